Background: an optimization exercise with open tools, aiming at small area and a short achievable clock period. Do not read the settings as production practice.
RTL that was checked went through simulation tests only; none was proved equivalent to the original.
Runs are listed by start time; runs that overlapped did not see each other's results, and the first one shown may already differ from the original design.
The series may have gaps, and a smaller design here may also do less where the tests do not look.
For runs 2, 3, 5 to 7, 9, 12 and 16, only the layout was checked, not whether the RTL still works.
Power is estimated from default activity; no workload was simulated.

**design/flow/run.sh**
```bash
#!/bin/bash
# synth_recipe.tcl (not shown) runs the flow's synth.tcl, then flattens the netlist and writes it again
# the make line also repeats each setting of config.mk as NAME=value (left out here)
make -C /OpenROAD-flow-scripts/flow DESIGN_CONFIG=/design/flow/config.mk WORK_HOME=/design/flow/orfs CLKGATE_MAP_FILE= SYNTH_SCRIPT=/design/flow/synth_recipe.tcl finish
```
**design/flow/config.mk**
```make
export PLATFORM = sky130hd
export DESIGN_NAME = ocosh_mdu
export DESIGN_NICKNAME = ocosh_mdu
export VERILOG_FILES = /design/flow/design.v
export SDC_FILE = /design/flow/constraint.sdc
export NUM_CORES = 4
export LEC_CHECK = 0
export CAP_MARGIN = 20
export CORE_MARGIN = 2
export CORE_UTILIZATION = 40
export SLEW_MARGIN = 20
```
**design/flow/constraint.sdc**
```tcl
create_clock -name core_clock -period 11.0 [get_ports {clk}]
set_input_delay 2.2000 -clock core_clock [delete_from_list [all_inputs] [get_ports {clk}]]
set_output_delay 2.2000 -clock core_clock [all_outputs]
set_load 0.01 [all_outputs]
```
**design/flow/design.v**
```verilog
module ocosh_mdu (
    input  wire        clk,
    input  wire        rst,
    input  wire        start,
    input  wire [4:0]  op,
    input  wire [31:0] a,
    input  wire [31:0] b,
    input  wire        ct,
    output wire        ready,
    output reg         done,
    output reg  [31:0] result,
    output reg         dv,
    output reg         sat
);
    localparam [4:0] OP_MULLO  = 5'h00;
    localparam [4:0] OP_MULHSS = 5'h01;
    localparam [4:0] OP_MULHUU = 5'h02;
    localparam [4:0] OP_MULHSU = 5'h03;
    localparam [4:0] OP_QUOS   = 5'h08;
    localparam [4:0] OP_QUOU   = 5'h09;
    localparam [4:0] OP_RMDS   = 5'h0A;
    localparam [4:0] OP_RMDU   = 5'h0B;
    localparam [4:0] OP_QMUL   = 5'h10;
    localparam [4:0] OP_ADDS   = 5'h12;
    localparam [4:0] OP_SUBS   = 5'h13;
    localparam [4:0] OP_SHRR   = 5'h14;
    localparam [4:0] OP_SHLS   = 5'h15;
    localparam [4:0] OP_SATH   = 5'h16;
    localparam [1:0] S_IDLE = 2'd0;
    localparam [1:0] S_MUL  = 2'd1;
    localparam [1:0] S_DIV  = 2'd2;
    localparam [1:0] S_FIN  = 2'd3;
    reg [1:0] state;
    assign ready = (state == S_IDLE);
    wire accept = start & ready;
    wire is_mul = (op == OP_MULLO) | (op == OP_MULHSS) | (op == OP_MULHUU) |
                  (op == OP_MULHSU) | (op == OP_QMUL);
    wire is_div = (op == OP_QUOS) | (op == OP_QUOU) | (op == OP_RMDS) |
                  (op == OP_RMDU);
    wire a_signed_mul = (op != OP_MULHUU);
    wire b_signed_mul = (op == OP_MULLO) | (op == OP_MULHSS) | (op == OP_QMUL);
    wire div_signed   = (op == OP_QUOS) | (op == OP_RMDS);
    reg  [31:0] q_res;
    reg         q_sat;
    wire [32:0] add_x = {a[31], a} + {b[31], b};
    wire [32:0] sub_x = {a[31], a} - {b[31], b};
    wire [4:0]  sh    = b[4:0];
    wire [31:0] shr_q    = $signed(a) >>> sh;
    wire [31:0] shr_mask = (32'h1 << sh) - 32'h1;
    wire [31:0] shr_rem  = a & shr_mask;
    wire [31:0] shr_half = (32'h1 << sh) >> 1;
    wire        shr_up   = (sh != 5'd0) &&
                           ((shr_rem > shr_half) ||
                            ((shr_rem == shr_half) && shr_q[0]));
    wire [63:0] shl_x  = {{32{a[31]}}, a} << sh;
    wire        shl_ov = (shl_x[63:31] != {33{shl_x[63]}});
    always @(*) begin
        q_res = 32'h0;
        q_sat = 1'b0;
        case (op)
            OP_ADDS: begin
                if (add_x[32] != add_x[31]) begin
                    q_res = add_x[32] ? 32'h8000_0000 : 32'h7FFF_FFFF;
                    q_sat = 1'b1;
                end else begin
                    q_res = add_x[31:0];
                end
            end
            OP_SUBS: begin
                if (sub_x[32] != sub_x[31]) begin
                    q_res = sub_x[32] ? 32'h8000_0000 : 32'h7FFF_FFFF;
                    q_sat = 1'b1;
                end else begin
                    q_res = sub_x[31:0];
                end
            end
            OP_SHRR: begin
                q_res = shr_q + {31'h0, shr_up};
            end
            OP_SHLS: begin
                if (shl_ov) begin
                    q_res = a[31] ? 32'h8000_0000 : 32'h7FFF_FFFF;
                    q_sat = 1'b1;
                end else begin
                    q_res = shl_x[31:0];
                end
            end
            OP_SATH: begin
                if (!a[31] && (a[30:15] != 16'h0000)) begin
                    q_res = 32'h0000_7FFF;
                    q_sat = 1'b1;
                end else if (a[31] && (a[30:15] != 16'hFFFF)) begin
                    q_res = 32'hFFFF_8000;
                    q_sat = 1'b1;
                end else begin
                    q_res = a;
                end
            end
            default: ;
        endcase
    end
    reg [2:0] mul_k;
    always @(*) begin
        if (ct)
            mul_k = 3'd4;
        else if (b_signed_mul) begin
            if ($signed(b) >= -32'sd128 && $signed(b) < 32'sd128)
                mul_k = 3'd1;
            else if ($signed(b) >= -32'sd32768 && $signed(b) < 32'sd32768)
                mul_k = 3'd2;
            else if ($signed(b) >= -32'sd8388608 && $signed(b) < 32'sd8388608)
                mul_k = 3'd3;
            else
                mul_k = 3'd4;
        end else begin
            if (b < 32'h0000_0100)
                mul_k = 3'd1;
            else if (b < 32'h0001_0000)
                mul_k = 3'd2;
            else if (b < 32'h0100_0000)
                mul_k = 3'd3;
            else
                mul_k = 3'd4;
        end
    end
    reg [31:0] b_aligned;
    always @(*) begin
        case (mul_k)
            3'd1:    b_aligned = {b[7:0], 24'h0};
            3'd2:    b_aligned = {b[15:0], 16'h0};
            3'd3:    b_aligned = {b[23:0], 8'h0};
            default: b_aligned = b;
        endcase
    end
    reg  [4:0]  m_op;
    reg  [32:0] m_a;         
    reg  [31:0] m_b;         
    reg         m_bsigned;
    reg         m_first;
    reg  [2:0]  m_left;
    reg  [63:0] acc;
    wire [8:0]  m_byte = {m_first & m_bsigned & m_b[31], m_b[31:24]};
    wire [41:0] m_pp   = $signed(m_a) * $signed(m_byte);
    wire [63:0] acc_next = {acc[55:0], 8'h0} + {{22{m_pp[41]}}, m_pp};
    wire [32:0] qm_q    = acc_next[63:31];
    wire [30:0] qm_rem  = acc_next[30:0];
    wire        qm_up   = (qm_rem > 31'h4000_0000) ||
                          ((qm_rem == 31'h4000_0000) && qm_q[0]);
    wire [32:0] qm_r    = qm_q + {32'h0, qm_up};
    wire        qm_sat  = (qm_r[32] != qm_r[31]);
    wire [31:0] qm_res  = qm_sat ? (qm_r[32] ? 32'h8000_0000 : 32'h7FFF_FFFF)
                                 : qm_r[31:0];
    reg [31:0] mul_res;
    always @(*) begin
        case (m_op)
            OP_MULLO: mul_res = acc_next[31:0];
            OP_QMUL:  mul_res = qm_res;
            default:  mul_res = acc_next[63:32];
        endcase
    end
    wire        a_neg = div_signed & a[31];
    wire        b_neg = div_signed & b[31];
    wire [31:0] mag_a = a_neg ? (32'h0 - a) : a;
    wire [31:0] mag_b = b_neg ? (32'h0 - b) : b;
    function [5:0] bitlen;
        input [31:0] x;
        integer i;
        begin
            bitlen = 6'd0;
            for (i = 0; i < 32; i = i + 1)
                if (x[i]) bitlen = i[5:0] + 6'd1;
        end
    endfunction
    wire [5:0]  len_a = bitlen(mag_a);
    wire [5:0]  len_b = bitlen(mag_b);
    wire        d_zero = (b == 32'h0);
    wire        d_ovf  = div_signed & (a == 32'h8000_0000) & (b == 32'hFFFF_FFFF);
    wire        d_small = (len_a < len_b);
    wire        d_triv = d_zero | d_ovf | d_small;
    wire [5:0]  d_n     = len_a - len_b + 6'd1;
    wire [4:0]  d_steps = ct ? 5'd16 : d_n[5:1] + {4'h0, d_n[0]};
    wire [5:0]  d_bits  = {d_steps, 1'b0};           
    wire [63:0] d_shift = {32'h0, mag_a} << (6'd32 - d_bits);
    reg  [4:0]  d_op;
    reg  [32:0] d_r;         
    reg  [31:0] d_x;         
    reg  [31:0] d_q;         
    reg  [31:0] d_b;         
    reg  [4:0]  d_left;      
    reg  [4:0]  d_wait;      
    reg         d_qneg;
    reg         d_rneg;
    reg         d_istriv;
    reg  [31:0] d_triv_q;
    reg  [31:0] d_triv_r;
    reg         d_triv_dv;
    wire [32:0] d_r1  = {d_r[31:0], d_x[31]};
    wire        d_ge1 = (d_r1 >= {1'b0, d_b});
    wire [32:0] d_r1s = d_ge1 ? (d_r1 - {1'b0, d_b}) : d_r1;
    wire [32:0] d_r2  = {d_r1s[31:0], d_x[30]};
    wire        d_ge2 = (d_r2 >= {1'b0, d_b});
    wire [32:0] d_r2s = d_ge2 ? (d_r2 - {1'b0, d_b}) : d_r2;
    wire [31:0] d_qf = d_qneg ? (32'h0 - d_q) : d_q;
    wire [31:0] d_rf = d_rneg ? (32'h0 - d_r[31:0]) : d_r[31:0];
    reg [31:0] div_res;
    always @(*) begin
        if (d_istriv)
            div_res = ((d_op == OP_QUOS) || (d_op == OP_QUOU)) ? d_triv_q : d_triv_r;
        else
            div_res = ((d_op == OP_QUOS) || (d_op == OP_QUOU)) ? d_qf : d_rf;
    end
    always @(posedge clk) begin
        if (rst) begin
            state  <= S_IDLE;
            done   <= 1'b0;
            result <= 32'h0;
            dv     <= 1'b0;
            sat    <= 1'b0;
        end else begin
            done <= 1'b0;
            case (state)
                S_IDLE: begin
                    if (accept) begin
                        if (is_mul) begin
                            state     <= S_MUL;
                            m_op      <= op;
                            m_a       <= {a_signed_mul & a[31], a};
                            m_b       <= b_aligned;
                            m_bsigned <= b_signed_mul;
                            m_first   <= 1'b1;
                            m_left    <= mul_k;
                            acc       <= 64'h0;
                        end else if (is_div) begin
                            state     <= S_DIV;
                            d_op      <= op;
                            d_b       <= mag_b;
                            d_r       <= {1'b0, d_shift[63:32]};
                            d_x       <= d_shift[31:0];
                            d_q       <= 32'h0;
                            d_left    <= d_triv ? 5'd0 : d_steps;
                            d_wait    <= ct ? 5'd16 : (d_triv ? 5'd1 : d_steps);
                            d_qneg    <= a_neg ^ b_neg;
                            d_rneg    <= a_neg;
                            d_istriv  <= d_triv;
                            d_triv_q  <= (d_zero || d_ovf) ? a : 32'h0;
                            d_triv_r  <= (d_zero || d_ovf) ? 32'h0 : a;
                            d_triv_dv <= d_zero | d_ovf;
                        end else begin
                            done   <= 1'b1;
                            result <= q_res;
                            dv     <= 1'b0;
                            sat    <= q_sat;
                        end
                    end
                end
                S_MUL: begin
                    acc     <= acc_next;
                    m_b     <= {m_b[23:0], 8'h0};
                    m_first <= 1'b0;
                    m_left  <= m_left - 3'd1;
                    if (m_left == 3'd1) begin
                        state  <= S_IDLE;
                        done   <= 1'b1;
                        result <= mul_res;
                        dv     <= 1'b0;
                        sat    <= (m_op == OP_QMUL) & qm_sat;
                    end
                end
                S_DIV: begin
                    if (d_left != 5'd0) begin
                        d_r    <= d_r2s;
                        d_x    <= {d_x[29:0], 2'b00};
                        d_q    <= {d_q[29:0], d_ge1, d_ge2};
                        d_left <= d_left - 5'd1;
                    end
                    d_wait <= d_wait - 5'd1;
                    if (d_wait == 5'd1)
                        state <= S_FIN;
                end
                S_FIN: begin
                    state  <= S_IDLE;
                    done   <= 1'b1;
                    result <= div_res;
                    dv     <= d_istriv & d_triv_dv;
                    sat    <= 1'b0;
                end
                default: state <= S_IDLE;
            endcase
        end
    end
endmodule
```
==> run notes, run 1 <==
Layout area overhead -> 10.1%
Flop2flop setup slack -> 430 ps
DRC -> 0
Clock latency (worst-skew pair) -> 650 ps
Final min period -> 10570 ps
Period utilisation layout -> 0.961
Flops & latches, synth -> 378
Leakage dissipation -> 22.3 nW
Worst path most repeated cell -> fa_1
Nets -> 6714
Setup violators final -> 0
Yosys top cell by area -> edfxtp_1
Count leader, synth -> nand2_1
Clock transition at the registers of the reported paths -> 60 ps
Row count -> 131
Total chip power -> 0.0124 W
Seq/Total Area, Yosys -> 0.215
# IOs -> 109
Number of global-route vias before repair -> 46500
Syn Std Cell Area -> 51100 um^2
TritonCTS clock tree -> done
Setup crit start kind -> flip-flop
Most used DFF post-synth -> edfxtp_1
Ys async rst share -> 0
Synth warn -> 1
Status -> finished clean
Max Slew Vio Count -> 0
Max_slew headroom -> 0.254
Via Count -> 48800
Placed instance area -> 54700 um^2
CP max stage delay -> 640 ps
Core Area -> 127000 um^2
Cell variety after synth -> 110
Post-Synthesis Net Count -> 6677
RD Place Congestion -> 1.10
Post-synth EDFFs -> 341
WP data arrival -> 11130 ps
Synthesized-area fraction occupied by ao, oa, aoi and oai cells -> 0.201
First-pass GRT wire length -> 315 mm
CTS buffer count -> 49
Post-synthesis mux area share -> 0.0800
Post-route insts no fill -> 7759
Top-area cell type share of the netlist area -> 0.200
Die Ht -> 361 um
Total gr overflow -> 0
Layout Skew -> 55.0 ps
Final instance area -> 56300 um^2
Antenna violations before repair -> 11
Top cells by area, synth -> edfxtp_1 20%, fa_1 9.6%, ha_1 8.3%, xnor2_1 5.2%, mux4_2 4.8%
Vias per cell -> 6.29
PwrDens -> 220 nW/um^2
Max rail drop VDD -> 203 uV
Setup WS post-layout -> 430 ps
CP endpoint kind -> flip-flop
Max frequency -> 94.6 MHz
Routed wire length -> 218 mm
Largest family of logic cells by synthesized area -> compound AO/OA/AOI/OAI gates
XOR/XNOR Fraction of Synth Area -> 0.0676
Tightest Hold Check Type -> flip-flop to flip-flop
Cells after synthesis -> 6017
Hpwl dp -> 172 mm
First DRT Iteration DRCs -> 6219
PortBufs -> 108
Die X -> 361 um
H-tree depth -> 2
Share of cells above drive strength 1 -> 0.102
Mean Syn Cell Area -> 8.49 um^2
Adder-Cell Fraction of Synth Area -> 0.180
ANT nets after route -> 0
Dpl ws -> 267 ps
Critical Setup Path Class -> flip-flop to flip-flop
Clock sink total -> 378
Hold WS -> 524 ps
Simple-gate share of the synthesized area -> 0.197
DRT Pass-1 Iters -> 7
Die area -> 131000 um^2
Worst Max-Slew Pin Slew -> 1120 ps
CP max-delay cell -> xnor2_1
Placed cell count -> 7660
Final Hold Fails -> 0
Clock Tree Root -> clkbuf_16
Largest net degree at the start of global routing -> 80
WP data required -> 11560 ps
Worst-path maximum fanout -> 24
Avg WL per Cell -> 28.1 um
GRT Total Usage -> 0.323
Starting density of the core -> 0.402
Max-cap viol count -> 0
Hold-fix buffers at CTS -> 0
Clock tree buffer depth -> 3
Top cells by count, synth -> 577 x nand2_1, 484 x nor2_1, 448 x a21oi_1
timing repair:
item                       CTS  global route
setup buffers                0             5
setup endpoints to repair    0            31
resized for setup            0             7
state kept, by name, summed over array words and instances, names as in the netlist, 32 cells and up:
register	cells
d_triv_q	32
d_triv_r	32
result	32
m_b	32
m_a	33
d_x	32
d_b	32
d_q	32
d_r	32
acc	56
final cells by class:
class	instances	area, um^2
diodes	4	10.0
fillers	12700	70900
well taps	1662	2080
flip-flops and latches	378	11000
repair buffers	339	2800
clock inverters	33	238
multi-input cells	4852	37300
inverters	434	1630
clock buffers	57	1270
cells in the final DEF, fill, tap and decap left out, drive strengths merged, types with 70 or more instances in the layout:
cell type | netlist | routed
xor2 | 85 | 85
a211oi | 70 | 70
and2 | 265 | 265
clkdlybuf4s50 | 0 | 101
ha | 341 | 341
a21o | 84 | 84
mux4 | 110 | 110
mux2i | 89 | 89
nand2 | 577 | 577
nand3 | 112 | 112
a21oi | 453 | 453
edfxtp | 341 | 341
xnor2 | 306 | 306
nor3 | 135 | 135
buf | 60 | 238
o21ai | 343 | 343
inv | 431 | 438
nor2b | 73 | 73
nor2 | 485 | 485
fa | 246 | 246
worst max-delay path: cells and delay by family (launching register included):
family | cells | cell delay (ps)
buffers and inverters | 5 | 680
and+or+nand+nor | 16 | 3660
adders and majority gates | 7 | 2960
DFF | 1 | 520
AOI/OAI and AO/OA | 8 | 1890
xor gates and xnor gates | 2 | 780
logic make-up (layout without fill, tap and decap cells):
group | Yosys count | count (layout)
other cells | 0 | 4
buf+inv | 787 | 863
simple gates | 2039 | 2039
xor+xnor | 392 | 392
fa+ha+maj | 587 | 587
flops | 378 | 378
compound gates | 1571 | 1571
mux | 263 | 263
through the flow:
stage | utilization | setup TNS (ps)
2_1_floorplan | - | 0
3_3_place_gp | 0.430 | 0
3_5_place_dp | 0.430 | 0
4_1_cts | 0.442 | 0
5_1_grt | 0.442 | -4.21
6_report | 0.442 | 0
routing by layer:
layer  GRT usage  vias to the layer above  part of all wire
met5           0                        -           0.00037
met4       0.176                       12             0.067
met3      0.0586                      632             0.089
li1            -                    21700                 -
met1       0.420                    23700              0.40
met2       0.506                     2661              0.44
power breakdown:
group	switching [W]	total [W]	internal, W
Combinational	0.00578	0.00900	0.00322
Clock	0.000719	0.00158	0.000857
Sequential	0.0000798	0.00178	0.00170
Total	0.00658	0.0124	0.00577
path summary, 6_finish.rpt:
kind,start,to,depth (start not counted)
max,m_b[26],sat,38
min,state[1],state[1],2
max reg2reg,m_b[26],sat,38
min reg2reg,state[1],state[1],2
==> run 2: changes to the inputs <==
==> design/flow/design.v (replaced) <==
module ocosh_mdu (
    input  wire        clk,
    input  wire        rst,
    input  wire        start,
    input  wire [4:0]  op,
    input  wire [31:0] a,
    input  wire [31:0] b,
    input  wire        ct,
    output wire        ready,
    output reg         done,
    output wire [31:0] result,
    output wire        dv,
    output wire        sat
);
    reg  [4:0]  cnt;     
    reg  [4:0]  scnt;    
    reg  [4:0]  dsh;     
    reg         nrm;     
    reg         o_mul;   
    reg         o_q;     
    reg         o_lo;    
    reg  [32:0] ra;      
    reg  [31:0] rb;      
    reg  [31:0] ph;      
    reg  [31:0] pl;      
    reg         bn;      
    reg         neg;     
    reg         rup;     
    reg         satr;    
    reg         dvf;     
    assign ready = (cnt == 5'd0);
    wire accept = start & ready;
    genvar gi;
    wire i_div  = op[3];
    wire i_help = op[4] & (op[2] | op[1]);
    wire i_mul  = ~op[3] & ~i_help;
    wire h_add  = i_help & ~op[2] & ~op[0];
    wire h_sub  = i_help & ~op[2] & op[0];
    wire h_shr  = op[2] & ~op[1] & ~op[0];
    wire h_shl  = op[2] & ~op[1] & op[0];
    wire h_sat  = op[2] & op[1];
    wire i_bs   = ~op[1];                  
    wire i_as   = ~(op[1] & ~op[0]);       
    wire i_ds   = i_div & ~op[0];          
    wire i_an   = i_ds & a[31];
    wire i_bn   = i_ds & b[31];
    wire [31:0] adx = nrm ? (rb ^ {32{bn}}) : (a ^ {32{i_an}});
    wire [31:0] ady = nrm ? 32'h0 : (h_add ? b : h_sub ? ~b : 32'h0);
    wire        adc = nrm ? bn : (h_sub | i_an);
    wire [31:0] ad_a = adx;
    wire [31:0] ad_b = ady;
    wire ad_ci = adc;
    wire [31:0] ad_p = ad_a ^ ad_b;
    wire [31:0] ad_g = ad_a & ad_b;
    wire ad_G0 = ad_g[0] | (ad_p[0] & ad_ci);
    wire ad_G_1 = ad_g[1] | (ad_p[1] & ad_G0);
    wire ad_G_2 = ad_g[3] | (ad_p[3] & ad_g[2]);
    wire ad_P_3 = ad_p[3] & ad_p[2];
    wire ad_G_4 = ad_g[5] | (ad_p[5] & ad_g[4]);
    wire ad_P_5 = ad_p[5] & ad_p[4];
    wire ad_G_6 = ad_g[7] | (ad_p[7] & ad_g[6]);
    wire ad_P_7 = ad_p[7] & ad_p[6];
    wire ad_G_8 = ad_g[9] | (ad_p[9] & ad_g[8]);
    wire ad_P_9 = ad_p[9] & ad_p[8];
    wire ad_G_10 = ad_g[11] | (ad_p[11] & ad_g[10]);
    wire ad_P_11 = ad_p[11] & ad_p[10];
    wire ad_G_12 = ad_g[13] | (ad_p[13] & ad_g[12]);
    wire ad_P_13 = ad_p[13] & ad_p[12];
    wire ad_G_14 = ad_g[15] | (ad_p[15] & ad_g[14]);
    wire ad_P_15 = ad_p[15] & ad_p[14];
    wire ad_G_16 = ad_g[17] | (ad_p[17] & ad_g[16]);
    wire ad_P_17 = ad_p[17] & ad_p[16];
    wire ad_G_18 = ad_g[19] | (ad_p[19] & ad_g[18]);
    wire ad_P_19 = ad_p[19] & ad_p[18];
    wire ad_G_20 = ad_g[21] | (ad_p[21] & ad_g[20]);
    wire ad_P_21 = ad_p[21] & ad_p[20];
    wire ad_G_22 = ad_g[23] | (ad_p[23] & ad_g[22]);
    wire ad_P_23 = ad_p[23] & ad_p[22];
    wire ad_G_24 = ad_g[25] | (ad_p[25] & ad_g[24]);
    wire ad_P_25 = ad_p[25] & ad_p[24];
    wire ad_G_26 = ad_g[27] | (ad_p[27] & ad_g[26]);
    wire ad_P_27 = ad_p[27] & ad_p[26];
    wire ad_G_28 = ad_g[29] | (ad_p[29] & ad_g[28]);
    wire ad_P_29 = ad_p[29] & ad_p[28];
    wire ad_G_30 = ad_g[31] | (ad_p[31] & ad_g[30]);
    wire ad_P_31 = ad_p[31] & ad_p[30];
    wire ad_G_32 = ad_G_2 | (ad_P_3 & ad_G_1);
    wire ad_G_33 = ad_G_6 | (ad_P_7 & ad_G_4);
    wire ad_P_34 = ad_P_7 & ad_P_5;
    wire ad_G_35 = ad_G_10 | (ad_P_11 & ad_G_8);
    wire ad_P_36 = ad_P_11 & ad_P_9;
    wire ad_G_37 = ad_G_14 | (ad_P_15 & ad_G_12);
    wire ad_P_38 = ad_P_15 & ad_P_13;
    wire ad_G_39 = ad_G_18 | (ad_P_19 & ad_G_16);
    wire ad_P_40 = ad_P_19 & ad_P_17;
    wire ad_G_41 = ad_G_22 | (ad_P_23 & ad_G_20);
    wire ad_P_42 = ad_P_23 & ad_P_21;
    wire ad_G_43 = ad_G_26 | (ad_P_27 & ad_G_24);
    wire ad_P_44 = ad_P_27 & ad_P_25;
    wire ad_G_45 = ad_G_30 | (ad_P_31 & ad_G_28);
    wire ad_P_46 = ad_P_31 & ad_P_29;
    wire ad_G_47 = ad_G_33 | (ad_P_34 & ad_G_32);
    wire ad_G_48 = ad_G_37 | (ad_P_38 & ad_G_35);
    wire ad_P_49 = ad_P_38 & ad_P_36;
    wire ad_G_50 = ad_G_41 | (ad_P_42 & ad_G_39);
    wire ad_P_51 = ad_P_42 & ad_P_40;
    wire ad_G_52 = ad_G_45 | (ad_P_46 & ad_G_43);
    wire ad_P_53 = ad_P_46 & ad_P_44;
    wire ad_G_54 = ad_G_48 | (ad_P_49 & ad_G_47);
    wire ad_G_55 = ad_G_52 | (ad_P_53 & ad_G_50);
    wire ad_P_56 = ad_P_53 & ad_P_51;
    wire ad_G_57 = ad_G_55 | (ad_P_56 & ad_G_54);
    wire ad_G_58 = ad_G_50 | (ad_P_51 & ad_G_54);
    wire ad_G_59 = ad_G_35 | (ad_P_36 & ad_G_47);
    wire ad_G_60 = ad_G_39 | (ad_P_40 & ad_G_54);
    wire ad_G_61 = ad_G_43 | (ad_P_44 & ad_G_58);
    wire ad_G_62 = ad_G_4 | (ad_P_5 & ad_G_32);
    wire ad_G_63 = ad_G_8 | (ad_P_9 & ad_G_47);
    wire ad_G_64 = ad_G_12 | (ad_P_13 & ad_G_59);
    wire ad_G_65 = ad_G_16 | (ad_P_17 & ad_G_54);
    wire ad_G_66 = ad_G_20 | (ad_P_21 & ad_G_60);
    wire ad_G_67 = ad_G_24 | (ad_P_25 & ad_G_58);
    wire ad_G_68 = ad_G_28 | (ad_P_29 & ad_G_61);
    wire ad_G_69 = ad_g[2] | (ad_p[2] & ad_G_1);
    wire ad_G_70 = ad_g[4] | (ad_p[4] & ad_G_32);
    wire ad_G_71 = ad_g[6] | (ad_p[6] & ad_G_62);
    wire ad_G_72 = ad_g[8] | (ad_p[8] & ad_G_47);
    wire ad_G_73 = ad_g[10] | (ad_p[10] & ad_G_63);
    wire ad_G_74 = ad_g[12] | (ad_p[12] & ad_G_59);
    wire ad_G_75 = ad_g[14] | (ad_p[14] & ad_G_64);
    wire ad_G_76 = ad_g[16] | (ad_p[16] & ad_G_54);
    wire ad_G_77 = ad_g[18] | (ad_p[18] & ad_G_65);
    wire ad_G_78 = ad_g[20] | (ad_p[20] & ad_G_60);
    wire ad_G_79 = ad_g[22] | (ad_p[22] & ad_G_66);
    wire ad_G_80 = ad_g[24] | (ad_p[24] & ad_G_58);
    wire ad_G_81 = ad_g[26] | (ad_p[26] & ad_G_67);
    wire ad_G_82 = ad_g[28] | (ad_p[28] & ad_G_61);
    wire ad_G_83 = ad_g[30] | (ad_p[30] & ad_G_68);
    wire [31:0] ad_c = {ad_G_83, ad_G_68, ad_G_82, ad_G_61, ad_G_81, ad_G_67, ad_G_80, ad_G_58, ad_G_79, ad_G_66, ad_G_78, ad_G_60, ad_G_77, ad_G_65, ad_G_76, ad_G_54, ad_G_75, ad_G_64, ad_G_74, ad_G_59, ad_G_73, ad_G_63, ad_G_72, ad_G_47, ad_G_71, ad_G_62, ad_G_70, ad_G_32, ad_G_69, ad_G_1, ad_G0, ad_ci};
    wire [31:0] ad = ad_p ^ ad_c;
    wire ad_co = ad_G_57;
    wire        ad_ov = (adx[31] == ady[31]) & (ad[31] != adx[31]);
    wire [4:0]  s    = b[4:0];
    wire        s_nz = (s != 5'd0);
    wire [31:0] sf_hi  = nrm ? ad : ((h_shr & s_nz) ? {32{a[31]}} : a);
    wire [31:0] sf_lo  = (h_shr & ~nrm) ? a : 32'h0;
    wire [4:0]  sf_amt = nrm ? dsh : (h_shr ? (5'd0 - s) : s);
    wire [64:0] sf4 = sf_amt[4] ? {1'b0, sf_hi[15:0], sf_lo, 16'h0} : {1'b0, sf_hi, sf_lo};
    wire [64:0] sf3 = sf_amt[3] ? {sf4[56:0], 8'h0} : sf4;
    wire [64:0] sf2 = sf_amt[2] ? {sf3[60:0], 4'h0} : sf3;
    wire [64:0] sf1 = sf_amt[1] ? {sf2[62:0], 2'h0} : sf2;
    wire [64:0] sf0 = sf_amt[0] ? {sf1[63:0], 1'h0} : sf1;
    wire [32:0] shf = sf0[64:32];
    wire [31:0] tm = ~(32'hFFFF_FFFF << s);           
    wire [31:0] oh = tm & ~{1'b0, tm[31:1]};          
    wire        r_bit = |(a & oh);
    wire        r_stk = |(a & {1'b0, tm[31:1]});
    wire        r_odd = |(a & {oh[30:0], 1'b0}) | (~s_nz & a[0]);
    wire        r_up  = s_nz & r_bit & (r_stk | r_odd);
    wire [30:0] tm_rev;
    generate
        for (gi = 0; gi < 31; gi = gi + 1) begin : g_rev
            assign tm_rev[gi] = tm[30 - gi];
        end
    endgenerate
    wire        l_ov = |((a[30:0] ^ {31{a[31]}}) & tm_rev);
    wire        h_ok = (a[31:15] == {17{a[31]}});
    wire        hs_sat = ((h_add | h_sub) & ad_ov) | (h_shl & l_ov) | (h_sat & ~h_ok);
    wire [31:0] hs_satv = {a[31], {16{h_sat ? a[31] : ~a[31]}}, {15{~a[31]}}};
    wire [31:0] hs_res = hs_sat ? hs_satv :
                         (h_add | h_sub) ? ad :
                         h_sat ? a : shf[31:0];
    function [5:0] bitlen;
        input [31:0] x;
        integer i;
        begin
            bitlen = 6'd0;
            for (i = 0; i < 32; i = i + 1)
                if (x[i]) bitlen = i[5:0] + 6'd1;
        end
    endfunction
    wire        pa = &(a[31:1] | ~a[30:0]);
    wire        pb = &(b[31:1] | ~b[30:0]);
    wire [5:0]  len_a = bitlen(a ^ {32{i_an}});
    wire [5:0]  len_b = bitlen(b ^ {32{i_bn}});
    wire [6:0]  d_diff = {1'b0, len_a} + {6'h0, i_an & pa} - {1'b0, len_b} - {6'h0, i_bn & pb};
    wire        d_zero = (b == 32'h0);
    wire        d_ovf  = i_ds & (a == 32'h8000_0000) & (b == 32'hFFFF_FFFF);
    wire        d_dv   = d_zero | d_ovf;
    wire        d_triv = d_dv | d_diff[6];
    wire [4:0]  d_steps = d_diff[5:1] + 5'd1;        
    wire bs1 = i_bs ? (b[31:7]  == {25{b[31]}}) : (b[31:8]  == 24'h0);
    wire bs2 = i_bs ? (b[31:15] == {17{b[31]}}) : (b[31:16] == 16'h0);
    wire bs3 = i_bs ? (b[31:23] == {9{b[31]}})  : (b[31:24] == 8'h0);
    wire [2:0] mk = ct  ? 3'd4 : bs1 ? 3'd1 : bs2 ? 3'd2 : bs3 ? 3'd3 : 3'd4;
    wire [31:0] b_al = ct  ? b :
                       bs1 ? {b[7:0], 24'h0} :
                       bs2 ? {b[15:0], 16'h0} :
                       bs3 ? {b[23:0], 8'h0} : b;
    wire        m_as = i_mul & i_as & a[31];
    wire        acc_pre = i_mul & op[1] & b_al[31];
    wire [8:0]  bb = {rb[31:24], rb[23]};
    wire [3:0]  bone, btwo, bneg;
    wire [33:0] a34 = {ra[32], ra};
    generate
        for (gi = 0; gi < 4; gi = gi + 1) begin : g_booth
            wire b2 = bb[2 * gi + 2];
            wire b1 = bb[2 * gi + 1];
            wire b0 = bb[2 * gi];
            assign bone[gi] = b1 ^ b0;
            assign btwo[gi] = (b2 & ~b1 & ~b0) | (~b2 & b1 & b0);
            assign bneg[gi] = b2;
        end
    endgenerate
    wire [33:0] px0 = (({34{bone[0]}} & a34) | ({34{btwo[0]}} & {a34[32:0], 1'b0})) ^ {34{bneg[0]}};
    wire [33:0] px1 = (({34{bone[1]}} & a34) | ({34{btwo[1]}} & {a34[32:0], 1'b0})) ^ {34{bneg[1]}};
    wire [33:0] px2 = (({34{bone[2]}} & a34) | ({34{btwo[2]}} & {a34[32:0], 1'b0})) ^ {34{bneg[2]}};
    wire [33:0] px3 = (({34{bone[3]}} & a34) | ({34{btwo[3]}} & {a34[32:0], 1'b0})) ^ {34{bneg[3]}};
    wire [33:0] pu0 = {~px0[33], px0[32:0]};
    wire [33:0] pu1 = {~px1[33], px1[32:0]};
    wire [33:0] pu2 = {~px2[33], px2[32:0]};
    wire [33:0] pu3 = {~px3[33], px3[32:0]};
    wire [33:0] accl = {ph[1:0], pl};
    wire mt1 = pu0[6] ^ pu1[4];
    wire mt2 = pu0[6] & pu1[4];
    wire mt3 = pu0[7] ^ pu1[5];
    wire mt4 = pu0[7] & pu1[5];
    wire mt5 = pu0[8] ^ pu1[6] ^ pu2[4];
    wire mt6 = (pu0[8] & pu1[6]) | (pu0[8] & pu2[4]) | (pu1[6] & pu2[4]);
    wire mt7 = pu0[9] ^ pu1[7] ^ pu2[5];
    wire mt8 = (pu0[9] & pu1[7]) | (pu0[9] & pu2[5]) | (pu1[7] & pu2[5]);
    wire mt9 = pu0[10] ^ pu1[8] ^ pu2[6];
    wire mt10 = (pu0[10] & pu1[8]) | (pu0[10] & pu2[6]) | (pu1[8] & pu2[6]);
    wire mt11 = pu0[11] ^ pu1[9] ^ pu2[7];
    wire mt12 = (pu0[11] & pu1[9]) | (pu0[11] & pu2[7]) | (pu1[9] & pu2[7]);
    wire mt13 = pu0[12] ^ pu1[10] ^ pu2[8];
    wire mt14 = (pu0[12] & pu1[10]) | (pu0[12] & pu2[8]) | (pu1[10] & pu2[8]);
    wire mt15 = pu0[13] ^ pu1[11] ^ pu2[9];
    wire mt16 = (pu0[13] & pu1[11]) | (pu0[13] & pu2[9]) | (pu1[11] & pu2[9]);
    wire mt17 = pu0[14] ^ pu1[12] ^ pu2[10];
    wire mt18 = (pu0[14] & pu1[12]) | (pu0[14] & pu2[10]) | (pu1[12] & pu2[10]);
    wire mt19 = pu0[15] ^ pu1[13] ^ pu2[11];
    wire mt20 = (pu0[15] & pu1[13]) | (pu0[15] & pu2[11]) | (pu1[13] & pu2[11]);
    wire mt21 = pu0[16] ^ pu1[14] ^ pu2[12];
    wire mt22 = (pu0[16] & pu1[14]) | (pu0[16] & pu2[12]) | (pu1[14] & pu2[12]);
    wire mt23 = pu0[17] ^ pu1[15] ^ pu2[13];
    wire mt24 = (pu0[17] & pu1[15]) | (pu0[17] & pu2[13]) | (pu1[15] & pu2[13]);
    wire mt25 = pu0[18] ^ pu1[16] ^ pu2[14];
    wire mt26 = (pu0[18] & pu1[16]) | (pu0[18] & pu2[14]) | (pu1[16] & pu2[14]);
    wire mt27 = pu0[19] ^ pu1[17] ^ pu2[15];
    wire mt28 = (pu0[19] & pu1[17]) | (pu0[19] & pu2[15]) | (pu1[17] & pu2[15]);
    wire mt29 = pu0[20] ^ pu1[18] ^ pu2[16];
    wire mt30 = (pu0[20] & pu1[18]) | (pu0[20] & pu2[16]) | (pu1[18] & pu2[16]);
    wire mt31 = pu0[21] ^ pu1[19] ^ pu2[17];
    wire mt32 = (pu0[21] & pu1[19]) | (pu0[21] & pu2[17]) | (pu1[19] & pu2[17]);
    wire mt33 = pu0[22] ^ pu1[20] ^ pu2[18];
    wire mt34 = (pu0[22] & pu1[20]) | (pu0[22] & pu2[18]) | (pu1[20] & pu2[18]);
    wire mt35 = pu0[23] ^ pu1[21] ^ pu2[19];
    wire mt36 = (pu0[23] & pu1[21]) | (pu0[23] & pu2[19]) | (pu1[21] & pu2[19]);
    wire mt37 = pu0[24] ^ pu1[22] ^ pu2[20];
    wire mt38 = (pu0[24] & pu1[22]) | (pu0[24] & pu2[20]) | (pu1[22] & pu2[20]);
    wire mt39 = pu0[25] ^ pu1[23] ^ pu2[21];
    wire mt40 = (pu0[25] & pu1[23]) | (pu0[25] & pu2[21]) | (pu1[23] & pu2[21]);
    wire mt41 = pu0[26] ^ pu1[24] ^ pu2[22];
    wire mt42 = (pu0[26] & pu1[24]) | (pu0[26] & pu2[22]) | (pu1[24] & pu2[22]);
    wire mt43 = pu0[27] ^ pu1[25] ^ pu2[23];
    wire mt44 = (pu0[27] & pu1[25]) | (pu0[27] & pu2[23]) | (pu1[25] & pu2[23]);
    wire mt45 = pu0[28] ^ pu1[26] ^ pu2[24];
    wire mt46 = (pu0[28] & pu1[26]) | (pu0[28] & pu2[24]) | (pu1[26] & pu2[24]);
    wire mt47 = pu0[29] ^ pu1[27] ^ pu2[25];
    wire mt48 = (pu0[29] & pu1[27]) | (pu0[29] & pu2[25]) | (pu1[27] & pu2[25]);
    wire mt49 = pu0[30] ^ pu1[28] ^ pu2[26];
    wire mt50 = (pu0[30] & pu1[28]) | (pu0[30] & pu2[26]) | (pu1[28] & pu2[26]);
    wire mt51 = pu0[31] ^ pu1[29] ^ pu2[27];
    wire mt52 = (pu0[31] & pu1[29]) | (pu0[31] & pu2[27]) | (pu1[29] & pu2[27]);
    wire mt53 = pu0[32] ^ pu1[30] ^ pu2[28];
    wire mt54 = (pu0[32] & pu1[30]) | (pu0[32] & pu2[28]) | (pu1[30] & pu2[28]);
    wire mt55 = pu0[33] ^ pu1[31] ^ pu2[29];
    wire mt56 = (pu0[33] & pu1[31]) | (pu0[33] & pu2[29]) | (pu1[31] & pu2[29]);
    wire mt57 = pu3[27] ^ accl[25];
    wire mt58 = pu3[27] & accl[25];
    wire mt59 = pu1[32] ^ pu2[30] ^ pu3[28];
    wire mt60 = (pu1[32] & pu2[30]) | (pu1[32] & pu3[28]) | (pu2[30] & pu3[28]);
    wire mt61 = accl[26] ^ 1'b1;
    wire mt62 = accl[26] & 1'b1;
    wire mt63 = pu1[33] ^ pu2[31] ^ pu3[29];
    wire mt64 = (pu1[33] & pu2[31]) | (pu1[33] & pu3[29]) | (pu2[31] & pu3[29]);
    wire mt65 = pu2[32] ^ pu3[30];
    wire mt66 = pu2[32] & pu3[30];
    wire mt67 = pu0[4] ^ pu1[2];
    wire mt68 = pu0[4] & pu1[2];
    wire mt69 = pu0[5] ^ pu1[3];
    wire mt70 = pu0[5] & pu1[3];
    wire mt71 = mt1 ^ pu2[2] ^ pu3[0];
    wire mt72 = (mt1 & pu2[2]) | (mt1 & pu3[0]) | (pu2[2] & pu3[0]);
    wire mt73 = mt2 ^ mt3 ^ pu2[3];
    wire mt74 = (mt2 & mt3) | (mt2 & pu2[3]) | (mt3 & pu2[3]);
    wire mt75 = mt4 ^ mt5 ^ pu3[2];
    wire mt76 = (mt4 & mt5) | (mt4 & pu3[2]) | (mt5 & pu3[2]);
    wire mt77 = mt6 ^ mt7 ^ pu3[3];
    wire mt78 = (mt6 & mt7) | (mt6 & pu3[3]) | (mt7 & pu3[3]);
    wire mt79 = mt8 ^ mt9 ^ pu3[4];
    wire mt80 = (mt8 & mt9) | (mt8 & pu3[4]) | (mt9 & pu3[4]);
    wire mt81 = mt10 ^ mt11 ^ pu3[5];
    wire mt82 = (mt10 & mt11) | (mt10 & pu3[5]) | (mt11 & pu3[5]);
    wire mt83 = mt12 ^ mt13 ^ pu3[6];
    wire mt84 = (mt12 & mt13) | (mt12 & pu3[6]) | (mt13 & pu3[6]);
    wire mt85 = mt14 ^ mt15 ^ pu3[7];
    wire mt86 = (mt14 & mt15) | (mt14 & pu3[7]) | (mt15 & pu3[7]);
    wire mt87 = mt16 ^ mt17 ^ pu3[8];
    wire mt88 = (mt16 & mt17) | (mt16 & pu3[8]) | (mt17 & pu3[8]);
    wire mt89 = mt18 ^ mt19 ^ pu3[9];
    wire mt90 = (mt18 & mt19) | (mt18 & pu3[9]) | (mt19 & pu3[9]);
    wire mt91 = mt20 ^ mt21 ^ pu3[10];
    wire mt92 = (mt20 & mt21) | (mt20 & pu3[10]) | (mt21 & pu3[10]);
    wire mt93 = mt22 ^ mt23 ^ pu3[11];
    wire mt94 = (mt22 & mt23) | (mt22 & pu3[11]) | (mt23 & pu3[11]);
    wire mt95 = mt24 ^ mt25 ^ pu3[12];
    wire mt96 = (mt24 & mt25) | (mt24 & pu3[12]) | (mt25 & pu3[12]);
    wire mt97 = mt26 ^ mt27 ^ pu3[13];
    wire mt98 = (mt26 & mt27) | (mt26 & pu3[13]) | (mt27 & pu3[13]);
    wire mt99 = mt28 ^ mt29 ^ pu3[14];
    wire mt100 = (mt28 & mt29) | (mt28 & pu3[14]) | (mt29 & pu3[14]);
    wire mt101 = mt30 ^ mt31 ^ pu3[15];
    wire mt102 = (mt30 & mt31) | (mt30 & pu3[15]) | (mt31 & pu3[15]);
    wire mt103 = mt32 ^ mt33 ^ pu3[16];
    wire mt104 = (mt32 & mt33) | (mt32 & pu3[16]) | (mt33 & pu3[16]);
    wire mt105 = mt34 ^ mt35 ^ pu3[17];
    wire mt106 = (mt34 & mt35) | (mt34 & pu3[17]) | (mt35 & pu3[17]);
    wire mt107 = mt36 ^ mt37 ^ pu3[18];
    wire mt108 = (mt36 & mt37) | (mt36 & pu3[18]) | (mt37 & pu3[18]);
    wire mt109 = mt38 ^ mt39 ^ pu3[19];
    wire mt110 = (mt38 & mt39) | (mt38 & pu3[19]) | (mt39 & pu3[19]);
    wire mt111 = mt40 ^ mt41 ^ pu3[20];
    wire mt112 = (mt40 & mt41) | (mt40 & pu3[20]) | (mt41 & pu3[20]);
    wire mt113 = mt42 ^ mt43 ^ pu3[21];
    wire mt114 = (mt42 & mt43) | (mt42 & pu3[21]) | (mt43 & pu3[21]);
    wire mt115 = mt44 ^ mt45 ^ pu3[22];
    wire mt116 = (mt44 & mt45) | (mt44 & pu3[22]) | (mt45 & pu3[22]);
    wire mt117 = mt46 ^ mt47 ^ pu3[23];
    wire mt118 = (mt46 & mt47) | (mt46 & pu3[23]) | (mt47 & pu3[23]);
    wire mt119 = mt48 ^ mt49 ^ pu3[24];
    wire mt120 = (mt48 & mt49) | (mt48 & pu3[24]) | (mt49 & pu3[24]);
    wire mt121 = mt50 ^ mt51 ^ pu3[25];
    wire mt122 = (mt50 & mt51) | (mt50 & pu3[25]) | (mt51 & pu3[25]);
    wire mt123 = mt52 ^ mt53 ^ pu3[26];
    wire mt124 = (mt52 & mt53) | (mt52 & pu3[26]) | (mt53 & pu3[26]);
    wire mt125 = mt54 ^ mt55 ^ mt57;
    wire mt126 = (mt54 & mt55) | (mt54 & mt57) | (mt55 & mt57);
    wire mt127 = mt56 ^ mt58 ^ mt59;
    wire mt128 = (mt56 & mt58) | (mt56 & mt59) | (mt58 & mt59);
    wire mt129 = mt60 ^ mt62 ^ mt63;
    wire mt130 = (mt60 & mt62) | (mt60 & mt63) | (mt62 & mt63);
    wire mt131 = mt64 ^ mt65 ^ accl[28];
    wire mt132 = (mt64 & mt65) | (mt64 & accl[28]) | (mt65 & accl[28]);
    wire mt133 = mt66 ^ pu2[33] ^ pu3[31];
    wire mt134 = (mt66 & pu2[33]) | (mt66 & pu3[31]) | (pu2[33] & pu3[31]);
    wire mt135 = pu3[32] ^ accl[30];
    wire mt136 = pu3[32] & accl[30];
    wire mt137 = pu0[2] ^ pu1[0];
    wire mt138 = pu0[2] & pu1[0];
    wire mt139 = pu0[3] ^ pu1[1];
    wire mt140 = pu0[3] & pu1[1];
    wire mt141 = mt67 ^ pu2[0] ^ bneg[2];
    wire mt142 = (mt67 & pu2[0]) | (mt67 & bneg[2]) | (pu2[0] & bneg[2]);
    wire mt143 = mt68 ^ mt69 ^ pu2[1];
    wire mt144 = (mt68 & mt69) | (mt68 & pu2[1]) | (mt69 & pu2[1]);
    wire mt145 = mt70 ^ mt71 ^ bneg[3];
    wire mt146 = (mt70 & mt71) | (mt70 & bneg[3]) | (mt71 & bneg[3]);
    wire mt147 = mt72 ^ mt73 ^ pu3[1];
    wire mt148 = (mt72 & mt73) | (mt72 & pu3[1]) | (mt73 & pu3[1]);
    wire mt149 = mt74 ^ mt75 ^ accl[0];
    wire mt150 = (mt74 & mt75) | (mt74 & accl[0]) | (mt75 & accl[0]);
    wire mt151 = mt76 ^ mt77 ^ accl[1];
    wire mt152 = (mt76 & mt77) | (mt76 & accl[1]) | (mt77 & accl[1]);
    wire mt153 = mt78 ^ mt79 ^ accl[2];
    wire mt154 = (mt78 & mt79) | (mt78 & accl[2]) | (mt79 & accl[2]);
    wire mt155 = mt80 ^ mt81 ^ accl[3];
    wire mt156 = (mt80 & mt81) | (mt80 & accl[3]) | (mt81 & accl[3]);
    wire mt157 = mt82 ^ mt83 ^ accl[4];
    wire mt158 = (mt82 & mt83) | (mt82 & accl[4]) | (mt83 & accl[4]);
    wire mt159 = mt84 ^ mt85 ^ accl[5];
    wire mt160 = (mt84 & mt85) | (mt84 & accl[5]) | (mt85 & accl[5]);
    wire mt161 = mt86 ^ mt87 ^ accl[6];
    wire mt162 = (mt86 & mt87) | (mt86 & accl[6]) | (mt87 & accl[6]);
    wire mt163 = mt88 ^ mt89 ^ accl[7];
    wire mt164 = (mt88 & mt89) | (mt88 & accl[7]) | (mt89 & accl[7]);
    wire mt165 = mt90 ^ mt91 ^ accl[8];
    wire mt166 = (mt90 & mt91) | (mt90 & accl[8]) | (mt91 & accl[8]);
    wire mt167 = mt92 ^ mt93 ^ accl[9];
    wire mt168 = (mt92 & mt93) | (mt92 & accl[9]) | (mt93 & accl[9]);
    wire mt169 = mt94 ^ mt95 ^ accl[10];
    wire mt170 = (mt94 & mt95) | (mt94 & accl[10]) | (mt95 & accl[10]);
    wire mt171 = mt96 ^ mt97 ^ accl[11];
    wire mt172 = (mt96 & mt97) | (mt96 & accl[11]) | (mt97 & accl[11]);
    wire mt173 = mt98 ^ mt99 ^ accl[12];
    wire mt174 = (mt98 & mt99) | (mt98 & accl[12]) | (mt99 & accl[12]);
    wire mt175 = mt100 ^ mt101 ^ accl[13];
    wire mt176 = (mt100 & mt101) | (mt100 & accl[13]) | (mt101 & accl[13]);
    wire mt177 = mt102 ^ mt103 ^ accl[14];
    wire mt178 = (mt102 & mt103) | (mt102 & accl[14]) | (mt103 & accl[14]);
    wire mt179 = mt104 ^ mt105 ^ accl[15];
    wire mt180 = (mt104 & mt105) | (mt104 & accl[15]) | (mt105 & accl[15]);
    wire mt181 = mt106 ^ mt107 ^ accl[16];
    wire mt182 = (mt106 & mt107) | (mt106 & accl[16]) | (mt107 & accl[16]);
    wire mt183 = mt108 ^ mt109 ^ accl[17];
    wire mt184 = (mt108 & mt109) | (mt108 & accl[17]) | (mt109 & accl[17]);
    wire mt185 = mt110 ^ mt111 ^ accl[18];
    wire mt186 = (mt110 & mt111) | (mt110 & accl[18]) | (mt111 & accl[18]);
    wire mt187 = mt112 ^ mt113 ^ accl[19];
    wire mt188 = (mt112 & mt113) | (mt112 & accl[19]) | (mt113 & accl[19]);
    wire mt189 = mt114 ^ mt115 ^ accl[20];
    wire mt190 = (mt114 & mt115) | (mt114 & accl[20]) | (mt115 & accl[20]);
    wire mt191 = mt116 ^ mt117 ^ accl[21];
    wire mt192 = (mt116 & mt117) | (mt116 & accl[21]) | (mt117 & accl[21]);
    wire mt193 = mt118 ^ mt119 ^ accl[22];
    wire mt194 = (mt118 & mt119) | (mt118 & accl[22]) | (mt119 & accl[22]);
    wire mt195 = mt120 ^ mt121 ^ accl[23];
    wire mt196 = (mt120 & mt121) | (mt120 & accl[23]) | (mt121 & accl[23]);
    wire mt197 = mt122 ^ mt123 ^ accl[24];
    wire mt198 = (mt122 & mt123) | (mt122 & accl[24]) | (mt123 & accl[24]);
    wire mt199 = mt124 ^ mt125 ^ 1'b1;
    wire mt200 = (mt124 & mt125) | (mt124 & 1'b1) | (mt125 & 1'b1);
    wire mt201 = mt126 ^ mt127 ^ mt61;
    wire mt202 = (mt126 & mt127) | (mt126 & mt61) | (mt127 & mt61);
    wire mt203 = mt128 ^ mt129 ^ accl[27];
    wire mt204 = (mt128 & mt129) | (mt128 & accl[27]) | (mt129 & accl[27]);
    wire mt205 = mt130 ^ mt131 ^ 1'b1;
    wire mt206 = (mt130 & mt131) | (mt130 & 1'b1) | (mt131 & 1'b1);
    wire mt207 = mt132 ^ mt133 ^ accl[29];
    wire mt208 = (mt132 & mt133) | (mt132 & accl[29]) | (mt133 & accl[29]);
    wire mt209 = mt134 ^ mt135 ^ 1'b1;
    wire mt210 = (mt134 & mt135) | (mt134 & 1'b1) | (mt135 & 1'b1);
    wire mt211 = mt136 ^ pu3[33] ^ accl[31];
    wire mt212 = (mt136 & pu3[33]) | (mt136 & accl[31]) | (pu3[33] & accl[31]);
    wire mt213 = accl[32] ^ 1'b1;
    wire mt214 = accl[32] & 1'b1;
    wire mt215 = accl[33] ^ 1'b1;
    wire mt216 = accl[33] & 1'b1;
    wire [43:0] mt_r0 = {1'b1, mt216, mt214, mt212, mt210, mt208, mt206, mt204, mt202, mt200, mt198, mt196, mt194, mt192, mt190, mt188, mt186, mt184, mt182, mt180, mt178, mt176, mt174, mt172, mt170, mt168, mt166, mt164, mt162, mt160, mt158, mt156, mt154, mt152, mt150, mt148, mt146, mt144, mt142, mt140, mt138, mt137, pu0[1], pu0[0]};
    wire [43:0] mt_r1 = {1'b0, 1'b1, mt215, mt213, mt211, mt209, mt207, mt205, mt203, mt201, mt199, mt197, mt195, mt193, mt191, mt189, mt187, mt185, mt183, mt181, mt179, mt177, mt175, mt173, mt171, mt169, mt167, mt165, mt163, mt161, mt159, mt157, mt155, mt153, mt151, mt149, mt147, mt145, mt143, mt141, mt139, bneg[1], 1'b0, bneg[0]};
    wire [43:0] mv_a = mt_r0;
    wire [43:0] mv_b = mt_r1;
    wire mv_ci = 1'b0;
    wire [43:0] mv_p = mv_a ^ mv_b;
    wire [43:0] mv_g = mv_a & mv_b;
    wire mv_G0 = mv_g[0] | (mv_p[0] & mv_ci);
    wire mv_G_1 = mv_g[1] | (mv_p[1] & mv_G0);
    wire mv_G_2 = mv_g[3] | (mv_p[3] & mv_g[2]);
    wire mv_P_3 = mv_p[3] & mv_p[2];
    wire mv_G_4 = mv_g[5] | (mv_p[5] & mv_g[4]);
    wire mv_P_5 = mv_p[5] & mv_p[4];
    wire mv_G_6 = mv_g[7] | (mv_p[7] & mv_g[6]);
    wire mv_P_7 = mv_p[7] & mv_p[6];
    wire mv_G_8 = mv_g[9] | (mv_p[9] & mv_g[8]);
    wire mv_P_9 = mv_p[9] & mv_p[8];
    wire mv_G_10 = mv_g[11] | (mv_p[11] & mv_g[10]);
    wire mv_P_11 = mv_p[11] & mv_p[10];
    wire mv_G_12 = mv_g[13] | (mv_p[13] & mv_g[12]);
    wire mv_P_13 = mv_p[13] & mv_p[12];
    wire mv_G_14 = mv_g[15] | (mv_p[15] & mv_g[14]);
    wire mv_P_15 = mv_p[15] & mv_p[14];
    wire mv_G_16 = mv_g[17] | (mv_p[17] & mv_g[16]);
    wire mv_P_17 = mv_p[17] & mv_p[16];
    wire mv_G_18 = mv_g[19] | (mv_p[19] & mv_g[18]);
    wire mv_P_19 = mv_p[19] & mv_p[18];
    wire mv_G_20 = mv_g[21] | (mv_p[21] & mv_g[20]);
    wire mv_P_21 = mv_p[21] & mv_p[20];
    wire mv_G_22 = mv_g[23] | (mv_p[23] & mv_g[22]);
    wire mv_P_23 = mv_p[23] & mv_p[22];
    wire mv_G_24 = mv_g[25] | (mv_p[25] & mv_g[24]);
    wire mv_P_25 = mv_p[25] & mv_p[24];
    wire mv_G_26 = mv_g[27] | (mv_p[27] & mv_g[26]);
    wire mv_P_27 = mv_p[27] & mv_p[26];
    wire mv_G_28 = mv_g[29] | (mv_p[29] & mv_g[28]);
    wire mv_P_29 = mv_p[29] & mv_p[28];
    wire mv_G_30 = mv_g[31] | (mv_p[31] & mv_g[30]);
    wire mv_P_31 = mv_p[31] & mv_p[30];
    wire mv_G_32 = mv_g[33] | (mv_p[33] & mv_g[32]);
    wire mv_P_33 = mv_p[33] & mv_p[32];
    wire mv_G_34 = mv_g[35] | (mv_p[35] & mv_g[34]);
    wire mv_P_35 = mv_p[35] & mv_p[34];
    wire mv_G_36 = mv_g[37] | (mv_p[37] & mv_g[36]);
    wire mv_P_37 = mv_p[37] & mv_p[36];
    wire mv_G_38 = mv_g[39] | (mv_p[39] & mv_g[38]);
    wire mv_P_39 = mv_p[39] & mv_p[38];
    wire mv_G_40 = mv_g[41] | (mv_p[41] & mv_g[40]);
    wire mv_P_41 = mv_p[41] & mv_p[40];
    wire mv_G_42 = mv_g[43] | (mv_p[43] & mv_g[42]);
    wire mv_P_43 = mv_p[43] & mv_p[42];
    wire mv_G_44 = mv_G_2 | (mv_P_3 & mv_G_1);
    wire mv_G_45 = mv_G_6 | (mv_P_7 & mv_G_4);
    wire mv_P_46 = mv_P_7 & mv_P_5;
    wire mv_G_47 = mv_G_10 | (mv_P_11 & mv_G_8);
    wire mv_P_48 = mv_P_11 & mv_P_9;
    wire mv_G_49 = mv_G_14 | (mv_P_15 & mv_G_12);
    wire mv_P_50 = mv_P_15 & mv_P_13;
    wire mv_G_51 = mv_G_18 | (mv_P_19 & mv_G_16);
    wire mv_P_52 = mv_P_19 & mv_P_17;
    wire mv_G_53 = mv_G_22 | (mv_P_23 & mv_G_20);
    wire mv_P_54 = mv_P_23 & mv_P_21;
    wire mv_G_55 = mv_G_26 | (mv_P_27 & mv_G_24);
    wire mv_P_56 = mv_P_27 & mv_P_25;
    wire mv_G_57 = mv_G_30 | (mv_P_31 & mv_G_28);
    wire mv_P_58 = mv_P_31 & mv_P_29;
    wire mv_G_59 = mv_G_34 | (mv_P_35 & mv_G_32);
    wire mv_P_60 = mv_P_35 & mv_P_33;
    wire mv_G_61 = mv_G_38 | (mv_P_39 & mv_G_36);
    wire mv_P_62 = mv_P_39 & mv_P_37;
    wire mv_G_63 = mv_G_42 | (mv_P_43 & mv_G_40);
    wire mv_P_64 = mv_P_43 & mv_P_41;
    wire mv_G_65 = mv_G_45 | (mv_P_46 & mv_G_44);
    wire mv_G_66 = mv_G_49 | (mv_P_50 & mv_G_47);
    wire mv_P_67 = mv_P_50 & mv_P_48;
    wire mv_G_68 = mv_G_53 | (mv_P_54 & mv_G_51);
    wire mv_P_69 = mv_P_54 & mv_P_52;
    wire mv_G_70 = mv_G_57 | (mv_P_58 & mv_G_55);
    wire mv_P_71 = mv_P_58 & mv_P_56;
    wire mv_G_72 = mv_G_61 | (mv_P_62 & mv_G_59);
    wire mv_P_73 = mv_P_62 & mv_P_60;
    wire mv_G_74 = mv_G_66 | (mv_P_67 & mv_G_65);
    wire mv_G_75 = mv_G_70 | (mv_P_71 & mv_G_68);
    wire mv_P_76 = mv_P_71 & mv_P_69;
    wire mv_G_77 = mv_G_75 | (mv_P_76 & mv_G_74);
    wire mv_G_78 = mv_G_68 | (mv_P_69 & mv_G_74);
    wire mv_G_79 = mv_G_72 | (mv_P_73 & mv_G_77);
    wire mv_G_80 = mv_G_47 | (mv_P_48 & mv_G_65);
    wire mv_G_81 = mv_G_51 | (mv_P_52 & mv_G_74);
    wire mv_G_82 = mv_G_55 | (mv_P_56 & mv_G_78);
    wire mv_G_83 = mv_G_59 | (mv_P_60 & mv_G_77);
    wire mv_G_84 = mv_G_63 | (mv_P_64 & mv_G_79);
    wire mv_G_85 = mv_G_4 | (mv_P_5 & mv_G_44);
    wire mv_G_86 = mv_G_8 | (mv_P_9 & mv_G_65);
    wire mv_G_87 = mv_G_12 | (mv_P_13 & mv_G_80);
    wire mv_G_88 = mv_G_16 | (mv_P_17 & mv_G_74);
    wire mv_G_89 = mv_G_20 | (mv_P_21 & mv_G_81);
    wire mv_G_90 = mv_G_24 | (mv_P_25 & mv_G_78);
    wire mv_G_91 = mv_G_28 | (mv_P_29 & mv_G_82);
    wire mv_G_92 = mv_G_32 | (mv_P_33 & mv_G_77);
    wire mv_G_93 = mv_G_36 | (mv_P_37 & mv_G_83);
    wire mv_G_94 = mv_G_40 | (mv_P_41 & mv_G_79);
    wire mv_G_95 = mv_g[2] | (mv_p[2] & mv_G_1);
    wire mv_G_96 = mv_g[4] | (mv_p[4] & mv_G_44);
    wire mv_G_97 = mv_g[6] | (mv_p[6] & mv_G_85);
    wire mv_G_98 = mv_g[8] | (mv_p[8] & mv_G_65);
    wire mv_G_99 = mv_g[10] | (mv_p[10] & mv_G_86);
    wire mv_G_100 = mv_g[12] | (mv_p[12] & mv_G_80);
    wire mv_G_101 = mv_g[14] | (mv_p[14] & mv_G_87);
    wire mv_G_102 = mv_g[16] | (mv_p[16] & mv_G_74);
    wire mv_G_103 = mv_g[18] | (mv_p[18] & mv_G_88);
    wire mv_G_104 = mv_g[20] | (mv_p[20] & mv_G_81);
    wire mv_G_105 = mv_g[22] | (mv_p[22] & mv_G_89);
    wire mv_G_106 = mv_g[24] | (mv_p[24] & mv_G_78);
    wire mv_G_107 = mv_g[26] | (mv_p[26] & mv_G_90);
    wire mv_G_108 = mv_g[28] | (mv_p[28] & mv_G_82);
    wire mv_G_109 = mv_g[30] | (mv_p[30] & mv_G_91);
    wire mv_G_110 = mv_g[32] | (mv_p[32] & mv_G_77);
    wire mv_G_111 = mv_g[34] | (mv_p[34] & mv_G_92);
    wire mv_G_112 = mv_g[36] | (mv_p[36] & mv_G_83);
    wire mv_G_113 = mv_g[38] | (mv_p[38] & mv_G_93);
    wire mv_G_114 = mv_g[40] | (mv_p[40] & mv_G_79);
    wire mv_G_115 = mv_g[42] | (mv_p[42] & mv_G_94);
    wire [43:0] mv_c = {mv_G_115, mv_G_94, mv_G_114, mv_G_79, mv_G_113, mv_G_93, mv_G_112, mv_G_83, mv_G_111, mv_G_92, mv_G_110, mv_G_77, mv_G_109, mv_G_91, mv_G_108, mv_G_82, mv_G_107, mv_G_90, mv_G_106, mv_G_78, mv_G_105, mv_G_89, mv_G_104, mv_G_81, mv_G_103, mv_G_88, mv_G_102, mv_G_74, mv_G_101, mv_G_87, mv_G_100, mv_G_80, mv_G_99, mv_G_86, mv_G_98, mv_G_65, mv_G_97, mv_G_85, mv_G_96, mv_G_44, mv_G_95, mv_G_1, mv_G0, mv_ci};
    wire [43:0] mv = mv_p ^ mv_c;
    wire mv_co = mv_G_84;
    wire [21:0] ahi = ph[23:2];
    wire [21:0] ahi_p_a = ahi;
    wire [21:0] ahi_p_b = 22'h0;
    wire ahi_p_ci = 1'b1;
    wire [21:0] ahi_p_p = ahi_p_a ^ ahi_p_b;
    wire [21:0] ahi_p_g = ahi_p_a & ahi_p_b;
    wire ahi_p_G0 = ahi_p_g[0] | (ahi_p_p[0] & ahi_p_ci);
    wire ahi_p_G_1 = ahi_p_g[1] | (ahi_p_p[1] & ahi_p_G0);
    wire ahi_p_G_2 = ahi_p_g[3] | (ahi_p_p[3] & ahi_p_g[2]);
    wire ahi_p_P_3 = ahi_p_p[3] & ahi_p_p[2];
    wire ahi_p_G_4 = ahi_p_g[5] | (ahi_p_p[5] & ahi_p_g[4]);
    wire ahi_p_P_5 = ahi_p_p[5] & ahi_p_p[4];
    wire ahi_p_G_6 = ahi_p_g[7] | (ahi_p_p[7] & ahi_p_g[6]);
    wire ahi_p_P_7 = ahi_p_p[7] & ahi_p_p[6];
    wire ahi_p_G_8 = ahi_p_g[9] | (ahi_p_p[9] & ahi_p_g[8]);
    wire ahi_p_P_9 = ahi_p_p[9] & ahi_p_p[8];
    wire ahi_p_G_10 = ahi_p_g[11] | (ahi_p_p[11] & ahi_p_g[10]);
    wire ahi_p_P_11 = ahi_p_p[11] & ahi_p_p[10];
    wire ahi_p_G_12 = ahi_p_g[13] | (ahi_p_p[13] & ahi_p_g[12]);
    wire ahi_p_P_13 = ahi_p_p[13] & ahi_p_p[12];
    wire ahi_p_G_14 = ahi_p_g[15] | (ahi_p_p[15] & ahi_p_g[14]);
    wire ahi_p_P_15 = ahi_p_p[15] & ahi_p_p[14];
    wire ahi_p_G_16 = ahi_p_g[17] | (ahi_p_p[17] & ahi_p_g[16]);
    wire ahi_p_P_17 = ahi_p_p[17] & ahi_p_p[16];
    wire ahi_p_G_18 = ahi_p_g[19] | (ahi_p_p[19] & ahi_p_g[18]);
    wire ahi_p_P_19 = ahi_p_p[19] & ahi_p_p[18];
    wire ahi_p_G_20 = ahi_p_g[21] | (ahi_p_p[21] & ahi_p_g[20]);
    wire ahi_p_P_21 = ahi_p_p[21] & ahi_p_p[20];
    wire ahi_p_G_22 = ahi_p_G_2 | (ahi_p_P_3 & ahi_p_G_1);
    wire ahi_p_G_23 = ahi_p_G_6 | (ahi_p_P_7 & ahi_p_G_4);
    wire ahi_p_P_24 = ahi_p_P_7 & ahi_p_P_5;
    wire ahi_p_G_25 = ahi_p_G_10 | (ahi_p_P_11 & ahi_p_G_8);
    wire ahi_p_P_26 = ahi_p_P_11 & ahi_p_P_9;
    wire ahi_p_G_27 = ahi_p_G_14 | (ahi_p_P_15 & ahi_p_G_12);
    wire ahi_p_P_28 = ahi_p_P_15 & ahi_p_P_13;
    wire ahi_p_G_29 = ahi_p_G_18 | (ahi_p_P_19 & ahi_p_G_16);
    wire ahi_p_P_30 = ahi_p_P_19 & ahi_p_P_17;
    wire ahi_p_G_31 = ahi_p_G_23 | (ahi_p_P_24 & ahi_p_G_22);
    wire ahi_p_G_32 = ahi_p_G_27 | (ahi_p_P_28 & ahi_p_G_25);
    wire ahi_p_P_33 = ahi_p_P_28 & ahi_p_P_26;
    wire ahi_p_G_34 = ahi_p_G_32 | (ahi_p_P_33 & ahi_p_G_31);
    wire ahi_p_G_35 = ahi_p_G_25 | (ahi_p_P_26 & ahi_p_G_31);
    wire ahi_p_G_36 = ahi_p_G_29 | (ahi_p_P_30 & ahi_p_G_34);
    wire ahi_p_G_37 = ahi_p_G_4 | (ahi_p_P_5 & ahi_p_G_22);
    wire ahi_p_G_38 = ahi_p_G_8 | (ahi_p_P_9 & ahi_p_G_31);
    wire ahi_p_G_39 = ahi_p_G_12 | (ahi_p_P_13 & ahi_p_G_35);
    wire ahi_p_G_40 = ahi_p_G_16 | (ahi_p_P_17 & ahi_p_G_34);
    wire ahi_p_G_41 = ahi_p_G_20 | (ahi_p_P_21 & ahi_p_G_36);
    wire ahi_p_G_42 = ahi_p_g[2] | (ahi_p_p[2] & ahi_p_G_1);
    wire ahi_p_G_43 = ahi_p_g[4] | (ahi_p_p[4] & ahi_p_G_22);
    wire ahi_p_G_44 = ahi_p_g[6] | (ahi_p_p[6] & ahi_p_G_37);
    wire ahi_p_G_45 = ahi_p_g[8] | (ahi_p_p[8] & ahi_p_G_31);
    wire ahi_p_G_46 = ahi_p_g[10] | (ahi_p_p[10] & ahi_p_G_38);
    wire ahi_p_G_47 = ahi_p_g[12] | (ahi_p_p[12] & ahi_p_G_35);
    wire ahi_p_G_48 = ahi_p_g[14] | (ahi_p_p[14] & ahi_p_G_39);
    wire ahi_p_G_49 = ahi_p_g[16] | (ahi_p_p[16] & ahi_p_G_34);
    wire ahi_p_G_50 = ahi_p_g[18] | (ahi_p_p[18] & ahi_p_G_40);
    wire ahi_p_G_51 = ahi_p_g[20] | (ahi_p_p[20] & ahi_p_G_36);
    wire [21:0] ahi_p_c = {ahi_p_G_51, ahi_p_G_36, ahi_p_G_50, ahi_p_G_40, ahi_p_G_49, ahi_p_G_34, ahi_p_G_48, ahi_p_G_39, ahi_p_G_47, ahi_p_G_35, ahi_p_G_46, ahi_p_G_38, ahi_p_G_45, ahi_p_G_31, ahi_p_G_44, ahi_p_G_37, ahi_p_G_43, ahi_p_G_22, ahi_p_G_42, ahi_p_G_1, ahi_p_G0, ahi_p_ci};
    wire [21:0] ahi_p = ahi_p_p ^ ahi_p_c;
    wire ahi_p_co = ahi_p_G_41;
    wire [21:0] ahi_m_a = ahi;
    wire [21:0] ahi_m_b = 22'h3FFFFF;
    wire ahi_m_ci = 1'b0;
    wire [21:0] ahi_m_p = ahi_m_a ^ ahi_m_b;
    wire [21:0] ahi_m_g = ahi_m_a & ahi_m_b;
    wire ahi_m_G0 = ahi_m_g[0] | (ahi_m_p[0] & ahi_m_ci);
    wire ahi_m_G_1 = ahi_m_g[1] | (ahi_m_p[1] & ahi_m_G0);
    wire ahi_m_G_2 = ahi_m_g[3] | (ahi_m_p[3] & ahi_m_g[2]);
    wire ahi_m_P_3 = ahi_m_p[3] & ahi_m_p[2];
    wire ahi_m_G_4 = ahi_m_g[5] | (ahi_m_p[5] & ahi_m_g[4]);
    wire ahi_m_P_5 = ahi_m_p[5] & ahi_m_p[4];
    wire ahi_m_G_6 = ahi_m_g[7] | (ahi_m_p[7] & ahi_m_g[6]);
    wire ahi_m_P_7 = ahi_m_p[7] & ahi_m_p[6];
    wire ahi_m_G_8 = ahi_m_g[9] | (ahi_m_p[9] & ahi_m_g[8]);
    wire ahi_m_P_9 = ahi_m_p[9] & ahi_m_p[8];
    wire ahi_m_G_10 = ahi_m_g[11] | (ahi_m_p[11] & ahi_m_g[10]);
    wire ahi_m_P_11 = ahi_m_p[11] & ahi_m_p[10];
    wire ahi_m_G_12 = ahi_m_g[13] | (ahi_m_p[13] & ahi_m_g[12]);
    wire ahi_m_P_13 = ahi_m_p[13] & ahi_m_p[12];
    wire ahi_m_G_14 = ahi_m_g[15] | (ahi_m_p[15] & ahi_m_g[14]);
    wire ahi_m_P_15 = ahi_m_p[15] & ahi_m_p[14];
    wire ahi_m_G_16 = ahi_m_g[17] | (ahi_m_p[17] & ahi_m_g[16]);
    wire ahi_m_P_17 = ahi_m_p[17] & ahi_m_p[16];
    wire ahi_m_G_18 = ahi_m_g[19] | (ahi_m_p[19] & ahi_m_g[18]);
    wire ahi_m_P_19 = ahi_m_p[19] & ahi_m_p[18];
    wire ahi_m_G_20 = ahi_m_g[21] | (ahi_m_p[21] & ahi_m_g[20]);
    wire ahi_m_P_21 = ahi_m_p[21] & ahi_m_p[20];
    wire ahi_m_G_22 = ahi_m_G_2 | (ahi_m_P_3 & ahi_m_G_1);
    wire ahi_m_G_23 = ahi_m_G_6 | (ahi_m_P_7 & ahi_m_G_4);
    wire ahi_m_P_24 = ahi_m_P_7 & ahi_m_P_5;
    wire ahi_m_G_25 = ahi_m_G_10 | (ahi_m_P_11 & ahi_m_G_8);
    wire ahi_m_P_26 = ahi_m_P_11 & ahi_m_P_9;
    wire ahi_m_G_27 = ahi_m_G_14 | (ahi_m_P_15 & ahi_m_G_12);
    wire ahi_m_P_28 = ahi_m_P_15 & ahi_m_P_13;
    wire ahi_m_G_29 = ahi_m_G_18 | (ahi_m_P_19 & ahi_m_G_16);
    wire ahi_m_P_30 = ahi_m_P_19 & ahi_m_P_17;
    wire ahi_m_G_31 = ahi_m_G_23 | (ahi_m_P_24 & ahi_m_G_22);
    wire ahi_m_G_32 = ahi_m_G_27 | (ahi_m_P_28 & ahi_m_G_25);
    wire ahi_m_P_33 = ahi_m_P_28 & ahi_m_P_26;
    wire ahi_m_G_34 = ahi_m_G_32 | (ahi_m_P_33 & ahi_m_G_31);
    wire ahi_m_G_35 = ahi_m_G_25 | (ahi_m_P_26 & ahi_m_G_31);
    wire ahi_m_G_36 = ahi_m_G_29 | (ahi_m_P_30 & ahi_m_G_34);
    wire ahi_m_G_37 = ahi_m_G_4 | (ahi_m_P_5 & ahi_m_G_22);
    wire ahi_m_G_38 = ahi_m_G_8 | (ahi_m_P_9 & ahi_m_G_31);
    wire ahi_m_G_39 = ahi_m_G_12 | (ahi_m_P_13 & ahi_m_G_35);
    wire ahi_m_G_40 = ahi_m_G_16 | (ahi_m_P_17 & ahi_m_G_34);
    wire ahi_m_G_41 = ahi_m_G_20 | (ahi_m_P_21 & ahi_m_G_36);
    wire ahi_m_G_42 = ahi_m_g[2] | (ahi_m_p[2] & ahi_m_G_1);
    wire ahi_m_G_43 = ahi_m_g[4] | (ahi_m_p[4] & ahi_m_G_22);
    wire ahi_m_G_44 = ahi_m_g[6] | (ahi_m_p[6] & ahi_m_G_37);
    wire ahi_m_G_45 = ahi_m_g[8] | (ahi_m_p[8] & ahi_m_G_31);
    wire ahi_m_G_46 = ahi_m_g[10] | (ahi_m_p[10] & ahi_m_G_38);
    wire ahi_m_G_47 = ahi_m_g[12] | (ahi_m_p[12] & ahi_m_G_35);
    wire ahi_m_G_48 = ahi_m_g[14] | (ahi_m_p[14] & ahi_m_G_39);
    wire ahi_m_G_49 = ahi_m_g[16] | (ahi_m_p[16] & ahi_m_G_34);
    wire ahi_m_G_50 = ahi_m_g[18] | (ahi_m_p[18] & ahi_m_G_40);
    wire ahi_m_G_51 = ahi_m_g[20] | (ahi_m_p[20] & ahi_m_G_36);
    wire [21:0] ahi_m_c = {ahi_m_G_51, ahi_m_G_36, ahi_m_G_50, ahi_m_G_40, ahi_m_G_49, ahi_m_G_34, ahi_m_G_48, ahi_m_G_39, ahi_m_G_47, ahi_m_G_35, ahi_m_G_46, ahi_m_G_38, ahi_m_G_45, ahi_m_G_31, ahi_m_G_44, ahi_m_G_37, ahi_m_G_43, ahi_m_G_22, ahi_m_G_42, ahi_m_G_1, ahi_m_G0, ahi_m_ci};
    wire [21:0] ahi_m = ahi_m_p ^ ahi_m_c;
    wire ahi_m_co = ahi_m_G_41;
    wire [21:0] nhi = (mv[43:42] == 2'b01) ? ahi_p :
                      (mv[43:42] == 2'b11) ? ahi_m : ahi;
    wire [63:0] acc_next = {nhi, mv[41:0]};
    wire [32:0] dd1_a = {1'b0, ph};
    wire [32:0] dd1_b = ~ra;
    wire dd1_ci = 1'b1;
    wire [32:0] dd1_p = dd1_a ^ dd1_b;
    wire [32:0] dd1_g = dd1_a & dd1_b;
    wire dd1_G0 = dd1_g[0] | (dd1_p[0] & dd1_ci);
    wire dd1_G_1 = dd1_g[1] | (dd1_p[1] & dd1_G0);
    wire dd1_G_2 = dd1_g[3] | (dd1_p[3] & dd1_g[2]);
    wire dd1_P_3 = dd1_p[3] & dd1_p[2];
    wire dd1_G_4 = dd1_g[5] | (dd1_p[5] & dd1_g[4]);
    wire dd1_P_5 = dd1_p[5] & dd1_p[4];
    wire dd1_G_6 = dd1_g[7] | (dd1_p[7] & dd1_g[6]);
    wire dd1_P_7 = dd1_p[7] & dd1_p[6];
    wire dd1_G_8 = dd1_g[9] | (dd1_p[9] & dd1_g[8]);
    wire dd1_P_9 = dd1_p[9] & dd1_p[8];
    wire dd1_G_10 = dd1_g[11] | (dd1_p[11] & dd1_g[10]);
    wire dd1_P_11 = dd1_p[11] & dd1_p[10];
    wire dd1_G_12 = dd1_g[13] | (dd1_p[13] & dd1_g[12]);
    wire dd1_P_13 = dd1_p[13] & dd1_p[12];
    wire dd1_G_14 = dd1_g[15] | (dd1_p[15] & dd1_g[14]);
    wire dd1_P_15 = dd1_p[15] & dd1_p[14];
    wire dd1_G_16 = dd1_g[17] | (dd1_p[17] & dd1_g[16]);
    wire dd1_P_17 = dd1_p[17] & dd1_p[16];
    wire dd1_G_18 = dd1_g[19] | (dd1_p[19] & dd1_g[18]);
    wire dd1_P_19 = dd1_p[19] & dd1_p[18];
    wire dd1_G_20 = dd1_g[21] | (dd1_p[21] & dd1_g[20]);
    wire dd1_P_21 = dd1_p[21] & dd1_p[20];
    wire dd1_G_22 = dd1_g[23] | (dd1_p[23] & dd1_g[22]);
    wire dd1_P_23 = dd1_p[23] & dd1_p[22];
    wire dd1_G_24 = dd1_g[25] | (dd1_p[25] & dd1_g[24]);
    wire dd1_P_25 = dd1_p[25] & dd1_p[24];
    wire dd1_G_26 = dd1_g[27] | (dd1_p[27] & dd1_g[26]);
    wire dd1_P_27 = dd1_p[27] & dd1_p[26];
    wire dd1_G_28 = dd1_g[29] | (dd1_p[29] & dd1_g[28]);
    wire dd1_P_29 = dd1_p[29] & dd1_p[28];
    wire dd1_G_30 = dd1_g[31] | (dd1_p[31] & dd1_g[30]);
    wire dd1_P_31 = dd1_p[31] & dd1_p[30];
    wire dd1_G_32 = dd1_G_2 | (dd1_P_3 & dd1_G_1);
    wire dd1_G_33 = dd1_G_6 | (dd1_P_7 & dd1_G_4);
    wire dd1_P_34 = dd1_P_7 & dd1_P_5;
    wire dd1_G_35 = dd1_G_10 | (dd1_P_11 & dd1_G_8);
    wire dd1_P_36 = dd1_P_11 & dd1_P_9;
    wire dd1_G_37 = dd1_G_14 | (dd1_P_15 & dd1_G_12);
    wire dd1_P_38 = dd1_P_15 & dd1_P_13;
    wire dd1_G_39 = dd1_G_18 | (dd1_P_19 & dd1_G_16);
    wire dd1_P_40 = dd1_P_19 & dd1_P_17;
    wire dd1_G_41 = dd1_G_22 | (dd1_P_23 & dd1_G_20);
    wire dd1_P_42 = dd1_P_23 & dd1_P_21;
    wire dd1_G_43 = dd1_G_26 | (dd1_P_27 & dd1_G_24);
    wire dd1_P_44 = dd1_P_27 & dd1_P_25;
    wire dd1_G_45 = dd1_G_30 | (dd1_P_31 & dd1_G_28);
    wire dd1_P_46 = dd1_P_31 & dd1_P_29;
    wire dd1_G_47 = dd1_G_33 | (dd1_P_34 & dd1_G_32);
    wire dd1_G_48 = dd1_G_37 | (dd1_P_38 & dd1_G_35);
    wire dd1_P_49 = dd1_P_38 & dd1_P_36;
    wire dd1_G_50 = dd1_G_41 | (dd1_P_42 & dd1_G_39);
    wire dd1_P_51 = dd1_P_42 & dd1_P_40;
    wire dd1_G_52 = dd1_G_45 | (dd1_P_46 & dd1_G_43);
    wire dd1_P_53 = dd1_P_46 & dd1_P_44;
    wire dd1_G_54 = dd1_G_48 | (dd1_P_49 & dd1_G_47);
    wire dd1_G_55 = dd1_G_52 | (dd1_P_53 & dd1_G_50);
    wire dd1_P_56 = dd1_P_53 & dd1_P_51;
    wire dd1_G_57 = dd1_G_55 | (dd1_P_56 & dd1_G_54);
    wire dd1_G_58 = dd1_G_50 | (dd1_P_51 & dd1_G_54);
    wire dd1_G_59 = dd1_G_35 | (dd1_P_36 & dd1_G_47);
    wire dd1_G_60 = dd1_G_39 | (dd1_P_40 & dd1_G_54);
    wire dd1_G_61 = dd1_G_43 | (dd1_P_44 & dd1_G_58);
    wire dd1_G_62 = dd1_G_4 | (dd1_P_5 & dd1_G_32);
    wire dd1_G_63 = dd1_G_8 | (dd1_P_9 & dd1_G_47);
    wire dd1_G_64 = dd1_G_12 | (dd1_P_13 & dd1_G_59);
    wire dd1_G_65 = dd1_G_16 | (dd1_P_17 & dd1_G_54);
    wire dd1_G_66 = dd1_G_20 | (dd1_P_21 & dd1_G_60);
    wire dd1_G_67 = dd1_G_24 | (dd1_P_25 & dd1_G_58);
    wire dd1_G_68 = dd1_G_28 | (dd1_P_29 & dd1_G_61);
    wire dd1_G_69 = dd1_g[2] | (dd1_p[2] & dd1_G_1);
    wire dd1_G_70 = dd1_g[4] | (dd1_p[4] & dd1_G_32);
    wire dd1_G_71 = dd1_g[6] | (dd1_p[6] & dd1_G_62);
    wire dd1_G_72 = dd1_g[8] | (dd1_p[8] & dd1_G_47);
    wire dd1_G_73 = dd1_g[10] | (dd1_p[10] & dd1_G_63);
    wire dd1_G_74 = dd1_g[12] | (dd1_p[12] & dd1_G_59);
    wire dd1_G_75 = dd1_g[14] | (dd1_p[14] & dd1_G_64);
    wire dd1_G_76 = dd1_g[16] | (dd1_p[16] & dd1_G_54);
    wire dd1_G_77 = dd1_g[18] | (dd1_p[18] & dd1_G_65);
    wire dd1_G_78 = dd1_g[20] | (dd1_p[20] & dd1_G_60);
    wire dd1_G_79 = dd1_g[22] | (dd1_p[22] & dd1_G_66);
    wire dd1_G_80 = dd1_g[24] | (dd1_p[24] & dd1_G_58);
    wire dd1_G_81 = dd1_g[26] | (dd1_p[26] & dd1_G_67);
    wire dd1_G_82 = dd1_g[28] | (dd1_p[28] & dd1_G_61);
    wire dd1_G_83 = dd1_g[30] | (dd1_p[30] & dd1_G_68);
    wire dd1_G_84 = dd1_g[32] | (dd1_p[32] & dd1_G_57);
    wire [32:0] dd1_c = {dd1_G_57, dd1_G_83, dd1_G_68, dd1_G_82, dd1_G_61, dd1_G_81, dd1_G_67, dd1_G_80, dd1_G_58, dd1_G_79, dd1_G_66, dd1_G_78, dd1_G_60, dd1_G_77, dd1_G_65, dd1_G_76, dd1_G_54, dd1_G_75, dd1_G_64, dd1_G_74, dd1_G_59, dd1_G_73, dd1_G_63, dd1_G_72, dd1_G_47, dd1_G_71, dd1_G_62, dd1_G_70, dd1_G_32, dd1_G_69, dd1_G_1, dd1_G0, dd1_ci};
    wire [32:0] dd1 = dd1_p ^ dd1_c;
    wire dd1_co = dd1_G_84;
    wire        dq1 = dd1_co;
    wire [31:0] dr1 = dq1 ? dd1[31:0] : ph;
    wire [32:0] dd2_a = {1'b0, dr1};
    wire [32:0] dd2_b = ~{1'b0, ra[32:1]};
    wire dd2_ci = 1'b1;
    wire [32:0] dd2_p = dd2_a ^ dd2_b;
    wire [32:0] dd2_g = dd2_a & dd2_b;
    wire dd2_G0 = dd2_g[0] | (dd2_p[0] & dd2_ci);
    wire dd2_G_1 = dd2_g[1] | (dd2_p[1] & dd2_G0);
    wire dd2_G_2 = dd2_g[3] | (dd2_p[3] & dd2_g[2]);
    wire dd2_P_3 = dd2_p[3] & dd2_p[2];
    wire dd2_G_4 = dd2_g[5] | (dd2_p[5] & dd2_g[4]);
    wire dd2_P_5 = dd2_p[5] & dd2_p[4];
    wire dd2_G_6 = dd2_g[7] | (dd2_p[7] & dd2_g[6]);
    wire dd2_P_7 = dd2_p[7] & dd2_p[6];
    wire dd2_G_8 = dd2_g[9] | (dd2_p[9] & dd2_g[8]);
    wire dd2_P_9 = dd2_p[9] & dd2_p[8];
    wire dd2_G_10 = dd2_g[11] | (dd2_p[11] & dd2_g[10]);
    wire dd2_P_11 = dd2_p[11] & dd2_p[10];
    wire dd2_G_12 = dd2_g[13] | (dd2_p[13] & dd2_g[12]);
    wire dd2_P_13 = dd2_p[13] & dd2_p[12];
    wire dd2_G_14 = dd2_g[15] | (dd2_p[15] & dd2_g[14]);
    wire dd2_P_15 = dd2_p[15] & dd2_p[14];
    wire dd2_G_16 = dd2_g[17] | (dd2_p[17] & dd2_g[16]);
    wire dd2_P_17 = dd2_p[17] & dd2_p[16];
    wire dd2_G_18 = dd2_g[19] | (dd2_p[19] & dd2_g[18]);
    wire dd2_P_19 = dd2_p[19] & dd2_p[18];
    wire dd2_G_20 = dd2_g[21] | (dd2_p[21] & dd2_g[20]);
    wire dd2_P_21 = dd2_p[21] & dd2_p[20];
    wire dd2_G_22 = dd2_g[23] | (dd2_p[23] & dd2_g[22]);
    wire dd2_P_23 = dd2_p[23] & dd2_p[22];
    wire dd2_G_24 = dd2_g[25] | (dd2_p[25] & dd2_g[24]);
    wire dd2_P_25 = dd2_p[25] & dd2_p[24];
    wire dd2_G_26 = dd2_g[27] | (dd2_p[27] & dd2_g[26]);
    wire dd2_P_27 = dd2_p[27] & dd2_p[26];
    wire dd2_G_28 = dd2_g[29] | (dd2_p[29] & dd2_g[28]);
    wire dd2_P_29 = dd2_p[29] & dd2_p[28];
    wire dd2_G_30 = dd2_g[31] | (dd2_p[31] & dd2_g[30]);
    wire dd2_P_31 = dd2_p[31] & dd2_p[30];
    wire dd2_G_32 = dd2_G_2 | (dd2_P_3 & dd2_G_1);
    wire dd2_G_33 = dd2_G_6 | (dd2_P_7 & dd2_G_4);
    wire dd2_P_34 = dd2_P_7 & dd2_P_5;
    wire dd2_G_35 = dd2_G_10 | (dd2_P_11 & dd2_G_8);
    wire dd2_P_36 = dd2_P_11 & dd2_P_9;
    wire dd2_G_37 = dd2_G_14 | (dd2_P_15 & dd2_G_12);
    wire dd2_P_38 = dd2_P_15 & dd2_P_13;
    wire dd2_G_39 = dd2_G_18 | (dd2_P_19 & dd2_G_16);
    wire dd2_P_40 = dd2_P_19 & dd2_P_17;
    wire dd2_G_41 = dd2_G_22 | (dd2_P_23 & dd2_G_20);
    wire dd2_P_42 = dd2_P_23 & dd2_P_21;
    wire dd2_G_43 = dd2_G_26 | (dd2_P_27 & dd2_G_24);
    wire dd2_P_44 = dd2_P_27 & dd2_P_25;
    wire dd2_G_45 = dd2_G_30 | (dd2_P_31 & dd2_G_28);
    wire dd2_P_46 = dd2_P_31 & dd2_P_29;
    wire dd2_G_47 = dd2_G_33 | (dd2_P_34 & dd2_G_32);
    wire dd2_G_48 = dd2_G_37 | (dd2_P_38 & dd2_G_35);
    wire dd2_P_49 = dd2_P_38 & dd2_P_36;
    wire dd2_G_50 = dd2_G_41 | (dd2_P_42 & dd2_G_39);
    wire dd2_P_51 = dd2_P_42 & dd2_P_40;
    wire dd2_G_52 = dd2_G_45 | (dd2_P_46 & dd2_G_43);
    wire dd2_P_53 = dd2_P_46 & dd2_P_44;
    wire dd2_G_54 = dd2_G_48 | (dd2_P_49 & dd2_G_47);
    wire dd2_G_55 = dd2_G_52 | (dd2_P_53 & dd2_G_50);
    wire dd2_P_56 = dd2_P_53 & dd2_P_51;
    wire dd2_G_57 = dd2_G_55 | (dd2_P_56 & dd2_G_54);
    wire dd2_G_58 = dd2_G_50 | (dd2_P_51 & dd2_G_54);
    wire dd2_G_59 = dd2_G_35 | (dd2_P_36 & dd2_G_47);
    wire dd2_G_60 = dd2_G_39 | (dd2_P_40 & dd2_G_54);
    wire dd2_G_61 = dd2_G_43 | (dd2_P_44 & dd2_G_58);
    wire dd2_G_62 = dd2_G_4 | (dd2_P_5 & dd2_G_32);
    wire dd2_G_63 = dd2_G_8 | (dd2_P_9 & dd2_G_47);
    wire dd2_G_64 = dd2_G_12 | (dd2_P_13 & dd2_G_59);
    wire dd2_G_65 = dd2_G_16 | (dd2_P_17 & dd2_G_54);
    wire dd2_G_66 = dd2_G_20 | (dd2_P_21 & dd2_G_60);
    wire dd2_G_67 = dd2_G_24 | (dd2_P_25 & dd2_G_58);
    wire dd2_G_68 = dd2_G_28 | (dd2_P_29 & dd2_G_61);
    wire dd2_G_69 = dd2_g[2] | (dd2_p[2] & dd2_G_1);
    wire dd2_G_70 = dd2_g[4] | (dd2_p[4] & dd2_G_32);
    wire dd2_G_71 = dd2_g[6] | (dd2_p[6] & dd2_G_62);
    wire dd2_G_72 = dd2_g[8] | (dd2_p[8] & dd2_G_47);
    wire dd2_G_73 = dd2_g[10] | (dd2_p[10] & dd2_G_63);
    wire dd2_G_74 = dd2_g[12] | (dd2_p[12] & dd2_G_59);
    wire dd2_G_75 = dd2_g[14] | (dd2_p[14] & dd2_G_64);
    wire dd2_G_76 = dd2_g[16] | (dd2_p[16] & dd2_G_54);
    wire dd2_G_77 = dd2_g[18] | (dd2_p[18] & dd2_G_65);
    wire dd2_G_78 = dd2_g[20] | (dd2_p[20] & dd2_G_60);
    wire dd2_G_79 = dd2_g[22] | (dd2_p[22] & dd2_G_66);
    wire dd2_G_80 = dd2_g[24] | (dd2_p[24] & dd2_G_58);
    wire dd2_G_81 = dd2_g[26] | (dd2_p[26] & dd2_G_67);
    wire dd2_G_82 = dd2_g[28] | (dd2_p[28] & dd2_G_61);
    wire dd2_G_83 = dd2_g[30] | (dd2_p[30] & dd2_G_68);
    wire dd2_G_84 = dd2_g[32] | (dd2_p[32] & dd2_G_57);
    wire [32:0] dd2_c = {dd2_G_57, dd2_G_83, dd2_G_68, dd2_G_82, dd2_G_61, dd2_G_81, dd2_G_67, dd2_G_80, dd2_G_58, dd2_G_79, dd2_G_66, dd2_G_78, dd2_G_60, dd2_G_77, dd2_G_65, dd2_G_76, dd2_G_54, dd2_G_75, dd2_G_64, dd2_G_74, dd2_G_59, dd2_G_73, dd2_G_63, dd2_G_72, dd2_G_47, dd2_G_71, dd2_G_62, dd2_G_70, dd2_G_32, dd2_G_69, dd2_G_1, dd2_G0, dd2_ci};
    wire [32:0] dd2 = dd2_p ^ dd2_c;
    wire dd2_co = dd2_G_84;
    wire        dq2 = dd2_co;
    wire [31:0] dr2 = dq2 ? dd2[31:0] : dr1;
    wire mul_step = o_mul & (cnt != 5'd0);
    wire div_step = (scnt != 5'd0);
    wire        q_up  = pl[30] & ((|pl[29:0]) | pl[31]);
    wire        q_sat = o_q & ~ph[31] & ph[30];
    wire [31:0] o_x = (o_q ? {ph[30:0], pl[31]} : o_lo ? pl : ph) ^ {32{neg}};
    wire        o_c = o_q ? q_up : (neg | rup);
    wire [31:0] osum_a = o_x;
    wire [31:0] osum_b = 32'h0;
    wire osum_ci = o_c;
    wire [31:0] osum_p = osum_a ^ osum_b;
    wire [31:0] osum_g = osum_a & osum_b;
    wire osum_G0 = osum_g[0] | (osum_p[0] & osum_ci);
    wire osum_G_1 = osum_g[1] | (osum_p[1] & osum_G0);
    wire osum_G_2 = osum_g[3] | (osum_p[3] & osum_g[2]);
    wire osum_P_3 = osum_p[3] & osum_p[2];
    wire osum_G_4 = osum_g[5] | (osum_p[5] & osum_g[4]);
    wire osum_P_5 = osum_p[5] & osum_p[4];
    wire osum_G_6 = osum_g[7] | (osum_p[7] & osum_g[6]);
    wire osum_P_7 = osum_p[7] & osum_p[6];
    wire osum_G_8 = osum_g[9] | (osum_p[9] & osum_g[8]);
    wire osum_P_9 = osum_p[9] & osum_p[8];
    wire osum_G_10 = osum_g[11] | (osum_p[11] & osum_g[10]);
    wire osum_P_11 = osum_p[11] & osum_p[10];
    wire osum_G_12 = osum_g[13] | (osum_p[13] & osum_g[12]);
    wire osum_P_13 = osum_p[13] & osum_p[12];
    wire osum_G_14 = osum_g[15] | (osum_p[15] & osum_g[14]);
    wire osum_P_15 = osum_p[15] & osum_p[14];
    wire osum_G_16 = osum_g[17] | (osum_p[17] & osum_g[16]);
    wire osum_P_17 = osum_p[17] & osum_p[16];
    wire osum_G_18 = osum_g[19] | (osum_p[19] & osum_g[18]);
    wire osum_P_19 = osum_p[19] & osum_p[18];
    wire osum_G_20 = osum_g[21] | (osum_p[21] & osum_g[20]);
    wire osum_P_21 = osum_p[21] & osum_p[20];
    wire osum_G_22 = osum_g[23] | (osum_p[23] & osum_g[22]);
    wire osum_P_23 = osum_p[23] & osum_p[22];
    wire osum_G_24 = osum_g[25] | (osum_p[25] & osum_g[24]);
    wire osum_P_25 = osum_p[25] & osum_p[24];
    wire osum_G_26 = osum_g[27] | (osum_p[27] & osum_g[26]);
    wire osum_P_27 = osum_p[27] & osum_p[26];
    wire osum_G_28 = osum_g[29] | (osum_p[29] & osum_g[28]);
    wire osum_P_29 = osum_p[29] & osum_p[28];
    wire osum_G_30 = osum_g[31] | (osum_p[31] & osum_g[30]);
    wire osum_P_31 = osum_p[31] & osum_p[30];
    wire osum_G_32 = osum_G_2 | (osum_P_3 & osum_G_1);
    wire osum_G_33 = osum_G_6 | (osum_P_7 & osum_G_4);
    wire osum_P_34 = osum_P_7 & osum_P_5;
    wire osum_G_35 = osum_G_10 | (osum_P_11 & osum_G_8);
    wire osum_P_36 = osum_P_11 & osum_P_9;
    wire osum_G_37 = osum_G_14 | (osum_P_15 & osum_G_12);
    wire osum_P_38 = osum_P_15 & osum_P_13;
    wire osum_G_39 = osum_G_18 | (osum_P_19 & osum_G_16);
    wire osum_P_40 = osum_P_19 & osum_P_17;
    wire osum_G_41 = osum_G_22 | (osum_P_23 & osum_G_20);
    wire osum_P_42 = osum_P_23 & osum_P_21;
    wire osum_G_43 = osum_G_26 | (osum_P_27 & osum_G_24);
    wire osum_P_44 = osum_P_27 & osum_P_25;
    wire osum_G_45 = osum_G_30 | (osum_P_31 & osum_G_28);
    wire osum_P_46 = osum_P_31 & osum_P_29;
    wire osum_G_47 = osum_G_33 | (osum_P_34 & osum_G_32);
    wire osum_G_48 = osum_G_37 | (osum_P_38 & osum_G_35);
    wire osum_P_49 = osum_P_38 & osum_P_36;
    wire osum_G_50 = osum_G_41 | (osum_P_42 & osum_G_39);
    wire osum_P_51 = osum_P_42 & osum_P_40;
    wire osum_G_52 = osum_G_45 | (osum_P_46 & osum_G_43);
    wire osum_P_53 = osum_P_46 & osum_P_44;
    wire osum_G_54 = osum_G_48 | (osum_P_49 & osum_G_47);
    wire osum_G_55 = osum_G_52 | (osum_P_53 & osum_G_50);
    wire osum_P_56 = osum_P_53 & osum_P_51;
    wire osum_G_57 = osum_G_55 | (osum_P_56 & osum_G_54);
    wire osum_G_58 = osum_G_50 | (osum_P_51 & osum_G_54);
    wire osum_G_59 = osum_G_35 | (osum_P_36 & osum_G_47);
    wire osum_G_60 = osum_G_39 | (osum_P_40 & osum_G_54);
    wire osum_G_61 = osum_G_43 | (osum_P_44 & osum_G_58);
    wire osum_G_62 = osum_G_4 | (osum_P_5 & osum_G_32);
    wire osum_G_63 = osum_G_8 | (osum_P_9 & osum_G_47);
    wire osum_G_64 = osum_G_12 | (osum_P_13 & osum_G_59);
    wire osum_G_65 = osum_G_16 | (osum_P_17 & osum_G_54);
    wire osum_G_66 = osum_G_20 | (osum_P_21 & osum_G_60);
    wire osum_G_67 = osum_G_24 | (osum_P_25 & osum_G_58);
    wire osum_G_68 = osum_G_28 | (osum_P_29 & osum_G_61);
    wire osum_G_69 = osum_g[2] | (osum_p[2] & osum_G_1);
    wire osum_G_70 = osum_g[4] | (osum_p[4] & osum_G_32);
    wire osum_G_71 = osum_g[6] | (osum_p[6] & osum_G_62);
    wire osum_G_72 = osum_g[8] | (osum_p[8] & osum_G_47);
    wire osum_G_73 = osum_g[10] | (osum_p[10] & osum_G_63);
    wire osum_G_74 = osum_g[12] | (osum_p[12] & osum_G_59);
    wire osum_G_75 = osum_g[14] | (osum_p[14] & osum_G_64);
    wire osum_G_76 = osum_g[16] | (osum_p[16] & osum_G_54);
    wire osum_G_77 = osum_g[18] | (osum_p[18] & osum_G_65);
    wire osum_G_78 = osum_g[20] | (osum_p[20] & osum_G_60);
    wire osum_G_79 = osum_g[22] | (osum_p[22] & osum_G_66);
    wire osum_G_80 = osum_g[24] | (osum_p[24] & osum_G_58);
    wire osum_G_81 = osum_g[26] | (osum_p[26] & osum_G_67);
    wire osum_G_82 = osum_g[28] | (osum_p[28] & osum_G_61);
    wire osum_G_83 = osum_g[30] | (osum_p[30] & osum_G_68);
    wire [31:0] osum_c = {osum_G_83, osum_G_68, osum_G_82, osum_G_61, osum_G_81, osum_G_67, osum_G_80, osum_G_58, osum_G_79, osum_G_66, osum_G_78, osum_G_60, osum_G_77, osum_G_65, osum_G_76, osum_G_54, osum_G_75, osum_G_64, osum_G_74, osum_G_59, osum_G_73, osum_G_63, osum_G_72, osum_G_47, osum_G_71, osum_G_62, osum_G_70, osum_G_32, osum_G_69, osum_G_1, osum_G0, osum_ci};
    wire [31:0] osum = osum_p ^ osum_c;
    wire osum_co = osum_G_57;
    assign result = q_sat ? 32'h7FFF_FFFF : osum;
    assign sat    = satr | q_sat;
    assign dv     = dvf;
    always @(posedge clk) begin
        if (rst) begin
            cnt  <= 5'd0;
            scnt <= 5'd0;
            nrm  <= 1'b0;
            done <= 1'b0;
        end else begin
            done <= accept ? i_help : (cnt == 5'd1);
            if (accept) begin
                cnt  <= i_div ? (ct ? 5'd17 : d_triv ? 5'd2 : d_steps + 5'd1) :
                        i_mul ? {2'b0, mk} : 5'd0;
                scnt <= (i_div & ~d_triv) ? d_steps : 5'd0;
                nrm  <= i_div;
            end else begin
                nrm <= 1'b0;
                if (cnt != 5'd0)
                    cnt <= cnt - 5'd1;
                if (div_step & ~nrm)
                    scnt <= scnt - 5'd1;
            end
        end
    end
    always @(posedge clk) begin
        if (accept) begin
            o_mul <= i_mul;
            o_q   <= i_mul & op[4];
            o_lo  <= (i_mul & (op[1:0] == 2'b00) & ~op[4]) | (i_div & ~op[1]);
            ra    <= {m_as, ad};
            rb    <= i_mul ? b_al : b;
            dsh   <= d_diff[4:0] | 5'd1;                  
            bn    <= i_bn;
            neg   <= i_div & (op[1] ? i_an : (i_an ^ i_bn));
            rup   <= h_shr & r_up;
            satr  <= i_help & hs_sat;
            dvf   <= i_div & d_dv;
            ph    <= i_help ? hs_res : acc_pre ? {32{m_as}} : 32'h0;
            pl    <= acc_pre ? a : 32'h0;
        end else begin
            rb <= {rb[23:0], 8'h0};
            if (nrm) begin
                ra <= shf;
                ph <= dvf ? 32'h0 : ra[31:0];
                pl <= dvf ? ra[31:0] : 32'h0;
            end else if (div_step) begin
                ra <= {2'b0, ra[32:2]};
                ph <= dr2;
                pl <= {pl[29:0], dq1, dq2};
            end else if (mul_step) begin
                ph <= acc_next[63:32];
                pl <= acc_next[31:0];
            end
        end
    end
endmodule
--- a/design/flow/config.mk
+++ b/design/flow/config.mk
@@ -5,6 +5,7 @@
 export SDC_FILE = /design/flow/constraint.sdc
 export NUM_CORES = 4
 export LEC_CHECK = 0
+export ABC_AREA = 1
 export CAP_MARGIN = 20
 export CORE_MARGIN = 2
 export CORE_UTILIZATION = 40
==> run 2 against run 1 <==
Area after synthesis fell by 41%. Final area is 43% lower. Global-route usage up 3.4 points. Highest routed layer unchanged. Still clean.
==> run notes, run 2 <==
Post-Synthesis Net Count -> 4884 (-27%)
DRC -> 0 (unchanged)
Largest net degree at the start of global routing -> 83 (+3.8%)
Worst Hold Path Cells -> 2 (unchanged)
Post-CTS setup buffer count -> 0 (unchanged)
Most used DFF post-synth -> edfxtp_1
Worst Max-Slew Pin Slew -> 1130 ps (+7.84 ps)
Worst-path maximum fanout -> 11 (-54%)
RD Place Congestion -> 1.05 (-4.5%)
Hold-fix buffers at CTS -> 0 (unchanged)
Synth warn -> 1 (unchanged)
Unrepaired setup endpoints after global routing -> false
Clock latency (worst-skew pair) -> 510 ps (-140 ps)
R2R cell count -> 45 (+18%)
Hold_sp -> cnt[1]
Flops & latches, synth -> 153 (-60%)
Most frequent cells in the layout -> 946 x nand2_1, 434 x inv_1, 380 x o21ai_0, 319 x a21oi_1, 257 x xor2_1
Final Core Density -> 0.434 (-0.00884)
Commonest non-fill, non-tap cell in the layout -> nand2_1
Post-synth EDFFs -> 109 (-68%)
Ys async rst share -> 0 (unchanged)
Antenna violations before repair -> 4 (-7)
WP data arrival -> 9540 ps (-1590 ps)
Setup violators final -> 0 (unchanged)
Layout Skew -> 20.2 ps (-34.8 ps)
Die area -> 77200 um^2 (-41%)
TritonCTS clock tree -> done
Seq/Total Area, Yosys -> 0.138 (-0.0765)
First DRT Iteration DRCs -> 4302 (-31%)
Vias per cell -> 6.20 (-1.4%)
Clock sink total -> 153 (-60%)
Reg with most FFs -> ra
PortBufs -> 108 (unchanged)
Top cells by area, synth -> nand2_1 12%, fa_1 11%, edfxtp_1 11%, ha_1 8.8%, xor2_1 7.5%
Worst path most repeated cell -> nand2_1
ANT nets after route -> 0 (unchanged)
Count leader, synth -> nand2_1
Via Count -> 33100 (-32%)
Cells after synthesis -> 4436 (-26%)
Avg WL per Cell -> 26.2 um (-6.7%)
Syn Std Cell Area -> 30000 um^2 (-41%)
CP max stage delay -> 820 ps (+180 ps)
Die X -> 278 um (-23%)
Tightest Hold Check Type -> flip-flop to flip-flop
Clock transition at the registers of the reported paths -> 70 ps (about the same)
Starting density of the core -> 0.404 (+0.00210)
Die Ht -> 278 um (-23%)
Core Area -> 74300 um^2 (-42%)
WP data required -> 11420 ps (-140 ps)
Total gr overflow -> 0 (unchanged)
Max Slew Vio Count -> 0 (unchanged)
Period utilisation layout -> 0.829 (-0.132)
Max-cap viol count -> 0 (unchanged)
Setup crit start kind -> input pin
Final instance area -> 32200 um^2 (-43%)
Flop2flop setup slack -> 2630 ps (+2200 ps)
Max frequency -> 110 MHz (+16%)
CP max-delay cell -> clkdlybuf4s50_1
Total Neg Setup Slack -> 0 ps (unchanged)
Status -> finished clean
Endpoint of the most critical register-to-register path -> ph[20]
CTS buffer count -> 17 (-65%)
Share of cells above drive strength 1 -> 0.0573 (-0.0445)
Max_slew headroom -> 0.248 (-0.00605)
H-tree depth -> 4 (+2)
Number of global-route vias before repair -> 31000 (-33%)
Yosys top cell by area -> nand2_1
Critical Setup Path Class -> input pin to flip-flop
Routed wire length -> 140 mm (-36%)
Clock Tree Root -> clkbuf_16
Post-CTS sizing -> 0 (unchanged)
Placed instance area -> 31700 um^2 (-42%)
First-pass GRT wire length -> 206 mm (-35%)
Nets -> 4800 (-29%)
RR Startpoint -> ra[1]
Clock tree buffer depth -> 2 (-1)
Top-area cell type share of the netlist area -> 0.119 (-0.0818)
CP endpoint kind -> flip-flop
# IOs -> 109 (unchanged)
Layout area overhead -> 7.35%
Largest register FFs -> 33 (-41%)
Hpwl dp -> 107 mm (-38%)
GRT Total Usage -> 0.356 (+0.0337)
Mean Syn Cell Area -> 6.77 um^2 (-20%)
Min-Delay Endpoint -> cnt[1]
Cell variety after synth -> 73 (-34%)
Row count -> 100 (-24%)
Top cells by count, synth -> 948 x nand2_1, 435 x inv_1, 380 x o21ai_0
DRT Pass-1 Iters -> 6 (-1)
Final min period -> 9120 ps (-1450 ps)
Final Hold Fails -> 0 (unchanged)
==> run 2: cell count changes after synthesis, sizes merged, moves of 111 or more <==
cell    before  now
nand3      112  229
xnor2      306   76
xor2        85  257
nor2       485  226
o22ai       15  185
nand2      577  962
and2       265    6
ha         341  211
edfxtp     341  109
o21ai      343  454
a21oi      453  320
==> run 2: worst max path at each step <==
stage | startpoint | endpoint | depth (start not counted)
2_1_floorplan | op[0] | ph[30] | 42
3_3_place_gp | op[1] | ph[29] | 43
3_5_place_dp | op[1] | ph[28] | 40
4_1_cts | op[1] | ph[28] | 40
5_1_grt | op[1] | ph[29] | 43
6_report | b[2] | cnt[1] | 50
==> run 2: cells by family (layout without fill, tap and decap cells) <==
group,Yosys count,after routing,synth area share
flip-flops,153,153,0.138
AND/OR/NAND/NOR,1587,1587,0.227
buffers and inverters,774,703,0.103
multiplexers,6,6,0.00200
other,0,1,0
XOR/XNOR,333,333,0.0972
AO/OA/AOI/OAI,1208,1208,0.235
adder cells (fa/ha/maj),375,375,0.197
==> run 2: per-layer routing <==
metal | GRT usage | vias to the layer above | wire length (um)
met5 | 0 | - | 41
met1 | 0.467 | 15700 | 55800
li1 | - | 14900 | -
met3 | 0.0810 | 428 | 15400
met4 | 0.210 | 6 | 9410
met2 | 0.535 | 2074 | 59200
==> run 2: through the flow <==
stage	hold slack, ps	std cells	setup slack, ps
3_3_place_gp	484	5301	1630
2_1_floorplan	446	4436	2700
6_report	490	5335	1880
4_1_cts	491	5334	2030
3_5_place_dp	481	5302	1530
5_1_grt	516	5334	1300
==> run 2: cell type report <==
type                    instances  area [um^2]
fillers                      8078        42100
diodes                          1         2.50
multi-input cells            3509        22800
clock inverters                13          121
well taps                     969         1210
repair buffers                183         1650
clock buffers                  19          433
flip-flops and latches        153         4160
inverters                     488         1840
==> run 2: critical path, delay by kind of cell <==
| family | cells | cell delay [ps] |
|---|---|---|
| AO/OA/AOI/OAI | 4 | 790 |
| adder cells (fa/ha/maj) | 4 | 1580 |
| buffers and inverters | 5 | 1570 |
| AND/OR/NAND/NOR | 37 | 3350 |
Power of run 2 is not shown: default switching activity piles up to over one toggle a cycle in this logic, so the estimate is an artifact.
==> run 3: changes to the inputs <==
--- a/design/flow/design.v
+++ b/design/flow/design.v
@@ -439,9 +439,12 @@
     wire mt216 = accl[33] & 1'b1;
     wire [43:0] mt_r0 = {1'b1, mt216, mt214, mt212, mt210, mt208, mt206, mt204, mt202, mt200, mt198, mt196, mt194, mt192, mt190, mt188, mt186, mt184, mt182, mt180, mt178, mt176, mt174, mt172, mt170, mt168, mt166, mt164, mt162, mt160, mt158, mt156, mt154, mt152, mt150, mt148, mt146, mt144, mt142, mt140, mt138, mt137, pu0[1], pu0[0]};
     wire [43:0] mt_r1 = {1'b0, 1'b1, mt215, mt213, mt211, mt209, mt207, mt205, mt203, mt201, mt199, mt197, mt195, mt193, mt191, mt189, mt187, mt185, mt183, mt181, mt179, mt177, mt175, mt173, mt171, mt169, mt167, mt165, mt163, mt161, mt159, mt157, mt155, mt153, mt151, mt149, mt147, mt145, mt143, mt141, mt139, bneg[1], 1'b0, bneg[0]};
-    wire [43:0] mv_a = mt_r0;
-    wire [43:0] mv_b = mt_r1;
-    wire mv_ci = 1'b0;
+    wire        dstep = ~o_mul;
+    wire [43:0] cpa_x = dstep ? {11'h0, 1'b0, ph} : mt_r0;
+    wire [43:0] cpa_y = dstep ? {11'h0, ~ra} : mt_r1;
+    wire [43:0] mv_a = cpa_x;
+    wire [43:0] mv_b = cpa_y;
+    wire mv_ci = dstep;
     wire [43:0] mv_p = mv_a ^ mv_b;
     wire [43:0] mv_g = mv_a & mv_b;
     wire mv_G0 = mv_g[0] | (mv_p[0] & mv_ci);
@@ -687,101 +690,8 @@
     wire [21:0] nhi = (mv[43:42] == 2'b01) ? ahi_p :
                       (mv[43:42] == 2'b11) ? ahi_m : ahi;
     wire [63:0] acc_next = {nhi, mv[41:0]};
-    wire [32:0] dd1_a = {1'b0, ph};
-    wire [32:0] dd1_b = ~ra;
-    wire dd1_ci = 1'b1;
-    wire [32:0] dd1_p = dd1_a ^ dd1_b;
-    wire [32:0] dd1_g = dd1_a & dd1_b;
-    wire dd1_G0 = dd1_g[0] | (dd1_p[0] & dd1_ci);
-    wire dd1_G_1 = dd1_g[1] | (dd1_p[1] & dd1_G0);
-    wire dd1_G_2 = dd1_g[3] | (dd1_p[3] & dd1_g[2]);
-    wire dd1_P_3 = dd1_p[3] & dd1_p[2];
-    wire dd1_G_4 = dd1_g[5] | (dd1_p[5] & dd1_g[4]);
-    wire dd1_P_5 = dd1_p[5] & dd1_p[4];
-    wire dd1_G_6 = dd1_g[7] | (dd1_p[7] & dd1_g[6]);
-    wire dd1_P_7 = dd1_p[7] & dd1_p[6];
-    wire dd1_G_8 = dd1_g[9] | (dd1_p[9] & dd1_g[8]);
-    wire dd1_P_9 = dd1_p[9] & dd1_p[8];
-    wire dd1_G_10 = dd1_g[11] | (dd1_p[11] & dd1_g[10]);
-    wire dd1_P_11 = dd1_p[11] & dd1_p[10];
-    wire dd1_G_12 = dd1_g[13] | (dd1_p[13] & dd1_g[12]);
-    wire dd1_P_13 = dd1_p[13] & dd1_p[12];
-    wire dd1_G_14 = dd1_g[15] | (dd1_p[15] & dd1_g[14]);
-    wire dd1_P_15 = dd1_p[15] & dd1_p[14];
-    wire dd1_G_16 = dd1_g[17] | (dd1_p[17] & dd1_g[16]);
-    wire dd1_P_17 = dd1_p[17] & dd1_p[16];
-    wire dd1_G_18 = dd1_g[19] | (dd1_p[19] & dd1_g[18]);
-    wire dd1_P_19 = dd1_p[19] & dd1_p[18];
-    wire dd1_G_20 = dd1_g[21] | (dd1_p[21] & dd1_g[20]);
-    wire dd1_P_21 = dd1_p[21] & dd1_p[20];
-    wire dd1_G_22 = dd1_g[23] | (dd1_p[23] & dd1_g[22]);
-    wire dd1_P_23 = dd1_p[23] & dd1_p[22];
-    wire dd1_G_24 = dd1_g[25] | (dd1_p[25] & dd1_g[24]);
-    wire dd1_P_25 = dd1_p[25] & dd1_p[24];
-    wire dd1_G_26 = dd1_g[27] | (dd1_p[27] & dd1_g[26]);
-    wire dd1_P_27 = dd1_p[27] & dd1_p[26];
-    wire dd1_G_28 = dd1_g[29] | (dd1_p[29] & dd1_g[28]);
-    wire dd1_P_29 = dd1_p[29] & dd1_p[28];
-    wire dd1_G_30 = dd1_g[31] | (dd1_p[31] & dd1_g[30]);
-    wire dd1_P_31 = dd1_p[31] & dd1_p[30];
-    wire dd1_G_32 = dd1_G_2 | (dd1_P_3 & dd1_G_1);
-    wire dd1_G_33 = dd1_G_6 | (dd1_P_7 & dd1_G_4);
-    wire dd1_P_34 = dd1_P_7 & dd1_P_5;
-    wire dd1_G_35 = dd1_G_10 | (dd1_P_11 & dd1_G_8);
-    wire dd1_P_36 = dd1_P_11 & dd1_P_9;
-    wire dd1_G_37 = dd1_G_14 | (dd1_P_15 & dd1_G_12);
-    wire dd1_P_38 = dd1_P_15 & dd1_P_13;
-    wire dd1_G_39 = dd1_G_18 | (dd1_P_19 & dd1_G_16);
-    wire dd1_P_40 = dd1_P_19 & dd1_P_17;
-    wire dd1_G_41 = dd1_G_22 | (dd1_P_23 & dd1_G_20);
-    wire dd1_P_42 = dd1_P_23 & dd1_P_21;
-    wire dd1_G_43 = dd1_G_26 | (dd1_P_27 & dd1_G_24);
-    wire dd1_P_44 = dd1_P_27 & dd1_P_25;
-    wire dd1_G_45 = dd1_G_30 | (dd1_P_31 & dd1_G_28);
-    wire dd1_P_46 = dd1_P_31 & dd1_P_29;
-    wire dd1_G_47 = dd1_G_33 | (dd1_P_34 & dd1_G_32);
-    wire dd1_G_48 = dd1_G_37 | (dd1_P_38 & dd1_G_35);
-    wire dd1_P_49 = dd1_P_38 & dd1_P_36;
-    wire dd1_G_50 = dd1_G_41 | (dd1_P_42 & dd1_G_39);
-    wire dd1_P_51 = dd1_P_42 & dd1_P_40;
-    wire dd1_G_52 = dd1_G_45 | (dd1_P_46 & dd1_G_43);
-    wire dd1_P_53 = dd1_P_46 & dd1_P_44;
-    wire dd1_G_54 = dd1_G_48 | (dd1_P_49 & dd1_G_47);
-    wire dd1_G_55 = dd1_G_52 | (dd1_P_53 & dd1_G_50);
-    wire dd1_P_56 = dd1_P_53 & dd1_P_51;
-    wire dd1_G_57 = dd1_G_55 | (dd1_P_56 & dd1_G_54);
-    wire dd1_G_58 = dd1_G_50 | (dd1_P_51 & dd1_G_54);
-    wire dd1_G_59 = dd1_G_35 | (dd1_P_36 & dd1_G_47);
-    wire dd1_G_60 = dd1_G_39 | (dd1_P_40 & dd1_G_54);
-    wire dd1_G_61 = dd1_G_43 | (dd1_P_44 & dd1_G_58);
-    wire dd1_G_62 = dd1_G_4 | (dd1_P_5 & dd1_G_32);
-    wire dd1_G_63 = dd1_G_8 | (dd1_P_9 & dd1_G_47);
-    wire dd1_G_64 = dd1_G_12 | (dd1_P_13 & dd1_G_59);
-    wire dd1_G_65 = dd1_G_16 | (dd1_P_17 & dd1_G_54);
-    wire dd1_G_66 = dd1_G_20 | (dd1_P_21 & dd1_G_60);
-    wire dd1_G_67 = dd1_G_24 | (dd1_P_25 & dd1_G_58);
-    wire dd1_G_68 = dd1_G_28 | (dd1_P_29 & dd1_G_61);
-    wire dd1_G_69 = dd1_g[2] | (dd1_p[2] & dd1_G_1);
-    wire dd1_G_70 = dd1_g[4] | (dd1_p[4] & dd1_G_32);
-    wire dd1_G_71 = dd1_g[6] | (dd1_p[6] & dd1_G_62);
-    wire dd1_G_72 = dd1_g[8] | (dd1_p[8] & dd1_G_47);
-    wire dd1_G_73 = dd1_g[10] | (dd1_p[10] & dd1_G_63);
-    wire dd1_G_74 = dd1_g[12] | (dd1_p[12] & dd1_G_59);
-    wire dd1_G_75 = dd1_g[14] | (dd1_p[14] & dd1_G_64);
-    wire dd1_G_76 = dd1_g[16] | (dd1_p[16] & dd1_G_54);
-    wire dd1_G_77 = dd1_g[18] | (dd1_p[18] & dd1_G_65);
-    wire dd1_G_78 = dd1_g[20] | (dd1_p[20] & dd1_G_60);
-    wire dd1_G_79 = dd1_g[22] | (dd1_p[22] & dd1_G_66);
-    wire dd1_G_80 = dd1_g[24] | (dd1_p[24] & dd1_G_58);
-    wire dd1_G_81 = dd1_g[26] | (dd1_p[26] & dd1_G_67);
-    wire dd1_G_82 = dd1_g[28] | (dd1_p[28] & dd1_G_61);
-    wire dd1_G_83 = dd1_g[30] | (dd1_p[30] & dd1_G_68);
-    wire dd1_G_84 = dd1_g[32] | (dd1_p[32] & dd1_G_57);
-    wire [32:0] dd1_c = {dd1_G_57, dd1_G_83, dd1_G_68, dd1_G_82, dd1_G_61, dd1_G_81, dd1_G_67, dd1_G_80, dd1_G_58, dd1_G_79, dd1_G_66, dd1_G_78, dd1_G_60, dd1_G_77, dd1_G_65, dd1_G_76, dd1_G_54, dd1_G_75, dd1_G_64, dd1_G_74, dd1_G_59, dd1_G_73, dd1_G_63, dd1_G_72, dd1_G_47, dd1_G_71, dd1_G_62, dd1_G_70, dd1_G_32, dd1_G_69, dd1_G_1, dd1_G0, dd1_ci};
-    wire [32:0] dd1 = dd1_p ^ dd1_c;
-    wire dd1_co = dd1_G_84;
-    wire        dq1 = dd1_co;
-    wire [31:0] dr1 = dq1 ? dd1[31:0] : ph;
+    wire        dq1 = mv_c[33];
+    wire [31:0] dr1 = dq1 ? mv[31:0] : ph;
     wire [32:0] dd2_a = {1'b0, dr1};
     wire [32:0] dd2_b = ~{1'b0, ra[32:1]};
     wire dd2_ci = 1'b1;
--- a/design/flow/config.mk
+++ b/design/flow/config.mk
@@ -9,4 +9,5 @@
 export CAP_MARGIN = 20
 export CORE_MARGIN = 2
 export CORE_UTILIZATION = 40
+export SETUP_SLACK_MARGIN = 3
 export SLEW_MARGIN = 20
==> run 3 against run 2 <==
Global-route usage increased by 1.4 points. Area after synthesis is 2.0% lower. Die area decreased by 2.0%. Still clean. Final area rose by 5.8%. Register-to-register slack lost 210 ps. Sequential cell count unchanged. Count of clock-buffer cells in the layout stayed put.
==> run notes, run 3 <==
Post-route insts no fill -> 5411 (+1.4%)
Layout Skew -> 17.9 ps (-2.24 ps)
Area of the multi-input gates -> 23000 um^2 (+0.99%)
Max-cap viol count -> 0 (unchanged)
Period utilisation layout -> 0.780 (-0.0491)
Layout area overhead -> 15.9%
Antenna violations before repair -> 1 (-3)
Critical Setup Path Class -> flip-flop to flip-flop
Vias per cell -> 6.21 (+0.19%)
Setup violators final -> 0 (unchanged)
Reg with most FFs -> ra
Starting density of the core -> 0.404 (about the same)
Status -> finished clean
Commonest non-fill, non-tap cell in the layout -> nand2_1
Hpwl dp -> 109 mm (+1.8%)
Number of global-route vias before repair -> 31300 (+0.97%)
Share of cells above drive strength 1 -> 0.129 (+0.0719)
Total Neg Setup Slack -> 0 ps (unchanged)
Die area -> 75700 um^2 (-2.0%)
Flops & latches, synth -> 153 (unchanged)
Core Area -> 72800 um^2 (-2.0%)
Top cells by area, synth -> nand2_1 11%, edfxtp_1 11%, fa_1 10%, ha_1 7.6%, xor2_1 7.0%
Synth warn -> 1 (unchanged)
CP max-delay cell -> edfxtp_1
Fill cells -> 7562 (-6.4%)
DRT Pass-1 Iters -> 8 (+2)
DRC -> 0 (unchanged)
Routed wire length -> 144 mm (+2.8%)
First DRT Iteration DRCs -> 4533 (+5.4%)
Clock sink total -> 153 (unchanged)
Avg WL per Cell -> 26.6 um (+1.4%)
WP data arrival -> 8820 ps (-720 ps)
Clock transition at the registers of the reported paths -> 80 ps (about the same)
CP endpoint kind -> flip-flop
TritonCTS clock tree -> done
Mean Syn Cell Area -> 6.67 um^2 (-1.4%)
Count leader, synth -> nand2_1
Unrepaired setup endpoints after global routing -> true
Clock Tree Root -> clkbuf_16
Placed cell count -> 5247 (-1.0%)
Seq/Total Area, Yosys -> 0.141 (+0.00288)
Max frequency -> 117 MHz (+6.3%)
Yosys top cell by area -> nand2_1
Ys async rst share -> 0 (unchanged)
Die Ht -> 275 um (-1.0%)
Cells after synthesis -> 4407 (-0.65%)
First-pass GRT wire length -> 208 mm (+1.1%)
Top cells by count, synth -> 895 x nand2_1, 435 x inv_1, 402 x o21ai_0
Hold-fix buffers at CTS -> 0 (unchanged)
Final Hold Fails -> 0 (unchanged)
Final min period -> 8580 ps (-540 ps)
Most used DFF post-synth -> edfxtp_1
Nets -> 4840 (+0.83%)
ANT nets after route -> 0 (unchanged)
Largest net degree at the start of global routing -> 74 (-11%)
Worst-path maximum fanout -> 8 (-3)
Row count -> 99 (-1.0%)
GRT Total Usage -> 0.370 (+0.0135)
Cell variety after synth -> 75 (+2.7%)
FF+latch area -> 4170 um^2 (+0.24%)
Largest register FFs -> 33 (unchanged)
Via Count -> 33600 (+1.6%)
CTS buffer count -> 17 (unchanged)
Top-area cell type share of the netlist area -> 0.114 (-0.00430)
WP data required -> 11240 ps (-180 ps)
Syn Std Cell Area -> 29400 um^2 (-2.0%)
Final instance area -> 34100 um^2 (+5.8%)
Clock tree buffer depth -> 2 (unchanged)
Worst Max-Slew Pin Slew -> 1150 ps (+22.1 ps)
Die X -> 275 um (-1.0%)
RD Place Congestion -> 1.03 (-2.0%)
# IOs -> 109 (unchanged)
Post-Synthesis Net Count -> 4809 (-1.5%)
Total gr overflow -> 0 (unchanged)
Worst path most repeated cell -> nand2_2
Placed instance area -> 31100 um^2 (-1.7%)
Final Core Density -> 0.468 (+0.0343)
Max_slew headroom -> 0.228 (-0.0194)
Max Slew Vio Count -> 0 (unchanged)
H-tree depth -> 4 (unchanged)
Post-synth EDFFs -> 109 (unchanged)
CP max stage delay -> 560 ps (-260 ps)
Setup crit start kind -> flip-flop
Tightest Hold Check Type -> flip-flop to flip-flop
Most frequent cells in the layout -> 866 x nand2_1, 420 x inv_1, 334 x o21ai_0, 276 x a21oi_1, 235 x xor2_1
Clock latency (worst-skew pair) -> 510 ps (about the same)
PortBufs -> 108 (unchanged)
[run 3: cell count changes after synthesis, moves of 25 or more]
cell      before  now
clkbuf_1     182  207
nor2_1       215  245
ha_1         211  179
o21ai_1       66  118
a21oi_1      319  291
nand2_1      948  895
[run 3: timing repair]
item,CTS,global route
pin swaps,60,88
endpoints found under the setup margin,55,56
gates resized for setup,208,165
cloned,8,6
setup buffers,63,54
[run 3: path summary, 6_finish.rpt]
kind | start | cells after the start | slack [ps] | endpoint
min reg2reg | cnt[1] | 2 | 490 | cnt[1]
max reg2reg | ra[6] | 48 | 2420 | ph[27]
max | ra[6] | 48 | 2420 | ph[27]
min | cnt[1] | 2 | 490 | cnt[1]
[run 3: critical path, delay by kind of cell, from the launching register on]
kind | cells | cell delay [ps]
compound gates | 16 | 2400
xor+xnor | 2 | 330
fa+ha+maj | 8 | 2720
buf+inv | 8 | 1000
flops | 1 | 560
simple gates | 14 | 1270
[run 3: cell families (layout without fill, tap and decap cells)]
logic type,Yosys count,after routing,share of synthesized area
simple gates,1506,1508,0.216
compound gates,1310,1312,0.264
buf+inv,806,846,0.110
fa+ha+maj,329,329,0.178
xor+xnor,300,300,0.0896
flops,153,153,0.141
mux,3,3,0.00102
other cells,0,1,0
[run 3: cell type report]
type                       instances  area share
sequential                       153       0.122
antenna                            1   0.0000734
clock buffer                      19      0.0133
timing repair inverter             5     0.00129
clock inverter                    13     0.00312
inverter                         492      0.0578
tap                              959      0.0352
timing repair buffer             317      0.0907
multi-input combinational       3452       0.676
[run 3: per-stage QoR]
| stage | hold WS (ps) | setup slack [ps] |
|---|---|---|
| 2_1_floorplan | 446 | 3000 |
| 3_3_place_gp | 472 | 1270 |
| 3_5_place_dp | 473 | 1220 |
| 4_1_cts | 484 | 2430 |
| 5_1_grt | 497 | 2070 |
| 6_report | 485 | 2420 |
[run 3: per-layer routing]
metal,track usage,wire length [um]
met1,0.470,55400
met2,0.558,61700
met3,0.0763,14700
met4,0.261,12100
met5,0,0
Power of run 3 is left out for the same reason.
==> run 4: changes to the inputs <==
--- a/design/flow/design.v
+++ b/design/flow/design.v
@@ -13,8 +13,8 @@
     output wire        sat
 );
     reg  [4:0]  cnt;     
-    reg  [4:0]  scnt;    
-    reg  [4:0]  dsh;     
+    reg  [3:0]  sm1;     
+    reg         sact;    
     reg         nrm;     
     reg         o_mul;   
     reg         o_q;     
@@ -144,26 +144,19 @@
     wire        s_nz = (s != 5'd0);
     wire [31:0] sf_hi  = nrm ? ad : ((h_shr & s_nz) ? {32{a[31]}} : a);
     wire [31:0] sf_lo  = (h_shr & ~nrm) ? a : 32'h0;
-    wire [4:0]  sf_amt = nrm ? dsh : (h_shr ? (5'd0 - s) : s);
+    wire [4:0]  sf_amt = nrm ? {sm1, 1'b1} : (h_shr ? (5'd0 - s) : s);
     wire [64:0] sf4 = sf_amt[4] ? {1'b0, sf_hi[15:0], sf_lo, 16'h0} : {1'b0, sf_hi, sf_lo};
     wire [64:0] sf3 = sf_amt[3] ? {sf4[56:0], 8'h0} : sf4;
     wire [64:0] sf2 = sf_amt[2] ? {sf3[60:0], 4'h0} : sf3;
     wire [64:0] sf1 = sf_amt[1] ? {sf2[62:0], 2'h0} : sf2;
     wire [64:0] sf0 = sf_amt[0] ? {sf1[63:0], 1'h0} : sf1;
     wire [32:0] shf = sf0[64:32];
+    wire        sf_lsb = sf0[31];         
     wire [31:0] tm = ~(32'hFFFF_FFFF << s);           
-    wire [31:0] oh = tm & ~{1'b0, tm[31:1]};          
-    wire        r_bit = |(a & oh);
     wire        r_stk = |(a & {1'b0, tm[31:1]});
-    wire        r_odd = |(a & {oh[30:0], 1'b0}) | (~s_nz & a[0]);
-    wire        r_up  = s_nz & r_bit & (r_stk | r_odd);
-    wire [30:0] tm_rev;
-    generate
-        for (gi = 0; gi < 31; gi = gi + 1) begin : g_rev
-            assign tm_rev[gi] = tm[30 - gi];
-        end
-    endgenerate
-    wire        l_ov = |((a[30:0] ^ {31{a[31]}}) & tm_rev);
+    wire        r_up  = s_nz & sf_lsb & (r_stk | shf[0]);
+    wire [6:0]  l_sum = {1'b0, len_a} + {2'b0, s};
+    wire        l_ov  = l_sum[5];
     wire        h_ok = (a[31:15] == {17{a[31]}});
     wire        hs_sat = ((h_add | h_sub) & ad_ov) | (h_shl & l_ov) | (h_sat & ~h_ok);
     wire [31:0] hs_satv = {a[31], {16{h_sat ? a[31] : ~a[31]}}, {15{~a[31]}}};
@@ -181,7 +174,7 @@
     endfunction
     wire        pa = &(a[31:1] | ~a[30:0]);
     wire        pb = &(b[31:1] | ~b[30:0]);
-    wire [5:0]  len_a = bitlen(a ^ {32{i_an}});
+    wire [5:0]  len_a = bitlen(a ^ {32{a[31] & (i_ds | h_shl)}});
     wire [5:0]  len_b = bitlen(b ^ {32{i_bn}});
     wire [6:0]  d_diff = {1'b0, len_a} + {6'h0, i_an & pa} - {1'b0, len_b} - {6'h0, i_bn & pb};
     wire        d_zero = (b == 32'h0);
@@ -221,6 +214,7 @@
     wire [33:0] pu2 = {~px2[33], px2[32:0]};
     wire [33:0] pu3 = {~px3[33], px3[32:0]};
     wire [33:0] accl = {ph[1:0], pl};
+    wire        qrnd = o_q & (cnt == 5'd1);    
     wire mt1 = pu0[6] ^ pu1[4];
     wire mt2 = pu0[6] & pu1[4];
     wire mt3 = pu0[7] ^ pu1[5];
@@ -271,174 +265,180 @@
     wire mt48 = (pu0[29] & pu1[27]) | (pu0[29] & pu2[25]) | (pu1[27] & pu2[25]);
     wire mt49 = pu0[30] ^ pu1[28] ^ pu2[26];
     wire mt50 = (pu0[30] & pu1[28]) | (pu0[30] & pu2[26]) | (pu1[28] & pu2[26]);
-    wire mt51 = pu0[31] ^ pu1[29] ^ pu2[27];
-    wire mt52 = (pu0[31] & pu1[29]) | (pu0[31] & pu2[27]) | (pu1[29] & pu2[27]);
-    wire mt53 = pu0[32] ^ pu1[30] ^ pu2[28];
-    wire mt54 = (pu0[32] & pu1[30]) | (pu0[32] & pu2[28]) | (pu1[30] & pu2[28]);
-    wire mt55 = pu0[33] ^ pu1[31] ^ pu2[29];
-    wire mt56 = (pu0[33] & pu1[31]) | (pu0[33] & pu2[29]) | (pu1[31] & pu2[29]);
-    wire mt57 = pu3[27] ^ accl[25];
-    wire mt58 = pu3[27] & accl[25];
-    wire mt59 = pu1[32] ^ pu2[30] ^ pu3[28];
-    wire mt60 = (pu1[32] & pu2[30]) | (pu1[32] & pu3[28]) | (pu2[30] & pu3[28]);
-    wire mt61 = accl[26] ^ 1'b1;
-    wire mt62 = accl[26] & 1'b1;
-    wire mt63 = pu1[33] ^ pu2[31] ^ pu3[29];
-    wire mt64 = (pu1[33] & pu2[31]) | (pu1[33] & pu3[29]) | (pu2[31] & pu3[29]);
-    wire mt65 = pu2[32] ^ pu3[30];
-    wire mt66 = pu2[32] & pu3[30];
-    wire mt67 = pu0[4] ^ pu1[2];
-    wire mt68 = pu0[4] & pu1[2];
-    wire mt69 = pu0[5] ^ pu1[3];
-    wire mt70 = pu0[5] & pu1[3];
-    wire mt71 = mt1 ^ pu2[2] ^ pu3[0];
-    wire mt72 = (mt1 & pu2[2]) | (mt1 & pu3[0]) | (pu2[2] & pu3[0]);
-    wire mt73 = mt2 ^ mt3 ^ pu2[3];
-    wire mt74 = (mt2 & mt3) | (mt2 & pu2[3]) | (mt3 & pu2[3]);
-    wire mt75 = mt4 ^ mt5 ^ pu3[2];
-    wire mt76 = (mt4 & mt5) | (mt4 & pu3[2]) | (mt5 & pu3[2]);
-    wire mt77 = mt6 ^ mt7 ^ pu3[3];
-    wire mt78 = (mt6 & mt7) | (mt6 & pu3[3]) | (mt7 & pu3[3]);
-    wire mt79 = mt8 ^ mt9 ^ pu3[4];
-    wire mt80 = (mt8 & mt9) | (mt8 & pu3[4]) | (mt9 & pu3[4]);
-    wire mt81 = mt10 ^ mt11 ^ pu3[5];
-    wire mt82 = (mt10 & mt11) | (mt10 & pu3[5]) | (mt11 & pu3[5]);
-    wire mt83 = mt12 ^ mt13 ^ pu3[6];
-    wire mt84 = (mt12 & mt13) | (mt12 & pu3[6]) | (mt13 & pu3[6]);
-    wire mt85 = mt14 ^ mt15 ^ pu3[7];
-    wire mt86 = (mt14 & mt15) | (mt14 & pu3[7]) | (mt15 & pu3[7]);
-    wire mt87 = mt16 ^ mt17 ^ pu3[8];
-    wire mt88 = (mt16 & mt17) | (mt16 & pu3[8]) | (mt17 & pu3[8]);
-    wire mt89 = mt18 ^ mt19 ^ pu3[9];
-    wire mt90 = (mt18 & mt19) | (mt18 & pu3[9]) | (mt19 & pu3[9]);
-    wire mt91 = mt20 ^ mt21 ^ pu3[10];
-    wire mt92 = (mt20 & mt21) | (mt20 & pu3[10]) | (mt21 & pu3[10]);
-    wire mt93 = mt22 ^ mt23 ^ pu3[11];
-    wire mt94 = (mt22 & mt23) | (mt22 & pu3[11]) | (mt23 & pu3[11]);
-    wire mt95 = mt24 ^ mt25 ^ pu3[12];
-    wire mt96 = (mt24 & mt25) | (mt24 & pu3[12]) | (mt25 & pu3[12]);
-    wire mt97 = mt26 ^ mt27 ^ pu3[13];
-    wire mt98 = (mt26 & mt27) | (mt26 & pu3[13]) | (mt27 & pu3[13]);
-    wire mt99 = mt28 ^ mt29 ^ pu3[14];
-    wire mt100 = (mt28 & mt29) | (mt28 & pu3[14]) | (mt29 & pu3[14]);
-    wire mt101 = mt30 ^ mt31 ^ pu3[15];
-    wire mt102 = (mt30 & mt31) | (mt30 & pu3[15]) | (mt31 & pu3[15]);
-    wire mt103 = mt32 ^ mt33 ^ pu3[16];
-    wire mt104 = (mt32 & mt33) | (mt32 & pu3[16]) | (mt33 & pu3[16]);
-    wire mt105 = mt34 ^ mt35 ^ pu3[17];
-    wire mt106 = (mt34 & mt35) | (mt34 & pu3[17]) | (mt35 & pu3[17]);
-    wire mt107 = mt36 ^ mt37 ^ pu3[18];
-    wire mt108 = (mt36 & mt37) | (mt36 & pu3[18]) | (mt37 & pu3[18]);
-    wire mt109 = mt38 ^ mt39 ^ pu3[19];
-    wire mt110 = (mt38 & mt39) | (mt38 & pu3[19]) | (mt39 & pu3[19]);
-    wire mt111 = mt40 ^ mt41 ^ pu3[20];
-    wire mt112 = (mt40 & mt41) | (mt40 & pu3[20]) | (mt41 & pu3[20]);
-    wire mt113 = mt42 ^ mt43 ^ pu3[21];
-    wire mt114 = (mt42 & mt43) | (mt42 & pu3[21]) | (mt43 & pu3[21]);
-    wire mt115 = mt44 ^ mt45 ^ pu3[22];
-    wire mt116 = (mt44 & mt45) | (mt44 & pu3[22]) | (mt45 & pu3[22]);
-    wire mt117 = mt46 ^ mt47 ^ pu3[23];
-    wire mt118 = (mt46 & mt47) | (mt46 & pu3[23]) | (mt47 & pu3[23]);
-    wire mt119 = mt48 ^ mt49 ^ pu3[24];
-    wire mt120 = (mt48 & mt49) | (mt48 & pu3[24]) | (mt49 & pu3[24]);
-    wire mt121 = mt50 ^ mt51 ^ pu3[25];
-    wire mt122 = (mt50 & mt51) | (mt50 & pu3[25]) | (mt51 & pu3[25]);
-    wire mt123 = mt52 ^ mt53 ^ pu3[26];
-    wire mt124 = (mt52 & mt53) | (mt52 & pu3[26]) | (mt53 & pu3[26]);
-    wire mt125 = mt54 ^ mt55 ^ mt57;
-    wire mt126 = (mt54 & mt55) | (mt54 & mt57) | (mt55 & mt57);
-    wire mt127 = mt56 ^ mt58 ^ mt59;
-    wire mt128 = (mt56 & mt58) | (mt56 & mt59) | (mt58 & mt59);
-    wire mt129 = mt60 ^ mt62 ^ mt63;
-    wire mt130 = (mt60 & mt62) | (mt60 & mt63) | (mt62 & mt63);
-    wire mt131 = mt64 ^ mt65 ^ accl[28];
-    wire mt132 = (mt64 & mt65) | (mt64 & accl[28]) | (mt65 & accl[28]);
-    wire mt133 = mt66 ^ pu2[33] ^ pu3[31];
-    wire mt134 = (mt66 & pu2[33]) | (mt66 & pu3[31]) | (pu2[33] & pu3[31]);
-    wire mt135 = pu3[32] ^ accl[30];
-    wire mt136 = pu3[32] & accl[30];
-    wire mt137 = pu0[2] ^ pu1[0];
-    wire mt138 = pu0[2] & pu1[0];
-    wire mt139 = pu0[3] ^ pu1[1];
-    wire mt140 = pu0[3] & pu1[1];
-    wire mt141 = mt67 ^ pu2[0] ^ bneg[2];
-    wire mt142 = (mt67 & pu2[0]) | (mt67 & bneg[2]) | (pu2[0] & bneg[2]);
-    wire mt143 = mt68 ^ mt69 ^ pu2[1];
-    wire mt144 = (mt68 & mt69) | (mt68 & pu2[1]) | (mt69 & pu2[1]);
-    wire mt145 = mt70 ^ mt71 ^ bneg[3];
-    wire mt146 = (mt70 & mt71) | (mt70 & bneg[3]) | (mt71 & bneg[3]);
-    wire mt147 = mt72 ^ mt73 ^ pu3[1];
-    wire mt148 = (mt72 & mt73) | (mt72 & pu3[1]) | (mt73 & pu3[1]);
-    wire mt149 = mt74 ^ mt75 ^ accl[0];
-    wire mt150 = (mt74 & mt75) | (mt74 & accl[0]) | (mt75 & accl[0]);
-    wire mt151 = mt76 ^ mt77 ^ accl[1];
-    wire mt152 = (mt76 & mt77) | (mt76 & accl[1]) | (mt77 & accl[1]);
-    wire mt153 = mt78 ^ mt79 ^ accl[2];
-    wire mt154 = (mt78 & mt79) | (mt78 & accl[2]) | (mt79 & accl[2]);
-    wire mt155 = mt80 ^ mt81 ^ accl[3];
-    wire mt156 = (mt80 & mt81) | (mt80 & accl[3]) | (mt81 & accl[3]);
-    wire mt157 = mt82 ^ mt83 ^ accl[4];
-    wire mt158 = (mt82 & mt83) | (mt82 & accl[4]) | (mt83 & accl[4]);
-    wire mt159 = mt84 ^ mt85 ^ accl[5];
-    wire mt160 = (mt84 & mt85) | (mt84 & accl[5]) | (mt85 & accl[5]);
-    wire mt161 = mt86 ^ mt87 ^ accl[6];
-    wire mt162 = (mt86 & mt87) | (mt86 & accl[6]) | (mt87 & accl[6]);
-    wire mt163 = mt88 ^ mt89 ^ accl[7];
-    wire mt164 = (mt88 & mt89) | (mt88 & accl[7]) | (mt89 & accl[7]);
-    wire mt165 = mt90 ^ mt91 ^ accl[8];
-    wire mt166 = (mt90 & mt91) | (mt90 & accl[8]) | (mt91 & accl[8]);
-    wire mt167 = mt92 ^ mt93 ^ accl[9];
-    wire mt168 = (mt92 & mt93) | (mt92 & accl[9]) | (mt93 & accl[9]);
-    wire mt169 = mt94 ^ mt95 ^ accl[10];
-    wire mt170 = (mt94 & mt95) | (mt94 & accl[10]) | (mt95 & accl[10]);
-    wire mt171 = mt96 ^ mt97 ^ accl[11];
-    wire mt172 = (mt96 & mt97) | (mt96 & accl[11]) | (mt97 & accl[11]);
-    wire mt173 = mt98 ^ mt99 ^ accl[12];
-    wire mt174 = (mt98 & mt99) | (mt98 & accl[12]) | (mt99 & accl[12]);
-    wire mt175 = mt100 ^ mt101 ^ accl[13];
-    wire mt176 = (mt100 & mt101) | (mt100 & accl[13]) | (mt101 & accl[13]);
-    wire mt177 = mt102 ^ mt103 ^ accl[14];
-    wire mt178 = (mt102 & mt103) | (mt102 & accl[14]) | (mt103 & accl[14]);
-    wire mt179 = mt104 ^ mt105 ^ accl[15];
-    wire mt180 = (mt104 & mt105) | (mt104 & accl[15]) | (mt105 & accl[15]);
-    wire mt181 = mt106 ^ mt107 ^ accl[16];
-    wire mt182 = (mt106 & mt107) | (mt106 & accl[16]) | (mt107 & accl[16]);
-    wire mt183 = mt108 ^ mt109 ^ accl[17];
-    wire mt184 = (mt108 & mt109) | (mt108 & accl[17]) | (mt109 & accl[17]);
-    wire mt185 = mt110 ^ mt111 ^ accl[18];
-    wire mt186 = (mt110 & mt111) | (mt110 & accl[18]) | (mt111 & accl[18]);
-    wire mt187 = mt112 ^ mt113 ^ accl[19];
-    wire mt188 = (mt112 & mt113) | (mt112 & accl[19]) | (mt113 & accl[19]);
-    wire mt189 = mt114 ^ mt115 ^ accl[20];
-    wire mt190 = (mt114 & mt115) | (mt114 & accl[20]) | (mt115 & accl[20]);
-    wire mt191 = mt116 ^ mt117 ^ accl[21];
-    wire mt192 = (mt116 & mt117) | (mt116 & accl[21]) | (mt117 & accl[21]);
-    wire mt193 = mt118 ^ mt119 ^ accl[22];
-    wire mt194 = (mt118 & mt119) | (mt118 & accl[22]) | (mt119 & accl[22]);
-    wire mt195 = mt120 ^ mt121 ^ accl[23];
-    wire mt196 = (mt120 & mt121) | (mt120 & accl[23]) | (mt121 & accl[23]);
-    wire mt197 = mt122 ^ mt123 ^ accl[24];
-    wire mt198 = (mt122 & mt123) | (mt122 & accl[24]) | (mt123 & accl[24]);
-    wire mt199 = mt124 ^ mt125 ^ 1'b1;
-    wire mt200 = (mt124 & mt125) | (mt124 & 1'b1) | (mt125 & 1'b1);
-    wire mt201 = mt126 ^ mt127 ^ mt61;
-    wire mt202 = (mt126 & mt127) | (mt126 & mt61) | (mt127 & mt61);
-    wire mt203 = mt128 ^ mt129 ^ accl[27];
-    wire mt204 = (mt128 & mt129) | (mt128 & accl[27]) | (mt129 & accl[27]);
-    wire mt205 = mt130 ^ mt131 ^ 1'b1;
-    wire mt206 = (mt130 & mt131) | (mt130 & 1'b1) | (mt131 & 1'b1);
-    wire mt207 = mt132 ^ mt133 ^ accl[29];
-    wire mt208 = (mt132 & mt133) | (mt132 & accl[29]) | (mt133 & accl[29]);
-    wire mt209 = mt134 ^ mt135 ^ 1'b1;
-    wire mt210 = (mt134 & mt135) | (mt134 & 1'b1) | (mt135 & 1'b1);
-    wire mt211 = mt136 ^ pu3[33] ^ accl[31];
-    wire mt212 = (mt136 & pu3[33]) | (mt136 & accl[31]) | (pu3[33] & accl[31]);
-    wire mt213 = accl[32] ^ 1'b1;
-    wire mt214 = accl[32] & 1'b1;
-    wire mt215 = accl[33] ^ 1'b1;
-    wire mt216 = accl[33] & 1'b1;
-    wire [43:0] mt_r0 = {1'b1, mt216, mt214, mt212, mt210, mt208, mt206, mt204, mt202, mt200, mt198, mt196, mt194, mt192, mt190, mt188, mt186, mt184, mt182, mt180, mt178, mt176, mt174, mt172, mt170, mt168, mt166, mt164, mt162, mt160, mt158, mt156, mt154, mt152, mt150, mt148, mt146, mt144, mt142, mt140, mt138, mt137, pu0[1], pu0[0]};
-    wire [43:0] mt_r1 = {1'b0, 1'b1, mt215, mt213, mt211, mt209, mt207, mt205, mt203, mt201, mt199, mt197, mt195, mt193, mt191, mt189, mt187, mt185, mt183, mt181, mt179, mt177, mt175, mt173, mt171, mt169, mt167, mt165, mt163, mt161, mt159, mt157, mt155, mt153, mt151, mt149, mt147, mt145, mt143, mt141, mt139, bneg[1], 1'b0, bneg[0]};
+    wire mt51 = pu3[24] ^ accl[22];
+    wire mt52 = pu3[24] & accl[22];
+    wire mt53 = pu0[31] ^ pu1[29] ^ pu2[27];
+    wire mt54 = (pu0[31] & pu1[29]) | (pu0[31] & pu2[27]) | (pu1[29] & pu2[27]);
+    wire mt55 = pu3[25] ^ accl[23];
+    wire mt56 = pu3[25] & accl[23];
+    wire mt57 = pu0[32] ^ pu1[30] ^ pu2[28];
+    wire mt58 = (pu0[32] & pu1[30]) | (pu0[32] & pu2[28]) | (pu1[30] & pu2[28]);
+    wire mt59 = pu3[26] ^ accl[24];
+    wire mt60 = pu3[26] & accl[24];
+    wire mt61 = pu0[33] ^ pu1[31] ^ pu2[29];
+    wire mt62 = (pu0[33] & pu1[31]) | (pu0[33] & pu2[29]) | (pu1[31] & pu2[29]);
+    wire mt63 = pu3[27] ^ accl[25] ^ 1'b1;
+    wire mt64 = (pu3[27] & accl[25]) | (pu3[27] & 1'b1) | (accl[25] & 1'b1);
+    wire mt65 = pu1[32] ^ pu2[30] ^ pu3[28];
+    wire mt66 = (pu1[32] & pu2[30]) | (pu1[32] & pu3[28]) | (pu2[30] & pu3[28]);
+    wire mt67 = accl[26] ^ 1'b1;
+    wire mt68 = accl[26] & 1'b1;
+    wire mt69 = pu1[33] ^ pu2[31] ^ pu3[29];
+    wire mt70 = (pu1[33] & pu2[31]) | (pu1[33] & pu3[29]) | (pu2[31] & pu3[29]);
+    wire mt71 = pu2[32] ^ pu3[30];
+    wire mt72 = pu2[32] & pu3[30];
+    wire mt73 = pu0[4] ^ pu1[2];
+    wire mt74 = pu0[4] & pu1[2];
+    wire mt75 = pu0[5] ^ pu1[3];
+    wire mt76 = pu0[5] & pu1[3];
+    wire mt77 = mt1 ^ pu2[2] ^ pu3[0];
+    wire mt78 = (mt1 & pu2[2]) | (mt1 & pu3[0]) | (pu2[2] & pu3[0]);
+    wire mt79 = mt2 ^ mt3 ^ pu2[3];
+    wire mt80 = (mt2 & mt3) | (mt2 & pu2[3]) | (mt3 & pu2[3]);
+    wire mt81 = mt4 ^ mt5 ^ pu3[2];
+    wire mt82 = (mt4 & mt5) | (mt4 & pu3[2]) | (mt5 & pu3[2]);
+    wire mt83 = mt6 ^ mt7 ^ pu3[3];
+    wire mt84 = (mt6 & mt7) | (mt6 & pu3[3]) | (mt7 & pu3[3]);
+    wire mt85 = mt8 ^ mt9 ^ pu3[4];
+    wire mt86 = (mt8 & mt9) | (mt8 & pu3[4]) | (mt9 & pu3[4]);
+    wire mt87 = mt10 ^ mt11 ^ pu3[5];
+    wire mt88 = (mt10 & mt11) | (mt10 & pu3[5]) | (mt11 & pu3[5]);
+    wire mt89 = mt12 ^ mt13 ^ pu3[6];
+    wire mt90 = (mt12 & mt13) | (mt12 & pu3[6]) | (mt13 & pu3[6]);
+    wire mt91 = mt14 ^ mt15 ^ pu3[7];
+    wire mt92 = (mt14 & mt15) | (mt14 & pu3[7]) | (mt15 & pu3[7]);
+    wire mt93 = mt16 ^ mt17 ^ pu3[8];
+    wire mt94 = (mt16 & mt17) | (mt16 & pu3[8]) | (mt17 & pu3[8]);
+    wire mt95 = mt18 ^ mt19 ^ pu3[9];
+    wire mt96 = (mt18 & mt19) | (mt18 & pu3[9]) | (mt19 & pu3[9]);
+    wire mt97 = mt20 ^ mt21 ^ pu3[10];
+    wire mt98 = (mt20 & mt21) | (mt20 & pu3[10]) | (mt21 & pu3[10]);
+    wire mt99 = mt22 ^ mt23 ^ pu3[11];
+    wire mt100 = (mt22 & mt23) | (mt22 & pu3[11]) | (mt23 & pu3[11]);
+    wire mt101 = mt24 ^ mt25 ^ pu3[12];
+    wire mt102 = (mt24 & mt25) | (mt24 & pu3[12]) | (mt25 & pu3[12]);
+    wire mt103 = mt26 ^ mt27 ^ pu3[13];
+    wire mt104 = (mt26 & mt27) | (mt26 & pu3[13]) | (mt27 & pu3[13]);
+    wire mt105 = mt28 ^ mt29 ^ pu3[14];
+    wire mt106 = (mt28 & mt29) | (mt28 & pu3[14]) | (mt29 & pu3[14]);
+    wire mt107 = mt30 ^ mt31 ^ pu3[15];
+    wire mt108 = (mt30 & mt31) | (mt30 & pu3[15]) | (mt31 & pu3[15]);
+    wire mt109 = mt32 ^ mt33 ^ pu3[16];
+    wire mt110 = (mt32 & mt33) | (mt32 & pu3[16]) | (mt33 & pu3[16]);
+    wire mt111 = mt34 ^ mt35 ^ pu3[17];
+    wire mt112 = (mt34 & mt35) | (mt34 & pu3[17]) | (mt35 & pu3[17]);
+    wire mt113 = mt36 ^ mt37 ^ pu3[18];
+    wire mt114 = (mt36 & mt37) | (mt36 & pu3[18]) | (mt37 & pu3[18]);
+    wire mt115 = mt38 ^ mt39 ^ pu3[19];
+    wire mt116 = (mt38 & mt39) | (mt38 & pu3[19]) | (mt39 & pu3[19]);
+    wire mt117 = mt40 ^ mt41 ^ pu3[20];
+    wire mt118 = (mt40 & mt41) | (mt40 & pu3[20]) | (mt41 & pu3[20]);
+    wire mt119 = mt42 ^ mt43 ^ pu3[21];
+    wire mt120 = (mt42 & mt43) | (mt42 & pu3[21]) | (mt43 & pu3[21]);
+    wire mt121 = mt44 ^ mt45 ^ pu3[22];
+    wire mt122 = (mt44 & mt45) | (mt44 & pu3[22]) | (mt45 & pu3[22]);
+    wire mt123 = mt46 ^ mt47 ^ pu3[23];
+    wire mt124 = (mt46 & mt47) | (mt46 & pu3[23]) | (mt47 & pu3[23]);
+    wire mt125 = mt48 ^ mt49 ^ mt51;
+    wire mt126 = (mt48 & mt49) | (mt48 & mt51) | (mt49 & mt51);
+    wire mt127 = mt50 ^ mt52 ^ mt53;
+    wire mt128 = (mt50 & mt52) | (mt50 & mt53) | (mt52 & mt53);
+    wire mt129 = mt54 ^ mt56 ^ mt57;
+    wire mt130 = (mt54 & mt56) | (mt54 & mt57) | (mt56 & mt57);
+    wire mt131 = mt58 ^ mt60 ^ mt61;
+    wire mt132 = (mt58 & mt60) | (mt58 & mt61) | (mt60 & mt61);
+    wire mt133 = mt62 ^ mt64 ^ mt65;
+    wire mt134 = (mt62 & mt64) | (mt62 & mt65) | (mt64 & mt65);
+    wire mt135 = mt66 ^ mt68 ^ mt69;
+    wire mt136 = (mt66 & mt68) | (mt66 & mt69) | (mt68 & mt69);
+    wire mt137 = mt70 ^ mt71 ^ accl[28];
+    wire mt138 = (mt70 & mt71) | (mt70 & accl[28]) | (mt71 & accl[28]);
+    wire mt139 = mt72 ^ pu2[33] ^ pu3[31];
+    wire mt140 = (mt72 & pu2[33]) | (mt72 & pu3[31]) | (pu2[33] & pu3[31]);
+    wire mt141 = pu3[32] ^ accl[30];
+    wire mt142 = pu3[32] & accl[30];
+    wire mt143 = pu0[2] ^ pu1[0];
+    wire mt144 = pu0[2] & pu1[0];
+    wire mt145 = pu0[3] ^ pu1[1];
+    wire mt146 = pu0[3] & pu1[1];
+    wire mt147 = mt73 ^ pu2[0] ^ bneg[2];
+    wire mt148 = (mt73 & pu2[0]) | (mt73 & bneg[2]) | (pu2[0] & bneg[2]);
+    wire mt149 = mt74 ^ mt75 ^ pu2[1];
+    wire mt150 = (mt74 & mt75) | (mt74 & pu2[1]) | (mt75 & pu2[1]);
+    wire mt151 = mt76 ^ mt77 ^ bneg[3];
+    wire mt152 = (mt76 & mt77) | (mt76 & bneg[3]) | (mt77 & bneg[3]);
+    wire mt153 = mt78 ^ mt79 ^ pu3[1];
+    wire mt154 = (mt78 & mt79) | (mt78 & pu3[1]) | (mt79 & pu3[1]);
+    wire mt155 = mt80 ^ mt81 ^ accl[0];
+    wire mt156 = (mt80 & mt81) | (mt80 & accl[0]) | (mt81 & accl[0]);
+    wire mt157 = mt82 ^ mt83 ^ accl[1];
+    wire mt158 = (mt82 & mt83) | (mt82 & accl[1]) | (mt83 & accl[1]);
+    wire mt159 = mt84 ^ mt85 ^ accl[2];
+    wire mt160 = (mt84 & mt85) | (mt84 & accl[2]) | (mt85 & accl[2]);
+    wire mt161 = mt86 ^ mt87 ^ accl[3];
+    wire mt162 = (mt86 & mt87) | (mt86 & accl[3]) | (mt87 & accl[3]);
+    wire mt163 = mt88 ^ mt89 ^ accl[4];
+    wire mt164 = (mt88 & mt89) | (mt88 & accl[4]) | (mt89 & accl[4]);
+    wire mt165 = mt90 ^ mt91 ^ accl[5];
+    wire mt166 = (mt90 & mt91) | (mt90 & accl[5]) | (mt91 & accl[5]);
+    wire mt167 = mt92 ^ mt93 ^ accl[6];
+    wire mt168 = (mt92 & mt93) | (mt92 & accl[6]) | (mt93 & accl[6]);
+    wire mt169 = mt94 ^ mt95 ^ accl[7];
+    wire mt170 = (mt94 & mt95) | (mt94 & accl[7]) | (mt95 & accl[7]);
+    wire mt171 = mt96 ^ mt97 ^ accl[8];
+    wire mt172 = (mt96 & mt97) | (mt96 & accl[8]) | (mt97 & accl[8]);
+    wire mt173 = mt98 ^ mt99 ^ accl[9];
+    wire mt174 = (mt98 & mt99) | (mt98 & accl[9]) | (mt99 & accl[9]);
+    wire mt175 = mt100 ^ mt101 ^ accl[10];
+    wire mt176 = (mt100 & mt101) | (mt100 & accl[10]) | (mt101 & accl[10]);
+    wire mt177 = mt102 ^ mt103 ^ accl[11];
+    wire mt178 = (mt102 & mt103) | (mt102 & accl[11]) | (mt103 & accl[11]);
+    wire mt179 = mt104 ^ mt105 ^ accl[12];
+    wire mt180 = (mt104 & mt105) | (mt104 & accl[12]) | (mt105 & accl[12]);
+    wire mt181 = mt106 ^ mt107 ^ accl[13];
+    wire mt182 = (mt106 & mt107) | (mt106 & accl[13]) | (mt107 & accl[13]);
+    wire mt183 = mt108 ^ mt109 ^ accl[14];
+    wire mt184 = (mt108 & mt109) | (mt108 & accl[14]) | (mt109 & accl[14]);
+    wire mt185 = mt110 ^ mt111 ^ accl[15];
+    wire mt186 = (mt110 & mt111) | (mt110 & accl[15]) | (mt111 & accl[15]);
+    wire mt187 = mt112 ^ mt113 ^ accl[16];
+    wire mt188 = (mt112 & mt113) | (mt112 & accl[16]) | (mt113 & accl[16]);
+    wire mt189 = mt114 ^ mt115 ^ accl[17];
+    wire mt190 = (mt114 & mt115) | (mt114 & accl[17]) | (mt115 & accl[17]);
+    wire mt191 = mt116 ^ mt117 ^ accl[18];
+    wire mt192 = (mt116 & mt117) | (mt116 & accl[18]) | (mt117 & accl[18]);
+    wire mt193 = mt118 ^ mt119 ^ accl[19];
+    wire mt194 = (mt118 & mt119) | (mt118 & accl[19]) | (mt119 & accl[19]);
+    wire mt195 = mt120 ^ mt121 ^ accl[20];
+    wire mt196 = (mt120 & mt121) | (mt120 & accl[20]) | (mt121 & accl[20]);
+    wire mt197 = mt122 ^ mt123 ^ accl[21];
+    wire mt198 = (mt122 & mt123) | (mt122 & accl[21]) | (mt123 & accl[21]);
+    wire mt199 = mt124 ^ mt125 ^ qrnd;
+    wire mt200 = (mt124 & mt125) | (mt124 & qrnd) | (mt125 & qrnd);
+    wire mt201 = mt126 ^ mt127 ^ mt55;
+    wire mt202 = (mt126 & mt127) | (mt126 & mt55) | (mt127 & mt55);
+    wire mt203 = mt128 ^ mt129 ^ mt59;
+    wire mt204 = (mt128 & mt129) | (mt128 & mt59) | (mt129 & mt59);
+    wire mt205 = mt130 ^ mt131 ^ mt63;
+    wire mt206 = (mt130 & mt131) | (mt130 & mt63) | (mt131 & mt63);
+    wire mt207 = mt132 ^ mt133 ^ mt67;
+    wire mt208 = (mt132 & mt133) | (mt132 & mt67) | (mt133 & mt67);
+    wire mt209 = mt134 ^ mt135 ^ accl[27];
+    wire mt210 = (mt134 & mt135) | (mt134 & accl[27]) | (mt135 & accl[27]);
+    wire mt211 = mt136 ^ mt137 ^ 1'b1;
+    wire mt212 = (mt136 & mt137) | (mt136 & 1'b1) | (mt137 & 1'b1);
+    wire mt213 = mt138 ^ mt139 ^ accl[29];
+    wire mt214 = (mt138 & mt139) | (mt138 & accl[29]) | (mt139 & accl[29]);
+    wire mt215 = mt140 ^ mt141 ^ 1'b1;
+    wire mt216 = (mt140 & mt141) | (mt140 & 1'b1) | (mt141 & 1'b1);
+    wire mt217 = mt142 ^ pu3[33] ^ accl[31];
+    wire mt218 = (mt142 & pu3[33]) | (mt142 & accl[31]) | (pu3[33] & accl[31]);
+    wire mt219 = accl[32] ^ 1'b1;
+    wire mt220 = accl[32] & 1'b1;
+    wire mt221 = accl[33] ^ 1'b1;
+    wire mt222 = accl[33] & 1'b1;
+    wire [43:0] mt_r0 = {1'b1, mt222, mt220, mt218, mt216, mt214, mt212, mt210, mt208, mt206, mt204, mt202, mt200, mt198, mt196, mt194, mt192, mt190, mt188, mt186, mt184, mt182, mt180, mt178, mt176, mt174, mt172, mt170, mt168, mt166, mt164, mt162, mt160, mt158, mt156, mt154, mt152, mt150, mt148, mt146, mt144, mt143, pu0[1], pu0[0]};
+    wire [43:0] mt_r1 = {1'b0, 1'b1, mt221, mt219, mt217, mt215, mt213, mt211, mt209, mt207, mt205, mt203, mt201, mt199, mt197, mt195, mt193, mt191, mt189, mt187, mt185, mt183, mt181, mt179, mt177, mt175, mt173, mt171, mt169, mt167, mt165, mt163, mt161, mt159, mt157, mt155, mt153, mt151, mt149, mt147, mt145, bneg[1], 1'b0, bneg[0]};
     wire        dstep = ~o_mul;
     wire [43:0] cpa_x = dstep ? {11'h0, 1'b0, ph} : mt_r0;
     wire [43:0] cpa_y = dstep ? {11'h0, ~ra} : mt_r1;
@@ -788,11 +788,11 @@
     wire        dq2 = dd2_co;
     wire [31:0] dr2 = dq2 ? dd2[31:0] : dr1;
     wire mul_step = o_mul & (cnt != 5'd0);
-    wire div_step = (scnt != 5'd0);
-    wire        q_up  = pl[30] & ((|pl[29:0]) | pl[31]);
+    wire div_step = sact;
+    wire        q_tie = ~|pl[30:0];
     wire        q_sat = o_q & ~ph[31] & ph[30];
-    wire [31:0] o_x = (o_q ? {ph[30:0], pl[31]} : o_lo ? pl : ph) ^ {32{neg}};
-    wire        o_c = o_q ? q_up : (neg | rup);
+    wire [31:0] o_x = (o_q ? {ph[30:0], pl[31] & ~q_tie} : o_lo ? pl : ph) ^ {32{neg}};
+    wire        o_c = neg | rup;
     wire [31:0] osum_a = o_x;
     wire [31:0] osum_b = 32'h0;
     wire osum_ci = o_c;
@@ -891,7 +891,7 @@
     always @(posedge clk) begin
         if (rst) begin
             cnt  <= 5'd0;
-            scnt <= 5'd0;
+            sact <= 1'b0;
             nrm  <= 1'b0;
             done <= 1'b0;
         end else begin
@@ -899,14 +899,18 @@
             if (accept) begin
                 cnt  <= i_div ? (ct ? 5'd17 : d_triv ? 5'd2 : d_steps + 5'd1) :
                         i_mul ? {2'b0, mk} : 5'd0;
-                scnt <= (i_div & ~d_triv) ? d_steps : 5'd0;
+                sact <= i_div & ~d_triv;
+                sm1  <= d_diff[4:1];
                 nrm  <= i_div;
             end else begin
                 nrm <= 1'b0;
                 if (cnt != 5'd0)
                     cnt <= cnt - 5'd1;
-                if (div_step & ~nrm)
-                    scnt <= scnt - 5'd1;
+                if (div_step & ~nrm) begin
+                    if (sm1 == 4'd0)
+                        sact <= 1'b0;
+                    sm1 <= sm1 - 4'd1;
+                end
             end
         end
     end
@@ -917,20 +921,18 @@
             o_lo  <= (i_mul & (op[1:0] == 2'b00) & ~op[4]) | (i_div & ~op[1]);
             ra    <= {m_as, ad};
             rb    <= i_mul ? b_al : b;
-            dsh   <= d_diff[4:0] | 5'd1;                  
             bn    <= i_bn;
             neg   <= i_div & (op[1] ? i_an : (i_an ^ i_bn));
             rup   <= h_shr & r_up;
             satr  <= i_help & hs_sat;
             dvf   <= i_div & d_dv;
-            ph    <= i_help ? hs_res : acc_pre ? {32{m_as}} : 32'h0;
-            pl    <= acc_pre ? a : 32'h0;
+            ph    <= i_help ? hs_res : i_div ? (d_dv ? 32'h0 : ad) :
+                     acc_pre ? {32{m_as}} : 32'h0;
+            pl    <= acc_pre ? a : (i_div & d_dv) ? ad : 32'h0;
         end else begin
             rb <= {rb[23:0], 8'h0};
             if (nrm) begin
                 ra <= shf;
-                ph <= dvf ? 32'h0 : ra[31:0];
-                pl <= dvf ? ra[31:0] : 32'h0;
             end else if (div_step) begin
                 ra <= {2'b0, ra[32:2]};
                 ph <= dr2;
--- a/design/flow/config.mk
+++ b/design/flow/config.mk
@@ -9,5 +9,4 @@
 export CAP_MARGIN = 20
 export CORE_MARGIN = 2
 export CORE_UTILIZATION = 40
-export SETUP_SLACK_MARGIN = 3
 export SLEW_MARGIN = 20
==> run 4 against run 3 <==
Still clean on timing, DRC and antenna. Synthesized cell count fell by 2.7%. Sequential cell count down 4. Worst setup slack got worse by 1600 ps. Sequential share of layout area rose by 0.59 points. Via count down 3.5%. Clock skew grew 3.1 ps.
==> run notes, run 4 <==
Status -> finished clean
TritonCTS clock tree -> done
Worst-path maximum fanout -> 11 (+3)
Yosys top cell by area -> edfxtp_1
Critical Setup Path Class -> flip-flop to flip-flop
Largest register FFs -> 33 (unchanged)
Clock tree buffer depth -> 2 (unchanged)
Seq/Total Area, Yosys -> 0.141 (-0.000214)
CP max-delay cell -> fa_1
Share of cells above drive strength 1 -> 0.0715 (-0.0576)
Cell variety after synth -> 71 (-5.3%)
Top cells by count, synth -> 790 x nand2_1, 503 x inv_1, 451 x o21ai_0
Die area -> 74400 um^2 (-1.8%)
Hold WS -> 481 ps (-3.93 ps)
Core Area -> 71500 um^2 (-1.9%)
R2R cell count -> 57 (+19%)
Top-area cell type share of the netlist area -> 0.113 (-0.000920)
Via Count -> 32400 (-3.5%)
Final Hold Fails -> 0 (unchanged)
Total Neg Setup Slack -> 0 ps (unchanged)
Count leader, synth -> nand2_1
ANT nets after route -> 0 (unchanged)
Syn Std Cell Area -> 28900 um^2 (-1.8%)
DRT Pass-1 Iters -> 7 (-1)
Routed wire length -> 136 mm (-5.2%)
Number of global-route vias before repair -> 30300 (-3.3%)
Setup violators final -> 0 (unchanged)
Max_slew headroom -> 0.145 (-0.0832)
Setup crit start kind -> flip-flop
Setup WS post-layout -> 840 ps (-1580 ps)
Most frequent cells in the layout -> 788 x nand2_1, 501 x inv_1, 444 x o21ai_0, 257 x a21oi_1, 250 x xor2_1
Hold-fix buffers at CTS -> 0 (unchanged)
Largest net degree at the start of global routing -> 89 (+20%)
Tightest Hold Check Type -> flip-flop to flip-flop
WP data required -> 11250 ps (about the same)
Antenna violations before repair -> 6 (+5)
H-tree depth -> 4 (unchanged)
Row count -> 98 (-1.0%)
Worst Hold Path Cells -> 2 (unchanged)
GRT Total Usage -> 0.360 (-0.00949)
Clock sink total -> 149 (-2.6%)
Fill cells -> 7581 (+0.25%)
Mean Syn Cell Area -> 6.74 um^2 (+0.97%)
Clock Tree Root -> clkbuf_16
Top cells by area, synth -> edfxtp_1 11%, fa_1 10%, nand2_1 10%, ha_1 8.0%, o21ai_0 7.8%
First-pass GRT wire length -> 200 mm (-3.7%)
Max frequency -> 98.4 MHz (-16%)
Synth warn -> 1 (unchanged)
First DRT Iteration DRCs -> 4636 (+2.3%)
Layout Skew -> 21.0 ps (+3.07 ps)
Period utilisation layout -> 0.924 (+0.144)
Clock transition at the registers of the reported paths -> 80 ps (about the same)
Commonest non-fill, non-tap cell in the layout -> nand2_1
Clock latency (worst-skew pair) -> 510 ps (about the same)
# IOs -> 109 (unchanged)
Avg WL per Cell -> 26.1 um (-1.9%)
Final min period -> 10160 ps (+1580 ps)
Die X -> 273 um (-0.88%)
Flops & latches, synth -> 149 (-2.6%)
CTS buffer count -> 17 (unchanged)
Max Slew Vio Count -> 0 (unchanged)
PortBufs -> 108 (unchanged)
DRC -> 0 (unchanged)
Worst Max-Slew Pin Slew -> 1270 ps (+124 ps)
CP endpoint kind -> flip-flop
Most used DFF post-synth -> edfxtp_1
Reg with most FFs -> ra
Nets -> 4672 (-3.5%)
Max-cap viol count -> 0 (unchanged)
Starting density of the core -> 0.404 (about the same)
Dpl ws -> 77.1 ps (-1140 ps)
Hpwl dp -> 107 mm (-1.2%)
Vias per cell -> 6.20 (-0.19%)
RD Place Congestion -> 1.04 (+0.91%)
Total gr overflow -> 0 (unchanged)
Post-Synthesis Net Count -> 4695 (-2.4%)
Worst path most repeated cell -> nand2_1
Layout area overhead -> 10.1%
Ys async rst share -> 0 (unchanged)
Cells after synthesis -> 4287 (-2.7%)
CP max stage delay -> 460 ps (-100 ps)
Die Ht -> 273 um (-0.88%)
WP data arrival -> 10410 ps (+1590 ps)
Post-synth EDFFs -> 109 (unchanged)
-- run 4: changes by cell type after synthesis, moves of 28 or more --
cell      before  now
o21ai_1      118   10
nand2_1      895  790
inv_1        435  503
a31oi_1       20   79
nand3_1      216  160
o21ai_0      402  451
a21oi_1      291  258
clkinv_1      12   41
inv_2         41   13
o221ai_1      62   34
-- run 4: layer usage --
metal  GRT usage  vias to the layer above  wire [um]
li1            -                    14600          -
met1       0.462                    15100      52500
met2       0.554                     2205      58700
met3      0.0762                      477      15300
met4       0.220                        6       9820
met5           0                        -         41
-- run 4: cells by family (layout without fill, tap and decap cells) --
| group | after synthesis | count (layout) | share of synthesized area |
|---|---|---|---|
| other cells | 0 | 3 | 0 |
| compound gates | 1269 | 1269 | 0.260 |
| fa+ha+maj | 335 | 335 | 0.184 |
| buf+inv | 854 | 844 | 0.114 |
| xor+xnor | 287 | 287 | 0.0873 |
| flops | 149 | 149 | 0.141 |
| simple gates | 1373 | 1373 | 0.206 |
| mux | 20 | 20 | 0.00693 |
-- run 4: cell type report --
cell class / instances / area, um^2 / area share
antenna: 3 / 7.51 / 0.000236
clock buffer: 18 / 450 / 0.0142
clock inverter: 14 / 148 / 0.00464
inverter: 558 / 2100 / 0.0661
multi-input combinational: 3284 / 21600 / 0.680
sequential: 149 / 4080 / 0.128
tap: 950 / 1190 / 0.0374
timing repair buffer: 254 / 2220 / 0.0697
-- run 4: worst paths after layout --
check             slack [ps]  startpoint      to
setup / recovery         840      rb[24]  ph[31]
hold / removal           480      rb[13]  rb[21]
setup reg to reg         840      rb[24]  ph[31]
hold reg to reg          480      rb[13]  rb[21]
-- run 4: timing repair --
| action | CTS | global route |
|---|---|---|
| resized for setup | 0 | 23 |
| endpoints found under the hold margin | 0 | 0 |
| setup endpoints to repair | 0 | 33 |
| setup buffers | 0 | 7 |
-- run 4: stage by stage --
step	instance area (um^2)	utilization	cells
2_1_floorplan	28900	-	4287
3_3_place_gp	31000	0.434	5185
3_5_place_dp	31000	0.434	5185
4_1_cts	31600	0.442	5217
5_1_grt	31800	0.445	5227
6_report	31800	0.445	5230
-- run 4: worst max-delay path: cells and delay by family (launching register included) --
kind / cells / cell delay [ps]
buf+inv: 8 / 960
simple gates: 18 / 1710
xor+xnor: 1 / 190
flops: 1 / 330
compound gates: 22 / 3580
fa+ha+maj: 8 / 3130
Power of run 4 is left out for the same reason.
==> run 5: changes to the inputs <==
==> design/flow/design.v: back to that of run 2 <==
==> design/flow/flow/run.sh (new file) <==
#!/bin/bash
# Standard layout, with the port buffers made from sky130_fd_sc_hd__buf_2
# instead of the cell buffer_ports picks by itself.
set -euo pipefail
export BUFFER_PORTS_ARGS="-buffer_cell sky130_fd_sc_hd__buf_2"
bash standard.sh > standard.log 2>&1
==> design/flow/standard.sh (new file) <==
#!/bin/bash
# synth_recipe.tcl (not shown) runs the flow's synth.tcl, then flattens the netlist and writes it again
# the make line also repeats each setting of config.mk as NAME=value (left out here)
make -C /OpenROAD-flow-scripts/flow DESIGN_CONFIG=/design/flow/config.mk WORK_HOME=/design/flow/orfs CLKGATE_MAP_FILE= SYNTH_SCRIPT=/design/flow/synth_recipe.tcl "${@:-finish}"
removed: design/flow/run.sh
==> run 5 against run 4 <==
Final area down 0.58%. Final cell count up 1.8%. Synthesized cell count up 3.5%. Non-clock buffer count down 81. Hold slack about the same. Critical path depth down 19. Fmax up 11%. Sequential cell count up 4. Critical endpoint is now ph[28]. Highest routed layer unchanged.
==> run notes, run 5 <==
Status -> finished clean
Die Ht -> 278 um (+1.9%)
GRT Total Usage -> 0.363 (+0.00307)
Ys async rst share -> 0 (unchanged)
Count leader, synth -> nand2_1
Top cells by count, synth -> 948 x nand2_1, 435 x inv_1, 380 x o21ai_0
Setup WS post-layout -> 1860 ps (+1020 ps)
Post-CTS sizing -> 0 (unchanged)
Clock latency (worst-skew pair) -> 510 ps (about the same)
Post-Synthesis Net Count -> 4884 (+4.0%)
Placed cell count -> 5292 (+2.1%)
FF+latch area -> 4160 um^2 (+2.0%)
Post-synth EDFFs -> 109 (unchanged)
Most used DFF post-synth -> edfxtp_1
CP endpoint kind -> flip-flop
DRC -> 0 (unchanged)
Yosys top cell by area -> nand2_1
Hold-fix buffers at CTS -> 0 (unchanged)
Dpl ws -> 1540 ps (+1470 ps)
Flops & latches, synth -> 153 (+2.7%)
Worst-path maximum fanout -> 35 (+24)
Seq/Total Area, Yosys -> 0.138 (-0.00267)
PortBufs -> 108 (unchanged)
Crit path buffers/inverters -> 5 (-3)
Synth warn -> 1 (unchanged)
Worst Max-Slew Pin Slew -> 1030 ps (-243 ps)
Die area -> 77200 um^2 (+3.9%)
Number of global-route vias before repair -> 31500 (+3.9%)
Top-area cell type share of the netlist area -> 0.119 (+0.00522)
Share of cells above drive strength 1 -> 0.0806 (+0.00905)
Fill cells -> 8017 (+5.8%)
Antenna violations before repair -> 5 (-1)
Top cells by area, synth -> nand2_1 12%, fa_1 11%, edfxtp_1 11%, ha_1 8.8%, xor2_1 7.5%
Delay-heaviest family, CP -> compound AO/OA/AOI/OAI gates
DRT Pass-1 Iters -> 6 (-1)
CP max stage delay -> 600 ps (+140 ps)
H-tree depth -> 4 (unchanged)
First DRT Iteration DRCs -> 4471 (-3.6%)
Post-CTS setup buffer count -> 0 (unchanged)
Commonest non-fill, non-tap cell in the layout -> nand2_1
Reg with most FFs -> ra
Vias per cell -> 6.21 (+0.21%)
Largest net degree at the start of global routing -> 66 (-26%)
Routed wire length -> 142 mm (+4.4%)
Most frequent cells in the layout -> 946 x nand2_1, 434 x inv_1, 380 x o21ai_0, 319 x a21oi_1, 257 x xor2_1
Clock sink total -> 153 (+2.7%)
WP data required -> 11240 ps (about the same)
Nets -> 4790 (+2.5%)
Worst Hold Path Cells -> 2 (unchanged)
Area of the multi-input gates -> 22800 um^2 (+5.6%)
TritonCTS clock tree -> done
Max frequency -> 109 MHz (+11%)
Clock tree buffer depth -> 2 (unchanged)
RD Place Congestion -> 1.05 (+0.82%)
Hpwl dp -> 108 mm (+0.25%)
Max-cap viol count -> 0 (unchanged)
Layout Skew -> 27.9 ps (+6.92 ps)
Setup crit start kind -> input pin
Die X -> 278 um (+1.9%)
Total gr overflow -> 0 (unchanged)
Starting density of the core -> 0.404 (about the same)
Critical Setup Path Class -> input pin to flip-flop
Total Neg Setup Slack -> 0 ps (unchanged)
Syn Std Cell Area -> 30000 um^2 (+3.9%)
Clock transition at the registers of the reported paths -> 70 ps (about the same)
Final Core Density -> 0.425 (-0.0194)
Row count -> 100 (+2.0%)
First-pass GRT wire length -> 209 mm (+4.5%)
Layout area overhead -> 5.33%
Clock Tree Root -> clkbuf_16
Max Slew Vio Count -> 0 (unchanged)
Period utilisation layout -> 0.831 (-0.0929)
Setup violators final -> 0 (unchanged)
Tightest Hold Check Type -> flip-flop to flip-flop
Post-route insts no fill -> 5325 (+1.8%)
ANT nets after route -> 0 (unchanged)
Via Count -> 33100 (+2.0%)
WP data arrival -> 9380 ps (-1030 ps)
Crit path depth -> 38 (-33%)
Avg WL per Cell -> 26.7 um (+2.6%)
R2R cell count -> 44 (-23%)
Final min period -> 9140 ps (-1020 ps)
Max_slew headroom -> 0.313 (+0.168)
# IOs -> 109 (unchanged)
Final Hold Fails -> 0 (unchanged)
Worst path most repeated cell -> nand2_1
CTS buffer count -> 17 (unchanged)
Mean Syn Cell Area -> 6.77 um^2 (+0.44%)
Core Area -> 74300 um^2 (+4.0%)
Unrepaired setup endpoints after global routing -> false
CP max-delay cell -> buf_2
Largest register FFs -> 33 (unchanged)
Cell variety after synth -> 73 (+2.8%)
Cells after synthesis -> 4436 (+3.5%)
[run 5: final cells by class]
| type | count | share of cell area |
|---|---|---|
| repair buffers | 173 | 0.0325 |
| clock buffers | 17 | 0.0135 |
| diodes | 1 | 0.0000792 |
| well taps | 969 | 0.0384 |
| multi-input cells | 3509 | 0.722 |
| inverters | 488 | 0.0581 |
| clock inverters | 15 | 0.00447 |
| flip-flops and latches | 153 | 0.131 |
[run 5: worst min-delay path, cell delays in order, from the launching register on]
cell and delay, ps:
dfxtp_1 310, inv_1 70, a21oi_1 60
[run 5: logic make-up after synthesis]
group / synth area share
simple gates: 0.227
flops: 0.138
mux: 0.00200
buf+inv: 0.103
compound gates: 0.235
fa+ha+maj: 0.197
xor+xnor: 0.0972
[run 5: metal layers]
metal | up-vias | global-route usage | part of all wire
li1 | 14900 | - | -
met1 | 15500 | 0.481 | 0.40
met2 | 2226 | 0.546 | 0.42
met3 | 442 | 0.0779 | 0.12
met4 | 6 | 0.209 | 0.065
met5 | - | 0 | 0.00026
[run 5: stage by stage]
stage / hold slack, ps / cell area [um^2]
CTS: 480 / 31600
detailed placement: 468 / 31000
global placement: 460 / 31000
global route: 508 / 31600
finish: 481 / 31600
floorplan: 446 / 30000
[run 5: final timing paths]
path | startpoint | to | slack, ps
worst max-delay path | op[0] | ph[28] | 1860
worst min-delay path | rb[11] | rb[19] | 480
worst max register to register | ra[1] | ph[20] | 2700
worst min register to register | rb[11] | rb[19] | 480
Power of run 5 is left out for the same reason.
## Run 6: large edit since run 5, in outline
design/flow/design.v: 1034 -> 1097 lines; modules unchanged: 0
  ocosh_mdu: edited, 1034 -> 1097 lines, shown in part
==> module ocosh_mdu, changes in run 6, first 47 of 659 lines <==
@@ -13,8 +13,12 @@
     output wire        sat
 );
     reg  [4:0]  cnt;     
-    reg  [4:0]  scnt;    
-    reg  [4:0]  dsh;     
+    reg  [3:0]  sm1;     
+    reg  [5:0]  la;      
+    reg  [5:0]  lb;      
+    reg         ca;      
+    reg         cb;      
+    reg         sact;    
     reg         nrm;     
     reg         o_mul;   
     reg         o_q;     
@@ -45,7 +49,7 @@
     wire i_an   = i_ds & a[31];
     wire i_bn   = i_ds & b[31];
     wire [31:0] adx = nrm ? (rb ^ {32{bn}}) : (a ^ {32{i_an}});
-    wire [31:0] ady = nrm ? 32'h0 : (h_add ? b : h_sub ? ~b : 32'h0);
+    wire [31:0] ady = (b ^ {32{h_sub}}) & {32{~nrm & (h_add | h_sub)}};
     wire        adc = nrm ? bn : (h_sub | i_an);
     wire [31:0] ad_a = adx;
     wire [31:0] ad_b = ady;
@@ -84,79 +88,123 @@
     wire ad_P_29 = ad_p[29] & ad_p[28];
     wire ad_G_30 = ad_g[31] | (ad_p[31] & ad_g[30]);
     wire ad_P_31 = ad_p[31] & ad_p[30];
-    wire ad_G_32 = ad_G_2 | (ad_P_3 & ad_G_1);
-    wire ad_G_33 = ad_G_6 | (ad_P_7 & ad_G_4);
-    wire ad_P_34 = ad_P_7 & ad_P_5;
-    wire ad_G_35 = ad_G_10 | (ad_P_11 & ad_G_8);
-    wire ad_P_36 = ad_P_11 & ad_P_9;
-    wire ad_G_37 = ad_G_14 | (ad_P_15 & ad_G_12);
-    wire ad_P_38 = ad_P_15 & ad_P_13;
-    wire ad_G_39 = ad_G_18 | (ad_P_19 & ad_G_16);
-    wire ad_P_40 = ad_P_19 & ad_P_17;
-    wire ad_G_41 = ad_G_22 | (ad_P_23 & ad_G_20);
-    wire ad_P_42 = ad_P_23 & ad_P_21;
-    wire ad_G_43 = ad_G_26 | (ad_P_27 & ad_G_24);
-    wire ad_P_44 = ad_P_27 & ad_P_25;
-    wire ad_G_45 = ad_G_30 | (ad_P_31 & ad_G_28);
-    wire ad_P_46 = ad_P_31 & ad_P_29;
-    wire ad_G_47 = ad_G_33 | (ad_P_34 & ad_G_32);
-    wire ad_G_48 = ad_G_37 | (ad_P_38 & ad_G_35);
-    wire ad_P_49 = ad_P_38 & ad_P_36;
-    wire ad_G_50 = ad_G_41 | (ad_P_42 & ad_G_39);
removed: design/flow/flow/run.sh
removed: design/flow/standard.sh
==> design/flow/run.sh (new file) <==
#!/bin/bash
# synth_recipe.tcl (not shown) runs the flow's synth.tcl, then flattens the netlist and writes it again
# the make line also repeats each setting of config.mk as NAME=value (left out here)
make -C /OpenROAD-flow-scripts/flow DESIGN_CONFIG=/design/flow/config.mk WORK_HOME=/design/flow/orfs CLKGATE_MAP_FILE= SYNTH_SCRIPT=/design/flow/synth_recipe.tcl finish
==> run 6 against run 5 <==
Hold slack worse by 4.4 ps. Critical path depth is 3 lower. Non-clock buffer count up 16. Still clean. Largest cell class unchanged. Register-to-register slack better by 300 ps. Sequential cell count rose by 10. Area after synthesis increased by 2.7%.
==> run notes, run 6 <==
Status -> finished clean
Largest net degree at the start of global routing -> 67 (+1.5%)
Row count -> 101 (+1.0%)
Most used DFF post-synth -> edfxtp_1
Final Hold Fails -> 0 (unchanged)
First-pass GRT wire length -> 213 mm (+1.8%)
FF+latch area -> 4500 um^2 (+8.3%)
Routed wire length -> 146 mm (+2.3%)
Total Neg Setup Slack -> 0 ps (unchanged)
TritonCTS clock tree -> done
Max_slew headroom -> 0.283 (-0.0293)
Post-CTS setup buffer count -> 0 (unchanged)
Setup crit start kind -> input pin
Antenna violations before repair -> 2 (-3)
Die X -> 282 um (+1.3%)
Placed cell count -> 5508 (+4.1%)
CP endpoint kind -> flip-flop
First DRT Iteration DRCs -> 4466 (-0.11%)
Most frequent cells in the layout -> 961 x nand2_1, 473 x inv_1, 404 x nand3_1, 269 x xor2_1, 255 x a21oi_1
Fill cells -> 8199 (+2.3%)
Avg WL per Cell -> 26.3 um (-1.7%)
Mean Syn Cell Area -> 6.75 um^2 (-0.18%)
Share of cells above drive strength 1 -> 0.0683 (-0.0123)
Reg with most FFs -> ra
Max-cap viol count -> 0 (unchanged)
GRT Total Usage -> 0.364 (+0.000900)
Max Slew Vio Count -> 0 (unchanged)
Die area -> 79300 um^2 (+2.7%)
Critical Setup Path Class -> input pin to flip-flop
Max frequency -> 120 MHz (+9.6%)
Total gr overflow -> 0 (unchanged)
Clock sink total -> 163 (+6.5%)
Layout Skew -> 15.0 ps (-12.9 ps)
ANT nets after route -> 0 (unchanged)
Area of the multi-input gates -> 23100 um^2 (+1.3%)
Flops & latches, synth -> 163 (+6.5%)
CP max-delay cell -> inv_2
Core Area -> 76100 um^2 (+2.4%)
Clock Tree Root -> clkbuf_16
Seq/Total Area, Yosys -> 0.146 (+0.00739)
WP data required -> 11350 ps (+110 ps)
Top cells by area, synth -> edfxtp_1 12%, nand2_1 12%, fa_1 10%, ha_1 8.6%, xor2_1 7.6%
Layout area overhead -> 7.76%
WP data arrival -> 8680 ps (-700 ps)
RD Place Congestion -> 1.07 (+1.9%)
Yosys top cell by area -> edfxtp_1
Worst path most repeated cell -> nand2_1
Clock latency (worst-skew pair) -> 510 ps (about the same)
# IOs -> 109 (unchanged)
Cells after synthesis -> 4564 (+2.9%)
Number of global-route vias before repair -> 31700 (+0.82%)
Post-CTS sizing -> 0 (unchanged)
Largest register FFs -> 33 (unchanged)
PortBufs -> 108 (unchanged)
Die Ht -> 282 um (+1.3%)
Post-synth EDFFs -> 123 (+13%)
H-tree depth -> 4 (unchanged)
DRT Pass-1 Iters -> 9 (+3)
Nets -> 4937 (+3.1%)
Vias per cell -> 6.12 (-1.5%)
Ys async rst share -> 0 (unchanged)
Syn Std Cell Area -> 30800 um^2 (+2.7%)
Starting density of the core -> 0.405 (+0.00136)
Unrepaired setup endpoints after global routing -> false
CP max stage delay -> 600 ps (about the same)
Hold-fix buffers at CTS -> 0 (unchanged)
Worst-path maximum fanout -> 42 (+20%)
Worst Max-Slew Pin Slew -> 1060 ps (+35.3 ps)
Clock tree buffer depth -> 2 (unchanged)
Post-route insts no fill -> 5540 (+4.0%)
Tightest Hold Check Type -> flip-flop to flip-flop
Setup violators final -> 0 (unchanged)
Top cells by count, synth -> 961 x nand2_1, 475 x inv_1, 406 x nand3_1
Period utilisation layout -> 0.758 (-0.0730)
Cell variety after synth -> 79 (+8.2%)
Clock transition at the registers of the reported paths -> 70 ps (about the same)
Hpwl dp -> 113 mm (+5.3%)
CTS buffer count -> 17 (unchanged)
Final min period -> 8330 ps (-803 ps)
Post-Synthesis Net Count -> 5004 (+2.5%)
Synth warn -> 1 (unchanged)
Via Count -> 33900 (+2.5%)
Count leader, synth -> nand2_1
Top-area cell type share of the netlist area -> 0.120 (+0.00126)
ANT cells -> 0 (-1)
DRC -> 0 (unchanged)
Commonest non-fill, non-tap cell in the layout -> nand2_1
==> run 6: per-layer routing <==
metal / up-vias / global-route usage / wire length, um
li1: 15300 / - / -
met1: 16000 / 0.463 / 55900
met2: 2125 / 0.560 / 63000
met3: 464 / 0.0740 / 15700
met4: 2 / 0.238 / 11100
met5: - / 0 / 13
==> run 6: stage by stage <==
stage	setup slack (ps)	hold slack [ps]	area [um^2]	util
2_1_floorplan	3540	446	30800	-
3_5_place_dp	2360	468	32700	0.429
3_3_place_gp	2500	464	32700	0.429
5_1_grt	2100	495	33200	0.437
6_report	2670	477	33200	0.437
4_1_cts	2870	478	33200	0.437
==> run 6: cells by family (layout without fill, tap and decap cells) <==
logic type               Yosys count  after routing  share of synthesized area
AO/OA/AOI/OAI                   1055           1055                      0.208
XOR/XNOR                         325            325                     0.0926
adder cells (fa/ha/maj)          367            367                      0.186
buffers and inverters            826            772                      0.106
flip-flops                       163            163                      0.146
multiplexers                       4              4                    0.00130
AND/OR/NAND/NOR                 1824           1824                      0.260
==> run 6: area by class of cell <==
class                      count  share of cell area
timing repair buffer         189              0.0507
sequential                   163               0.135
inverter                     551              0.0624
clock inverter                11             0.00305
multi-input combinational   3575               0.696
tap                         1030              0.0388
clock buffer                  21              0.0139
==> run 6: path summary, 6_finish.rpt <==
kind	startpoint	endpoint	slack, ps	cells past startpoint
setup reg to reg	ra[9]	ph[31]	3000	37
hold / removal	rb[13]	rb[21]	480	2
setup / recovery	op[0]	ph[31]	2670	35
hold reg to reg	rb[13]	rb[21]	480	2
==> run 6: worst max-delay path: cells and delay by family <==
family / cells / cell delay (ps)
AND/OR/NAND/NOR: 19 / 2180
buffers and inverters: 7 / 2050
AO/OA/AOI/OAI: 5 / 970
adder cells (fa/ha/maj): 2 / 750
XOR/XNOR: 2 / 490
Power of run 6 is left out for the same reason.
==> run 7: too many edits to list; what changed since run 6 <==
design/flow/design.v: 1097 -> 1340 lines; modules unchanged: 0
  ocosh_mdu: edited, 1097 -> 1340 lines, shown in part
==> module ocosh_mdu, changes in run 7, first 39 of 956 lines <==
@@ -49,8 +49,8 @@
     wire i_an   = i_ds & a[31];
     wire i_bn   = i_ds & b[31];
     wire [31:0] adx = nrm ? (rb ^ {32{bn}}) : (a ^ {32{i_an}});
-    wire [31:0] ady = (b ^ {32{h_sub}}) & {32{~nrm & (h_add | h_sub)}};
-    wire        adc = nrm ? bn : (h_sub | i_an);
+    wire [31:0] ady = (b ^ {32{op[0]}}) & {32{~op[3] & ~nrm}};
+    wire        adc = nrm ? bn : ((op[0] & ~op[3]) | i_an);
     wire [31:0] ad_a = adx;
     wire [31:0] ad_b = ady;
     wire ad_ci = adc;
@@ -215,9 +215,11 @@
     wire        h_ok = (a[31:15] == {17{a[31]}});
     wire        hs_sat = ((h_add | h_sub) & ad_ov) | (h_shl & l_ov) | (h_sat & ~h_ok);
     wire [31:0] hs_satv = {a[31], {16{h_sat ? a[31] : ~a[31]}}, {15{~a[31]}}};
-    wire [31:0] hs_res = hs_sat ? hs_satv :
-                         (h_add | h_sub) ? ad :
-                         h_sat ? a : shf[31:0];
+    wire [31:0] ph_in  = hs_sat ? hs_satv :
+                         (({32{h_add | h_sub | i_div}} & ad) |
+                          ({32{h_sat}} & a) |
+                          ({32{h_shr | h_shl}} & shf[31:0]) |
+                          {32{acc_pre & m_as}});
     function [5:0] bitlen;
         input [31:0] x;
         integer i;
@@ -543,81 +545,147 @@
     wire mv_P_41 = mv_p[41] & mv_p[40];
     wire mv_G_42 = mv_g[43] | (mv_p[43] & mv_g[42]);
     wire mv_P_43 = mv_p[43] & mv_p[42];
-    wire mv_G_44 = mv_G_2 | (mv_P_3 & mv_G_1);
-    wire mv_G_45 = mv_G_6 | (mv_P_7 & mv_G_4);
-    wire mv_P_46 = mv_P_7 & mv_P_5;
-    wire mv_G_47 = mv_G_10 | (mv_P_11 & mv_G_8);
-    wire mv_P_48 = mv_P_11 & mv_P_9;
-    wire mv_G_49 = mv_G_14 | (mv_P_15 & mv_G_12);
-    wire mv_P_50 = mv_P_15 & mv_P_13;
-    wire mv_G_51 = mv_G_18 | (mv_P_19 & mv_G_16);
-    wire mv_P_52 = mv_P_19 & mv_P_17;
removed: design/flow/run.sh
==> design/flow/flow/run.sh (new file) <==
#!/bin/bash
# Standard layout (standard.sh, unchanged synthesis), with the port
# buffers made from sky130_fd_sc_hd__buf_4 instead of the cell buffer_ports
# picks by itself.
set -euo pipefail
export BUFFER_PORTS_ARGS="-buffer_cell sky130_fd_sc_hd__buf_4"
bash standard.sh > standard.log 2>&1
==> design/flow/standard.sh (new file) <==
#!/bin/bash
# synth_recipe.tcl (not shown) runs the flow's synth.tcl, then flattens the netlist and writes it again
# the make line also repeats each setting of config.mk as NAME=value (left out here)
make -C /OpenROAD-flow-scripts/flow DESIGN_CONFIG=/design/flow/config.mk WORK_HOME=/design/flow/orfs CLKGATE_MAP_FILE= SYNTH_SCRIPT=/design/flow/synth_recipe.tcl "${@:-finish}"
==> run 7 against run 6 <==
Core utilization down 0.64 points. Register-to-register slack worse by 340 ps. Area after synthesis down 3.4%. Fmax down 4.4%. Largest cell class unchanged. Final cell count down 0.20%. Die area down 3.3%. Highest routed layer unchanged.
==> run notes, run 7 <==
Status -> finished clean
Layout area overhead -> 6.99%
Top cells by area, synth -> nand2_1 11%, edfxtp_1 11%, xor2_1 8.6%, ha_1 8.0%, fa_1 7.9%
Syn Std Cell Area -> 29800 um^2 (-3.4%)
ANT nets after route -> 0 (unchanged)
Tightest Hold Check Type -> flip-flop to flip-flop
Final Hold Fails -> 0 (unchanged)
Worst path most repeated cell -> nand2_1
Max frequency -> 115 MHz (-4.4%)
DRC -> 0 (unchanged)
Synth warn -> 1 (unchanged)
# IOs -> 109 (unchanged)
Clock latency (worst-skew pair) -> 510 ps (about the same)
First-pass GRT wire length -> 205 mm (-3.7%)
Row count -> 100 (-0.99%)
H-tree depth -> 4 (unchanged)
Number of global-route vias before repair -> 31500 (-0.90%)
Hpwl dp -> 107 mm (-6.1%)
Die Ht -> 277 um (-1.7%)
Max-cap viol count -> 0 (unchanged)
Final min period -> 8720 ps (+382 ps)
Max Slew Vio Count -> 0 (unchanged)
CTS buffer count -> 17 (unchanged)
Clock transition at the registers of the reported paths -> 80 ps (about the same)
WP data arrival -> 8960 ps (+280 ps)
CP endpoint kind -> flip-flop
Most frequent cells in the layout -> 893 x nand2_1, 576 x inv_1, 427 x o21ai_0, 336 x nand3_1, 327 x a21oi_1
Avg WL per Cell -> 25.3 um (-4.0%)
Worst-path maximum fanout -> 64 (+52%)
Seq/Total Area, Yosys -> 0.145 (-0.000618)
Critical Setup Path Class -> input pin to flip-flop
Yosys top cell by area -> nand2_1
Setup crit start kind -> input pin
Largest register FFs -> 33 (unchanged)
Vias per cell -> 6.12 (about the same)
Final instance area -> 31900 um^2 (-4.1%)
Top cells by count, synth -> 894 x nand2_1, 577 x inv_1, 428 x o21ai_0
Mean Syn Cell Area -> 6.44 um^2 (-4.6%)
Antenna violations before repair -> 5 (+3)
Largest net degree at the start of global routing -> 65 (-3.0%)
Hold-fix buffers at CTS -> 0 (unchanged)
Clock tree buffer depth -> 2 (unchanged)
Reg with most FFs -> ra
Routed wire length -> 140 mm (-4.1%)
Placed instance area -> 31200 um^2 (-4.3%)
Cell variety after synth -> 65 (-18%)
Period utilisation layout -> 0.792 (+0.0347)
Fill cells -> 8009 (-2.3%)
Core Area -> 74100 um^2 (-2.6%)
Layout Skew -> 29.5 ps (+14.6 ps)
CP max stage delay -> 670 ps (+70 ps)
Top-area cell type share of the netlist area -> 0.113 (-0.00715)
Most used DFF post-synth -> edfxtp_1
Setup violators final -> 0 (unchanged)
Worst Max-Slew Pin Slew -> 1100 ps (+36.5 ps)
DRT Pass-1 Iters -> 6 (-3)
Die X -> 277 um (-1.7%)
Count leader, synth -> nand2_1
Total Neg Setup Slack -> 0 ps (unchanged)
Flops & latches, synth -> 163 (unchanged)
Cells after synthesis -> 4623 (+1.3%)
WP data required -> 11240 ps (-110 ps)
Final Core Density -> 0.430 (-0.00643)
TritonCTS clock tree -> done
Commonest non-fill, non-tap cell in the layout -> nand2_1
CP max-delay cell -> nand3_2
Clock Tree Root -> clkbuf_16
Post-Synthesis Net Count -> 5004 (unchanged)
Post-synth EDFFs -> 106 (-14%)
Hold WS -> 495 ps (+18.6 ps)
Clock sink total -> 163 (unchanged)
Via Count -> 33800 (-0.30%)
GRT Total Usage -> 0.355 (-0.00906)
Die area -> 76700 um^2 (-3.3%)
Ys async rst share -> 0 (unchanged)
RD Place Congestion -> 1.04 (-2.6%)
First DRT Iteration DRCs -> 4305 (-3.6%)
Post-CTS sizing -> 0 (unchanged)
Max_slew headroom -> 0.259 (-0.0246)
PortBufs -> 108 (unchanged)
Nets -> 4926 (-0.22%)
Starting density of the core -> 0.402 (-0.00309)
Share of cells above drive strength 1 -> 0.0704 (+0.00213)
Post-CTS setup buffer count -> 0 (unchanged)
Total gr overflow -> 0 (unchanged)
Unrepaired setup endpoints after global routing -> false
## run 7: changes by cell type in the layout (fill, tap and decap cells not counted), sizes merged, moves of 29 or more
cell           previous run  this run
buf                      82       175
inv                     539       619
nand2                   975       903
nor2                    254       299
a31oi                    37         8
fa                      154       117
clkdlybuf4s50           107         0
o21ai                   335       452
nand3                   409       338
a21oi                   262       327
## run 7: area by class of cell
type	count	area (um^2)	share of cell area
timing repair buffer	175	1310	0.0412
multi-input combinational	3555	22000	0.691
clock buffer	17	425	0.0133
antenna	2	5.00	0.000157
inverter	633	2380	0.0746
sequential	163	4330	0.136
tap	969	1210	0.0380
clock inverter	15	189	0.00593
## run 7: through the flow
step	setup WS (ps)	cells
detailed placement	1950	5495
floorplan	3490	4623
global route	1840	5527
CTS	2490	5527
finish	2280	5529
global placement	2100	5495
## run 7: worst max-delay path, delay by kind of cell
kind / cells / cell delay, ps
simple gates: 18 / 2460
xor+xnor: 1 / 250
fa+ha+maj: 3 / 1120
compound gates: 8 / 1310
buf+inv: 6 / 1580
## run 7: path summary, 6_finish.rpt
kind	startpoint	end	slack, ps	cells after the start
max reg2reg	ra[1]	ph[2]	2660	45
min reg2reg	rb[11]	rb[19]	500	2
min	rb[11]	rb[19]	500	2
max	op[0]	ph[24]	2280	36
## run 7: kinds of logic after synthesis
family	synth area share
adder cells (fa/ha/maj)	0.159
AND/OR/NAND/NOR	0.248
XOR/XNOR	0.0947
AO/OA/AOI/OAI	0.235
flip-flops	0.145
multiplexers	0.000672
buffers and inverters	0.117
## run 7: layer usage
metal / GRT usage / part of all wire / up-vias
met2: 0.553 / 0.43 / 2306
li1: - / - / 15400
met3: 0.0788 / 0.11 / 484
met1: 0.450 / 0.38 / 15600
met4: 0.210 / 0.068 / 8
met5: 0 / 0.00036 / -
Power of run 7 is left out for the same reason.
==> run 8: changes to the inputs <==
--- a/design/flow/design.v
+++ b/design/flow/design.v
@@ -49,8 +49,8 @@
     wire i_an   = i_ds & a[31];
     wire i_bn   = i_ds & b[31];
     wire [31:0] adx = nrm ? (rb ^ {32{bn}}) : (a ^ {32{i_an}});
-    wire [31:0] ady = (b ^ {32{op[0]}}) & {32{~op[3] & ~nrm}};
-    wire        adc = nrm ? bn : ((op[0] & ~op[3]) | i_an);
+    wire [31:0] ady = (b ^ {32{h_sub}}) & {32{~nrm & (h_add | h_sub)}};
+    wire        adc = nrm ? bn : (h_sub | i_an);
     wire [31:0] ad_a = adx;
     wire [31:0] ad_b = ady;
     wire ad_ci = adc;
@@ -215,11 +215,9 @@
     wire        h_ok = (a[31:15] == {17{a[31]}});
     wire        hs_sat = ((h_add | h_sub) & ad_ov) | (h_shl & l_ov) | (h_sat & ~h_ok);
     wire [31:0] hs_satv = {a[31], {16{h_sat ? a[31] : ~a[31]}}, {15{~a[31]}}};
-    wire [31:0] ph_in  = hs_sat ? hs_satv :
-                         (({32{h_add | h_sub | i_div}} & ad) |
-                          ({32{h_sat}} & a) |
-                          ({32{h_shr | h_shl}} & shf[31:0]) |
-                          {32{acc_pre & m_as}});
+    wire [31:0] hs_res = hs_sat ? hs_satv :
+                         (h_add | h_sub) ? ad :
+                         h_sat ? a : shf[31:0];
     function [5:0] bitlen;
         input [31:0] x;
         integer i;
@@ -1304,25 +1302,24 @@
         end
     end
     always @(posedge clk) begin
-        rup  <= accept & h_shr & r_up;
-        satr <= accept & i_help & hs_sat;
-        la   <= len_a;
-        lb   <= len_b;
-        ca   <= i_an & pa;
-        cb   <= i_bn & pb;
-        bn   <= i_bn;
-    end
-    always @(posedge clk) begin
         if (accept) begin
             o_mul <= i_mul;
             o_q   <= i_mul & op[4];
-            o_lo  <= (i_mul & (op[1:0] == 2'b00) & ~op[4]) | (i_div & (op[1] ^ ~d_dv));
-            ra    <= {m_as, i_div ? ad : a};
+            o_lo  <= (i_mul & (op[1:0] == 2'b00) & ~op[4]) | (i_div & ~op[1]);
+            ra    <= {m_as, ad};
+            la    <= len_a;
+            lb    <= len_b;
+            ca    <= i_an & pa;
+            cb    <= i_bn & pb;
             rb    <= i_mul ? b_al : b;
+            bn    <= i_bn;
             neg   <= i_div & (op[1] ? i_an : (i_an ^ i_bn));
+            rup   <= h_shr & r_up;
+            satr  <= i_help & hs_sat;
             dvf   <= i_div & d_dv;
-            ph    <= ph_in;
-            pl    <= acc_pre ? a : 32'h0;
+            ph    <= i_help ? hs_res : i_div ? (d_dv ? 32'h0 : ad) :
+                     acc_pre ? {32{m_as}} : 32'h0;
+            pl    <= acc_pre ? a : (i_div & d_dv) ? ad : 32'h0;
         end else begin
             rb <= {rb[23:0], 8'h0};
             if (nrm) begin
==> run 8 against run 7 <==
Hold slack improved by 1.3 ps. Synthesized cell count up 2.9%. Final area up 1.9%. Die area is 2.3% higher. Global-route usage increased by 2.5 points. Sequential cell count unchanged. Sequential share of layout area grew 0.27 points. Count of clock-buffer cells in the layout grew 4. Critical endpoint is now ph[9]. Still clean. Worst setup slack better by 210 ps.
==> run notes, run 8 <==
# IOs -> 109 (unchanged)
Die area -> 78400 um^2 (+2.3%)
CTS buffer count -> 17 (unchanged)
Mean Syn Cell Area -> 6.41 um^2 (-0.54%)
Top cells by count, synth -> 1039 x nand2_1, 548 x inv_1, 386 x nand3_1
Die Ht -> 280 um (+1.1%)
GRT Total Usage -> 0.380 (+0.0246)
First DRT Iteration DRCs -> 4568 (+6.1%)
Top-area cell type share of the netlist area -> 0.128 (+0.0153)
Top cells by area, synth -> nand2_1 13%, edfxtp_1 12%, xor2_1 8.2%, ha_1 7.8%, fa_1 7.7%
TritonCTS clock tree -> done
Most used DFF post-synth -> edfxtp_1
Worst-path maximum fanout -> 34 (-47%)
Flops & latches, synth -> 163 (unchanged)
Largest net degree at the start of global routing -> 65 (unchanged)
Seq/Total Area, Yosys -> 0.147 (+0.00226)
Row count -> 101 (+1.0%)
Reg with most FFs -> ra
Unrepaired setup endpoints after global routing -> false
Routed wire length -> 151 mm (+8.4%)
Max frequency -> 118 MHz (+2.5%)
Syn Std Cell Area -> 30500 um^2 (+2.3%)
Setup WS post-layout -> 2490 ps (+210 ps)
Period utilisation layout -> 0.773 (-0.0191)
ANT nets after route -> 0 (unchanged)
Max_slew headroom -> 0.231 (-0.0276)
Hold-fix buffers at CTS -> 0 (unchanged)
Tightest Hold Check Type -> flip-flop to flip-flop
Clock transition at the registers of the reported paths -> 70 ps (about the same)
Final min period -> 8510 ps (-210 ps)
Antenna violations before repair -> 5 (unchanged)
Cells after synthesis -> 4757 (+2.9%)
Largest register FFs -> 33 (unchanged)
Worst Max-Slew Pin Slew -> 1140 ps (+40.9 ps)
CP endpoint kind -> flip-flop
Critical Setup Path Class -> input pin to flip-flop
Clock latency (worst-skew pair) -> 500 ps (about the same)
Total gr overflow -> 0 (unchanged)
CP max stage delay -> 790 ps (+120 ps)
Dpl ws -> 2320 ps (+373 ps)
Die X -> 280 um (+1.1%)
Setup violators final -> 0 (unchanged)
Core Area -> 75700 um^2 (+2.2%)
Hold WS -> 497 ps (+1.26 ps)
Count leader, synth -> nand2_1
Starting density of the core -> 0.403 (+0.000572)
Status -> finished clean
Total Neg Setup Slack -> 0 ps (unchanged)
CP max-delay cell -> xnor2_1
Share of cells above drive strength 1 -> 0.0711 (+0.000667)
Hpwl dp -> 117 mm (+9.6%)
Commonest non-fill, non-tap cell in the layout -> nand2_1
Clock Tree Root -> clkbuf_16
Via Count -> 35000 (+3.5%)
Cell variety after synth -> 67 (+3.1%)
Setup crit start kind -> input pin
DRC -> 0 (unchanged)
Post-CTS setup buffer count -> 0 (unchanged)
PortBufs -> 108 (unchanged)
Max-cap viol count -> 0 (unchanged)
Number of global-route vias before repair -> 32500 (+3.5%)
Max Slew Vio Count -> 0 (unchanged)
Avg WL per Cell -> 26.7 um (+5.9%)
Post-Synthesis Net Count -> 5137 (+2.7%)
Layout Skew -> 15.8 ps (-13.8 ps)
WP data required -> 11350 ps (+110 ps)
Vias per cell -> 6.18 (+1.1%)
Clock sink total -> 163 (unchanged)
Final Hold Fails -> 0 (unchanged)
Synth warn -> 1 (unchanged)
Layout area overhead -> 6.55%
Post-CTS sizing -> 0 (unchanged)
Nets -> 5051 (+2.5%)
Final instance area -> 32500 um^2 (+1.9%)
Worst path most repeated cell -> nand2_1
Yosys top cell by area -> nand2_1
Ys async rst share -> 0 (unchanged)
H-tree depth -> 4 (unchanged)
WP data arrival -> 8860 ps (-100 ps)
DRT Pass-1 Iters -> 7 (+1)
First-pass GRT wire length -> 220 mm (+7.4%)
Most frequent cells in the layout -> 1036 x nand2_1, 547 x inv_1, 385 x nand3_1, 294 x a21oi_1, 285 x xor2_1
Placed instance area -> 31900 um^2 (+2.2%)
Clock tree buffer depth -> 2 (unchanged)
RD Place Congestion -> 1.04 (about the same)
Post-synth EDFFs -> 123 (+16%)
-- run 8: cell types whose count changed in the layout (fill, tap and decap cells not counted), moves of 43 or more --
cell      before   now
nand2_1      893  1036
o21ai_1       17   106
o211ai_1      63   106
nand3_1      336   385
o21ai_0      427   280
-- run 8: area by class of cell --
cell class                 instances  area (um^2)
multi-input combinational       3694        22600
clock buffer                      21          450
tap                              978         1220
clock inverter                    11         80.1
sequential                       163         4500
inverter                         626         2350
fill                            8165        43200
antenna                            1         2.50
timing repair buffer             169         1270
-- run 8: path summary, 6_finish.rpt --
kind                              from  endpoint  slack [ps]  cells after the start
worst max-delay path             op[0]     ph[9]        2490                     34
worst min-delay path            rb[11]    rb[19]         500                      2
worst max register to register   ra[1]     pl[0]        2790                     39
worst min register to register  rb[11]    rb[19]         500                      2
-- run 8: metrics by stage --
step / std cells / util
floorplan: 4757 / -
global placement: 5630 / 0.422
detailed placement: 5630 / 0.422
CTS: 5662 / 0.429
global route: 5662 / 0.429
finish: 5663 / 0.429
-- run 8: per-layer routing --
layer / global-route usage / part of all wire / vias to the layer above
li1: - / - / 15900
met1: 0.491 / 0.39 / 16200
met2: 0.580 / 0.43 / 2344
met3: 0.0795 / 0.11 / 550
met4: 0.229 / 0.072 / 6
met5: 0 / 0.00027 / -
-- run 8: worst max-delay path: cells and delay by family --
family          cells  cell delay, ps
simple gates       15            2020
compound gates      9            1590
fa+ha+maj           3            1080
xor+xnor            2            1030
buf+inv             5             900
-- run 8: kinds of logic after synthesis --
family	synth area share
AO/OA/AOI/OAI	0.219
XOR/XNOR	0.0974
multiplexers	0.000328
flip-flops	0.147
buffers and inverters	0.113
AND/OR/NAND/NOR	0.268
adder cells (fa/ha/maj)	0.155
Power of run 8 is left out for the same reason.
==> run 9: changes to the inputs <==
--- a/design/flow/design.v
+++ b/design/flow/design.v
@@ -32,6 +32,9 @@
     reg         rup;     
     reg         satr;    
     reg         dvf;     
+    reg         dquo;    
+    reg         ssgn;    
+    reg         ssth;    
     assign ready = (cnt == 5'd0);
     wire accept = start & ready;
     genvar gi;
@@ -48,9 +51,9 @@
     wire i_ds   = i_div & ~op[0];          
     wire i_an   = i_ds & a[31];
     wire i_bn   = i_ds & b[31];
-    wire [31:0] adx = nrm ? (rb ^ {32{bn}}) : (a ^ {32{i_an}});
-    wire [31:0] ady = (b ^ {32{h_sub}}) & {32{~nrm & (h_add | h_sub)}};
-    wire        adc = nrm ? bn : (h_sub | i_an);
+    wire [31:0] adx = op[3] ? (b ^ {32{i_bn}}) : a;
+    wire [31:0] ady = (b ^ {32{op[0]}}) & {32{~op[3]}};
+    wire        adc = op[3] ? i_bn : op[0];
     wire [31:0] ad_a = adx;
     wire [31:0] ad_b = ady;
     wire ad_ci = adc;
@@ -192,7 +195,7 @@
     wire        ad_ov = (adx[31] == ady[31]) & (ad[31] != adx[31]);
     wire [4:0]  s    = b[4:0];
     wire        s_nz = (s != 5'd0);
-    wire [31:0] sf_hi  = nrm ? ad : ((h_shr & s_nz) ? {32{a[31]}} : a);
+    wire [31:0] sf_hi  = nrm ? rb : ((h_shr & s_nz) ? {32{a[31]}} : a);
     wire [31:0] sf_lo  = (h_shr & ~nrm) ? a : 32'h0;
     wire [4:0]  sf_amt = nrm ? (d_diff[4:0] | 5'd1) : (h_shr ? (5'd0 - s) : s);
     wire [64:0] sf4 = sf_amt[4] ? {1'b0, sf_hi[15:0], sf_lo, 16'h0} : {1'b0, sf_hi, sf_lo};
@@ -214,10 +217,10 @@
     wire        l_ov = |((a[30:0] ^ {31{a[31]}}) & tm_rev);
     wire        h_ok = (a[31:15] == {17{a[31]}});
     wire        hs_sat = ((h_add | h_sub) & ad_ov) | (h_shl & l_ov) | (h_sat & ~h_ok);
-    wire [31:0] hs_satv = {a[31], {16{h_sat ? a[31] : ~a[31]}}, {15{~a[31]}}};
-    wire [31:0] hs_res = hs_sat ? hs_satv :
-                         (h_add | h_sub) ? ad :
-                         h_sat ? a : shf[31:0];
+    wire [31:0] ph_in  = ({32{h_add | h_sub}} & ad) |
+                         ({32{h_sat | i_div}} & a) |
+                         ({32{h_shr | h_shl}} & shf[31:0]) |
+                         {32{acc_pre & m_as}};
     function [5:0] bitlen;
         input [31:0] x;
         integer i;
@@ -247,17 +250,23 @@
                        bs3 ? {b[23:0], 8'h0} : b;
     wire        m_as = i_mul & i_as & a[31];
     wire        acc_pre = i_mul & op[1] & b_al[31];
-    wire [8:0]  bb = {rb[31:24], rb[23]};
-    wire [3:0]  bone, btwo, bneg;
+    wire [8:0]  bb = accept ? b_al[31:23] : rb[23:15];
+    wire [3:0]  bone_d, btwo_d, bneg_d;
+    reg  [3:0]  bone, btwo, bneg;
+    always @(posedge clk) begin
+        bone <= bone_d;
+        btwo <= btwo_d;
+        bneg <= bneg_d;
+    end
     wire [33:0] a34 = {ra[32], ra};
     generate
         for (gi = 0; gi < 4; gi = gi + 1) begin : g_booth
             wire b2 = bb[2 * gi + 2];
             wire b1 = bb[2 * gi + 1];
             wire b0 = bb[2 * gi];
-            assign bone[gi] = b1 ^ b0;
-            assign btwo[gi] = (b2 & ~b1 & ~b0) | (~b2 & b1 & b0);
-            assign bneg[gi] = b2;
+            assign bone_d[gi] = b1 ^ b0;
+            assign btwo_d[gi] = (b2 & ~b1 & ~b0) | (~b2 & b1 & b0);
+            assign bneg_d[gi] = b2;
         end
     endgenerate
     wire [33:0] px0 = (({34{bone[0]}} & a34) | ({34{btwo[0]}} & {a34[32:0], 1'b0})) ^ {34{bneg[0]}};
@@ -1270,7 +1279,8 @@
     wire [31:0] osum_c = {osum_G_128, osum_G_127, osum_G_126, osum_G_125, osum_G_124, osum_G_123, osum_G_122, osum_G_121, osum_G_120, osum_G_119, osum_G_118, osum_G_117, osum_G_116, osum_G_115, osum_G_114, osum_G_97, osum_G_96, osum_G_95, osum_G_94, osum_G_93, osum_G_92, osum_G_91, osum_G_90, osum_G_65, osum_G_64, osum_G_63, osum_G_62, osum_G_33, osum_G_32, osum_G_1, osum_G0, osum_ci};
     wire [31:0] osum = osum_p ^ osum_c;
     wire osum_co = osum_G_129;
-    assign result = q_sat ? 32'h7FFF_FFFF : osum;
+    assign result = q_sat ? 32'h7FFF_FFFF :
+                    satr  ? {ssgn, {16{ssth ? ssgn : ~ssgn}}, {15{~ssgn}}} : osum;
     assign sat    = satr | q_sat;
     assign dv     = dvf;
     always @(posedge clk) begin
@@ -1302,36 +1312,50 @@
         end
     end
     always @(posedge clk) begin
+        rup  <= accept & h_shr & r_up;
+        satr <= accept & i_help & hs_sat;
+        la   <= len_a;
+        lb   <= len_b;
+        ca   <= i_an & pa;
+        cb   <= i_bn & pb;
+        bn   <= i_bn;
+        dquo <= ~op[1];
+        ssgn <= a[31];
+        ssth <= h_sat;
+    end
+    always @(posedge clk) begin
         if (accept) begin
             o_mul <= i_mul;
             o_q   <= i_mul & op[4];
-            o_lo  <= (i_mul & (op[1:0] == 2'b00) & ~op[4]) | (i_div & ~op[1]);
-            ra    <= {m_as, ad};
-            la    <= len_a;
-            lb    <= len_b;
-            ca    <= i_an & pa;
-            cb    <= i_bn & pb;
-            rb    <= i_mul ? b_al : b;
-            bn    <= i_bn;
-            neg   <= i_div & (op[1] ? i_an : (i_an ^ i_bn));
-            rup   <= h_shr & r_up;
-            satr  <= i_help & hs_sat;
+            o_lo  <= i_mul & (op[1:0] == 2'b00) & ~op[4];
+            neg   <= i_an;       
             dvf   <= i_div & d_dv;
-            ph    <= i_help ? hs_res : i_div ? (d_dv ? 32'h0 : ad) :
-                     acc_pre ? {32{m_as}} : 32'h0;
-            pl    <= acc_pre ? a : (i_div & d_dv) ? ad : 32'h0;
-        end else begin
+        end else if (nrm) begin
+            neg <= dquo ? (neg ^ bn) : neg;
+            o_lo <= dquo ^ dvf;
+        end
+    end
+    always @(posedge clk) begin
+        if (accept)
+            rb <= i_mul ? b_al : ad;         
+        else
             rb <= {rb[23:0], 8'h0};
-            if (nrm) begin
-                ra <= shf;
-            end else if (div_step) begin
-                ra <= {2'b0, ra[32:2]};
-                ph <= dr2;
-                pl <= {pl[29:0], dq1, dq2};
-            end else if (mul_step) begin
-                ph <= acc_next[63:32];
-                pl <= acc_next[31:0];
-            end
+    end
+    always @(posedge clk) begin
+        if (mul_step) begin
+            ph <= acc_next[63:32];
+            pl <= acc_next[31:0];
+        end else if (div_step) begin
+            ra <= {2'b0, ra[32:2]};
+            ph <= dr2;
+            pl <= {pl[29:0], dq1, dq2};
+        end else if (accept) begin
+            ra <= {m_as, a};
+            ph <= ph_in;
+            pl <= acc_pre ? a : 32'h0;
+        end else if (nrm) begin
+            ra <= shf;
+            ph <= osum;
         end
     end
 endmodule
==> run 9 against run 8 <==
Final cell count decreased by 2.3%. Sequential share of layout area up 0.51 points. Register-to-register slack improved by 170 ps. Worst setup slack better by 470 ps. Count of clock-buffer cells in the layout decreased by 4. Fmax is 5.8% higher. Via count down 3.2%. Hold slack worse by 2.6 ps. Critical endpoint is now ph[27].
==> run notes, run 9 <==
Status -> finished clean
Count leader, synth -> nand2_1
Number of global-route vias before repair -> 30600 (-6.1%)
Worst-path maximum fanout -> 31 (-8.8%)
Fill cells -> 7974 (-2.3%)
CP endpoint kind -> flip-flop
Share of cells above drive strength 1 -> 0.0678 (-0.00332)
TritonCTS clock tree -> done
Clock transition at the registers of the reported paths -> 90 ps (+20 ps)
Most frequent cells in the layout -> 1019 x nand2_1, 539 x o21ai_0, 502 x inv_1, 325 x xor2_1, 271 x nor2_1
Die area -> 77800 um^2 (-0.78%)
Syn Std Cell Area -> 30200 um^2 (-0.80%)
Worst Max-Slew Pin Slew -> 1320 ps (+175 ps)
Top-area cell type share of the netlist area -> 0.127 (-0.00121)
Post-synth EDFFs -> 106 (-14%)
Avg WL per Cell -> 26.5 um (-1.0%)
Routed wire length -> 146 mm (-3.3%)
H-tree depth -> 4 (unchanged)
Seq/Total Area, Yosys -> 0.153 (+0.00549)
Area of the multi-input gates -> 22300 um^2 (-1.2%)
Critical Setup Path Class -> flip-flop to flip-flop
Antenna violations before repair -> 8 (+3)
Via Count -> 33900 (-3.2%)
DRT Pass-1 Iters -> 8 (+1)
PortBufs -> 108 (unchanged)
Final Core Density -> 0.432 (+0.00266)
Setup violators final -> 0 (unchanged)
Vias per cell -> 6.13 (-0.90%)
CP max-delay cell -> nor2_1
Flop2flop setup slack -> 2960 ps (+170 ps)
Post-CTS sizing -> 0 (unchanged)
Nets -> 4926 (-2.5%)
Tightest Hold Check Type -> flip-flop to flip-flop
# IOs -> 109 (unchanged)
R2R cell count -> 47 (+21%)
Setup WS post-layout -> 2960 ps (+468 ps)
Worst path most repeated cell -> nand2_1
CP max stage delay -> 510 ps (-280 ps)
FF+latch area -> 4630 um^2 (+3.0%)
CTS buffer count -> 17 (unchanged)
Die X -> 279 um (-0.39%)
Max frequency -> 124 MHz (+5.8%)
Reg with most FFs -> ra
Setup crit start kind -> flip-flop
WP data arrival -> 8430 ps (-430 ps)
Final min period -> 8040 ps (-468 ps)
Max Slew Vio Count -> 0 (unchanged)
CP endpoint -> ph[27]
Top cells by count, synth -> 1021 x nand2_1, 548 x o21ai_0, 506 x inv_1
Hpwl dp -> 111 mm (-5.1%)
Endpoint of the most critical register-to-register path -> ph[27]
Unrepaired setup endpoints after global routing -> false
Max-cap viol count -> 0 (unchanged)
RD Place Congestion -> 1.09 (+4.3%)
Clock latency (worst-skew pair) -> 520 ps (+20 ps)
Flops & latches, synth -> 178 (+9.2%)
Row count -> 100 (-0.99%)
RR Startpoint -> ra[2]
Cells after synthesis -> 4644 (-2.4%)
Setup crit start -> ra[2]
Synth warn -> 1 (unchanged)
Max_slew headroom -> 0.113 (-0.119)
ANT nets after route -> 0 (unchanged)
Die Ht -> 279 um (-0.39%)
Final Hold Fails -> 0 (unchanged)
First-pass GRT wire length -> 210 mm (-4.5%)
Core Area -> 74700 um^2 (-1.3%)
Total gr overflow -> 0 (unchanged)
Layout Skew -> 18.4 ps (+2.67 ps)
Post-CTS setup buffer count -> 0 (unchanged)
GRT Total Usage -> 0.368 (-0.0116)
Yosys top cell by area -> nand2_1
Top cells by area, synth -> nand2_1 13%, edfxtp_1 11%, xor2_1 9.4%, o21ai_0 9.1%, ha_1 7.9%
First DRT Iteration DRCs -> 4830 (+5.7%)
Clock sink total -> 178 (+9.2%)
Total Neg Setup Slack -> 0 ps (unchanged)
Layout area overhead -> 6.64% (about the same)
Largest register FFs -> 33 (unchanged)
DRC -> 0 (unchanged)
Starting density of the core -> 0.405 (+0.00214)
Largest net degree at the start of global routing -> 94 (+45%)
Clock Tree Root -> clkbuf_16
Dpl ws -> 2630 ps (+303 ps)
Period utilisation layout -> 0.731 (-0.0426)
Clock tree buffer depth -> 2 (unchanged)
Ys async rst share -> 0 (unchanged)
Mean Syn Cell Area -> 6.51 um^2 (+1.6%)
Most used DFF post-synth -> edfxtp_1
WP data required -> 11390 ps (+40 ps)
Post-Synthesis Net Count -> 5024 (-2.2%)
Hold-fix buffers at CTS -> 0 (unchanged)
Cell variety after synth -> 77 (+15%)
Commonest non-fill, non-tap cell in the layout -> nand2_1
-- run 9: cell types whose count changed after synthesis, moves of 24 or more --
cell,before,now
o211ai_1,106,37
nand3_1,386,163
o21ai_1,111,42
inv_2,68,18
a21oi_1,294,270
xor2_1,285,325
o21ai_0,281,548
dfxtp_1,40,72
clkinv_1,10,38
inv_1,548,506
-- run 9: metrics by stage --
stage / hold slack (ps) / cell area [um^2] / cells
after floorplan: 426 / 30200 / 4644
final: 494 / 32200 / 5530
after global routing: 522 / 32200 / 5528
after detailed placement: 476 / 31600 / 5495
after CTS: 490 / 32200 / 5527
after global placement: 476 / 31600 / 5495
-- run 9: routing by layer --
metal | GRT usage | part of all wire
met4 | 0.269 | 0.088
met5 | 0 | 0.00062
met1 | 0.473 | 0.39
met2 | 0.528 | 0.40
met3 | 0.0999 | 0.12
-- run 9: kinds of logic after synthesis --
| logic type | count (synthesis) | synth area share |
|---|---|---|
| AO/OA/AOI/OAI | 1265 | 0.238 |
| XOR/XNOR | 376 | 0.109 |
| adder cells (fa/ha/maj) | 307 | 0.156 |
| buffers and inverters | 855 | 0.110 |
| flip-flops | 178 | 0.153 |
| multiplexers | 11 | 0.00364 |
| AND/OR/NAND/NOR | 1652 | 0.230 |
-- run 9: area by class of cell --
type | instances | share of cell area
multi-input combinational | 3611 | 0.692
sequential | 178 | 0.144
inverter | 564 | 0.0658
timing repair buffer | 174 | 0.0405
tap | 969 | 0.0376
clock buffer | 17 | 0.0132
clock inverter | 15 | 0.00675
antenna | 2 | 0.000155
-- run 9: worst max-delay path: cells and delay by family (launching register included) --
kind	cells	cell delay (ps)
compound gates	10	1910
buf+inv	7	1660
simple gates	27	2870
flops	1	330
fa+ha+maj	3	1110
-- run 9: worst min-delay path by stage --
stage / from / cells past startpoint / to / slack (ps)
after global placement: rb[0] / 2 / rb[8] / 480
after CTS: rb[10] / 2 / rb[18] / 490
final: rb[10] / 2 / rb[18] / 490
after floorplan: rb[10] / 2 / rb[18] / 430
after detailed placement: rb[10] / 2 / rb[18] / 480
after global routing: rb[0] / 2 / rb[8] / 520
Power of run 9 is left out for the same reason.
==> run 10: changes to the inputs <==
--- a/design/flow/design.v
+++ b/design/flow/design.v
@@ -51,9 +51,9 @@
     wire i_ds   = i_div & ~op[0];          
     wire i_an   = i_ds & a[31];
     wire i_bn   = i_ds & b[31];
-    wire [31:0] adx = op[3] ? (b ^ {32{i_bn}}) : a;
-    wire [31:0] ady = (b ^ {32{op[0]}}) & {32{~op[3]}};
-    wire        adc = op[3] ? i_bn : op[0];
+    wire [31:0] adx = nrm ? (rb ^ {32{bn}}) : a;
+    wire [31:0] ady = (b ^ {32{op[0]}}) & {32{~nrm}};
+    wire        adc = nrm ? bn : op[0];
     wire [31:0] ad_a = adx;
     wire [31:0] ad_b = ady;
     wire ad_ci = adc;
@@ -195,7 +195,7 @@
     wire        ad_ov = (adx[31] == ady[31]) & (ad[31] != adx[31]);
     wire [4:0]  s    = b[4:0];
     wire        s_nz = (s != 5'd0);
-    wire [31:0] sf_hi  = nrm ? rb : ((h_shr & s_nz) ? {32{a[31]}} : a);
+    wire [31:0] sf_hi  = nrm ? ad : ((h_shr & s_nz) ? {32{a[31]}} : a);
     wire [31:0] sf_lo  = (h_shr & ~nrm) ? a : 32'h0;
     wire [4:0]  sf_amt = nrm ? (d_diff[4:0] | 5'd1) : (h_shr ? (5'd0 - s) : s);
     wire [64:0] sf4 = sf_amt[4] ? {1'b0, sf_hi[15:0], sf_lo, 16'h0} : {1'b0, sf_hi, sf_lo};
@@ -250,23 +250,17 @@
                        bs3 ? {b[23:0], 8'h0} : b;
     wire        m_as = i_mul & i_as & a[31];
     wire        acc_pre = i_mul & op[1] & b_al[31];
-    wire [8:0]  bb = accept ? b_al[31:23] : rb[23:15];
-    wire [3:0]  bone_d, btwo_d, bneg_d;
-    reg  [3:0]  bone, btwo, bneg;
-    always @(posedge clk) begin
-        bone <= bone_d;
-        btwo <= btwo_d;
-        bneg <= bneg_d;
-    end
+    wire [8:0]  bb = {rb[31:24], rb[23]};
+    wire [3:0]  bone, btwo, bneg;
     wire [33:0] a34 = {ra[32], ra};
     generate
         for (gi = 0; gi < 4; gi = gi + 1) begin : g_booth
             wire b2 = bb[2 * gi + 2];
             wire b1 = bb[2 * gi + 1];
             wire b0 = bb[2 * gi];
-            assign bone_d[gi] = b1 ^ b0;
-            assign btwo_d[gi] = (b2 & ~b1 & ~b0) | (~b2 & b1 & b0);
-            assign bneg_d[gi] = b2;
+            assign bone[gi] = b1 ^ b0;
+            assign btwo[gi] = (b2 & ~b1 & ~b0) | (~b2 & b1 & b0);
+            assign bneg[gi] = b2;
         end
     endgenerate
     wire [33:0] px0 = (({34{bone[0]}} & a34) | ({34{btwo[0]}} & {a34[32:0], 1'b0})) ^ {34{bneg[0]}};
@@ -1328,34 +1322,27 @@
             o_mul <= i_mul;
             o_q   <= i_mul & op[4];
             o_lo  <= i_mul & (op[1:0] == 2'b00) & ~op[4];
+            ra    <= {m_as, a};
+            rb    <= i_mul ? b_al : b;
             neg   <= i_an;       
             dvf   <= i_div & d_dv;
-        end else if (nrm) begin
-            neg <= dquo ? (neg ^ bn) : neg;
-            o_lo <= dquo ^ dvf;
-        end
-    end
-    always @(posedge clk) begin
-        if (accept)
-            rb <= i_mul ? b_al : ad;         
-        else
+            ph    <= ph_in;
+            pl    <= acc_pre ? a : 32'h0;
+        end else begin
             rb <= {rb[23:0], 8'h0};
-    end
-    always @(posedge clk) begin
-        if (mul_step) begin
-            ph <= acc_next[63:32];
-            pl <= acc_next[31:0];
-        end else if (div_step) begin
-            ra <= {2'b0, ra[32:2]};
-            ph <= dr2;
-            pl <= {pl[29:0], dq1, dq2};
-        end else if (accept) begin
-            ra <= {m_as, a};
-            ph <= ph_in;
-            pl <= acc_pre ? a : 32'h0;
-        end else if (nrm) begin
-            ra <= shf;
-            ph <= osum;
+            if (nrm) begin
+                ra <= shf;
+                ph <= osum;
+                neg <= dquo ? (neg ^ bn) : neg;
+                o_lo <= dquo ^ dvf;
+            end else if (div_step) begin
+                ra <= {2'b0, ra[32:2]};
+                ph <= dr2;
+                pl <= {pl[29:0], dq1, dq2};
+            end else if (mul_step) begin
+                ph <= acc_next[63:32];
+                pl <= acc_next[31:0];
+            end
         end
     end
 endmodule
==> run 10 against run 9 <==
Routed wire length fell by 1.8%. Register-to-register slack improved by 160 ps. Highest routed layer is now met4. Final cell count rose by 1.1%. Largest cell class unchanged. Still clean on timing, DRC and antenna. Die area fell by 0.46%. Fmax rose by 2.0%. Final area fell by 0.76%. Critical endpoint is now ph[19].
==> run notes, run 10 <==
Status -> finished clean
Clock tree buffer depth -> 2 (unchanged)
Syn Std Cell Area -> 30100 um^2 (-0.46%)
Setup crit start kind -> flip-flop
ANT nets after route -> 0 (unchanged)
Post-Synthesis Net Count -> 5075 (+1.0%)
Placed cell count -> 5555 (+1.1%)
Ys async rst share -> 0 (unchanged)
Total Neg Setup Slack -> 0 ps (unchanged)
Final Hold Fails -> 0 (unchanged)
Nets -> 4984 (+1.2%)
TritonCTS clock tree -> done
Crit path buffers/inverters -> 7 (unchanged)
Die area -> 77500 um^2 (-0.46%)
WP data required -> 11240 ps (-150 ps)
Row count -> 100 (unchanged)
# IOs -> 109 (unchanged)
Worst Max-Slew Pin Slew -> 1130 ps (-191 ps)
First DRT Iteration DRCs -> 4602 (-4.7%)
Flop2flop setup slack -> 3120 ps (+160 ps)
CP max-delay cell -> nand2_1
Clock latency (worst-skew pair) -> 500 ps (-20 ps)
Final instance area -> 32000 um^2 (-0.76%)
DRT Pass-1 Iters -> 6 (-2)
Max Slew Vio Count -> 0 (unchanged)
Core Area -> 74400 um^2 (-0.33%)
Yosys top cell by area -> nand2_1
Largest net degree at the start of global routing -> 77 (-18%)
WP data arrival -> 8120 ps (-310 ps)
Mean Syn Cell Area -> 6.41 um^2 (-1.6%)
CTS buffer count -> 17 (unchanged)
Max_slew headroom -> 0.249 (+0.136)
Post-route insts no fill -> 5590 (+1.1%)
Seq/Total Area, Yosys -> 0.146 (-0.00727)
Clock transition at the registers of the reported paths -> 80 ps (about the same)
Hold-fix buffers at CTS -> 0 (unchanged)
Hpwl dp -> 111 mm (+0.49%)
Max frequency -> 127 MHz (+2.0%)
Worst path most repeated cell -> nand2_1
Tightest Hold Check Type -> flip-flop to flip-flop
Cells after synthesis -> 4696 (+1.1%)
Layout area overhead -> 6.32%
Worst-path maximum fanout -> 32 (+3.2%)
Commonest non-fill, non-tap cell in the layout -> nand2_1
Unrepaired setup endpoints after global routing -> false
Period utilisation layout -> 0.717 (-0.0143)
Cell variety after synth -> 74 (-3.9%)
First-pass GRT wire length -> 209 mm (-0.47%)
PortBufs -> 108 (unchanged)
Critical Setup Path Class -> flip-flop to flip-flop
Via Count -> 33700 (-0.47%)
Max-cap viol count -> 0 (unchanged)
Most frequent cells in the layout -> 1055 x nand2_1, 594 x inv_1, 415 x o21ai_0, 303 x xor2_1, 297 x a21oi_1
Number of global-route vias before repair -> 31300 (+2.4%)
GRT Total Usage -> 0.364 (-0.00454)
Setup violators final -> 0 (unchanged)
Starting density of the core -> 0.404 (-0.000522)
Largest register FFs -> 33 (unchanged)
RD Place Congestion -> 1.05 (-3.7%)
Post-synth EDFFs -> 106 (unchanged)
Top cells by area, synth -> nand2_1 13%, edfxtp_1 11%, xor2_1 8.8%, ha_1 7.9%, fa_1 7.7%
Vias per cell -> 6.03 (-1.5%)
Clock Tree Root -> clkbuf_16
CP endpoint kind -> flip-flop
Reg with most FFs -> ra
Top cells by count, synth -> 1056 x nand2_1, 595 x inv_1, 416 x o21ai_0
Die X -> 278 um (-0.23%)
Top-area cell type share of the netlist area -> 0.132 (+0.00495)
Layout Skew -> 17.3 ps (-1.14 ps)
Post-CTS setup buffer count -> 0 (unchanged)
Avg WL per Cell -> 25.7 um (-2.8%)
Share of cells above drive strength 1 -> 0.0652 (-0.00260)
Die Ht -> 278 um (-0.23%)
Count leader, synth -> nand2_1
Most used DFF post-synth -> edfxtp_1
Clock sink total -> 166 (-6.7%)
Antenna violations before repair -> 5 (-3)
Post-CTS sizing -> 0 (unchanged)
DRC -> 0 (unchanged)
CP max stage delay -> 700 ps (+190 ps)
Synth warn -> 1 (unchanged)
Routed wire length -> 144 mm (-1.8%)
H-tree depth -> 4 (unchanged)
Placed instance area -> 31400 um^2 (-0.67%)
Fill cells -> 8011 (+0.46%)
Delay-heaviest family, CP -> simple AND/OR/NAND/NOR gates
Flops & latches, synth -> 166 (-6.7%)
Final min period -> 7880 ps (-157 ps)
Total gr overflow -> 0 (unchanged)
==> run 10: stage by stage <==
stage	hold WS, ps	util	setup slack (ps)
after floorplan	443	-	4710
after global placement	467	0.421	3110
after detailed placement	472	0.421	3000
after CTS	480	0.430	3290
after global routing	493	0.430	2720
final	481	0.430	3120
==> run 10: worst min-delay path, stage by stage (launching register included) <==
cell and delay, ps:
dfxtp_1 310, inv_1 70, a21oi_1 60
==> run 10: kinds of logic after synthesis <==
family,after synthesis,share of synthesized area
and+or+nand+nor,1794,0.252
AOI/OAI and AO/OA,1163,0.225
buffers and inverters,914,0.119
xor gates and xnor gates,352,0.102
adders and majority gates,306,0.156
DFF,166,0.146
muxes,1,0.000333
==> run 10: cell type report <==
cell class                 count  area, um^2  share of cell area
multi-input combinational   3616       22200               0.693
sequential                   166        4390               0.137
inverter                     655        2470              0.0772
tap                          969        1210              0.0379
timing repair buffer         149        1120              0.0350
clock buffer                  18         429              0.0134
clock inverter                14         186             0.00583
antenna                        3        7.51            0.000235
==> run 10: path summary, 6_finish.rpt <==
path,endpoint,startpoint,cells past startpoint
hold reg to reg,rb[18],rb[10],2
setup / recovery,ph[19],rb[27],33
setup reg to reg,ph[19],rb[27],33
hold / removal,rb[18],rb[10],2
==> run 10: layer usage <==
layer	track usage	vias to the layer above	wire [um]
met5	0	-	0
met4	0.269	0	12500
met3	0.0668	451	14800
met2	0.540	2105	59800
met1	0.470	15600	56600
li1	-	15500	-
Power of run 10 is left out for the same reason.
==> run 11: changes to the inputs <==
--- a/design/flow/design.v
+++ b/design/flow/design.v
@@ -250,17 +250,23 @@
                        bs3 ? {b[23:0], 8'h0} : b;
     wire        m_as = i_mul & i_as & a[31];
     wire        acc_pre = i_mul & op[1] & b_al[31];
-    wire [8:0]  bb = {rb[31:24], rb[23]};
-    wire [3:0]  bone, btwo, bneg;
+    wire [8:0]  bb = accept ? b_al[31:23] : rb[23:15];
+    wire [3:0]  bone_d, btwo_d, bneg_d;
+    reg  [3:0]  bone, btwo, bneg;
+    always @(posedge clk) begin
+        bone <= bone_d;
+        btwo <= btwo_d;
+        bneg <= bneg_d;
+    end
     wire [33:0] a34 = {ra[32], ra};
     generate
         for (gi = 0; gi < 4; gi = gi + 1) begin : g_booth
             wire b2 = bb[2 * gi + 2];
             wire b1 = bb[2 * gi + 1];
             wire b0 = bb[2 * gi];
-            assign bone[gi] = b1 ^ b0;
-            assign btwo[gi] = (b2 & ~b1 & ~b0) | (~b2 & b1 & b0);
-            assign bneg[gi] = b2;
+            assign bone_d[gi] = b1 ^ b0;
+            assign btwo_d[gi] = (b2 & ~b1 & ~b0) | (~b2 & b1 & b0);
+            assign bneg_d[gi] = b2;
         end
     endgenerate
     wire [33:0] px0 = (({34{bone[0]}} & a34) | ({34{btwo[0]}} & {a34[32:0], 1'b0})) ^ {34{bneg[0]}};
@@ -987,148 +993,287 @@
     wire [32:0] dd1 = dd1_p ^ dd1_c;
     wire dd1_co = dd1_G_130;
     wire        dq1 = dd1_co;
-    wire [31:0] dr1 = dq1 ? dd1[31:0] : ph;
-    wire [32:0] dd2_a = {1'b0, dr1};
-    wire [32:0] dd2_b = ~{1'b0, ra[32:1]};
-    wire dd2_ci = 1'b1;
-    wire [32:0] dd2_p = dd2_a ^ dd2_b;
-    wire [32:0] dd2_g = dd2_a & dd2_b;
-    wire dd2_G0 = dd2_g[0] | (dd2_p[0] & dd2_ci);
-    wire dd2_G_1 = dd2_g[1] | (dd2_p[1] & dd2_G0);
-    wire dd2_G_2 = dd2_g[3] | (dd2_p[3] & dd2_g[2]);
-    wire dd2_P_3 = dd2_p[3] & dd2_p[2];
-    wire dd2_G_4 = dd2_g[5] | (dd2_p[5] & dd2_g[4]);
-    wire dd2_P_5 = dd2_p[5] & dd2_p[4];
-    wire dd2_G_6 = dd2_g[7] | (dd2_p[7] & dd2_g[6]);
-    wire dd2_P_7 = dd2_p[7] & dd2_p[6];
-    wire dd2_G_8 = dd2_g[9] | (dd2_p[9] & dd2_g[8]);
-    wire dd2_P_9 = dd2_p[9] & dd2_p[8];
-    wire dd2_G_10 = dd2_g[11] | (dd2_p[11] & dd2_g[10]);
-    wire dd2_P_11 = dd2_p[11] & dd2_p[10];
-    wire dd2_G_12 = dd2_g[13] | (dd2_p[13] & dd2_g[12]);
-    wire dd2_P_13 = dd2_p[13] & dd2_p[12];
-    wire dd2_G_14 = dd2_g[15] | (dd2_p[15] & dd2_g[14]);
-    wire dd2_P_15 = dd2_p[15] & dd2_p[14];
-    wire dd2_G_16 = dd2_g[17] | (dd2_p[17] & dd2_g[16]);
-    wire dd2_P_17 = dd2_p[17] & dd2_p[16];
-    wire dd2_G_18 = dd2_g[19] | (dd2_p[19] & dd2_g[18]);
-    wire dd2_P_19 = dd2_p[19] & dd2_p[18];
-    wire dd2_G_20 = dd2_g[21] | (dd2_p[21] & dd2_g[20]);
-    wire dd2_P_21 = dd2_p[21] & dd2_p[20];
-    wire dd2_G_22 = dd2_g[23] | (dd2_p[23] & dd2_g[22]);
-    wire dd2_P_23 = dd2_p[23] & dd2_p[22];
-    wire dd2_G_24 = dd2_g[25] | (dd2_p[25] & dd2_g[24]);
-    wire dd2_P_25 = dd2_p[25] & dd2_p[24];
-    wire dd2_G_26 = dd2_g[27] | (dd2_p[27] & dd2_g[26]);
-    wire dd2_P_27 = dd2_p[27] & dd2_p[26];
-    wire dd2_G_28 = dd2_g[29] | (dd2_p[29] & dd2_g[28]);
-    wire dd2_P_29 = dd2_p[29] & dd2_p[28];
-    wire dd2_G_30 = dd2_g[31] | (dd2_p[31] & dd2_g[30]);
-    wire dd2_P_31 = dd2_p[31] & dd2_p[30];
-    wire dd2_G_32 = dd2_g[2] | (dd2_p[2] & dd2_G_1);
-    wire dd2_G_33 = dd2_G_2 | (dd2_P_3 & dd2_G_1);
-    wire dd2_G_34 = dd2_g[6] | (dd2_p[6] & dd2_G_4);
-    wire dd2_P_35 = dd2_p[6] & dd2_P_5;
-    wire dd2_G_36 = dd2_G_6 | (dd2_P_7 & dd2_G_4);
-    wire dd2_P_37 = dd2_P_7 & dd2_P_5;
-    wire dd2_G_38 = dd2_g[10] | (dd2_p[10] & dd2_G_8);
-    wire dd2_P_39 = dd2_p[10] & dd2_P_9;
-    wire dd2_G_40 = dd2_G_10 | (dd2_P_11 & dd2_G_8);
-    wire dd2_P_41 = dd2_P_11 & dd2_P_9;
-    wire dd2_G_42 = dd2_g[14] | (dd2_p[14] & dd2_G_12);
-    wire dd2_P_43 = dd2_p[14] & dd2_P_13;
-    wire dd2_G_44 = dd2_G_14 | (dd2_P_15 & dd2_G_12);
-    wire dd2_P_45 = dd2_P_15 & dd2_P_13;
-    wire dd2_G_46 = dd2_g[18] | (dd2_p[18] & dd2_G_16);
-    wire dd2_P_47 = dd2_p[18] & dd2_P_17;
-    wire dd2_G_48 = dd2_G_18 | (dd2_P_19 & dd2_G_16);
-    wire dd2_P_49 = dd2_P_19 & dd2_P_17;
-    wire dd2_G_50 = dd2_g[22] | (dd2_p[22] & dd2_G_20);
-    wire dd2_P_51 = dd2_p[22] & dd2_P_21;
-    wire dd2_G_52 = dd2_G_22 | (dd2_P_23 & dd2_G_20);
-    wire dd2_P_53 = dd2_P_23 & dd2_P_21;
-    wire dd2_G_54 = dd2_g[26] | (dd2_p[26] & dd2_G_24);
-    wire dd2_P_55 = dd2_p[26] & dd2_P_25;
-    wire dd2_G_56 = dd2_G_26 | (dd2_P_27 & dd2_G_24);
-    wire dd2_P_57 = dd2_P_27 & dd2_P_25;
-    wire dd2_G_58 = dd2_g[30] | (dd2_p[30] & dd2_G_28);
-    wire dd2_P_59 = dd2_p[30] & dd2_P_29;
-    wire dd2_G_60 = dd2_G_30 | (dd2_P_31 & dd2_G_28);
-    wire dd2_P_61 = dd2_P_31 & dd2_P_29;
-    wire dd2_G_62 = dd2_g[4] | (dd2_p[4] & dd2_G_33);
-    wire dd2_G_63 = dd2_G_4 | (dd2_P_5 & dd2_G_33);
-    wire dd2_G_64 = dd2_G_34 | (dd2_P_35 & dd2_G_33);
-    wire dd2_G_65 = dd2_G_36 | (dd2_P_37 & dd2_G_33);
-    wire dd2_G_66 = dd2_g[12] | (dd2_p[12] & dd2_G_40);
-    wire dd2_P_67 = dd2_p[12] & dd2_P_41;
-    wire dd2_G_68 = dd2_G_12 | (dd2_P_13 & dd2_G_40);
-    wire dd2_P_69 = dd2_P_13 & dd2_P_41;
-    wire dd2_G_70 = dd2_G_42 | (dd2_P_43 & dd2_G_40);
-    wire dd2_P_71 = dd2_P_43 & dd2_P_41;
-    wire dd2_G_72 = dd2_G_44 | (dd2_P_45 & dd2_G_40);
-    wire dd2_P_73 = dd2_P_45 & dd2_P_41;
-    wire dd2_G_74 = dd2_g[20] | (dd2_p[20] & dd2_G_48);
-    wire dd2_P_75 = dd2_p[20] & dd2_P_49;
-    wire dd2_G_76 = dd2_G_20 | (dd2_P_21 & dd2_G_48);
-    wire dd2_P_77 = dd2_P_21 & dd2_P_49;
-    wire dd2_G_78 = dd2_G_50 | (dd2_P_51 & dd2_G_48);
-    wire dd2_P_79 = dd2_P_51 & dd2_P_49;
-    wire dd2_G_80 = dd2_G_52 | (dd2_P_53 & dd2_G_48);
-    wire dd2_P_81 = dd2_P_53 & dd2_P_49;
-    wire dd2_G_82 = dd2_g[28] | (dd2_p[28] & dd2_G_56);
-    wire dd2_P_83 = dd2_p[28] & dd2_P_57;
-    wire dd2_G_84 = dd2_G_28 | (dd2_P_29 & dd2_G_56);
-    wire dd2_P_85 = dd2_P_29 & dd2_P_57;
-    wire dd2_G_86 = dd2_G_58 | (dd2_P_59 & dd2_G_56);
-    wire dd2_P_87 = dd2_P_59 & dd2_P_57;
-    wire dd2_G_88 = dd2_G_60 | (dd2_P_61 & dd2_G_56);
-    wire dd2_P_89 = dd2_P_61 & dd2_P_57;
-    wire dd2_G_90 = dd2_g[8] | (dd2_p[8] & dd2_G_65);
-    wire dd2_G_91 = dd2_G_8 | (dd2_P_9 & dd2_G_65);
-    wire dd2_G_92 = dd2_G_38 | (dd2_P_39 & dd2_G_65);
-    wire dd2_G_93 = dd2_G_40 | (dd2_P_41 & dd2_G_65);
-    wire dd2_G_94 = dd2_G_66 | (dd2_P_67 & dd2_G_65);
-    wire dd2_G_95 = dd2_G_68 | (dd2_P_69 & dd2_G_65);
-    wire dd2_G_96 = dd2_G_70 | (dd2_P_71 & dd2_G_65);
-    wire dd2_G_97 = dd2_G_72 | (dd2_P_73 & dd2_G_65);
-    wire dd2_G_98 = dd2_g[24] | (dd2_p[24] & dd2_G_80);
-    wire dd2_P_99 = dd2_p[24] & dd2_P_81;
-    wire dd2_G_100 = dd2_G_24 | (dd2_P_25 & dd2_G_80);
-    wire dd2_P_101 = dd2_P_25 & dd2_P_81;
-    wire dd2_G_102 = dd2_G_54 | (dd2_P_55 & dd2_G_80);
-    wire dd2_P_103 = dd2_P_55 & dd2_P_81;
-    wire dd2_G_104 = dd2_G_56 | (dd2_P_57 & dd2_G_80);
-    wire dd2_P_105 = dd2_P_57 & dd2_P_81;
-    wire dd2_G_106 = dd2_G_82 | (dd2_P_83 & dd2_G_80);
-    wire dd2_P_107 = dd2_P_83 & dd2_P_81;
-    wire dd2_G_108 = dd2_G_84 | (dd2_P_85 & dd2_G_80);
-    wire dd2_P_109 = dd2_P_85 & dd2_P_81;
-    wire dd2_G_110 = dd2_G_86 | (dd2_P_87 & dd2_G_80);
-    wire dd2_P_111 = dd2_P_87 & dd2_P_81;
-    wire dd2_G_112 = dd2_G_88 | (dd2_P_89 & dd2_G_80);
-    wire dd2_P_113 = dd2_P_89 & dd2_P_81;
-    wire dd2_G_114 = dd2_g[16] | (dd2_p[16] & dd2_G_97);
-    wire dd2_G_115 = dd2_G_16 | (dd2_P_17 & dd2_G_97);
-    wire dd2_G_116 = dd2_G_46 | (dd2_P_47 & dd2_G_97);
-    wire dd2_G_117 = dd2_G_48 | (dd2_P_49 & dd2_G_97);
-    wire dd2_G_118 = dd2_G_74 | (dd2_P_75 & dd2_G_97);
-    wire dd2_G_119 = dd2_G_76 | (dd2_P_77 & dd2_G_97);
-    wire dd2_G_120 = dd2_G_78 | (dd2_P_79 & dd2_G_97);
-    wire dd2_G_121 = dd2_G_80 | (dd2_P_81 & dd2_G_97);
-    wire dd2_G_122 = dd2_G_98 | (dd2_P_99 & dd2_G_97);
-    wire dd2_G_123 = dd2_G_100 | (dd2_P_101 & dd2_G_97);
-    wire dd2_G_124 = dd2_G_102 | (dd2_P_103 & dd2_G_97);
-    wire dd2_G_125 = dd2_G_104 | (dd2_P_105 & dd2_G_97);
-    wire dd2_G_126 = dd2_G_106 | (dd2_P_107 & dd2_G_97);
-    wire dd2_G_127 = dd2_G_108 | (dd2_P_109 & dd2_G_97);
-    wire dd2_G_128 = dd2_G_110 | (dd2_P_111 & dd2_G_97);
-    wire dd2_G_129 = dd2_G_112 | (dd2_P_113 & dd2_G_97);
-    wire dd2_G_130 = dd2_g[32] | (dd2_p[32] & dd2_G_129);
-    wire [32:0] dd2_c = {dd2_G_129, dd2_G_128, dd2_G_127, dd2_G_126, dd2_G_125, dd2_G_124, dd2_G_123, dd2_G_122, dd2_G_121, dd2_G_120, dd2_G_119, dd2_G_118, dd2_G_117, dd2_G_116, dd2_G_115, dd2_G_114, dd2_G_97, dd2_G_96, dd2_G_95, dd2_G_94, dd2_G_93, dd2_G_92, dd2_G_91, dd2_G_90, dd2_G_65, dd2_G_64, dd2_G_63, dd2_G_62, dd2_G_33, dd2_G_32, dd2_G_1, dd2_G0, dd2_ci};
-    wire [32:0] dd2 = dd2_p ^ dd2_c;
-    wire dd2_co = dd2_G_130;
-    wire        dq2 = dd2_co;
-    wire [31:0] dr2 = dq2 ? dd2[31:0] : dr1;
+    wire [32:0] dda_a = {1'b0, dd1[31:0]};
+    wire [32:0] dda_b = ~{1'b0, ra[32:1]};
+    wire dda_ci = 1'b1;
+    wire [32:0] dda_p = dda_a ^ dda_b;
+    wire [32:0] dda_g = dda_a & dda_b;
+    wire dda_G0 = dda_g[0] | (dda_p[0] & dda_ci);
+    wire dda_G_1 = dda_g[1] | (dda_p[1] & dda_G0);
+    wire dda_G_2 = dda_g[3] | (dda_p[3] & dda_g[2]);
+    wire dda_P_3 = dda_p[3] & dda_p[2];
+    wire dda_G_4 = dda_g[5] | (dda_p[5] & dda_g[4]);
+    wire dda_P_5 = dda_p[5] & dda_p[4];
+    wire dda_G_6 = dda_g[7] | (dda_p[7] & dda_g[6]);
+    wire dda_P_7 = dda_p[7] & dda_p[6];
+    wire dda_G_8 = dda_g[9] | (dda_p[9] & dda_g[8]);
+    wire dda_P_9 = dda_p[9] & dda_p[8];
+    wire dda_G_10 = dda_g[11] | (dda_p[11] & dda_g[10]);
+    wire dda_P_11 = dda_p[11] & dda_p[10];
+    wire dda_G_12 = dda_g[13] | (dda_p[13] & dda_g[12]);
+    wire dda_P_13 = dda_p[13] & dda_p[12];
+    wire dda_G_14 = dda_g[15] | (dda_p[15] & dda_g[14]);
+    wire dda_P_15 = dda_p[15] & dda_p[14];
+    wire dda_G_16 = dda_g[17] | (dda_p[17] & dda_g[16]);
+    wire dda_P_17 = dda_p[17] & dda_p[16];
+    wire dda_G_18 = dda_g[19] | (dda_p[19] & dda_g[18]);
+    wire dda_P_19 = dda_p[19] & dda_p[18];
+    wire dda_G_20 = dda_g[21] | (dda_p[21] & dda_g[20]);
+    wire dda_P_21 = dda_p[21] & dda_p[20];
+    wire dda_G_22 = dda_g[23] | (dda_p[23] & dda_g[22]);
+    wire dda_P_23 = dda_p[23] & dda_p[22];
+    wire dda_G_24 = dda_g[25] | (dda_p[25] & dda_g[24]);
+    wire dda_P_25 = dda_p[25] & dda_p[24];
+    wire dda_G_26 = dda_g[27] | (dda_p[27] & dda_g[26]);
+    wire dda_P_27 = dda_p[27] & dda_p[26];
+    wire dda_G_28 = dda_g[29] | (dda_p[29] & dda_g[28]);
+    wire dda_P_29 = dda_p[29] & dda_p[28];
+    wire dda_G_30 = dda_g[31] | (dda_p[31] & dda_g[30]);
+    wire dda_P_31 = dda_p[31] & dda_p[30];
+    wire dda_G_32 = dda_g[2] | (dda_p[2] & dda_G_1);
+    wire dda_G_33 = dda_G_2 | (dda_P_3 & dda_G_1);
+    wire dda_G_34 = dda_g[6] | (dda_p[6] & dda_G_4);
+    wire dda_P_35 = dda_p[6] & dda_P_5;
+    wire dda_G_36 = dda_G_6 | (dda_P_7 & dda_G_4);
+    wire dda_P_37 = dda_P_7 & dda_P_5;
+    wire dda_G_38 = dda_g[10] | (dda_p[10] & dda_G_8);
+    wire dda_P_39 = dda_p[10] & dda_P_9;
+    wire dda_G_40 = dda_G_10 | (dda_P_11 & dda_G_8);
+    wire dda_P_41 = dda_P_11 & dda_P_9;
+    wire dda_G_42 = dda_g[14] | (dda_p[14] & dda_G_12);
+    wire dda_P_43 = dda_p[14] & dda_P_13;
+    wire dda_G_44 = dda_G_14 | (dda_P_15 & dda_G_12);
+    wire dda_P_45 = dda_P_15 & dda_P_13;
+    wire dda_G_46 = dda_g[18] | (dda_p[18] & dda_G_16);
+    wire dda_P_47 = dda_p[18] & dda_P_17;
+    wire dda_G_48 = dda_G_18 | (dda_P_19 & dda_G_16);
+    wire dda_P_49 = dda_P_19 & dda_P_17;
+    wire dda_G_50 = dda_g[22] | (dda_p[22] & dda_G_20);
+    wire dda_P_51 = dda_p[22] & dda_P_21;
+    wire dda_G_52 = dda_G_22 | (dda_P_23 & dda_G_20);
+    wire dda_P_53 = dda_P_23 & dda_P_21;
+    wire dda_G_54 = dda_g[26] | (dda_p[26] & dda_G_24);
+    wire dda_P_55 = dda_p[26] & dda_P_25;
+    wire dda_G_56 = dda_G_26 | (dda_P_27 & dda_G_24);
+    wire dda_P_57 = dda_P_27 & dda_P_25;
+    wire dda_G_58 = dda_g[30] | (dda_p[30] & dda_G_28);
+    wire dda_P_59 = dda_p[30] & dda_P_29;
+    wire dda_G_60 = dda_G_30 | (dda_P_31 & dda_G_28);
+    wire dda_P_61 = dda_P_31 & dda_P_29;
+    wire dda_G_62 = dda_g[4] | (dda_p[4] & dda_G_33);
+    wire dda_G_63 = dda_G_4 | (dda_P_5 & dda_G_33);
+    wire dda_G_64 = dda_G_34 | (dda_P_35 & dda_G_33);
+    wire dda_G_65 = dda_G_36 | (dda_P_37 & dda_G_33);
+    wire dda_G_66 = dda_g[12] | (dda_p[12] & dda_G_40);
+    wire dda_P_67 = dda_p[12] & dda_P_41;
+    wire dda_G_68 = dda_G_12 | (dda_P_13 & dda_G_40);
+    wire dda_P_69 = dda_P_13 & dda_P_41;
+    wire dda_G_70 = dda_G_42 | (dda_P_43 & dda_G_40);
+    wire dda_P_71 = dda_P_43 & dda_P_41;
+    wire dda_G_72 = dda_G_44 | (dda_P_45 & dda_G_40);
+    wire dda_P_73 = dda_P_45 & dda_P_41;
+    wire dda_G_74 = dda_g[20] | (dda_p[20] & dda_G_48);
+    wire dda_P_75 = dda_p[20] & dda_P_49;
+    wire dda_G_76 = dda_G_20 | (dda_P_21 & dda_G_48);
+    wire dda_P_77 = dda_P_21 & dda_P_49;
+    wire dda_G_78 = dda_G_50 | (dda_P_51 & dda_G_48);
+    wire dda_P_79 = dda_P_51 & dda_P_49;
+    wire dda_G_80 = dda_G_52 | (dda_P_53 & dda_G_48);
+    wire dda_P_81 = dda_P_53 & dda_P_49;
+    wire dda_G_82 = dda_g[28] | (dda_p[28] & dda_G_56);
+    wire dda_P_83 = dda_p[28] & dda_P_57;
+    wire dda_G_84 = dda_G_28 | (dda_P_29 & dda_G_56);
+    wire dda_P_85 = dda_P_29 & dda_P_57;
+    wire dda_G_86 = dda_G_58 | (dda_P_59 & dda_G_56);
+    wire dda_P_87 = dda_P_59 & dda_P_57;
+    wire dda_G_88 = dda_G_60 | (dda_P_61 & dda_G_56);
+    wire dda_P_89 = dda_P_61 & dda_P_57;
+    wire dda_G_90 = dda_g[8] | (dda_p[8] & dda_G_65);
+    wire dda_G_91 = dda_G_8 | (dda_P_9 & dda_G_65);
+    wire dda_G_92 = dda_G_38 | (dda_P_39 & dda_G_65);
+    wire dda_G_93 = dda_G_40 | (dda_P_41 & dda_G_65);
+    wire dda_G_94 = dda_G_66 | (dda_P_67 & dda_G_65);
+    wire dda_G_95 = dda_G_68 | (dda_P_69 & dda_G_65);
+    wire dda_G_96 = dda_G_70 | (dda_P_71 & dda_G_65);
+    wire dda_G_97 = dda_G_72 | (dda_P_73 & dda_G_65);
+    wire dda_G_98 = dda_g[24] | (dda_p[24] & dda_G_80);
+    wire dda_P_99 = dda_p[24] & dda_P_81;
+    wire dda_G_100 = dda_G_24 | (dda_P_25 & dda_G_80);
+    wire dda_P_101 = dda_P_25 & dda_P_81;
+    wire dda_G_102 = dda_G_54 | (dda_P_55 & dda_G_80);
+    wire dda_P_103 = dda_P_55 & dda_P_81;
+    wire dda_G_104 = dda_G_56 | (dda_P_57 & dda_G_80);
+    wire dda_P_105 = dda_P_57 & dda_P_81;
+    wire dda_G_106 = dda_G_82 | (dda_P_83 & dda_G_80);
+    wire dda_P_107 = dda_P_83 & dda_P_81;
+    wire dda_G_108 = dda_G_84 | (dda_P_85 & dda_G_80);
+    wire dda_P_109 = dda_P_85 & dda_P_81;
+    wire dda_G_110 = dda_G_86 | (dda_P_87 & dda_G_80);
+    wire dda_P_111 = dda_P_87 & dda_P_81;
+    wire dda_G_112 = dda_G_88 | (dda_P_89 & dda_G_80);
+    wire dda_P_113 = dda_P_89 & dda_P_81;
+    wire dda_G_114 = dda_g[16] | (dda_p[16] & dda_G_97);
+    wire dda_G_115 = dda_G_16 | (dda_P_17 & dda_G_97);
+    wire dda_G_116 = dda_G_46 | (dda_P_47 & dda_G_97);
+    wire dda_G_117 = dda_G_48 | (dda_P_49 & dda_G_97);
+    wire dda_G_118 = dda_G_74 | (dda_P_75 & dda_G_97);
+    wire dda_G_119 = dda_G_76 | (dda_P_77 & dda_G_97);
+    wire dda_G_120 = dda_G_78 | (dda_P_79 & dda_G_97);
+    wire dda_G_121 = dda_G_80 | (dda_P_81 & dda_G_97);
+    wire dda_G_122 = dda_G_98 | (dda_P_99 & dda_G_97);
+    wire dda_G_123 = dda_G_100 | (dda_P_101 & dda_G_97);
+    wire dda_G_124 = dda_G_102 | (dda_P_103 & dda_G_97);
+    wire dda_G_125 = dda_G_104 | (dda_P_105 & dda_G_97);
+    wire dda_G_126 = dda_G_106 | (dda_P_107 & dda_G_97);
+    wire dda_G_127 = dda_G_108 | (dda_P_109 & dda_G_97);
+    wire dda_G_128 = dda_G_110 | (dda_P_111 & dda_G_97);
+    wire dda_G_129 = dda_G_112 | (dda_P_113 & dda_G_97);
+    wire dda_G_130 = dda_g[32] | (dda_p[32] & dda_G_129);
+    wire [32:0] dda_c = {dda_G_129, dda_G_128, dda_G_127, dda_G_126, dda_G_125, dda_G_124, dda_G_123, dda_G_122, dda_G_121, dda_G_120, dda_G_119, dda_G_118, dda_G_117, dda_G_116, dda_G_115, dda_G_114, dda_G_97, dda_G_96, dda_G_95, dda_G_94, dda_G_93, dda_G_92, dda_G_91, dda_G_90, dda_G_65, dda_G_64, dda_G_63, dda_G_62, dda_G_33, dda_G_32, dda_G_1, dda_G0, dda_ci};
+    wire [32:0] dda = dda_p ^ dda_c;
+    wire dda_co = dda_G_130;
+    wire [32:0] ddb_a = {1'b0, ph};
+    wire [32:0] ddb_b = ~{1'b0, ra[32:1]};
+    wire ddb_ci = 1'b1;
+    wire [32:0] ddb_p = ddb_a ^ ddb_b;
+    wire [32:0] ddb_g = ddb_a & ddb_b;
+    wire ddb_G0 = ddb_g[0] | (ddb_p[0] & ddb_ci);
+    wire ddb_G_1 = ddb_g[1] | (ddb_p[1] & ddb_G0);
+    wire ddb_G_2 = ddb_g[3] | (ddb_p[3] & ddb_g[2]);
+    wire ddb_P_3 = ddb_p[3] & ddb_p[2];
+    wire ddb_G_4 = ddb_g[5] | (ddb_p[5] & ddb_g[4]);
+    wire ddb_P_5 = ddb_p[5] & ddb_p[4];
+    wire ddb_G_6 = ddb_g[7] | (ddb_p[7] & ddb_g[6]);
+    wire ddb_P_7 = ddb_p[7] & ddb_p[6];
+    wire ddb_G_8 = ddb_g[9] | (ddb_p[9] & ddb_g[8]);
+    wire ddb_P_9 = ddb_p[9] & ddb_p[8];
+    wire ddb_G_10 = ddb_g[11] | (ddb_p[11] & ddb_g[10]);
+    wire ddb_P_11 = ddb_p[11] & ddb_p[10];
+    wire ddb_G_12 = ddb_g[13] | (ddb_p[13] & ddb_g[12]);
+    wire ddb_P_13 = ddb_p[13] & ddb_p[12];
+    wire ddb_G_14 = ddb_g[15] | (ddb_p[15] & ddb_g[14]);
+    wire ddb_P_15 = ddb_p[15] & ddb_p[14];
+    wire ddb_G_16 = ddb_g[17] | (ddb_p[17] & ddb_g[16]);
+    wire ddb_P_17 = ddb_p[17] & ddb_p[16];
+    wire ddb_G_18 = ddb_g[19] | (ddb_p[19] & ddb_g[18]);
+    wire ddb_P_19 = ddb_p[19] & ddb_p[18];
+    wire ddb_G_20 = ddb_g[21] | (ddb_p[21] & ddb_g[20]);
+    wire ddb_P_21 = ddb_p[21] & ddb_p[20];
+    wire ddb_G_22 = ddb_g[23] | (ddb_p[23] & ddb_g[22]);
+    wire ddb_P_23 = ddb_p[23] & ddb_p[22];
+    wire ddb_G_24 = ddb_g[25] | (ddb_p[25] & ddb_g[24]);
+    wire ddb_P_25 = ddb_p[25] & ddb_p[24];
+    wire ddb_G_26 = ddb_g[27] | (ddb_p[27] & ddb_g[26]);
+    wire ddb_P_27 = ddb_p[27] & ddb_p[26];
+    wire ddb_G_28 = ddb_g[29] | (ddb_p[29] & ddb_g[28]);
+    wire ddb_P_29 = ddb_p[29] & ddb_p[28];
+    wire ddb_G_30 = ddb_g[31] | (ddb_p[31] & ddb_g[30]);
+    wire ddb_P_31 = ddb_p[31] & ddb_p[30];
+    wire ddb_G_32 = ddb_g[2] | (ddb_p[2] & ddb_G_1);
+    wire ddb_G_33 = ddb_G_2 | (ddb_P_3 & ddb_G_1);
+    wire ddb_G_34 = ddb_g[6] | (ddb_p[6] & ddb_G_4);
+    wire ddb_P_35 = ddb_p[6] & ddb_P_5;
+    wire ddb_G_36 = ddb_G_6 | (ddb_P_7 & ddb_G_4);
+    wire ddb_P_37 = ddb_P_7 & ddb_P_5;
+    wire ddb_G_38 = ddb_g[10] | (ddb_p[10] & ddb_G_8);
+    wire ddb_P_39 = ddb_p[10] & ddb_P_9;
+    wire ddb_G_40 = ddb_G_10 | (ddb_P_11 & ddb_G_8);
+    wire ddb_P_41 = ddb_P_11 & ddb_P_9;
+    wire ddb_G_42 = ddb_g[14] | (ddb_p[14] & ddb_G_12);
+    wire ddb_P_43 = ddb_p[14] & ddb_P_13;
+    wire ddb_G_44 = ddb_G_14 | (ddb_P_15 & ddb_G_12);
+    wire ddb_P_45 = ddb_P_15 & ddb_P_13;
+    wire ddb_G_46 = ddb_g[18] | (ddb_p[18] & ddb_G_16);
+    wire ddb_P_47 = ddb_p[18] & ddb_P_17;
+    wire ddb_G_48 = ddb_G_18 | (ddb_P_19 & ddb_G_16);
+    wire ddb_P_49 = ddb_P_19 & ddb_P_17;
+    wire ddb_G_50 = ddb_g[22] | (ddb_p[22] & ddb_G_20);
+    wire ddb_P_51 = ddb_p[22] & ddb_P_21;
+    wire ddb_G_52 = ddb_G_22 | (ddb_P_23 & ddb_G_20);
+    wire ddb_P_53 = ddb_P_23 & ddb_P_21;
+    wire ddb_G_54 = ddb_g[26] | (ddb_p[26] & ddb_G_24);
+    wire ddb_P_55 = ddb_p[26] & ddb_P_25;
+    wire ddb_G_56 = ddb_G_26 | (ddb_P_27 & ddb_G_24);
+    wire ddb_P_57 = ddb_P_27 & ddb_P_25;
+    wire ddb_G_58 = ddb_g[30] | (ddb_p[30] & ddb_G_28);
+    wire ddb_P_59 = ddb_p[30] & ddb_P_29;
+    wire ddb_G_60 = ddb_G_30 | (ddb_P_31 & ddb_G_28);
+    wire ddb_P_61 = ddb_P_31 & ddb_P_29;
+    wire ddb_G_62 = ddb_g[4] | (ddb_p[4] & ddb_G_33);
+    wire ddb_G_63 = ddb_G_4 | (ddb_P_5 & ddb_G_33);
+    wire ddb_G_64 = ddb_G_34 | (ddb_P_35 & ddb_G_33);
+    wire ddb_G_65 = ddb_G_36 | (ddb_P_37 & ddb_G_33);
+    wire ddb_G_66 = ddb_g[12] | (ddb_p[12] & ddb_G_40);
+    wire ddb_P_67 = ddb_p[12] & ddb_P_41;
+    wire ddb_G_68 = ddb_G_12 | (ddb_P_13 & ddb_G_40);
+    wire ddb_P_69 = ddb_P_13 & ddb_P_41;
+    wire ddb_G_70 = ddb_G_42 | (ddb_P_43 & ddb_G_40);
+    wire ddb_P_71 = ddb_P_43 & ddb_P_41;
+    wire ddb_G_72 = ddb_G_44 | (ddb_P_45 & ddb_G_40);
+    wire ddb_P_73 = ddb_P_45 & ddb_P_41;
+    wire ddb_G_74 = ddb_g[20] | (ddb_p[20] & ddb_G_48);
+    wire ddb_P_75 = ddb_p[20] & ddb_P_49;
+    wire ddb_G_76 = ddb_G_20 | (ddb_P_21 & ddb_G_48);
+    wire ddb_P_77 = ddb_P_21 & ddb_P_49;
+    wire ddb_G_78 = ddb_G_50 | (ddb_P_51 & ddb_G_48);
+    wire ddb_P_79 = ddb_P_51 & ddb_P_49;
+    wire ddb_G_80 = ddb_G_52 | (ddb_P_53 & ddb_G_48);
+    wire ddb_P_81 = ddb_P_53 & ddb_P_49;
+    wire ddb_G_82 = ddb_g[28] | (ddb_p[28] & ddb_G_56);
+    wire ddb_P_83 = ddb_p[28] & ddb_P_57;
+    wire ddb_G_84 = ddb_G_28 | (ddb_P_29 & ddb_G_56);
+    wire ddb_P_85 = ddb_P_29 & ddb_P_57;
+    wire ddb_G_86 = ddb_G_58 | (ddb_P_59 & ddb_G_56);
+    wire ddb_P_87 = ddb_P_59 & ddb_P_57;
+    wire ddb_G_88 = ddb_G_60 | (ddb_P_61 & ddb_G_56);
+    wire ddb_P_89 = ddb_P_61 & ddb_P_57;
+    wire ddb_G_90 = ddb_g[8] | (ddb_p[8] & ddb_G_65);
+    wire ddb_G_91 = ddb_G_8 | (ddb_P_9 & ddb_G_65);
+    wire ddb_G_92 = ddb_G_38 | (ddb_P_39 & ddb_G_65);
+    wire ddb_G_93 = ddb_G_40 | (ddb_P_41 & ddb_G_65);
+    wire ddb_G_94 = ddb_G_66 | (ddb_P_67 & ddb_G_65);
+    wire ddb_G_95 = ddb_G_68 | (ddb_P_69 & ddb_G_65);
+    wire ddb_G_96 = ddb_G_70 | (ddb_P_71 & ddb_G_65);
+    wire ddb_G_97 = ddb_G_72 | (ddb_P_73 & ddb_G_65);
+    wire ddb_G_98 = ddb_g[24] | (ddb_p[24] & ddb_G_80);
+    wire ddb_P_99 = ddb_p[24] & ddb_P_81;
+    wire ddb_G_100 = ddb_G_24 | (ddb_P_25 & ddb_G_80);
+    wire ddb_P_101 = ddb_P_25 & ddb_P_81;
+    wire ddb_G_102 = ddb_G_54 | (ddb_P_55 & ddb_G_80);
+    wire ddb_P_103 = ddb_P_55 & ddb_P_81;
+    wire ddb_G_104 = ddb_G_56 | (ddb_P_57 & ddb_G_80);
+    wire ddb_P_105 = ddb_P_57 & ddb_P_81;
+    wire ddb_G_106 = ddb_G_82 | (ddb_P_83 & ddb_G_80);
+    wire ddb_P_107 = ddb_P_83 & ddb_P_81;
+    wire ddb_G_108 = ddb_G_84 | (ddb_P_85 & ddb_G_80);
+    wire ddb_P_109 = ddb_P_85 & ddb_P_81;
+    wire ddb_G_110 = ddb_G_86 | (ddb_P_87 & ddb_G_80);
+    wire ddb_P_111 = ddb_P_87 & ddb_P_81;
+    wire ddb_G_112 = ddb_G_88 | (ddb_P_89 & ddb_G_80);
+    wire ddb_P_113 = ddb_P_89 & ddb_P_81;
+    wire ddb_G_114 = ddb_g[16] | (ddb_p[16] & ddb_G_97);
+    wire ddb_G_115 = ddb_G_16 | (ddb_P_17 & ddb_G_97);
+    wire ddb_G_116 = ddb_G_46 | (ddb_P_47 & ddb_G_97);
+    wire ddb_G_117 = ddb_G_48 | (ddb_P_49 & ddb_G_97);
+    wire ddb_G_118 = ddb_G_74 | (ddb_P_75 & ddb_G_97);
+    wire ddb_G_119 = ddb_G_76 | (ddb_P_77 & ddb_G_97);
+    wire ddb_G_120 = ddb_G_78 | (ddb_P_79 & ddb_G_97);
+    wire ddb_G_121 = ddb_G_80 | (ddb_P_81 & ddb_G_97);
+    wire ddb_G_122 = ddb_G_98 | (ddb_P_99 & ddb_G_97);
+    wire ddb_G_123 = ddb_G_100 | (ddb_P_101 & ddb_G_97);
+    wire ddb_G_124 = ddb_G_102 | (ddb_P_103 & ddb_G_97);
+    wire ddb_G_125 = ddb_G_104 | (ddb_P_105 & ddb_G_97);
+    wire ddb_G_126 = ddb_G_106 | (ddb_P_107 & ddb_G_97);
+    wire ddb_G_127 = ddb_G_108 | (ddb_P_109 & ddb_G_97);
+    wire ddb_G_128 = ddb_G_110 | (ddb_P_111 & ddb_G_97);
+    wire ddb_G_129 = ddb_G_112 | (ddb_P_113 & ddb_G_97);
+    wire ddb_G_130 = ddb_g[32] | (ddb_p[32] & ddb_G_129);
+    wire [32:0] ddb_c = {ddb_G_129, ddb_G_128, ddb_G_127, ddb_G_126, ddb_G_125, ddb_G_124, ddb_G_123, ddb_G_122, ddb_G_121, ddb_G_120, ddb_G_119, ddb_G_118, ddb_G_117, ddb_G_116, ddb_G_115, ddb_G_114, ddb_G_97, ddb_G_96, ddb_G_95, ddb_G_94, ddb_G_93, ddb_G_92, ddb_G_91, ddb_G_90, ddb_G_65, ddb_G_64, ddb_G_63, ddb_G_62, ddb_G_33, ddb_G_32, ddb_G_1, ddb_G0, ddb_ci};
+    wire [32:0] ddb = ddb_p ^ ddb_c;
+    wire ddb_co = ddb_G_130;
+    wire        dq2 = dq1 ? dda_co : ddb_co;
+    wire [31:0] dr2 = dq1 ? (dda_co ? dda[31:0] : dd1[31:0]) :
+                            (ddb_co ? ddb[31:0] : ph);
     wire mul_step = o_mul & (cnt != 5'd0);
     wire div_step = sact;
     wire        q_tie = ~|pl[30:0];
@@ -1322,27 +1467,34 @@
             o_mul <= i_mul;
             o_q   <= i_mul & op[4];
             o_lo  <= i_mul & (op[1:0] == 2'b00) & ~op[4];
-            ra    <= {m_as, a};
-            rb    <= i_mul ? b_al : b;
             neg   <= i_an;       
             dvf   <= i_div & d_dv;
-            ph    <= ph_in;
-            pl    <= acc_pre ? a : 32'h0;
-        end else begin
+        end else if (nrm) begin
+            neg <= dquo ? (neg ^ bn) : neg;
+            o_lo <= dquo ^ dvf;
+        end
+    end
+    always @(posedge clk) begin
+        if (accept)
+            rb <= i_mul ? b_al : b;
+        else
             rb <= {rb[23:0], 8'h0};
-            if (nrm) begin
-                ra <= shf;
-                ph <= osum;
-                neg <= dquo ? (neg ^ bn) : neg;
-                o_lo <= dquo ^ dvf;
-            end else if (div_step) begin
-                ra <= {2'b0, ra[32:2]};
-                ph <= dr2;
-                pl <= {pl[29:0], dq1, dq2};
-            end else if (mul_step) begin
-                ph <= acc_next[63:32];
-                pl <= acc_next[31:0];
-            end
+    end
+    always @(posedge clk) begin
+        if (mul_step) begin
+            ph <= acc_next[63:32];
+            pl <= acc_next[31:0];
+        end else if (div_step) begin
+            ra <= {2'b0, ra[32:2]};
+            ph <= dr2;
+            pl <= {pl[29:0], dq1, dq2};
+        end else if (accept) begin
+            ra <= {m_as, a};
+            ph <= ph_in;
+            pl <= acc_pre ? a : 32'h0;
+        end else if (nrm) begin
+            ra <= shf;
+            ph <= osum;
         end
     end
 endmodule
==> run 11 against run 10 <==
Still clean. Via count up 5.0%. Sequential cell count up 12. Clock skew up 25 ps. Synthesized cell count up 4.6%. Non-clock buffer count up 10. Critical path depth up 4. Sequential share of layout area down 0.056 points. Core utilization down 0.061 points. Final cell count up 5.3%. Final area up 6.0%. Worst setup slack better by 460 ps. Largest cell class unchanged. Highest routed layer unchanged.
==> run notes, run 11 <==
Status -> finished clean
WP data arrival -> 7680 ps (-440 ps)
Yosys top cell by area -> nand2_1
Total gr overflow -> 0 (unchanged)
Antenna violations before repair -> 2 (-3)
CP max stage delay -> 990 ps (+290 ps)
Synth warn -> 1 (unchanged)
Setup violators final -> 0 (unchanged)
Post-CTS sizing -> 0 (unchanged)
Area of the multi-input gates -> 23700 um^2 (+7.0%)
Syn Std Cell Area -> 31900 um^2 (+6.1%)
First DRT Iteration DRCs -> 5056 (+9.9%)
Max-cap viol count -> 0 (unchanged)
# IOs -> 109 (unchanged)
Setup WS post-layout -> 3580 ps (+462 ps)
Commonest non-fill, non-tap cell in the layout -> nand2_1
Number of global-route vias before repair -> 32600 (+4.2%)
Hpwl dp -> 113 mm (+1.9%)
CP endpoint kind -> flip-flop
First-pass GRT wire length -> 217 mm (+3.7%)
Mean Syn Cell Area -> 6.50 um^2 (+1.5%)
GRT Total Usage -> 0.354 (-0.00943)
Largest net degree at the start of global routing -> 97 (+26%)
Die X -> 287 um (+3.0%)
Count leader, synth -> nand2_1
Final min period -> 7420 ps (-463 ps)
Dpl ws -> 3460 ps (+452 ps)
Crit path buffers/inverters -> 8 (+1)
Max_slew headroom -> 0.210 (-0.0386)
Reg with most FFs -> ra
Setup crit start kind -> flip-flop
Top cells by count, synth -> 1051 x nand2_1, 575 x inv_1, 416 x o21ai_0
Worst path most repeated cell -> nand2_1
Cells after synthesis -> 4913 (+4.6%)
Max Slew Vio Count -> 0 (unchanged)
Clock sink total -> 178 (+7.2%)
FF+latch area -> 4630 um^2 (+5.5%)
Flops & latches, synth -> 178 (+7.2%)
PortBufs -> 108 (unchanged)
Layout area overhead -> 6.15%
RD Place Congestion -> 1.04 (-0.72%)
Critical Setup Path Class -> flip-flop to flip-flop
Post-Synthesis Net Count -> 5329 (+5.0%)
Nets -> 5239 (+5.1%)
Hold-fix buffers at CTS -> 0 (unchanged)
Top cells by area, synth -> nand2_1 12%, edfxtp_1 10%, xor2_1 9.2%, ha_1 8.7%, fa_1 7.6%
Share of cells above drive strength 1 -> 0.0624 (-0.00273)
Post-CTS setup buffer count -> 0 (unchanged)
Layout Skew -> 42.1 ps (+24.8 ps)
Placed cell count -> 5854 (+5.4%)
WP data required -> 11260 ps (+20 ps)
Via Count -> 35400 (+5.0%)
Clock tree buffer depth -> 2 (unchanged)
Top-area cell type share of the netlist area -> 0.123 (-0.00820)
H-tree depth -> 4 (unchanged)
Tightest Hold Check Type -> flip-flop to flip-flop
CP max-delay cell -> clkinv_1
DRC -> 0 (unchanged)
Vias per cell -> 6.01 (-0.33%)
Avg WL per Cell -> 25.2 um (-2.2%)
Post-route insts no fill -> 5887 (+5.3%)
Most used DFF post-synth -> edfxtp_1
Cell variety after synth -> 77 (+4.1%)
Fill cells -> 8467 (+5.7%)
Post-synth EDFFs -> 106 (unchanged)
Seq/Total Area, Yosys -> 0.145 (-0.000906)
Starting density of the core -> 0.404 (about the same)
DRT Pass-1 Iters -> 6 (unchanged)
Most frequent cells in the layout -> 1049 x nand2_1, 574 x inv_1, 416 x o21ai_0, 348 x a21oi_1, 347 x nand3_1
Largest register FFs -> 33 (unchanged)
CTS buffer count -> 17 (unchanged)
Clock Tree Root -> clkbuf_16
Final Hold Fails -> 0 (unchanged)
Row count -> 103 (+3.0%)
Unrepaired setup endpoints after global routing -> false
Routed wire length -> 148 mm (+3.0%)
Period utilisation layout -> 0.674 (-0.0420)
Max frequency -> 135 MHz (+6.2%)
Die area -> 82100 um^2 (+6.1%)
Ys async rst share -> 0 (unchanged)
Core Area -> 79000 um^2 (+6.1%)
Worst Max-Slew Pin Slew -> 1170 ps (+46.7 ps)
TritonCTS clock tree -> done
Clock transition at the registers of the reported paths -> 80 ps (about the same)
Total Neg Setup Slack -> 0 ps (unchanged)
Die Ht -> 287 um (+3.0%)
Clock latency (worst-skew pair) -> 540 ps (+40 ps)
ANT nets after route -> 0 (unchanged)
Worst-path maximum fanout -> 47 (+47%)
Delay-heaviest family, CP -> simple AND/OR/NAND/NOR gates
-- run 11: cell types whose count changed after synthesis, sizes merged, moves of 20 or more --
cell	before	now
ha	190	221
a21oi	302	351
o211ai	55	27
o21ai	449	469
nand3	277	350
a221oi	13	37
xor2	303	336
o221ai	35	6
inv	642	609
-- run 11: cells by family (layout without fill, tap and decap cells) --
kind of cell,Yosys count,in the layout,synth area share
xor+xnor,394,394,0.108
flops,178,178,0.145
simple gates,1857,1857,0.248
compound gates,1228,1228,0.221
buf+inv,909,832,0.113
mux,4,4,0.00125
other cells,0,1,0
fa+ha+maj,343,343,0.163
-- run 11: worst paths after layout --
kind | startpoint | end | slack [ps] | cells after the start
max | ra[2] | ph[6] | 3580 | 37
min | rb[4] | rb[12] | 480 | 2
min reg2reg | rb[4] | rb[12] | 480 | 2
max reg2reg | ra[2] | ph[6] | 3580 | 37
-- run 11: area by class of cell --
class,instances,area share
multi-input cells,3826,0.700
flip-flops and latches,178,0.137
inverters,641,0.0709
well taps,1050,0.0387
repair buffers,159,0.0352
clock buffers,18,0.0133
clock inverters,14,0.00520
diodes,1,0.0000738
-- run 11: layer usage --
metal	GRT usage	wire, um	vias to the layer above
met5	0	0	-
met4	0.205	9990	0
met3	0.0607	14800	417
met2	0.547	64000	2109
met1	0.465	59400	16600
li1	-	-	16300
-- run 11: tightest hold or removal path: cells and delay by family (launching register included) --
kind,cells,cell delay [ps]
DFF,1,300
buffers and inverters,1,70
AOI/OAI and AO/OA,1,60
-- run 11: metrics by stage --
stage / hold WS [ps] / instance area, um^2 / utilization
CTS: 475 / 33900 / 0.429
detailed placement: 463 / 33300 / 0.421
floorplan: 447 / 31900 / -
global route: 499 / 33900 / 0.429
global placement: 463 / 33300 / 0.421
finish: 478 / 33900 / 0.429
Power of run 11 is left out for the same reason.
==> run 12: changes to the inputs <==
--- a/design/flow/design.v
+++ b/design/flow/design.v
@@ -14,10 +14,7 @@
 );
     reg  [4:0]  cnt;     
     reg  [3:0]  sm1;     
-    reg  [5:0]  la;      
-    reg  [5:0]  lb;      
-    reg         ca;      
-    reg         cb;      
+    reg  [6:0]  dd;      
     reg         sact;    
     reg         nrm;     
     reg         o_mul;   
@@ -234,7 +231,7 @@
     wire        pb = &(b[31:1] | ~b[30:0]);
     wire [5:0]  len_a = bitlen(a ^ {32{i_an}});
     wire [5:0]  len_b = bitlen(b ^ {32{i_bn}});
-    wire [6:0]  d_diff = {1'b0, la} + {6'h0, ca} - {1'b0, lb} - {6'h0, cb};
+    wire [6:0]  d_diff = dd;
     wire        d_zero = (b == 32'h0);
     wire        d_ovf  = i_ds & (a == 32'h8000_0000) & (b == 32'hFFFF_FFFF);
     wire        d_dv   = d_zero | d_ovf;
@@ -250,23 +247,17 @@
                        bs3 ? {b[23:0], 8'h0} : b;
     wire        m_as = i_mul & i_as & a[31];
     wire        acc_pre = i_mul & op[1] & b_al[31];
-    wire [8:0]  bb = accept ? b_al[31:23] : rb[23:15];
-    wire [3:0]  bone_d, btwo_d, bneg_d;
-    reg  [3:0]  bone, btwo, bneg;
-    always @(posedge clk) begin
-        bone <= bone_d;
-        btwo <= btwo_d;
-        bneg <= bneg_d;
-    end
+    wire [8:0]  bb = {rb[31:24], rb[23]};
+    wire [3:0]  bone, btwo, bneg;
     wire [33:0] a34 = {ra[32], ra};
     generate
         for (gi = 0; gi < 4; gi = gi + 1) begin : g_booth
             wire b2 = bb[2 * gi + 2];
             wire b1 = bb[2 * gi + 1];
             wire b0 = bb[2 * gi];
-            assign bone_d[gi] = b1 ^ b0;
-            assign btwo_d[gi] = (b2 & ~b1 & ~b0) | (~b2 & b1 & b0);
-            assign bneg_d[gi] = b2;
+            assign bone[gi] = b1 ^ b0;
+            assign btwo[gi] = (b2 & ~b1 & ~b0) | (~b2 & b1 & b0);
+            assign bneg[gi] = b2;
         end
     endgenerate
     wire [33:0] px0 = (({34{bone[0]}} & a34) | ({34{btwo[0]}} & {a34[32:0], 1'b0})) ^ {34{bneg[0]}};
@@ -993,287 +984,148 @@
     wire [32:0] dd1 = dd1_p ^ dd1_c;
     wire dd1_co = dd1_G_130;
     wire        dq1 = dd1_co;
-    wire [32:0] dda_a = {1'b0, dd1[31:0]};
-    wire [32:0] dda_b = ~{1'b0, ra[32:1]};
-    wire dda_ci = 1'b1;
-    wire [32:0] dda_p = dda_a ^ dda_b;
-    wire [32:0] dda_g = dda_a & dda_b;
-    wire dda_G0 = dda_g[0] | (dda_p[0] & dda_ci);
-    wire dda_G_1 = dda_g[1] | (dda_p[1] & dda_G0);
-    wire dda_G_2 = dda_g[3] | (dda_p[3] & dda_g[2]);
-    wire dda_P_3 = dda_p[3] & dda_p[2];
-    wire dda_G_4 = dda_g[5] | (dda_p[5] & dda_g[4]);
-    wire dda_P_5 = dda_p[5] & dda_p[4];
-    wire dda_G_6 = dda_g[7] | (dda_p[7] & dda_g[6]);
-    wire dda_P_7 = dda_p[7] & dda_p[6];
-    wire dda_G_8 = dda_g[9] | (dda_p[9] & dda_g[8]);
-    wire dda_P_9 = dda_p[9] & dda_p[8];
-    wire dda_G_10 = dda_g[11] | (dda_p[11] & dda_g[10]);
-    wire dda_P_11 = dda_p[11] & dda_p[10];
-    wire dda_G_12 = dda_g[13] | (dda_p[13] & dda_g[12]);
-    wire dda_P_13 = dda_p[13] & dda_p[12];
-    wire dda_G_14 = dda_g[15] | (dda_p[15] & dda_g[14]);
-    wire dda_P_15 = dda_p[15] & dda_p[14];
-    wire dda_G_16 = dda_g[17] | (dda_p[17] & dda_g[16]);
-    wire dda_P_17 = dda_p[17] & dda_p[16];
-    wire dda_G_18 = dda_g[19] | (dda_p[19] & dda_g[18]);
-    wire dda_P_19 = dda_p[19] & dda_p[18];
-    wire dda_G_20 = dda_g[21] | (dda_p[21] & dda_g[20]);
-    wire dda_P_21 = dda_p[21] & dda_p[20];
-    wire dda_G_22 = dda_g[23] | (dda_p[23] & dda_g[22]);
-    wire dda_P_23 = dda_p[23] & dda_p[22];
-    wire dda_G_24 = dda_g[25] | (dda_p[25] & dda_g[24]);
-    wire dda_P_25 = dda_p[25] & dda_p[24];
-    wire dda_G_26 = dda_g[27] | (dda_p[27] & dda_g[26]);
-    wire dda_P_27 = dda_p[27] & dda_p[26];
-    wire dda_G_28 = dda_g[29] | (dda_p[29] & dda_g[28]);
-    wire dda_P_29 = dda_p[29] & dda_p[28];
-    wire dda_G_30 = dda_g[31] | (dda_p[31] & dda_g[30]);
-    wire dda_P_31 = dda_p[31] & dda_p[30];
-    wire dda_G_32 = dda_g[2] | (dda_p[2] & dda_G_1);
-    wire dda_G_33 = dda_G_2 | (dda_P_3 & dda_G_1);
-    wire dda_G_34 = dda_g[6] | (dda_p[6] & dda_G_4);
-    wire dda_P_35 = dda_p[6] & dda_P_5;
-    wire dda_G_36 = dda_G_6 | (dda_P_7 & dda_G_4);
-    wire dda_P_37 = dda_P_7 & dda_P_5;
-    wire dda_G_38 = dda_g[10] | (dda_p[10] & dda_G_8);
-    wire dda_P_39 = dda_p[10] & dda_P_9;
-    wire dda_G_40 = dda_G_10 | (dda_P_11 & dda_G_8);
-    wire dda_P_41 = dda_P_11 & dda_P_9;
-    wire dda_G_42 = dda_g[14] | (dda_p[14] & dda_G_12);
-    wire dda_P_43 = dda_p[14] & dda_P_13;
-    wire dda_G_44 = dda_G_14 | (dda_P_15 & dda_G_12);
-    wire dda_P_45 = dda_P_15 & dda_P_13;
-    wire dda_G_46 = dda_g[18] | (dda_p[18] & dda_G_16);
-    wire dda_P_47 = dda_p[18] & dda_P_17;
-    wire dda_G_48 = dda_G_18 | (dda_P_19 & dda_G_16);
-    wire dda_P_49 = dda_P_19 & dda_P_17;
-    wire dda_G_50 = dda_g[22] | (dda_p[22] & dda_G_20);
-    wire dda_P_51 = dda_p[22] & dda_P_21;
-    wire dda_G_52 = dda_G_22 | (dda_P_23 & dda_G_20);
-    wire dda_P_53 = dda_P_23 & dda_P_21;
-    wire dda_G_54 = dda_g[26] | (dda_p[26] & dda_G_24);
-    wire dda_P_55 = dda_p[26] & dda_P_25;
-    wire dda_G_56 = dda_G_26 | (dda_P_27 & dda_G_24);
-    wire dda_P_57 = dda_P_27 & dda_P_25;
-    wire dda_G_58 = dda_g[30] | (dda_p[30] & dda_G_28);
-    wire dda_P_59 = dda_p[30] & dda_P_29;
-    wire dda_G_60 = dda_G_30 | (dda_P_31 & dda_G_28);
-    wire dda_P_61 = dda_P_31 & dda_P_29;
-    wire dda_G_62 = dda_g[4] | (dda_p[4] & dda_G_33);
-    wire dda_G_63 = dda_G_4 | (dda_P_5 & dda_G_33);
-    wire dda_G_64 = dda_G_34 | (dda_P_35 & dda_G_33);
-    wire dda_G_65 = dda_G_36 | (dda_P_37 & dda_G_33);
-    wire dda_G_66 = dda_g[12] | (dda_p[12] & dda_G_40);
-    wire dda_P_67 = dda_p[12] & dda_P_41;
-    wire dda_G_68 = dda_G_12 | (dda_P_13 & dda_G_40);
-    wire dda_P_69 = dda_P_13 & dda_P_41;
-    wire dda_G_70 = dda_G_42 | (dda_P_43 & dda_G_40);
-    wire dda_P_71 = dda_P_43 & dda_P_41;
-    wire dda_G_72 = dda_G_44 | (dda_P_45 & dda_G_40);
-    wire dda_P_73 = dda_P_45 & dda_P_41;
-    wire dda_G_74 = dda_g[20] | (dda_p[20] & dda_G_48);
-    wire dda_P_75 = dda_p[20] & dda_P_49;
-    wire dda_G_76 = dda_G_20 | (dda_P_21 & dda_G_48);
-    wire dda_P_77 = dda_P_21 & dda_P_49;
-    wire dda_G_78 = dda_G_50 | (dda_P_51 & dda_G_48);
-    wire dda_P_79 = dda_P_51 & dda_P_49;
-    wire dda_G_80 = dda_G_52 | (dda_P_53 & dda_G_48);
-    wire dda_P_81 = dda_P_53 & dda_P_49;
-    wire dda_G_82 = dda_g[28] | (dda_p[28] & dda_G_56);
-    wire dda_P_83 = dda_p[28] & dda_P_57;
-    wire dda_G_84 = dda_G_28 | (dda_P_29 & dda_G_56);
-    wire dda_P_85 = dda_P_29 & dda_P_57;
-    wire dda_G_86 = dda_G_58 | (dda_P_59 & dda_G_56);
-    wire dda_P_87 = dda_P_59 & dda_P_57;
-    wire dda_G_88 = dda_G_60 | (dda_P_61 & dda_G_56);
-    wire dda_P_89 = dda_P_61 & dda_P_57;
-    wire dda_G_90 = dda_g[8] | (dda_p[8] & dda_G_65);
-    wire dda_G_91 = dda_G_8 | (dda_P_9 & dda_G_65);
-    wire dda_G_92 = dda_G_38 | (dda_P_39 & dda_G_65);
-    wire dda_G_93 = dda_G_40 | (dda_P_41 & dda_G_65);
-    wire dda_G_94 = dda_G_66 | (dda_P_67 & dda_G_65);
-    wire dda_G_95 = dda_G_68 | (dda_P_69 & dda_G_65);
-    wire dda_G_96 = dda_G_70 | (dda_P_71 & dda_G_65);
-    wire dda_G_97 = dda_G_72 | (dda_P_73 & dda_G_65);
-    wire dda_G_98 = dda_g[24] | (dda_p[24] & dda_G_80);
-    wire dda_P_99 = dda_p[24] & dda_P_81;
-    wire dda_G_100 = dda_G_24 | (dda_P_25 & dda_G_80);
-    wire dda_P_101 = dda_P_25 & dda_P_81;
-    wire dda_G_102 = dda_G_54 | (dda_P_55 & dda_G_80);
-    wire dda_P_103 = dda_P_55 & dda_P_81;
-    wire dda_G_104 = dda_G_56 | (dda_P_57 & dda_G_80);
-    wire dda_P_105 = dda_P_57 & dda_P_81;
-    wire dda_G_106 = dda_G_82 | (dda_P_83 & dda_G_80);
-    wire dda_P_107 = dda_P_83 & dda_P_81;
-    wire dda_G_108 = dda_G_84 | (dda_P_85 & dda_G_80);
-    wire dda_P_109 = dda_P_85 & dda_P_81;
-    wire dda_G_110 = dda_G_86 | (dda_P_87 & dda_G_80);
-    wire dda_P_111 = dda_P_87 & dda_P_81;
-    wire dda_G_112 = dda_G_88 | (dda_P_89 & dda_G_80);
-    wire dda_P_113 = dda_P_89 & dda_P_81;
-    wire dda_G_114 = dda_g[16] | (dda_p[16] & dda_G_97);
-    wire dda_G_115 = dda_G_16 | (dda_P_17 & dda_G_97);
-    wire dda_G_116 = dda_G_46 | (dda_P_47 & dda_G_97);
-    wire dda_G_117 = dda_G_48 | (dda_P_49 & dda_G_97);
-    wire dda_G_118 = dda_G_74 | (dda_P_75 & dda_G_97);
-    wire dda_G_119 = dda_G_76 | (dda_P_77 & dda_G_97);
-    wire dda_G_120 = dda_G_78 | (dda_P_79 & dda_G_97);
-    wire dda_G_121 = dda_G_80 | (dda_P_81 & dda_G_97);
-    wire dda_G_122 = dda_G_98 | (dda_P_99 & dda_G_97);
-    wire dda_G_123 = dda_G_100 | (dda_P_101 & dda_G_97);
-    wire dda_G_124 = dda_G_102 | (dda_P_103 & dda_G_97);
-    wire dda_G_125 = dda_G_104 | (dda_P_105 & dda_G_97);
-    wire dda_G_126 = dda_G_106 | (dda_P_107 & dda_G_97);
-    wire dda_G_127 = dda_G_108 | (dda_P_109 & dda_G_97);
-    wire dda_G_128 = dda_G_110 | (dda_P_111 & dda_G_97);
-    wire dda_G_129 = dda_G_112 | (dda_P_113 & dda_G_97);
-    wire dda_G_130 = dda_g[32] | (dda_p[32] & dda_G_129);
-    wire [32:0] dda_c = {dda_G_129, dda_G_128, dda_G_127, dda_G_126, dda_G_125, dda_G_124, dda_G_123, dda_G_122, dda_G_121, dda_G_120, dda_G_119, dda_G_118, dda_G_117, dda_G_116, dda_G_115, dda_G_114, dda_G_97, dda_G_96, dda_G_95, dda_G_94, dda_G_93, dda_G_92, dda_G_91, dda_G_90, dda_G_65, dda_G_64, dda_G_63, dda_G_62, dda_G_33, dda_G_32, dda_G_1, dda_G0, dda_ci};
-    wire [32:0] dda = dda_p ^ dda_c;
-    wire dda_co = dda_G_130;
-    wire [32:0] ddb_a = {1'b0, ph};
-    wire [32:0] ddb_b = ~{1'b0, ra[32:1]};
-    wire ddb_ci = 1'b1;
-    wire [32:0] ddb_p = ddb_a ^ ddb_b;
-    wire [32:0] ddb_g = ddb_a & ddb_b;
-    wire ddb_G0 = ddb_g[0] | (ddb_p[0] & ddb_ci);
-    wire ddb_G_1 = ddb_g[1] | (ddb_p[1] & ddb_G0);
-    wire ddb_G_2 = ddb_g[3] | (ddb_p[3] & ddb_g[2]);
-    wire ddb_P_3 = ddb_p[3] & ddb_p[2];
-    wire ddb_G_4 = ddb_g[5] | (ddb_p[5] & ddb_g[4]);
-    wire ddb_P_5 = ddb_p[5] & ddb_p[4];
-    wire ddb_G_6 = ddb_g[7] | (ddb_p[7] & ddb_g[6]);
-    wire ddb_P_7 = ddb_p[7] & ddb_p[6];
-    wire ddb_G_8 = ddb_g[9] | (ddb_p[9] & ddb_g[8]);
-    wire ddb_P_9 = ddb_p[9] & ddb_p[8];
-    wire ddb_G_10 = ddb_g[11] | (ddb_p[11] & ddb_g[10]);
-    wire ddb_P_11 = ddb_p[11] & ddb_p[10];
-    wire ddb_G_12 = ddb_g[13] | (ddb_p[13] & ddb_g[12]);
-    wire ddb_P_13 = ddb_p[13] & ddb_p[12];
-    wire ddb_G_14 = ddb_g[15] | (ddb_p[15] & ddb_g[14]);
-    wire ddb_P_15 = ddb_p[15] & ddb_p[14];
-    wire ddb_G_16 = ddb_g[17] | (ddb_p[17] & ddb_g[16]);
-    wire ddb_P_17 = ddb_p[17] & ddb_p[16];
-    wire ddb_G_18 = ddb_g[19] | (ddb_p[19] & ddb_g[18]);
-    wire ddb_P_19 = ddb_p[19] & ddb_p[18];
-    wire ddb_G_20 = ddb_g[21] | (ddb_p[21] & ddb_g[20]);
-    wire ddb_P_21 = ddb_p[21] & ddb_p[20];
-    wire ddb_G_22 = ddb_g[23] | (ddb_p[23] & ddb_g[22]);
-    wire ddb_P_23 = ddb_p[23] & ddb_p[22];
-    wire ddb_G_24 = ddb_g[25] | (ddb_p[25] & ddb_g[24]);
-    wire ddb_P_25 = ddb_p[25] & ddb_p[24];
-    wire ddb_G_26 = ddb_g[27] | (ddb_p[27] & ddb_g[26]);
-    wire ddb_P_27 = ddb_p[27] & ddb_p[26];
-    wire ddb_G_28 = ddb_g[29] | (ddb_p[29] & ddb_g[28]);
-    wire ddb_P_29 = ddb_p[29] & ddb_p[28];
-    wire ddb_G_30 = ddb_g[31] | (ddb_p[31] & ddb_g[30]);
-    wire ddb_P_31 = ddb_p[31] & ddb_p[30];
-    wire ddb_G_32 = ddb_g[2] | (ddb_p[2] & ddb_G_1);
-    wire ddb_G_33 = ddb_G_2 | (ddb_P_3 & ddb_G_1);
-    wire ddb_G_34 = ddb_g[6] | (ddb_p[6] & ddb_G_4);
-    wire ddb_P_35 = ddb_p[6] & ddb_P_5;
-    wire ddb_G_36 = ddb_G_6 | (ddb_P_7 & ddb_G_4);
-    wire ddb_P_37 = ddb_P_7 & ddb_P_5;
-    wire ddb_G_38 = ddb_g[10] | (ddb_p[10] & ddb_G_8);
-    wire ddb_P_39 = ddb_p[10] & ddb_P_9;
-    wire ddb_G_40 = ddb_G_10 | (ddb_P_11 & ddb_G_8);
-    wire ddb_P_41 = ddb_P_11 & ddb_P_9;
-    wire ddb_G_42 = ddb_g[14] | (ddb_p[14] & ddb_G_12);
-    wire ddb_P_43 = ddb_p[14] & ddb_P_13;
-    wire ddb_G_44 = ddb_G_14 | (ddb_P_15 & ddb_G_12);
-    wire ddb_P_45 = ddb_P_15 & ddb_P_13;
-    wire ddb_G_46 = ddb_g[18] | (ddb_p[18] & ddb_G_16);
-    wire ddb_P_47 = ddb_p[18] & ddb_P_17;
-    wire ddb_G_48 = ddb_G_18 | (ddb_P_19 & ddb_G_16);
-    wire ddb_P_49 = ddb_P_19 & ddb_P_17;
-    wire ddb_G_50 = ddb_g[22] | (ddb_p[22] & ddb_G_20);
-    wire ddb_P_51 = ddb_p[22] & ddb_P_21;
-    wire ddb_G_52 = ddb_G_22 | (ddb_P_23 & ddb_G_20);
-    wire ddb_P_53 = ddb_P_23 & ddb_P_21;
-    wire ddb_G_54 = ddb_g[26] | (ddb_p[26] & ddb_G_24);
-    wire ddb_P_55 = ddb_p[26] & ddb_P_25;
-    wire ddb_G_56 = ddb_G_26 | (ddb_P_27 & ddb_G_24);
-    wire ddb_P_57 = ddb_P_27 & ddb_P_25;
-    wire ddb_G_58 = ddb_g[30] | (ddb_p[30] & ddb_G_28);
-    wire ddb_P_59 = ddb_p[30] & ddb_P_29;
-    wire ddb_G_60 = ddb_G_30 | (ddb_P_31 & ddb_G_28);
-    wire ddb_P_61 = ddb_P_31 & ddb_P_29;
-    wire ddb_G_62 = ddb_g[4] | (ddb_p[4] & ddb_G_33);
-    wire ddb_G_63 = ddb_G_4 | (ddb_P_5 & ddb_G_33);
-    wire ddb_G_64 = ddb_G_34 | (ddb_P_35 & ddb_G_33);
-    wire ddb_G_65 = ddb_G_36 | (ddb_P_37 & ddb_G_33);
-    wire ddb_G_66 = ddb_g[12] | (ddb_p[12] & ddb_G_40);
-    wire ddb_P_67 = ddb_p[12] & ddb_P_41;
-    wire ddb_G_68 = ddb_G_12 | (ddb_P_13 & ddb_G_40);
-    wire ddb_P_69 = ddb_P_13 & ddb_P_41;
-    wire ddb_G_70 = ddb_G_42 | (ddb_P_43 & ddb_G_40);
-    wire ddb_P_71 = ddb_P_43 & ddb_P_41;
-    wire ddb_G_72 = ddb_G_44 | (ddb_P_45 & ddb_G_40);
-    wire ddb_P_73 = ddb_P_45 & ddb_P_41;
-    wire ddb_G_74 = ddb_g[20] | (ddb_p[20] & ddb_G_48);
-    wire ddb_P_75 = ddb_p[20] & ddb_P_49;
-    wire ddb_G_76 = ddb_G_20 | (ddb_P_21 & ddb_G_48);
-    wire ddb_P_77 = ddb_P_21 & ddb_P_49;
-    wire ddb_G_78 = ddb_G_50 | (ddb_P_51 & ddb_G_48);
-    wire ddb_P_79 = ddb_P_51 & ddb_P_49;
-    wire ddb_G_80 = ddb_G_52 | (ddb_P_53 & ddb_G_48);
-    wire ddb_P_81 = ddb_P_53 & ddb_P_49;
-    wire ddb_G_82 = ddb_g[28] | (ddb_p[28] & ddb_G_56);
-    wire ddb_P_83 = ddb_p[28] & ddb_P_57;
-    wire ddb_G_84 = ddb_G_28 | (ddb_P_29 & ddb_G_56);
-    wire ddb_P_85 = ddb_P_29 & ddb_P_57;
-    wire ddb_G_86 = ddb_G_58 | (ddb_P_59 & ddb_G_56);
-    wire ddb_P_87 = ddb_P_59 & ddb_P_57;
-    wire ddb_G_88 = ddb_G_60 | (ddb_P_61 & ddb_G_56);
-    wire ddb_P_89 = ddb_P_61 & ddb_P_57;
-    wire ddb_G_90 = ddb_g[8] | (ddb_p[8] & ddb_G_65);
-    wire ddb_G_91 = ddb_G_8 | (ddb_P_9 & ddb_G_65);
-    wire ddb_G_92 = ddb_G_38 | (ddb_P_39 & ddb_G_65);
-    wire ddb_G_93 = ddb_G_40 | (ddb_P_41 & ddb_G_65);
-    wire ddb_G_94 = ddb_G_66 | (ddb_P_67 & ddb_G_65);
-    wire ddb_G_95 = ddb_G_68 | (ddb_P_69 & ddb_G_65);
-    wire ddb_G_96 = ddb_G_70 | (ddb_P_71 & ddb_G_65);
-    wire ddb_G_97 = ddb_G_72 | (ddb_P_73 & ddb_G_65);
-    wire ddb_G_98 = ddb_g[24] | (ddb_p[24] & ddb_G_80);
-    wire ddb_P_99 = ddb_p[24] & ddb_P_81;
-    wire ddb_G_100 = ddb_G_24 | (ddb_P_25 & ddb_G_80);
-    wire ddb_P_101 = ddb_P_25 & ddb_P_81;
-    wire ddb_G_102 = ddb_G_54 | (ddb_P_55 & ddb_G_80);
-    wire ddb_P_103 = ddb_P_55 & ddb_P_81;
-    wire ddb_G_104 = ddb_G_56 | (ddb_P_57 & ddb_G_80);
-    wire ddb_P_105 = ddb_P_57 & ddb_P_81;
-    wire ddb_G_106 = ddb_G_82 | (ddb_P_83 & ddb_G_80);
-    wire ddb_P_107 = ddb_P_83 & ddb_P_81;
-    wire ddb_G_108 = ddb_G_84 | (ddb_P_85 & ddb_G_80);
-    wire ddb_P_109 = ddb_P_85 & ddb_P_81;
-    wire ddb_G_110 = ddb_G_86 | (ddb_P_87 & ddb_G_80);
-    wire ddb_P_111 = ddb_P_87 & ddb_P_81;
-    wire ddb_G_112 = ddb_G_88 | (ddb_P_89 & ddb_G_80);
-    wire ddb_P_113 = ddb_P_89 & ddb_P_81;
-    wire ddb_G_114 = ddb_g[16] | (ddb_p[16] & ddb_G_97);
-    wire ddb_G_115 = ddb_G_16 | (ddb_P_17 & ddb_G_97);
-    wire ddb_G_116 = ddb_G_46 | (ddb_P_47 & ddb_G_97);
-    wire ddb_G_117 = ddb_G_48 | (ddb_P_49 & ddb_G_97);
-    wire ddb_G_118 = ddb_G_74 | (ddb_P_75 & ddb_G_97);
-    wire ddb_G_119 = ddb_G_76 | (ddb_P_77 & ddb_G_97);
-    wire ddb_G_120 = ddb_G_78 | (ddb_P_79 & ddb_G_97);
-    wire ddb_G_121 = ddb_G_80 | (ddb_P_81 & ddb_G_97);
-    wire ddb_G_122 = ddb_G_98 | (ddb_P_99 & ddb_G_97);
-    wire ddb_G_123 = ddb_G_100 | (ddb_P_101 & ddb_G_97);
-    wire ddb_G_124 = ddb_G_102 | (ddb_P_103 & ddb_G_97);
-    wire ddb_G_125 = ddb_G_104 | (ddb_P_105 & ddb_G_97);
-    wire ddb_G_126 = ddb_G_106 | (ddb_P_107 & ddb_G_97);
-    wire ddb_G_127 = ddb_G_108 | (ddb_P_109 & ddb_G_97);
-    wire ddb_G_128 = ddb_G_110 | (ddb_P_111 & ddb_G_97);
-    wire ddb_G_129 = ddb_G_112 | (ddb_P_113 & ddb_G_97);
-    wire ddb_G_130 = ddb_g[32] | (ddb_p[32] & ddb_G_129);
-    wire [32:0] ddb_c = {ddb_G_129, ddb_G_128, ddb_G_127, ddb_G_126, ddb_G_125, ddb_G_124, ddb_G_123, ddb_G_122, ddb_G_121, ddb_G_120, ddb_G_119, ddb_G_118, ddb_G_117, ddb_G_116, ddb_G_115, ddb_G_114, ddb_G_97, ddb_G_96, ddb_G_95, ddb_G_94, ddb_G_93, ddb_G_92, ddb_G_91, ddb_G_90, ddb_G_65, ddb_G_64, ddb_G_63, ddb_G_62, ddb_G_33, ddb_G_32, ddb_G_1, ddb_G0, ddb_ci};
-    wire [32:0] ddb = ddb_p ^ ddb_c;
-    wire ddb_co = ddb_G_130;
-    wire        dq2 = dq1 ? dda_co : ddb_co;
-    wire [31:0] dr2 = dq1 ? (dda_co ? dda[31:0] : dd1[31:0]) :
-                            (ddb_co ? ddb[31:0] : ph);
+    wire [31:0] dr1 = dq1 ? dd1[31:0] : ph;
+    wire [32:0] dd2_a = {1'b0, dr1};
+    wire [32:0] dd2_b = ~{1'b0, ra[32:1]};
+    wire dd2_ci = 1'b1;
+    wire [32:0] dd2_p = dd2_a ^ dd2_b;
+    wire [32:0] dd2_g = dd2_a & dd2_b;
+    wire dd2_G0 = dd2_g[0] | (dd2_p[0] & dd2_ci);
+    wire dd2_G_1 = dd2_g[1] | (dd2_p[1] & dd2_G0);
+    wire dd2_G_2 = dd2_g[3] | (dd2_p[3] & dd2_g[2]);
+    wire dd2_P_3 = dd2_p[3] & dd2_p[2];
+    wire dd2_G_4 = dd2_g[5] | (dd2_p[5] & dd2_g[4]);
+    wire dd2_P_5 = dd2_p[5] & dd2_p[4];
+    wire dd2_G_6 = dd2_g[7] | (dd2_p[7] & dd2_g[6]);
+    wire dd2_P_7 = dd2_p[7] & dd2_p[6];
+    wire dd2_G_8 = dd2_g[9] | (dd2_p[9] & dd2_g[8]);
+    wire dd2_P_9 = dd2_p[9] & dd2_p[8];
+    wire dd2_G_10 = dd2_g[11] | (dd2_p[11] & dd2_g[10]);
+    wire dd2_P_11 = dd2_p[11] & dd2_p[10];
+    wire dd2_G_12 = dd2_g[13] | (dd2_p[13] & dd2_g[12]);
+    wire dd2_P_13 = dd2_p[13] & dd2_p[12];
+    wire dd2_G_14 = dd2_g[15] | (dd2_p[15] & dd2_g[14]);
+    wire dd2_P_15 = dd2_p[15] & dd2_p[14];
+    wire dd2_G_16 = dd2_g[17] | (dd2_p[17] & dd2_g[16]);
+    wire dd2_P_17 = dd2_p[17] & dd2_p[16];
+    wire dd2_G_18 = dd2_g[19] | (dd2_p[19] & dd2_g[18]);
+    wire dd2_P_19 = dd2_p[19] & dd2_p[18];
+    wire dd2_G_20 = dd2_g[21] | (dd2_p[21] & dd2_g[20]);
+    wire dd2_P_21 = dd2_p[21] & dd2_p[20];
+    wire dd2_G_22 = dd2_g[23] | (dd2_p[23] & dd2_g[22]);
+    wire dd2_P_23 = dd2_p[23] & dd2_p[22];
+    wire dd2_G_24 = dd2_g[25] | (dd2_p[25] & dd2_g[24]);
+    wire dd2_P_25 = dd2_p[25] & dd2_p[24];
+    wire dd2_G_26 = dd2_g[27] | (dd2_p[27] & dd2_g[26]);
+    wire dd2_P_27 = dd2_p[27] & dd2_p[26];
+    wire dd2_G_28 = dd2_g[29] | (dd2_p[29] & dd2_g[28]);
+    wire dd2_P_29 = dd2_p[29] & dd2_p[28];
+    wire dd2_G_30 = dd2_g[31] | (dd2_p[31] & dd2_g[30]);
+    wire dd2_P_31 = dd2_p[31] & dd2_p[30];
+    wire dd2_G_32 = dd2_g[2] | (dd2_p[2] & dd2_G_1);
+    wire dd2_G_33 = dd2_G_2 | (dd2_P_3 & dd2_G_1);
+    wire dd2_G_34 = dd2_g[6] | (dd2_p[6] & dd2_G_4);
+    wire dd2_P_35 = dd2_p[6] & dd2_P_5;
+    wire dd2_G_36 = dd2_G_6 | (dd2_P_7 & dd2_G_4);
+    wire dd2_P_37 = dd2_P_7 & dd2_P_5;
+    wire dd2_G_38 = dd2_g[10] | (dd2_p[10] & dd2_G_8);
+    wire dd2_P_39 = dd2_p[10] & dd2_P_9;
+    wire dd2_G_40 = dd2_G_10 | (dd2_P_11 & dd2_G_8);
+    wire dd2_P_41 = dd2_P_11 & dd2_P_9;
+    wire dd2_G_42 = dd2_g[14] | (dd2_p[14] & dd2_G_12);
+    wire dd2_P_43 = dd2_p[14] & dd2_P_13;
+    wire dd2_G_44 = dd2_G_14 | (dd2_P_15 & dd2_G_12);
+    wire dd2_P_45 = dd2_P_15 & dd2_P_13;
+    wire dd2_G_46 = dd2_g[18] | (dd2_p[18] & dd2_G_16);
+    wire dd2_P_47 = dd2_p[18] & dd2_P_17;
+    wire dd2_G_48 = dd2_G_18 | (dd2_P_19 & dd2_G_16);
+    wire dd2_P_49 = dd2_P_19 & dd2_P_17;
+    wire dd2_G_50 = dd2_g[22] | (dd2_p[22] & dd2_G_20);
+    wire dd2_P_51 = dd2_p[22] & dd2_P_21;
+    wire dd2_G_52 = dd2_G_22 | (dd2_P_23 & dd2_G_20);
+    wire dd2_P_53 = dd2_P_23 & dd2_P_21;
+    wire dd2_G_54 = dd2_g[26] | (dd2_p[26] & dd2_G_24);
+    wire dd2_P_55 = dd2_p[26] & dd2_P_25;
+    wire dd2_G_56 = dd2_G_26 | (dd2_P_27 & dd2_G_24);
+    wire dd2_P_57 = dd2_P_27 & dd2_P_25;
+    wire dd2_G_58 = dd2_g[30] | (dd2_p[30] & dd2_G_28);
+    wire dd2_P_59 = dd2_p[30] & dd2_P_29;
+    wire dd2_G_60 = dd2_G_30 | (dd2_P_31 & dd2_G_28);
+    wire dd2_P_61 = dd2_P_31 & dd2_P_29;
+    wire dd2_G_62 = dd2_g[4] | (dd2_p[4] & dd2_G_33);
+    wire dd2_G_63 = dd2_G_4 | (dd2_P_5 & dd2_G_33);
+    wire dd2_G_64 = dd2_G_34 | (dd2_P_35 & dd2_G_33);
+    wire dd2_G_65 = dd2_G_36 | (dd2_P_37 & dd2_G_33);
+    wire dd2_G_66 = dd2_g[12] | (dd2_p[12] & dd2_G_40);
+    wire dd2_P_67 = dd2_p[12] & dd2_P_41;
+    wire dd2_G_68 = dd2_G_12 | (dd2_P_13 & dd2_G_40);
+    wire dd2_P_69 = dd2_P_13 & dd2_P_41;
+    wire dd2_G_70 = dd2_G_42 | (dd2_P_43 & dd2_G_40);
+    wire dd2_P_71 = dd2_P_43 & dd2_P_41;
+    wire dd2_G_72 = dd2_G_44 | (dd2_P_45 & dd2_G_40);
+    wire dd2_P_73 = dd2_P_45 & dd2_P_41;
+    wire dd2_G_74 = dd2_g[20] | (dd2_p[20] & dd2_G_48);
+    wire dd2_P_75 = dd2_p[20] & dd2_P_49;
+    wire dd2_G_76 = dd2_G_20 | (dd2_P_21 & dd2_G_48);
+    wire dd2_P_77 = dd2_P_21 & dd2_P_49;
+    wire dd2_G_78 = dd2_G_50 | (dd2_P_51 & dd2_G_48);
+    wire dd2_P_79 = dd2_P_51 & dd2_P_49;
+    wire dd2_G_80 = dd2_G_52 | (dd2_P_53 & dd2_G_48);
+    wire dd2_P_81 = dd2_P_53 & dd2_P_49;
+    wire dd2_G_82 = dd2_g[28] | (dd2_p[28] & dd2_G_56);
+    wire dd2_P_83 = dd2_p[28] & dd2_P_57;
+    wire dd2_G_84 = dd2_G_28 | (dd2_P_29 & dd2_G_56);
+    wire dd2_P_85 = dd2_P_29 & dd2_P_57;
+    wire dd2_G_86 = dd2_G_58 | (dd2_P_59 & dd2_G_56);
+    wire dd2_P_87 = dd2_P_59 & dd2_P_57;
+    wire dd2_G_88 = dd2_G_60 | (dd2_P_61 & dd2_G_56);
+    wire dd2_P_89 = dd2_P_61 & dd2_P_57;
+    wire dd2_G_90 = dd2_g[8] | (dd2_p[8] & dd2_G_65);
+    wire dd2_G_91 = dd2_G_8 | (dd2_P_9 & dd2_G_65);
+    wire dd2_G_92 = dd2_G_38 | (dd2_P_39 & dd2_G_65);
+    wire dd2_G_93 = dd2_G_40 | (dd2_P_41 & dd2_G_65);
+    wire dd2_G_94 = dd2_G_66 | (dd2_P_67 & dd2_G_65);
+    wire dd2_G_95 = dd2_G_68 | (dd2_P_69 & dd2_G_65);
+    wire dd2_G_96 = dd2_G_70 | (dd2_P_71 & dd2_G_65);
+    wire dd2_G_97 = dd2_G_72 | (dd2_P_73 & dd2_G_65);
+    wire dd2_G_98 = dd2_g[24] | (dd2_p[24] & dd2_G_80);
+    wire dd2_P_99 = dd2_p[24] & dd2_P_81;
+    wire dd2_G_100 = dd2_G_24 | (dd2_P_25 & dd2_G_80);
+    wire dd2_P_101 = dd2_P_25 & dd2_P_81;
+    wire dd2_G_102 = dd2_G_54 | (dd2_P_55 & dd2_G_80);
+    wire dd2_P_103 = dd2_P_55 & dd2_P_81;
+    wire dd2_G_104 = dd2_G_56 | (dd2_P_57 & dd2_G_80);
+    wire dd2_P_105 = dd2_P_57 & dd2_P_81;
+    wire dd2_G_106 = dd2_G_82 | (dd2_P_83 & dd2_G_80);
+    wire dd2_P_107 = dd2_P_83 & dd2_P_81;
+    wire dd2_G_108 = dd2_G_84 | (dd2_P_85 & dd2_G_80);
+    wire dd2_P_109 = dd2_P_85 & dd2_P_81;
+    wire dd2_G_110 = dd2_G_86 | (dd2_P_87 & dd2_G_80);
+    wire dd2_P_111 = dd2_P_87 & dd2_P_81;
+    wire dd2_G_112 = dd2_G_88 | (dd2_P_89 & dd2_G_80);
+    wire dd2_P_113 = dd2_P_89 & dd2_P_81;
+    wire dd2_G_114 = dd2_g[16] | (dd2_p[16] & dd2_G_97);
+    wire dd2_G_115 = dd2_G_16 | (dd2_P_17 & dd2_G_97);
+    wire dd2_G_116 = dd2_G_46 | (dd2_P_47 & dd2_G_97);
+    wire dd2_G_117 = dd2_G_48 | (dd2_P_49 & dd2_G_97);
+    wire dd2_G_118 = dd2_G_74 | (dd2_P_75 & dd2_G_97);
+    wire dd2_G_119 = dd2_G_76 | (dd2_P_77 & dd2_G_97);
+    wire dd2_G_120 = dd2_G_78 | (dd2_P_79 & dd2_G_97);
+    wire dd2_G_121 = dd2_G_80 | (dd2_P_81 & dd2_G_97);
+    wire dd2_G_122 = dd2_G_98 | (dd2_P_99 & dd2_G_97);
+    wire dd2_G_123 = dd2_G_100 | (dd2_P_101 & dd2_G_97);
+    wire dd2_G_124 = dd2_G_102 | (dd2_P_103 & dd2_G_97);
+    wire dd2_G_125 = dd2_G_104 | (dd2_P_105 & dd2_G_97);
+    wire dd2_G_126 = dd2_G_106 | (dd2_P_107 & dd2_G_97);
+    wire dd2_G_127 = dd2_G_108 | (dd2_P_109 & dd2_G_97);
+    wire dd2_G_128 = dd2_G_110 | (dd2_P_111 & dd2_G_97);
+    wire dd2_G_129 = dd2_G_112 | (dd2_P_113 & dd2_G_97);
+    wire dd2_G_130 = dd2_g[32] | (dd2_p[32] & dd2_G_129);
+    wire [32:0] dd2_c = {dd2_G_129, dd2_G_128, dd2_G_127, dd2_G_126, dd2_G_125, dd2_G_124, dd2_G_123, dd2_G_122, dd2_G_121, dd2_G_120, dd2_G_119, dd2_G_118, dd2_G_117, dd2_G_116, dd2_G_115, dd2_G_114, dd2_G_97, dd2_G_96, dd2_G_95, dd2_G_94, dd2_G_93, dd2_G_92, dd2_G_91, dd2_G_90, dd2_G_65, dd2_G_64, dd2_G_63, dd2_G_62, dd2_G_33, dd2_G_32, dd2_G_1, dd2_G0, dd2_ci};
+    wire [32:0] dd2 = dd2_p ^ dd2_c;
+    wire dd2_co = dd2_G_130;
+    wire        dq2 = dd2_co;
+    wire [31:0] dr2 = dq2 ? dd2[31:0] : dr1;
     wire mul_step = o_mul & (cnt != 5'd0);
     wire div_step = sact;
     wire        q_tie = ~|pl[30:0];
@@ -1453,10 +1305,7 @@
     always @(posedge clk) begin
         rup  <= accept & h_shr & r_up;
         satr <= accept & i_help & hs_sat;
-        la   <= len_a;
-        lb   <= len_b;
-        ca   <= i_an & pa;
-        cb   <= i_bn & pb;
+        dd   <= {1'b0, len_a} + {6'h0, i_an & pa} - {1'b0, len_b} - {6'h0, i_bn & pb};
         bn   <= i_bn;
         dquo <= ~op[1];
         ssgn <= a[31];
@@ -1467,34 +1316,27 @@
             o_mul <= i_mul;
             o_q   <= i_mul & op[4];
             o_lo  <= i_mul & (op[1:0] == 2'b00) & ~op[4];
+            ra    <= {m_as, a};
+            rb    <= i_mul ? b_al : b;
             neg   <= i_an;       
             dvf   <= i_div & d_dv;
-        end else if (nrm) begin
-            neg <= dquo ? (neg ^ bn) : neg;
-            o_lo <= dquo ^ dvf;
-        end
-    end
-    always @(posedge clk) begin
-        if (accept)
-            rb <= i_mul ? b_al : b;
-        else
+            ph    <= ph_in;
+            pl    <= acc_pre ? a : 32'h0;
+        end else begin
             rb <= {rb[23:0], 8'h0};
-    end
-    always @(posedge clk) begin
-        if (mul_step) begin
-            ph <= acc_next[63:32];
-            pl <= acc_next[31:0];
-        end else if (div_step) begin
-            ra <= {2'b0, ra[32:2]};
-            ph <= dr2;
-            pl <= {pl[29:0], dq1, dq2};
-        end else if (accept) begin
-            ra <= {m_as, a};
-            ph <= ph_in;
-            pl <= acc_pre ? a : 32'h0;
-        end else if (nrm) begin
-            ra <= shf;
-            ph <= osum;
+            if (nrm) begin
+                ra <= shf;
+                ph <= osum;
+                neg <= dquo ? (neg ^ bn) : neg;
+                o_lo <= dquo ^ dvf;
+            end else if (div_step) begin
+                ra <= {2'b0, ra[32:2]};
+                ph <= dr2;
+                pl <= {pl[29:0], dq1, dq2};
+            end else if (mul_step) begin
+                ph <= acc_next[63:32];
+                pl <= acc_next[31:0];
+            end
         end
     end
 endmodule
==> run 12 against run 11 <==
Area after synthesis is 7.0% lower. Hold slack gained 1.2 ps. Final cell count shrank 6.9%. Worst setup slack lost 1600 ps. Register-to-register slack lost 1600 ps. Count of clock-buffer cells in the layout grew 3. Sequential cell count fell by 20. Final area down 6.3%. Sequential share of layout area is 0.34 points lower.
==> run notes, run 12 <==
Status -> finished clean
FF+latch area -> 4230 um^2 (-8.7%)
Clock latency (worst-skew pair) -> 510 ps (-30 ps)
Largest register FFs -> 33 (unchanged)
Max frequency -> 110 MHz (-18%)
Crit path buffers/inverters -> 6 (-2)
Most used DFF post-synth -> edfxtp_1
First-pass GRT wire length -> 206 mm (-4.8%)
WP data required -> 11240 ps (-20 ps)
Count leader, synth -> nand2_1
DRT Pass-1 Iters -> 6 (unchanged)
Row count -> 99 (-3.9%)
Setup WS post-layout -> 1950 ps (-1640 ps)
Nets -> 4890 (-6.7%)
First DRT Iteration DRCs -> 4496 (-11%)
Number of global-route vias before repair -> 31100 (-4.4%)
Flops & latches, synth -> 158 (-11%)
Max_slew headroom -> 0.202 (-0.00815)
Top cells by area, synth -> nand2_1 13%, edfxtp_1 11%, xor2_1 8.9%, ha_1 8.0%, fa_1 7.9%
Seq/Total Area, Yosys -> 0.142 (-0.00260)
Cell variety after synth -> 67 (-13%)
Post-CTS setup buffer count -> 0 (unchanged)
Syn Std Cell Area -> 29700 um^2 (-7.0%)
RR Startpoint -> ra[1]
Clock transition at the registers of the reported paths -> 90 ps (about the same)
# IOs -> 109 (unchanged)
Area of the multi-input gates -> 22300 um^2 (-6.2%)
Synth warn -> 1 (unchanged)
Total gr overflow -> 0 (unchanged)
Share of cells above drive strength 1 -> 0.0674 (+0.00498)
Setup crit start -> ra[1]
Routed wire length -> 142 mm (-3.9%)
Worst path most repeated cell -> nand2_1
Final Core Density -> 0.434 (+0.00471)
Yosys top cell by area -> nand2_1
Layout area overhead -> 6.91%
H-tree depth -> 4 (unchanged)
CTS buffer count -> 17 (unchanged)
Mean Syn Cell Area -> 6.47 um^2 (-0.55%)
Setup crit start kind -> flip-flop
Top-area cell type share of the netlist area -> 0.127 (+0.00334)
Core Area -> 73200 um^2 (-7.3%)
Reg with most FFs -> ra
Dpl ws -> 2050 ps (-1410 ps)
CP endpoint kind -> flip-flop
Layout Skew -> 25.4 ps (-16.8 ps)
Ys async rst share -> 0 (unchanged)
ANT cells -> 0 (-1)
Final Hold Fails -> 0 (unchanged)
Critical Setup Path Class -> flip-flop to flip-flop
Post-CTS sizing -> 0 (unchanged)
Unrepaired setup endpoints after global routing -> false
Antenna violations before repair -> 2 (unchanged)
Clock tree buffer depth -> 2 (unchanged)
Worst-path maximum fanout -> 42 (-11%)
Cells after synthesis -> 4595 (-6.5%)
Fill cells -> 7887 (-6.9%)
Total Neg Setup Slack -> 0 ps (unchanged)
Most frequent cells in the layout -> 1003 x nand2_1, 532 x inv_1, 356 x o21ai_0, 304 x nand3_1, 303 x xor2_1
Top cells by count, synth -> 1004 x nand2_1, 534 x inv_1, 358 x o21ai_0
CP max-delay cell -> nand2_1
Hold-fix buffers at CTS -> 0 (unchanged)
PortBufs -> 108 (unchanged)
Die X -> 277 um (-3.5%)
Avg WL per Cell -> 26.0 um (+3.2%)
Max-cap viol count -> 0 (unchanged)
Setup violators final -> 0 (unchanged)
Commonest non-fill, non-tap cell in the layout -> nand2_1
Hold_sp -> rb[14]
Period utilisation layout -> 0.823 (+0.149)
DRC -> 0 (unchanged)
WP data arrival -> 9290 ps (+1610 ps)
Clock sink total -> 158 (-11%)
Vias per cell -> 6.11 (+1.6%)
TritonCTS clock tree -> done
Starting density of the core -> 0.406 (+0.00151)
Flop2flop setup slack -> 1950 ps (-1640 ps)
GRT Total Usage -> 0.362 (+0.00810)
Tightest Hold Check Type -> flip-flop to flip-flop
Post-Synthesis Net Count -> 4975 (-6.6%)
ANT nets after route -> 0 (unchanged)
CP max stage delay -> 600 ps (-390 ps)
Largest net degree at the start of global routing -> 60 (-38%)
Delay-heaviest family, CP -> simple AND/OR/NAND/NOR gates
Hpwl dp -> 109 mm (-3.6%)
Max Slew Vio Count -> 0 (unchanged)
Via Count -> 33500 (-5.4%)
Die Ht -> 277 um (-3.5%)
Worst Max-Slew Pin Slew -> 1180 ps (+12.1 ps)
Clock Tree Root -> clkbuf_16
Die area -> 76500 um^2 (-6.9%)
RD Place Congestion -> 1.03 (-0.71%)
Final min period -> 9050 ps (+1640 ps)
Post-synth EDFFs -> 106 (unchanged)
-- run 12: changes by cell type in the layout (fill, tap and decap cells not counted), moves of 23 or more --
cell | previous run | this run
inv_1 | 574 | 532
nand2_1 | 1049 | 1003
ha_1 | 221 | 190
o21ai_0 | 416 | 356
xor2_1 | 335 | 303
nand3_1 | 347 | 304
a21oi_1 | 348 | 294
a221oi_1 | 37 | 14
o221ai_1 | 6 | 39
o211ai_1 | 27 | 71
o21ai_1 | 44 | 15
-- run 12: logic make-up (layout without fill, tap and decap cells) --
logic type      count (synthesis)  count (layout)  synth area share
mux                             6               6           0.00202
compound gates               1129            1129             0.225
simple gates                 1772            1772             0.253
xor+xnor                      367             367             0.108
buf+inv                       856             784             0.110
flops                         158             158             0.142
fa+ha+maj                     307             307             0.159
-- run 12: path summary, 6_finish.rpt --
check | end | cells past startpoint
hold / removal | rb[22] | 2
setup reg to reg | ph[11] | 44
setup / recovery | ph[11] | 44
hold reg to reg | rb[22] | 2
-- run 12: area by class of cell --
cell class | count | area share
multi-input combinational | 3581 | 0.701
sequential | 158 | 0.133
inverter | 590 | 0.0697
timing repair buffer | 162 | 0.0389
tap | 959 | 0.0378
clock buffer | 21 | 0.0162
clock inverter | 11 | 0.00335
-- run 12: worst register-to-register path, delay by kind of cell (launching register included) --
| kind | cells | cell delay, ps |
|---|---|---|
| DFF | 1 | 360 |
| buffers and inverters | 6 | 1760 |
| and+or+nand+nor | 24 | 3290 |
| AOI/OAI and AO/OA | 11 | 2230 |
| adders and majority gates | 3 | 1190 |
-- run 12: metal layers --
layer / wire length (um) / vias to the layer above / part of all wire / global-route usage
met5: 7 / - / 0.000049 / 0
met4: 11800 / 2 / 0.083 / 0.259
met3: 13700 / 476 / 0.096 / 0.0603
met2: 61500 / 2033 / 0.43 / 0.559
met1: 55300 / 15700 / 0.39 / 0.459
li1: - / 15300 / - / -
-- run 12: per-stage QoR --
step / cell area [um^2] / hold slack, ps / std cells
finish: 31800 / 480 / 5482
global route: 31800 / 499 / 5482
CTS: 31700 / 480 / 5481
detailed placement: 31100 / 467 / 5449
global placement: 31100 / 477 / 5449
floorplan: 29700 / 447 / 4595
Power of run 12 is left out for the same reason.
==> run 13: changes to the inputs <==
==> design/flow/design.v: back to that of run 11 <==
--- a/design/flow/config.mk
+++ b/design/flow/config.mk
@@ -8,5 +8,6 @@
 export ABC_AREA = 1
 export CAP_MARGIN = 20
 export CORE_MARGIN = 2
-export CORE_UTILIZATION = 40
+export CORE_UTILIZATION = 32
+export PLACE_DENSITY = 0.48
 export SLEW_MARGIN = 20
==> run 13 against run 12 <==
Fmax rose by 28%. Global-route usage fell by 6.5 points. Critical path type unchanged. Area after synthesis rose by 7.5%. Die area rose by 34%. First-iteration DRC count fell by 5.9%. Still clean on timing, DRC and antenna. Routed wire length rose by 9.1%. Final area rose by 7.8%.
==> run notes, run 13 <==
Status -> finished clean
CP endpoint kind -> flip-flop
Reg with most FFs -> ra
Endpoint of the most critical register-to-register path -> ph[11]
CP max-delay cell -> clkinv_1
Area of the multi-input gates -> 23700 um^2 (+6.6%)
WP data arrival -> 7370 ps (-1920 ps)
DRT Pass-1 Iters -> 7 (+1)
First-pass GRT wire length -> 226 mm (+9.7%)
DRC -> 0 (unchanged)
Largest net degree at the start of global routing -> 82 (+37%)
Layout area overhead -> 7.17%
Hpwl dp -> 119 mm (+8.7%)
ANT nets after route -> 0 (unchanged)
Starting density of the core -> 0.324 (-0.0823)
Post-CTS setup buffer count -> 0 (unchanged)
Cell variety after synth -> 77 (+15%)
Antenna violations before repair -> 6 (+4)
CP max stage delay -> 600 ps (about the same)
Worst-path maximum fanout -> 39 (-7.1%)
RD Place Congestion -> 0.981 (-5.0%)
Max Slew Vio Count -> 0 (unchanged)
Post-Synthesis Net Count -> 5329 (+7.1%)
Clock latency (worst-skew pair) -> 530 ps (+20 ps)
Flops & latches, synth -> 178 (+13%)
Commonest non-fill, non-tap cell in the layout -> nand2_1
Most frequent cells in the layout -> 1048 x nand2_1, 574 x inv_1, 416 x o21ai_0, 348 x a21oi_1, 347 x nand3_1
Max-cap viol count -> 0 (unchanged)
Setup WS post-layout -> 3910 ps (+1970 ps)
Met1 GRT Util -> 0.409 (-0.0501)
Flop2flop setup slack -> 3910 ps (+1970 ps)
Fill cells -> 11100 (+40%)
Die area -> 102000 um^2 (+34%)
Die Ht -> 320 um (+16%)
Clock sink total -> 178 (+13%)
Row count -> 115 (+16%)
Core Area -> 98700 um^2 (+35%)
Avg WL per Cell -> 25.4 um (-2.4%)
Total Neg Setup Slack -> 0 ps (unchanged)
Final min period -> 7090 ps (-1970 ps)
First DRT Iteration DRCs -> 4232 (-5.9%)
Most used DFF post-synth -> edfxtp_1
Max frequency -> 141 MHz (+28%)
Count leader, synth -> nand2_1
Period utilisation layout -> 0.644 (-0.179)
Vias per cell -> 5.75 (-6.0%)
Delay-heaviest family, CP -> simple AND/OR/NAND/NOR gates
Final instance area -> 34200 um^2 (+7.8%)
Via Count -> 35200 (+5.1%)
Worst Hold Path Cells -> 2 (unchanged)
Global route hottest layer -> met2
Worst Max-Slew Pin Slew -> 1100 ps (-84.2 ps)
Final Hold Fails -> 0 (unchanged)
Ys async rst share -> 0 (unchanged)
Mean Syn Cell Area -> 6.50 um^2 (+0.55%)
Synth warn -> 1 (unchanged)
Number of global-route vias before repair -> 32800 (+5.3%)
Top cells by area, synth -> nand2_1 12%, edfxtp_1 10%, xor2_1 9.2%, ha_1 8.7%, fa_1 7.6%
Routed wire length -> 155 mm (+9.1%)
Unrepaired setup endpoints after global routing -> false
Post-CTS sizing -> 0 (unchanged)
Routing usage on met3 -> 0.0498 (-0.0106)
Hold-fix buffers at CTS -> 0 (unchanged)
Total gr overflow -> 0 (unchanged)
H-tree depth -> 4 (unchanged)
Seq/Total Area, Yosys -> 0.145 (+0.00260)
Yosys top cell by area -> nand2_1
TritonCTS clock tree -> done
WP data required -> 11280 ps (+40 ps)
R2R cell count -> 39 (-11%)
Min-Delay Endpoint -> rb[17]
Layout Skew -> 16.3 ps (-9.07 ps)
GRT Total Usage -> 0.297 (-0.0649)
Die X -> 320 um (+16%)
RR Startpoint -> ra[3]
Crit path buffers/inverters -> 9 (+3)
Clock Tree Root -> clkbuf_16
Setup crit start kind -> flip-flop
Largest register FFs -> 33 (unchanged)
Nets -> 5238 (+7.1%)
CTS buffer count -> 17 (unchanged)
Setup violators final -> 0 (unchanged)
Post-synth EDFFs -> 106 (unchanged)
Cells after synthesis -> 4913 (+6.9%)
PortBufs -> 108 (unchanged)
Tightest Hold Check Type -> flip-flop to flip-flop
Max_slew headroom -> 0.259 (+0.0567)
Critical Setup Path Class -> flip-flop to flip-flop
Syn Std Cell Area -> 31900 um^2 (+7.5%)
Dpl ws -> 3460 ps (+1410 ps)
Placed instance area -> 33600 um^2 (+7.8%)
Top-area cell type share of the netlist area -> 0.123 (-0.00334)
Share of cells above drive strength 1 -> 0.0625 (-0.00497)
Clock tree buffer depth -> 2 (unchanged)
Hold_sp -> rb[9]
Worst path most repeated cell -> nand2_1
Top cells by count, synth -> 1051 x nand2_1, 575 x inv_1, 416 x o21ai_0
Met2 usage -> 0.449 (-0.110)
Clock transition at the registers of the reported paths -> 80 ps (about the same)
FF+latch area -> 4630 um^2 (+9.5%)
# IOs -> 109 (unchanged)
-- run 13: changes by cell type after synthesis, moves of 23 or more --
cell | previous run | this run
o21ai_0 | 358 | 416
a21oi_1 | 294 | 348
nand2_1 | 1004 | 1051
o211ai_1 | 71 | 27
inv_1 | 534 | 575
nand3_1 | 307 | 348
o221ai_1 | 39 | 6
xor2_1 | 303 | 335
ha_1 | 190 | 221
o21ai_1 | 20 | 46
a221oi_1 | 14 | 37
-- run 13: worst max path at each step --
stage / end / cells past startpoint / from / slack [ps]
after floorplan: ph[22] / 31 / op[0] / 4470
after global placement: ph[18] / 29 / op[0] / 3510
after detailed placement: ph[26] / 27 / op[0] / 3460
after CTS: ph[11] / 39 / ra[3] / 3920
after global routing: ph[11] / 39 / ra[3] / 3140
final: ph[11] / 39 / ra[3] / 3910
-- run 13: kinds of logic after synthesis --
family / count (synthesis) / share of synthesized area
and+or+nand+nor: 1857 / 0.248
AOI/OAI and AO/OA: 1228 / 0.221
buffers and inverters: 909 / 0.113
xor gates and xnor gates: 394 / 0.108
adders and majority gates: 343 / 0.163
DFF: 178 / 0.145
muxes: 4 / 0.00125
-- run 13: layer usage --
layer | wire (um) | share of wire
met5 | 52 | 0.00033
met4 | 8320 | 0.054
met3 | 13100 | 0.085
met2 | 65900 | 0.42
met1 | 67900 | 0.44
-- run 13: worst reg2reg max path, delay by kind of cell (launching register included) --
family                   cells  cell delay, ps
adder cells (fa/ha/maj)      2             900
AND/OR/NAND/NOR             22            2520
buffers and inverters        9            1860
flip-flops                   1             380
AO/OA/AOI/OAI                6            1200
-- run 13: per-stage QoR --
| stage | hold slack [ps] | util | cells |
|---|---|---|---|
| floorplan | 447 | - | 4913 |
| global placement | 460 | 0.340 | 6088 |
| detailed placement | 464 | 0.340 | 6088 |
| CTS | 477 | 0.346 | 6120 |
| global route | 514 | 0.347 | 6122 |
| finish | 482 | 0.347 | 6125 |
-- run 13: area by class of cell --
cell class,instances,share of cell area
inverters,641,0.0703
repair buffers,158,0.0354
diodes,3,0.000219
multi-input cells,3826,0.693
clock buffers,19,0.0139
well taps,1287,0.0470
clock inverters,13,0.00449
flip-flops and latches,178,0.135
Power of run 13 is left out for the same reason.
==> run 14: changes to the inputs <==
==> design/flow/design.v: back to that of run 10 <==
==> run 14 against run 13 <==
Still clean on timing, DRC and antenna. First-iteration DRC count is 0.64% lower. Routed wire length hardly changed. Synthesized cell count is 4.4% lower. Via count is 5.1% lower. Non-clock buffer count is 3 higher. Final cell count is 3.9% lower.
==> run notes, run 14 <==
Number of global-route vias before repair -> 31200 (-4.9%)
Final Hold Fails -> 0 (unchanged)
R2R cell count -> 38 (-2.6%)
Top cells by area, synth -> nand2_1 13%, edfxtp_1 11%, xor2_1 8.8%, ha_1 7.9%, fa_1 7.7%
Max-cap viol count -> 0 (unchanged)
CTS buffer count -> 17 (unchanged)
Total gr overflow -> 0 (unchanged)
Worst Max-Slew Pin Slew -> 1120 ps (+19.3 ps)
Routed wire length -> 155 mm (about the same)
Avg WL per Cell -> 26.4 um (+4.1%)
RD Place Congestion -> 0.978 (-0.37%)
Layout Skew -> 13.2 ps (-3.07 ps)
Max frequency -> 130 MHz (-8.0%)
Adder-Cell Fraction of Synth Area -> 0.156 (-0.00687)
Most frequent cells in the layout -> 1054 x nand2_1, 594 x inv_1, 415 x o21ai_0, 303 x xor2_1, 297 x a21oi_1
ANT nets after route -> 0 (unchanged)
Starting density of the core -> 0.323 (-0.00115)
Reg with most FFs -> ra
Total Neg Setup Slack -> 0 ps (unchanged)
WP data arrival -> 7970 ps (+600 ps)
Tightest Hold Check Type -> flip-flop to flip-flop
Post-Synthesis Net Count -> 5075 (-4.8%)
Top-area cell type share of the netlist area -> 0.132 (+0.00820)
Ys async rst share -> 0 (unchanged)
Syn Std Cell Area -> 30100 um^2 (-5.8%)
Flops & latches, synth -> 166 (-6.7%)
Nets -> 4996 (-4.6%)
Clock latency (worst-skew pair) -> 510 ps (-20 ps)
Yosys top cell by area -> nand2_1
Synth warn -> 1 (unchanged)
Row count -> 112 (-2.6%)
Top cells by count, synth -> 1056 x nand2_1, 595 x inv_1, 416 x o21ai_0
Post-CTS sizing -> 0 (unchanged)
Seq/Total Area, Yosys -> 0.146 (+0.000906)
H-tree depth -> 4 (unchanged)
WP data required -> 11270 ps (about the same)
Post-synthesis mux area share -> 0.000333 (-0.000921)
Critical Setup Path Class -> flip-flop to flip-flop
# IOs -> 109 (unchanged)
Most used DFF post-synth -> edfxtp_1
PortBufs -> 108 (unchanged)
First-pass GRT wire length -> 222 mm (-1.7%)
Share of cells above drive strength 1 -> 0.0676 (+0.00516)
Setup crit start kind -> flip-flop
Max Slew Vio Count -> 0 (unchanged)
Die area -> 96500 um^2 (-5.7%)
Vias per cell -> 5.67 (-1.3%)
Worst path most repeated cell -> nand2_1
Post-CTS setup buffer count -> 0 (unchanged)
Layout area overhead -> 7.74%
Simple-gate share of the synthesized area -> 0.252 (+0.00363)
Clock tree buffer depth -> 2 (unchanged)
CP endpoint kind -> flip-flop
Cell variety after synth -> 74 (-3.9%)
Largest register FFs -> 33 (unchanged)
XOR/XNOR Fraction of Synth Area -> 0.102 (-0.00582)
DRC -> 0 (unchanged)
Largest family of logic cells by synthesized area -> simple AND/OR/NAND/NOR gates
Die X -> 311 um (-2.9%)
Final min period -> 7700 ps (+612 ps)
CP max stage delay -> 570 ps (-30 ps)
Synthesized-area fraction occupied by ao, oa, aoi and oai cells -> 0.225 (+0.00374)
Worst-path maximum fanout -> 32 (-18%)
Largest net degree at the start of global routing -> 69 (-16%)
CP max-delay cell -> fa_1
Cells after synthesis -> 4696 (-4.4%)
Clock transition at the registers of the reported paths -> 80 ps (about the same)
Hpwl dp -> 122 mm (+2.9%)
Status -> finished clean
Core Area -> 93300 um^2 (-5.4%)
Max_slew headroom -> 0.247 (-0.0120)
Die Ht -> 311 um (-2.9%)
Antenna violations before repair -> 3 (-3)
TritonCTS clock tree -> done
Unrepaired setup endpoints after global routing -> false
Period utilisation layout -> 0.700 (+0.0557)
Clock Tree Root -> clkbuf_16
Setup WS post-layout -> 3300 ps (-612 ps)
DRT Pass-1 Iters -> 6 (-1)
Commonest non-fill, non-tap cell in the layout -> nand2_1
Setup violators final -> 0 (unchanged)
First DRT Iteration DRCs -> 4205 (-0.64%)
GRT Total Usage -> 0.312 (+0.0146)
Dpl ws -> 2970 ps (-491 ps)
Worst Hold Path Cells -> 2 (unchanged)
Count leader, synth -> nand2_1
Via Count -> 33400 (-5.1%)
Post-synth EDFFs -> 106 (unchanged)
Mean Syn Cell Area -> 6.41 um^2 (-1.4%)
Hold-fix buffers at CTS -> 0 (unchanged)
Clock sink total -> 166 (-6.7%)
==> run 14: final timing paths <==
check | startpoint | endpoint | slack [ps]
setup reg to reg | rb[29] | ph[13] | 3300
setup / recovery | rb[29] | ph[13] | 3300
hold reg to reg | rb[18] | rb[26] | 510
hold / removal | rb[18] | rb[26] | 510
==> run 14: cell type report <==
type | instances | area, um^2
flip-flops and latches | 166 | 4390
clock inverters | 13 | 161
clock buffers | 18 | 429
inverters | 655 | 2470
repair buffers | 161 | 1210
multi-input cells | 3616 | 22200
well taps | 1254 | 1570
fillers | 10600 | 60900
diodes | 4 | 10.0
==> run 14: cell families (layout without fill, tap and decap cells) <==
| kind of cell | Yosys count | after routing |
|---|---|---|
| multiplexers | 1 | 1 |
| AO/OA/AOI/OAI | 1163 | 1163 |
| other | 0 | 4 |
| XOR/XNOR | 352 | 352 |
| adder cells (fa/ha/maj) | 306 | 306 |
| AND/OR/NAND/NOR | 1794 | 1794 |
| buffers and inverters | 914 | 847 |
| flip-flops | 166 | 166 |
==> run 14: per-stage QoR <==
stage               utilization  cells  hold slack, ps  cell area, um^2
global route              0.347   5883             527            32400
CTS                       0.347   5883             506            32400
finish                    0.347   5887             512            32400
floorplan                     -   4696             443            30100
detailed placement        0.341   5852             495            31800
global placement          0.341   5852             496            31800
==> run 14: per-layer routing <==
metal / routed length, um / track usage / vias up
met4: 9040 / 0.161 / 6
met5: 41 / 0 / -
met2: 67900 / 0.484 / 1664
li1: - / - / 15600
met1: 65500 / 0.411 / 15800
met3: 12900 / 0.0603 / 350
==> run 14: worst max-delay path, delay by kind of cell (launching register included) <==
kind | cells | cell delay (ps)
simple gates | 14 | 1430
compound gates | 9 | 1500
fa+ha+maj | 4 | 1910
buf+inv | 10 | 2030
xor+xnor | 1 | 180
flops | 1 | 300
Power of run 14 is left out for the same reason.
==> run 15: changes to the inputs <==
==> design/flow/design.v: back to that of run 11 <==
--- a/design/flow/config.mk
+++ b/design/flow/config.mk
@@ -8,6 +8,6 @@
 export ABC_AREA = 1
 export CAP_MARGIN = 20
 export CORE_MARGIN = 2
-export CORE_UTILIZATION = 32
-export PLACE_DENSITY = 0.48
+export CORE_UTILIZATION = 25
+export PLACE_DENSITY = 0.38
 export SLEW_MARGIN = 20
==> run 15 against run 14 <==
Still clean. Count of clock-buffer cells in the layout is the same. Global-route usage shrank 5.6 points. Non-clock buffer count grew 4. Via count grew 3.9%. Area after synthesis grew 6.1%. Sequential cell count grew 12. Final cell count grew 10%. Routed wire length grew 9.7%.
==> run notes, run 15 <==
Antenna violations before repair -> 5 (+2)
Total Neg Setup Slack -> 0 ps (unchanged)
First-pass GRT wire length -> 244 mm (+9.6%)
Met1 Wirelength -> 77.7 mm (+19%)
Max-cap viol count -> 0 (unchanged)
Post-route insts no fill -> 6504 (+10%)
Setup crit start -> ra[3]
Setup violators final -> 0 (unchanged)
CP endpoint kind -> flip-flop
Layout Skew -> 26.2 ps (+12.9 ps)
Unrepaired setup endpoints after global routing -> false
Final min period -> 7530 ps (-173 ps)
Seq/Total Area, Yosys -> 0.145 (-0.000906)
ANT nets after route -> 0 (unchanged)
Die area -> 131000 um^2 (+35%)
Clock latency (worst-skew pair) -> 570 ps (+60 ps)
Row count -> 131 (+17%)
Tightest Hold Check Type -> flip-flop to flip-flop
Core Area -> 127000 um^2 (+36%)
Max_slew headroom -> 0.285 (+0.0380)
Post-CTS setup buffer count -> 0 (unchanged)
CTS buffer count -> 17 (unchanged)
RD Place Congestion -> 0.943 (-3.6%)
WL met3 -> 9.23 mm (-28%)
R2R cell count -> 38 (unchanged)
# IOs -> 109 (unchanged)
Avg WL per Cell -> 26.2 um (-0.73%)
Clock transition at the registers of the reported paths -> 100 ps (+20 ps)
Largest register FFs -> 33 (unchanged)
Most frequent cells in the layout -> 1048 x nand2_1, 574 x inv_1, 416 x o21ai_0, 347 x a21oi_1, 347 x nand3_1
Period utilisation layout -> 0.684 (-0.0158)
Yosys top cell by area -> nand2_1
Clock Tree Root -> clkbuf_16
Flop2flop setup slack -> 3470 ps (+170 ps)
Largest net degree at the start of global routing -> 82 (+19%)
Vias per cell -> 5.33 (-6.0%)
Top-area cell type share of the netlist area -> 0.123 (-0.00820)
Hpwl dp -> 134 mm (+9.3%)
Routed wire length -> 170 mm (+9.7%)
Setup crit start kind -> flip-flop
Max frequency -> 133 MHz (+2.3%)
Most used DFF post-synth -> edfxtp_1
H-tree depth -> 4 (unchanged)
Commonest non-fill, non-tap cell in the layout -> nand2_1
FF+latch area -> 4630 um^2 (+5.5%)
TritonCTS clock tree -> done
Die Ht -> 361 um (+16%)
Post-CTS sizing -> 0 (unchanged)
Top cells by area, synth -> nand2_1 12%, edfxtp_1 10%, xor2_1 9.2%, ha_1 8.7%, fa_1 7.6%
Post-synth EDFFs -> 106 (unchanged)
Hold-fix buffers at CTS -> 0 (unchanged)
CP endpoint -> ph[11]
Clock tree buffer depth -> 2 (unchanged)
Via Count -> 34700 (+3.9%)
Worst-path maximum fanout -> 47 (+47%)
Total gr overflow -> 0 (unchanged)
RR Startpoint -> ra[3]
Nets -> 5245 (+5.0%)
WP data arrival -> 7830 ps (-140 ps)
Clock sink total -> 178 (+7.2%)
Final Hold Fails -> 0 (unchanged)
Final instance area -> 34700 um^2 (+6.9%)
Status -> finished clean
Starting density of the core -> 0.251 (-0.0713)
Top cells by count, synth -> 1051 x nand2_1, 575 x inv_1, 416 x o21ai_0
Max Slew Vio Count -> 0 (unchanged)
Worst path most repeated cell -> nand2_1
CP max stage delay -> 1000 ps (+430 ps)
DRC -> 0 (unchanged)
Share of cells above drive strength 1 -> 0.0640 (-0.00359)
Placed cell count -> 6472 (+11%)
CP max-delay cell -> clkinv_1
Reg with most FFs -> ra
Layout area overhead -> 8.53%
GRT Total Usage -> 0.256 (-0.0560)
Area of the multi-input gates -> 23700 um^2 (+7.0%)
DRT Pass-1 Iters -> 5 (-1)
Die X -> 361 um (+16%)
Post-Synthesis Net Count -> 5329 (+5.0%)
Placed instance area -> 34100 um^2 (+7.1%)
Synth warn -> 1 (unchanged)
Worst Max-Slew Pin Slew -> 1060 ps (-57.9 ps)
Critical Setup Path Class -> flip-flop to flip-flop
Number of global-route vias before repair -> 33400 (+7.0%)
Endpoint of the most critical register-to-register path -> ph[11]
ANT cells -> 0 (-4)
Met2 wire length -> 76.0 mm (+12%)
Flops & latches, synth -> 178 (+7.2%)
Top Layer Used -> met5
PortBufs -> 108 (unchanged)
First DRT Iteration DRCs -> 3405 (-19%)
Fill cells -> 14500 (+37%)
Cells after synthesis -> 4913 (+4.6%)
Mean Syn Cell Area -> 6.50 um^2 (+1.5%)
Cell variety after synth -> 77 (+4.1%)
Syn Std Cell Area -> 31900 um^2 (+6.1%)
WP data required -> 11300 ps (+30 ps)
Ys async rst share -> 0 (unchanged)
Count leader, synth -> nand2_1
run 15: changes by cell type in the layout (fill, tap and decap cells not counted), sizes merged, moves of 13 or more:
cell | previous run | this run
nor2 | 287 | 301
ha | 190 | 221
o21ai | 449 | 469
o2111ai | 14 | 1
a21oi | 302 | 351
a221oi | 13 | 37
xor2 | 303 | 336
o221ai | 35 | 6
a31oi | 20 | 33
o211ai | 55 | 27
clkinv | 15 | 34
nand3 | 277 | 350
inv | 650 | 618
run 15: routing by layer:
| metal | global-route usage | vias to the layer above |
|---|---|---|
| li1 | - | 16300 |
| met1 | 0.350 | 16800 |
| met2 | 0.408 | 1300 |
| met3 | 0.0288 | 268 |
| met4 | 0.104 | 2 |
| met5 | 0 | - |
run 15: worst max-delay path: cells and delay by family (launching register included):
| family | cells | cell delay [ps] |
|---|---|---|
| and+or+nand+nor | 22 | 2400 |
| buffers and inverters | 8 | 2230 |
| AOI/OAI and AO/OA | 6 | 1360 |
| adders and majority gates | 2 | 810 |
| DFF | 1 | 390 |
run 15: stage by stage:
step           hold slack, ps  utilization  worst slack (ps)
2_1_floorplan             447            -              4470
3_3_place_gp              470        0.268              3310
3_5_place_dp              468        0.268              3250
4_1_cts                   480        0.273              3360
5_1_grt                   515        0.273              2590
6_report                  478        0.273              3470
run 15: layout make-up:
| cell class | count | share of cell area |
|---|---|---|
| Clock buffer | 18 | 0.0124 |
| Clock inverter | 14 | 0.00415 |
| Inverter | 641 | 0.0694 |
| Multi-Input combinational cell | 3826 | 0.685 |
| Sequential cell | 178 | 0.134 |
| Tap cell | 1662 | 0.0600 |
| Timing Repair Buffer | 165 | 0.0357 |
run 15: logic make-up (layout without fill, tap and decap cells):
family                   count (synthesis)  count (layout)  synth area share
buffers and inverters                  909             838             0.113
adder cells (fa/ha/maj)                343             343             0.163
AO/OA/AOI/OAI                         1228            1228             0.221
AND/OR/NAND/NOR                       1857            1857             0.248
XOR/XNOR                               394             394             0.108
multiplexers                             4               4           0.00125
flip-flops                             178             178             0.145
run 15: worst min-delay path by stage:
stage / end / startpoint / depth (start not counted) / slack, ps
2_1_floorplan: rb[10] / rb[2] / 2 / 450
3_3_place_gp: rb[14] / rb[6] / 2 / 470
3_5_place_dp: rb[14] / rb[6] / 2 / 470
4_1_cts: rb[14] / rb[6] / 2 / 480
5_1_grt: rb[17] / rb[9] / 2 / 510
6_report: rb[14] / rb[6] / 2 / 480
Power of run 15 is left out for the same reason.
==> run 16: changes to the inputs <==
--- a/design/flow/design.v
+++ b/design/flow/design.v
@@ -993,287 +993,148 @@
     wire [32:0] dd1 = dd1_p ^ dd1_c;
     wire dd1_co = dd1_G_130;
     wire        dq1 = dd1_co;
-    wire [32:0] dda_a = {1'b0, dd1[31:0]};
-    wire [32:0] dda_b = ~{1'b0, ra[32:1]};
-    wire dda_ci = 1'b1;
-    wire [32:0] dda_p = dda_a ^ dda_b;
-    wire [32:0] dda_g = dda_a & dda_b;
-    wire dda_G0 = dda_g[0] | (dda_p[0] & dda_ci);
-    wire dda_G_1 = dda_g[1] | (dda_p[1] & dda_G0);
-    wire dda_G_2 = dda_g[3] | (dda_p[3] & dda_g[2]);
-    wire dda_P_3 = dda_p[3] & dda_p[2];
-    wire dda_G_4 = dda_g[5] | (dda_p[5] & dda_g[4]);
-    wire dda_P_5 = dda_p[5] & dda_p[4];
-    wire dda_G_6 = dda_g[7] | (dda_p[7] & dda_g[6]);
-    wire dda_P_7 = dda_p[7] & dda_p[6];
-    wire dda_G_8 = dda_g[9] | (dda_p[9] & dda_g[8]);
-    wire dda_P_9 = dda_p[9] & dda_p[8];
-    wire dda_G_10 = dda_g[11] | (dda_p[11] & dda_g[10]);
-    wire dda_P_11 = dda_p[11] & dda_p[10];
-    wire dda_G_12 = dda_g[13] | (dda_p[13] & dda_g[12]);
-    wire dda_P_13 = dda_p[13] & dda_p[12];
-    wire dda_G_14 = dda_g[15] | (dda_p[15] & dda_g[14]);
-    wire dda_P_15 = dda_p[15] & dda_p[14];
-    wire dda_G_16 = dda_g[17] | (dda_p[17] & dda_g[16]);
-    wire dda_P_17 = dda_p[17] & dda_p[16];
-    wire dda_G_18 = dda_g[19] | (dda_p[19] & dda_g[18]);
-    wire dda_P_19 = dda_p[19] & dda_p[18];
-    wire dda_G_20 = dda_g[21] | (dda_p[21] & dda_g[20]);
-    wire dda_P_21 = dda_p[21] & dda_p[20];
-    wire dda_G_22 = dda_g[23] | (dda_p[23] & dda_g[22]);
-    wire dda_P_23 = dda_p[23] & dda_p[22];
-    wire dda_G_24 = dda_g[25] | (dda_p[25] & dda_g[24]);
-    wire dda_P_25 = dda_p[25] & dda_p[24];
-    wire dda_G_26 = dda_g[27] | (dda_p[27] & dda_g[26]);
-    wire dda_P_27 = dda_p[27] & dda_p[26];
-    wire dda_G_28 = dda_g[29] | (dda_p[29] & dda_g[28]);
-    wire dda_P_29 = dda_p[29] & dda_p[28];
-    wire dda_G_30 = dda_g[31] | (dda_p[31] & dda_g[30]);
-    wire dda_P_31 = dda_p[31] & dda_p[30];
-    wire dda_G_32 = dda_g[2] | (dda_p[2] & dda_G_1);
-    wire dda_G_33 = dda_G_2 | (dda_P_3 & dda_G_1);
-    wire dda_G_34 = dda_g[6] | (dda_p[6] & dda_G_4);
-    wire dda_P_35 = dda_p[6] & dda_P_5;
-    wire dda_G_36 = dda_G_6 | (dda_P_7 & dda_G_4);
-    wire dda_P_37 = dda_P_7 & dda_P_5;
-    wire dda_G_38 = dda_g[10] | (dda_p[10] & dda_G_8);
-    wire dda_P_39 = dda_p[10] & dda_P_9;
-    wire dda_G_40 = dda_G_10 | (dda_P_11 & dda_G_8);
-    wire dda_P_41 = dda_P_11 & dda_P_9;
-    wire dda_G_42 = dda_g[14] | (dda_p[14] & dda_G_12);
-    wire dda_P_43 = dda_p[14] & dda_P_13;
-    wire dda_G_44 = dda_G_14 | (dda_P_15 & dda_G_12);
-    wire dda_P_45 = dda_P_15 & dda_P_13;
-    wire dda_G_46 = dda_g[18] | (dda_p[18] & dda_G_16);
-    wire dda_P_47 = dda_p[18] & dda_P_17;
-    wire dda_G_48 = dda_G_18 | (dda_P_19 & dda_G_16);
-    wire dda_P_49 = dda_P_19 & dda_P_17;
-    wire dda_G_50 = dda_g[22] | (dda_p[22] & dda_G_20);
-    wire dda_P_51 = dda_p[22] & dda_P_21;
-    wire dda_G_52 = dda_G_22 | (dda_P_23 & dda_G_20);
-    wire dda_P_53 = dda_P_23 & dda_P_21;
-    wire dda_G_54 = dda_g[26] | (dda_p[26] & dda_G_24);
-    wire dda_P_55 = dda_p[26] & dda_P_25;
-    wire dda_G_56 = dda_G_26 | (dda_P_27 & dda_G_24);
-    wire dda_P_57 = dda_P_27 & dda_P_25;
-    wire dda_G_58 = dda_g[30] | (dda_p[30] & dda_G_28);
-    wire dda_P_59 = dda_p[30] & dda_P_29;
-    wire dda_G_60 = dda_G_30 | (dda_P_31 & dda_G_28);
-    wire dda_P_61 = dda_P_31 & dda_P_29;
-    wire dda_G_62 = dda_g[4] | (dda_p[4] & dda_G_33);
-    wire dda_G_63 = dda_G_4 | (dda_P_5 & dda_G_33);
-    wire dda_G_64 = dda_G_34 | (dda_P_35 & dda_G_33);
-    wire dda_G_65 = dda_G_36 | (dda_P_37 & dda_G_33);
-    wire dda_G_66 = dda_g[12] | (dda_p[12] & dda_G_40);
-    wire dda_P_67 = dda_p[12] & dda_P_41;
-    wire dda_G_68 = dda_G_12 | (dda_P_13 & dda_G_40);
-    wire dda_P_69 = dda_P_13 & dda_P_41;
-    wire dda_G_70 = dda_G_42 | (dda_P_43 & dda_G_40);
-    wire dda_P_71 = dda_P_43 & dda_P_41;
-    wire dda_G_72 = dda_G_44 | (dda_P_45 & dda_G_40);
-    wire dda_P_73 = dda_P_45 & dda_P_41;
-    wire dda_G_74 = dda_g[20] | (dda_p[20] & dda_G_48);
-    wire dda_P_75 = dda_p[20] & dda_P_49;
-    wire dda_G_76 = dda_G_20 | (dda_P_21 & dda_G_48);
-    wire dda_P_77 = dda_P_21 & dda_P_49;
-    wire dda_G_78 = dda_G_50 | (dda_P_51 & dda_G_48);
-    wire dda_P_79 = dda_P_51 & dda_P_49;
-    wire dda_G_80 = dda_G_52 | (dda_P_53 & dda_G_48);
-    wire dda_P_81 = dda_P_53 & dda_P_49;
-    wire dda_G_82 = dda_g[28] | (dda_p[28] & dda_G_56);
-    wire dda_P_83 = dda_p[28] & dda_P_57;
-    wire dda_G_84 = dda_G_28 | (dda_P_29 & dda_G_56);
-    wire dda_P_85 = dda_P_29 & dda_P_57;
-    wire dda_G_86 = dda_G_58 | (dda_P_59 & dda_G_56);
-    wire dda_P_87 = dda_P_59 & dda_P_57;
-    wire dda_G_88 = dda_G_60 | (dda_P_61 & dda_G_56);
-    wire dda_P_89 = dda_P_61 & dda_P_57;
-    wire dda_G_90 = dda_g[8] | (dda_p[8] & dda_G_65);
-    wire dda_G_91 = dda_G_8 | (dda_P_9 & dda_G_65);
-    wire dda_G_92 = dda_G_38 | (dda_P_39 & dda_G_65);
-    wire dda_G_93 = dda_G_40 | (dda_P_41 & dda_G_65);
-    wire dda_G_94 = dda_G_66 | (dda_P_67 & dda_G_65);
-    wire dda_G_95 = dda_G_68 | (dda_P_69 & dda_G_65);
-    wire dda_G_96 = dda_G_70 | (dda_P_71 & dda_G_65);
-    wire dda_G_97 = dda_G_72 | (dda_P_73 & dda_G_65);
-    wire dda_G_98 = dda_g[24] | (dda_p[24] & dda_G_80);
-    wire dda_P_99 = dda_p[24] & dda_P_81;
-    wire dda_G_100 = dda_G_24 | (dda_P_25 & dda_G_80);
-    wire dda_P_101 = dda_P_25 & dda_P_81;
-    wire dda_G_102 = dda_G_54 | (dda_P_55 & dda_G_80);
-    wire dda_P_103 = dda_P_55 & dda_P_81;
-    wire dda_G_104 = dda_G_56 | (dda_P_57 & dda_G_80);
-    wire dda_P_105 = dda_P_57 & dda_P_81;
-    wire dda_G_106 = dda_G_82 | (dda_P_83 & dda_G_80);
-    wire dda_P_107 = dda_P_83 & dda_P_81;
-    wire dda_G_108 = dda_G_84 | (dda_P_85 & dda_G_80);
-    wire dda_P_109 = dda_P_85 & dda_P_81;
-    wire dda_G_110 = dda_G_86 | (dda_P_87 & dda_G_80);
-    wire dda_P_111 = dda_P_87 & dda_P_81;
-    wire dda_G_112 = dda_G_88 | (dda_P_89 & dda_G_80);
-    wire dda_P_113 = dda_P_89 & dda_P_81;
-    wire dda_G_114 = dda_g[16] | (dda_p[16] & dda_G_97);
-    wire dda_G_115 = dda_G_16 | (dda_P_17 & dda_G_97);
-    wire dda_G_116 = dda_G_46 | (dda_P_47 & dda_G_97);
-    wire dda_G_117 = dda_G_48 | (dda_P_49 & dda_G_97);
-    wire dda_G_118 = dda_G_74 | (dda_P_75 & dda_G_97);
-    wire dda_G_119 = dda_G_76 | (dda_P_77 & dda_G_97);
-    wire dda_G_120 = dda_G_78 | (dda_P_79 & dda_G_97);
-    wire dda_G_121 = dda_G_80 | (dda_P_81 & dda_G_97);
-    wire dda_G_122 = dda_G_98 | (dda_P_99 & dda_G_97);
-    wire dda_G_123 = dda_G_100 | (dda_P_101 & dda_G_97);
-    wire dda_G_124 = dda_G_102 | (dda_P_103 & dda_G_97);
-    wire dda_G_125 = dda_G_104 | (dda_P_105 & dda_G_97);
-    wire dda_G_126 = dda_G_106 | (dda_P_107 & dda_G_97);
-    wire dda_G_127 = dda_G_108 | (dda_P_109 & dda_G_97);
-    wire dda_G_128 = dda_G_110 | (dda_P_111 & dda_G_97);
-    wire dda_G_129 = dda_G_112 | (dda_P_113 & dda_G_97);
-    wire dda_G_130 = dda_g[32] | (dda_p[32] & dda_G_129);
-    wire [32:0] dda_c = {dda_G_129, dda_G_128, dda_G_127, dda_G_126, dda_G_125, dda_G_124, dda_G_123, dda_G_122, dda_G_121, dda_G_120, dda_G_119, dda_G_118, dda_G_117, dda_G_116, dda_G_115, dda_G_114, dda_G_97, dda_G_96, dda_G_95, dda_G_94, dda_G_93, dda_G_92, dda_G_91, dda_G_90, dda_G_65, dda_G_64, dda_G_63, dda_G_62, dda_G_33, dda_G_32, dda_G_1, dda_G0, dda_ci};
-    wire [32:0] dda = dda_p ^ dda_c;
-    wire dda_co = dda_G_130;
-    wire [32:0] ddb_a = {1'b0, ph};
-    wire [32:0] ddb_b = ~{1'b0, ra[32:1]};
-    wire ddb_ci = 1'b1;
-    wire [32:0] ddb_p = ddb_a ^ ddb_b;
-    wire [32:0] ddb_g = ddb_a & ddb_b;
-    wire ddb_G0 = ddb_g[0] | (ddb_p[0] & ddb_ci);
-    wire ddb_G_1 = ddb_g[1] | (ddb_p[1] & ddb_G0);
-    wire ddb_G_2 = ddb_g[3] | (ddb_p[3] & ddb_g[2]);
-    wire ddb_P_3 = ddb_p[3] & ddb_p[2];
-    wire ddb_G_4 = ddb_g[5] | (ddb_p[5] & ddb_g[4]);
-    wire ddb_P_5 = ddb_p[5] & ddb_p[4];
-    wire ddb_G_6 = ddb_g[7] | (ddb_p[7] & ddb_g[6]);
-    wire ddb_P_7 = ddb_p[7] & ddb_p[6];
-    wire ddb_G_8 = ddb_g[9] | (ddb_p[9] & ddb_g[8]);
-    wire ddb_P_9 = ddb_p[9] & ddb_p[8];
-    wire ddb_G_10 = ddb_g[11] | (ddb_p[11] & ddb_g[10]);
-    wire ddb_P_11 = ddb_p[11] & ddb_p[10];
-    wire ddb_G_12 = ddb_g[13] | (ddb_p[13] & ddb_g[12]);
-    wire ddb_P_13 = ddb_p[13] & ddb_p[12];
-    wire ddb_G_14 = ddb_g[15] | (ddb_p[15] & ddb_g[14]);
-    wire ddb_P_15 = ddb_p[15] & ddb_p[14];
-    wire ddb_G_16 = ddb_g[17] | (ddb_p[17] & ddb_g[16]);
-    wire ddb_P_17 = ddb_p[17] & ddb_p[16];
-    wire ddb_G_18 = ddb_g[19] | (ddb_p[19] & ddb_g[18]);
-    wire ddb_P_19 = ddb_p[19] & ddb_p[18];
-    wire ddb_G_20 = ddb_g[21] | (ddb_p[21] & ddb_g[20]);
-    wire ddb_P_21 = ddb_p[21] & ddb_p[20];
-    wire ddb_G_22 = ddb_g[23] | (ddb_p[23] & ddb_g[22]);
-    wire ddb_P_23 = ddb_p[23] & ddb_p[22];
-    wire ddb_G_24 = ddb_g[25] | (ddb_p[25] & ddb_g[24]);
-    wire ddb_P_25 = ddb_p[25] & ddb_p[24];
-    wire ddb_G_26 = ddb_g[27] | (ddb_p[27] & ddb_g[26]);
-    wire ddb_P_27 = ddb_p[27] & ddb_p[26];
-    wire ddb_G_28 = ddb_g[29] | (ddb_p[29] & ddb_g[28]);
-    wire ddb_P_29 = ddb_p[29] & ddb_p[28];
-    wire ddb_G_30 = ddb_g[31] | (ddb_p[31] & ddb_g[30]);
-    wire ddb_P_31 = ddb_p[31] & ddb_p[30];
-    wire ddb_G_32 = ddb_g[2] | (ddb_p[2] & ddb_G_1);
-    wire ddb_G_33 = ddb_G_2 | (ddb_P_3 & ddb_G_1);
-    wire ddb_G_34 = ddb_g[6] | (ddb_p[6] & ddb_G_4);
-    wire ddb_P_35 = ddb_p[6] & ddb_P_5;
-    wire ddb_G_36 = ddb_G_6 | (ddb_P_7 & ddb_G_4);
-    wire ddb_P_37 = ddb_P_7 & ddb_P_5;
-    wire ddb_G_38 = ddb_g[10] | (ddb_p[10] & ddb_G_8);
-    wire ddb_P_39 = ddb_p[10] & ddb_P_9;
-    wire ddb_G_40 = ddb_G_10 | (ddb_P_11 & ddb_G_8);
-    wire ddb_P_41 = ddb_P_11 & ddb_P_9;
-    wire ddb_G_42 = ddb_g[14] | (ddb_p[14] & ddb_G_12);
-    wire ddb_P_43 = ddb_p[14] & ddb_P_13;
-    wire ddb_G_44 = ddb_G_14 | (ddb_P_15 & ddb_G_12);
-    wire ddb_P_45 = ddb_P_15 & ddb_P_13;
-    wire ddb_G_46 = ddb_g[18] | (ddb_p[18] & ddb_G_16);
-    wire ddb_P_47 = ddb_p[18] & ddb_P_17;
-    wire ddb_G_48 = ddb_G_18 | (ddb_P_19 & ddb_G_16);
-    wire ddb_P_49 = ddb_P_19 & ddb_P_17;
-    wire ddb_G_50 = ddb_g[22] | (ddb_p[22] & ddb_G_20);
-    wire ddb_P_51 = ddb_p[22] & ddb_P_21;
-    wire ddb_G_52 = ddb_G_22 | (ddb_P_23 & ddb_G_20);
-    wire ddb_P_53 = ddb_P_23 & ddb_P_21;
-    wire ddb_G_54 = ddb_g[26] | (ddb_p[26] & ddb_G_24);
-    wire ddb_P_55 = ddb_p[26] & ddb_P_25;
-    wire ddb_G_56 = ddb_G_26 | (ddb_P_27 & ddb_G_24);
-    wire ddb_P_57 = ddb_P_27 & ddb_P_25;
-    wire ddb_G_58 = ddb_g[30] | (ddb_p[30] & ddb_G_28);
-    wire ddb_P_59 = ddb_p[30] & ddb_P_29;
-    wire ddb_G_60 = ddb_G_30 | (ddb_P_31 & ddb_G_28);
-    wire ddb_P_61 = ddb_P_31 & ddb_P_29;
-    wire ddb_G_62 = ddb_g[4] | (ddb_p[4] & ddb_G_33);
-    wire ddb_G_63 = ddb_G_4 | (ddb_P_5 & ddb_G_33);
-    wire ddb_G_64 = ddb_G_34 | (ddb_P_35 & ddb_G_33);
-    wire ddb_G_65 = ddb_G_36 | (ddb_P_37 & ddb_G_33);
-    wire ddb_G_66 = ddb_g[12] | (ddb_p[12] & ddb_G_40);
-    wire ddb_P_67 = ddb_p[12] & ddb_P_41;
-    wire ddb_G_68 = ddb_G_12 | (ddb_P_13 & ddb_G_40);
-    wire ddb_P_69 = ddb_P_13 & ddb_P_41;
-    wire ddb_G_70 = ddb_G_42 | (ddb_P_43 & ddb_G_40);
-    wire ddb_P_71 = ddb_P_43 & ddb_P_41;
-    wire ddb_G_72 = ddb_G_44 | (ddb_P_45 & ddb_G_40);
-    wire ddb_P_73 = ddb_P_45 & ddb_P_41;
-    wire ddb_G_74 = ddb_g[20] | (ddb_p[20] & ddb_G_48);
-    wire ddb_P_75 = ddb_p[20] & ddb_P_49;
-    wire ddb_G_76 = ddb_G_20 | (ddb_P_21 & ddb_G_48);
-    wire ddb_P_77 = ddb_P_21 & ddb_P_49;
-    wire ddb_G_78 = ddb_G_50 | (ddb_P_51 & ddb_G_48);
-    wire ddb_P_79 = ddb_P_51 & ddb_P_49;
-    wire ddb_G_80 = ddb_G_52 | (ddb_P_53 & ddb_G_48);
-    wire ddb_P_81 = ddb_P_53 & ddb_P_49;
-    wire ddb_G_82 = ddb_g[28] | (ddb_p[28] & ddb_G_56);
-    wire ddb_P_83 = ddb_p[28] & ddb_P_57;
-    wire ddb_G_84 = ddb_G_28 | (ddb_P_29 & ddb_G_56);
-    wire ddb_P_85 = ddb_P_29 & ddb_P_57;
-    wire ddb_G_86 = ddb_G_58 | (ddb_P_59 & ddb_G_56);
-    wire ddb_P_87 = ddb_P_59 & ddb_P_57;
-    wire ddb_G_88 = ddb_G_60 | (ddb_P_61 & ddb_G_56);
-    wire ddb_P_89 = ddb_P_61 & ddb_P_57;
-    wire ddb_G_90 = ddb_g[8] | (ddb_p[8] & ddb_G_65);
-    wire ddb_G_91 = ddb_G_8 | (ddb_P_9 & ddb_G_65);
-    wire ddb_G_92 = ddb_G_38 | (ddb_P_39 & ddb_G_65);
-    wire ddb_G_93 = ddb_G_40 | (ddb_P_41 & ddb_G_65);
-    wire ddb_G_94 = ddb_G_66 | (ddb_P_67 & ddb_G_65);
-    wire ddb_G_95 = ddb_G_68 | (ddb_P_69 & ddb_G_65);
-    wire ddb_G_96 = ddb_G_70 | (ddb_P_71 & ddb_G_65);
-    wire ddb_G_97 = ddb_G_72 | (ddb_P_73 & ddb_G_65);
-    wire ddb_G_98 = ddb_g[24] | (ddb_p[24] & ddb_G_80);
-    wire ddb_P_99 = ddb_p[24] & ddb_P_81;
-    wire ddb_G_100 = ddb_G_24 | (ddb_P_25 & ddb_G_80);
-    wire ddb_P_101 = ddb_P_25 & ddb_P_81;
-    wire ddb_G_102 = ddb_G_54 | (ddb_P_55 & ddb_G_80);
-    wire ddb_P_103 = ddb_P_55 & ddb_P_81;
-    wire ddb_G_104 = ddb_G_56 | (ddb_P_57 & ddb_G_80);
-    wire ddb_P_105 = ddb_P_57 & ddb_P_81;
-    wire ddb_G_106 = ddb_G_82 | (ddb_P_83 & ddb_G_80);
-    wire ddb_P_107 = ddb_P_83 & ddb_P_81;
-    wire ddb_G_108 = ddb_G_84 | (ddb_P_85 & ddb_G_80);
-    wire ddb_P_109 = ddb_P_85 & ddb_P_81;
-    wire ddb_G_110 = ddb_G_86 | (ddb_P_87 & ddb_G_80);
-    wire ddb_P_111 = ddb_P_87 & ddb_P_81;
-    wire ddb_G_112 = ddb_G_88 | (ddb_P_89 & ddb_G_80);
-    wire ddb_P_113 = ddb_P_89 & ddb_P_81;
-    wire ddb_G_114 = ddb_g[16] | (ddb_p[16] & ddb_G_97);
-    wire ddb_G_115 = ddb_G_16 | (ddb_P_17 & ddb_G_97);
-    wire ddb_G_116 = ddb_G_46 | (ddb_P_47 & ddb_G_97);
-    wire ddb_G_117 = ddb_G_48 | (ddb_P_49 & ddb_G_97);
-    wire ddb_G_118 = ddb_G_74 | (ddb_P_75 & ddb_G_97);
-    wire ddb_G_119 = ddb_G_76 | (ddb_P_77 & ddb_G_97);
-    wire ddb_G_120 = ddb_G_78 | (ddb_P_79 & ddb_G_97);
-    wire ddb_G_121 = ddb_G_80 | (ddb_P_81 & ddb_G_97);
-    wire ddb_G_122 = ddb_G_98 | (ddb_P_99 & ddb_G_97);
-    wire ddb_G_123 = ddb_G_100 | (ddb_P_101 & ddb_G_97);
-    wire ddb_G_124 = ddb_G_102 | (ddb_P_103 & ddb_G_97);
-    wire ddb_G_125 = ddb_G_104 | (ddb_P_105 & ddb_G_97);
-    wire ddb_G_126 = ddb_G_106 | (ddb_P_107 & ddb_G_97);
-    wire ddb_G_127 = ddb_G_108 | (ddb_P_109 & ddb_G_97);
-    wire ddb_G_128 = ddb_G_110 | (ddb_P_111 & ddb_G_97);
-    wire ddb_G_129 = ddb_G_112 | (ddb_P_113 & ddb_G_97);
-    wire ddb_G_130 = ddb_g[32] | (ddb_p[32] & ddb_G_129);
-    wire [32:0] ddb_c = {ddb_G_129, ddb_G_128, ddb_G_127, ddb_G_126, ddb_G_125, ddb_G_124, ddb_G_123, ddb_G_122, ddb_G_121, ddb_G_120, ddb_G_119, ddb_G_118, ddb_G_117, ddb_G_116, ddb_G_115, ddb_G_114, ddb_G_97, ddb_G_96, ddb_G_95, ddb_G_94, ddb_G_93, ddb_G_92, ddb_G_91, ddb_G_90, ddb_G_65, ddb_G_64, ddb_G_63, ddb_G_62, ddb_G_33, ddb_G_32, ddb_G_1, ddb_G0, ddb_ci};
-    wire [32:0] ddb = ddb_p ^ ddb_c;
-    wire ddb_co = ddb_G_130;
-    wire        dq2 = dq1 ? dda_co : ddb_co;
-    wire [31:0] dr2 = dq1 ? (dda_co ? dda[31:0] : dd1[31:0]) :
-                            (ddb_co ? ddb[31:0] : ph);
+    wire [31:0] dr1 = dq1 ? dd1[31:0] : ph;
+    wire [32:0] dd2_a = {1'b0, dr1};
+    wire [32:0] dd2_b = ~{1'b0, ra[32:1]};
+    wire dd2_ci = 1'b1;
+    wire [32:0] dd2_p = dd2_a ^ dd2_b;
+    wire [32:0] dd2_g = dd2_a & dd2_b;
+    wire dd2_G0 = dd2_g[0] | (dd2_p[0] & dd2_ci);
+    wire dd2_G_1 = dd2_g[1] | (dd2_p[1] & dd2_G0);
+    wire dd2_G_2 = dd2_g[3] | (dd2_p[3] & dd2_g[2]);
+    wire dd2_P_3 = dd2_p[3] & dd2_p[2];
+    wire dd2_G_4 = dd2_g[5] | (dd2_p[5] & dd2_g[4]);
+    wire dd2_P_5 = dd2_p[5] & dd2_p[4];
+    wire dd2_G_6 = dd2_g[7] | (dd2_p[7] & dd2_g[6]);
+    wire dd2_P_7 = dd2_p[7] & dd2_p[6];
+    wire dd2_G_8 = dd2_g[9] | (dd2_p[9] & dd2_g[8]);
+    wire dd2_P_9 = dd2_p[9] & dd2_p[8];
+    wire dd2_G_10 = dd2_g[11] | (dd2_p[11] & dd2_g[10]);
+    wire dd2_P_11 = dd2_p[11] & dd2_p[10];
+    wire dd2_G_12 = dd2_g[13] | (dd2_p[13] & dd2_g[12]);
+    wire dd2_P_13 = dd2_p[13] & dd2_p[12];
+    wire dd2_G_14 = dd2_g[15] | (dd2_p[15] & dd2_g[14]);
+    wire dd2_P_15 = dd2_p[15] & dd2_p[14];
+    wire dd2_G_16 = dd2_g[17] | (dd2_p[17] & dd2_g[16]);
+    wire dd2_P_17 = dd2_p[17] & dd2_p[16];
+    wire dd2_G_18 = dd2_g[19] | (dd2_p[19] & dd2_g[18]);
+    wire dd2_P_19 = dd2_p[19] & dd2_p[18];
+    wire dd2_G_20 = dd2_g[21] | (dd2_p[21] & dd2_g[20]);
+    wire dd2_P_21 = dd2_p[21] & dd2_p[20];
+    wire dd2_G_22 = dd2_g[23] | (dd2_p[23] & dd2_g[22]);
+    wire dd2_P_23 = dd2_p[23] & dd2_p[22];
+    wire dd2_G_24 = dd2_g[25] | (dd2_p[25] & dd2_g[24]);
+    wire dd2_P_25 = dd2_p[25] & dd2_p[24];
+    wire dd2_G_26 = dd2_g[27] | (dd2_p[27] & dd2_g[26]);
+    wire dd2_P_27 = dd2_p[27] & dd2_p[26];
+    wire dd2_G_28 = dd2_g[29] | (dd2_p[29] & dd2_g[28]);
+    wire dd2_P_29 = dd2_p[29] & dd2_p[28];
+    wire dd2_G_30 = dd2_g[31] | (dd2_p[31] & dd2_g[30]);
+    wire dd2_P_31 = dd2_p[31] & dd2_p[30];
+    wire dd2_G_32 = dd2_g[2] | (dd2_p[2] & dd2_G_1);
+    wire dd2_G_33 = dd2_G_2 | (dd2_P_3 & dd2_G_1);
+    wire dd2_G_34 = dd2_g[6] | (dd2_p[6] & dd2_G_4);
+    wire dd2_P_35 = dd2_p[6] & dd2_P_5;
+    wire dd2_G_36 = dd2_G_6 | (dd2_P_7 & dd2_G_4);
+    wire dd2_P_37 = dd2_P_7 & dd2_P_5;
+    wire dd2_G_38 = dd2_g[10] | (dd2_p[10] & dd2_G_8);
+    wire dd2_P_39 = dd2_p[10] & dd2_P_9;
+    wire dd2_G_40 = dd2_G_10 | (dd2_P_11 & dd2_G_8);
+    wire dd2_P_41 = dd2_P_11 & dd2_P_9;
+    wire dd2_G_42 = dd2_g[14] | (dd2_p[14] & dd2_G_12);
+    wire dd2_P_43 = dd2_p[14] & dd2_P_13;
+    wire dd2_G_44 = dd2_G_14 | (dd2_P_15 & dd2_G_12);
+    wire dd2_P_45 = dd2_P_15 & dd2_P_13;
+    wire dd2_G_46 = dd2_g[18] | (dd2_p[18] & dd2_G_16);
+    wire dd2_P_47 = dd2_p[18] & dd2_P_17;
+    wire dd2_G_48 = dd2_G_18 | (dd2_P_19 & dd2_G_16);
+    wire dd2_P_49 = dd2_P_19 & dd2_P_17;
+    wire dd2_G_50 = dd2_g[22] | (dd2_p[22] & dd2_G_20);
+    wire dd2_P_51 = dd2_p[22] & dd2_P_21;
+    wire dd2_G_52 = dd2_G_22 | (dd2_P_23 & dd2_G_20);
+    wire dd2_P_53 = dd2_P_23 & dd2_P_21;
+    wire dd2_G_54 = dd2_g[26] | (dd2_p[26] & dd2_G_24);
+    wire dd2_P_55 = dd2_p[26] & dd2_P_25;
+    wire dd2_G_56 = dd2_G_26 | (dd2_P_27 & dd2_G_24);
+    wire dd2_P_57 = dd2_P_27 & dd2_P_25;
+    wire dd2_G_58 = dd2_g[30] | (dd2_p[30] & dd2_G_28);
+    wire dd2_P_59 = dd2_p[30] & dd2_P_29;
+    wire dd2_G_60 = dd2_G_30 | (dd2_P_31 & dd2_G_28);
+    wire dd2_P_61 = dd2_P_31 & dd2_P_29;
+    wire dd2_G_62 = dd2_g[4] | (dd2_p[4] & dd2_G_33);
+    wire dd2_G_63 = dd2_G_4 | (dd2_P_5 & dd2_G_33);
+    wire dd2_G_64 = dd2_G_34 | (dd2_P_35 & dd2_G_33);
+    wire dd2_G_65 = dd2_G_36 | (dd2_P_37 & dd2_G_33);
+    wire dd2_G_66 = dd2_g[12] | (dd2_p[12] & dd2_G_40);
+    wire dd2_P_67 = dd2_p[12] & dd2_P_41;
+    wire dd2_G_68 = dd2_G_12 | (dd2_P_13 & dd2_G_40);
+    wire dd2_P_69 = dd2_P_13 & dd2_P_41;
+    wire dd2_G_70 = dd2_G_42 | (dd2_P_43 & dd2_G_40);
+    wire dd2_P_71 = dd2_P_43 & dd2_P_41;
+    wire dd2_G_72 = dd2_G_44 | (dd2_P_45 & dd2_G_40);
+    wire dd2_P_73 = dd2_P_45 & dd2_P_41;
+    wire dd2_G_74 = dd2_g[20] | (dd2_p[20] & dd2_G_48);
+    wire dd2_P_75 = dd2_p[20] & dd2_P_49;
+    wire dd2_G_76 = dd2_G_20 | (dd2_P_21 & dd2_G_48);
+    wire dd2_P_77 = dd2_P_21 & dd2_P_49;
+    wire dd2_G_78 = dd2_G_50 | (dd2_P_51 & dd2_G_48);
+    wire dd2_P_79 = dd2_P_51 & dd2_P_49;
+    wire dd2_G_80 = dd2_G_52 | (dd2_P_53 & dd2_G_48);
+    wire dd2_P_81 = dd2_P_53 & dd2_P_49;
+    wire dd2_G_82 = dd2_g[28] | (dd2_p[28] & dd2_G_56);
+    wire dd2_P_83 = dd2_p[28] & dd2_P_57;
+    wire dd2_G_84 = dd2_G_28 | (dd2_P_29 & dd2_G_56);
+    wire dd2_P_85 = dd2_P_29 & dd2_P_57;
+    wire dd2_G_86 = dd2_G_58 | (dd2_P_59 & dd2_G_56);
+    wire dd2_P_87 = dd2_P_59 & dd2_P_57;
+    wire dd2_G_88 = dd2_G_60 | (dd2_P_61 & dd2_G_56);
+    wire dd2_P_89 = dd2_P_61 & dd2_P_57;
+    wire dd2_G_90 = dd2_g[8] | (dd2_p[8] & dd2_G_65);
+    wire dd2_G_91 = dd2_G_8 | (dd2_P_9 & dd2_G_65);
+    wire dd2_G_92 = dd2_G_38 | (dd2_P_39 & dd2_G_65);
+    wire dd2_G_93 = dd2_G_40 | (dd2_P_41 & dd2_G_65);
+    wire dd2_G_94 = dd2_G_66 | (dd2_P_67 & dd2_G_65);
+    wire dd2_G_95 = dd2_G_68 | (dd2_P_69 & dd2_G_65);
+    wire dd2_G_96 = dd2_G_70 | (dd2_P_71 & dd2_G_65);
+    wire dd2_G_97 = dd2_G_72 | (dd2_P_73 & dd2_G_65);
+    wire dd2_G_98 = dd2_g[24] | (dd2_p[24] & dd2_G_80);
+    wire dd2_P_99 = dd2_p[24] & dd2_P_81;
+    wire dd2_G_100 = dd2_G_24 | (dd2_P_25 & dd2_G_80);
+    wire dd2_P_101 = dd2_P_25 & dd2_P_81;
+    wire dd2_G_102 = dd2_G_54 | (dd2_P_55 & dd2_G_80);
+    wire dd2_P_103 = dd2_P_55 & dd2_P_81;
+    wire dd2_G_104 = dd2_G_56 | (dd2_P_57 & dd2_G_80);
+    wire dd2_P_105 = dd2_P_57 & dd2_P_81;
+    wire dd2_G_106 = dd2_G_82 | (dd2_P_83 & dd2_G_80);
+    wire dd2_P_107 = dd2_P_83 & dd2_P_81;
+    wire dd2_G_108 = dd2_G_84 | (dd2_P_85 & dd2_G_80);
+    wire dd2_P_109 = dd2_P_85 & dd2_P_81;
+    wire dd2_G_110 = dd2_G_86 | (dd2_P_87 & dd2_G_80);
+    wire dd2_P_111 = dd2_P_87 & dd2_P_81;
+    wire dd2_G_112 = dd2_G_88 | (dd2_P_89 & dd2_G_80);
+    wire dd2_P_113 = dd2_P_89 & dd2_P_81;
+    wire dd2_G_114 = dd2_g[16] | (dd2_p[16] & dd2_G_97);
+    wire dd2_G_115 = dd2_G_16 | (dd2_P_17 & dd2_G_97);
+    wire dd2_G_116 = dd2_G_46 | (dd2_P_47 & dd2_G_97);
+    wire dd2_G_117 = dd2_G_48 | (dd2_P_49 & dd2_G_97);
+    wire dd2_G_118 = dd2_G_74 | (dd2_P_75 & dd2_G_97);
+    wire dd2_G_119 = dd2_G_76 | (dd2_P_77 & dd2_G_97);
+    wire dd2_G_120 = dd2_G_78 | (dd2_P_79 & dd2_G_97);
+    wire dd2_G_121 = dd2_G_80 | (dd2_P_81 & dd2_G_97);
+    wire dd2_G_122 = dd2_G_98 | (dd2_P_99 & dd2_G_97);
+    wire dd2_G_123 = dd2_G_100 | (dd2_P_101 & dd2_G_97);
+    wire dd2_G_124 = dd2_G_102 | (dd2_P_103 & dd2_G_97);
+    wire dd2_G_125 = dd2_G_104 | (dd2_P_105 & dd2_G_97);
+    wire dd2_G_126 = dd2_G_106 | (dd2_P_107 & dd2_G_97);
+    wire dd2_G_127 = dd2_G_108 | (dd2_P_109 & dd2_G_97);
+    wire dd2_G_128 = dd2_G_110 | (dd2_P_111 & dd2_G_97);
+    wire dd2_G_129 = dd2_G_112 | (dd2_P_113 & dd2_G_97);
+    wire dd2_G_130 = dd2_g[32] | (dd2_p[32] & dd2_G_129);
+    wire [32:0] dd2_c = {dd2_G_129, dd2_G_128, dd2_G_127, dd2_G_126, dd2_G_125, dd2_G_124, dd2_G_123, dd2_G_122, dd2_G_121, dd2_G_120, dd2_G_119, dd2_G_118, dd2_G_117, dd2_G_116, dd2_G_115, dd2_G_114, dd2_G_97, dd2_G_96, dd2_G_95, dd2_G_94, dd2_G_93, dd2_G_92, dd2_G_91, dd2_G_90, dd2_G_65, dd2_G_64, dd2_G_63, dd2_G_62, dd2_G_33, dd2_G_32, dd2_G_1, dd2_G0, dd2_ci};
+    wire [32:0] dd2 = dd2_p ^ dd2_c;
+    wire dd2_co = dd2_G_130;
+    wire        dq2 = dd2_co;
+    wire [31:0] dr2 = dq2 ? dd2[31:0] : dr1;
     wire mul_step = o_mul & (cnt != 5'd0);
     wire div_step = sact;
     wire        q_tie = ~|pl[30:0];
--- a/design/flow/config.mk
+++ b/design/flow/config.mk
@@ -8,6 +8,6 @@
 export ABC_AREA = 1
 export CAP_MARGIN = 20
 export CORE_MARGIN = 2
-export CORE_UTILIZATION = 25
-export PLACE_DENSITY = 0.38
+export CORE_UTILIZATION = 32
+export PLACE_DENSITY = 0.48
 export SLEW_MARGIN = 20
==> run 16 against run 15 <==
Still clean on timing, DRC and antenna. Sequential share of layout area grew 0.59 points. Count of clock-buffer cells in the layout grew 1. Via count shrank 0.96%. Core utilization grew 7.6 points. Largest cell class unchanged. Highest routed layer unchanged.
==> run notes, run 16 <==
Status -> finished clean
Clock latency (worst-skew pair) -> 530 ps (-40 ps)
Routing usage on met3 -> 0.0551 (+0.0263)
Setup crit start kind -> flip-flop
Max Slew Vio Count -> 0 (unchanged)
Cell variety after synth -> 65 (-16%)
Post-synth EDFFs -> 106 (unchanged)
Cells after synthesis -> 4821 (-1.9%)
Clock transition at the registers of the reported paths -> 90 ps (about the same)
Die area -> 99000 um^2 (-24%)
Commonest non-fill, non-tap cell in the layout -> nand2_1
Post-CTS sizing -> 0 (unchanged)
Final Hold Fails -> 0 (unchanged)
CTS buffer count -> 17 (unchanged)
Yosys top cell by area -> nand2_1
Setup crit start -> ra[1]
Clock sink total -> 178 (unchanged)
# IOs -> 109 (unchanged)
Critical Setup Path Class -> flip-flop to flip-flop
Final min period -> 8090 ps (+567 ps)
RD Place Congestion -> 1.02 (+7.7%)
Max frequency -> 124 MHz (-7.0%)
Period utilisation layout -> 0.736 (+0.0516)
Syn Std Cell Area -> 30900 um^2 (-3.3%)
RR Startpoint -> ra[1]
Layout Skew -> 24.5 ps (-1.67 ps)
Starting density of the core -> 0.324 (+0.0729)
Reg with most FFs -> ra
WP data arrival -> 8340 ps (+510 ps)
Die X -> 315 um (-13%)
Clock Tree Root -> clkbuf_16
Worst path most repeated cell -> nand2_1
CP max-delay cell -> o21ai_0
Final instance area -> 33200 um^2 (-4.3%)
CP endpoint kind -> flip-flop
Met2 usage -> 0.474 (+0.0660)
Most frequent cells in the layout -> 1061 x nand2_1, 572 x inv_1, 436 x o21ai_0, 362 x nand3_1, 333 x xor2_1
Share of cells above drive strength 1 -> 0.0606 (-0.00346)
Worst-path maximum fanout -> 38 (-19%)
Top cells by area, synth -> nand2_1 13%, edfxtp_1 10%, xor2_1 9.4%, ha_1 7.7%, fa_1 7.6%
Die Ht -> 315 um (-13%)
Layout area overhead -> 7.52%
Placed instance area -> 32600 um^2 (-4.5%)
First DRT Iteration DRCs -> 4374 (+28%)
Flops & latches, synth -> 178 (unchanged)
GRT Total Usage -> 0.309 (+0.0535)
Clock tree buffer depth -> 2 (unchanged)
Hpwl dp -> 122 mm (-8.4%)
Top-area cell type share of the netlist area -> 0.129 (+0.00586)
First-pass GRT wire length -> 225 mm (-7.7%)
Setup WS post-layout -> 2910 ps (-567 ps)
Worst Hold Path Cells -> 2 (unchanged)
Total Neg Setup Slack -> 0 ps (unchanged)
Worst Max-Slew Pin Slew -> 1120 ps (+57.0 ps)
Setup violators final -> 0 (unchanged)
Core Area -> 95300 um^2 (-25%)
Ys async rst share -> 0 (unchanged)
Dpl ws -> 3070 ps (-174 ps)
PortBufs -> 108 (unchanged)
Routed wire length -> 156 mm (-8.5%)
Post-Synthesis Net Count -> 5201 (-2.4%)
Count leader, synth -> nand2_1
Post-CTS setup buffer count -> 0 (unchanged)
CP max stage delay -> 1010 ps (about the same)
Antenna violations before repair -> 7 (+2)
Largest register FFs -> 33 (unchanged)
Unrepaired setup endpoints after global routing -> false
Mean Syn Cell Area -> 6.40 um^2 (-1.5%)
TritonCTS clock tree -> done
Number of global-route vias before repair -> 32100 (-3.8%)
Avg WL per Cell -> 26.0 um (-0.84%)
WP data required -> 11250 ps (-50 ps)
Total gr overflow -> 0 (unchanged)
ANT nets after route -> 0 (unchanged)
Row count -> 113 (-14%)
DRC -> 0 (unchanged)
Max-cap viol count -> 0 (unchanged)
Tightest Hold Check Type -> flip-flop to flip-flop
Most used DFF post-synth -> edfxtp_1
Seq/Total Area, Yosys -> 0.150 (+0.00501)
Largest net degree at the start of global routing -> 83 (+1.2%)
Met1 GRT Util -> 0.420 (+0.0697)
Top cells by count, synth -> 1064 x nand2_1, 575 x inv_1, 437 x o21ai_0
Hold_sp -> rb[2]
Vias per cell -> 5.72 (+7.3%)
R2R cell count -> 35 (-7.9%)
H-tree depth -> 4 (unchanged)
ANT cells -> 0 (unchanged)
Synth warn -> 1 (unchanged)
Nets -> 5106 (-2.7%)
Max_slew headroom -> 0.246 (-0.0384)
Global route hottest layer -> met2
DRT Pass-1 Iters -> 6 (+1)
Hold-fix buffers at CTS -> 0 (unchanged)
Via Count -> 34400 (-0.96%)
==> run 16: worst max-delay path, delay by kind of cell (launching register included) <==
| kind | cells | cell delay (ps) |
|---|---|---|
| flip-flops | 1 | 410 |
| buffers and inverters | 6 | 1580 |
| adder cells (fa/ha/maj) | 2 | 980 |
| AND/OR/NAND/NOR | 16 | 1730 |
| AO/OA/AOI/OAI | 11 | 3090 |
==> run 16: layout make-up <==
cell class                 instances  area, um^2
clock buffer                      19         475
sequential                       178        4630
tap                             1265        1580
multi-input combinational       3740       22800
inverter                         633        2380
timing repair buffer             156        1170
clock inverter                    13         158
fill                           10700       62100
==> run 16: worst paths after layout <==
check / end / slack (ps)
min reg2reg: rb[10] / 490
max reg2reg: pl[0] / 2910
min: rb[10] / 490
max: pl[0] / 2910
==> run 16: through the flow <==
stage | hold WS (ps) | cells | utilization
2_1_floorplan | 447 | 4821 | -
3_3_place_gp | 469 | 5972 | 0.342
3_5_place_dp | 478 | 5972 | 0.342
4_1_cts | 492 | 6004 | 0.348
5_1_grt | 518 | 6004 | 0.348
6_report | 493 | 6004 | 0.348
==> run 16: kinds of logic after synthesis <==
| logic type | synth area share |
|---|---|
| AO/OA/AOI/OAI | 0.214 |
| multiplexers | 0.00130 |
| flip-flops | 0.150 |
| XOR/XNOR | 0.109 |
| adder cells (fa/ha/maj) | 0.153 |
| buffers and inverters | 0.113 |
| AND/OR/NAND/NOR | 0.260 |
==> run 16: per-layer routing <==
metal / part of all wire / wire, um
met1: 0.43 / 67500
met4: 0.052 / 8170
met2: 0.43 / 67300
met5: 0.000077 / 12
met3: 0.083 / 13000
Power of run 16 is left out for the same reason.
==> run 17: changes to the inputs <==
==> design/flow/design.v: back to that of run 11 <==
--- a/design/flow/config.mk
+++ b/design/flow/config.mk
@@ -8,6 +8,6 @@
 export ABC_AREA = 1
 export CAP_MARGIN = 20
 export CORE_MARGIN = 2
-export CORE_UTILIZATION = 32
-export PLACE_DENSITY = 0.48
+export CORE_UTILIZATION = 36
+export PLACE_DENSITY = 0.52
 export SLEW_MARGIN = 20
==> run 17 against run 16 <==
Synthesized cell count grew 1.9%. Fmax grew 7.8%. Via count is 1.4% higher. Final cell count hardly changed. Critical path type unchanged. Still clean. First-iteration DRC count shrank 1.3%.
==> run notes, run 17 <==
Post-CTS sizing -> 0 (unchanged)
Share of cells above drive strength 1 -> 0.0631 (+0.00249)
Setup violators final -> 0 (unchanged)
Layout area overhead -> 6.52%
Core Area -> 88100 um^2 (-7.5%)
Number of global-route vias before repair -> 32500 (+1.3%)
Top cells by count, synth -> 1051 x nand2_1, 575 x inv_1, 416 x o21ai_0
Simple-gate share of the synthesized area -> 0.248 (-0.0120)
ANT nets after route -> 0 (unchanged)
Mean Syn Cell Area -> 6.50 um^2 (+1.5%)
Final min period -> 7510 ps (-587 ps)
Max_slew headroom -> 0.290 (+0.0443)
Row count -> 109 (-3.5%)
Routed wire length -> 152 mm (-2.7%)
Yosys top cell by area -> nand2_1
Delay-heaviest family, CP -> compound AO/OA/AOI/OAI gates
Clock Tree Root -> clkbuf_16
Largest net degree at the start of global routing -> 69 (-17%)
Most used DFF post-synth -> edfxtp_1
Clock latency (worst-skew pair) -> 530 ps (about the same)
WP data required -> 11280 ps (+30 ps)
Top-area cell type share of the netlist area -> 0.123 (-0.00586)
Reg with most FFs -> ra
Post-synth EDFFs -> 106 (unchanged)
Total Neg Setup Slack -> 0 ps (unchanged)
Starting density of the core -> 0.363 (+0.0386)
CP max stage delay -> 850 ps (-160 ps)
Hold WS -> 481 ps (-11.9 ps)
Post-CTS setup buffer count -> 0 (unchanged)
Synthesized-area fraction occupied by ao, oa, aoi and oai cells -> 0.221 (+0.00728)
TritonCTS clock tree -> done
Clock sink total -> 178 (unchanged)
Largest register FFs -> 33 (unchanged)
Setup crit start kind -> flip-flop
Ys async rst share -> 0 (unchanged)
CP max-delay cell -> clkinv_1
DRC -> 0 (unchanged)
Count leader, synth -> nand2_1
Seq/Total Area, Yosys -> 0.145 (-0.00501)
First-pass GRT wire length -> 220 mm (-2.2%)
PortBufs -> 108 (unchanged)
RD Place Congestion -> 0.984 (-3.1%)
Die X -> 302 um (-4.0%)
Largest family of logic cells by synthesized area -> simple AND/OR/NAND/NOR gates
Period utilisation layout -> 0.682 (-0.0534)
Die Ht -> 302 um (-4.0%)
Worst Max-Slew Pin Slew -> 1050 ps (-65.8 ps)
Hpwl dp -> 116 mm (-4.9%)
Status -> finished clean
Critical Setup Path Class -> flip-flop to flip-flop
Hold-fix buffers at CTS -> 0 (unchanged)
Nets -> 5240 (+2.6%)
Setup WS post-layout -> 3490 ps (+587 ps)
Die area -> 91100 um^2 (-7.9%)
Clock tree buffer depth -> 2 (unchanged)
Worst-path maximum fanout -> 26 (-32%)
First DRT Iteration DRCs -> 4318 (-1.3%)
DRT Pass-1 Iters -> 6 (unchanged)
Commonest non-fill, non-tap cell in the layout -> nand2_1
Via Count -> 34800 (+1.4%)
Most frequent cells in the layout -> 1048 x nand2_1, 574 x inv_1, 416 x o21ai_0, 348 x a21oi_1, 347 x nand3_1
CP endpoint kind -> flip-flop
Tightest Hold Check Type -> flip-flop to flip-flop
Cell variety after synth -> 77 (+18%)
Worst path most repeated cell -> nand2_1
Adder-Cell Fraction of Synth Area -> 0.163 (+0.0102)
Antenna violations before repair -> 3 (-4)
Max-cap viol count -> 0 (unchanged)
Post-synthesis mux area share -> 0.00125 (-0.0000434)
Max Slew Vio Count -> 0 (unchanged)
# IOs -> 109 (unchanged)
GRT Total Usage -> 0.327 (+0.0180)
WP data arrival -> 7790 ps (-550 ps)
Avg WL per Cell -> 25.3 um (-2.7%)
Fill cells -> 9685 (-9.3%)
Crit path buffers/inverters -> 4 (-2)
Clock transition at the registers of the reported paths -> 80 ps (about the same)
Synth warn -> 1 (unchanged)
XOR/XNOR Fraction of Synth Area -> 0.108 (-0.000387)
Top cells by area, synth -> nand2_1 12%, edfxtp_1 10%, xor2_1 9.2%, ha_1 8.7%, fa_1 7.6%
Final Hold Fails -> 0 (unchanged)
Flops & latches, synth -> 178 (unchanged)
Max frequency -> 133 MHz (+7.8%)
Unrepaired setup endpoints after global routing -> false
Dpl ws -> 3450 ps (+377 ps)
Syn Std Cell Area -> 31900 um^2 (+3.5%)
Layout Skew -> 20.1 ps (-4.42 ps)
CTS buffer count -> 17 (unchanged)
H-tree depth -> 4 (unchanged)
Cells after synthesis -> 4913 (+1.9%)
Vias per cell -> 5.80 (+1.4%)
Post-Synthesis Net Count -> 5329 (+2.5%)
Total gr overflow -> 0 (unchanged)
-- run 17: cell count changes in the layout (fill, tap and decap cells not counted), moves of 8 or more --
| cell | previous run | this run |
|---|---|---|
| a221oi_1 | 26 | 37 |
| nand2_1 | 1061 | 1048 |
| nor2_1 | 272 | 285 |
| or2_2 | 26 | 17 |
| a31oi_1 | 17 | 32 |
| a21oi_1 | 300 | 348 |
| nor4_1 | 33 | 21 |
| nand3_1 | 362 | 347 |
| o21ai_0 | 436 | 416 |
| xnor2_1 | 50 | 58 |
| ha_1 | 190 | 221 |
| nor3_1 | 55 | 42 |
| o21ai_1 | 21 | 44 |
-- run 17: path summary, 6_finish.rpt --
kind                             from      to  slack, ps  cells after the start
worst max register to register  ra[3]  ph[11]       3490                     34
worst min register to register  rb[6]  rb[14]        480                      2
worst min-delay path            rb[6]  rb[14]        480                      2
worst max-delay path            ra[3]  ph[11]       3490                     34
-- run 17: metal layers --
metal	track usage	up-vias	share of wire
met5	0	-	0.00019
met4	0.174	4	0.060
met3	0.0571	369	0.090
met2	0.499	1792	0.43
met1	0.442	16400	0.42
li1	-	16300	-
-- run 17: cell families after synthesis --
logic type	Yosys count
buffers and inverters	909
adders and majority gates	343
xor gates and xnor gates	394
DFF	178
AOI/OAI and AO/OA	1228
and+or+nand+nor	1857
muxes	4
-- run 17: layout make-up --
type / count / area, um^2 / area share
Multi-Input combinational cell: 3826 / 23700 / 0.698
Antenna cell: 1 / 2.50 / 0.0000735
Clock inverter: 15 / 166 / 0.00489
Tap cell: 1165 / 1460 / 0.0428
Clock buffer: 17 / 425 / 0.0125
Timing Repair Buffer: 160 / 1200 / 0.0353
Sequential cell: 178 / 4630 / 0.136
Inverter: 641 / 2410 / 0.0707
-- run 17: worst reg2reg max path, delay by kind of cell, from the launching register on --
| family | cells | cell delay, ps |
|---|---|---|
| buf+inv | 4 | 1800 |
| compound gates | 8 | 2360 |
| fa+ha+maj | 2 | 940 |
| flops | 1 | 380 |
| xor+xnor | 1 | 120 |
| simple gates | 19 | 1680 |
-- run 17: per-stage QoR --
stage | cells | utilization | cell area, um^2
floorplan | 4913 | - | 31900
global placement | 5970 | 0.380 | 33400
detailed placement | 5970 | 0.380 | 33400
CTS | 6002 | 0.386 | 34000
global route | 6002 | 0.386 | 34000
finish | 6003 | 0.386 | 34000
Power of run 17 is left out for the same reason.
==> run 18: changes to the inputs <==
--- a/design/flow/config.mk
+++ b/design/flow/config.mk
@@ -8,6 +8,6 @@
 export ABC_AREA = 1
 export CAP_MARGIN = 20
 export CORE_MARGIN = 2
-export CORE_UTILIZATION = 36
-export PLACE_DENSITY = 0.52
+export CORE_UTILIZATION = 32
+export PLACE_DENSITY = 0.44
 export SLEW_MARGIN = 20
==> run 18 against run 17 <==
Still clean on timing, DRC and antenna. Non-clock buffer count rose by 1. Worst setup slack got worse by 40 ps. Hold slack got worse by 15 ps. Clock skew fell by 2.0 ps. Core utilization fell by 4.0 points. Fmax fell by 0.53%. Critical endpoint is now ph[6]. Largest cell class unchanged.
==> run notes, run 18 <==
Worst-path maximum fanout -> 47 (+81%)
Synth warn -> 1 (unchanged)
Antenna violations before repair -> 4 (+1)
Clock transition at the registers of the reported paths -> 90 ps (about the same)
Max frequency -> 133 MHz (-0.53%)
Unrepaired setup endpoints after global routing -> false
Delay-heaviest family, CP -> simple AND/OR/NAND/NOR gates
Clock sink total -> 178 (unchanged)
Final Hold Fails -> 0 (unchanged)
Largest family of logic cells by synthesized area -> simple AND/OR/NAND/NOR gates
Number of global-route vias before repair -> 33400 (+2.7%)
Mean Syn Cell Area -> 6.50 um^2 (unchanged)
Endpoint of the most critical register-to-register path -> ph[6]
Max-cap viol count -> 0 (unchanged)
Max Slew Vio Count -> 0 (unchanged)
Top-area cell type share of the netlist area -> 0.123 (unchanged)
Crit path depth -> 36 (+5.9%)
Largest register FFs -> 33 (unchanged)
Die Ht -> 320 um (+6.0%)
WP data required -> 11290 ps (about the same)
Count leader, synth -> nand2_1
Status -> finished clean
Max_slew headroom -> 0.136 (-0.154)
Worst path most repeated cell -> nand2_1
Top cells by area, synth -> nand2_1 12%, edfxtp_1 10%, xor2_1 9.2%, ha_1 8.7%, fa_1 7.6%
Layout area overhead -> 7.01%
DRT Pass-1 Iters -> 6 (unchanged)
Placed instance area -> 33600 um^2 (+0.49%)
Via Count -> 34800 (-0.049%)
Clock Tree Root -> clkbuf_16
Final min period -> 7550 ps (+39.8 ps)
DRC -> 0 (unchanged)
Share of cells above drive strength 1 -> 0.0630 (about the same)
Top cells by count, synth -> 1051 x nand2_1, 575 x inv_1, 416 x o21ai_0
Setup crit start -> ra[3]
Simple-gate share of the synthesized area -> 0.248 (unchanged)
First DRT Iteration DRCs -> 3645 (-16%)
WP data arrival -> 7830 ps (+40 ps)
Crit path buffers/inverters -> 8 (+4)
Cells after synthesis -> 4913 (unchanged)
Die X -> 320 um (+6.0%)
First-pass GRT wire length -> 233 mm (+6.0%)
Clock tree buffer depth -> 2 (unchanged)
Routed wire length -> 160 mm (+5.7%)
H-tree depth -> 4 (unchanged)
Post-synthesis mux area share -> 0.00125 (unchanged)
CP endpoint -> ph[6]
Starting density of the core -> 0.324 (-0.0390)
Post-Synthesis Net Count -> 5329 (unchanged)
ANT nets after route -> 0 (unchanged)
Setup violators final -> 0 (unchanged)
XOR/XNOR Fraction of Synth Area -> 0.108 (unchanged)
CP max stage delay -> 980 ps (+130 ps)
Most frequent cells in the layout -> 1048 x nand2_1, 573 x inv_1, 416 x o21ai_0, 347 x a21oi_1, 347 x nand3_1
Core Area -> 98700 um^2 (+12%)
Post-synth EDFFs -> 106 (unchanged)
Die area -> 102000 um^2 (+12%)
Setup crit start kind -> flip-flop
# IOs -> 109 (unchanged)
Period utilisation layout -> 0.686 (+0.00362)
Clock latency (worst-skew pair) -> 530 ps (about the same)
Commonest non-fill, non-tap cell in the layout -> nand2_1
Setup WS post-layout -> 3450 ps (-39.8 ps)
CP endpoint kind -> flip-flop
Seq/Total Area, Yosys -> 0.145 (unchanged)
Post-CTS setup buffer count -> 0 (unchanged)
R2R cell count -> 36 (+5.9%)
Flops & latches, synth -> 178 (unchanged)
Dpl ws -> 3310 ps (-138 ps)
Most used DFF post-synth -> edfxtp_1
Adder-Cell Fraction of Synth Area -> 0.163 (unchanged)
Final Core Density -> 0.346 (-0.0399)
Critical Setup Path Class -> flip-flop to flip-flop
Reg with most FFs -> ra
Flop2flop setup slack -> 3450 ps (-40 ps)
Avg WL per Cell -> 26.2 um (+3.6%)
Ys async rst share -> 0 (unchanged)
Synthesized-area fraction occupied by ao, oa, aoi and oai cells -> 0.221 (unchanged)
Largest net degree at the start of global routing -> 84 (+22%)
Total Neg Setup Slack -> 0 ps (unchanged)
Final instance area -> 34200 um^2 (+0.46%)
TritonCTS clock tree -> done
Yosys top cell by area -> nand2_1
Worst Max-Slew Pin Slew -> 1260 ps (+209 ps)
Layout Skew -> 18.1 ps (-2.00 ps)
PortBufs -> 108 (unchanged)
Total gr overflow -> 0 (unchanged)
CTS buffer count -> 17 (unchanged)
Post-CTS sizing -> 0 (unchanged)
Hold-fix buffers at CTS -> 0 (unchanged)
Row count -> 115 (+5.5%)
Syn Std Cell Area -> 31900 um^2 (unchanged)
CP max-delay cell -> clkinv_1
Hpwl dp -> 126 mm (+8.1%)
Tightest Hold Check Type -> flip-flop to flip-flop
RR Startpoint -> ra[3]
Vias per cell -> 5.68 (-2.1%)
Nets -> 5241 (+0.019%)
GRT Total Usage -> 0.309 (-0.0190)
Cell variety after synth -> 77 (unchanged)
RD Place Congestion -> 0.985 (about the same)
[run 18: cell counts after synthesis]
No cell type changed its count.
[run 18: metrics by stage]
stage	hold slack, ps	instances
2_1_floorplan	447	4913
3_3_place_gp	467	6093
3_5_place_dp	469	6093
4_1_cts	471	6125
5_1_grt	494	6125
6_report	465	6126
[run 18: kinds of logic (layout without fill, tap and decap cells)]
kind of cell | Yosys count | count (layout)
simple gates | 1857 | 1857
buf+inv | 909 | 834
xor+xnor | 394 | 394
compound gates | 1228 | 1228
mux | 4 | 4
other cells | 0 | 1
fa+ha+maj | 343 | 343
flops | 178 | 178
[run 18: worst min path at each step]
stage / from / end / slack (ps) / cells past startpoint
after floorplan: rb[2] / rb[10] / 450 / 2
after global routing: rb[7] / rb[15] / 490 / 2
after CTS: rb[7] / rb[15] / 470 / 2
after detailed placement: rb[7] / rb[15] / 470 / 2
final: rb[7] / rb[15] / 470 / 2
after global placement: rb[3] / rb[11] / 470 / 2
[run 18: cell type report]
type / instances / area, um^2
fillers: 10900 / 64500
multi-input cells: 3826 / 23700
flip-flops and latches: 178 / 4630
inverters: 641 / 2410
well taps: 1287 / 1610
repair buffers: 161 / 1210
clock buffers: 18 / 450
clock inverters: 14 / 133
diodes: 1 / 2.50
[run 18: layer usage]
metal,vias to the layer above,share of wire,track usage
li1,16300,-,-
met1,16700,0.43,0.412
met3,300,0.079,0.0499
met2,1542,0.45,0.490
met5,-,0,0
met4,0,0.048,0.135
[run 18: worst register-to-register path: cells and delay by family, from the launching register on]
family,cells,cell delay (ps)
flops,1,390
compound gates,6,1430
fa+ha+maj,2,820
buf+inv,8,2300
simple gates,20,2370
Power of run 18 is left out for the same reason.

==> what the ideal ports hide <==
How much do the figures lean on ideal ports? The routed layouts below were timed once more, with nothing changed but the port constraints. Step 1: set_driving_cell puts a clkbuf_16 on clk and a buf_2 on each other input, an assumption about the parent block. Step 2 also shifts input and output timing later by t, the mid clock arrival at the registers, as if the neighbouring blocks saw the same clock. a / b / c = no drivers / after step 1 / after step 2; a / b = the first two.
| run | t, ns | setup WS [ns] | worst setup path at the end | slew at the worst register clock pin (ns) |
|---|---|---|---|---|
| run 1 | 0.698 | 0.430 / 0.430 / 0.257 | input to register | 0.08 / 0.08 |
| run 2 | 0.561 | 1.880 / 1.920 / 1.359 | input to register | 0.08 / 0.08 |
| run 3 | 0.562 | 2.420 / 2.420 / 2.420 | register to register | 0.08 / 0.08 |
| run 4 | 0.561 | 0.840 / 0.840 / 0.348 | input to register | 0.09 / 0.09 |
| run 5 | 0.557 | 1.862 / 1.869 / 1.312 | input to register | 0.08 / 0.08 |
| run 6 | 0.560 | 2.665 / 2.704 / 2.144 | input to register | 0.08 / 0.08 |
| run 7 | 0.560 | 2.283 / 2.316 / 1.755 | input to register | 0.09 / 0.09 |
| run 8 | 0.556 | 2.493 / 2.534 / 1.978 | input to register | 0.08 / 0.08 |
| run 9 | 0.576 | 2.961 / 2.961 / 2.510 | input to register | 0.09 / 0.09 |
| run 10 | 0.548 | 3.118 / 3.118 / 2.802 | input to register | 0.08 / 0.08 |
| run 11 | 0.583 | 3.581 / 3.581 / 3.328 | input to register | 0.12 / 0.12 |
| run 12 | 0.558 | 1.945 / 1.945 / 1.945 | register to register | 0.09 / 0.09 |
| run 13 | 0.588 | 3.912 / 3.912 / 3.413 | input to register | 0.09 / 0.09 |
| run 14 | 0.571 | 3.300 / 3.300 / 2.778 | input to register | 0.08 / 0.08 |
| run 15 | 0.631 | 3.473 / 3.473 / 3.177 | input to register | 0.10 / 0.10 |
| run 16 | 0.589 | 2.906 / 2.906 / 2.885 | input to register | 0.10 / 0.10 |
| run 17 | 0.588 | 3.493 / 3.493 / 3.334 | input to register | 0.09 / 0.09 |
| run 18 | 0.594 | 3.453 / 3.453 / 3.207 | input to register | 0.09 / 0.09 |
After both steps every run listed still meets setup and hold. For run 5, which loses most, drivers alone change the setup slack by +0.007 ns; drivers and shift together by -0.550 ns.
